This is an optimization exercise on Yosys and OpenROAD, whose aim is small area and a short achievable clock period, not a production implementation. RTL that was checked went through simulation tests only; none was proved equivalent to the original. Order is by start time. A run may have started before the one above it ended, and the first run may already hold edits. Not every run is shown, and edits may drop behaviour that the tests do not exercise. No functional check of the RTL was part of runs 2 to 4, 9 to 12, 17 to 19 and 25. Power and IR drop assume default switching activity.

`flow/design.v`:
```
module welt_rx_flight (
    input  wire         clk,
    input  wire         rst,           
    input  wire         cfg_enc,       
    input  wire         in_valid,
    input  wire [255:0] in_data,       
    output reg          s_valid,
    output reg  [2:0]   s_kind,
    output reg          s_fwd,
    output reg          s_hfail,
    output reg          f_valid,
    output reg  [1:0]   f_result,
    output reg          f_crc_ok,
    output reg          f_hdr_ok,
    output reg  [15:0]  f_fseq,
    output reg          f_fill_next,
    output reg  [15:0]  f_ack_seq,
    output reg          f_nak,
    output reg  [1:0]   f_nak_rpl
);
    localparam [2:0] K_HEADER = 3'd0;
    localparam [2:0] K_DATA   = 3'd1;
    localparam [2:0] K_LINK   = 3'd2;
    localparam [2:0] K_FILL   = 3'd3;
    localparam [2:0] K_TAG    = 3'd4;
    localparam [2:0] K_SEAL   = 3'd5;
    localparam [1:0] R_ACCEPT  = 2'd0;
    localparam [1:0] R_EMPTY   = 2'd1;
    localparam [1:0] R_DISCARD = 2'd2;
    localparam [1:0] R_FAIL    = 2'd3;
    localparam [8:0] MAX_LEN = 9'd320;
    reg [4:0]  pos;           
    reg        fill_cur;      
    reg [8:0]  rem;           
    reg [8:0]  rem_saved;     
    reg [31:0] crc;           
    reg        hfail_seen;    
    reg [15:0] ack_seq;
    reg        nak;
    reg [1:0]  nak_rpl;
    reg [1:0]  last_rpl;      
    localparam [31:0]  S32_0 = 32'h74482112;
    localparam [255:0] D32_0 = 256'h04d101df481b4e5af182fa07eb46de2f17830a34c6f00657cee3d50174482112;
    localparam [31:0]  S32_1 = 32'he8904225;
    localparam [255:0] D32_1 = 256'h09a203be90369cb5e305f40fd68dbc5e2f0614698de00caf9dc7aa02e8904225;
    localparam [31:0]  S32_2 = 32'hd120844a;
    localparam [255:0] D32_2 = 256'h1344077d206d396bc60be81fad1b78bc5e0c28d31bc0195f3b8f5405d120844a;
    localparam [31:0]  S32_3 = 32'ha2410895;
    localparam [255:0] D32_3 = 256'h26880efa40da72d78c17d03f5a36f178bc1851a6378032be771ea80ba2410895;
    localparam [31:0]  S32_4 = 32'h4482112a;
    localparam [255:0] D32_4 = 256'h4d101df481b4e5af182fa07eb46de2f17830a34c6f00657cee3d50174482112a;
    localparam [31:0]  S32_5 = 32'h89042255;
    localparam [255:0] D32_5 = 256'h9a203be90369cb5e305f40fd68dbc5e2f0614698de00caf9dc7aa02e89042255;
    localparam [31:0]  S32_6 = 32'h664065b8;
    localparam [255:0] D32_6 = 256'h3091760d4ec8d8e6913c7bfd3af155eaf74187057af193a47616955c664065b8;
    localparam [31:0]  S32_7 = 32'hcc80cb71;
    localparam [255:0] D32_7 = 256'h6122ec1a9d91b1cd2278f7fa75e2abd5ee830e0af5e32748ec2d2ab8cc80cb71;
    localparam [31:0]  S32_8 = 32'h990196e3;
    localparam [255:0] D32_8 = 256'hc245d8353b23639a44f1eff4ebc557abdd061c15ebc64e91d85a5571990196e3;
    localparam [31:0]  S32_9 = 32'h464b0cd4;
    localparam [255:0] D32_9 = 256'h805ab1b53e5d896e786125ee3ccc7178ad8f321f117c9b747e577fe2464b0cd4;
    localparam [31:0]  S32_10 = 32'hf8de38bb;
    localparam [255:0] D32_10 = 256'h046462b534a05c860140b1db92de3cde4c9d6e0ae40930bf324d2ac5f8de38bb;
    localparam [31:0]  S32_11 = 32'hf1bc7176;
    localparam [255:0] D32_11 = 256'h08c8c56a6940b90c028163b725bc79bc993adc15c812617e649a558bf1bc7176;
    localparam [31:0]  S32_12 = 32'he378e2ec;
    localparam [255:0] D32_12 = 256'h11918ad4d28172180502c76e4b78f3793275b82b9024c2fcc934ab17e378e2ec;
    localparam [31:0]  S32_13 = 32'hc6f1c5d8;
    localparam [255:0] D32_13 = 256'h232315a9a502e4300a058edc96f1e6f264eb7057204985f99269562fc6f1c5d8;
    localparam [31:0]  S32_14 = 32'h8de38bb0;
    localparam [255:0] D32_14 = 256'h46462b534a05c860140b1db92de3cde4c9d6e0ae40930bf324d2ac5f8de38bb0;
    localparam [31:0]  S32_15 = 32'h1bc71760;
    localparam [255:0] D32_15 = 256'h8c8c56a6940b90c028163b725bc79bc993adc15c812617e649a558bf1bc71760;
    localparam [31:0]  S32_16 = 32'h43c60fd2;
    localparam [255:0] D32_16 = 256'h1dc9ac92600c6fdaa1ae8ce35cc9e9bc30d8888dc4bc299b5da9647f43c60fd2;
    localparam [31:0]  S32_17 = 32'h878c1fa5;
    localparam [255:0] D32_17 = 256'h3b935924c018dfb5435d19c6b993d37861b1111b89785336bb52c8fe878c1fa5;
    localparam [31:0]  S32_18 = 32'h0f183f4a;
    localparam [255:0] D32_18 = 256'h7726b2498031bf6a86ba338d7327a6f0c362223712f0a66d76a591fd0f183f4a;
    localparam [31:0]  S32_19 = 32'h1e307e95;
    localparam [255:0] D32_19 = 256'hee4d649300637ed50d74671ae64f4de186c4446e25e14cdaed4b23fa1e307e95;
    localparam [31:0]  S32_20 = 32'h4828dc39;
    localparam [255:0] D32_20 = 256'hd84bc8f948ddb3f0eb6a343227d845ec1a0b82e88d329fe2147592f54828dc39;
    localparam [31:0]  S32_21 = 32'he4199960;
    localparam [255:0] D32_21 = 256'hb446902dd9a029bb27569263a4f655f723940fe5dc953993e608f0ebe4199960;
    localparam [31:0]  S32_22 = 32'hbc7b13d3;
    localparam [255:0] D32_22 = 256'h6c5c2184fb5b1d2cbf2fdec0a2aa75c150ab15ff7fda757002f234d6bc7b13d3;
    localparam [31:0]  S32_23 = 32'h78f627a7;
    localparam [255:0] D32_23 = 256'hd8b84309f6b63a597e5fbd814554eb82a1562bfeffb4eae005e469ad78f627a7;
    localparam [31:0]  S32_24 = 32'h85a46e5d;
    localparam [255:0] D32_24 = 256'hb5a187cca5773ae80d3d810561ef092a552f5dc93999d397c52b065b85a46e5d;
    localparam [31:0]  S32_25 = 32'h7f00fda8;
    localparam [255:0] D32_25 = 256'h6f920e4602f53b8aebf9f80d2898cc7bbdddb1a6b5c3a17844b5d9b67f00fda8;
    localparam [31:0]  S32_26 = 32'hfe01fb50;
    localparam [255:0] D32_26 = 256'hdf241c8c05ea7715d7f3f01a513198f77bbb634d6b8742f0896bb36cfe01fb50;
    localparam [31:0]  S32_27 = 32'h884bd7b2;
    localparam [255:0] D32_27 = 256'hba9938c743cfa0715e651a334925efc1e0f5ccae11fe83b6dc34b3d8884bd7b2;
    localparam [31:0]  S32_28 = 32'h64df8e77;
    localparam [255:0] D32_28 = 256'h71e37051cf840eb84d48ce61790d01acd6689368e50d013a768ab2b064df8e77;
    localparam [31:0]  S32_29 = 32'hc9bf1cef;
    localparam [255:0] D32_29 = 256'he3c6e0a39f081d709a919cc2f21a0359acd126d1ca1a0274ed156560c9bf1cef;
    localparam [31:0]  S32_30 = 32'he73618cd;
    localparam [255:0] D32_30 = 256'hc35cc098760b74bbc4a1c3820f72d89c4e21479752c402be14c91fc0e73618cd;
    localparam [31:0]  S32_31 = 32'hba241089;
    localparam [255:0] D32_31 = 256'h826880efa40da72d78c17d03f5a36f178bc1851a6378032be771ea80ba241089;
    localparam [31:0]  S28_0 = 32'hcee3d501;
    localparam [223:0] D28_0 = 224'h04d101df481b4e5af182fa07eb46de2f17830a34c6f00657cee3d501;
    localparam [31:0]  S28_1 = 32'h9dc7aa02;
    localparam [223:0] D28_1 = 224'h09a203be90369cb5e305f40fd68dbc5e2f0614698de00caf9dc7aa02;
    localparam [31:0]  S28_2 = 32'h3b8f5405;
    localparam [223:0] D28_2 = 224'h1344077d206d396bc60be81fad1b78bc5e0c28d31bc0195f3b8f5405;
    localparam [31:0]  S28_3 = 32'h771ea80b;
    localparam [223:0] D28_3 = 224'h26880efa40da72d78c17d03f5a36f178bc1851a6378032be771ea80b;
    localparam [31:0]  S28_4 = 32'hee3d5017;
    localparam [223:0] D28_4 = 224'h4d101df481b4e5af182fa07eb46de2f17830a34c6f00657cee3d5017;
    localparam [31:0]  S28_5 = 32'hdc7aa02e;
    localparam [223:0] D28_5 = 224'h9a203be90369cb5e305f40fd68dbc5e2f0614698de00caf9dc7aa02e;
    localparam [31:0]  S28_6 = 32'h7616955c;
    localparam [223:0] D28_6 = 224'h3091760d4ec8d8e6913c7bfd3af155eaf74187057af193a47616955c;
    localparam [31:0]  S28_7 = 32'hec2d2ab8;
    localparam [223:0] D28_7 = 224'h6122ec1a9d91b1cd2278f7fa75e2abd5ee830e0af5e32748ec2d2ab8;
    localparam [31:0]  S28_8 = 32'hd85a5571;
    localparam [223:0] D28_8 = 224'hc245d8353b23639a44f1eff4ebc557abdd061c15ebc64e91d85a5571;
    localparam [31:0]  S28_9 = 32'h7e577fe2;
    localparam [223:0] D28_9 = 224'h805ab1b53e5d896e786125ee3ccc7178ad8f321f117c9b747e577fe2;
    localparam [31:0]  S28_10 = 32'h324d2ac5;
    localparam [223:0] D28_10 = 224'h046462b534a05c860140b1db92de3cde4c9d6e0ae40930bf324d2ac5;
    localparam [31:0]  S28_11 = 32'h649a558b;
    localparam [223:0] D28_11 = 224'h08c8c56a6940b90c028163b725bc79bc993adc15c812617e649a558b;
    localparam [31:0]  S28_12 = 32'hc934ab17;
    localparam [223:0] D28_12 = 224'h11918ad4d28172180502c76e4b78f3793275b82b9024c2fcc934ab17;
    localparam [31:0]  S28_13 = 32'h9269562f;
    localparam [223:0] D28_13 = 224'h232315a9a502e4300a058edc96f1e6f264eb7057204985f99269562f;
    localparam [31:0]  S28_14 = 32'h24d2ac5f;
    localparam [223:0] D28_14 = 224'h46462b534a05c860140b1db92de3cde4c9d6e0ae40930bf324d2ac5f;
    localparam [31:0]  S28_15 = 32'h49a558bf;
    localparam [223:0] D28_15 = 224'h8c8c56a6940b90c028163b725bc79bc993adc15c812617e649a558bf;
    localparam [31:0]  S28_16 = 32'h5da9647f;
    localparam [223:0] D28_16 = 224'h1dc9ac92600c6fdaa1ae8ce35cc9e9bc30d8888dc4bc299b5da9647f;
    localparam [31:0]  S28_17 = 32'hbb52c8fe;
    localparam [223:0] D28_17 = 224'h3b935924c018dfb5435d19c6b993d37861b1111b89785336bb52c8fe;
    localparam [31:0]  S28_18 = 32'h76a591fd;
    localparam [223:0] D28_18 = 224'h7726b2498031bf6a86ba338d7327a6f0c362223712f0a66d76a591fd;
    localparam [31:0]  S28_19 = 32'hed4b23fa;
    localparam [223:0] D28_19 = 224'hee4d649300637ed50d74671ae64f4de186c4446e25e14cdaed4b23fa;
    localparam [31:0]  S28_20 = 32'h147592f5;
    localparam [223:0] D28_20 = 224'hd84bc8f948ddb3f0eb6a343227d845ec1a0b82e88d329fe2147592f5;
    localparam [31:0]  S28_21 = 32'he608f0eb;
    localparam [223:0] D28_21 = 224'hb446902dd9a029bb27569263a4f655f723940fe5dc953993e608f0eb;
    localparam [31:0]  S28_22 = 32'h02f234d6;
    localparam [223:0] D28_22 = 224'h6c5c2184fb5b1d2cbf2fdec0a2aa75c150ab15ff7fda757002f234d6;
    localparam [31:0]  S28_23 = 32'h05e469ad;
    localparam [223:0] D28_23 = 224'hd8b84309f6b63a597e5fbd814554eb82a1562bfeffb4eae005e469ad;
    localparam [31:0]  S28_24 = 32'hc52b065b;
    localparam [223:0] D28_24 = 224'hb5a187cca5773ae80d3d810561ef092a552f5dc93999d397c52b065b;
    localparam [31:0]  S28_25 = 32'h44b5d9b6;
    localparam [223:0] D28_25 = 224'h6f920e4602f53b8aebf9f80d2898cc7bbdddb1a6b5c3a17844b5d9b6;
    localparam [31:0]  S28_26 = 32'h896bb36c;
    localparam [223:0] D28_26 = 224'hdf241c8c05ea7715d7f3f01a513198f77bbb634d6b8742f0896bb36c;
    localparam [31:0]  S28_27 = 32'hdc34b3d8;
    localparam [223:0] D28_27 = 224'hba9938c743cfa0715e651a334925efc1e0f5ccae11fe83b6dc34b3d8;
    localparam [31:0]  S28_28 = 32'h768ab2b0;
    localparam [223:0] D28_28 = 224'h71e37051cf840eb84d48ce61790d01acd6689368e50d013a768ab2b0;
    localparam [31:0]  S28_29 = 32'hed156560;
    localparam [223:0] D28_29 = 224'he3c6e0a39f081d709a919cc2f21a0359acd126d1ca1a0274ed156560;
    localparam [31:0]  S28_30 = 32'h14c91fc0;
    localparam [223:0] D28_30 = 224'hc35cc098760b74bbc4a1c3820f72d89c4e21479752c402be14c91fc0;
    localparam [31:0]  S28_31 = 32'he771ea80;
    localparam [223:0] D28_31 = 224'h826880efa40da72d78c17d03f5a36f178bc1851a6378032be771ea80;
    localparam [239:0] H_0 = 240'h1119581c0b049b854f2d5781057d4a8a10ff97d936ac8d5904cb50c8fe21;
    localparam [239:0] H_1 = 240'h2232b0381608360b9f5aae020bfa941421fe2fb36d581bb30896a190fd43;
    localparam [239:0] H_2 = 240'h446460712c106c163eb55c0516f4292942fc5f66dbb03666112c4321fb87;
    localparam [239:0] H_3 = 240'h88c8c0e25820d82c7c6ab90a2ce8535284f8bfccb6616dcc22588642f60f;
    localparam [239:0] H_4 = 240'h109181c5b140b059f8d4721558d0a7a408f17f996dc3da9845b00c85ec1f;
    localparam [239:0] H_5 = 240'h313b5b976885fb36bf84b2abb5dd05c3011d68ebed2a38688fab49c2271e;
    localparam [239:0] H_6 = 240'h6276b62ed10af76d7e0965576bbb0b86033ad0d6db5570d01e5793844f3c;
    localparam [239:0] H_7 = 240'hc4ec6c5da215eedbfc12caaed676170c0774a0adb7abe0a03dae26099f78;
    localparam [239:0] H_8 = 240'h88d9d9ba442bdcb7f925945daded2e180ee8405b6f57c1417b5c4d123ef1;
    localparam [239:0] H_9 = 240'h10b3b3758956b86ff34b28bb5adb5d301cd081b6deae8283f6b89a247ce2;
    localparam [239:0] H_10 = 240'h206667eb12ad70dfe6975076b5b6bb6038a0036dbd5d0507ed713549f8c4;
    localparam [239:0] H_11 = 240'h40ccced6255ae1becd2fa1ec6a6d77c1704007da7abb0a0edae36a92f089;
    localparam [239:0] H_12 = 240'h9181c5b140b059f8d4721558d0a7a408f17f996dc3da9845b00c85ec1f32;
    localparam [239:0] H_13 = 240'h22038b638160b3f0a9e52ab0a04f4911e2ff32db86b5318b60190ad93f64;
    localparam [239:0] H_14 = 240'h440616c702c166e153cb5560419f9222c4ff65b60d6b6316c13214b27fc8;
    localparam [239:0] H_15 = 240'h880c2c8e0582cdc2a796abc0823e254588ffcb6c1bd6c62c82652864ff90;
    localparam [15:0]  HK = 16'h2a45;
    wire [31:0] crc_slot;    
    wire [31:0] crc_seal;    
    wire [15:0] hchk;        
    assign crc_slot[0] = ^(crc & S32_0) ^ ^(in_data & D32_0);
    assign crc_slot[1] = ^(crc & S32_1) ^ ^(in_data & D32_1);
    assign crc_slot[2] = ^(crc & S32_2) ^ ^(in_data & D32_2);
    assign crc_slot[3] = ^(crc & S32_3) ^ ^(in_data & D32_3);
    assign crc_slot[4] = ^(crc & S32_4) ^ ^(in_data & D32_4);
    assign crc_slot[5] = ^(crc & S32_5) ^ ^(in_data & D32_5);
    assign crc_slot[6] = ^(crc & S32_6) ^ ^(in_data & D32_6);
    assign crc_slot[7] = ^(crc & S32_7) ^ ^(in_data & D32_7);
    assign crc_slot[8] = ^(crc & S32_8) ^ ^(in_data & D32_8);
    assign crc_slot[9] = ^(crc & S32_9) ^ ^(in_data & D32_9);
    assign crc_slot[10] = ^(crc & S32_10) ^ ^(in_data & D32_10);
    assign crc_slot[11] = ^(crc & S32_11) ^ ^(in_data & D32_11);
    assign crc_slot[12] = ^(crc & S32_12) ^ ^(in_data & D32_12);
    assign crc_slot[13] = ^(crc & S32_13) ^ ^(in_data & D32_13);
    assign crc_slot[14] = ^(crc & S32_14) ^ ^(in_data & D32_14);
    assign crc_slot[15] = ^(crc & S32_15) ^ ^(in_data & D32_15);
    assign crc_slot[16] = ^(crc & S32_16) ^ ^(in_data & D32_16);
    assign crc_slot[17] = ^(crc & S32_17) ^ ^(in_data & D32_17);
    assign crc_slot[18] = ^(crc & S32_18) ^ ^(in_data & D32_18);
    assign crc_slot[19] = ^(crc & S32_19) ^ ^(in_data & D32_19);
    assign crc_slot[20] = ^(crc & S32_20) ^ ^(in_data & D32_20);
    assign crc_slot[21] = ^(crc & S32_21) ^ ^(in_data & D32_21);
    assign crc_slot[22] = ^(crc & S32_22) ^ ^(in_data & D32_22);
    assign crc_slot[23] = ^(crc & S32_23) ^ ^(in_data & D32_23);
    assign crc_slot[24] = ^(crc & S32_24) ^ ^(in_data & D32_24);
    assign crc_slot[25] = ^(crc & S32_25) ^ ^(in_data & D32_25);
    assign crc_slot[26] = ^(crc & S32_26) ^ ^(in_data & D32_26);
    assign crc_slot[27] = ^(crc & S32_27) ^ ^(in_data & D32_27);
    assign crc_slot[28] = ^(crc & S32_28) ^ ^(in_data & D32_28);
    assign crc_slot[29] = ^(crc & S32_29) ^ ^(in_data & D32_29);
    assign crc_slot[30] = ^(crc & S32_30) ^ ^(in_data & D32_30);
    assign crc_slot[31] = ^(crc & S32_31) ^ ^(in_data & D32_31);
    assign crc_seal[0] = ^(crc & S28_0) ^ ^(in_data[223:0] & D28_0);
    assign crc_seal[1] = ^(crc & S28_1) ^ ^(in_data[223:0] & D28_1);
    assign crc_seal[2] = ^(crc & S28_2) ^ ^(in_data[223:0] & D28_2);
    assign crc_seal[3] = ^(crc & S28_3) ^ ^(in_data[223:0] & D28_3);
    assign crc_seal[4] = ^(crc & S28_4) ^ ^(in_data[223:0] & D28_4);
    assign crc_seal[5] = ^(crc & S28_5) ^ ^(in_data[223:0] & D28_5);
    assign crc_seal[6] = ^(crc & S28_6) ^ ^(in_data[223:0] & D28_6);
    assign crc_seal[7] = ^(crc & S28_7) ^ ^(in_data[223:0] & D28_7);
    assign crc_seal[8] = ^(crc & S28_8) ^ ^(in_data[223:0] & D28_8);
    assign crc_seal[9] = ^(crc & S28_9) ^ ^(in_data[223:0] & D28_9);
    assign crc_seal[10] = ^(crc & S28_10) ^ ^(in_data[223:0] & D28_10);
    assign crc_seal[11] = ^(crc & S28_11) ^ ^(in_data[223:0] & D28_11);
    assign crc_seal[12] = ^(crc & S28_12) ^ ^(in_data[223:0] & D28_12);
    assign crc_seal[13] = ^(crc & S28_13) ^ ^(in_data[223:0] & D28_13);
    assign crc_seal[14] = ^(crc & S28_14) ^ ^(in_data[223:0] & D28_14);
    assign crc_seal[15] = ^(crc & S28_15) ^ ^(in_data[223:0] & D28_15);
    assign crc_seal[16] = ^(crc & S28_16) ^ ^(in_data[223:0] & D28_16);
    assign crc_seal[17] = ^(crc & S28_17) ^ ^(in_data[223:0] & D28_17);
    assign crc_seal[18] = ^(crc & S28_18) ^ ^(in_data[223:0] & D28_18);
    assign crc_seal[19] = ^(crc & S28_19) ^ ^(in_data[223:0] & D28_19);
    assign crc_seal[20] = ^(crc & S28_20) ^ ^(in_data[223:0] & D28_20);
    assign crc_seal[21] = ^(crc & S28_21) ^ ^(in_data[223:0] & D28_21);
    assign crc_seal[22] = ^(crc & S28_22) ^ ^(in_data[223:0] & D28_22);
    assign crc_seal[23] = ^(crc & S28_23) ^ ^(in_data[223:0] & D28_23);
    assign crc_seal[24] = ^(crc & S28_24) ^ ^(in_data[223:0] & D28_24);
    assign crc_seal[25] = ^(crc & S28_25) ^ ^(in_data[223:0] & D28_25);
    assign crc_seal[26] = ^(crc & S28_26) ^ ^(in_data[223:0] & D28_26);
    assign crc_seal[27] = ^(crc & S28_27) ^ ^(in_data[223:0] & D28_27);
    assign crc_seal[28] = ^(crc & S28_28) ^ ^(in_data[223:0] & D28_28);
    assign crc_seal[29] = ^(crc & S28_29) ^ ^(in_data[223:0] & D28_29);
    assign crc_seal[30] = ^(crc & S28_30) ^ ^(in_data[223:0] & D28_30);
    assign crc_seal[31] = ^(crc & S28_31) ^ ^(in_data[223:0] & D28_31);
    assign hchk[0] = ^(in_data[239:0] & H_0) ^ HK[0];
    assign hchk[1] = ^(in_data[239:0] & H_1) ^ HK[1];
    assign hchk[2] = ^(in_data[239:0] & H_2) ^ HK[2];
    assign hchk[3] = ^(in_data[239:0] & H_3) ^ HK[3];
    assign hchk[4] = ^(in_data[239:0] & H_4) ^ HK[4];
    assign hchk[5] = ^(in_data[239:0] & H_5) ^ HK[5];
    assign hchk[6] = ^(in_data[239:0] & H_6) ^ HK[6];
    assign hchk[7] = ^(in_data[239:0] & H_7) ^ HK[7];
    assign hchk[8] = ^(in_data[239:0] & H_8) ^ HK[8];
    assign hchk[9] = ^(in_data[239:0] & H_9) ^ HK[9];
    assign hchk[10] = ^(in_data[239:0] & H_10) ^ HK[10];
    assign hchk[11] = ^(in_data[239:0] & H_11) ^ HK[11];
    assign hchk[12] = ^(in_data[239:0] & H_12) ^ HK[12];
    assign hchk[13] = ^(in_data[239:0] & H_13) ^ HK[13];
    assign hchk[14] = ^(in_data[239:0] & H_14) ^ HK[14];
    assign hchk[15] = ^(in_data[239:0] & H_15) ^ HK[15];
    wire [10:0] flow_id = in_data[10:0];
    wire [8:0]  hdr_len = in_data[21:13];
    wire [15:0] hchk_rx = in_data[255:240];    
    wire is_seal = (pos == 5'd31);
    wire is_fill = (pos == 5'd0) && fill_cur;
    wire is_tag  = (pos == 5'd30) && cfg_enc;
    reg [2:0] kind;
    always @* begin
        if (is_seal)               kind = K_SEAL;
        else if (is_fill)          kind = K_FILL;
        else if (is_tag)           kind = K_TAG;
        else if (rem != 9'd0)      kind = K_DATA;
        else if (flow_id == 11'h7FF) kind = K_LINK;
        else                       kind = K_HEADER;
    end
    wire hchk_bad = (hchk != hchk_rx);
    wire hfail    = ((kind == K_HEADER) && (hchk_bad || hdr_len > MAX_LEN)) ||
                    ((kind == K_LINK) && hchk_bad);
    wire fwd      = ((kind == K_HEADER) || (kind == K_DATA)) &&
                    !hfail && !hfail_seen && !nak;
    reg [8:0] rem_next;
    always @* begin
        case (kind)
            K_DATA:   rem_next = rem - 9'd1;
            K_HEADER: rem_next = hdr_len;
            default:  rem_next = rem;
        endcase
    end
    wire [15:0] seal_fseq  = in_data[15:0];
    wire [1:0]  seal_rpl   = in_data[38:37];    
    wire        seal_fill  = in_data[35];       
    wire        seal_empty = in_data[152];      
    wire [31:0] seal_crc   = in_data[255:224];  
    wire [31:0] crc_seal_calc = ~crc_seal;
    wire        crc_ok        = (crc_seal_calc == seal_crc);
    wire        hdr_ok        = !hfail_seen;
    wire        good          = crc_ok && hdr_ok;
    reg [1:0] result;
    always @* begin
        if (!good)
            result = R_FAIL;
        else if (seal_empty)
            result = (seal_fseq == ack_seq) ? R_EMPTY : R_DISCARD;
        else if ((seal_fseq == ack_seq + 16'd1) && (!nak || seal_rpl != nak_rpl))
            result = R_ACCEPT;
        else
            result = R_DISCARD;
    end
    always @(posedge clk) begin
        if (rst) begin
            pos        <= 5'd0;
            fill_cur   <= 1'b0;
            rem        <= 9'd0;
            rem_saved  <= 9'd0;
            crc        <= 32'hFFFFFFFF;
            hfail_seen <= 1'b0;
            ack_seq    <= 16'hFFFF;
            nak        <= 1'b0;
            nak_rpl    <= 2'd0;
            last_rpl   <= 2'd0;
            s_valid    <= 1'b0;
            f_valid    <= 1'b0;
        end else begin
            s_valid <= in_valid;
            f_valid <= in_valid && is_seal;
            if (in_valid) begin
                pos     <= pos + 5'd1;
                s_kind  <= kind;
                s_fwd   <= fwd;
                s_hfail <= hfail;
                if (!is_seal) begin
                    rem <= rem_next;
                    if (hfail)
                        hfail_seen <= 1'b1;
                    if (!is_fill)
                        crc <= crc_slot;
                end else begin
                    crc        <= 32'hFFFFFFFF;
                    hfail_seen <= 1'b0;
                    fill_cur   <= seal_fill;
                    if (result == R_ACCEPT) begin
                        rem_saved <= rem;
                        ack_seq   <= seal_fseq;
                        last_rpl  <= seal_rpl;
                        nak       <= 1'b0;
                    end else begin
                        rem <= rem_saved;
                        if (result == R_FAIL && !nak) begin
                            nak     <= 1'b1;
                            nak_rpl <= last_rpl;
                        end
                    end
                    f_result    <= result;
                    f_crc_ok    <= crc_ok;
                    f_hdr_ok    <= hdr_ok;
                    f_fseq      <= seal_fseq;
                    f_fill_next <= seal_fill;
                    f_ack_seq   <= (result == R_ACCEPT) ? seal_fseq : ack_seq;
                    f_nak       <= (result == R_ACCEPT) ? 1'b0 :
                                   (result == R_FAIL) ? 1'b1 : nak;
                    f_nak_rpl   <= (result == R_FAIL && !nak) ? last_rpl : nak_rpl;
                end
            end
        end
    end
endmodule
```
`flow/run.sh`:
```
#!/bin/bash
# synth_recipe.tcl (not shown) runs the flow's synth.tcl, then flattens the netlist and writes it again
# the make line also repeats each setting of config.mk as NAME=value (left out here)
make -C /OpenROAD-flow-scripts/flow DESIGN_CONFIG=/design/flow/config.mk WORK_HOME=/design/flow/orfs CLKGATE_MAP_FILE= SYNTH_SCRIPT=/design/flow/synth_recipe.tcl finish
```
`flow/config.mk`:
```
export PLATFORM = sky130hd
export DESIGN_NAME = welt_rx_flight
export DESIGN_NICKNAME = welt_rx_flight
export VERILOG_FILES = /design/flow/design.v
export SDC_FILE = /design/flow/constraint.sdc
export NUM_CORES = 4
export LEC_CHECK = 0
export CAP_MARGIN = 40
export CORE_MARGIN = 2
export CORE_UTILIZATION = 25
export SLEW_MARGIN = 40
```
`flow/constraint.sdc`:
```
create_clock -name core_clock -period 10.0 [get_ports {clk}]
set_input_delay 2.0000 -clock core_clock [delete_from_list [all_inputs] [get_ports {clk}]]
set_output_delay 2.0000 -clock core_clock [all_outputs]
set_load 0.01 [all_outputs]
```
==> run summary, run 1 <==
----------------------------------------------------
[Status]
  Run status ... finished clean

[Synthesis]
  Flops & latches, synth ... 125
  Synth top area cells ... sky130_fd_sc_hd__xnor2_1 50%, sky130_fd_sc_hd__xnor3_1 19%, sky130_fd_sc_hd__xor2_1 12%, sky130_fd_sc_hd__dfxtp_1 3.3%, sky130_fd_sc_hd__edfxtp_1 2.7%
  Synthesized-area fraction occupied by adder cells ... 0.406%
  Mapped Area ... 0.0493 mm^2
  Post-synthesis share of cell area spent on xor and xnor gates ... 85.3%
  Area share of the largest cell type after synthesis ... 50.1%
  Post-synth EDFFs ... 45
  Mean instance size in the synthesized netlist ... 10.1 um^2
  Number of warnings issued by yosys ... 1
  Seq/Total Area, Yosys ... 6.00%
  Fraction of the mapped netlist area in compound gates ... 1.91%
  Post-synth cell types ... 65
  Instance count of the mapped netlist ... 4897
  Mux share of post-synthesis cell area ... 0.650%
  Largest family of logic cells by synthesized area ... XOR/XNOR gates
  Synth Flop Type ... sky130_fd_sc_hd__dfxtp_1
  Simple-gate share of the synthesized area ... 2.46%
  Nets in the synthesized netlist ... 5173
  Share of async-settable or async-resettable flops after synthesis ... 0%
  Dominant cell type by area after synthesis ... sky130_fd_sc_hd__xnor2_1

[Layout]
  Most common library cell in the layout ignoring fill and taps ... sky130_fd_sc_hd__xnor2_1
  Layout Nets ... 5932
  Count of fill cells added during filler insertion ... 20200
  Fraction of final layout cells with drive strength greater than 1 ... 23.4%
  Commonest cells after routing, fill and taps aside ... 2528 x sky130_fd_sc_hd__xnor2_1, 764 x sky130_fd_sc_hd__buf_4, 611 x sky130_fd_sc_hd__xor2_1
  Final standard cell area without fillers ... 0.0639 mm^2
  Post-layout util ... 32.7%
  Signed area change from the synthesized netlist to the final layout ... 29.8%

[Global route]
  Total routing usage reported by global routing ... 60.0%
  Initial antenna violation count ... 61
  Total grt overflow ... 0
  Wire length of the first global-routing pass ... 714000 um
  Number of global-route vias before repair ... 44300
  Maximum number of pins on one net before global-route repair ... 65

[CTS]
  Post-CTS Setup Inserts ... 0
  Clock transition at the register clock pins on the worst setup and hold paths after CTS ... 0.06 ns
  Latest clock arrival within the worst-skew pair ... 0.49 ns
  Longest Clk Path Bufs ... 2
  CTS Buf Count ... 17
  Root Buffer Master ... sky130_fd_sc_hd__clkbuf_16
  Post-CTS resize count ... 0
  Clock tree from TritonCTS ... built
  Total number of H-tree levels ... 4
  Number of clock sinks ... 125
  CTS hold repair buffers ... 0

[Timing]
  RSZ-0062 raised after global routing ... no
  Max Clk Rate ... 113 MHz
  Max Clock Skew ... 0.0165 ns
  Headroom to the max-slew limit ... 25.2%
  Pins over their slew limit ... 0
  Ratio of final minimum period to clock period ... 88.8%
  Min Hold Slack ... 0.472 ns
  Post-Route Setup TNS ... 0 ns
  Hold Fails Final Rpt ... 0
  Number of setup violations in the final report ... 0
  Fin crit period ... 8.88 ns
  Actual transition at the worst max-transition pin ... 1.12 ns

[Min path]
  Worst min path class ... reg2reg

[Floorplanning]
  Horizontal die dimension ... 448 um
  Row cnt ... 162
  Number of I/O pins ... 307
  Starting density of the core ... 25.2%
  Area of the core ... 0.195 mm^2
  Area of the die ... 0.201 mm^2
  Die Y-Extent ... 448 um

[Power]
  Max VDD drop ... 0.000285 V
  Static leakage ... 25.6 nW
  Total power divided by cell area ... 569 mW/mm^2

[Drt]
  Vias after detailed routing ... 52600
  Average wire per standard cell ... 74.0 um
  Remaining design rule violation count ... 0
  Count of nets left with antenna violations after detail routing ... 0
  Number of iterations in the first detailed-routing pass ... 6
  Via density per instance ... 6.30
  Number of violations reported at the end of detailed-routing iteration 0 ... 11000
  Detailed-route wire length ... 618000 um

[Setup path]
  Worst setup startpoint ... in_data[169]
  Setup slack, reg-to-reg ... 3.31 ns
  Crit path largest cell delay ... 0.94 ns
  Crit path arrival time ... 9.27 ns
  Critical register-to-register path startpoint ... crc[28]
  Critical Path Sink ... rem[8]
  Worst r2r path cells ... 15
  Slowest library cell on the worst path ... sky130_fd_sc_hd__clkdlybuf4s50_1
  Worst-path fanout max ... 7
  Critical Path, Cell by Cell ... clkdlybuf4s50_1 > buf_4 > xor3_1 > xnor3_1 > xnor3_1 > xnor3_1 > xnor2_1 > xnor3_1 > nor4_1 > nand4_1 > buf_4 > or4b_1 > buf_4 > buf_4 > mux2i_1 > a221oi_1
  Endpoint of the lowest-slack register-to-register path ... rem[8]
  Data required time of the critical path ... 10.38 ns
  Type of destination of the critical path ... flip-flop
  Kind of critical path ... in2reg
  Kind of start point of the critical path ... input pin

[Placement]
  Port Buffer Count ... 306
  Routability-driven placement congestion ratio ... 1.28
  Detail Placement HPWL ... 522000 um
  Cell Area, Placed ... 0.0627 mm^2

[Run]
  Max-capacitance violation count ... 0

----------------------------------------------------
==> final cells by class <==
cell class / count / area (um^2) / share of cell area, %
repair buffers: 1083 / 8710 / 13.6
clock inverters: 12 / 124 / 0.194
flip-flops and latches: 125 / 2970 / 4.64
inverters: 15 / 56.3 / 0.0881
well taps: 2624 / 3280 / 5.14
multi-input cells: 4414 / 48200 / 75.4
clock buffers: 20 / 468 / 0.732
diodes: 59 / 148 / 0.231
==> logic make-up after synthesis <==
| logic type | Yosys count |
|---|---|
| AOI/OAI and AO/OA | 138 |
| muxes | 30 |
| adders and majority gates | 16 |
| DFF | 125 |
| xor gates and xnor gates | 3998 |
| buffers and inverters | 358 |
| and+or+nand+nor | 232 |
==> stage by stage <==
stage                     setup WS, ns  power [mW]  std cells
after floorplan                   3.73        18.6       4897
after global placement           0.452        32.7       8239
after detailed placement          1.20        32.9       8255
after CTS                         1.70        33.6       8287
after global routing              1.42        35.1       8307
final                             1.12        36.4       8352
==> sequential cells by signal, summed over array words and instances (netlist names), 2 cells and up <==
signal     flops
ack_seq       16
crc           32
f_ack_seq     16
f_fseq        16
f_nak_rpl      2
f_result       2
last_rpl       2
nak_rpl        2
pos            5
rem            9
rem_saved      9
s_kind         3
==> power by group <==
group | total, mW | switching [mW] | internal [mW]
Sequential | 0.740 | 0.133 | 0.607
Combinational | 35.0 | 21.5 | 13.4
Clock | 0.662 | 0.293 | 0.368
Total | 36.4 | 22.0 | 14.4
==> metal layers <==
metal / vias to the layer above / global-route usage [%] / part of all wire [%]
li1: 17000 / - / -
met1: 26700 / 63.5 / 35
met2: 6743 / 74.5 / 36
met3: 2155 / 42.6 / 17
met4: 60 / 57.7 / 12
met5: - / 15.0 / 0.71
==> cell usage after synthesis (all sizes together), types with 4 or more instances <==
master   instances
o22a            16
edfxtp          45
o21ai           32
nand2           31
a21oi           25
nand4           13
buf            195
o21bai          32
mux2            16
ha              16
xnor3          423
nor2            66
nor3            40
xor3            51
nor3b            6
mux2i           14
nand2b           9
or4              5
xor2           677
clkbuf         148
nand3           21
xnor2         2847
inv             15
o21a             5
nor4b            4
dfxtp           80
and2             5
nor4            11
a2111oi          4
o31ai            4
a211oi           4
==> worst max-delay path: cells and delay by family <==
kind                   cells  cell delay (ns)
AND/OR/NAND/NOR            3             1.69
multiplexers               1             0.13
buffers and inverters      5             2.06
XOR/XNOR                   6             3.08
AO/OA/AOI/OAI              1             0.27
==> how the worst min path moves through the flow <==
stage,startpoint,to,slack [ns],depth (start not counted)
5_1_grt,rem_saved[7],rem_saved[7],0.50,2
2_1_floorplan,fill_cur,fill_cur,0.44,1
3_5_place_dp,rem_saved[2],rem_saved[2],0.46,2
4_1_cts,rem_saved[2],rem_saved[2],0.47,2
3_3_place_gp,nak_rpl[0],nak_rpl[0],0.48,2
6_report,rem_saved[2],rem_saved[2],0.47,2
==> inputs of run 2 (changes only) <==
==> flow/design.v (replaced) <==
module welt_rx_flight (
    input  wire         clk,
    input  wire         rst,           
    input  wire         cfg_enc,       
    input  wire         in_valid,
    input  wire [255:0] in_data,       
    output reg          s_valid,
    output reg  [2:0]   s_kind,
    output reg          s_fwd,
    output reg          s_hfail,
    output reg          f_valid,
    output reg  [1:0]   f_result,
    output reg          f_crc_ok,
    output reg          f_hdr_ok,
    output reg  [15:0]  f_fseq,
    output reg          f_fill_next,
    output wire [15:0]  f_ack_seq,
    output wire         f_nak,
    output wire [1:0]   f_nak_rpl
);
    localparam [2:0] K_HEADER = 3'd0;
    localparam [2:0] K_DATA   = 3'd1;
    localparam [2:0] K_LINK   = 3'd2;
    localparam [2:0] K_FILL   = 3'd3;
    localparam [2:0] K_TAG    = 3'd4;
    localparam [2:0] K_SEAL   = 3'd5;
    localparam [1:0] R_ACCEPT  = 2'd0;
    localparam [1:0] R_EMPTY   = 2'd1;
    localparam [1:0] R_DISCARD = 2'd2;
    localparam [1:0] R_FAIL    = 2'd3;
    localparam [8:0] MAX_LEN = 9'd320;
    reg         v1;
    reg [255:0] d1;
    always @(posedge clk) begin
        v1 <= in_valid && !rst;
        d1 <= in_data;
    end
    reg [4:0]  pos;         
    reg        fill_cur;    
    reg        restart;     
    reg [31:0] s;           
    wire [31:0] bd;         
    wire [31:0] as_;        
    wire [15:0] hs;         
    wire t0 = d1[181] ^ d1[240];
    wire t1 = s[2] ^ s[23];
    wire t2 = d1[179] ^ d1[195];
    wire t3 = s[19] ^ s[24];
    wire t4 = d1[162] ^ d1[182];
    wire t5 = d1[178] ^ d1[188];
    wire t6 = d1[180] ^ d1[190];
    wire t7 = d1[183] ^ d1[200];
    wire t8 = s[0] ^ s[31];
    wire t9 = s[4] ^ s[10];
    wire t10 = d1[54] ^ d1[63];
    wire t11 = d1[67] ^ d1[72];
    wire t12 = d1[165] ^ d1[175];
    wire t13 = d1[176] ^ d1[185];
    wire t14 = d1[177] ^ d1[187];
    wire t15 = d1[189] ^ d1[198];
    wire t16 = d1[191] ^ d1[201];
    wire t17 = d1[241] ^ d1[242];
    wire t18 = s[11] ^ s[18];
    wire t19 = d1[1] ^ d1[249];
    wire t20 = d1[7] ^ d1[148];
    wire t21 = d1[17] ^ d1[164];
    wire t22 = d1[25] ^ d1[78];
    wire t23 = d1[26] ^ d1[79];
    wire t24 = d1[28] ^ d1[196];
    wire t25 = d1[44] ^ d1[161];
    wire t26 = d1[68] ^ d1[192];
    wire t27 = d1[152] ^ d1[203];
    wire t28 = d1[197] ^ d1[205];
    wire t29 = d1[199] ^ d1[207];
    wire t30 = s[8] ^ s[16];
    wire t31 = s[14] ^ s[17];
    wire t32 = d1[5] ^ d1[140];
    wire t33 = d1[22] ^ d1[56];
    wire t34 = d1[24] ^ d1[70];
    wire t35 = d1[31] ^ d1[168];
    wire t36 = d1[32] ^ d1[210];
    wire t37 = d1[46] ^ d1[82];
    wire t38 = d1[48] ^ d1[208];
    wire t39 = d1[49] ^ d1[149];
    wire t40 = d1[50] ^ d1[150];
    wire t41 = d1[51] ^ d1[58];
    wire t42 = d1[66] ^ d1[73];
    wire t43 = d1[143] ^ d1[202];
    wire t44 = d1[151] ^ d1[204];
    wire t45 = d1[160] ^ d1[206];
    wire t46 = s[1] ^ s[3];
    wire t47 = s[7] ^ s[28];
    wire t48 = s[21] ^ s[30];
    wire t49 = d1[4] ^ d1[215];
    wire t50 = d1[6] ^ d1[147];
    wire t51 = d1[9] ^ d1[246];
    wire t52 = d1[12] ^ d1[186];
    wire t53 = d1[27] ^ d1[34];
    wire t54 = d1[30] ^ d1[69];
    wire t55 = d1[36] ^ d1[43];
    wire t56 = d1[38] ^ d1[45];
    wire t57 = d1[47] ^ d1[83];
    wire t58 = d1[53] ^ d1[65];
    wire t59 = d1[62] ^ d1[81];
    wire t60 = d1[64] ^ d1[71];
    wire t61 = d1[85] ^ d1[239];
    wire t62 = d1[86] ^ d1[221];
    wire t63 = d1[134] ^ d1[163];
    wire t64 = d1[137] ^ d1[138];
    wire t65 = d1[142] ^ d1[193];
    wire t66 = d1[144] ^ d1[184];
    wire t67 = d1[154] ^ d1[213];
    wire t68 = d1[155] ^ d1[214];
    wire t69 = d1[166] ^ d1[172];
    wire t70 = d1[211] ^ d1[243];
    wire t71 = s[6] ^ s[13];
    wire t72 = d1[8] ^ d1[15];
    wire t73 = d1[10] ^ d1[194];
    wire t74 = d1[13] ^ d1[170];
    wire t75 = d1[14] ^ d1[115];
    wire t76 = d1[18] ^ d1[159];
    wire t77 = d1[21] ^ d1[74];
    wire t78 = d1[23] ^ d1[39];
    wire t79 = d1[29] ^ d1[75];
    wire t80 = d1[33] ^ d1[60];
    wire t81 = d1[35] ^ d1[128];
    wire t82 = d1[55] ^ d1[209];
    wire t83 = d1[76] ^ d1[218];
    wire t84 = d1[95] ^ d1[132];
    wire t85 = d1[98] ^ d1[171];
    wire t86 = d1[111] ^ d1[245];
    wire t87 = d1[130] ^ d1[139];
    wire t88 = d1[153] ^ d1[212];
    wire t89 = d1[167] ^ d1[173];
    wire t90 = d1[174] ^ t21;
    wire t91 = s[15] ^ s[20];
    wire t92 = s[25] ^ s[26];
    wire t93 = s[27] ^ t3;
    wire t94 = s[29] ^ t9;
    wire t95 = d1[0] ^ d1[41];
    wire t96 = d1[2] ^ d1[250];
    wire t97 = d1[3] ^ d1[251];
    wire t98 = d1[11] ^ d1[52];
    wire t99 = d1[37] ^ d1[90];
    wire t100 = d1[42] ^ d1[61];
    wire t101 = d1[57] ^ d1[220];
    wire t102 = d1[59] ^ d1[229];
    wire t103 = d1[77] ^ d1[219];
    wire t104 = d1[80] ^ d1[87];
    wire t105 = d1[84] ^ d1[237];
    wire t106 = d1[93] ^ d1[217];
    wire t107 = d1[99] ^ d1[131];
    wire t108 = d1[102] ^ d1[248];
    wire t109 = d1[129] ^ d1[145];
    wire t110 = d1[133] ^ d1[169];
    wire t111 = d1[135] ^ d1[224];
    wire t112 = d1[141] ^ t16;
    wire t113 = d1[156] ^ t4;
    wire t114 = d1[247] ^ t0;
    wire t115 = s[12] ^ t8;
    wire t116 = t1 ^ t18;
    wire t117 = t6 ^ t29;
    wire t118 = d1[16] ^ d1[157];
    wire t119 = d1[19] ^ d1[216];
    wire t120 = d1[20] ^ t10;
    wire t121 = d1[65] ^ d1[94];
    wire t122 = d1[96] ^ t7;
    wire t123 = d1[107] ^ d1[254];
    wire t124 = d1[110] ^ d1[244];
    wire t125 = d1[112] ^ d1[158];
    wire t126 = d1[113] ^ d1[223];
    wire t127 = d1[117] ^ d1[227];
    wire t128 = d1[118] ^ d1[228];
    wire t129 = d1[125] ^ d1[232];
    wire t130 = d1[126] ^ d1[233];
    wire t131 = d1[136] ^ d1[146];
    wire t132 = d1[209] ^ d1[238];
    wire t133 = d1[231] ^ t39;
    wire t134 = d1[235] ^ t37;
    wire t135 = s[5] ^ t46;
    wire t136 = t15 ^ t33;
    wire t137 = d1[40] ^ d1[200];
    wire t138 = d1[61] ^ t70;
    wire t139 = d1[91] ^ d1[226];
    wire t140 = d1[92] ^ t77;
    wire t141 = d1[97] ^ d1[121];
    wire t142 = d1[100] ^ t50;
    wire t143 = d1[101] ^ d1[236];
    wire t144 = d1[103] ^ t19;
    wire t145 = d1[105] ^ d1[252];
    wire t146 = d1[106] ^ d1[253];
    wire t147 = d1[108] ^ d1[255];
    wire t148 = d1[109] ^ t41;
    wire t149 = d1[114] ^ d1[196];
    wire t150 = d1[116] ^ t2;
    wire t151 = d1[123] ^ t5;
    wire t152 = d1[127] ^ d1[234];
    wire t153 = d1[136] ^ t17;
    wire t154 = d1[146] ^ d1[194];
    wire t155 = d1[181] ^ t54;
    wire t156 = d1[192] ^ t52;
    wire t157 = d1[206] ^ t12;
    wire t158 = d1[222] ^ t22;
    wire t159 = d1[230] ^ t35;
    wire t160 = d1[247] ^ t36;
    wire t161 = s[22] ^ t92;
    wire t162 = t14 ^ t20;
    wire t163 = t28 ^ t42;
    wire t164 = t38 ^ t62;
    wire t165 = t48 ^ t115;
    wire t166 = t55 ^ t66;
    wire t167 = d1[6] ^ d1[104];
    wire t168 = d1[7] ^ t23;
    wire t169 = d1[19] ^ t27;
    wire t170 = d1[23] ^ t61;
    wire t171 = d1[29] ^ d1[122];
    wire t172 = d1[37] ^ d1[167];
    wire t173 = d1[38] ^ d1[203];
    wire t174 = d1[39] ^ d1[182];
    wire t175 = d1[52] ^ t90;
    wire t176 = d1[53] ^ t59;
    wire t177 = d1[56] ^ d1[168];
    wire t178 = d1[57] ^ t117;
    wire t179 = d1[59] ^ t13;
    wire t180 = d1[66] ^ d1[120];
    wire t181 = d1[74] ^ t11;
    wire t182 = d1[81] ^ t68;
    wire t183 = d1[88] ^ t51;
    wire t184 = d1[92] ^ t78;
    wire t185 = d1[93] ^ d1[179];
    wire t186 = d1[134] ^ t34;
    wire t187 = d1[156] ^ t58;
    wire t188 = d1[166] ^ t13;
    wire t189 = d1[180] ^ t24;
    wire t190 = d1[202] ^ t44;
    wire t191 = d1[204] ^ t126;
    wire t192 = d1[210] ^ d1[242];
    wire t193 = d1[211] ^ t151;
    wire t194 = s[9] ^ t161;
    wire t195 = s[12] ^ t47;
    wire t196 = s[25] ^ t94;
    wire t197 = s[26] ^ t31;
    wire t198 = t1 ^ t30;
    wire t199 = t2 ^ t60;
    wire t200 = t25 ^ t73;
    wire t201 = t25 ^ t106;
    wire t202 = t26 ^ t69;
    wire t203 = t26 ^ t102;
    wire t204 = t40 ^ t43;
    wire t205 = t49 ^ t53;
    wire t206 = t56 ^ t86;
    wire t207 = t64 ^ t74;
    wire t208 = t75 ^ t81;
    wire t209 = t79 ^ t85;
    wire t210 = t104 ^ t132;
    wire t211 = d1[0] ^ d1[13];
    wire t212 = d1[1] ^ d1[215];
    wire t213 = d1[2] ^ d1[46];
    wire t214 = d1[3] ^ d1[47];
    wire t215 = d1[4] ^ d1[20];
    wire t216 = d1[8] ^ d1[26];
    wire t217 = d1[9] ^ t65;
    wire t218 = d1[10] ^ d1[82];
    wire t219 = d1[11] ^ t20;
    wire t220 = d1[15] ^ t150;
    wire t221 = d1[16] ^ t122;
    wire t222 = d1[18] ^ d1[244];
    wire t223 = d1[24] ^ t57;
    wire t224 = d1[25] ^ t96;
    wire t225 = d1[27] ^ d1[49];
    wire t226 = d1[28] ^ t147;
    wire t227 = d1[30] ^ d1[51];
    wire t228 = d1[32] ^ d1[195];
    wire t229 = d1[33] ^ d1[113];
    wire t230 = d1[34] ^ t32;
    wire t231 = d1[35] ^ d1[145];
    wire t232 = d1[36] ^ d1[142];
    wire t233 = d1[41] ^ d1[190];
    wire t234 = d1[42] ^ d1[69];
    wire t235 = d1[48] ^ d1[97];
    wire t236 = d1[50] ^ d1[213];
    wire t237 = d1[54] ^ d1[157];
    wire t238 = d1[55] ^ d1[188];
    wire t239 = d1[60] ^ d1[94];
    wire t240 = d1[62] ^ t89;
    wire t241 = d1[63] ^ d1[141];
    wire t242 = d1[64] ^ d1[225];
    wire t243 = d1[67] ^ d1[85];
    wire t244 = d1[68] ^ t108;
    wire t245 = d1[70] ^ t133;
    wire t246 = d1[73] ^ d1[200];
    wire t247 = d1[75] ^ d1[142];
    wire t248 = d1[77] ^ t88;
    wire t249 = d1[79] ^ t105;
    wire t250 = d1[80] ^ d1[191];
    wire t251 = d1[83] ^ d1[130];
    wire t252 = d1[84] ^ t45;
    wire t253 = d1[89] ^ d1[193];
    wire t254 = d1[91] ^ d1[149];
    wire t255 = d1[95] ^ d1[241];
    wire t256 = d1[100] ^ t100;
    wire t257 = d1[104] ^ d1[186];
    wire t258 = d1[114] ^ t164;
    wire t259 = d1[119] ^ d1[185];
    wire t260 = d1[124] ^ d1[217];
    wire t261 = d1[125] ^ t10;
    wire t262 = d1[128] ^ d1[216];
    wire t263 = d1[129] ^ d1[245];
    wire t264 = d1[132] ^ d1[187];
    wire t265 = d1[135] ^ d1[219];
    wire t266 = d1[139] ^ d1[150];
    wire t267 = d1[140] ^ t6;
    wire t268 = d1[145] ^ d1[174];
    wire t269 = d1[148] ^ d1[237];
    wire t270 = d1[151] ^ d1[177];
    wire t271 = d1[152] ^ t109;
    wire t272 = d1[158] ^ t4;
    wire t273 = d1[159] ^ t72;
    wire t274 = d1[160] ^ d1[218];
    wire t275 = d1[169] ^ d1[189];
    wire t276 = d1[170] ^ d1[248];
    wire t277 = d1[176] ^ t7;
    wire t278 = d1[177] ^ t76;
    wire t279 = d1[178] ^ t84;
    wire t280 = d1[184] ^ d1[212];
    wire t281 = d1[197] ^ t173;
    wire t282 = d1[198] ^ t23;
    wire t283 = d1[201] ^ d1[249];
    wire t284 = d1[207] ^ t144;
    wire t285 = d1[208] ^ d1[222];
    wire t286 = d1[214] ^ t80;
    wire t287 = d1[225] ^ d1[232];
    wire t288 = d1[236] ^ t27;
    wire t289 = d1[238] ^ d1[243];
    wire t290 = d1[240] ^ t17;
    wire t291 = d1[246] ^ t82;
    wire t292 = d1[254] ^ t63;
    wire t293 = s[1] ^ s[5];
    wire t294 = s[2] ^ t93;
    wire t295 = s[6] ^ t30;
    wire t296 = t5 ^ t101;
    wire t297 = t11 ^ t140;
    wire t298 = t33 ^ t103;
    wire t299 = t67 ^ t83;
    wire t300 = t87 ^ t107;
    wire t301 = t95 ^ t112;
    wire t302 = t111 ^ t113;
    wire t303 = t118 ^ t127;
    wire t304 = t129 ^ t162;
    wire t305 = t141 ^ t170;
    wire t306 = d1[3] ^ t125;
    wire t307 = d1[5] ^ d1[165];
    wire t308 = d1[6] ^ d1[117];
    wire t309 = d1[8] ^ t43;
    wire t310 = d1[11] ^ d1[72];
    wire t311 = d1[14] ^ d1[138];
    wire t312 = d1[17] ^ d1[89];
    wire t313 = d1[21] ^ d1[172];
    wire t314 = d1[21] ^ t163;
    wire t315 = d1[22] ^ d1[230];
    wire t316 = d1[27] ^ d1[205];
    wire t317 = d1[29] ^ d1[252];
    wire t318 = d1[30] ^ t57;
    wire t319 = d1[31] ^ d1[228];
    wire t320 = d1[37] ^ d1[191];
    wire t321 = d1[40] ^ d1[43];
    wire t322 = d1[40] ^ t160;
    wire t323 = d1[42] ^ t254;
    wire t324 = d1[44] ^ d1[71];
    wire t325 = d1[45] ^ d1[98];
    wire t326 = d1[46] ^ t28;
    wire t327 = d1[47] ^ d1[173];
    wire t328 = d1[58] ^ d1[111];
    wire t329 = d1[63] ^ t12;
    wire t330 = d1[71] ^ t121;
    wire t331 = d1[73] ^ d1[122];
    wire t332 = d1[76] ^ d1[234];
    wire t333 = d1[78] ^ t143;
    wire t334 = d1[80] ^ t99;
    wire t335 = d1[86] ^ d1[135];
    wire t336 = d1[87] ^ d1[233];
    wire t337 = d1[88] ^ t19;
    wire t338 = d1[90] ^ d1[123];
    wire t339 = d1[94] ^ t158;
    wire t340 = d1[96] ^ d1[144];
    wire t341 = d1[99] ^ d1[101];
    wire t342 = d1[103] ^ d1[220];
    wire t343 = d1[104] ^ t103;
    wire t344 = d1[108] ^ d1[193];
    wire t345 = d1[109] ^ t89;
    wire t346 = d1[110] ^ d1[156];
    wire t347 = d1[112] ^ t0;
    wire t348 = d1[114] ^ t207;
    wire t349 = d1[115] ^ t276;
    wire t350 = d1[118] ^ d1[133];
    wire t351 = d1[120] ^ t110;
    wire t352 = d1[121] ^ t117;
    wire t353 = d1[127] ^ d1[158];
    wire t354 = d1[131] ^ t45;
    wire t355 = d1[132] ^ t130;
    wire t356 = d1[137] ^ t149;
    wire t357 = d1[143] ^ t44;
    wire t358 = d1[149] ^ d1[161];
    wire t359 = d1[151] ^ t121;
    wire t360 = d1[153] ^ d1[224];
    wire t361 = d1[154] ^ d1[195];
    wire t362 = d1[155] ^ t24;
    wire t363 = d1[157] ^ d1[235];
    wire t364 = d1[159] ^ t269;
    wire t365 = d1[163] ^ t174;
    wire t366 = d1[165] ^ t153;
    wire t367 = d1[170] ^ t63;
    wire t368 = d1[171] ^ t32;
    wire t369 = d1[172] ^ t15;
    wire t370 = d1[174] ^ t124;
    wire t371 = d1[175] ^ t14;
    wire t372 = d1[176] ^ d1[253];
    wire t373 = d1[180] ^ d1[183];
    wire t374 = d1[182] ^ t128;
    wire t375 = d1[185] ^ t157;
    wire t376 = d1[189] ^ d1[255];
    wire t377 = d1[191] ^ t97;
    wire t378 = d1[197] ^ t274;
    wire t379 = d1[198] ^ t61;
    wire t380 = d1[201] ^ t120;
    wire t381 = d1[202] ^ t105;
    wire t382 = d1[221] ^ t41;
    wire t383 = d1[223] ^ t109;
    wire t384 = d1[223] ^ t119;
    wire t385 = d1[226] ^ t65;
    wire t386 = d1[227] ^ t56;
    wire t387 = d1[234] ^ t179;
    wire t388 = d1[239] ^ t81;
    wire t389 = d1[240] ^ t29;
    wire t390 = d1[241] ^ t166;
    wire t391 = d1[250] ^ t155;
    wire t392 = d1[251] ^ t83;
    wire t393 = s[0] ^ t31;
    wire t394 = s[3] ^ s[10];
    wire t395 = s[4] ^ s[8];
    wire t396 = s[9] ^ t165;
    wire t397 = s[13] ^ s[29];
    wire t398 = s[15] ^ s[22];
    wire t399 = s[16] ^ t116;
    wire t400 = s[17] ^ t93;
    wire t401 = s[18] ^ t71;
    wire t402 = s[23] ^ s[27];
    wire t403 = s[28] ^ s[30];
    wire t404 = t0 ^ t51;
    wire t405 = t3 ^ t91;
    wire t406 = t7 ^ t139;
    wire t407 = t8 ^ t116;
    wire t408 = t13 ^ t22;
    wire t409 = t16 ^ t98;
    wire t410 = t30 ^ t48;
    wire t411 = t35 ^ t184;
    wire t412 = t36 ^ t40;
    wire t413 = t37 ^ t175;
    wire t414 = t38 ^ t52;
    wire t415 = t42 ^ t203;
    wire t416 = t55 ^ t185;
    wire t417 = t58 ^ t97;
    wire t418 = t59 ^ t131;
    wire t419 = t64 ^ t208;
    wire t420 = t68 ^ t200;
    wire t421 = t69 ^ t136;
    wire t422 = t72 ^ t152;
    wire t423 = t74 ^ t167;
    wire t424 = t78 ^ t311;
    wire t425 = t80 ^ t159;
    wire t426 = t88 ^ t299;
    wire t427 = t94 ^ t405;
    wire t428 = t96 ^ t183;
    wire t429 = t98 ^ t180;
    wire t430 = t99 ^ t237;
    wire t431 = t108 ^ t408;
    wire t432 = t123 ^ t136;
    wire t433 = t130 ^ t148;
    wire t434 = t134 ^ t142;
    wire t435 = t137 ^ t215;
    wire t436 = t146 ^ t242;
    wire t437 = t148 ^ t241;
    wire t438 = t154 ^ t256;
    wire t439 = t156 ^ t191;
    wire t440 = t168 ^ t258;
    wire t441 = t169 ^ t243;
    wire t442 = t172 ^ t265;
    wire t443 = t181 ^ t363;
    wire t444 = t193 ^ t219;
    wire t445 = t201 ^ t209;
    wire t446 = t202 ^ t275;
    wire t447 = t206 ^ t373;
    wire t448 = t221 ^ t267;
    wire t449 = t264 ^ t338;
    wire t450 = d1[0] ^ d1[194];
    wire t451 = d1[1] ^ d1[199];
    wire t452 = d1[2] ^ t62;
    wire t453 = d1[4] ^ d1[17];
    wire t454 = d1[5] ^ d1[9];
    wire t455 = d1[7] ^ t166;
    wire t456 = d1[10] ^ t114;
    wire t457 = d1[12] ^ d1[16];
    wire t458 = d1[12] ^ d1[117];
    wire t459 = d1[14] ^ t375;
    wire t460 = d1[18] ^ d1[208];
    wire t461 = d1[19] ^ d1[143];
    wire t462 = d1[20] ^ t24;
    wire t463 = d1[22] ^ t2;
    wire t464 = d1[24] ^ d1[115];
    wire t465 = d1[25] ^ d1[108];
    wire t466 = d1[26] ^ d1[127];
    wire t467 = d1[27] ^ d1[110];
    wire t468 = d1[28] ^ d1[69];
    wire t469 = d1[31] ^ d1[216];
    wire t470 = d1[32] ^ t101;
    wire t471 = d1[33] ^ d1[143];
    wire t472 = d1[34] ^ d1[181];
    wire t473 = d1[35] ^ d1[250];
    wire t474 = d1[36] ^ d1[44];
    wire t475 = d1[36] ^ d1[50];
    wire t476 = d1[39] ^ d1[235];
    wire t477 = d1[41] ^ d1[136];
    wire t478 = d1[41] ^ d1[141];
    wire t479 = d1[43] ^ t224;
    wire t480 = d1[44] ^ t273;
    wire t481 = d1[45] ^ d1[122];
    wire t482 = d1[48] ^ d1[51];
    wire t483 = d1[48] ^ t107;
    wire t484 = d1[49] ^ d1[161];
    wire t485 = d1[52] ^ d1[119];
    wire t486 = d1[52] ^ d1[120];
    wire t487 = d1[53] ^ t182;
    wire t488 = d1[54] ^ d1[99];
    wire t489 = d1[55] ^ t54;
    wire t490 = d1[56] ^ d1[85];
    wire t491 = d1[56] ^ t159;
    wire t492 = d1[57] ^ d1[169];
    wire t493 = d1[58] ^ d1[128];
    wire t494 = d1[59] ^ d1[166];
    wire t495 = d1[60] ^ t79;
    wire t496 = d1[61] ^ t318;
    wire t497 = d1[62] ^ t220;
    wire t498 = d1[64] ^ t101;
    wire t499 = d1[66] ^ t424;
    wire t500 = d1[67] ^ t83;
    wire t501 = d1[68] ^ d1[102];
    wire t502 = d1[71] ^ d1[179];
    wire t503 = d1[72] ^ d1[116];
    wire t504 = d1[74] ^ t266;
    wire t505 = d1[75] ^ t178;
    wire t506 = d1[76] ^ d1[86];
    wire t507 = d1[77] ^ d1[209];
    wire t508 = d1[78] ^ d1[111];
    wire t509 = d1[79] ^ t138;
    wire t510 = d1[81] ^ d1[92];
    wire t511 = d1[82] ^ t285;
    wire t512 = d1[84] ^ t155;
    wire t513 = d1[88] ^ t67;
    wire t514 = d1[89] ^ t104;
    wire t515 = d1[93] ^ d1[196];
    wire t516 = d1[95] ^ d1[215];
    wire t517 = d1[96] ^ d1[139];
    wire t518 = d1[97] ^ t448;
    wire t519 = d1[98] ^ t70;
    wire t520 = d1[102] ^ d1[175];
    wire t521 = d1[103] ^ t53;
    wire t522 = d1[103] ^ t257;
    wire t523 = d1[105] ^ d1[171];
    wire t524 = d1[105] ^ t114;
    wire t525 = d1[106] ^ d1[207];
    wire t526 = d1[107] ^ d1[124];
    wire t527 = d1[107] ^ t187;
    wire t528 = d1[109] ^ d1[205];
    wire t529 = d1[110] ^ t227;
    wire t530 = d1[112] ^ t32;
    wire t531 = d1[116] ^ d1[133];
    wire t532 = d1[119] ^ t199;
    wire t533 = d1[121] ^ d1[180];
    wire t534 = d1[122] ^ t413;
    wire t535 = d1[123] ^ t134;
    wire t536 = d1[124] ^ t82;
    wire t537 = d1[125] ^ t125;
    wire t538 = d1[126] ^ d1[190];
    wire t539 = d1[130] ^ d1[218];
    wire t540 = d1[131] ^ d1[217];
    wire t541 = d1[133] ^ t87;
    wire t542 = d1[134] ^ t110;
    wire t543 = d1[138] ^ d1[147];
    wire t544 = d1[139] ^ t84;
    wire t545 = d1[141] ^ t347;
    wire t546 = d1[144] ^ t14;
    wire t547 = d1[146] ^ d1[187];
    wire t548 = d1[147] ^ t145;
    wire t549 = d1[148] ^ d1[196];
    wire t550 = d1[148] ^ t176;
    wire t551 = d1[150] ^ t289;
    wire t552 = d1[153] ^ t73;
    wire t553 = d1[154] ^ t66;
    wire t554 = d1[155] ^ t58;
    wire t555 = d1[158] ^ t205;
    wire t556 = d1[160] ^ t388;
    wire t557 = d1[162] ^ d1[248];
    wire t558 = d1[162] ^ t510;
    wire t559 = d1[163] ^ d1[233];
    wire t560 = d1[164] ^ t5;
    wire t561 = d1[164] ^ t230;
    wire t562 = d1[167] ^ t232;
    wire t563 = d1[168] ^ d1[222];
    wire t564 = d1[168] ^ t76;
    wire t565 = d1[171] ^ t106;
    wire t566 = d1[173] ^ t12;
    wire t567 = d1[176] ^ d1[229];
    wire t568 = d1[178] ^ t226;
    wire t569 = d1[179] ^ d1[252];
    wire t570 = d1[181] ^ t60;
    wire t571 = d1[182] ^ t355;
    wire t572 = d1[183] ^ t228;
    wire t573 = d1[184] ^ t75;
    wire t574 = d1[186] ^ d1[245];
    wire t575 = d1[186] ^ t57;
    wire t576 = d1[188] ^ t190;
    wire t577 = d1[189] ^ d1[211];
    wire t578 = d1[192] ^ t301;
    wire t579 = d1[199] ^ t34;
    wire t580 = d1[203] ^ t182;
    wire t581 = d1[204] ^ t110;
    wire t582 = d1[205] ^ t218;
    wire t583 = d1[206] ^ t142;
    wire t584 = d1[208] ^ t45;
    wire t585 = d1[210] ^ d1[247];
    wire t586 = d1[212] ^ t235;
    wire t587 = d1[214] ^ t90;
    wire t588 = d1[214] ^ t370;
    wire t589 = d1[215] ^ t70;
    wire t590 = d1[216] ^ t77;
    wire t591 = d1[219] ^ t67;
    wire t592 = d1[220] ^ t181;
    wire t593 = d1[221] ^ t43;
    wire t594 = d1[224] ^ t113;
    wire t595 = d1[225] ^ d1[226];
    wire t596 = d1[228] ^ t63;
    wire t597 = d1[228] ^ t85;
    wire t598 = d1[229] ^ t177;
    wire t599 = d1[230] ^ t192;
    wire t600 = d1[231] ^ t25;
    wire t601 = d1[231] ^ t171;
    wire t602 = d1[236] ^ t210;
    wire t603 = d1[237] ^ t73;
    wire t604 = d1[238] ^ t156;
    wire t605 = d1[239] ^ t348;
    wire t606 = d1[242] ^ t437;
    wire t607 = d1[243] ^ t87;
    wire t608 = d1[244] ^ t153;
    wire t609 = d1[244] ^ t238;
    wire t610 = d1[245] ^ t95;
    wire t611 = d1[246] ^ t284;
    wire t612 = d1[249] ^ t383;
    wire t613 = d1[251] ^ t145;
    wire t614 = d1[254] ^ t84;
    wire t615 = d1[255] ^ t185;
    wire t616 = s[0] ^ t194;
    wire t617 = s[3] ^ t71;
    wire t618 = s[6] ^ s[20];
    wire t619 = s[7] ^ t293;
    wire t620 = s[9] ^ s[24];
    wire t621 = s[11] ^ s[19];
    wire t622 = s[13] ^ t47;
    wire t623 = s[14] ^ s[23];
    wire t624 = s[17] ^ t3;
    wire t625 = s[18] ^ t135;
    wire t626 = s[19] ^ t197;
    wire t627 = s[21] ^ t398;
    wire t628 = s[22] ^ t71;
    wire t629 = s[28] ^ t31;
    wire t630 = s[28] ^ t197;
    wire t631 = s[29] ^ t395;
    wire t632 = s[31] ^ t1;
    wire t633 = t0 ^ t433;
    wire t634 = t2 ^ t246;
    wire t635 = t4 ^ t447;
    wire t636 = t8 ^ t9;
    wire t637 = t11 ^ t129;
    wire t638 = t12 ^ t188;
    wire t639 = t14 ^ t40;
    wire t640 = t15 ^ t22;
    wire t641 = t17 ^ t270;
    wire t642 = t18 ^ t135;
    wire t643 = t18 ^ t295;
    wire t644 = t19 ^ t44;
    wire t645 = t20 ^ t419;
    wire t646 = t21 ^ t484;
    wire t647 = t23 ^ t90;
    wire t648 = t24 ^ t283;
    wire t649 = t27 ^ t128;
    wire t650 = t28 ^ t263;
    wire t651 = t31 ^ t91;
    wire t652 = t32 ^ t143;
    wire t653 = t34 ^ t49;
    wire t654 = t38 ^ t137;
    wire t655 = t39 ^ t72;
    wire t656 = t39 ^ t229;
    wire t657 = t45 ^ t222;
    wire t658 = t46 ^ t91;
    wire t659 = t47 ^ t93;
    wire t660 = t49 ^ t179;
    wire t661 = t50 ^ t102;
    wire t662 = t50 ^ t372;
    wire t663 = t51 ^ t563;
    wire t664 = t54 ^ t292;
    wire t665 = t56 ^ t223;
    wire t666 = t59 ^ t236;
    wire t667 = t60 ^ t225;
    wire t668 = t61 ^ t353;
    wire t669 = t62 ^ t114;
    wire t670 = t65 ^ t451;
    wire t671 = t66 ^ t259;
    wire t672 = t67 ^ t262;
    wire t673 = t69 ^ t169;
    wire t674 = t71 ^ t410;
    wire t675 = t76 ^ t210;
    wire t676 = t79 ^ t319;
    wire t677 = t80 ^ t234;
    wire t678 = t85 ^ t382;
    wire t679 = t86 ^ t158;
    wire t680 = t86 ^ t174;
    wire t681 = t88 ^ t245;
    wire t682 = t91 ^ t195;
    wire t683 = t92 ^ t198;
    wire t684 = t95 ^ t160;
    wire t685 = t97 ^ t112;
    wire t686 = t99 ^ t371;
    wire t687 = t100 ^ t216;
    wire t688 = t100 ^ t449;
    wire t689 = t111 ^ t232;
    wire t690 = t111 ^ t314;
    wire t691 = t113 ^ t528;
    wire t692 = t118 ^ t149;
    wire t693 = t119 ^ t235;
    wire t694 = t119 ^ t577;
    wire t695 = t120 ^ t123;
    wire t696 = t120 ^ t360;
    wire t697 = t122 ^ t201;
    wire t698 = t124 ^ t199;
    wire t699 = t124 ^ t272;
    wire t700 = t125 ^ t138;
    wire t701 = t128 ^ t192;
    wire t702 = t131 ^ t186;
    wire t703 = t131 ^ t239;
    wire t704 = t133 ^ t365;
    wire t705 = t138 ^ t167;
    wire t706 = t139 ^ t164;
    wire t707 = t140 ^ t475;
    wire t708 = t145 ^ t533;
    wire t709 = t146 ^ t248;
    wire t710 = t157 ^ t404;
    wire t711 = t163 ^ t303;
    wire t712 = t171 ^ t204;
    wire t713 = t176 ^ t439;
    wire t714 = t177 ^ t343;
    wire t715 = t178 ^ t381;
    wire t716 = t183 ^ t335;
    wire t717 = t184 ^ t252;
    wire t718 = t186 ^ t200;
    wire t719 = t187 ^ t188;
    wire t720 = t189 ^ t261;
    wire t721 = t189 ^ t305;
    wire t722 = t193 ^ t309;
    wire t723 = t196 ^ t623;
    wire t724 = t198 ^ t400;
    wire t725 = t204 ^ t247;
    wire t726 = t205 ^ t312;
    wire t727 = t207 ^ t435;
    wire t728 = t208 ^ t359;
    wire t729 = t211 ^ t298;
    wire t730 = t211 ^ t361;
    wire t731 = t212 ^ t296;
    wire t732 = t213 ^ t273;
    wire t733 = t213 ^ t418;
    wire t734 = t216 ^ t357;
    wire t735 = t217 ^ t240;
    wire t736 = t218 ^ t307;
    wire t737 = t220 ^ t283;
    wire t738 = t223 ^ t333;
    wire t739 = t226 ^ t368;
    wire t740 = t227 ^ t260;
    wire t741 = t229 ^ t323;
    wire t742 = t231 ^ t325;
    wire t743 = t231 ^ t341;
    wire t744 = t233 ^ t247;
    wire t745 = t236 ^ t259;
    wire t746 = t238 ^ t305;
    wire t747 = t239 ^ t483;
    wire t748 = t240 ^ t250;
    wire t749 = t244 ^ t277;
    wire t750 = t249 ^ t649;
    wire t751 = t250 ^ t340;
    wire t752 = t251 ^ t297;
    wire t753 = t251 ^ t409;
    wire t754 = t252 ^ t580;
    wire t755 = t253 ^ t286;
    wire t756 = t253 ^ t345;
    wire t757 = t255 ^ t415;
    wire t758 = t255 ^ t597;
    wire t759 = t261 ^ t337;
    wire t760 = t263 ^ t441;
    wire t761 = t268 ^ t380;
    wire t762 = t271 ^ t652;
    wire t763 = t272 ^ t369;
    wire t764 = t278 ^ t329;
    wire t765 = t278 ^ t582;
    wire t766 = t279 ^ t304;
    wire t767 = t279 ^ t748;
    wire t768 = t280 ^ t286;
    wire t769 = t280 ^ t464;
    wire t770 = t281 ^ t432;
    wire t771 = t282 ^ t336;
    wire t772 = t282 ^ t639;
    wire t773 = t284 ^ t584;
    wire t774 = t285 ^ t442;
    wire t775 = t287 ^ t324;
    wire t776 = t287 ^ t470;
    wire t777 = t288 ^ t420;
    wire t778 = t288 ^ t702;
    wire t779 = t289 ^ t689;
    wire t780 = t290 ^ t374;
    wire t781 = t290 ^ t589;
    wire t782 = t291 ^ t417;
    wire t783 = t296 ^ t386;
    wire t784 = t298 ^ t320;
    wire t785 = t300 ^ t352;
    wire t786 = t301 ^ t735;
    wire t787 = t302 ^ t530;
    wire t788 = t303 ^ t304;
    wire t789 = t306 ^ t367;
    wire t790 = t308 ^ t614;
    wire t791 = t313 ^ t745;
    wire t792 = t315 ^ t507;
    wire t793 = t316 ^ t423;
    wire t794 = t317 ^ t349;
    wire t795 = t328 ^ t389;
    wire t796 = t330 ^ t561;
    wire t797 = t331 ^ t366;
    wire t798 = t332 ^ t414;
    wire t799 = t342 ^ t502;
    wire t800 = t344 ^ t508;
    wire t801 = t346 ^ t490;
    wire t802 = t350 ^ t376;
    wire t803 = t354 ^ t468;
    wire t804 = t356 ^ t438;
    wire t805 = t358 ^ t594;
    wire t806 = t362 ^ t660;
    wire t807 = t364 ^ t486;
    wire t808 = t377 ^ t416;
    wire t809 = t384 ^ t794;
    wire t810 = t385 ^ t503;
    wire t811 = t387 ^ t428;
    wire t812 = t391 ^ t392;
    wire t813 = t403 ^ t427;
    wire t814 = t406 ^ t458;
    wire t815 = t411 ^ t429;
    wire t816 = t412 ^ t576;
    wire t817 = t421 ^ t592;
    wire t818 = t425 ^ t453;
    wire t819 = t431 ^ t541;
    wire t820 = t436 ^ t489;
    wire t821 = t440 ^ t524;
    wire t822 = t443 ^ t552;
    wire t823 = t466 ^ t686;
    wire t824 = t482 ^ t556;
    wire t825 = t492 ^ t722;
    wire t826 = t494 ^ t789;
    wire t827 = t517 ^ t783;
    wire t828 = t578 ^ t818;
    wire t829 = t595 ^ t697;
    wire t830 = t609 ^ t795;
    wire t831 = t620 ^ t636;
    wire t832 = t634 ^ t807;
    wire t833 = t673 ^ t742;
    wire t834 = t695 ^ t744;
    wire t835 = t726 ^ t805;
    wire t836 = t740 ^ t781;
    wire t837 = t755 ^ t782;
    assign bd[0] = d1[70] ^ d1[72] ^ d1[91] ^ d1[208] ^ t28 ^ t55 ^ t107 ^ t154 ^ t190 ^ t192 ^ t447 ^ t454 ^ t495 ^ t527 ^ t529 ^ t535 ^ t546 ^ t559 ^ t604 ^ t672 ^ t692 ^ t696 ^ t729 ^ t754 ^ t756;
    assign as_[0] = s[16] ^ t165 ^ t622 ^ t642 ^ t723;
    assign bd[1] = d1[77] ^ d1[99] ^ d1[102] ^ d1[207] ^ d1[223] ^ t6 ^ t222 ^ t234 ^ t268 ^ t309 ^ t329 ^ t472 ^ t544 ^ t549 ^ t554 ^ t586 ^ t644 ^ t671 ^ t678 ^ t680 ^ t718 ^ t771 ^ t810 ^ t828;
    assign as_[1] = t47 ^ t394 ^ t397 ^ t621 ^ t651 ^ t683;
    assign bd[2] = d1[175] ^ d1[192] ^ d1[213] ^ t43 ^ t98 ^ t127 ^ t158 ^ t163 ^ t245 ^ t321 ^ t351 ^ t438 ^ t460 ^ t488 ^ t521 ^ t570 ^ t572 ^ t574 ^ t670 ^ t751 ^ t787 ^ t811 ^ t833;
    assign as_[2] = s[4] ^ s[28] ^ t116 ^ t293 ^ t397 ^ t400 ^ t616;
    assign bd[3] = d1[104] ^ d1[195] ^ d1[203] ^ d1[247] ^ t89 ^ t141 ^ t166 ^ t277 ^ t367 ^ t374 ^ t439 ^ t461 ^ t462 ^ t478 ^ t583 ^ t733 ^ t743 ^ t772 ^ t775 ^ t822 ^ t837;
    assign as_[3] = s[2] ^ s[11] ^ s[12] ^ s[14] ^ t295 ^ t813;
    assign bd[4] = d1[47] ^ d1[89] ^ d1[136] ^ d1[184] ^ d1[187] ^ d1[198] ^ t42 ^ t64 ^ t98 ^ t106 ^ t110 ^ t156 ^ t157 ^ t199 ^ t224 ^ t388 ^ t467 ^ t538 ^ t558 ^ t564 ^ t613 ^ t741 ^ t761 ^ t779 ^ t806 ^ t827;
    assign as_[4] = t394 ^ t396 ^ t399 ^ t618 ^ t629;
    assign bd[5] = d1[39] ^ d1[129] ^ d1[193] ^ t37 ^ t52 ^ t189 ^ t230 ^ t266 ^ t275 ^ t297 ^ t317 ^ t378 ^ t436 ^ t593 ^ t596 ^ t605 ^ t693 ^ t703 ^ t719 ^ t808 ^ t823 ^ t830;
    assign as_[5] = s[1] ^ s[11] ^ s[21] ^ s[31] ^ t47 ^ t294 ^ t395 ^ t628;
    assign bd[6] = d1[88] ^ d1[193] ^ d1[232] ^ d1[237] ^ d1[241] ^ t77 ^ t82 ^ t147 ^ t152 ^ t234 ^ t334 ^ t426 ^ t480 ^ t525 ^ t691 ^ t698 ^ t712 ^ t713 ^ t753 ^ t806 ^ t833;
    assign as_[6] = s[8] ^ t9 ^ t165 ^ t402 ^ t628 ^ t630;
    assign bd[7] = d1[7] ^ d1[23] ^ d1[101] ^ t40 ^ t155 ^ t175 ^ t203 ^ t214 ^ t281 ^ t321 ^ t339 ^ t349 ^ t354 ^ t471 ^ t506 ^ t518 ^ t519 ^ t543 ^ t553 ^ t698 ^ t776 ^ t786 ^ t802;
    assign as_[7] = s[31] ^ t46 ^ t195 ^ t398 ^ t624 ^ t631;
    assign bd[8] = d1[142] ^ d1[173] ^ d1[205] ^ t5 ^ t243 ^ t322 ^ t360 ^ t446 ^ t518 ^ t579 ^ t593 ^ t606 ^ t607 ^ t615 ^ t676 ^ t704 ^ t732 ^ t784 ^ t790 ^ t804;
    assign as_[8] = s[3] ^ s[5] ^ t9 ^ t294 ^ t616 ^ t682;
    assign bd[9] = d1[204] ^ d1[207] ^ d1[225] ^ t109 ^ t260 ^ t264 ^ t291 ^ t314 ^ t318 ^ t332 ^ t346 ^ t379 ^ t411 ^ t413 ^ t430 ^ t570 ^ t573 ^ t583 ^ t700 ^ t730 ^ t731 ^ t777 ^ t800;
    assign as_[9] = t71 ^ t407 ^ t658 ^ t659;
    assign bd[10] = d1[2] ^ d1[101] ^ d1[113] ^ t76 ^ t136 ^ t154 ^ t212 ^ t219 ^ t248 ^ t249 ^ t322 ^ t443 ^ t459 ^ t469 ^ t497 ^ t515 ^ t537 ^ t539 ^ t554 ^ t581 ^ t665 ^ t691 ^ t706 ^ t830;
    assign as_[10] = t196 ^ t294 ^ t393 ^ t617;
    assign bd[11] = d1[51] ^ d1[82] ^ d1[183] ^ d1[233] ^ t29 ^ t44 ^ t143 ^ t162 ^ t209 ^ t214 ^ t244 ^ t310 ^ t334 ^ t385 ^ t474 ^ t481 ^ t548 ^ t555 ^ t560 ^ t585 ^ t598 ^ t671 ^ t690 ^ t730 ^ t761 ^ t804;
    assign as_[11] = s[19] ^ t194 ^ t401 ^ t619 ^ t631;
    assign bd[12] = d1[25] ^ d1[38] ^ d1[106] ^ t11 ^ t68 ^ t82 ^ t266 ^ t326 ^ t343 ^ t359 ^ t444 ^ t506 ^ t520 ^ t547 ^ t579 ^ t613 ^ t633 ^ t654 ^ t655 ^ t750 ^ t763 ^ t828;
    assign as_[12] = t8 ^ t194 ^ t198 ^ t625 ^ t813;
    assign bd[13] = d1[4] ^ d1[5] ^ d1[37] ^ d1[43] ^ d1[67] ^ d1[83] ^ d1[152] ^ d1[194] ^ t108 ^ t144 ^ t254 ^ t315 ^ t326 ^ t362 ^ t369 ^ t375 ^ t386 ^ t418 ^ t543 ^ t573 ^ t590 ^ t743 ^ t798 ^ t820 ^ t825 ^ t832;
    assign as_[13] = s[30] ^ t115 ^ t135 ^ t397 ^ t724;
    assign bd[14] = d1[152] ^ d1[169] ^ d1[199] ^ d1[201] ^ d1[206] ^ t152 ^ t212 ^ t217 ^ t230 ^ t233 ^ t277 ^ t327 ^ t457 ^ t485 ^ t526 ^ t548 ^ t640 ^ t675 ^ t687 ^ t704 ^ t709 ^ t757 ^ t799 ^ t801 ^ t816;
    assign as_[14] = t18 ^ t94 ^ t115 ^ t294 ^ t630;
    assign bd[15] = d1[58] ^ d1[63] ^ d1[137] ^ d1[144] ^ d1[226] ^ t74 ^ t96 ^ t132 ^ t245 ^ t248 ^ t260 ^ t327 ^ t352 ^ t434 ^ t454 ^ t474 ^ t501 ^ t504 ^ t522 ^ t547 ^ t549 ^ t676 ^ t717 ^ t719 ^ t737 ^ t770;
    assign as_[15] = t135 ^ t651 ^ t674 ^ t831;
    assign bd[16] = d1[93] ^ d1[131] ^ t114 ^ t379 ^ t465 ^ t478 ^ t562 ^ t648 ^ t653 ^ t664 ^ t680 ^ t688 ^ t696 ^ t706 ^ t752 ^ t796 ^ t809 ^ t832;
    assign as_[16] = s[15] ^ s[27] ^ t626 ^ t674;
    assign bd[17] = d1[9] ^ d1[120] ^ d1[184] ^ t27 ^ t112 ^ t122 ^ t123 ^ t129 ^ t146 ^ t178 ^ t204 ^ t270 ^ t321 ^ t452 ^ t513 ^ t550 ^ t599 ^ t647 ^ t677 ^ t694 ^ t793 ^ t800 ^ t822 ^ t824;
    assign as_[17] = s[25] ^ t116 ^ t617 ^ t627;
    assign bd[18] = d1[35] ^ d1[49] ^ d1[253] ^ t202 ^ t217 ^ t302 ^ t312 ^ t432 ^ t476 ^ t480 ^ t529 ^ t565 ^ t566 ^ t572 ^ t669 ^ t688 ^ t759 ^ t768 ^ t778 ^ t819;
    assign as_[18] = t196 ^ t295 ^ t407 ^ t627 ^ t629;
    assign bd[19] = d1[252] ^ t87 ^ t139 ^ t225 ^ t237 ^ t267 ^ t445 ^ t450 ^ t496 ^ t545 ^ t546 ^ t560 ^ t574 ^ t662 ^ t727 ^ t728 ^ t757 ^ t770 ^ t774;
    assign as_[19] = s[1] ^ s[15] ^ t396 ^ t643 ^ t723;
    assign bd[20] = d1[10] ^ d1[54] ^ d1[140] ^ d1[197] ^ t60 ^ t147 ^ t172 ^ t268 ^ t299 ^ t358 ^ t377 ^ t379 ^ t391 ^ t481 ^ t499 ^ t505 ^ t515 ^ t522 ^ t523 ^ t654 ^ t661 ^ t738 ^ t788 ^ t816;
    assign as_[20] = s[22] ^ t399 ^ t622 ^ t626;
    assign bd[21] = d1[92] ^ d1[185] ^ d1[238] ^ t53 ^ t64 ^ t177 ^ t228 ^ t257 ^ t265 ^ t269 ^ t310 ^ t326 ^ t337 ^ t376 ^ t384 ^ t406 ^ t417 ^ t473 ^ t477 ^ t537 ^ t553 ^ t587 ^ t606 ^ t718 ^ t767 ^ t823;
    assign as_[21] = t3 ^ t48 ^ t194 ^ t393 ^ t618 ^ t642;
    assign bd[22] = d1[18] ^ d1[129] ^ d1[217] ^ t26 ^ t53 ^ t141 ^ t190 ^ t246 ^ t306 ^ t361 ^ t409 ^ t455 ^ t459 ^ t509 ^ t511 ^ t514 ^ t523 ^ t568 ^ t633 ^ t681 ^ t777 ^ t834;
    assign as_[22] = t407 ^ t410 ^ t619 ^ t624;
    assign bd[23] = d1[95] ^ d1[253] ^ d1[254] ^ t112 ^ t159 ^ t162 ^ t191 ^ t233 ^ t271 ^ t291 ^ t366 ^ t497 ^ t499 ^ t500 ^ t512 ^ t670 ^ t707 ^ t739 ^ t747 ^ t763 ^ t827;
    assign as_[23] = s[24] ^ s[27] ^ t394 ^ t401 ^ t403 ^ t632;
    assign bd[24] = d1[126] ^ d1[147] ^ d1[241] ^ t10 ^ t149 ^ t228 ^ t339 ^ t414 ^ t505 ^ t540 ^ t591 ^ t602 ^ t610 ^ t656 ^ t694 ^ t711 ^ t717 ^ t732 ^ t749 ^ t801 ^ t826;
    assign as_[24] = s[6] ^ s[14] ^ t1 ^ t165 ^ t625 ^ t659;
    assign bd[25] = d1[28] ^ d1[30] ^ d1[134] ^ d1[180] ^ d1[233] ^ t21 ^ t42 ^ t127 ^ t190 ^ t262 ^ t276 ^ t333 ^ t350 ^ t378 ^ t390 ^ t404 ^ t550 ^ t600 ^ t638 ^ t678 ^ t699 ^ t746 ^ t752 ^ t774 ^ t799;
    assign as_[25] = s[12] ^ t196 ^ t401 ^ t658 ^ t724;
    assign bd[26] = d1[13] ^ d1[74] ^ d1[167] ^ d1[190] ^ d1[197] ^ t16 ^ t82 ^ t84 ^ t126 ^ t182 ^ t214 ^ t328 ^ t364 ^ t435 ^ t472 ^ t498 ^ t500 ^ t565 ^ t646 ^ t668 ^ t677 ^ t692 ^ t701 ^ t716 ^ t769 ^ t772 ^ t773;
    assign as_[26] = s[10] ^ s[20] ^ t135 ^ t161 ^ t195 ^ t393 ^ t402;
    assign bd[27] = d1[24] ^ d1[149] ^ d1[209] ^ d1[222] ^ d1[232] ^ t10 ^ t35 ^ t63 ^ t107 ^ t257 ^ t387 ^ t442 ^ t445 ^ t485 ^ t501 ^ t612 ^ t635 ^ t669 ^ t750 ^ t765 ^ t797 ^ t817;
    assign as_[27] = s[13] ^ s[27] ^ t9 ^ t46 ^ t48 ^ t683;
    assign bd[28] = d1[80] ^ d1[138] ^ t34 ^ t35 ^ t53 ^ t75 ^ t89 ^ t176 ^ t390 ^ t431 ^ t463 ^ t534 ^ t536 ^ t538 ^ t596 ^ t610 ^ t644 ^ t668 ^ t672 ^ t710 ^ t747 ^ t788;
    assign as_[28] = s[16] ^ s[17] ^ s[20] ^ s[27] ^ t396 ^ t621;
    assign bd[29] = d1[70] ^ d1[75] ^ d1[96] ^ d1[198] ^ d1[202] ^ t5 ^ t16 ^ t41 ^ t203 ^ t258 ^ t378 ^ t389 ^ t477 ^ t479 ^ t531 ^ t585 ^ t675 ^ t700 ^ t714 ^ t728 ^ t736 ^ t791 ^ t835;
    assign as_[29] = s[26] ^ t195 ^ t293 ^ t427 ^ t632;
    assign bd[30] = d1[23] ^ d1[116] ^ d1[169] ^ d1[217] ^ t81 ^ t130 ^ t151 ^ t160 ^ t224 ^ t256 ^ t271 ^ t320 ^ t324 ^ t335 ^ t353 ^ t487 ^ t544 ^ t575 ^ t598 ^ t611 ^ t638 ^ t647 ^ t655 ^ t720 ^ t765 ^ t780;
    assign as_[30] = s[7] ^ s[30] ^ t197 ^ t402 ^ t643 ^ t831;
    assign bd[31] = d1[26] ^ d1[87] ^ d1[155] ^ t126 ^ t170 ^ t281 ^ t297 ^ t319 ^ t330 ^ t421 ^ t455 ^ t467 ^ t542 ^ t684 ^ t725 ^ t759 ^ t790 ^ t797 ^ t812 ^ t829;
    assign as_[31] = s[17] ^ s[21] ^ t92 ^ t399 ^ t682;
    assign hs[0] = d1[94] ^ d1[219] ^ t150 ^ t153 ^ t180 ^ t222 ^ t249 ^ t310 ^ t325 ^ t422 ^ t430 ^ t452 ^ t487 ^ t493 ^ t542 ^ t562 ^ t605 ^ t607 ^ t640 ^ t650 ^ t708 ^ t710 ^ t712 ^ t749 ^ t776 ^ t835;
    assign hs[1] = d1[5] ^ d1[8] ^ d1[45] ^ d1[76] ^ d1[112] ^ d1[220] ^ t118 ^ t168 ^ t210 ^ t225 ^ t327 ^ t339 ^ t351 ^ t437 ^ t476 ^ t512 ^ t532 ^ t559 ^ t567 ^ t588 ^ t611 ^ t705 ^ t708 ^ t713 ^ t760 ^ t769 ^ t784 ^ t829;
    assign hs[2] = d1[227] ^ d1[236] ^ t22 ^ t26 ^ t36 ^ t121 ^ t186 ^ t191 ^ t206 ^ t371 ^ t380 ^ t491 ^ t498 ^ t516 ^ t534 ^ t539 ^ t666 ^ t699 ^ t709 ^ t721 ^ t793 ^ t810 ^ t811 ^ t821;
    assign hs[3] = d1[73] ^ d1[128] ^ d1[213] ^ d1[235] ^ t6 ^ t36 ^ t133 ^ t142 ^ t171 ^ t202 ^ t372 ^ t390 ^ t422 ^ t456 ^ t504 ^ t509 ^ t531 ^ t558 ^ t665 ^ t685 ^ t693 ^ t727 ^ t756 ^ t762 ^ t766 ^ t792 ^ t803;
    assign hs[4] = d1[32] ^ d1[203] ^ t65 ^ t68 ^ t105 ^ t292 ^ t356 ^ t357 ^ t426 ^ t434 ^ t448 ^ t479 ^ t521 ^ t532 ^ t540 ^ t545 ^ t551 ^ t566 ^ t608 ^ t716 ^ t729 ^ t766 ^ t815 ^ t824;
    assign hs[5] = d1[106] ^ d1[248] ^ t41 ^ t75 ^ t104 ^ t123 ^ t127 ^ t134 ^ t221 ^ t365 ^ t575 ^ t591 ^ t601 ^ t603 ^ t667 ^ t679 ^ t690 ^ t758 ^ t764 ^ t803 ^ t821 ^ t825 ^ t837;
    assign hs[6] = d1[90] ^ d1[234] ^ t15 ^ t180 ^ t188 ^ t206 ^ t300 ^ t307 ^ t336 ^ t348 ^ t383 ^ t444 ^ t555 ^ t564 ^ t587 ^ t637 ^ t661 ^ t733 ^ t734 ^ t758 ^ t773 ^ t792 ^ t808 ^ t834;
    assign hs[7] = d1[33] ^ d1[64] ^ d1[207] ^ t134 ^ t154 ^ t215 ^ t308 ^ t334 ^ t347 ^ t381 ^ t412 ^ t424 ^ t444 ^ t445 ^ t569 ^ t571 ^ t588 ^ t590 ^ t641 ^ t664 ^ t681 ^ t762 ^ t786 ^ t819;
    assign hs[8] = d1[67] ^ d1[166] ^ t114 ^ t175 ^ t187 ^ t274 ^ t351 ^ t420 ^ t457 ^ t513 ^ t514 ^ t571 ^ t608 ^ t615 ^ t645 ^ t650 ^ t656 ^ t685 ^ t714 ^ t721 ^ t731 ^ t734 ^ t738 ^ t779;
    assign hs[9] = d1[50] ^ d1[65] ^ d1[183] ^ d1[194] ^ t23 ^ t34 ^ t102 ^ t205 ^ t242 ^ t322 ^ t340 ^ t429 ^ t449 ^ t488 ^ t493 ^ t496 ^ t525 ^ t526 ^ t568 ^ t586 ^ t602 ^ t646 ^ t663 ^ t737 ^ t754 ^ t780 ^ t809 ^ t817;
    assign hs[10] = d1[21] ^ d1[78] ^ d1[212] ^ d1[240] ^ t11 ^ t49 ^ t78 ^ t172 ^ t214 ^ t246 ^ t316 ^ t323 ^ t355 ^ t428 ^ t434 ^ t446 ^ t461 ^ t536 ^ t567 ^ t569 ^ t599 ^ t600 ^ t645 ^ t703 ^ t739 ^ t751 ^ t764 ^ t785 ^ t798;
    assign hs[11] = d1[81] ^ d1[85] ^ d1[135] ^ d1[174] ^ d1[178] ^ t57 ^ t144 ^ t168 ^ t241 ^ t270 ^ t300 ^ t313 ^ t422 ^ t426 ^ t463 ^ t469 ^ t520 ^ t603 ^ t604 ^ t635 ^ t662 ^ t725 ^ t741 ^ t778 ^ t796 ^ t802 ^ t836;
    assign hs[12] = d1[46] ^ d1[83] ^ d1[108] ^ d1[109] ^ t103 ^ t152 ^ t173 ^ t244 ^ t262 ^ t392 ^ t416 ^ t440 ^ t450 ^ t495 ^ t653 ^ t657 ^ t679 ^ t701 ^ t705 ^ t715 ^ t767 ^ t775 ^ t787 ^ t791 ^ t815;
    assign hs[13] = d1[0] ^ d1[38] ^ t302 ^ t331 ^ t342 ^ t368 ^ t382 ^ t419 ^ t430 ^ t456 ^ t471 ^ t516 ^ t535 ^ t551 ^ t641 ^ t648 ^ t657 ^ t663 ^ t760 ^ t771 ^ t785 ^ t814 ^ t820 ^ t826;
    assign hs[14] = d1[100] ^ d1[119] ^ d1[161] ^ d1[221] ^ d1[253] ^ t150 ^ t209 ^ t345 ^ t415 ^ t425 ^ t460 ^ t462 ^ t465 ^ t473 ^ t527 ^ t557 ^ t581 ^ t612 ^ t637 ^ t666 ^ t667 ^ t684 ^ t715 ^ t736 ^ t746 ^ t814 ^ t836;
    assign hs[15] = d1[34] ^ d1[65] ^ d1[86] ^ d1[118] ^ d1[146] ^ d1[224] ^ t17 ^ t19 ^ t132 ^ t137 ^ t292 ^ t341 ^ t344 ^ t370 ^ t423 ^ t433 ^ t441 ^ t446 ^ t491 ^ t511 ^ t519 ^ t557 ^ t601 ^ t687 ^ t707 ^ t711 ^ t720 ^ t753 ^ t768 ^ t812;
    wire is_seal = (pos == 5'd31);
    wire is_fill = (pos == 5'd0) && fill_cur;
    wire is_tag  = (pos == 5'd30) && cfg_enc;
    wire [31:0] s_next = (restart ? 32'hc07643fc : as_) ^ bd;
    wire        hbad   = (hs != 16'ha53d);
    reg        v2;
    reg        seal2, fill2, tag2;
    reg        hbad2;
    reg [21:0] f2;          
    reg        fn2;         
    reg [1:0]  rpl2;        
    reg        empty2;      
    always @(posedge clk) begin
        if (rst) begin
            pos      <= 5'd0;
            fill_cur <= 1'b0;
            restart  <= 1'b1;
            v2       <= 1'b0;
        end else begin
            v2 <= v1;
            if (v1) begin
                pos     <= pos + 5'd1;
                restart <= is_seal || is_fill;
                s       <= s_next;
                if (is_seal)
                    fill_cur <= d1[35];
            end
        end
        seal2  <= is_seal;
        fill2  <= is_fill;
        tag2   <= is_tag;
        hbad2  <= hbad;
        f2     <= d1[21:0];
        fn2    <= d1[35];
        rpl2   <= d1[38:37];
        empty2 <= d1[152];
    end
    reg [8:0]  rem;
    reg [8:0]  rem_saved;
    reg        hfail_seen;
    reg [15:0] ack_seq;
    reg        nak;
    reg [1:0]  nak_rpl;
    reg [1:0]  last_rpl;
    wire [8:0]  hdr_len  = f2[21:13];
    wire [15:0] fseq     = f2[15:0];
    wire        is_link  = (f2[10:0] == 11'h7FF);
    reg [2:0] kind;
    always @* begin
        if (seal2)              kind = K_SEAL;
        else if (fill2)         kind = K_FILL;
        else if (tag2)          kind = K_TAG;
        else if (rem != 9'd0)   kind = K_DATA;
        else if (is_link)       kind = K_LINK;
        else                    kind = K_HEADER;
    end
    wire hfail = ((kind == K_HEADER) && (hbad2 || hdr_len > MAX_LEN)) ||
                 ((kind == K_LINK) && hbad2);
    wire fwd   = ((kind == K_HEADER) || (kind == K_DATA)) &&
                 !hfail && !hfail_seen && !nak;
    wire crc_ok = (s == 32'ha047508c);
    wire good   = crc_ok && !hfail_seen;
    reg [1:0] result;
    always @* begin
        if (!good)
            result = R_FAIL;
        else if (empty2)
            result = (fseq == ack_seq) ? R_EMPTY : R_DISCARD;
        else if ((fseq == ack_seq + 16'd1) && (!nak || rpl2 != nak_rpl))
            result = R_ACCEPT;
        else
            result = R_DISCARD;
    end
    always @(posedge clk) begin
        if (rst) begin
            rem        <= 9'd0;
            rem_saved  <= 9'd0;
            hfail_seen <= 1'b0;
            ack_seq    <= 16'hFFFF;
            nak        <= 1'b0;
            nak_rpl    <= 2'd0;
            last_rpl   <= 2'd0;
            s_valid    <= 1'b0;
            f_valid    <= 1'b0;
        end else begin
            s_valid <= v2;
            f_valid <= v2 && seal2;
            if (v2) begin
                if (!seal2) begin
                    if (kind == K_DATA)
                        rem <= rem - 9'd1;
                    else if (kind == K_HEADER)
                        rem <= hdr_len;
                    if (hfail)
                        hfail_seen <= 1'b1;
                end else begin
                    hfail_seen <= 1'b0;
                    if (result == R_ACCEPT) begin
                        rem_saved <= rem;
                        ack_seq   <= fseq;
                        last_rpl  <= rpl2;
                        nak       <= 1'b0;
                    end else begin
                        rem <= rem_saved;
                        if (result == R_FAIL && !nak) begin
                            nak     <= 1'b1;
                            nak_rpl <= last_rpl;
                        end
                    end
                end
            end
        end
        s_kind      <= kind;
        s_fwd       <= fwd;
        s_hfail     <= hfail;
        f_result    <= result;
        f_crc_ok    <= crc_ok;
        f_hdr_ok    <= !hfail_seen;
        f_fseq      <= fseq;
        f_fill_next <= fn2;
    end
    assign f_ack_seq = ack_seq;
    assign f_nak     = nak;
    assign f_nak_rpl = nak_rpl;
endmodule
==> run summary, run 2 <==
----------------------------------------------------
[Synthesis]
  Number of warnings issued by yosys ... 1 (unchanged)
  Synth Flop Type ... sky130_fd_sc_hd__dfxtp_1
  Nets in the synthesized netlist ... 3290 (-36%)
  Post-synth EDFFs ... 32 (-29%)
  Top cells by count, synth ... 1636 x sky130_fd_sc_hd__xnor2_1, 390 x sky130_fd_sc_hd__xor2_1, 363 x sky130_fd_sc_hd__dfxtp_1
  Synth top area cells ... sky130_fd_sc_hd__xnor2_1 47%, sky130_fd_sc_hd__dfxtp_1 24%, sky130_fd_sc_hd__xor2_1 11%, sky130_fd_sc_hd__xnor3_1 5.2%, sky130_fd_sc_hd__edfxtp_1 3.2%
  Post-synth cell types ... 52 (-20%)
  Most numerous cell in the Yosys netlist ... sky130_fd_sc_hd__xnor2_1
  Mean instance size in the synthesized netlist ... 10.1 um^2 (about the same)
  Instance count of the mapped netlist ... 3023 (-38%)
  Share of async-settable or async-resettable flops after synthesis ... 0% (unchanged)
  Dominant cell type by area after synthesis ... sky130_fd_sc_hd__xnor2_1
  Seq/Total Area, Yosys ... 27.1% (+21 points)
  Area share of the largest cell type after synthesis ... 47.2% (-2.9 points)
  Flops & latches, synth ... 395 (+220%)
  Mapped Area ... 0.0304 mm^2 (-38%)

[CTS]
  Longest Clk Path Bufs ... 3 (+1)
  CTS Buf Count ... 49 (+32)
  Latest clock arrival within the worst-skew pair ... 0.66 ns (+0.17 ns)
  Total number of H-tree levels ... 2 (-2)
  CTS hold repair buffers ... 0 (unchanged)
  Post-CTS resize count ... 0 (unchanged)
  Clock transition at the register clock pins on the worst setup and hold paths after CTS ... 0.07 ns (about the same)
  Root Buffer Master ... sky130_fd_sc_hd__clkbuf_16
  Clock tree from TritonCTS ... built
  Number of clock sinks ... 395 (+220%)
  Post-CTS Setup Inserts ... 0 (unchanged)

[Placement]
  Port Buffer Count ... 306 (unchanged)
  Routability-driven placement congestion ratio ... 1.09 (-15%)
  Detail Placement HPWL ... 186000 um (-64%)
  Dpl ws ... 5.52 ns (+4.32 ns)
  Number of cells in the design after placement ... 4875 (-41%)
  Cell Area, Placed ... 0.0366 mm^2 (-42%)

[Layout]
  Commonest cells after routing, fill and taps aside ... 1531 x sky130_fd_sc_hd__xnor2_1, 371 x sky130_fd_sc_hd__xor2_1, 357 x sky130_fd_sc_hd__dfxtp_1
  Top register by number of flip-flops ... d1
  Most common library cell in the layout ignoring fill and taps ... sky130_fd_sc_hd__xnor2_1
  Max FFs per register ... 256 (+700%)
  Final standard cell area without fillers ... 0.0383 mm^2 (-40%)
  Non-filler instance count after layout ... 4965 (-41%)
  Layout Nets ... 3581 (-40%)
  Post-layout util ... 31.8% (-0.91 points)
  Largest registers ... d1 (256), s (32), f2 (22)
  Signed area change from the synthesized netlist to the final layout ... 25.9%
  Fraction of final layout cells with drive strength greater than 1 ... 10.4% (-13 points)

[Global route]
  Maximum number of pins on one net before global-route repair ... 53 (-18%)
  Initial antenna violation count ... 5 (-92%)
  Total routing usage reported by global routing ... 33.3% (-27 points)
  Total grt overflow ... 0 (unchanged)
  Wire length of the first global-routing pass ... 263000 um (-63%)
  Number of global-route vias before repair ... 23200 (-48%)

[Timing]
  Max Clock Skew ... 0.0449 ns (+0.0284 ns)
  RSZ-0062 raised after global routing ... no
  Pins over their slew limit ... 0 (unchanged)
  Ratio of final minimum period to clock period ... 46.0% (-43 points)
  Headroom to the max-slew limit ... 31.8% (+6.6 points)
  Worst Slack Setup Final ... 5.40 ns (+4.28 ns)
  Post-Route Setup TNS ... 0 ns (unchanged)
  Max Clk Rate ... 217 MHz (+93%)
  Fin crit period ... 4.60 ns (-4.28 ns)
  Actual transition at the worst max-transition pin ... 1.02 ns (-0.106 ns)
  Min Hold Slack ... 0.329 ns (-0.143 ns)
  Hold Fails Final Rpt ... 0 (unchanged)
  Number of setup violations in the final report ... 0 (unchanged)

[Power]
  Net load switching power ... 8.28 mW (-62%)
  Clk pwr share ... 10.8% (+9.0 points)
  Static leakage ... 13.5 nW (-47%)
  Post-layout power ... 16.6 mW (-54%)
  Total power divided by cell area ... 433 mW/mm^2 (-24%)
  Combinational Power Share ... 75.0% (-21 points)
  Max VDD drop ... 0.000349 V (+23%)
  Share of power burned in registers ... 14.2% (+12 points)
  Switching part of the total ... 50.0% (-10 points)
  Internal power contribution ... 8.29 mW (-42%)

[Min path]
  Worst min path class ... reg2reg

[Floorplanning]
  Starting density of the core ... 25.3% (+0.054 points)
  Horizontal die dimension ... 353 um (-21%)
  Area of the core ... 0.120 mm^2 (-38%)
  Die Y-Extent ... 353 um (-21%)
  Number of I/O pins ... 307 (unchanged)
  Row cnt ... 127 (-22%)
  Area of the die ... 0.124 mm^2 (-38%)

[Setup path]
  Kind of critical path ... reg2reg
  Data required time of the critical path ... 10.50 ns (+0.12 ns)
  Crit path arrival time ... 5.10 ns (-4.17 ns)
  Kind of start point of the critical path ... flip-flop
  Type of destination of the critical path ... flip-flop
  Worst-path fanout max ... 6 (-1)

[Drt]
  Number of iterations in the first detailed-routing pass ... 5 (-1)
  Number of violations reported at the end of detailed-routing iteration 0 ... 2435 (-78%)
  Detailed-route wire length ... 212000 um (-66%)
  Count of nets left with antenna violations after detail routing ... 0 (unchanged)
  Vias after detailed routing ... 23000 (-56%)
  Average wire per standard cell ... 42.7 um (-42%)
  Via density per instance ... 4.63 (-26%)
  Remaining design rule violation count ... 0 (unchanged)

[Run]
  Max-capacitance violation count ... 0 (unchanged)

[Status]
  Run status ... finished clean

----------------------------------------------------
==> run 2: cell types whose count changed after synthesis, moves of 22 or more <==
cell / delta
sky130_fd_sc_hd__xnor2_1: -1179
sky130_fd_sc_hd__xnor3_1: -352
sky130_fd_sc_hd__dfxtp_1: +283
sky130_fd_sc_hd__xor2_1: -281
sky130_fd_sc_hd__buf_2: -148
sky130_fd_sc_hd__xor3_1: -45
sky130_fd_sc_hd__clkbuf_1: +35
sky130_fd_sc_hd__o21ai_0: -25
sky130_fd_sc_hd__buf_1: -24
sky130_fd_sc_hd__xnor2_2: -24
sky130_fd_sc_hd__nor2_1: +22
==> run 2: routing by layer <==
metal  part of all wire, %  wire, um  GRT usage [%]
met4                   7.7     16400           21.2
met3                   6.3     13300           6.00
met5                 0.015        31              0
met1                    41     87500           41.6
met2                    45     95000           53.0
==> run 2: final timing paths <==
check | startpoint | endpoint | slack (ns) | cells after the start
worst max-delay path | d1[82] | hbad2 | 5.40 | 9
worst min register to register | fn2 | f_fill_next | 0.33 | 0
worst max register to register | d1[82] | hbad2 | 5.40 | 9
worst min-delay path | fn2 | f_fill_next | 0.33 | 0
==> run 2: power groups by stage <==
stage	sequential [mW]	clock, mW	combinational [mW]
floorplan	2.10	0	8.25
global placement	2.39	0	12.2
detailed placement	2.38	0	12.2
CTS	2.35	1.83	12.3
global route	2.36	1.89	12.9
finish	2.36	1.79	12.4
==> run 2: critical path: stages (launching register included) <==
cell and delay (ns):
sky130_fd_sc_hd__dfxtp_1 0.72, sky130_fd_sc_hd__xor3_2 0.60, sky130_fd_sc_hd__xnor3_1 0.58, sky130_fd_sc_hd__xnor3_1 0.62
sky130_fd_sc_hd__xnor3_1 0.45, sky130_fd_sc_hd__xnor3_1 0.56, sky130_fd_sc_hd__and2_1 0.18, sky130_fd_sc_hd__mux2i_1 0.07
sky130_fd_sc_hd__nor4_1 0.46, sky130_fd_sc_hd__o2111ai_1 0.19
==> run 2: layout make-up <==
type	instances	area, um^2
diodes	1	2.50
clock buffers	63	1370
clock inverters	26	225
fillers	12500	82000
inverters	15	56.3
multi-input cells	2420	22300
flip-flops and latches	395	8240
well taps	1612	2020
repair buffers	433	4010
==> run 2: logic make-up after synthesis <==
logic type | synth area share, %
XOR/XNOR | 64.1
flip-flops | 27.1
AND/OR/NAND/NOR | 3.86
buffers and inverters | 2.71
AO/OA/AOI/OAI | 1.40
multiplexers | 0.527
adder cells (fa/ha/maj) | 0.288
## Run 3: large edit since run 2, in outline
flow/design.v: 1087 -> 945 lines; modules unchanged: 0
  welt_rx_flight: edited, 1087 -> 945 lines, shown in part
==> module welt_rx_flight, changes in run 3, first 58 of 1583 lines <==
@@ -41,9 +41,9 @@
     reg [31:0] s;           
-    wire [31:0] bd;         
-    wire [31:0] as_;        
+    wire [31:0] se = restart ? 32'h9a317c73 : s;    
+    wire [31:0] s_next;     
     wire [15:0] hs;         
     wire t0 = d1[181] ^ d1[240];
-    wire t1 = s[2] ^ s[23];
+    wire t1 = se[2] ^ se[23];
     wire t2 = d1[179] ^ d1[195];
-    wire t3 = s[19] ^ s[24];
+    wire t3 = se[19] ^ se[24];
     wire t4 = d1[162] ^ d1[182];
@@ -52,4 +52,4 @@
     wire t7 = d1[183] ^ d1[200];
-    wire t8 = s[0] ^ s[31];
-    wire t9 = s[4] ^ s[10];
+    wire t8 = se[0] ^ se[31];
+    wire t9 = se[4] ^ se[10];
     wire t10 = d1[54] ^ d1[63];
@@ -62,3 +62,3 @@
     wire t17 = d1[241] ^ d1[242];
-    wire t18 = s[11] ^ s[18];
+    wire t18 = se[11] ^ se[18];
     wire t19 = d1[1] ^ d1[249];
@@ -74,4 +74,4 @@
     wire t29 = d1[199] ^ d1[207];
-    wire t30 = s[8] ^ s[16];
-    wire t31 = s[14] ^ s[17];
+    wire t30 = se[8] ^ se[16];
+    wire t31 = se[14] ^ se[17];
     wire t32 = d1[5] ^ d1[140];
@@ -90,5 +90,5 @@
     wire t45 = d1[160] ^ d1[206];
-    wire t46 = s[1] ^ s[3];
-    wire t47 = s[7] ^ s[28];
-    wire t48 = s[21] ^ s[30];
+    wire t46 = se[1] ^ se[3];
+    wire t47 = se[7] ^ se[28];
+    wire t48 = se[21] ^ se[30];
     wire t49 = d1[4] ^ d1[215];
@@ -115,3 +115,3 @@
     wire t70 = d1[211] ^ d1[243];
-    wire t71 = s[6] ^ s[13];
+    wire t71 = se[6] ^ se[13];
     wire t72 = d1[8] ^ d1[15];
@@ -134,830 +134,689 @@
     wire t89 = d1[167] ^ d1[173];
-    wire t90 = d1[174] ^ t21;
-    wire t91 = s[15] ^ s[20];
-    wire t92 = s[25] ^ s[26];
-    wire t93 = s[27] ^ t3;
-    wire t94 = s[29] ^ t9;
-    wire t95 = d1[0] ^ d1[41];
-    wire t96 = d1[2] ^ d1[250];
-    wire t97 = d1[3] ^ d1[251];
-    wire t98 = d1[11] ^ d1[52];
==> run summary, run 3 <==
----------------------------------------------------
[Layout]
  Largest registers ... d1 (256), s (32), f2 (22)
  Fraction of final layout cells with drive strength greater than 1 ... 11.6% (+1.2 points)
  Register area ... 0.00854 mm^2 (+3.7%)
  Non-filler instance count after layout ... 5045 (+1.6%)
  Max FFs per register ... 256 (unchanged)
  Antenna fix cells ... 0 (-1)
  Final standard cell area without fillers ... 0.0386 mm^2 (+1.0%)
  Most common library cell in the layout ignoring fill and taps ... sky130_fd_sc_hd__xnor2_1
  Multi-input combinational cell area ... 0.0223 mm^2 (-0.20%)
  Signed area change from the synthesized netlist to the final layout ... 25.0%
  Top register by number of flip-flops ... d1
  Count of fill cells added during filler insertion ... 12700 (+1.3%)
  Layout Nets ... 3635 (+1.5%)
  Commonest cells after routing, fill and taps aside ... 1570 x sky130_fd_sc_hd__xnor2_1, 370 x sky130_fd_sc_hd__dfxtp_1, 365 x sky130_fd_sc_hd__xor2_1

[Placement]
  Port Buffer Count ... 306 (unchanged)
  Number of cells in the design after placement ... 4953 (+1.6%)
  Detail Placement HPWL ... 193000 um (+3.4%)
  Dpl ws ... 5.87 ns (+0.350 ns)
  Cell Area, Placed ... 0.0368 mm^2 (+0.70%)
  Routability-driven placement congestion ratio ... 1.10 (+1.0%)

[Global route]
  Initial antenna violation count ... 3 (-2)
  Total grt overflow ... 0 (unchanged)
  Total routing usage reported by global routing ... 34.0% (+0.69 points)
  Number of global-route vias before repair ... 23500 (+1.2%)
  Maximum number of pins on one net before global-route repair ... 53 (unchanged)
  Wire length of the first global-routing pass ... 271000 um (+3.1%)

[Synthesis]
  Nets in the synthesized netlist ... 3343 (+1.6%)
  Top cells by count, synth ... 1648 x sky130_fd_sc_hd__xnor2_1, 378 x sky130_fd_sc_hd__dfxtp_1, 378 x sky130_fd_sc_hd__xor2_1
  Post-synth cell types ... 59 (+13%)
  Instance count of the mapped netlist ... 3076 (+1.8%)
  Post-synth EDFFs ... 32 (unchanged)
  Dominant cell type by area after synthesis ... sky130_fd_sc_hd__xnor2_1
  Seq/Total Area, Yosys ... 27.6% (+0.51 points)
  Synth top area cells ... sky130_fd_sc_hd__xnor2_1 47%, sky130_fd_sc_hd__dfxtp_1 24%, sky130_fd_sc_hd__xor2_1 11%, sky130_fd_sc_hd__edfxtp_1 3.1%, sky130_fd_sc_hd__xnor2_2 3.1%
  Mapped Area ... 0.0309 mm^2 (+1.7%)
  Share of async-settable or async-resettable flops after synthesis ... 0% (unchanged)
  Flops & latches, synth ... 410 (+3.8%)
  Synth Flop Type ... sky130_fd_sc_hd__dfxtp_1
  Number of warnings issued by yosys ... 1 (unchanged)
  Most numerous cell in the Yosys netlist ... sky130_fd_sc_hd__xnor2_1
  Mean instance size in the synthesized netlist ... 10.1 um^2 (about the same)
  Area share of the largest cell type after synthesis ... 46.7% (-0.47 points)

[Drt]
  Number of iterations in the first detailed-routing pass ... 5 (unchanged)
  Average wire per standard cell ... 43.5 um (+1.8%)
  Count of nets left with antenna violations after detail routing ... 0 (unchanged)
  Number of violations reported at the end of detailed-routing iteration 0 ... 3098 (+27%)
  Via density per instance ... 4.74 (+2.4%)
  Remaining design rule violation count ... 0 (unchanged)
  Vias after detailed routing ... 23900 (+4.0%)
  Detailed-route wire length ... 220000 um (+3.4%)

[CTS]
  CTS Buf Count ... 50 (+2.0%)
  Number of clock sinks ... 410 (+3.8%)
  Clock tree from TritonCTS ... built
  Longest Clk Path Bufs ... 3 (unchanged)
  Root Buffer Master ... sky130_fd_sc_hd__clkbuf_16
  Latest clock arrival within the worst-skew pair ... 0.67 ns (about the same)
  Total number of H-tree levels ... 2 (unchanged)
  Post-CTS Setup Inserts ... 0 (unchanged)
  CTS hold repair buffers ... 0 (unchanged)
  Clock transition at the register clock pins on the worst setup and hold paths after CTS ... 0.06 ns (about the same)
  Post-CTS resize count ... 0 (unchanged)

[Timing]
  Max Clk Rate ... 244 MHz (+12%)
  Worst Slack Setup Final ... 5.90 ns (+0.498 ns)
  Hold Fails Final Rpt ... 0 (unchanged)
  Post-Route Setup TNS ... 0 ns (unchanged)
  RSZ-0062 raised after global routing ... no
  Headroom to the max-slew limit ... 29.7% (-2.1 points)
  Actual transition at the worst max-transition pin ... 1.05 ns (+0.0311 ns)
  Number of setup violations in the final report ... 0 (unchanged)
  Fin crit period ... 4.10 ns (-0.498 ns)
  Pins over their slew limit ... 0 (unchanged)
  Ratio of final minimum period to clock period ... 41.0% (-5.0 points)
  Max Clock Skew ... 0.0362 ns (-0.00871 ns)

[Floorplanning]
  Horizontal die dimension ... 356 um (+0.86%)
  Number of I/O pins ... 307 (unchanged)
  Row cnt ... 129 (+1.6%)
  Area of the die ... 0.126 mm^2 (+1.7%)
  Area of the core ... 0.123 mm^2 (+2.4%)
  Starting density of the core ... 25.1% (-0.16 points)
  Die Y-Extent ... 356 um (+0.86%)

[Setup path]
  Critical register-to-register path startpoint ... s[13]
  Kind of critical path ... reg2reg
  Worst r2r path cells ... 8 (-1)
  Worst-path fanout max ... 34 (+28)
  Critical path buffer and inverter count ... 2 (+2)
  Number of stages on the worst setup path ... 8 (-1)
  Critical Path Sink ... ack_seq[9]
  Data required time of the critical path ... 10.54 ns (+0.04 ns)
  Worst setup startpoint ... s[13]
  Endpoint of the lowest-slack register-to-register path ... ack_seq[9]
  Critical Path, Cell by Cell ... nor4b_1 > nand4_1 > nor3_1 > buf_4 > nor2b_1 > nand4_1 > buf_4 > a211o_1
  Crit path arrival time ... 4.64 ns (-0.46 ns)
  Crit path largest cell delay ... 0.69 ns (-0.03 ns)
  Type of destination of the critical path ... flip-flop
  Slowest library cell on the worst path ... sky130_fd_sc_hd__edfxtp_1
  Setup slack, reg-to-reg ... 5.90 ns (+0.50 ns)
  Dominant delay contributor by cell family on the critical path ... simple AND/OR/NAND/NOR gates
  Kind of start point of the critical path ... flip-flop

[Power]
  Max VDD drop ... 0.000174 V (-50%)
  Static leakage ... 13.4 nW (-1.3%)
  Total power divided by cell area ... 364 mW/mm^2 (-16%)

[Status]
  Run status ... finished clean

[Run]
  Max-capacitance violation count ... 0 (unchanged)

[Min path]
  Worst min path class ... reg2reg

----------------------------------------------------
==> run 3: area by class of cell <==
cell class              count  share of cell area, %
clock buffers              58                   3.47
clock inverters            34                   1.01
inverters                  27                  0.262
multi-input cells        2462                   57.7
flip-flops and latches    410                   22.1
well taps                1637                   5.30
repair buffers            417                   10.2
==> run 3: worst min path at each step <==
stage	start	to	depth (start not counted)	slack, ns
3_3_place_gp	d1[20]	f2[20]	0	0.36
5_1_grt	d1[20]	f2[20]	0	0.38
2_1_floorplan	fn2	f_fill_next	0	0.31
3_5_place_dp	d1[20]	f2[20]	0	0.36
4_1_cts	d1[20]	f2[20]	0	0.38
6_report	d1[20]	f2[20]	0	0.38
==> run 3: kinds of logic (layout without fill, tap and decap cells) <==
| kind of cell | count (synthesis) | count (layout) | share of synthesized area [%] |
|---|---|---|---|
| compound gates | 64 | 64 | 1.49 |
| fa+ha+maj | 7 | 7 | 0.283 |
| simple gates | 247 | 247 | 3.99 |
| buf+inv | 204 | 536 | 2.89 |
| mux | 17 | 17 | 0.554 |
| xor+xnor | 2127 | 2127 | 63.2 |
| flops | 410 | 410 | 27.6 |
==> run 3: through the flow <==
step | power, mW | hold WS [ns] | util (%)
floorplan | 8.44 | 0.310 | -
global placement | 11.8 | 0.362 | 29.3
detailed placement | 11.8 | 0.362 | 29.9
CTS | 13.8 | 0.376 | 31.3
global route | 14.3 | 0.379 | 31.4
finish | 14.1 | 0.380 | 31.4
==> run 3: worst register-to-register path, cell delays in order (launching register included) <==
cell                       delay (ns)
sky130_fd_sc_hd__edfxtp_1        0.69
sky130_fd_sc_hd__nor4b_1         0.47
sky130_fd_sc_hd__nand4_1         0.49
sky130_fd_sc_hd__nor3_1          0.30
sky130_fd_sc_hd__buf_4           0.18
sky130_fd_sc_hd__nor2b_1         0.31
sky130_fd_sc_hd__nand4_1         0.67
sky130_fd_sc_hd__buf_4           0.53
sky130_fd_sc_hd__a211o_1         0.36
==> run 3: layer usage <==
layer / wire (um) / vias up / GRT usage, %
met3: 17600 / 514 / 7.40
met1: 88500 / 11900 / 42.6
met4: 20100 / 6 / 25.3
met2: 93400 / 1468 / 51.3
met5: 48 / - / 0
li1: - / 10000 / -
==> run 3: power breakdown <==
part | total, mW | switching [mW] | internal (mW) | leakage (nW)
clock | 1.98 | 0.862 | 1.11 | 0.862
combinational | 9.50 | 5.49 | 4.01 | 9.03
sequential | 2.59 | 0.475 | 2.12 | 3.46
==> inputs of run 4 (changes only) <==
==> flow/design.v (replaced) <==
module welt_rx_flight (
    input  wire         clk,
    input  wire         rst,           
    input  wire         cfg_enc,       
    input  wire         in_valid,
    input  wire [255:0] in_data,       
    output reg          s_valid,
    output reg  [2:0]   s_kind,
    output reg          s_fwd,
    output reg          s_hfail,
    output reg          f_valid,
    output reg  [1:0]   f_result,
    output reg          f_crc_ok,
    output reg          f_hdr_ok,
    output reg  [15:0]  f_fseq,
    output reg          f_fill_next,
    output wire [15:0]  f_ack_seq,
    output wire         f_nak,
    output wire [1:0]   f_nak_rpl
);
    localparam [2:0] K_HEADER = 3'd0;
    localparam [2:0] K_DATA   = 3'd1;
    localparam [2:0] K_LINK   = 3'd2;
    localparam [2:0] K_FILL   = 3'd3;
    localparam [2:0] K_TAG    = 3'd4;
    localparam [2:0] K_SEAL   = 3'd5;
    localparam [1:0] R_ACCEPT  = 2'd0;
    localparam [1:0] R_EMPTY   = 2'd1;
    localparam [1:0] R_DISCARD = 2'd2;
    localparam [1:0] R_FAIL    = 2'd3;
    localparam [8:0] MAX_LEN = 9'd320;
    reg         v1;
    reg [255:0] d1;
    always @(posedge clk) begin
        v1 <= in_valid && !rst;
        d1 <= in_data;
    end
    reg [4:0]  pos;         
    reg        fill_cur;    
    reg        restart;     
    reg [31:0] s;           
    wire [31:0] se = restart ? 32'h9a317c73 : s;    
    wire [31:0] s_next;     
    wire [15:0] hs;         
    wire t0 = d1[181] ^ d1[240];
    wire t1 = se[2] ^ se[23];
    wire t2 = d1[179] ^ d1[195];
    wire t3 = d1[197] ^ se[1];
    wire t4 = se[19] ^ se[24];
    wire t5 = d1[162] ^ d1[182];
    wire t6 = d1[178] ^ d1[188];
    wire t7 = d1[180] ^ d1[190];
    wire t8 = d1[183] ^ d1[200];
    wire t9 = se[0] ^ se[31];
    wire t10 = se[4] ^ se[10];
    wire t11 = d1[54] ^ d1[63];
    wire t12 = d1[67] ^ d1[72];
    wire t13 = d1[165] ^ d1[175];
    wire t14 = d1[176] ^ d1[185];
    wire t15 = d1[177] ^ d1[187];
    wire t16 = d1[189] ^ d1[198];
    wire t17 = d1[191] ^ d1[201];
    wire t18 = d1[241] ^ d1[242];
    wire t19 = se[11] ^ se[18];
    wire t20 = d1[1] ^ d1[249];
    wire t21 = d1[7] ^ d1[148];
    wire t22 = d1[17] ^ d1[164];
    wire t23 = d1[25] ^ d1[78];
    wire t24 = d1[26] ^ d1[79];
    wire t25 = d1[28] ^ d1[196];
    wire t26 = d1[44] ^ d1[161];
    wire t27 = d1[68] ^ d1[192];
    wire t28 = d1[152] ^ d1[203];
    wire t29 = d1[199] ^ d1[207];
    wire t30 = se[8] ^ se[16];
    wire t31 = se[14] ^ se[17];
    wire t32 = d1[5] ^ d1[140];
    wire t33 = d1[22] ^ d1[56];
    wire t34 = d1[24] ^ d1[70];
    wire t35 = d1[31] ^ d1[168];
    wire t36 = d1[32] ^ d1[210];
    wire t37 = d1[46] ^ d1[82];
    wire t38 = d1[48] ^ d1[208];
    wire t39 = d1[49] ^ d1[149];
    wire t40 = d1[50] ^ d1[150];
    wire t41 = d1[51] ^ d1[58];
    wire t42 = d1[66] ^ d1[73];
    wire t43 = d1[143] ^ d1[202];
    wire t44 = d1[151] ^ d1[204];
    wire t45 = d1[160] ^ d1[206];
    wire t46 = d1[186] ^ se[30];
    wire t47 = d1[193] ^ se[28];
    wire t48 = d1[194] ^ d1[205];
    wire t49 = d1[4] ^ d1[215];
    wire t50 = d1[6] ^ d1[147];
    wire t51 = d1[9] ^ d1[246];
    wire t52 = d1[27] ^ d1[34];
    wire t53 = d1[30] ^ d1[69];
    wire t54 = d1[36] ^ d1[43];
    wire t55 = d1[38] ^ d1[45];
    wire t56 = d1[47] ^ d1[83];
    wire t57 = d1[53] ^ d1[65];
    wire t58 = d1[62] ^ d1[81];
    wire t59 = d1[64] ^ d1[71];
    wire t60 = d1[74] ^ se[13];
    wire t61 = d1[85] ^ d1[239];
    wire t62 = d1[86] ^ d1[221];
    wire t63 = d1[134] ^ d1[163];
    wire t64 = d1[137] ^ d1[138];
    wire t65 = d1[144] ^ d1[184];
    wire t66 = d1[154] ^ d1[213];
    wire t67 = d1[155] ^ d1[214];
    wire t68 = d1[159] ^ se[27];
    wire t69 = d1[166] ^ d1[172];
    wire t70 = d1[211] ^ d1[243];
    wire t71 = se[3] ^ se[25];
    wire t72 = se[5] ^ t3;
    wire t73 = se[6] ^ se[21];
    wire t74 = d1[8] ^ d1[15];
    wire t75 = d1[10] ^ d1[247];
    wire t76 = d1[13] ^ d1[170];
    wire t77 = d1[14] ^ d1[115];
    wire t78 = d1[18] ^ d1[169];
    wire t79 = d1[21] ^ d1[76];
    wire t80 = d1[23] ^ d1[39];
    wire t81 = d1[29] ^ d1[75];
    wire t82 = d1[33] ^ d1[60];
    wire t83 = d1[35] ^ d1[128];
    wire t84 = d1[41] ^ d1[142];
    wire t85 = d1[42] ^ se[26];
    wire t86 = d1[55] ^ d1[209];
    wire t87 = d1[95] ^ d1[132];
    wire t88 = d1[98] ^ d1[171];
    wire t89 = d1[111] ^ d1[245];
    wire t90 = d1[130] ^ d1[139];
    wire t91 = d1[153] ^ d1[212];
    wire t92 = d1[167] ^ d1[173];
    wire t93 = d1[174] ^ t22;
    wire t94 = d1[218] ^ d1[244];
    wire t95 = se[15] ^ se[20];
    wire t96 = se[29] ^ t4;
    wire t97 = d1[0] ^ t7;
    wire t98 = d1[2] ^ d1[250];
    wire t99 = d1[3] ^ d1[251];
    wire t100 = d1[11] ^ d1[52];
    wire t101 = d1[12] ^ d1[156];
    wire t102 = d1[37] ^ d1[90];
    wire t103 = d1[57] ^ d1[220];
    wire t104 = d1[59] ^ d1[229];
    wire t105 = d1[61] ^ d1[80];
    wire t106 = d1[77] ^ d1[219];
    wire t107 = d1[84] ^ d1[237];
    wire t108 = d1[93] ^ d1[217];
    wire t109 = d1[99] ^ d1[131];
    wire t110 = d1[102] ^ d1[248];
    wire t111 = d1[110] ^ se[12];
    wire t112 = d1[129] ^ d1[145];
    wire t113 = d1[135] ^ d1[224];
    wire t114 = d1[141] ^ t17;
    wire t115 = t1 ^ t19;
    wire t116 = t9 ^ t10;
    wire t117 = d1[16] ^ d1[157];
    wire t118 = d1[19] ^ d1[216];
    wire t119 = d1[20] ^ t11;
    wire t120 = d1[40] ^ se[22];
    wire t121 = d1[65] ^ d1[94];
    wire t122 = d1[87] ^ d1[238];
    wire t123 = d1[96] ^ t8;
    wire t124 = d1[107] ^ d1[254];
    wire t125 = d1[112] ^ d1[158];
    wire t126 = d1[113] ^ d1[223];
    wire t127 = d1[114] ^ se[7];
    wire t128 = d1[117] ^ d1[227];
    wire t129 = d1[118] ^ d1[228];
    wire t130 = d1[122] ^ t0;
    wire t131 = d1[125] ^ d1[232];
    wire t132 = d1[126] ^ d1[233];
    wire t133 = d1[133] ^ d1[136];
    wire t134 = d1[146] ^ d1[235];
    wire t135 = d1[231] ^ t39;
    wire t136 = d1[234] ^ t5;
    wire t137 = t16 ^ t33;
    wire t138 = d1[91] ^ d1[226];
    wire t139 = d1[92] ^ t73;
    wire t140 = d1[97] ^ d1[121];
    wire t141 = d1[100] ^ t50;
    wire t142 = d1[101] ^ d1[236];
    wire t143 = d1[103] ^ t20;
    wire t144 = d1[105] ^ d1[252];
    wire t145 = d1[106] ^ d1[253];
    wire t146 = d1[108] ^ d1[255];
    wire t147 = d1[109] ^ t41;
    wire t148 = d1[116] ^ t2;
    wire t149 = d1[123] ^ t6;
    wire t150 = d1[180] ^ t18;
    wire t151 = d1[181] ^ t53;
    wire t152 = d1[206] ^ t13;
    wire t153 = d1[222] ^ t23;
    wire t154 = d1[230] ^ t35;
    wire t155 = t0 ^ t30;
    wire t156 = t12 ^ t60;
    wire t157 = t15 ^ t21;
    wire t158 = t27 ^ t70;
    wire t159 = t29 ^ t38;
    wire t160 = t31 ^ t68;
    wire t161 = t54 ^ t65;
    wire t162 = d1[4] ^ d1[200];
    wire t163 = d1[6] ^ d1[104];
    wire t164 = d1[7] ^ t24;
    wire t165 = d1[19] ^ t28;
    wire t166 = d1[23] ^ t61;
    wire t167 = d1[37] ^ d1[167];
    wire t168 = d1[38] ^ d1[203];
    wire t169 = d1[39] ^ d1[182];
    wire t170 = d1[52] ^ t93;
    wire t171 = d1[53] ^ t58;
    wire t172 = d1[56] ^ d1[168];
    wire t173 = d1[59] ^ t14;
    wire t174 = d1[66] ^ d1[120];
    wire t175 = d1[67] ^ d1[169];
    wire t176 = d1[80] ^ t66;
    wire t177 = d1[81] ^ d1[127];
    wire t178 = d1[88] ^ d1[142];
    wire t179 = d1[89] ^ t75;
    wire t180 = d1[92] ^ t79;
    wire t181 = d1[93] ^ d1[179];
    wire t182 = d1[104] ^ se[26];
    wire t183 = d1[119] ^ t105;
    wire t184 = d1[130] ^ t94;
    wire t185 = d1[134] ^ t34;
    wire t186 = d1[145] ^ d1[192];
    wire t187 = d1[146] ^ t43;
    wire t188 = d1[148] ^ t71;
    wire t189 = d1[156] ^ t62;
    wire t190 = d1[166] ^ t14;
    wire t191 = d1[186] ^ d1[191];
    wire t192 = d1[196] ^ t44;
    wire t193 = d1[204] ^ t126;
    wire t194 = d1[205] ^ t74;
    wire t195 = d1[208] ^ t42;
    wire t196 = d1[209] ^ t45;
    wire t197 = d1[210] ^ d1[242];
    wire t198 = d1[211] ^ t149;
    wire t199 = d1[247] ^ t36;
    wire t200 = se[9] ^ t46;
    wire t201 = t2 ^ t59;
    wire t202 = t25 ^ t63;
    wire t203 = t26 ^ t88;
    wire t204 = t37 ^ t51;
    wire t205 = t48 ^ t57;
    wire t206 = t49 ^ t52;
    wire t207 = t55 ^ t89;
    wire t208 = t64 ^ t76;
    wire t209 = t72 ^ t127;
    wire t210 = t77 ^ t83;
    wire t211 = t85 ^ t160;
    wire t212 = d1[1] ^ d1[215];
    wire t213 = d1[2] ^ d1[46];
    wire t214 = d1[3] ^ d1[47];
    wire t215 = d1[8] ^ d1[26];
    wire t216 = d1[9] ^ t40;
    wire t217 = d1[10] ^ se[7];
    wire t218 = d1[11] ^ t21;
    wire t219 = d1[12] ^ d1[91];
    wire t220 = d1[13] ^ t67;
    wire t221 = d1[15] ^ t148;
    wire t222 = d1[16] ^ t123;
    wire t223 = d1[18] ^ d1[185];
    wire t224 = d1[20] ^ d1[74];
    wire t225 = d1[24] ^ t56;
    wire t226 = d1[25] ^ t98;
    wire t227 = d1[27] ^ d1[49];
    wire t228 = d1[28] ^ t146;
    wire t229 = d1[29] ^ d1[248];
    wire t230 = d1[30] ^ d1[51];
    wire t231 = d1[32] ^ d1[195];
    wire t232 = d1[33] ^ d1[113];
    wire t233 = d1[34] ^ t32;
    wire t234 = d1[35] ^ t47;
    wire t235 = d1[36] ^ d1[201];
    wire t236 = d1[41] ^ t8;
    wire t237 = d1[42] ^ d1[184];
    wire t238 = d1[43] ^ t96;
    wire t239 = d1[44] ^ t116;
    wire t240 = d1[48] ^ d1[97];
    wire t241 = d1[50] ^ d1[213];
    wire t242 = d1[54] ^ d1[157];
    wire t243 = d1[55] ^ d1[188];
    wire t244 = d1[60] ^ d1[94];
    wire t245 = d1[61] ^ t69;
    wire t246 = d1[62] ^ t92;
    wire t247 = d1[63] ^ d1[141];
    wire t248 = d1[64] ^ d1[225];
    wire t249 = d1[68] ^ t81;
    wire t250 = d1[69] ^ t43;
    wire t251 = d1[70] ^ d1[202];
    wire t252 = d1[75] ^ d1[218];
    wire t253 = d1[76] ^ d1[86];
    wire t254 = d1[77] ^ t91;
    wire t255 = d1[79] ^ t107;
    wire t256 = d1[82] ^ t158;
    wire t257 = d1[85] ^ d1[176];
    wire t258 = d1[87] ^ t84;
    wire t259 = d1[95] ^ d1[241];
    wire t260 = d1[110] ^ d1[214];
    wire t261 = d1[114] ^ t174;
    wire t262 = d1[117] ^ t18;
    wire t263 = d1[124] ^ d1[217];
    wire t264 = d1[125] ^ t11;
    wire t265 = d1[128] ^ d1[216];
    wire t266 = d1[129] ^ d1[245];
    wire t267 = d1[132] ^ d1[187];
    wire t268 = d1[135] ^ d1[219];
    wire t269 = d1[136] ^ d1[143];
    wire t270 = d1[139] ^ d1[150];
    wire t271 = d1[149] ^ t133;
    wire t272 = d1[151] ^ d1[177];
    wire t273 = d1[152] ^ t36;
    wire t274 = d1[158] ^ d1[190];
    wire t275 = d1[161] ^ t104;
    wire t276 = d1[165] ^ t112;
    wire t277 = d1[172] ^ t1;
    wire t278 = d1[178] ^ d1[194];
    wire t279 = d1[189] ^ d1[255];
    wire t280 = d1[191] ^ t87;
    wire t281 = d1[193] ^ d1[235];
    wire t282 = d1[198] ^ se[28];
    wire t283 = d1[207] ^ d1[212];
    wire t284 = d1[214] ^ t99;
    wire t285 = d1[220] ^ d1[222];
    wire t286 = d1[223] ^ d1[249];
    wire t287 = d1[225] ^ d1[232];
    wire t288 = d1[230] ^ d1[234];
    wire t289 = d1[236] ^ t28;
    wire t290 = d1[240] ^ t78;
    wire t291 = d1[246] ^ se[6];
    wire t292 = se[3] ^ t9;
    wire t293 = se[13] ^ t192;
    wire t294 = se[17] ^ t161;
    wire t295 = se[22] ^ t102;
    wire t296 = t4 ^ t125;
    wire t297 = t6 ^ t103;
    wire t298 = t10 ^ t95;
    wire t299 = t23 ^ t110;
    wire t300 = t24 ^ t82;
    wire t301 = t27 ^ t90;
    wire t302 = t32 ^ t80;
    wire t303 = t33 ^ t106;
    wire t304 = t67 ^ t132;
    wire t305 = t101 ^ t111;
    wire t306 = t108 ^ t137;
    wire t307 = t109 ^ t207;
    wire t308 = t117 ^ t128;
    wire t309 = t118 ^ t139;
    wire t310 = t131 ^ t157;
    wire t311 = t136 ^ t173;
    wire t312 = t140 ^ t166;
    wire t313 = d1[0] ^ se[9];
    wire t314 = d1[0] ^ t37;
    wire t315 = d1[5] ^ d1[84];
    wire t316 = d1[5] ^ t58;
    wire t317 = d1[6] ^ d1[254];
    wire t318 = d1[9] ^ t134;
    wire t319 = d1[11] ^ d1[72];
    wire t320 = d1[14] ^ d1[138];
    wire t321 = d1[17] ^ t5;
    wire t322 = d1[21] ^ d1[160];
    wire t323 = d1[22] ^ t2;
    wire t324 = d1[27] ^ d1[88];
    wire t325 = d1[29] ^ t208;
    wire t326 = d1[30] ^ t3;
    wire t327 = d1[31] ^ d1[196];
    wire t328 = d1[33] ^ d1[244];
    wire t329 = d1[36] ^ d1[197];
    wire t330 = d1[37] ^ t143;
    wire t331 = d1[45] ^ d1[98];
    wire t332 = d1[45] ^ d1[174];
    wire t333 = d1[46] ^ t72;
    wire t334 = d1[47] ^ d1[173];
    wire t335 = d1[52] ^ d1[73];
    wire t336 = d1[57] ^ d1[108];
    wire t337 = d1[58] ^ d1[111];
    wire t338 = d1[61] ^ t56;
    wire t339 = d1[63] ^ t13;
    wire t340 = d1[67] ^ d1[171];
    wire t341 = d1[71] ^ d1[83];
    wire t342 = d1[71] ^ t40;
    wire t343 = d1[73] ^ t26;
    wire t344 = d1[78] ^ t7;
    wire t345 = d1[88] ^ d1[237];
    wire t346 = d1[89] ^ t115;
    wire t347 = d1[90] ^ d1[123];
    wire t348 = d1[94] ^ t153;
    wire t349 = d1[96] ^ d1[144];
    wire t350 = d1[99] ^ d1[101];
    wire t351 = d1[100] ^ t48;
    wire t352 = d1[102] ^ t30;
    wire t353 = d1[103] ^ d1[202];
    wire t354 = d1[106] ^ t86;
    wire t355 = d1[109] ^ d1[133];
    wire t356 = d1[112] ^ d1[133];
    wire t357 = d1[112] ^ t97;
    wire t358 = d1[115] ^ d1[170];
    wire t359 = d1[120] ^ t175;
    wire t360 = d1[121] ^ t266;
    wire t361 = d1[122] ^ d1[250];
    wire t362 = d1[127] ^ t295;
    wire t363 = d1[131] ^ t222;
    wire t364 = d1[135] ^ t177;
    wire t365 = d1[139] ^ se[10];
    wire t366 = d1[140] ^ t120;
    wire t367 = d1[142] ^ d1[243];
    wire t368 = d1[147] ^ t42;
    wire t369 = d1[149] ^ t167;
    wire t370 = d1[151] ^ t121;
    wire t371 = d1[153] ^ d1[224];
    wire t372 = d1[154] ^ d1[195];
    wire t373 = d1[155] ^ t25;
    wire t374 = d1[158] ^ se[18];
    wire t375 = d1[159] ^ t113;
    wire t376 = d1[163] ^ t169;
    wire t377 = d1[166] ^ t122;
    wire t378 = d1[171] ^ d1[200];
    wire t379 = d1[174] ^ d1[238];
    wire t380 = d1[175] ^ t15;
    wire t381 = d1[176] ^ t141;
    wire t382 = d1[180] ^ d1[233];
    wire t383 = d1[182] ^ t129;
    wire t384 = d1[183] ^ se[25];
    wire t385 = d1[183] ^ t307;
    wire t386 = d1[194] ^ t203;
    wire t387 = d1[198] ^ t202;
    wire t388 = d1[199] ^ t16;
    wire t389 = d1[201] ^ t145;
    wire t390 = d1[207] ^ t112;
    wire t391 = d1[208] ^ t119;
    wire t392 = d1[209] ^ t122;
    wire t393 = d1[221] ^ t29;
    wire t394 = d1[226] ^ t95;
    wire t395 = d1[227] ^ t55;
    wire t396 = d1[228] ^ t37;
    wire t397 = d1[237] ^ t38;
    wire t398 = d1[239] ^ t83;
    wire t399 = d1[241] ^ t171;
    wire t400 = d1[251] ^ t100;
    wire t401 = d1[253] ^ t74;
    wire t402 = se[2] ^ t96;
    wire t403 = se[4] ^ se[8];
    wire t404 = se[11] ^ t57;
    wire t405 = se[12] ^ t6;
    wire t406 = se[12] ^ t86;
    wire t407 = se[14] ^ t15;
    wire t408 = se[15] ^ t73;
    wire t409 = se[16] ^ se[21];
    wire t410 = se[17] ^ t238;
    wire t411 = se[19] ^ t61;
    wire t412 = se[23] ^ t19;
    wire t413 = se[27] ^ t47;
    wire t414 = se[29] ^ t293;
    wire t415 = se[30] ^ t34;
    wire t416 = t7 ^ t135;
    wire t417 = t12 ^ t69;
    wire t418 = t14 ^ t299;
    wire t419 = t17 ^ t256;
    wire t420 = t20 ^ t31;
    wire t421 = t22 ^ t51;
    wire t422 = t25 ^ t312;
    wire t423 = t35 ^ t63;
    wire t424 = t39 ^ t194;
    wire t425 = t44 ^ t215;
    wire t426 = t44 ^ t294;
    wire t427 = t45 ^ t197;
    wire t428 = t46 ^ t68;
    wire t429 = t52 ^ t100;
    wire t430 = t54 ^ t181;
    wire t431 = t59 ^ t115;
    wire t432 = t62 ^ t130;
    wire t433 = t64 ^ t210;
    wire t434 = t69 ^ t311;
    wire t435 = t70 ^ t164;
    wire t436 = t71 ^ t255;
    wire t437 = t76 ^ t163;
    wire t438 = t78 ^ t144;
    wire t439 = t79 ^ t219;
    wire t440 = t80 ^ t141;
    wire t441 = t82 ^ t154;
    wire t442 = t84 ^ t114;
    wire t443 = t85 ^ t351;
    wire t444 = t90 ^ t102;
    wire t445 = t99 ^ t142;
    wire t446 = t101 ^ t393;
    wire t447 = t104 ^ t259;
    wire t448 = t109 ^ t204;
    wire t449 = t119 ^ t235;
    wire t450 = t124 ^ t155;
    wire t451 = t137 ^ t221;
    wire t452 = t147 ^ t247;
    wire t453 = t150 ^ t329;
    wire t454 = t151 ^ t180;
    wire t455 = t156 ^ t243;
    wire t456 = t159 ^ t189;
    wire t457 = t183 ^ t392;
    wire t458 = t185 ^ t420;
    wire t459 = t186 ^ t234;
    wire t460 = t188 ^ t300;
    wire t461 = t198 ^ t218;
    wire t462 = t225 ^ t445;
    wire t463 = t267 ^ t347;
    wire t464 = d1[2] ^ d1[157];
    wire t465 = d1[3] ^ d1[59];
    wire t466 = d1[4] ^ d1[174];
    wire t467 = d1[7] ^ se[7];
    wire t468 = d1[8] ^ d1[57];
    wire t469 = d1[8] ^ d1[244];
    wire t470 = d1[10] ^ t66;
    wire t471 = d1[12] ^ t193;
    wire t472 = d1[14] ^ t152;
    wire t473 = d1[16] ^ t212;
    wire t474 = d1[18] ^ d1[168];
    wire t475 = d1[19] ^ t134;
    wire t476 = d1[20] ^ d1[253];
    wire t477 = d1[21] ^ d1[164];
    wire t478 = d1[22] ^ d1[77];
    wire t479 = d1[24] ^ d1[115];
    wire t480 = d1[25] ^ t12;
    wire t481 = d1[26] ^ d1[136];
    wire t482 = d1[28] ^ d1[92];
    wire t483 = d1[31] ^ t121;
    wire t484 = d1[32] ^ t103;
    wire t485 = d1[34] ^ d1[181];
    wire t486 = d1[35] ^ d1[185];
    wire t487 = d1[39] ^ t191;
    wire t488 = d1[40] ^ d1[50];
    wire t489 = d1[40] ^ t55;
    wire t490 = d1[41] ^ t106;
    wire t491 = d1[42] ^ t439;
    wire t492 = d1[43] ^ d1[48];
    wire t493 = d1[44] ^ t110;
    wire t494 = d1[48] ^ t244;
    wire t495 = d1[49] ^ t283;
    wire t496 = d1[51] ^ d1[137];
    wire t497 = d1[54] ^ d1[99];
    wire t498 = d1[55] ^ t53;
    wire t499 = d1[56] ^ d1[189];
    wire t500 = d1[56] ^ t23;
    wire t501 = d1[57] ^ t80;
    wire t502 = d1[58] ^ d1[128];
    wire t503 = d1[60] ^ d1[109];
    wire t504 = d1[62] ^ t5;
    wire t505 = d1[64] ^ d1[193];
    wire t506 = d1[65] ^ d1[74];
    wire t507 = d1[66] ^ t320;
    wire t508 = d1[68] ^ d1[219];
    wire t509 = d1[69] ^ t87;
    wire t510 = d1[70] ^ d1[103];
    wire t511 = d1[71] ^ t211;
    wire t512 = d1[72] ^ d1[116];
    wire t513 = d1[73] ^ t32;
    wire t514 = d1[75] ^ d1[217];
    wire t515 = d1[76] ^ t151;
    wire t516 = d1[78] ^ t26;
    wire t517 = d1[80] ^ d1[132];
    wire t518 = d1[81] ^ d1[107];
    wire t519 = d1[82] ^ d1[177];
    wire t520 = d1[83] ^ t60;
    wire t521 = d1[84] ^ d1[236];
    wire t522 = d1[85] ^ t165;
    wire t523 = d1[86] ^ t264;
    wire t524 = d1[93] ^ t138;
    wire t525 = d1[95] ^ d1[215];
    wire t526 = d1[96] ^ se[31];
    wire t527 = d1[97] ^ t279;
    wire t528 = d1[98] ^ d1[118];
    wire t529 = d1[100] ^ t75;
    wire t530 = d1[102] ^ d1[175];
    wire t531 = d1[103] ^ d1[150];
    wire t532 = d1[104] ^ t179;
    wire t533 = d1[105] ^ d1[114];
    wire t534 = d1[105] ^ t217;
    wire t535 = d1[108] ^ d1[200];
    wire t536 = d1[110] ^ t170;
    wire t537 = d1[111] ^ t48;
    wire t538 = d1[116] ^ t172;
    wire t539 = d1[119] ^ t1;
    wire t540 = d1[119] ^ t107;
    wire t541 = d1[120] ^ t62;
    wire t542 = d1[121] ^ t98;
    wire t543 = d1[124] ^ d1[127];
    wire t544 = d1[124] ^ d1[252];
    wire t545 = d1[125] ^ se[0];
    wire t546 = d1[126] ^ d1[245];
    wire t547 = d1[131] ^ d1[241];
    wire t548 = d1[133] ^ d1[248];
    wire t549 = d1[134] ^ t43;
    wire t550 = d1[136] ^ d1[152];
    wire t551 = d1[137] ^ t327;
    wire t552 = d1[138] ^ d1[147];
    wire t553 = d1[140] ^ d1[141];
    wire t554 = d1[141] ^ t387;
    wire t555 = d1[143] ^ d1[243];
    wire t556 = d1[144] ^ d1[238];
    wire t557 = d1[145] ^ t332;
    wire t558 = d1[146] ^ d1[193];
    wire t559 = d1[146] ^ t461;
    wire t560 = d1[148] ^ t335;
    wire t561 = d1[154] ^ t65;
    wire t562 = d1[155] ^ t87;
    wire t563 = d1[156] ^ d1[181];
    wire t564 = d1[159] ^ t206;
    wire t565 = d1[160] ^ t0;
    wire t566 = d1[161] ^ d1[167];
    wire t567 = d1[162] ^ t92;
    wire t568 = d1[162] ^ t237;
    wire t569 = d1[163] ^ d1[192];
    wire t570 = d1[164] ^ t50;
    wire t571 = d1[165] ^ t252;
    wire t572 = d1[170] ^ t1;
    wire t573 = d1[172] ^ t136;
    wire t574 = d1[173] ^ t13;
    wire t575 = d1[176] ^ t242;
    wire t576 = d1[177] ^ d1[231];
    wire t577 = d1[178] ^ d1[238];
    wire t578 = d1[179] ^ t132;
    wire t579 = d1[179] ^ t353;
    wire t580 = d1[180] ^ t380;
    wire t581 = d1[184] ^ d1[225];
    wire t582 = d1[184] ^ t162;
    wire t583 = d1[185] ^ se[6];
    wire t584 = d1[186] ^ t56;
    wire t585 = d1[187] ^ t31;
    wire t586 = d1[189] ^ t145;
    wire t587 = d1[190] ^ t135;
    wire t588 = d1[192] ^ t530;
    wire t589 = d1[196] ^ t209;
    wire t590 = d1[197] ^ t361;
    wire t591 = d1[198] ^ t217;
    wire t592 = d1[199] ^ se[0];
    wire t593 = d1[202] ^ t241;
    wire t594 = d1[203] ^ t18;
    wire t595 = d1[203] ^ t46;
    wire t596 = d1[204] ^ t212;
    wire t597 = d1[205] ^ d1[209];
    wire t598 = d1[206] ^ d1[234];
    wire t599 = d1[210] ^ t209;
    wire t600 = d1[212] ^ t245;
    wire t601 = d1[215] ^ t230;
    wire t602 = d1[216] ^ t91;
    wire t603 = d1[217] ^ t226;
    wire t604 = d1[218] ^ t274;
    wire t605 = d1[220] ^ t257;
    wire t606 = d1[221] ^ t41;
    wire t607 = d1[222] ^ t147;
    wire t608 = d1[223] ^ d1[233];
    wire t609 = d1[224] ^ t271;
    wire t610 = d1[226] ^ d1[229];
    wire t611 = d1[228] ^ se[28];
    wire t612 = d1[228] ^ t274;
    wire t613 = d1[229] ^ t290;
    wire t614 = d1[231] ^ t184;
    wire t615 = d1[232] ^ t434;
    wire t616 = d1[233] ^ t113;
    wire t617 = d1[235] ^ t360;
    wire t618 = d1[239] ^ t325;
    wire t619 = d1[240] ^ t187;
    wire t620 = d1[240] ^ t275;
    wire t621 = d1[242] ^ t280;
    wire t622 = d1[245] ^ t195;
    wire t623 = d1[246] ^ t227;
    wire t624 = d1[247] ^ t384;
    wire t625 = d1[250] ^ t138;
    wire t626 = d1[252] ^ t53;
    wire t627 = d1[254] ^ t229;
    wire t628 = se[1] ^ se[21];
    wire t629 = se[2] ^ t4;
    wire t630 = se[3] ^ se[24];
    wire t631 = se[9] ^ t187;
    wire t632 = se[13] ^ t431;
    wire t633 = se[15] ^ t358;
    wire t634 = se[16] ^ t282;
    wire t635 = se[19] ^ t65;
    wire t636 = se[20] ^ t52;
    wire t637 = se[20] ^ t108;
    wire t638 = se[23] ^ t17;
    wire t639 = se[25] ^ t168;
    wire t640 = se[27] ^ t128;
    wire t641 = se[28] ^ t424;
    wire t642 = se[29] ^ t301;
    wire t643 = se[30] ^ t228;
    wire t644 = se[31] ^ t3;
    wire t645 = t5 ^ t285;
    wire t646 = t8 ^ t130;
    wire t647 = t9 ^ t426;
    wire t648 = t10 ^ t436;
    wire t649 = t11 ^ t428;
    wire t650 = t12 ^ t213;
    wire t651 = t13 ^ t190;
    wire t652 = t16 ^ t152;
    wire t653 = t20 ^ t308;
    wire t654 = t21 ^ t433;
    wire t655 = t24 ^ t248;
    wire t656 = t26 ^ t452;
    wire t657 = t27 ^ t254;
    wire t658 = t28 ^ t114;
    wire t659 = t29 ^ t124;
    wire t660 = t30 ^ t291;
    wire t661 = t34 ^ t199;
    wire t662 = t35 ^ t180;
    wire t663 = t36 ^ t275;
    wire t664 = t40 ^ t146;
    wire t665 = t40 ^ t566;
    wire t666 = t41 ^ t45;
    wire t667 = t42 ^ t77;
    wire t668 = t47 ^ t97;
    wire t669 = t47 ^ t116;
    wire t670 = t49 ^ t89;
    wire t671 = t49 ^ t201;
    wire t672 = t51 ^ t331;
    wire t673 = t57 ^ t263;
    wire t674 = t59 ^ t88;
    wire t675 = t60 ^ t630;
    wire t676 = t61 ^ t220;
    wire t677 = t64 ^ t200;
    wire t678 = t66 ^ t220;
    wire t679 = t67 ^ t206;
    wire t680 = t71 ^ t81;
    wire t681 = t72 ^ t510;
    wire t682 = t77 ^ t323;
    wire t683 = t78 ^ t153;
    wire t684 = t81 ^ t227;
    wire t685 = t82 ^ t375;
    wire t686 = t84 ^ t233;
    wire t687 = t86 ^ t291;
    wire t688 = t89 ^ t250;
    wire t689 = t90 ^ t143;
    wire t690 = t91 ^ t429;
    wire t691 = t92 ^ t265;
    wire t692 = t93 ^ t131;
    wire t693 = t94 ^ t106;
    wire t694 = t96 ^ t155;
    wire t695 = t97 ^ t236;
    wire t696 = t98 ^ t178;
    wire t697 = t105 ^ t278;
    wire t698 = t107 ^ t246;
    wire t699 = t108 ^ t260;
    wire t700 = t110 ^ t292;
    wire t701 = t111 ^ t467;
    wire t702 = t113 ^ t693;
    wire t703 = t114 ^ t240;
    wire t704 = t115 ^ t123;
    wire t705 = t116 ^ t162;
    wire t706 = t117 ^ t303;
    wire t707 = t118 ^ t196;
    wire t708 = t120 ^ t129;
    wire t709 = t124 ^ t284;
    wire t710 = t125 ^ t456;
    wire t711 = t127 ^ t629;
    wire t712 = t129 ^ t249;
    wire t713 = t130 ^ t310;
    wire t714 = t133 ^ t178;
    wire t715 = t135 ^ t356;
    wire t716 = t139 ^ t585;
    wire t717 = t142 ^ t374;
    wire t718 = t144 ^ t313;
    wire t719 = t150 ^ t364;
    wire t720 = t154 ^ t193;
    wire t721 = t156 ^ t286;
    wire t722 = t159 ^ t191;
    wire t723 = t161 ^ t224;
    wire t724 = t163 ^ t435;
    wire t725 = t164 ^ t432;
    wire t726 = t165 ^ t459;
    wire t727 = t167 ^ t268;
    wire t728 = t168 ^ t287;
    wire t729 = t170 ^ t176;
    wire t730 = t172 ^ t205;
    wire t731 = t176 ^ t305;
    wire t732 = t179 ^ t281;
    wire t733 = t182 ^ t268;
    wire t734 = t182 ^ t277;
    wire t735 = t183 ^ t493;
    wire t736 = t184 ^ t199;
    wire t737 = t186 ^ t365;
    wire t738 = t190 ^ t196;
    wire t739 = t195 ^ t441;
    wire t740 = t197 ^ t324;
    wire t741 = t198 ^ t397;
    wire t742 = t200 ^ t239;
    wire t743 = t201 ^ t253;
    wire t744 = t208 ^ t447;
    wire t745 = t210 ^ t370;
    wire t746 = t211 ^ t345;
    wire t747 = t214 ^ t403;
    wire t748 = t216 ^ t272;
    wire t749 = t223 ^ t251;
    wire t750 = t228 ^ t349;
    wire t751 = t230 ^ t318;
    wire t752 = t231 ^ t296;
    wire t753 = t232 ^ t257;
    wire t754 = t232 ^ t297;
    wire t755 = t233 ^ t619;
    wire t756 = t236 ^ t284;
    wire t757 = t237 ^ t408;
    wire t758 = t245 ^ t416;
    wire t759 = t246 ^ t561;
    wire t760 = t251 ^ t314;
    wire t761 = t253 ^ t708;
    wire t762 = t254 ^ t451;
    wire t763 = t258 ^ t343;
    wire t764 = t258 ^ t608;
    wire t765 = t260 ^ t600;
    wire t766 = t261 ^ t269;
    wire t767 = t262 ^ t317;
    wire t768 = t262 ^ t446;
    wire t769 = t263 ^ t289;
    wire t770 = t264 ^ t306;
    wire t771 = t265 ^ t341;
    wire t772 = t269 ^ t381;
    wire t773 = t270 ^ t396;
    wire t774 = t271 ^ t379;
    wire t775 = t273 ^ t390;
    wire t776 = t276 ^ t316;
    wire t777 = t277 ^ t395;
    wire t778 = t278 ^ t573;
    wire t779 = t281 ^ t398;
    wire t780 = t283 ^ t469;
    wire t781 = t288 ^ t478;
    wire t782 = t289 ^ t346;
    wire t783 = t290 ^ t355;
    wire t784 = t296 ^ t372;
    wire t785 = t297 ^ t413;
    wire t786 = t298 ^ t322;
    wire t787 = t302 ^ t442;
    wire t788 = t305 ^ t669;
    wire t789 = t308 ^ t501;
    wire t790 = t309 ^ t362;
    wire t791 = t315 ^ t334;
    wire t792 = t321 ^ t490;
    wire t793 = t326 ^ t338;
    wire t794 = t328 ^ t444;
    wire t795 = t330 ^ t359;
    wire t796 = t333 ^ t486;
    wire t797 = t336 ^ t593;
    wire t798 = t337 ^ t455;
    wire t799 = t339 ^ t576;
    wire t800 = t340 ^ t604;
    wire t801 = t342 ^ t483;
    wire t802 = t344 ^ t369;
    wire t803 = t352 ^ t394;
    wire t804 = t357 ^ t553;
    wire t805 = t363 ^ t743;
    wire t806 = t366 ^ t527;
    wire t807 = t367 ^ t438;
    wire t808 = t371 ^ t680;
    wire t809 = t373 ^ t520;
    wire t810 = t377 ^ t465;
    wire t811 = t378 ^ t534;
    wire t812 = t382 ^ t569;
    wire t813 = t383 ^ t660;
    wire t814 = t386 ^ t466;
    wire t815 = t389 ^ t500;
    wire t816 = t400 ^ t568;
    wire t817 = t405 ^ t745;
    wire t818 = t407 ^ t412;
    wire t819 = t409 ^ t691;
    wire t820 = t410 ^ t552;
    wire t821 = t411 ^ t415;
    wire t822 = t414 ^ t635;
    wire t823 = t417 ^ t544;
    wire t824 = t419 ^ t607;
    wire t825 = t421 ^ t495;
    wire t826 = t425 ^ t473;
    wire t827 = t427 ^ t503;
    wire t828 = t443 ^ t592;
    wire t829 = t449 ^ t477;
    wire t830 = t450 ^ t642;
    wire t831 = t457 ^ t605;
    wire t832 = t460 ^ t485;
    wire t833 = t468 ^ t741;
    wire t834 = t475 ^ t772;
    wire t835 = t476 ^ t684;
    wire t836 = t481 ^ t790;
    wire t837 = t488 ^ t506;
    wire t838 = t492 ^ t779;
    wire t839 = t502 ^ t679;
    wire t840 = t517 ^ t578;
    wire t841 = t533 ^ t725;
    wire t842 = t535 ^ t627;
    wire t843 = t550 ^ t777;
    wire t844 = t563 ^ t632;
    wire t845 = t631 ^ t828;
    wire t846 = t638 ^ t746;
    wire t847 = t657 ^ t815;
    wire t848 = t687 ^ t785;
    wire t849 = t706 ^ t812;
    wire t850 = t722 ^ t802;
    wire t851 = t734 ^ t792;
    wire t852 = t750 ^ t823;
    assign s_next[0] = ((((((d1[72] ^ d1[89]) ^ (d1[91] ^ d1[123])) ^ t209) ^ (t391 ^ t678)) ^ ((t751 ^ t760) ^ (t808 ^ t818))) ^ (((t819 ^ t827) ^ ((t205 ^ t595) ^ ((t54 ^ t315) ^ (t518 ^ t556)))) ^ ((t385 ^ t414) ^ (t788 ^ t849))));
    assign s_next[1] = ((((t458 ^ t668) ^ (t688 ^ t703)) ^ ((t764 ^ t803) ^ ((t154 ^ t339) ^ (t404 ^ t539)))) ^ ((((t562 ^ t591) ^ (t606 ^ t737)) ^ ((t780 ^ (d1[99] ^ t85)) ^ ((t169 ^ t223) ^ (t512 ^ (d1[17] ^ d1[77]))))) ^ (t822 ^ (t814 ^ t832))));
    assign s_next[2] = ((((t622 ^ t681) ^ (t683 ^ t715)) ^ (((t429 ^ t640) ^ (t672 ^ t696)) ^ (((se[4] ^ t32) ^ (t105 ^ t113)) ^ ((t120 ^ t191) ^ (t231 ^ t349))))) ^ ((t844 ^ t845) ^ ((((t384 ^ t497) ^ ((d1[1] ^ d1[120]) ^ (d1[175] ^ d1[213]))) ^ t410) ^ (t434 ^ t726))));
    assign s_next[3] = ((((t459 ^ t471) ^ (t532 ^ t723)) ^ ((t756 ^ t813) ^ (((d1[194] ^ d1[195]) ^ t298) ^ (t300 ^ t342)))) ^ ((((t404 ^ t406) ^ (t407 ^ t595)) ^ ((t650 ^ (d1[206] ^ t58)) ^ ((t92 ^ t140) ^ (t287 ^ t350)))) ^ (t834 ^ (t554 ^ (((d1[44] ^ d1[153]) ^ (d1[157] ^ d1[170])) ^ t402)))));
    assign s_next[4] = ((((t449 ^ t671) ^ (t677 ^ t716)) ^ ((t754 ^ t774) ^ (t807 ^ t816))) ^ (((((d1[126] ^ d1[168]) ^ t152) ^ (t173 ^ t226)) ^ ((t292 ^ t373) ^ (t375 ^ t395))) ^ (((t398 ^ t634) ^ (t637 ^ t737)) ^ (((d1[190] ^ t42) ^ (t111 ^ t219)) ^ (((d1[27] ^ d1[47]) ^ (d1[81] ^ d1[96])) ^ t346)))));
    assign s_next[5] = (((((t322 ^ t403) ^ t446) ^ (t580 ^ t711)) ^ ((t773 ^ ((d1[129] ^ d1[169]) ^ t190)) ^ ((t202 ^ t404) ^ (t413 ^ t430)))) ^ ((((t487 ^ t586) ^ (t644 ^ (d1[252] ^ t94))) ^ t836) ^ ((((t99 ^ t240) ^ (t244 ^ t248)) ^ t618) ^ (t755 ^ t798))));
    assign s_next[6] = ((((t362 ^ t399) ^ (t671 ^ t731)) ^ ((t809 ^ ((d1[122] ^ d1[207]) ^ t184)) ^ ((t193 ^ t194) ^ (t250 ^ t354)))) ^ ((((t664 ^ (se[8] ^ t46)) ^ ((t73 ^ t79) ^ (t91 ^ t100))) ^ t615) ^ (t846 ^ (t726 ^ ((t331 ^ (d1[29] ^ d1[109])) ^ t239)))));
    assign s_next[7] = ((((t348 ^ t442) ^ (t668 ^ t759)) ^ ((t806 ^ ((d1[143] ^ se[3]) ^ t151)) ^ ((t158 ^ t216) ^ (t484 ^ t633)))) ^ ((((t644 ^ t701) ^ (t728 ^ t747)) ^ t805) ^ (t820 ^ (((t45 ^ t104) ^ (t328 ^ t528)) ^ ((t548 ^ (d1[23] ^ d1[101])) ^ t170)))));
    assign s_next[8] = ((((t222 ^ t452) ^ (t621 ^ t661)) ^ ((t711 ^ t806) ^ (t808 ^ ((d1[221] ^ se[5]) ^ t298)))) ^ ((((t301 ^ t303) ^ (t376 ^ t405)) ^ ((t551 ^ (t68 ^ t74)) ^ ((t175 ^ t181) ^ (t213 ^ t317)))) ^ (t845 ^ (((t367 ^ t611) ^ ((d1[37] ^ d1[85]) ^ (d1[117] ^ d1[173]))) ^ t758))));
    assign s_next[9] = ((((t440 ^ t662) ^ (t676 ^ t769)) ^ ((t784 ^ t793) ^ ((t292 ^ t314) ^ (t390 ^ t516)))) ^ ((((t537 ^ t591) ^ (t596 ^ t667)) ^ (((d1[108] ^ t70) ^ (t95 ^ t102)) ^ ((t242 ^ t267) ^ (t581 ^ t598)))) ^ (t844 ^ (t536 ^ t848))));
    assign s_next[10] = (((t798 ^ (t402 ^ t472)) ^ ((t736 ^ t783) ^ (((d1[155] ^ d1[216]) ^ t160) ^ (t205 ^ t218)))) ^ ((((t225 ^ t489) ^ (t504 ^ t524)) ^ ((t596 ^ (t134 ^ t327)) ^ ((t464 ^ t545) ^ (t583 ^ (d1[101] ^ d1[113]))))) ^ (t762 ^ (t648 ^ t710))));
    assign s_next[11] = (((t829 ^ (((d1[13] ^ d1[82]) ^ (d1[122] ^ d1[142])) ^ t443)) ^ ((t735 ^ (t157 ^ t206)) ^ ((t249 ^ t295) ^ (t368 ^ t557)))) ^ ((((t616 ^ t624) ^ (t717 ^ t718)) ^ ((t747 ^ (t6 ^ t29)) ^ ((t88 ^ t172) ^ (t319 ^ t372)))) ^ (t822 ^ (((t496 ^ t558) ^ (t583 ^ t610)) ^ t599))));
    assign s_next[12] = ((((t441 ^ t658) ^ (t694 ^ t705)) ^ ((t761 ^ (t147 ^ t304)) ^ ((t354 ^ t370) ^ (t388 ^ t415)))) ^ ((((t480 ^ t588) ^ (t718 ^ (d1[251] ^ t38))) ^ t559) ^ ((((t95 ^ t270) ^ (t374 ^ (d1[38] ^ d1[187]))) ^ t641) ^ (t851 ^ (t333 ^ t436)))));
    assign s_next[13] = ((((t682 ^ t700) ^ (t809 ^ (t187 ^ t316))) ^ (((t428 ^ t439) ^ (t498 ^ t560)) ^ ((t582 ^ (t30 ^ t48)) ^ ((t145 ^ t248) ^ (t288 ^ t350))))) ^ ((t820 ^ t833) ^ ((t795 ^ t796) ^ (t843 ^ (((d1[145] ^ d1[149]) ^ (d1[216] ^ se[12])) ^ t652)))));
    assign s_next[14] = (((t831 ^ t847) ^ ((t402 ^ t587) ^ (t686 ^ t826))) ^ (((((d1[52] ^ d1[107]) ^ t216) ^ (t273 ^ t368)) ^ ((t376 ^ t388) ^ (t438 ^ t447))) ^ (((t579 ^ (d1[188] ^ t8)) ^ ((t19 ^ t334) ^ (t543 ^ t598))) ^ (t511 ^ t788))));
    assign s_next[15] = ((((t416 ^ t440) ^ (t681 ^ t716)) ^ ((t738 ^ t773) ^ (t803 ^ ((d1[156] ^ d1[249]) ^ t249)))) ^ ((((t318 ^ t542) ^ (t551 ^ t659)) ^ ((t673 ^ t675) ^ (t791 ^ (t76 ^ t168)))) ^ (t762 ^ (((t235 ^ t556) ^ ((d1[58] ^ d1[63]) ^ (d1[104] ^ d1[148]))) ^ t742))));
    assign s_next[16] = (((t829 ^ (((d1[130] ^ d1[131]) ^ (d1[167] ^ d1[247])) ^ t211)) ^ ((t309 ^ t686) ^ (t721 ^ t821))) ^ (((t842 ^ (t155 ^ t397)) ^ ((t463 ^ t524) ^ (t541 ^ t560))) ^ (((t626 ^ t633) ^ (t670 ^ (t2 ^ t121))) ^ (((t169 ^ t341) ^ (t371 ^ (d1[25] ^ d1[61]))) ^ t554))));
    assign s_next[17] = (((t838 ^ ((t464 ^ (d1[51] ^ d1[153])) ^ t460)) ^ ((t658 ^ t692) ^ (t704 ^ t748))) ^ (((t757 ^ ((d1[160] ^ d1[211]) ^ t156)) ^ ((t171 ^ t250) ^ (t344 ^ t437))) ^ (((t470 ^ t537) ^ (t541 ^ t586)) ^ ((t659 ^ t740) ^ ((d1[230] ^ t118) ^ (t120 ^ t336))))));
    assign s_next[18] = (((t830 ^ (t239 ^ t418)) ^ ((t458 ^ t685) ^ (t751 ^ t757))) ^ (((((d1[171] ^ se[22]) ^ t189) ^ (t234 ^ t321)) ^ ((t401 ^ t463) ^ (t574 ^ t624))) ^ (((t714 ^ (t231 ^ (d1[39] ^ d1[49]))) ^ t765) ^ (t770 ^ t782))));
    assign s_next[19] = (((t830 ^ (t306 ^ t386)) ^ ((t622 ^ t705) ^ (t744 ^ t793))) ^ (((t818 ^ t835) ^ (((d1[222] ^ d1[252]) ^ t200) ^ (t408 ^ t570))) ^ (((t575 ^ t639) ^ (t727 ^ (t138 ^ (d1[40] ^ d1[144])))) ^ (t804 ^ t817))));
    assign s_next[20] = (((t850 ^ ((t353 ^ (d1[54] ^ d1[93])) ^ t293)) ^ ((t310 ^ t431) ^ (t462 ^ t515))) ^ (((t663 ^ t789) ^ (t811 ^ (t366 ^ t411))) ^ (((t507 ^ t557) ^ (t590 ^ t634)) ^ ((t664 ^ (d1[188] ^ t31)) ^ ((t50 ^ t66) ^ (t182 ^ t252))))));
    assign s_next[21] = ((((t458 ^ t621) ^ (t677 ^ t730)) ^ ((t752 ^ t756) ^ (t759 ^ (t93 ^ t188)))) ^ ((((t380 ^ t625) ^ (t636 ^ t733)) ^ (((d1[223] ^ t19) ^ (t279 ^ t319)) ^ ((t345 ^ t545) ^ (t577 ^ (d1[10] ^ d1[80]))))) ^ (t836 ^ (t656 ^ t796))));
    assign s_next[22] = ((((t472 ^ t587) ^ (t643 ^ t690)) ^ ((t763 ^ t784) ^ (t811 ^ (t304 ^ t697)))) ^ ((((t749 ^ (se[5] ^ t140)) ^ ((t514 ^ t628) ^ ((d1[3] ^ d1[7]) ^ (d1[79] ^ d1[129])))) ^ t647) ^ (t824 ^ (t782 ^ (t391 ^ t450)))));
    assign s_next[23] = (((t843 ^ t848) ^ ((((d1[95] ^ d1[253]) ^ (d1[254] ^ se[18])) ^ t221) ^ (t454 ^ t643))) ^ (((t720 ^ t800) ^ ((t157 ^ t276) ^ (t388 ^ t494))) ^ (((t504 ^ t507) ^ (t675 ^ (t18 ^ t109))) ^ (((t365 ^ t526) ^ ((d1[1] ^ d1[36]) ^ (d1[50] ^ d1[84]))) ^ t787))));
    assign s_next[24] = ((((t309 ^ t348) ^ (t649 ^ t695)) ^ ((t700 ^ t731) ^ (t752 ^ t789))) ^ (((t810 ^ (t159 ^ t196)) ^ ((t368 ^ t572) ^ (t753 ^ (se[18] ^ t63)))) ^ ((((t213 ^ t499) ^ (t508 ^ t514)) ^ ((t521 ^ t546) ^ (t547 ^ (d1[211] ^ se[14])))) ^ (t589 ^ t641))));
    assign s_next[25] = ((((t312 ^ t399) ^ (t455 ^ t614)) ^ ((t651 ^ t694) ^ (t786 ^ (t188 ^ t195)))) ^ ((((t203 ^ t326) ^ (t421 ^ t572)) ^ ((t579 ^ t606) ^ (t640 ^ t645))) ^ (((t717 ^ t727) ^ (t771 ^ (t111 ^ t382))) ^ (((t482 ^ t548) ^ ((d1[78] ^ d1[118]) ^ (d1[134] ^ se[6]))) ^ t426))));
    assign s_next[26] = (((t832 ^ (t676 ^ t761)) ^ ((t800 ^ t825) ^ (((se[0] ^ se[10]) ^ t143) ^ (t364 ^ t406)))) ^ ((((t427 ^ t509) ^ (t582 ^ t637)) ^ ((t665 ^ (t15 ^ t103)) ^ ((t117 ^ t126) ^ (t214 ^ t224)))) ^ (t846 ^ (((t282 ^ t337) ^ (t479 ^ (d1[64] ^ d1[208]))) ^ t589))));
    assign s_next[27] = (((((t597 ^ t628) ^ t306) ^ (t432 ^ t649)) ^ ((t712 ^ t721) ^ (((d1[18] ^ d1[24]) ^ t150) ^ (t203 ^ t276)))) ^ ((((t352 ^ t369) ^ (t423 ^ t539)) ^ ((t733 ^ (d1[136] ^ t28)) ^ ((t75 ^ t285) ^ (t335 ^ t519)))) ^ (t615 ^ (t385 ^ t648))));
    assign s_next[28] = (((((t546 ^ (d1[41] ^ d1[138])) ^ t399) ^ (t418 ^ t448)) ^ ((t653 ^ t682) ^ (t819 ^ t821))) ^ (((((se[11] ^ se[27]) ^ t152) ^ (t406 ^ t423)) ^ ((t494 ^ t612) ^ (t636 ^ (t313 ^ t543)))) ^ (t647 ^ (t713 ^ t729))));
    assign s_next[29] = (((t851 ^ (t238 ^ t457)) ^ ((t564 ^ t609) ^ (t620 ^ t786))) ^ ((((t526 ^ t179) ^ (t226 ^ t538)) ^ ((t571 ^ t749) ^ ((d1[5] ^ t41) ^ (t241 ^ t282)))) ^ ((t419 ^ t599) ^ (t710 ^ t817))));
    assign s_next[30] = ((((t523 ^ t603) ^ (t613 ^ t651)) ^ ((t719 ^ t775) ^ (t813 ^ ((se[7] ^ se[24]) ^ t93)))) ^ ((((t149 ^ t280) ^ (t304 ^ t338)) ^ ((t412 ^ t529) ^ (t538 ^ (t24 ^ t25)))) ^ ((((t83 ^ t519) ^ ((d1[23] ^ d1[53]) ^ (d1[139] ^ d1[158]))) ^ t511) ^ (t742 ^ (t330 ^ t424)))));
    assign s_next[31] = (((t770 ^ (((d1[74] ^ d1[169]) ^ (d1[225] ^ d1[251])) ^ t294)) ^ ((t454 ^ t704) ^ (t763 ^ t767))) ^ (((t801 ^ (t166 ^ t199)) ^ ((t394 ^ t417) ^ (t549 ^ t562))) ^ (((t571 ^ t590) ^ (t639 ^ t701)) ^ (((se[26] ^ t20) ^ (t126 ^ t133)) ^ ((t324 ^ t409) ^ (t611 ^ (d1[0] ^ d1[26])))))));
    assign hs[0] = ((((t453 ^ t609) ^ (t646 ^ t652)) ^ ((t807 ^ ((d1[94] ^ d1[244]) ^ t136)) ^ ((t148 ^ t189) ^ (t194 ^ t255)))) ^ ((((t261 ^ t299) ^ (t360 ^ t444)) ^ ((t484 ^ t549) ^ (t575 ^ t665))) ^ (((t672 ^ (t177 ^ t287)) ^ ((t319 ^ t508) ^ ((d1[2] ^ d1[17]) ^ (d1[53] ^ d1[89])))) ^ (t618 ^ t839))));
    assign hs[1] = (((t849 ^ (t348 ^ t471)) ^ ((t515 ^ t617) ^ ((t123 ^ t165) ^ (t171 ^ t201)))) ^ ((((t487 ^ t623) ^ (t699 ^ t780)) ^ ((t791 ^ (t144 ^ t332)) ^ ((t356 ^ t479) ^ (t581 ^ t610)))) ^ ((t656 ^ t724) ^ (t795 ^ t831))));
    assign hs[2] = (((t847 ^ (t311 ^ t580)) ^ ((t720 ^ t736) ^ (((d1[227] ^ d1[236]) ^ t119) ^ (t185 ^ t204)))) ^ ((((t207 ^ t437) ^ (t696 ^ (t38 ^ t58))) ^ (((t103 ^ t121) ^ (t241 ^ t505)) ^ ((t512 ^ t525) ^ ((d1[27] ^ d1[158]) ^ (d1[205] ^ d1[226]))))) ^ (t841 ^ (t422 ^ t536))));
    assign hs[3] = ((((((d1[79] ^ d1[116]) ^ (d1[128] ^ d1[178])) ^ t325) ^ (t381 ^ t462)) ^ ((t703 ^ t707) ^ (t723 ^ t732))) ^ ((((t158 ^ t273) ^ (t401 ^ t489)) ^ ((t509 ^ t513) ^ (t567 ^ t781))) ^ ((((d1[213] ^ t112) ^ (t162 ^ t177)) ^ ((t270 ^ t355) ^ (t482 ^ t547))) ^ (t713 ^ t758))));
    assign hs[4] = ((((t440 ^ t603) ^ (t678 ^ t690)) ^ ((t766 ^ ((d1[135] ^ d1[243]) ^ t192)) ^ ((t204 ^ t303) ^ (t423 ^ t540)))) ^ ((((t565 ^ t574) ^ (t594 ^ (d1[254] ^ t87))) ^ t805) ^ ((((t94 ^ t178) ^ (t496 ^ t531)) ^ t804) ^ (t838 ^ ((t577 ^ (d1[32] ^ d1[92])) ^ t310)))));
    assign hs[5] = ((((t709 ^ t732) ^ (t799 ^ (t176 ^ t205))) ^ (((t354 ^ t376) ^ (t396 ^ t584)) ^ ((t623 ^ t666) ^ (t667 ^ t674)))) ^ ((t833 ^ t841) ^ ((((d1[219] ^ t128) ^ (t229 ^ t259)) ^ t363) ^ ((((d1[21] ^ d1[28]) ^ (d1[87] ^ d1[197])) ^ t683) ^ (t685 ^ t688)))));
    assign hs[6] = ((((t564 ^ t689) ^ (t692 ^ t709)) ^ ((t738 ^ t744) ^ (t764 ^ t766))) ^ (((t776 ^ (t425 ^ t430)) ^ ((t612 ^ t650) ^ (t781 ^ (t16 ^ t50)))) ^ (t559 ^ (((t88 ^ t474) ^ ((d1[75] ^ d1[90]) ^ (d1[191] ^ d1[207]))) ^ (t307 ^ t391)))));
    assign hs[7] = ((((t418 ^ t698) ^ (t715 ^ t748)) ^ ((t760 ^ t767) ^ (t775 ^ t794))) ^ (((t840 ^ ((d1[21] ^ d1[182]) ^ t602)) ^ ((t626 ^ t699) ^ ((t0 ^ t63) ^ (t81 ^ t134)))) ^ ((((t142 ^ t224) ^ (t320 ^ t505)) ^ t461) ^ (t787 ^ t814))));
    assign hs[8] = (((((t266 ^ t555) ^ t453) ^ (t462 ^ t532)) ^ ((t702 ^ t730) ^ (t754 ^ t826))) ^ (((((d1[132] ^ d1[182]) ^ t114) ^ (t304 ^ t359)) ^ ((t377 ^ t516) ^ (t565 ^ t714))) ^ ((((d1[255] ^ t39) ^ (t101 ^ t181)) ^ t422) ^ (t654 ^ t729))));
    assign hs[9] = (((t839 ^ t852) ^ ((t620 ^ t661) ^ (t707 ^ t825))) ^ (((((d1[168] ^ d1[183]) ^ t383) ^ (t463 ^ t594)) ^ ((t655 ^ t697) ^ (t837 ^ (d1[201] ^ t56)))) ^ ((((t100 ^ t122) ^ (t174 ^ t229)) ^ ((t240 ^ t285) ^ (t286 ^ t358))) ^ (((t497 ^ t518) ^ (t521 ^ (d1[30] ^ d1[106]))) ^ t451))));
    assign hs[10] = (((t852 ^ (((d1[159] ^ d1[189]) ^ (d1[205] ^ d1[212])) ^ t448)) ^ ((t491 ^ t613) ^ (t799 ^ t840))) ^ ((((t301 ^ t302) ^ (t343 ^ t542)) ^ ((t740 ^ (t49 ^ t86)) ^ ((t214 ^ t244) ^ (t288 ^ t378)))) ^ (t834 ^ (t654 ^ t850))));
    assign hs[11] = ((((t491 ^ t689) ^ (t719 ^ t769)) ^ ((t774 ^ t801) ^ ((t185 ^ t323) ^ (t401 ^ t470)))) ^ ((((t570 ^ t584) ^ (t588 ^ t601)) ^ ((t602 ^ t753) ^ ((d1[237] ^ t247) ^ (t252 ^ t272)))) ^ ((t385 ^ t755) ^ (t778 ^ ((t279 ^ (d1[118] ^ d1[142])) ^ t435)))));
    assign hs[12] = ((((t456 ^ t662) ^ (t698 ^ t702)) ^ ((t712 ^ t735) ^ (t797 ^ t827))) ^ (((((d1[46] ^ d1[127]) ^ t153) ^ (t261 ^ t280)) ^ ((t302 ^ t400) ^ (t430 ^ t670))) ^ (((t728 ^ t771) ^ t724) ^ (t778 ^ ((t34 ^ t223) ^ t357)))));
    assign hs[13] = ((((t387 ^ t433) ^ (t448 ^ t522)) ^ ((t617 ^ t646) ^ (t794 ^ t810))) ^ ((((t97 ^ t389) ^ (t498 ^ t513)) ^ ((t616 ^ t645) ^ (t655 ^ t666))) ^ ((((t75 ^ t125) ^ (t138 ^ t242)) ^ ((t272 ^ t340) ^ (t474 ^ t525))) ^ (((t531 ^ t555) ^ ((d1[38] ^ d1[123]) ^ (d1[170] ^ d1[249]))) ^ t768))));
    assign hs[14] = ((((t256 ^ t663) ^ (t695 ^ t776)) ^ ((t783 ^ t797) ^ (t835 ^ ((d1[204] ^ d1[248]) ^ t148)))) ^ ((((t480 ^ t529) ^ (t540 ^ t567)) ^ ((t601 ^ t625) ^ (t673 ^ t674))) ^ ((((t131 ^ t243) ^ (t286 ^ (d1[35] ^ d1[107]))) ^ t422) ^ (t739 ^ t768))));
    assign hs[15] = ((((t454 ^ t522) ^ (t523 ^ t614)) ^ ((t653 ^ t816) ^ (t842 ^ (t202 ^ t437)))) ^ ((((t837 ^ (d1[224] ^ t132)) ^ ((t175 ^ t215) ^ (t350 ^ t361))) ^ t824) ^ ((((t379 ^ t499) ^ (t528 ^ t558)) ^ t739) ^ (t765 ^ ((t597 ^ (d1[34] ^ d1[83])) ^ t453)))));
    wire is_seal = (pos == 5'd31);
    wire is_fill = (pos == 5'd0) && fill_cur;
    wire is_tag  = (pos == 5'd30) && cfg_enc;
    reg        v2;
    reg        seal2, fill2, tag2;
    reg [15:0] hs2;         
    reg [21:0] f2;          
    reg        fn2;         
    reg [1:0]  rpl2;        
    reg        empty2;      
    always @(posedge clk) begin
        if (rst) begin
            pos      <= 5'd0;
            fill_cur <= 1'b0;
            restart  <= 1'b1;
            v2       <= 1'b0;
        end else begin
            v2 <= v1;
            if (v1) begin
                pos     <= pos + 5'd1;
                restart <= is_seal || is_fill;
                s       <= s_next;
                if (is_seal)
                    fill_cur <= d1[35];
            end
        end
        seal2  <= is_seal;
        fill2  <= is_fill;
        tag2   <= is_tag;
        hs2    <= hs ^ 16'ha53d;
        f2     <= d1[21:0];
        fn2    <= d1[35];
        rpl2   <= d1[38:37];
        empty2 <= d1[152];
    end
    reg [8:0]  rem;
    reg [8:0]  rem_saved;
    reg        hfail_seen;
    reg [15:0] ack_seq;
    reg        nak;
    reg [1:0]  nak_rpl;
    reg [1:0]  last_rpl;
    wire [8:0]  hdr_len  = f2[21:13];
    wire [15:0] fseq     = f2[15:0];
    wire        is_link  = (f2[10:0] == 11'h7FF);
    wire        hbad2    = (hs2 != 16'd0);
    reg [2:0] kind;
    always @* begin
        if (seal2)              kind = K_SEAL;
        else if (fill2)         kind = K_FILL;
        else if (tag2)          kind = K_TAG;
        else if (rem != 9'd0)   kind = K_DATA;
        else if (is_link)       kind = K_LINK;
        else                    kind = K_HEADER;
    end
    wire hfail = ((kind == K_HEADER) && (hbad2 || hdr_len > MAX_LEN)) ||
                 ((kind == K_LINK) && hbad2);
    wire fwd   = ((kind == K_HEADER) || (kind == K_DATA)) &&
                 !hfail && !hfail_seen && !nak;
    wire crc_ok = (s == 32'ha047508c);
    wire good   = crc_ok && !hfail_seen;
    reg [1:0] result;
    always @* begin
        if (!good)
            result = R_FAIL;
        else if (empty2)
            result = (fseq == ack_seq) ? R_EMPTY : R_DISCARD;
        else if ((fseq == ack_seq + 16'd1) && (!nak || rpl2 != nak_rpl))
            result = R_ACCEPT;
        else
            result = R_DISCARD;
    end
    always @(posedge clk) begin
        if (rst) begin
            rem        <= 9'd0;
            rem_saved  <= 9'd0;
            hfail_seen <= 1'b0;
            ack_seq    <= 16'hFFFF;
            nak        <= 1'b0;
            nak_rpl    <= 2'd0;
            last_rpl   <= 2'd0;
            s_valid    <= 1'b0;
            f_valid    <= 1'b0;
        end else begin
            s_valid <= v2;
            f_valid <= v2 && seal2;
            if (v2) begin
                if (!seal2) begin
                    if (kind == K_DATA)
                        rem <= rem - 9'd1;
                    else if (kind == K_HEADER)
                        rem <= hdr_len;
                    if (hfail)
                        hfail_seen <= 1'b1;
                end else begin
                    hfail_seen <= 1'b0;
                    if (result == R_ACCEPT) begin
                        rem_saved <= rem;
                        ack_seq   <= fseq;
                        last_rpl  <= rpl2;
                        nak       <= 1'b0;
                    end else begin
                        rem <= rem_saved;
                        if (result == R_FAIL && !nak) begin
                            nak     <= 1'b1;
                            nak_rpl <= last_rpl;
                        end
                    end
                end
            end
        end
        s_kind      <= kind;
        s_fwd       <= fwd;
        s_hfail     <= hfail;
        f_result    <= result;
        f_crc_ok    <= crc_ok;
        f_hdr_ok    <= !hfail_seen;
        f_fseq      <= fseq;
        f_fill_next <= fn2;
    end
    assign f_ack_seq = ack_seq;
    assign f_nak     = nak;
    assign f_nak_rpl = nak_rpl;
endmodule
==> run summary, run 4 <==
----------------------------------------------------
[Status]
  Run status ... finished clean

[Layout]
  Signed area change from the synthesized netlist to the final layout ... 27.1%
  Top register by number of flip-flops ... d1
  Multi-input combinational cell area ... 0.0218 mm^2 (-2.3%)
  Largest registers ... d1 (256), s (32), f2 (22)
  Post-layout util ... 32.1% (+0.76 points)
  Max FFs per register ... 256 (unchanged)
  Register area ... 0.00854 mm^2 (unchanged)
  Final standard cell area without fillers ... 0.0381 mm^2 (-1.5%)
  Non-filler instance count after layout ... 5011 (-0.67%)
  Commonest cells after routing, fill and taps aside ... 1599 x sky130_fd_sc_hd__xnor2_1, 370 x sky130_fd_sc_hd__dfxtp_1, 367 x sky130_fd_sc_hd__xor2_1
  Fraction of final layout cells with drive strength greater than 1 ... 10.1% (-1.5 points)
  Most common library cell in the layout ignoring fill and taps ... sky130_fd_sc_hd__xnor2_1
  Count of fill cells added during filler insertion ... 12300 (-3.5%)
  Layout Nets ... 3641 (+0.17%)

[Placement]
  Detail Placement HPWL ... 186000 um (-3.4%)
  Number of cells in the design after placement ... 4923 (-0.61%)
  Port Buffer Count ... 306 (unchanged)
  Dpl ws ... 5.84 ns (-0.0311 ns)
  Cell Area, Placed ... 0.0363 mm^2 (-1.4%)
  Routability-driven placement congestion ratio ... 1.10 (about the same)

[CTS]
  CTS hold repair buffers ... 0 (unchanged)
  Post-CTS Setup Inserts ... 0 (unchanged)
  Latest clock arrival within the worst-skew pair ... 0.66 ns (about the same)
  Root Buffer Master ... sky130_fd_sc_hd__clkbuf_16
  Total number of H-tree levels ... 2 (unchanged)
  Number of clock sinks ... 410 (unchanged)
  Clock tree from TritonCTS ... built
  Post-CTS resize count ... 0 (unchanged)
  Longest Clk Path Bufs ... 3 (unchanged)
  CTS Buf Count ... 49 (-2.0%)
  Clock transition at the register clock pins on the worst setup and hold paths after CTS ... 0.06 ns (about the same)

[Timing]
  Min Hold Slack ... 0.327 ns (-0.0537 ns)
  Worst Slack Setup Final ... 5.71 ns (-0.186 ns)
  Pins over their slew limit ... 0 (unchanged)
  Ratio of final minimum period to clock period ... 42.9% (+1.9 points)
  Number of setup violations in the final report ... 0 (unchanged)
  RSZ-0062 raised after global routing ... no
  Post-Route Setup TNS ... 0 ns (unchanged)
  Fin crit period ... 4.29 ns (+0.186 ns)
  Hold Fails Final Rpt ... 0 (unchanged)
  Headroom to the max-slew limit ... 27.8% (-1.9 points)
  Max Clock Skew ... 0.0333 ns (-0.00285 ns)
  Actual transition at the worst max-transition pin ... 1.08 ns (+0.0285 ns)
  Max Clk Rate ... 233 MHz (-4.3%)

[Drt]
  Number of violations reported at the end of detailed-routing iteration 0 ... 3093 (-0.16%)
  Remaining design rule violation count ... 0 (unchanged)
  Average wire per standard cell ... 42.4 um (-2.6%)
  Count of nets left with antenna violations after detail routing ... 0 (unchanged)
  Detailed-route wire length ... 212000 um (-3.2%)
  Number of iterations in the first detailed-routing pass ... 5 (unchanged)
  Vias after detailed routing ... 23800 (-0.54%)
  Via density per instance ... 4.75 (+0.13%)

[Synthesis]
  Number of warnings issued by yosys ... 1 (unchanged)
  Post-synth EDFFs ... 32 (unchanged)
  Instance count of the mapped netlist ... 3036 (-1.3%)
  Share of async-settable or async-resettable flops after synthesis ... 0% (unchanged)
  Area share of the largest cell type after synthesis ... 49.4% (+2.7 points)
  Mean instance size in the synthesized netlist ... 9.86 um^2 (-1.8%)
  Seq/Total Area, Yosys ... 28.5% (+0.89 points)
  Post-synth cell types ... 60 (+1.7%)
  Top cells by count, synth ... 1690 x sky130_fd_sc_hd__xnor2_1, 390 x sky130_fd_sc_hd__xor2_1, 378 x sky130_fd_sc_hd__dfxtp_1
  Most numerous cell in the Yosys netlist ... sky130_fd_sc_hd__xnor2_1
  Synth Flop Type ... sky130_fd_sc_hd__dfxtp_1
  Nets in the synthesized netlist ... 3303 (-1.2%)
  Synth top area cells ... sky130_fd_sc_hd__xnor2_1 49%, sky130_fd_sc_hd__dfxtp_1 25%, sky130_fd_sc_hd__xor2_1 11%, sky130_fd_sc_hd__edfxtp_1 3.2%, sky130_fd_sc_hd__nor2_1 1.5%
  Dominant cell type by area after synthesis ... sky130_fd_sc_hd__xnor2_1
  Mapped Area ... 0.0299 mm^2 (-3.1%)
  Flops & latches, synth ... 410 (unchanged)

[Setup path]
  Crit path largest cell delay ... 0.63 ns (-0.06 ns)
  Critical register-to-register path startpoint ... ack_seq[1]
  Kind of start point of the critical path ... flip-flop
  Type of destination of the critical path ... flip-flop
  Dominant delay contributor by cell family on the critical path ... simple AND/OR/NAND/NOR gates
  Kind of critical path ... reg2reg
  Worst setup startpoint ... ack_seq[1]
  Data required time of the critical path ... 10.53 ns (about the same)
  Crit path arrival time ... 4.82 ns (+0.18 ns)
  Critical path buffer and inverter count ... 0 (-2)
  Worst-path fanout max ... 18 (-47%)
  Setup slack, reg-to-reg ... 5.71 ns (-0.19 ns)
  Critical Path, Cell by Cell ... ha_1 > nand2_1 > or4_1 > a32o_1 > a21oi_1 > nand4b_1 > or3_1 > or2_1 > mux2_2
  Slowest library cell on the worst path ... sky130_fd_sc_hd__or3_1

[Power]
  Static leakage ... 12.9 nW (-3.3%)
  Total power divided by cell area ... 357 mW/mm^2 (-1.9%)
  Post-layout power ... 13.6 mW (-3.4%)
  Max VDD drop ... 0.000146 V (-16%)

[Floorplanning]
  Area of the die ... 0.123 mm^2 (-3.1%)
  Starting density of the core ... 25.3% (+0.19 points)
  Area of the core ... 0.118 mm^2 (-3.9%)
  Number of I/O pins ... 307 (unchanged)
  Horizontal die dimension ... 350 um (-1.6%)
  Die Y-Extent ... 350 um (-1.6%)
  Row cnt ... 126 (-2.3%)

[Global route]
  Total routing usage reported by global routing ... 34.0% (about the same)
  Maximum number of pins on one net before global-route repair ... 78 (+47%)
  Total grt overflow ... 0 (unchanged)
  Number of global-route vias before repair ... 22800 (-3.0%)
  Initial antenna violation count ... 4 (+1)
  Wire length of the first global-routing pass ... 262000 um (-3.6%)

[Min path]
  Worst min path class ... reg2reg
  Critical hold path startpoint ... fn2

[Run]
  Max-capacitance violation count ... 0 (unchanged)

----------------------------------------------------
==> run 4: changes by cell type in the layout (fill, tap and decap cells not counted), sizes merged, moves of 8 or more <==
| cell | before | now |
|---|---|---|
| inv | 44 | 20 |
| nor2b | 9 | 28 |
| xnor2 | 1709 | 1692 |
| o21ai | 6 | 22 |
| a211o | 16 | 2 |
| buf | 112 | 124 |
| nor2 | 134 | 123 |
| nand2 | 15 | 23 |
| xor2 | 399 | 391 |
==> run 4: kinds of logic (layout without fill, tap and decap cells) <==
logic type,after synthesis,in the layout,synth area share [%]
AOI/OAI and AO/OA,71,71,1.58
and+or+nand+nor,267,267,4.44
DFF,410,410,28.5
other,0,2,0
xor gates and xnor gates,2099,2099,62.2
muxes,26,26,0.890
buffers and inverters,156,529,2.13
adders and majority gates,7,7,0.292
==> run 4: area by class of cell <==
type | count | area share (%)
multi-input cells | 2470 | 57.2
flip-flops and latches | 410 | 22.4
repair buffers | 429 | 10.5
well taps | 1600 | 5.26
clock buffers | 65 | 3.62
clock inverters | 21 | 0.819
inverters | 14 | 0.138
diodes | 2 | 0.0132
==> run 4: worst paths after layout <==
| kind | endpoint | cells past startpoint |
|---|---|---|
| worst max-delay path | rem_saved[2] | 9 |
| worst min-delay path | f_fill_next | 0 |
| worst max register to register | rem_saved[2] | 9 |
| worst min register to register | f_fill_next | 0 |
==> run 4: worst reg2reg max path, delay by kind of cell, from the launching register on <==
| kind | cells | cell delay [ns] |
|---|---|---|
| compound gates | 2 | 0.56 |
| fa+ha+maj | 1 | 0.47 |
| flops | 1 | 0.49 |
| mux | 1 | 0.42 |
| simple gates | 5 | 2.25 |
==> run 4: where the power goes <==
part	total [mW]	switching, mW	internal (mW)
logic	9.14	5.34	3.80
registers	2.53	0.414	2.11
clock network	1.92	0.812	1.11
==> run 4: metal layers <==
metal | wire (um) | global-route usage, %
met5 | 24 | 0
met4 | 16300 | 21.8
met3 | 16800 | 6.57
met2 | 90200 | 51.0
met1 | 89100 | 44.5
==> inputs of run 5 (changes only) <==
--- a/flow/design.v
+++ b/flow/design.v
@@ -37,2 +37,12 @@
     end
+    reg [8:0]  rem;         
+    reg        rem_nz;      
+    reg [8:0]  rem_saved;   
+    reg        saved_nz;    
+    reg        hfail_seen;
+    reg [15:0] ack_seq;
+    reg [15:0] ack_seq_p1;  
+    reg        nak;
+    reg [1:0]  nak_rpl;
+    reg [1:0]  last_rpl;    
     reg [4:0]  pos;         
@@ -953,4 +963,14 @@
     reg        fn2;         
-    reg [1:0]  rpl2;        
     reg        empty2;      
+    reg        link2;       
+    reg        lenz2;       
+    reg        lenover2;    
+    reg        eq0_2;       
+    reg        acc2;        
+    reg [1:0]  rpl2;        
+    wire [15:0] d_fseq  = d1[15:0];
+    wire [1:0]  d_rpl   = d1[38:37];
+    wire        d_empty = d1[152];
+    wire        d_eq1   = (d_fseq == ack_seq_p1);
+    wire        d_acc   = !d_empty && d_eq1 && (!nak || d_rpl != nak_rpl);
     always @(posedge clk) begin
@@ -977,15 +997,12 @@
         fn2    <= d1[35];
-        rpl2   <= d1[38:37];
-        empty2 <= d1[152];
+        rpl2     <= d_rpl;
+        empty2   <= d_empty;
+        link2    <= (d1[10:0] == 11'h7FF);
+        lenz2    <= (d1[21:13] == 9'd0);
+        lenover2 <= (d1[21:13] > MAX_LEN);
+        eq0_2    <= (d_fseq == ack_seq);
+        acc2     <= d_acc;
     end
-    reg [8:0]  rem;
-    reg [8:0]  rem_saved;
-    reg        hfail_seen;
-    reg [15:0] ack_seq;
-    reg        nak;
-    reg [1:0]  nak_rpl;
-    reg [1:0]  last_rpl;
     wire [8:0]  hdr_len  = f2[21:13];
     wire [15:0] fseq     = f2[15:0];
-    wire        is_link  = (f2[10:0] == 11'h7FF);
     wire        hbad2    = (hs2 != 16'd0);
@@ -996,12 +1013,14 @@
         else if (tag2)          kind = K_TAG;
-        else if (rem != 9'd0)   kind = K_DATA;
-        else if (is_link)       kind = K_LINK;
+        else if (rem_nz)        kind = K_DATA;
+        else if (link2)         kind = K_LINK;
         else                    kind = K_HEADER;
     end
-    wire hfail = ((kind == K_HEADER) && (hbad2 || hdr_len > MAX_LEN)) ||
-                 ((kind == K_LINK) && hbad2);
-    wire fwd   = ((kind == K_HEADER) || (kind == K_DATA)) &&
-                 !hfail && !hfail_seen && !nak;
+    wire is_hdr  = !seal2 && !fill2 && !tag2 && !rem_nz && !link2;
+    wire is_data = !seal2 && !fill2 && !tag2 && rem_nz;
+    wire is_link = !seal2 && !fill2 && !tag2 && !rem_nz && link2;
+    wire hfail   = (is_hdr && (hbad2 || lenover2)) || (is_link && hbad2);
+    wire fwd     = (is_hdr || is_data) && !hfail && !hfail_seen && !nak;
     wire crc_ok = (s == 32'ha047508c);
     wire good   = crc_ok && !hfail_seen;
+    wire accept = good && acc2;
     reg [1:0] result;
@@ -1011,4 +1030,4 @@
         else if (empty2)
-            result = (fseq == ack_seq) ? R_EMPTY : R_DISCARD;
-        else if ((fseq == ack_seq + 16'd1) && (!nak || rpl2 != nak_rpl))
+            result = eq0_2 ? R_EMPTY : R_DISCARD;
+        else if (acc2)
             result = R_ACCEPT;
@@ -1017,2 +1036,3 @@
     end
+    wire rem_is1 = (rem == 9'd1);
     always @(posedge clk) begin
@@ -1020,5 +1040,8 @@
             rem        <= 9'd0;
+            rem_nz     <= 1'b0;
             rem_saved  <= 9'd0;
+            saved_nz   <= 1'b0;
             hfail_seen <= 1'b0;
             ack_seq    <= 16'hFFFF;
+            ack_seq_p1 <= 16'h0000;
             nak        <= 1'b0;
@@ -1033,6 +1056,9 @@
                 if (!seal2) begin
-                    if (kind == K_DATA)
-                        rem <= rem - 9'd1;
-                    else if (kind == K_HEADER)
-                        rem <= hdr_len;
+                    if (is_data) begin
+                        rem    <= rem - 9'd1;
+                        rem_nz <= !rem_is1;
+                    end else if (is_hdr) begin
+                        rem    <= hdr_len;
+                        rem_nz <= !lenz2;
+                    end
                     if (hfail)
@@ -1041,10 +1067,13 @@
                     hfail_seen <= 1'b0;
-                    if (result == R_ACCEPT) begin
-                        rem_saved <= rem;
-                        ack_seq   <= fseq;
-                        last_rpl  <= rpl2;
-                        nak       <= 1'b0;
+                    if (accept) begin
+                        rem_saved  <= rem;
+                        saved_nz   <= rem_nz;
+                        ack_seq    <= fseq;
+                        ack_seq_p1 <= fseq + 16'd1;
+                        last_rpl   <= rpl2;
+                        nak        <= 1'b0;
                     end else begin
-                        rem <= rem_saved;
-                        if (result == R_FAIL && !nak) begin
+                        rem    <= rem_saved;
+                        rem_nz <= saved_nz;
+                        if (!good && !nak) begin
                             nak     <= 1'b1;
==> run summary, run 5 <==
----------------------------------------------------
[CTS]
  Root Buffer Master ... sky130_fd_sc_hd__clkbuf_16
  Clock transition at the register clock pins on the worst setup and hold paths after CTS ... 0.07 ns (about the same)
  Number of clock sinks ... 433 (+5.6%)
  CTS hold repair buffers ... 0 (unchanged)
  Total number of H-tree levels ... 2 (unchanged)
  Latest clock arrival within the worst-skew pair ... 0.69 ns (+0.03 ns)
  Post-CTS resize count ... 0 (unchanged)
  Longest Clk Path Bufs ... 3 (unchanged)
  Post-CTS Setup Inserts ... 0 (unchanged)
  CTS Buf Count ... 55 (+12%)
  Clock tree from TritonCTS ... built

[Power]
  Total power divided by cell area ... 357 mW/mm^2 (about the same)
  Internal power contribution ... 7.51 mW (+6.9%)
  Static leakage ... 14.5 nW (+12%)
  Max VDD drop ... 0.000144 V (-1.8%)
  Clk pwr share ... 14.4% (+0.3 points)
  Switching part of the total ... 47.5% (-0.82 points)
  Combinational Power Share ... 66.9% (-0.4 points)
  Share of power burned in registers ... 18.7% (about the same)
  Net load switching power ... 6.79 mW (+3.4%)

[Synthesis]
  Flops & latches, synth ... 433 (+5.6%)
  Synth top area cells ... sky130_fd_sc_hd__xnor2_1 41%, sky130_fd_sc_hd__dfxtp_1 25%, sky130_fd_sc_hd__xor2_1 11%, sky130_fd_sc_hd__xnor3_1 6.7%, sky130_fd_sc_hd__edfxtp_1 3.0%
  Dominant cell type by area after synthesis ... sky130_fd_sc_hd__xnor2_1
  Synth Flop Type ... sky130_fd_sc_hd__dfxtp_1
  Mapped Area ... 0.0318 mm^2 (+6.1%)
  Post-synth cell types ... 56 (-6.7%)
  Share of async-settable or async-resettable flops after synthesis ... 0% (unchanged)
  Most numerous cell in the Yosys netlist ... sky130_fd_sc_hd__xnor2_1
  Mean instance size in the synthesized netlist ... 10.4 um^2 (+5.9%)
  Top cells by count, synth ... 1477 x sky130_fd_sc_hd__xnor2_1, 410 x sky130_fd_sc_hd__xor2_1, 401 x sky130_fd_sc_hd__dfxtp_1
  Seq/Total Area, Yosys ... 28.3% (-0.18 points)
  Nets in the synthesized netlist ... 3309 (+0.18%)
  Post-synth EDFFs ... 32 (unchanged)
  Number of warnings issued by yosys ... 1 (unchanged)
  Instance count of the mapped netlist ... 3042 (+0.20%)
  Area share of the largest cell type after synthesis ... 40.7% (-8.7 points)

[Setup path]
  Type of destination of the critical path ... flip-flop
  Critical Path, Cell by Cell ... buf_4 > nor2b_1 > xnor2_1 > xnor3_1 > xnor2_1 > xor2_1 > xnor2_1 > xnor2_1
  Setup slack, reg-to-reg ... 5.54 ns (-0.17 ns)
  Crit path arrival time ... 4.88 ns (+0.06 ns)
  Worst-path fanout max ... 50 (+32)
  Dominant delay contributor by cell family on the critical path ... XOR/XNOR gates
  Slowest library cell on the worst path ... sky130_fd_sc_hd__dfxtp_2
  Crit path largest cell delay ... 0.65 ns (+0.02 ns)
  CP most frequent cell ... sky130_fd_sc_hd__xnor2_1
  Kind of start point of the critical path ... flip-flop
  Data required time of the critical path ... 10.42 ns (-0.11 ns)
  Kind of critical path ... reg2reg
  Critical path buffer and inverter count ... 1 (+1)

[Layout]
  Layout Nets ... 3630 (-0.30%)
  Final standard cell area without fillers ... 0.0400 mm^2 (+5.2%)
  Largest registers ... d1 (256), s (32), f2 (22)
  Max FFs per register ... 256 (unchanged)
  Top register by number of flip-flops ... d1
  Most common library cell in the layout ignoring fill and taps ... sky130_fd_sc_hd__xnor2_1
  Signed area change from the synthesized netlist to the final layout ... 26.0%
  Fraction of final layout cells with drive strength greater than 1 ... 13.1% (+3.0 points)
  Commonest cells after routing, fill and taps aside ... 1367 x sky130_fd_sc_hd__xnor2_1, 396 x sky130_fd_sc_hd__dfxtp_1, 387 x sky130_fd_sc_hd__xor2_1
  Count of fill cells added during filler insertion ... 13100 (+6.7%)

[Drt]
  Remaining design rule violation count ... 0 (unchanged)
  Vias after detailed routing ... 24400 (+2.6%)
  Average wire per standard cell ... 46.5 um (+9.8%)
  Detailed-route wire length ... 235000 um (+11%)
  Via density per instance ... 4.83 (+1.6%)
  Number of iterations in the first detailed-routing pass ... 5 (unchanged)
  Number of violations reported at the end of detailed-routing iteration 0 ... 3407 (+10%)
  Count of nets left with antenna violations after detail routing ... 0 (unchanged)

[Placement]
  Port Buffer Count ... 306 (unchanged)
  Detail Placement HPWL ... 205000 um (+10%)
  Cell Area, Placed ... 0.0382 mm^2 (+5.1%)
  Routability-driven placement congestion ratio ... 1.07 (-2.4%)

[Global route]
  Initial antenna violation count ... 3 (-1)
  Total grt overflow ... 0 (unchanged)
  Number of global-route vias before repair ... 23400 (+2.8%)
  Maximum number of pins on one net before global-route repair ... 68 (-13%)
  Total routing usage reported by global routing ... 35.4% (+1.4 points)
  Wire length of the first global-routing pass ... 287000 um (+9.8%)

[Floorplanning]
  Area of the die ... 0.130 mm^2 (+6.0%)
  Number of I/O pins ... 307 (unchanged)
  Row cnt ... 130 (+3.2%)
  Starting density of the core ... 25.2% (-0.065 points)
  Die Y-Extent ... 360 um (+3.0%)
  Horizontal die dimension ... 360 um (+3.0%)
  Area of the core ... 0.126 mm^2 (+6.3%)

[Timing]
  Hold Fails Final Rpt ... 0 (unchanged)
  Pins over their slew limit ... 0 (unchanged)
  Headroom to the max-slew limit ... 30.2% (+2.4 points)
  Post-Route Setup TNS ... 0 ns (unchanged)
  Fin crit period ... 4.46 ns (+0.169 ns)
  RSZ-0062 raised after global routing ... no
  Ratio of final minimum period to clock period ... 44.6% (+1.7 points)
  Max Clk Rate ... 224 MHz (-3.8%)
  Actual transition at the worst max-transition pin ... 1.04 ns (-0.0353 ns)
  Max Clock Skew ... 0.0321 ns (-0.00120 ns)
  Number of setup violations in the final report ... 0 (unchanged)

[Min path]
  Worst min path class ... reg2reg

[Run]
  Max-capacitance violation count ... 0 (unchanged)

[Status]
  Run status ... finished clean

----------------------------------------------------
[run 5: cell count changes after synthesis, moves of 25 or more]
cell | before | now
sky130_fd_sc_hd__xnor3_1 | 15 | 94
sky130_fd_sc_hd__xnor2_2 | 2 | 27
sky130_fd_sc_hd__clkbuf_1 | 116 | 77
sky130_fd_sc_hd__nand2_1 | 23 | 78
sky130_fd_sc_hd__xnor2_1 | 1690 | 1477
sky130_fd_sc_hd__buf_2 | 17 | 79
[run 5: final timing paths]
check	from	endpoint	cells past startpoint
worst max-delay path	restart	s[14]	8
worst max register to register	restart	s[14]	8
worst min register to register	fn2	f_fill_next	0
worst min-delay path	fn2	f_fill_next	0
[run 5: power groups by stage]
stage | Combinational [mW] | Clock [mW] | Sequential, mW
floorplan | 5.98 | 0 | 2.34
global placement | 9.24 | 0 | 2.68
detailed placement | 9.24 | 0 | 2.69
CTS | 9.29 | 2.10 | 2.65
global route | 9.63 | 2.16 | 2.65
finish | 9.57 | 2.06 | 2.67
[run 5: final cells by class]
class	count	area, um^2	share of cell area, %
repair buffers	439	4060	10.1
well taps	1650	2060	5.16
flip-flops and latches	433	8990	22.5
diodes	2	5.00	0.0125
inverters	9	33.8	0.0844
multi-input cells	2425	23100	57.6
clock buffers	62	1440	3.60
clock inverters	39	372	0.928
[run 5: cells by family (layout without fill, tap and decap cells)]
| family | count (synthesis) | count (layout) | synth area share, % |
|---|---|---|---|
| muxes | 4 | 4 | 0.126 |
| adders and majority gates | 7 | 7 | 0.276 |
| and+or+nand+nor | 296 | 296 | 4.59 |
| other | 0 | 2 | 0 |
| buffers and inverters | 184 | 549 | 2.71 |
| xor gates and xnor gates | 2046 | 2046 | 62.5 |
| DFF | 433 | 433 | 28.3 |
| AOI/OAI and AO/OA | 72 | 72 | 1.49 |
[run 5: worst reg2reg max path: stages (launching register included)]
cell and delay [ns]:
sky130_fd_sc_hd__dfxtp_2 0.65, sky130_fd_sc_hd__buf_4 0.66, sky130_fd_sc_hd__nor2b_1 0.27, sky130_fd_sc_hd__xnor2_1 0.62, sky130_fd_sc_hd__xnor3_1 0.60, sky130_fd_sc_hd__xnor2_1 0.50
sky130_fd_sc_hd__xor2_1 0.61, sky130_fd_sc_hd__xnor2_1 0.16, sky130_fd_sc_hd__xnor2_1 0.15
[run 5: through the flow]
step	util (%)	cells	setup slack [ns]	hold WS, ns	power [mW]
floorplan	-	3042	5.79	0.310	8.33
global placement	29.6	4955	4.69	0.312	11.9
detailed placement	30.3	4956	5.54	0.312	11.9
CTS	31.8	5057	5.54	0.327	14.0
global route	31.8	5057	5.46	0.351	14.4
finish	31.8	5059	5.54	0.326	14.3
[run 5: routing by layer]
layer	global-route usage (%)	share of wire, %	vias up
li1	-	-	10100
met1	47.4	42	12500
met2	52.6	42	1441
met3	6.18	7.8	400
met4	21.9	7.5	2
met5	0	0.0051	-
==> inputs of run 6 (changes only) <==
==> flow/flow/run.sh (new file) <==
#!/bin/bash
# Layout flow: the standard ORFS flow (standard.sh, unchanged synthesis),
# with two placement/repair settings passed to ORFS through the environment:
#  - the port buffers that ORFS inserts on every input and output are
#    sky130_fd_sc_hd__buf_1 instead of the default pick (clkdlybuf4s50_1);
#  - timing repair works to a setup slack margin (SETUP_SLACK_MARGIN ns).
# The clock, its period and the I/O constraints are the standard flow's own.
set -euo pipefail
export BUFFER_PORTS_ARGS="-buffer_cell sky130_fd_sc_hd__buf_1"
export SETUP_SLACK_MARGIN=6.5
bash standard.sh > standard.log 2>&1
==> flow/standard.sh (new file) <==
#!/bin/bash
# synth_recipe.tcl (not shown) runs the flow's synth.tcl, then flattens the netlist and writes it again
# the make line also repeats each setting of config.mk as NAME=value (left out here)
make -C /OpenROAD-flow-scripts/flow DESIGN_CONFIG=/design/flow/config.mk WORK_HOME=/design/flow/orfs CLKGATE_MAP_FILE= SYNTH_SCRIPT=/design/flow/synth_recipe.tcl "${@:-finish}"
removed: flow/run.sh
==> run summary, run 6 <==
----------------------------------------------------
[Timing]
  RSZ-0062 raised after global routing ... yes
  Number of setup violations in the final report ... 0 (unchanged)
  Pins over their slew limit ... 0 (unchanged)
  Hold Fails Final Rpt ... 0 (unchanged)
  Ratio of final minimum period to clock period ... 37.2% (-7.4 points)
  Fin crit period ... 3.72 ns (-0.740 ns)
  Max Clock Skew ... 0.0347 ns (+0.00252 ns)
  Post-Route Setup TNS ... 0 ns (unchanged)
  Actual transition at the worst max-transition pin ... 1.07 ns (+0.0291 ns)
  Headroom to the max-slew limit ... 28.2% (-2.0 points)
  Max Clk Rate ... 269 MHz (+20%)

[CTS]
  Latest clock arrival within the worst-skew pair ... 0.68 ns (about the same)
  Clock tree from TritonCTS ... built
  CTS hold repair buffers ... 0 (unchanged)
  Longest Clk Path Bufs ... 3 (unchanged)
  CTS Buf Count ... 51 (-7.3%)
  Number of clock sinks ... 433 (unchanged)
  Clock transition at the register clock pins on the worst setup and hold paths after CTS ... 0.06 ns (about the same)
  Total number of H-tree levels ... 2 (unchanged)
  Root Buffer Master ... sky130_fd_sc_hd__clkbuf_16

[Synthesis]
  Simple-gate share of the synthesized area ... 4.59% (unchanged)
  Synth Flop Type ... sky130_fd_sc_hd__dfxtp_1
  Synthesized-area fraction occupied by adder cells ... 0.276% (unchanged)
  Mean instance size in the synthesized netlist ... 10.4 um^2 (unchanged)
  Area share of the largest cell type after synthesis ... 40.7% (unchanged)
  Post-synth EDFFs ... 32 (unchanged)
  Mapped Area ... 0.0318 mm^2 (unchanged)
  Seq/Total Area, Yosys ... 28.3% (unchanged)
  Largest family of logic cells by synthesized area ... XOR/XNOR gates
  Dominant cell type by area after synthesis ... sky130_fd_sc_hd__xnor2_1
  Most numerous cell in the Yosys netlist ... sky130_fd_sc_hd__xnor2_1
  Nets in the synthesized netlist ... 3309 (unchanged)
  Share of async-settable or async-resettable flops after synthesis ... 0% (unchanged)
  Post-synthesis share of cell area spent on xor and xnor gates ... 62.5% (unchanged)
  Number of warnings issued by yosys ... 1 (unchanged)
  Top cells by count, synth ... 1477 x sky130_fd_sc_hd__xnor2_1, 410 x sky130_fd_sc_hd__xor2_1, 401 x sky130_fd_sc_hd__dfxtp_1
  Synth top area cells ... sky130_fd_sc_hd__xnor2_1 41%, sky130_fd_sc_hd__dfxtp_1 25%, sky130_fd_sc_hd__xor2_1 11%, sky130_fd_sc_hd__xnor3_1 6.7%, sky130_fd_sc_hd__edfxtp_1 3.0%
  Mux share of post-synthesis cell area ... 0.126% (unchanged)
  Post-synth cell types ... 56 (unchanged)
  Fraction of the mapped netlist area in compound gates ... 1.49% (unchanged)
  Instance count of the mapped netlist ... 3042 (unchanged)
  Flops & latches, synth ... 433 (unchanged)

[Power]
  Combinational Power Share ... 66.2% (-0.7 points)
  Net load switching power ... 6.48 mW (-4.5%)
  Share of power burned in registers ... 18.9% (+0.2 points)
  Static leakage ... 13.8 nW (-5.1%)
  Switching part of the total ... 46.3% (-1.2 points)
  Max VDD drop ... 0.000171 V (+19%)
  Total power divided by cell area ... 363 mW/mm^2 (+1.6%)
  Clk pwr share ... 14.9% (+0.5 points)
  Internal power contribution ... 7.51 mW (about the same)

[Drt]
  Average wire per standard cell ... 43.5 um (-6.5%)
  Remaining design rule violation count ... 0 (unchanged)
  Detailed-route wire length ... 220000 um (-6.6%)
  Count of nets left with antenna violations after detail routing ... 0 (unchanged)
  Number of iterations in the first detailed-routing pass ... 7 (+2)
  Via density per instance ... 4.85 (+0.42%)
  Number of violations reported at the end of detailed-routing iteration 0 ... 3490 (+2.4%)
  Vias after detailed routing ... 24500 (+0.26%)

[Global route]
  Maximum number of pins on one net before global-route repair ... 69 (+1.5%)
  Total grt overflow ... 0 (unchanged)
  Initial antenna violation count ... 7 (+4)
  Wire length of the first global-routing pass ... 271000 um (-5.6%)
  Total routing usage reported by global routing ... 33.1% (-2.3 points)
  Number of global-route vias before repair ... 23400 (+0.11%)

[Floorplanning]
  Row cnt ... 130 (unchanged)
  Number of I/O pins ... 307 (unchanged)
  Horizontal die dimension ... 360 um (unchanged)
  Starting density of the core ... 25.2% (unchanged)
  Area of the core ... 0.126 mm^2 (unchanged)
  Area of the die ... 0.130 mm^2 (unchanged)
  Die Y-Extent ... 360 um (unchanged)

[Setup path]
  Data required time of the critical path ... 10.42 ns (about the same)
  Kind of critical path ... reg2reg
  Setup slack, reg-to-reg ... 6.28 ns (+0.74 ns)
  Kind of start point of the critical path ... flip-flop
  Type of destination of the critical path ... flip-flop
  Crit path arrival time ... 4.13 ns (-0.75 ns)
  Worst-path fanout max ... 5 (-90%)
  Worst r2r path cells ... 7 (-1)

[Placement]
  Number of cells in the design after placement ... 4941 (-0.30%)
  Routability-driven placement congestion ratio ... 1.14 (+6.2%)
  Detail Placement HPWL ... 189000 um (-7.8%)
  Port Buffer Count ... 306 (unchanged)

[Min path]
  Cells on Worst Hold Path ... 0 (unchanged)
  Worst min path class ... reg2reg

[Layout]
  Non-filler instance count after layout ... 5051 (-0.16%)
  Commonest cells after routing, fill and taps aside ... 1358 x sky130_fd_sc_hd__xnor2_1, 380 x sky130_fd_sc_hd__xor2_1, 376 x sky130_fd_sc_hd__dfxtp_1
  Fraction of final layout cells with drive strength greater than 1 ... 14.1% (+0.97 points)
  Most common library cell in the layout ignoring fill and taps ... sky130_fd_sc_hd__xnor2_1
  Register area ... 0.00902 mm^2 (+0.31%)
  Multi-input combinational cell area ... 0.0234 mm^2 (+1.4%)
  Signed area change from the synthesized netlist to the final layout ... 21.4%
  Layout Nets ... 3624 (-0.17%)
  Max FFs per register ... 256 (unchanged)
  Largest registers ... d1 (256), s (32), f2 (22)
  Top register by number of flip-flops ... d1
  Count of fill cells added during filler insertion ... 13200 (+1.0%)

[Run]
  Max-capacitance violation count ... 0 (unchanged)

[Status]
  Run status ... finished clean

----------------------------------------------------
run 6: cell counts after synthesis:
Identical to the previous run, type by type.
run 6: kinds of logic after synthesis:
group | after synthesis
flops | 433
fa+ha+maj | 7
compound gates | 72
buf+inv | 184
mux | 4
xor+xnor | 2046
simple gates | 296
run 6: critical path, stage by stage, from the launching register on:
cell and delay (ns):
sky130_fd_sc_hd__dfxtp_1 0.79, sky130_fd_sc_hd__xnor2_1 0.22, sky130_fd_sc_hd__xnor2_2 0.53, sky130_fd_sc_hd__xnor2_1 0.23, sky130_fd_sc_hd__xnor2_1 0.53, sky130_fd_sc_hd__xnor2_1 0.24, sky130_fd_sc_hd__xnor2_1 0.62, sky130_fd_sc_hd__xnor3_1 0.31
run 6: worst paths after layout:
| check | endpoint | startpoint |
|---|---|---|
| max | s[15] | d1[196] |
| min | f_fill_next | fn2 |
| max reg2reg | s[15] | d1[196] |
| min reg2reg | f_fill_next | fn2 |
run 6: layer usage:
metal / part of all wire [%] / vias up / global-route usage (%)
met5: 0.035 / - / 0
li1: - / 10000 / -
met3: 8.6 / 486 / 6.21
met4: 9.3 / 12 / 24.8
met2: 42 / 1596 / 49.5
met1: 40 / 12300 / 42.1
run 6: layout make-up:
type                       count  share of cell area, %
clock buffer                  58                   3.56
antenna                        1                0.00649
multi-input combinational   2425                   60.6
clock inverter                38                   1.26
tap                         1650                   5.35
timing repair buffer         437                   5.73
sequential                   433                   23.4
inverter                       9                 0.0876
run 6: what timing repair did:
item                                    4_1_cts  5_1_grt
endpoints found under the setup margin       75       46
pin swaps                                     1        5
gates cloned                                  0        0
resized for setup                            71       30
setup buffers                                 2       11
run 6: power groups by stage:
stage,logic (mW),registers (mW),clock network (mW)
after floorplan,5.98,2.34,0
after global routing,9.36,2.63,2.19
after detailed placement,8.82,2.66,0
final,9.26,2.64,2.09
after CTS,8.94,2.63,2.12
after global placement,8.83,2.66,0
run 6: through the flow:
| step | worst slack [ns] | hold WS [ns] | util [%] | power (mW) | area (um^2) |
|---|---|---|---|---|---|
| 3_5_place_dp | 5.55 | 0.320 | 28.5 | 11.5 | 35900 |
| 2_1_floorplan | 6.73 | 0.310 | - | 8.33 | 31800 |
| 5_1_grt | 6.39 | 0.338 | 30.6 | 14.2 | 38600 |
| 6_report | 6.28 | 0.330 | 30.6 | 14.0 | 38600 |
| 3_3_place_gp | 5.59 | 0.310 | 27.9 | 11.5 | 35200 |
| 4_1_cts | 6.41 | 0.334 | 30.4 | 13.7 | 38300 |
==> inputs of run 7 (changes only) <==
--- a/flow/config.mk
+++ b/flow/config.mk
@@ -7,5 +7,5 @@
 export LEC_CHECK = 0
-export CAP_MARGIN = 40
+export CAP_MARGIN = 20
 export CORE_MARGIN = 2
-export CORE_UTILIZATION = 25
-export SLEW_MARGIN = 40
+export CORE_UTILIZATION = 50
+export SLEW_MARGIN = 20
==> run summary, run 7 <==
----------------------------------------------------
[Synthesis]
  Instance count of the mapped netlist ... 3042 (unchanged)
  Nets in the synthesized netlist ... 3309 (unchanged)
  Number of warnings issued by yosys ... 1 (unchanged)
  Synth top area cells ... sky130_fd_sc_hd__xnor2_1 41%, sky130_fd_sc_hd__dfxtp_1 25%, sky130_fd_sc_hd__xor2_1 11%, sky130_fd_sc_hd__xnor3_1 6.7%, sky130_fd_sc_hd__edfxtp_1 3.0%
  Post-synth EDFFs ... 32 (unchanged)
  Synth Flop Type ... sky130_fd_sc_hd__dfxtp_1
  Post-synth cell types ... 56 (unchanged)
  Dominant cell type by area after synthesis ... sky130_fd_sc_hd__xnor2_1
  Area share of the largest cell type after synthesis ... 40.7% (unchanged)
  Top cells by count, synth ... 1477 x sky130_fd_sc_hd__xnor2_1, 410 x sky130_fd_sc_hd__xor2_1, 401 x sky130_fd_sc_hd__dfxtp_1
  Mapped Area ... 0.0318 mm^2 (unchanged)
  Flops & latches, synth ... 433 (unchanged)
  Seq/Total Area, Yosys ... 28.3% (unchanged)
  Mean instance size in the synthesized netlist ... 10.4 um^2 (unchanged)
  Most numerous cell in the Yosys netlist ... sky130_fd_sc_hd__xnor2_1
  Share of async-settable or async-resettable flops after synthesis ... 0% (unchanged)

[Global route]
  Total routing usage reported by global routing ... 54.9% (+22 points)
  Number of global-route vias before repair ... 24300 (+3.9%)
  Initial antenna violation count ... 8 (+1)
  Total grt overflow ... 0 (unchanged)
  Maximum number of pins on one net before global-route repair ... 72 (+4.3%)
  Wire length of the first global-routing pass ... 234000 um (-14%)

[Setup path]
  Kind of critical path ... reg2reg
  Dominant delay contributor by cell family on the critical path ... XOR/XNOR gates
  CP most frequent cell ... sky130_fd_sc_hd__xnor2_2
  Crit path arrival time ... 4.16 ns (+0.03 ns)
  Kind of start point of the critical path ... flip-flop
  Worst r2r path cells ... 7 (unchanged)
  Critical Path, Cell by Cell ... xnor2_2 > xor2_2 > xnor2_2 > xor2_1 > xnor2_1 > xnor2_2 > xnor2_1
  Worst-path fanout max ... 4 (-1)
  Endpoint of the lowest-slack register-to-register path ... s[1]
  Data required time of the critical path ... 10.37 ns (-0.05 ns)
  Type of destination of the critical path ... flip-flop
  Crit path largest cell delay ... 0.69 ns (-0.10 ns)
  Slowest library cell on the worst path ... sky130_fd_sc_hd__xor2_1
  Setup slack, reg-to-reg ... 6.20 ns (-0.08 ns)
  Critical path buffer and inverter count ... 0 (unchanged)
  Critical register-to-register path startpoint ... d1[98]

[CTS]
  CTS Buf Count ... 47 (-7.8%)
  Clock transition at the register clock pins on the worst setup and hold paths after CTS ... 0.07 ns (about the same)
  Clock tree from TritonCTS ... built
  Post-CTS Setup Inserts ... 0 (-2)
  CTS hold repair buffers ... 0 (unchanged)
  Total number of H-tree levels ... 2 (unchanged)
  Latest clock arrival within the worst-skew pair ... 0.65 ns (-0.03 ns)
  Longest Clk Path Bufs ... 3 (unchanged)
  Number of clock sinks ... 433 (unchanged)
  Root Buffer Master ... sky130_fd_sc_hd__clkbuf_16

[Floorplanning]
  Area of the die ... 0.0656 mm^2 (-50%)
  Die Y-Extent ... 256 um (-29%)
  Row cnt ... 92 (-29%)
  Number of I/O pins ... 307 (unchanged)
  Horizontal die dimension ... 256 um (-29%)
  Starting density of the core ... 50.4% (+25 points)
  Area of the core ... 0.0630 mm^2 (-50%)

[Power]
  Total power divided by cell area ... 371 mW/mm^2 (+2.2%)
  Post-layout power ... 13.4 mW (-4.1%)
  Max VDD drop ... 0.000180 V (+5.3%)
  Clk pwr share ... 13.6% (-1.3 points)
  Internal power contribution ... 7.26 mW (-3.3%)
  Net load switching power ... 6.16 mW (-4.9%)
  Combinational Power Share ... 66.4% (+0.2 points)
  Switching part of the total ... 45.9% (-0.42 points)
  Share of power burned in registers ... 20.0% (+1.1 points)
  Static leakage ... 13.0 nW (-5.5%)

[Timing]
  Number of setup violations in the final report ... 0 (unchanged)
  Max Clock Skew ... 0.0459 ns (+0.0112 ns)
  Max Clk Rate ... 263 MHz (-2.0%)
  RSZ-0062 raised after global routing ... yes
  Ratio of final minimum period to clock period ... 38.0% (+0.77 points)
  Pins over their slew limit ... 0 (unchanged)
  Headroom to the max-slew limit ... 11.9% (-16 points)
  Post-Route Setup TNS ... 0 ns (unchanged)
  Hold Fails Final Rpt ... 0 (unchanged)
  Actual transition at the worst max-transition pin ... 1.31 ns (+0.243 ns)
  Fin crit period ... 3.80 ns (+0.0773 ns)

[Layout]
  Max FFs per register ... 256 (unchanged)
  Non-filler instance count after layout ... 4157 (-18%)
  Post-layout util ... 57.5% (+27 points)
  Signed area change from the synthesized netlist to the final layout ... 13.9%
  Largest registers ... d1 (256), s (32), f2 (22)
  Layout Nets ... 3539 (-2.3%)
  Fraction of final layout cells with drive strength greater than 1 ... 9.97% (-4.1 points)
  Commonest cells after routing, fill and taps aside ... 1398 x sky130_fd_sc_hd__xnor2_1, 395 x sky130_fd_sc_hd__xor2_1, 377 x sky130_fd_sc_hd__dfxtp_1
  Top register by number of flip-flops ... d1
  Most common library cell in the layout ignoring fill and taps ... sky130_fd_sc_hd__xnor2_1

[Drt]
  Vias after detailed routing ... 25800 (+5.3%)
  Count of nets left with antenna violations after detail routing ... 0 (unchanged)
  Number of iterations in the first detailed-routing pass ... 6 (-1)
  Via density per instance ... 6.20 (+28%)
  Number of violations reported at the end of detailed-routing iteration 0 ... 4640 (+33%)
  Detailed-route wire length ... 184000 um (-16%)
  Average wire per standard cell ... 44.3 um (+1.8%)
  Remaining design rule violation count ... 0 (unchanged)

[Run]
  Max-capacitance violation count ... 0 (unchanged)

[Placement]
  Port Buffer Count ... 306 (unchanged)
  Number of cells in the design after placement ... 4067 (-18%)
  Detail Placement HPWL ... 153000 um (-19%)
  Routability-driven placement congestion ratio ... 1.24 (+9.1%)

[Min path]
  Hold-critical path endpoint ... f_fill_next
  Cells on Worst Hold Path ... 0 (unchanged)
  Worst min path class ... reg2reg
  Critical hold path startpoint ... fn2

[Status]
  Run status ... finished clean

----------------------------------------------------
==> run 7: cell counts after synthesis <==
No cell type changed its count.
==> run 7: cells by family (layout without fill, tap and decap cells) <==
logic type	count (synthesis)	in the layout	share of synthesized area (%)
xor gates and xnor gates	2046	2046	62.5
DFF	433	433	28.3
and+or+nand+nor	296	297	4.59
buffers and inverters	184	451	2.71
AOI/OAI and AO/OA	72	72	1.49
adders and majority gates	7	7	0.276
muxes	4	4	0.126
other	0	1	0
==> run 7: repair_timing <==
item	4_1_cts	5_1_grt
endpoints found under the setup margin	83	88
pin swaps	0	1
gates cloned	1	0
gates resized for setup	71	61
==> run 7: through the flow <==
stage,setup slack (ns),hold WS (ns),cell area (um^2)
after floorplan,6.73,0.310,31800
after global placement,5.58,0.314,33600
after detailed placement,5.54,0.331,33600
after CTS,6.33,0.341,35700
after global routing,6.38,0.342,36200
final,6.20,0.337,36200
==> run 7: worst max-delay path by stage <==
stage | depth (start not counted) | startpoint | slack, ns | end
floorplan | 3 | rst | 6.73 | s[0]
global placement | 8 | restart | 5.58 | s[7]
detailed placement | 8 | restart | 5.54 | s[7]
CTS | 7 | d1[144] | 6.33 | s[7]
global route | 7 | d1[98] | 6.38 | s[1]
finish | 7 | d1[98] | 6.20 | s[1]
==> run 7: power by group through the flow <==
stage          registers (mW)  logic [mW]  clock network [mW]
2_1_floorplan            2.34        5.98                   0
3_3_place_gp             2.67        8.25                   0
3_5_place_dp             2.67        8.23                   0
4_1_cts                  2.64        8.32                1.82
5_1_grt                  2.66        8.93                1.89
6_report                 2.68        8.92                1.82
==> run 7: worst reg2reg max path, cell delays in order, from the launching register on <==
cell and delay, ns:
sky130_fd_sc_hd__dfxtp_1 0.51, sky130_fd_sc_hd__xnor2_2 0.58, sky130_fd_sc_hd__xor2_2 0.28, sky130_fd_sc_hd__xnor2_2 0.51, sky130_fd_sc_hd__xor2_1 0.70, sky130_fd_sc_hd__xnor2_1 0.22, sky130_fd_sc_hd__xnor2_2 0.60, sky130_fd_sc_hd__xnor2_1 0.13
==> run 7: area by class of cell <==
type                    count  area, um^2
diodes                      1        2.50
clock buffers              60        1320
clock inverters            27         285
fillers                  5488       26800
inverters                   9        33.8
multi-input cells        2426       22900
flip-flops and latches    433        9020
well taps                 846        1060
repair buffers            355        1550
==> run 7: routing by layer <==
layer	track usage, %	routed length [um]	vias to the layer above
met3	30.7	30800	834
li1	-	-	9872
met2	72.1	68000	2574
met4	46.4	20900	12
met1	63.8	64200	12500
met5	1.02	137	-
==> inputs of run 8 (changes only) <==
--- a/flow/config.mk
+++ b/flow/config.mk
@@ -9,3 +9,3 @@
 export CORE_MARGIN = 2
-export CORE_UTILIZATION = 50
+export CORE_UTILIZATION = 65
 export SLEW_MARGIN = 20
==> run summary, run 8 <==
----------------------------------------------------
[Status]
  Run status ... stopped before the end
  Exit stage ... global routing (5_1_grt)
  Tool Error ... [ERROR GRT-0116] Global routing finished with congestion. Check the congestion regions in the DRC Viewer.

[Floorplanning]
  Horizontal die dimension ... 225 um (-12%)
  Starting density of the core ... 65.4% (+15 points)
  Number of I/O pins ... 307 (unchanged)
  Die Y-Extent ... 225 um (-12%)
  Row cnt ... 81 (-12%)

[Synthesis]
  Share of async-settable or async-resettable flops after synthesis ... 0% (unchanged)
  Area share of the largest cell type after synthesis ... 40.7% (unchanged)
  Flops & latches, synth ... 433 (unchanged)
  Synth top area cells ... sky130_fd_sc_hd__xnor2_1 41%, sky130_fd_sc_hd__dfxtp_1 25%, sky130_fd_sc_hd__xor2_1 11%, sky130_fd_sc_hd__xnor3_1 6.7%, sky130_fd_sc_hd__edfxtp_1 3.0%
  Post-synth cell types ... 56 (unchanged)
  Number of warnings issued by yosys ... 1 (unchanged)
  Mapped Area ... 0.0318 mm^2 (unchanged)
  Top cells by count, synth ... 1477 x sky130_fd_sc_hd__xnor2_1, 410 x sky130_fd_sc_hd__xor2_1, 401 x sky130_fd_sc_hd__dfxtp_1
  Post-synth EDFFs ... 32 (unchanged)
  Most numerous cell in the Yosys netlist ... sky130_fd_sc_hd__xnor2_1
  Synth Flop Type ... sky130_fd_sc_hd__dfxtp_1
  Nets in the synthesized netlist ... 3309 (unchanged)
  Mean instance size in the synthesized netlist ... 10.4 um^2 (unchanged)
  Seq/Total Area, Yosys ... 28.3% (unchanged)
  Instance count of the mapped netlist ... 3042 (unchanged)
  Dominant cell type by area after synthesis ... sky130_fd_sc_hd__xnor2_1

[Placement]
  Dpl ws ... 5.61 ns (+0.0658 ns)
  Port Buffer Count ... 306 (unchanged)
  Routability-driven placement congestion ratio ... 1.43 (+15%)
  Detail Placement HPWL ... 135000 um (-11%)

[CTS]
  Total number of H-tree levels ... 2 (unchanged)
  Longest Clk Path Bufs ... 3 (unchanged)
  Post-CTS Setup Inserts ... 0 (unchanged)
  Number of clock sinks ... 433 (unchanged)
  CTS hold repair buffers ... 0 (unchanged)
  Root Buffer Master ... sky130_fd_sc_hd__clkbuf_16
  CTS Buf Count ... 45 (-4.3%)

[Global route]
  Total grt overflow ... 10
  Total routing usage reported by global routing ... 67.9%
  Maximum number of pins on one net before global-route repair ... 72
  Number of global-route vias before repair ... 26800
  Wire length of the first global-routing pass ... 230000 um

----------------------------------------------------
==> run 8: cell counts after synthesis <==
No cell type changed its count.
==> run 8: worst max-delay path by stage <==
stage,slack (ns),start,to,cells after the start
4_1_cts,6.41,d1[69],s[7],7
3_5_place_dp,5.61,restart,s[7],8
3_3_place_gp,5.65,restart,s[7],8
2_1_floorplan,6.73,rst,s[0],3
==> run 8: per-stage QoR <==
stage / cells / cell area [um^2]
after global placement: 3833 / 33200
after detailed placement: 3835 / 33200
after CTS: 3917 / 35100
after floorplan: 3042 / 31800
==> run 8: cell families after synthesis <==
group	synth area share, %
xor gates and xnor gates	62.5
DFF	28.3
adders and majority gates	0.276
and+or+nand+nor	4.59
AOI/OAI and AO/OA	1.49
muxes	0.126
buffers and inverters	2.71
==> run 8: power groups by stage <==
stage / logic, mW / registers (mW) / clock network, mW
floorplan: 5.98 / 2.34 / 0
global placement: 7.96 / 2.63 / 0
detailed placement: 8.03 / 2.63 / 0
CTS: 8.08 / 2.60 / 1.83
==> run 8: routing by layer <==
metal	track usage, %	GRT overflow
met4	55.9	4
met3	51.9	2
met5	24.4	0
met1	73.2	0
met2	83.8	4
==> run 8: what timing repair did <==
item                       CTS
cloned                       1
gates resized for setup     36
hold endpoints to repair     0
pin swaps                    1
setup endpoints to repair   75
==> inputs of run 9 (changes only) <==
--- a/flow/design.v
+++ b/flow/design.v
@@ -31,8 +31,4 @@
     localparam [8:0] MAX_LEN = 9'd320;
-    reg         v1;
-    reg [255:0] d1;
-    always @(posedge clk) begin
-        v1 <= in_valid && !rst;
-        d1 <= in_data;
-    end
+    wire         v1 = in_valid;
+    wire [255:0] d1 = in_data;
     reg [8:0]  rem;         
--- a/flow/config.mk
+++ b/flow/config.mk
@@ -9,3 +9,3 @@
 export CORE_MARGIN = 2
-export CORE_UTILIZATION = 65
+export CORE_UTILIZATION = 40
 export SLEW_MARGIN = 20
==> run summary, run 9 <==
----------------------------------------------------
[Synthesis]
  Area share of the largest cell type after synthesis ... 34.0% (-6.7 points)
  Flops & latches, synth ... 176 (-59%)
  Synth Flop Type ... sky130_fd_sc_hd__dfxtp_1
  Largest family of logic cells by synthesized area ... XOR/XNOR gates
  Mapped Area ... 0.0286 mm^2 (-10%)
  Synth top area cells ... sky130_fd_sc_hd__xnor2_1 34%, sky130_fd_sc_hd__xnor3_1 27%, sky130_fd_sc_hd__dfxtp_1 10%, sky130_fd_sc_hd__xor2_1 9.8%, sky130_fd_sc_hd__xor3_1 3.4%
  Fraction of the mapped netlist area in compound gates ... 1.04% (-0.45 points)
  Synthesized-area fraction occupied by adder cells ... 0.306% (+0.031 points)
  Instance count of the mapped netlist ... 2592 (-15%)
  Post-synth cell types ... 50 (-11%)
  Top cells by count, synth ... 1111 x sky130_fd_sc_hd__xnor2_1, 337 x sky130_fd_sc_hd__xnor3_1, 321 x sky130_fd_sc_hd__xor2_1
  Nets in the synthesized netlist ... 2859 (-14%)
  Dominant cell type by area after synthesis ... sky130_fd_sc_hd__xnor2_1
  Number of warnings issued by yosys ... 1 (unchanged)
  Most numerous cell in the Yosys netlist ... sky130_fd_sc_hd__xnor2_1
  Seq/Total Area, Yosys ... 13.4% (-15 points)
  Simple-gate share of the synthesized area ... 4.33% (-0.26 points)
  Post-synth EDFFs ... 32 (unchanged)
  Mean instance size in the synthesized netlist ... 11.0 um^2 (+5.6%)
  Share of async-settable or async-resettable flops after synthesis ... 0% (unchanged)
  Post-synthesis share of cell area spent on xor and xnor gates ... 75.9% (+13 points)
  Mux share of post-synthesis cell area ... 1.65% (+1.5 points)

[Status]
  Run status ... finished clean

[Setup path]
  Type of destination of the critical path ... flip-flop
  Crit path arrival time ... 4.50 ns
  Worst setup startpoint ... in_data[26]
  Dominant delay contributor by cell family on the critical path ... XOR/XNOR gates
  Critical register-to-register path startpoint ... restart
  Data required time of the critical path ... 10.27 ns
  Critical path buffer and inverter count ... 2
  Crit path largest cell delay ... 0.62 ns
  Worst-path fanout max ... 2
  Kind of critical path ... in2reg
  Kind of start point of the critical path ... input pin
  Setup slack, reg-to-reg ... 6.17 ns
  Slowest library cell on the worst path ... sky130_fd_sc_hd__xnor3_2
  Endpoint of the lowest-slack register-to-register path ... s[16]
  Critical Path, Cell by Cell ... buf_12 > xnor2_4 > xnor3_2 > xnor3_2 > buf_6 > xnor3_1 > xnor2_2 > xnor3_1
  Worst r2r path cells ... 7

[Timing]
  Pins over their slew limit ... 0
  Headroom to the max-slew limit ... 28.6%
  Max Clk Rate ... 236 MHz
  Hold Fails Final Rpt ... 0
  Worst Slack Setup Final ... 5.77 ns
  RSZ-0062 raised after global routing ... yes
  Max Clock Skew ... 0.0453 ns
  Ratio of final minimum period to clock period ... 42.3%
  Actual transition at the worst max-transition pin ... 1.07 ns
  Fin crit period ... 4.23 ns
  Number of setup violations in the final report ... 0
  Post-Route Setup TNS ... 0 ns

[Power]
  Internal power contribution ... 8.24 mW
  Switching part of the total ... 45.1%
  Net load switching power ... 6.77 mW
  Post-layout power ... 15.0 mW
  Clk pwr share ... 5.2%
  Max VDD drop ... 0.000206 V
  Combinational Power Share ... 85.2%
  Static leakage ... 20.2 nW
  Total power divided by cell area ... 324 mW/mm^2
  Share of power burned in registers ... 9.6%

[Layout]
  Layout Nets ... 3560
  Fraction of final layout cells with drive strength greater than 1 ... 49.8%
  Non-filler instance count after layout ... 4262
  Count of fill cells added during filler insertion ... 5229
  Register area ... 0.00384 mm^2
  Top register by number of flip-flops ... s
  Multi-input combinational cell area ... 0.0320 mm^2
  Signed area change from the synthesized netlist to the final layout ... 62.0%
  Post-layout util ... 65.1%
  Largest registers ... s (32), f2 (22)
  Commonest cells after routing, fill and taps aside ... 625 x sky130_fd_sc_hd__xnor2_1, 406 x sky130_fd_sc_hd__buf_4, 289 x sky130_fd_sc_hd__xnor2_2
  Most common library cell in the layout ignoring fill and taps ... sky130_fd_sc_hd__xnor2_1
  Max FFs per register ... 32

[Floorplanning]
  Number of I/O pins ... 307 (unchanged)
  Area of the die ... 0.0736 mm^2
  Area of the core ... 0.0711 mm^2
  Die Y-Extent ... 271 um (+21%)
  Starting density of the core ... 40.2% (-25 points)
  Horizontal die dimension ... 271 um (+21%)
  Row cnt ... 98 (+21%)

[Drt]
  Detailed-route wire length ... 212000 um
  Number of violations reported at the end of detailed-routing iteration 0 ... 4157
  Remaining design rule violation count ... 0
  Average wire per standard cell ... 49.8 um
  Count of nets left with antenna violations after detail routing ... 0
  Vias after detailed routing ... 26800
  Via density per instance ... 6.30
  Number of iterations in the first detailed-routing pass ... 8

[CTS]
  Latest clock arrival within the worst-skew pair ... 0.53 ns
  Longest Clk Path Bufs ... 2 (-1)
  Number of clock sinks ... 176 (-59%)
  CTS Buf Count ... 17 (-62%)
  Clock tree from TritonCTS ... built
  Root Buffer Master ... sky130_fd_sc_hd__clkbuf_16
  Total number of H-tree levels ... 4 (+2)
  Clock transition at the register clock pins on the worst setup and hold paths after CTS ... 0.09 ns
  CTS hold repair buffers ... 0 (unchanged)

[Min path]
  Worst min path class ... reg2reg
  Hold-critical path endpoint ... f_fill_next
  Critical hold path startpoint ... fn2
  Cells on Worst Hold Path ... 0

[Placement]
  Port Buffer Count ... 306 (unchanged)
  Detail Placement HPWL ... 167000 um (+24%)
  Dpl ws ... 3.75 ns (-1.85 ns)
  Number of cells in the design after placement ... 3730 (-2.7%)
  Routability-driven placement congestion ratio ... 1.21 (-15%)

[Global route]
  Wire length of the first global-routing pass ... 263000 um
  Number of global-route vias before repair ... 25100
  Initial antenna violation count ... 8
  Total routing usage reported by global routing ... 56.4%
  Maximum number of pins on one net before global-route repair ... 69
  Total grt overflow ... 0

[Run]
  Max-capacitance violation count ... 0

----------------------------------------------------
## run 9: worst max-delay path by stage
stage	to	slack [ns]	cells past startpoint
2_1_floorplan	s[2]	5.99	7
3_3_place_gp	s[29]	3.59	7
3_5_place_dp	s[30]	3.75	7
4_1_cts	s[22]	5.96	9
5_1_grt	s[30]	5.84	8
6_report	s[30]	5.77	8
## run 9: cell families after synthesis
family / count (synthesis)
AOI/OAI and AO/OA: 47
xor gates and xnor gates: 1843
adders and majority gates: 7
buffers and inverters: 224
DFF: 176
muxes: 47
and+or+nand+nor: 248
## run 9: layout make-up
| class | count | share of cell area [%] |
|---|---|---|
| flip-flops and latches | 176 | 8.30 |
| repair buffers | 893 | 18.5 |
| well taps | 950 | 2.57 |
| multi-input cells | 2192 | 69.2 |
| clock buffers | 17 | 0.918 |
| diodes | 6 | 0.0324 |
| inverters | 13 | 0.105 |
| clock inverters | 15 | 0.457 |
## run 9: power by group through the flow
stage	Sequential, mW	Combinational, mW	Clock, mW
after floorplan	1.24	6.99	0
after global placement	1.43	9.80	0
after detailed placement	1.42	9.75	0
after CTS	1.41	11.5	0.783
after global routing	1.43	12.7	0.804
final	1.44	12.8	0.783
## run 9: worst reg2reg max path: cells and delay by family, from the launching register on
kind	cells	cell delay (ns)
xor+xnor	5	1.88
buf+inv	1	0.34
flops	1	0.48
simple gates	1	0.89
## run 9: timing repair
action | in CTS | in global routing
resized for setup | 1168 | 376
setup buffers | 338 | 155
endpoints found under the setup margin | 93 | 93
pin swaps | 309 | 227
## run 9: stage by stage
step / hold WS, ns / area [um^2]
global placement: 0.312 / 32600
global route: 0.361 / 46300
detailed placement: 0.319 / 32700
finish: 0.338 / 46300
floorplan: 0.310 / 31400
CTS: 0.340 / 42700
## run 9: routing by layer
layer  share of wire (%)  up-vias  wire length [um]  GRT usage, %
met3                  17     1054             35500          32.3
met5                0.31        -               668          2.44
met2                  39     2971             83200          77.6
met1                  31    13100             66300          59.7
met4                  13       15             26800          54.1
li1                    -     9657                 -             -
==> run 10: too many edits to list; what changed since run 9 <==
flow/design.v: 1094 -> 1056 lines; modules unchanged: 0
  welt_rx_flight: edited, 1094 -> 1056 lines, shown in part
==> module welt_rx_flight, changes in run 10, first 56 of 2017 lines <==
@@ -31,4 +31,6 @@
     localparam [8:0] MAX_LEN = 9'd320;
-    wire         v1 = in_valid;
-    wire [255:0] d1 = in_data;
+    reg [4:0]  pos;         
+    reg        fill_cur;    
+    reg        restart;     
+    reg [31:0] s;           
     reg [8:0]  rem;         
@@ -37,3 +39,3 @@
     reg        saved_nz;    
-    reg        hfail_seen;
+    reg        hfail_seen;  
     reg [15:0] ack_seq;
@@ -43,910 +45,821 @@
     reg [1:0]  last_rpl;    
-    reg [4:0]  pos;         
-    reg        fill_cur;    
-    reg        restart;     
-    reg [31:0] s;           
-    wire [31:0] se = restart ? 32'h9a317c73 : s;    
-    wire [31:0] s_next;     
-    wire [15:0] hs;         
-    wire t0 = d1[181] ^ d1[240];
-    wire t1 = se[2] ^ se[23];
-    wire t2 = d1[179] ^ d1[195];
-    wire t3 = d1[197] ^ se[1];
-    wire t4 = se[19] ^ se[24];
-    wire t5 = d1[162] ^ d1[182];
-    wire t6 = d1[178] ^ d1[188];
-    wire t7 = d1[180] ^ d1[190];
-    wire t8 = d1[183] ^ d1[200];
-    wire t9 = se[0] ^ se[31];
-    wire t10 = se[4] ^ se[10];
-    wire t11 = d1[54] ^ d1[63];
-    wire t12 = d1[67] ^ d1[72];
-    wire t13 = d1[165] ^ d1[175];
-    wire t14 = d1[176] ^ d1[185];
-    wire t15 = d1[177] ^ d1[187];
-    wire t16 = d1[189] ^ d1[198];
-    wire t17 = d1[191] ^ d1[201];
-    wire t18 = d1[241] ^ d1[242];
-    wire t19 = se[11] ^ se[18];
-    wire t20 = d1[1] ^ d1[249];
-    wire t21 = d1[7] ^ d1[148];
-    wire t22 = d1[17] ^ d1[164];
-    wire t23 = d1[25] ^ d1[78];
-    wire t24 = d1[26] ^ d1[79];
-    wire t25 = d1[28] ^ d1[196];
-    wire t26 = d1[44] ^ d1[161];
-    wire t27 = d1[68] ^ d1[192];
-    wire t28 = d1[152] ^ d1[203];
-    wire t29 = d1[199] ^ d1[207];
-    wire t30 = se[8] ^ se[16];
-    wire t31 = se[14] ^ se[17];
-    wire t32 = d1[5] ^ d1[140];
==> flow/flow/run.sh (replaced) <==
#!/bin/bash
# Layout flow: the standard ORFS flow (standard.sh, unchanged synthesis).
# The only change: the port buffers that ORFS inserts on every input and
# output are sky130_fd_sc_hd__buf_1 instead of ORFS's default pick
# (clkdlybuf4s50_1, a slow delay cell).  Clock, period and I/O constraints
# are the standard flow's own.
set -euo pipefail
export BUFFER_PORTS_ARGS="-buffer_cell sky130_fd_sc_hd__buf_1"
bash standard.sh > standard.log 2>&1
==> run summary, run 10 <==
----------------------------------------------------
[Status]
  Run status ... finished clean

[Floorplanning]
  Horizontal die dimension ... 281 um (+3.6%)
  Area of the die ... 0.0790 mm^2 (+7.3%)
  Area of the core ... 0.0759 mm^2 (+6.8%)
  Row cnt ... 101 (+3.1%)
  Die Y-Extent ... 281 um (+3.6%)
  Starting density of the core ... 40.4% (+0.22 points)
  Number of I/O pins ... 307 (unchanged)

[Synthesis]
  Post-synth cell types ... 66 (+32%)
  Number of warnings issued by yosys ... 1 (unchanged)
  Share of async-settable or async-resettable flops after synthesis ... 0% (unchanged)
  Synth top area cells ... sky130_fd_sc_hd__xnor2_1 48%, sky130_fd_sc_hd__dfxtp_1 14%, sky130_fd_sc_hd__xor2_1 13%, sky130_fd_sc_hd__edfxtp_1 5.3%, sky130_fd_sc_hd__xnor3_1 5.1%
  Nets in the synthesized netlist ... 3464 (+21%)
  Instance count of the mapped netlist ... 3197 (+23%)
  Flops & latches, synth ... 262 (+49%)
  Seq/Total Area, Yosys ... 18.8% (+5.4 points)
  Mean instance size in the synthesized netlist ... 9.60 um^2 (-13%)
  Top cells by count, synth ... 1697 x sky130_fd_sc_hd__xnor2_1, 454 x sky130_fd_sc_hd__xor2_1, 208 x sky130_fd_sc_hd__dfxtp_1
  Area share of the largest cell type after synthesis ... 48.4% (+14 points)
  Most numerous cell in the Yosys netlist ... sky130_fd_sc_hd__xnor2_1
  Dominant cell type by area after synthesis ... sky130_fd_sc_hd__xnor2_1
  Post-synth EDFFs ... 54 (+69%)
  Mapped Area ... 0.0307 mm^2 (+7.4%)
  Synth Flop Type ... sky130_fd_sc_hd__dfxtp_1

[CTS]
  Clock tree from TritonCTS ... built
  Post-CTS Setup Inserts ... 0 (-100%)
  CTS hold repair buffers ... 0 (unchanged)
  CTS Buf Count ... 30 (+13)
  Latest clock arrival within the worst-skew pair ... 0.61 ns (+0.08 ns)
  Number of clock sinks ... 262 (+49%)
  Post-CTS resize count ... 0 (-100%)
  Clock transition at the register clock pins on the worst setup and hold paths after CTS ... 0.06 ns (-0.03 ns)
  Total number of H-tree levels ... 1 (-3)
  Longest Clk Path Bufs ... 3 (+1)
  Root Buffer Master ... sky130_fd_sc_hd__clkbuf_16

[Setup path]
  Endpoint of the lowest-slack register-to-register path ... rem[4]
  Kind of start point of the critical path ... input pin
  Setup slack, reg-to-reg ... 6.55 ns (+0.38 ns)
  Crit path arrival time ... 5.06 ns (+0.56 ns)
  Worst r2r path cells ... 9 (+2)
  Worst setup startpoint ... in_data[6]
  Critical register-to-register path startpoint ... s[2]
  Kind of critical path ... in2reg
  Worst-path fanout max ... 9 (+7)
  Data required time of the critical path ... 10.50 ns (+0.23 ns)
  Critical Path Sink ... p0[42]
  Type of destination of the critical path ... flip-flop

[Drt]
  Number of iterations in the first detailed-routing pass ... 5 (-3)
  Detailed-route wire length ... 153000 um (-28%)
  Via density per instance ... 5.30 (-16%)
  Remaining design rule violation count ... 0 (unchanged)
  Number of violations reported at the end of detailed-routing iteration 0 ... 3171 (-24%)
  Vias after detailed routing ... 23500 (-13%)
  Count of nets left with antenna violations after detail routing ... 0 (unchanged)
  Average wire per standard cell ... 34.6 um (-31%)

[Placement]
  Dpl ws ... 4.94 ns (+1.19 ns)
  Number of cells in the design after placement ... 4369 (+17%)
  Port Buffer Count ... 306 (unchanged)
  Detail Placement HPWL ... 131000 um (-22%)
  Routability-driven placement congestion ratio ... 1.10 (-9.0%)

[Layout]
  Layout Nets ... 3640 (+2.2%)
  Multi-input combinational cell area ... 0.0238 mm^2 (-26%)
  Most common library cell in the layout ignoring fill and taps ... sky130_fd_sc_hd__xnor2_1
  Fraction of final layout cells with drive strength greater than 1 ... 5.62% (-44 points)
  Non-filler instance count after layout ... 4428 (+3.9%)
  Count of fill cells added during filler insertion ... 7557 (+45%)
  Register area ... 0.00579 mm^2 (+51%)
  Commonest cells after routing, fill and taps aside ... 1692 x sky130_fd_sc_hd__xnor2_1, 454 x sky130_fd_sc_hd__xor2_1, 305 x sky130_fd_sc_hd__buf_1
  Largest registers ... p0 (48), p1 (48), s (32)
  Post-layout util ... 44.3% (-21 points)
  Signed area change from the synthesized netlist to the final layout ... 9.61%

[Timing]
  Max Clk Rate ... 219 MHz (-7.2%)
  Max Clock Skew ... 0.0331 ns (-0.0123 ns)
  Fin crit period ... 4.56 ns (+0.326 ns)
  Number of setup violations in the final report ... 0 (unchanged)
  Ratio of final minimum period to clock period ... 45.6% (+3.3 points)
  Worst Slack Setup Final ... 5.44 ns (-0.326 ns)
  Headroom to the max-slew limit ... 18.8% (-9.8 points)
  Hold Fails Final Rpt ... 0 (unchanged)
  Post-Route Setup TNS ... 0 ns (unchanged)
  Pins over their slew limit ... 0 (unchanged)
  Actual transition at the worst max-transition pin ... 1.21 ns (+0.143 ns)
  Min Hold Slack ... 0.403 ns (+0.0650 ns)
  RSZ-0062 raised after global routing ... no

[Min path]
  Worst min path class ... reg2reg

[Global route]
  Total routing usage reported by global routing ... 38.0% (-18 points)
  Total grt overflow ... 0 (unchanged)
  Number of global-route vias before repair ... 22500 (-11%)
  Initial antenna violation count ... 1 (-7)
  Maximum number of pins on one net before global-route repair ... 71 (+2.9%)
  Wire length of the first global-routing pass ... 201000 um (-23%)

[Power]
  Static leakage ... 11.3 nW (-44%)
  Net load switching power ... 4.75 mW (-30%)
  Share of power burned in registers ... 17.7% (+8.1 points)
  Switching part of the total ... 47.2% (+2.1 points)
  Internal power contribution ... 5.32 mW (-35%)
  Max VDD drop ... 0.000166 V (-20%)
  Clk pwr share ... 11.0% (+5.8 points)
  Combinational Power Share ... 71.3% (-14 points)
  Total power divided by cell area ... 299 mW/mm^2 (-7.6%)

[Run]
  Max-capacitance violation count ... 0 (unchanged)

----------------------------------------------------
==> run 10: cell count changes after synthesis, moves of 15 or more <==
cell,previous run,this run
sky130_fd_sc_hd__buf_2,71,101
sky130_fd_sc_hd__clkbuf_1,131,108
sky130_fd_sc_hd__dfxtp_1,144,208
sky130_fd_sc_hd__edfxtp_1,32,54
sky130_fd_sc_hd__mux2i_1,47,17
sky130_fd_sc_hd__nand2_1,14,86
sky130_fd_sc_hd__nand2b_1,21,3
sky130_fd_sc_hd__nand3_1,12,27
sky130_fd_sc_hd__xnor2_1,1111,1697
sky130_fd_sc_hd__xnor3_1,337,70
sky130_fd_sc_hd__xor2_1,321,454
sky130_fd_sc_hd__xor3_1,41,6
==> run 10: critical path, stage by stage <==
cell and delay, ns:
sky130_fd_sc_hd__buf_1 0.07, sky130_fd_sc_hd__buf_4 0.22, sky130_fd_sc_hd__xnor2_1 0.97, sky130_fd_sc_hd__xnor2_1 0.18, sky130_fd_sc_hd__xnor2_1 0.94, sky130_fd_sc_hd__xor2_1 0.23
sky130_fd_sc_hd__xnor2_1 0.24, sky130_fd_sc_hd__xnor2_1 0.15
==> run 10: worst min-delay path by stage <==
stage                     slack (ns)  cells past startpoint        from     endpoint
after floorplan                 0.39                      0        fn_a  f_fill_next
after global placement          0.39                      0  fseq_a[12]   f_fseq[12]
after detailed placement        0.39                      0  fseq_a[12]   f_fseq[12]
after CTS                       0.40                      0   fseq_a[6]    f_fseq[6]
after global routing            0.41                      0   fseq_a[5]    f_fseq[5]
final                           0.40                      0    rpl_a[1]    sl_rpl[1]
==> run 10: through the flow <==
stage | area, um^2 | total power, mW
after floorplan | 30700 | 6.77
after global placement | 32600 | 8.84
after detailed placement | 32600 | 8.81
after CTS | 33600 | 9.96
after global routing | 33600 | 10.4
final | 33600 | 10.1
==> run 10: layer usage <==
metal  track usage, %  vias up  wire length (um)
li1                 -    10200                 -
met3             10.4      277             16400
met2             55.9     1386             63500
met5                0        -                13
met1             52.7    11600             66300
met4             14.2        2              6940
==> run 10: final cells by class <==
type,instances,share of cell area [%]
multi-input combinational,2691,70.9
sequential,262,17.2
timing repair buffer,376,5.04
tap,1030,3.83
clock buffer,34,2.28
clock inverter,22,0.636
inverter,12,0.134
antenna,1,0.00744
==> run 10: cells by family after synthesis <==
kind of cell | synth area share, %
buffers and inverters | 3.63
multiplexers | 0.628
adder cells (fa/ha/maj) | 0.285
flip-flops | 18.8
XOR/XNOR | 69.9
AND/OR/NAND/NOR | 5.13
AO/OA/AOI/OAI | 1.54
==> run 10: power by group through the flow <==
stage	clock (mW)	sequential [mW]	combinational (mW)
after floorplan	0	1.59	5.18
after global placement	0	1.81	7.04
after detailed placement	0	1.80	7.01
after CTS	1.13	1.78	7.05
after global routing	1.16	1.80	7.46
final	1.11	1.78	7.18
==> run 11: too many edits to list; what changed since run 10 <==
flow/design.v: 1056 -> 1108 lines; modules unchanged: 0
  welt_rx_flight: edited, 1056 -> 1108 lines, shown in part
==> module welt_rx_flight as of run 11, first 53 of 1108 lines <==
module welt_rx_flight (
    input  wire         clk,
    input  wire         rst,           
    input  wire         cfg_enc,       
    input  wire         in_valid,
    input  wire [255:0] in_data,       
    output reg          s_valid,
    output reg  [2:0]   s_kind,
    output reg          s_fwd,
    output reg          s_hfail,
    output reg          f_valid,
    output reg  [1:0]   f_result,
    output reg          f_crc_ok,
    output reg          f_hdr_ok,
    output reg  [15:0]  f_fseq,
    output reg          f_fill_next,
    output wire [15:0]  f_ack_seq,
    output wire         f_nak,
    output wire [1:0]   f_nak_rpl
);
    localparam [2:0] K_HEADER = 3'd0;
    localparam [2:0] K_DATA   = 3'd1;
    localparam [2:0] K_LINK   = 3'd2;
    localparam [2:0] K_FILL   = 3'd3;
    localparam [2:0] K_TAG    = 3'd4;
    localparam [2:0] K_SEAL   = 3'd5;
    localparam [1:0] R_ACCEPT  = 2'd0;
    localparam [1:0] R_EMPTY   = 2'd1;
    localparam [1:0] R_DISCARD = 2'd2;
    localparam [1:0] R_FAIL    = 2'd3;
    localparam [8:0] MAX_LEN = 9'd320;
    reg [4:0]  pos;         
    reg        fill_cur;    
    reg        restart;     
    reg [31:0] s;           
    reg [8:0]  rem;         
    reg        rem_nz;      
    reg [8:0]  rem_saved;   
    reg        saved_nz;    
    reg        hfail_seen;  
    reg [15:0] ack_seq;
    reg [15:0] ack_seq_p1;  
    reg        nak;
    reg [1:0]  nak_rpl;
    reg [1:0]  last_rpl;    
    wire [47:0] pw0;      
    wire c0_0 = in_data[54] ^ in_data[63];
    wire c0_1 = in_data[25] ^ in_data[32];
    wire c0_2 = in_data[51] ^ in_data[58];
    wire c0_3 = in_data[6] ^ in_data[7];
    wire c0_4 = in_data[1] ^ in_data[26];
    wire c0_5 = in_data[37] ^ in_data[44];
    wire c0_6 = in_data[22] ^ in_data[56];
==> run summary, run 11 <==
----------------------------------------------------
[Power]
  Total power divided by cell area ... 337 mW/mm^2 (+13%)
  Static leakage ... 11.4 nW (+0.70%)
  Max VDD drop ... 0.000207 V (+25%)
  Post-layout power ... 12.2 mW (+21%)

[Floorplanning]
  Die Y-Extent ... 292 um (+3.8%)
  Horizontal die dimension ... 292 um (+3.8%)
  Area of the die ... 0.0850 mm^2 (+7.7%)
  Area of the core ... 0.0820 mm^2 (+7.9%)
  Starting density of the core ... 40.4% (-0.059 points)
  Number of I/O pins ... 307 (unchanged)
  Row cnt ... 105 (+4.0%)

[Timing]
  Fin crit period ... 4.32 ns (-0.240 ns)
  Max Clock Skew ... 0.0358 ns (+0.00272 ns)
  Post-Route Setup TNS ... 0 ns (unchanged)
  Actual transition at the worst max-transition pin ... 1.17 ns (-0.0352 ns)
  Hold Fails Final Rpt ... 0 (unchanged)
  Headroom to the max-slew limit ... 21.0% (+2.2 points)
  Max Clk Rate ... 232 MHz (+5.5%)
  Pins over their slew limit ... 0 (unchanged)
  RSZ-0062 raised after global routing ... no
  Number of setup violations in the final report ... 0 (unchanged)
  Ratio of final minimum period to clock period ... 43.2% (-2.4 points)

[Setup path]
  Type of destination of the critical path ... flip-flop
  Data required time of the critical path ... 10.46 ns (-0.04 ns)
  Kind of critical path ... in2reg
  Kind of start point of the critical path ... input pin
  Worst-path fanout max ... 8 (-1)
  Crit path arrival time ... 4.78 ns (-0.28 ns)

[CTS]
  Post-CTS Setup Inserts ... 0 (unchanged)
  Total number of H-tree levels ... 2 (+1)
  Latest clock arrival within the worst-skew pair ... 0.58 ns (-0.03 ns)
  Post-CTS resize count ... 0 (unchanged)
  CTS Buf Count ... 41 (+37%)
  Root Buffer Master ... sky130_fd_sc_hd__clkbuf_16
  Number of clock sinks ... 358 (+37%)
  Longest Clk Path Bufs ... 3 (unchanged)
  Clock tree from TritonCTS ... built
  CTS hold repair buffers ... 0 (unchanged)
  Clock transition at the register clock pins on the worst setup and hold paths after CTS ... 0.06 ns (about the same)

[Global route]
  Total routing usage reported by global routing ... 27.6% (-10 points)
  Maximum number of pins on one net before global-route repair ... 63 (-11%)
  Initial antenna violation count ... 2 (+1)
  Total grt overflow ... 0 (unchanged)
  Number of global-route vias before repair ... 23600 (+4.9%)
  Wire length of the first global-routing pass ... 169000 um (-16%)

[Synthesis]
  Seq/Total Area, Yosys ... 23.3% (+4.4 points)
  Instance count of the mapped netlist ... 3506 (+9.7%)
  Post-synth EDFFs ... 54 (unchanged)
  Number of warnings issued by yosys ... 1 (unchanged)
  Dominant cell type by area after synthesis ... sky130_fd_sc_hd__xnor2_1
  Synth Flop Type ... sky130_fd_sc_hd__dfxtp_1
  Most numerous cell in the Yosys netlist ... sky130_fd_sc_hd__xnor2_1
  Flops & latches, synth ... 358 (+37%)
  Mean instance size in the synthesized netlist ... 9.44 um^2 (-1.7%)
  Post-synth cell types ... 59 (-11%)
  Top cells by count, synth ... 1998 x sky130_fd_sc_hd__xnor2_1, 480 x sky130_fd_sc_hd__xor2_1, 304 x sky130_fd_sc_hd__dfxtp_1
  Share of async-settable or async-resettable flops after synthesis ... 0% (unchanged)
  Area share of the largest cell type after synthesis ... 52.9% (+4.5 points)
  Nets in the synthesized netlist ... 3774 (+8.9%)
  Synth top area cells ... sky130_fd_sc_hd__xnor2_1 53%, sky130_fd_sc_hd__dfxtp_1 18%, sky130_fd_sc_hd__xor2_1 13%, sky130_fd_sc_hd__edfxtp_1 4.9%, sky130_fd_sc_hd__clkbuf_1 1.8%
  Mapped Area ... 0.0331 mm^2 (+7.8%)

[Drt]
  Average wire per standard cell ... 25.4 um (-26%)
  Number of iterations in the first detailed-routing pass ... 5 (unchanged)
  Via density per instance ... 4.91 (-7.3%)
  Remaining design rule violation count ... 0 (unchanged)
  Number of violations reported at the end of detailed-routing iteration 0 ... 1870 (-41%)
  Vias after detailed routing ... 23200 (-0.95%)
  Detailed-route wire length ... 120000 um (-21%)
  Count of nets left with antenna violations after detail routing ... 0 (unchanged)

[Layout]
  Most common library cell in the layout ignoring fill and taps ... sky130_fd_sc_hd__xnor2_1
  Layout Nets ... 3898 (+7.1%)
  Fraction of final layout cells with drive strength greater than 1 ... 3.36% (-2.3 points)
  Post-layout util ... 44.1% (-0.24 points)
  Final standard cell area without fillers ... 0.0361 mm^2 (+7.4%)
  Count of fill cells added during filler insertion ... 8172 (+8.1%)
  Commonest cells after routing, fill and taps aside ... 1997 x sky130_fd_sc_hd__xnor2_1, 480 x sky130_fd_sc_hd__xor2_1, 305 x sky130_fd_sc_hd__buf_1
  Non-filler instance count after layout ... 4732 (+6.9%)
  Signed area change from the synthesized netlist to the final layout ... 9.17%

[Placement]
  Number of cells in the design after placement ... 4657 (+6.6%)
  Detail Placement HPWL ... 99900 um (-23%)
  Routability-driven placement congestion ratio ... 0.991 (-10%)
  Cell Area, Placed ... 0.0347 mm^2 (+6.3%)
  Port Buffer Count ... 306 (unchanged)

[Min path]
  Worst min path class ... reg2reg

[Run]
  Max-capacitance violation count ... 0 (unchanged)

[Status]
  Run status ... finished clean

----------------------------------------------------
-- run 11: changes by cell type after synthesis, sizes merged, moves of 17 or more --
cell / delta
buf: -36
clkbuf: +53
dfxtp: +96
nand3b: +17
xnor2: +274
xnor3: -65
-- run 11: layer usage --
metal,global-route usage (%),vias to the layer above,share of wire (%)
met1,35.2,11200,42
met3,2.71,257,5.2
met5,0,-,0.012
met4,12.1,2,4.9
li1,-,10900,-
met2,47.2,901,48
-- run 11: kinds of logic after synthesis --
kind of cell | share of synthesized area [%]
compound gates | 1.54
fa+ha+maj | 0.303
mux | 0.563
simple gates | 4.56
buf+inv | 3.50
flops | 23.3
xor+xnor | 66.2
-- run 11: final timing paths --
path	from	end	slack [ns]	depth (start not counted)
worst max-delay path	in_data[179]	p2[42]	5.68	7
worst min-delay path	fseq_a[0]	f_fseq[0]	0.40	0
worst min register to register	fseq_a[0]	f_fseq[0]	0.40	0
worst max register to register	s[8]	ack_seq_p1[15]	6.52	7
-- run 11: layout make-up --
cell class	instances	area, um^2	share of cell area (%)
Multi-Input combinational cell	2887	24200	67.1
Antenna cell	1	2.50	0.00693
Inverter	12	45.0	0.125
Clock buffer	50	1110	3.08
Sequential cell	358	7710	21.3
Tap cell	1070	1340	3.71
Timing Repair Buffer	330	1330	3.68
Clock inverter	24	344	0.953
-- run 11: through the flow --
step           setup slack (ns)  hold slack [ns]
6_report                   5.68            0.401
5_1_grt                    5.56            0.406
4_1_cts                    5.70            0.402
3_5_place_dp               5.12            0.389
3_3_place_gp               5.18            0.385
2_1_floorplan              5.92            0.386
-- run 11: power breakdown --
part / internal (mW) / switching [mW]
Combinational: 3.73 / 4.17
Clock: 0.981 / 0.633
Sequential: 2.16 / 0.506
-- run 11: worst max-delay path, cell delays in order --
cell,delay [ns]
sky130_fd_sc_hd__buf_1,0.53
sky130_fd_sc_hd__xor2_1,0.29
sky130_fd_sc_hd__xnor2_1,0.54
sky130_fd_sc_hd__xor2_1,0.65
sky130_fd_sc_hd__xnor2_1,0.23
sky130_fd_sc_hd__xnor2_1,0.33
sky130_fd_sc_hd__xnor2_1,0.19
==> inputs of run 12 (changes only) <==
==> flow/design.v: back to that of run 10 <==
--- a/flow/config.mk
+++ b/flow/config.mk
@@ -7,5 +7,5 @@
 export LEC_CHECK = 0
-export CAP_MARGIN = 20
+export CAP_MARGIN = 40
 export CORE_MARGIN = 2
 export CORE_UTILIZATION = 40
-export SLEW_MARGIN = 20
+export SLEW_MARGIN = 70
==> run summary, run 12 <==
----------------------------------------------------
[CTS]
  Latest clock arrival within the worst-skew pair ... 0.60 ns (+0.02 ns)
  Number of clock sinks ... 262 (-27%)
  Clock tree from TritonCTS ... built
  Root Buffer Master ... sky130_fd_sc_hd__clkbuf_16
  Clock transition at the register clock pins on the worst setup and hold paths after CTS ... 0.06 ns (about the same)
  CTS hold repair buffers ... 0 (unchanged)
  Post-CTS resize count ... 0 (unchanged)
  Longest Clk Path Bufs ... 3 (unchanged)
  Post-CTS Setup Inserts ... 0 (unchanged)
  Total number of H-tree levels ... 1 (-1)
  CTS Buf Count ... 30 (-27%)

[Timing]
  Max Clk Rate ... 249 MHz (+7.5%)
  Headroom to the max-slew limit ... 66.4% (+45 points)
  Hold Fails Final Rpt ... 0 (unchanged)
  Pins over their slew limit ... 0 (unchanged)
  Post-Route Setup TNS ... 0 ns (unchanged)
  RSZ-0062 raised after global routing ... no
  Fin crit period ... 4.02 ns (-0.301 ns)
  Ratio of final minimum period to clock period ... 40.2% (-3.0 points)
  Number of setup violations in the final report ... 0 (unchanged)
  Max Clock Skew ... 0.0234 ns (-0.0124 ns)
  Actual transition at the worst max-transition pin ... 0.500 ns (-0.674 ns)

[Power]
  Internal power contribution ... 5.79 mW (-16%)
  Share of power burned in registers ... 16.2% (-5.7 points)
  Post-layout power ... 10.8 mW (-12%)
  Clk pwr share ... 10.9% (-2.4 points)
  Net load switching power ... 4.98 mW (-6.2%)
  Max VDD drop ... 0.000171 V (-17%)
  Total power divided by cell area ... 278 mW/mm^2 (-18%)
  Combinational Power Share ... 72.9% (+8.0 points)
  Static leakage ... 14.5 nW (+28%)
  Switching part of the total ... 46.2% (+2.7 points)

[Setup path]
  Worst-path fanout max ... 6 (-2)
  Crit path arrival time ... 4.47 ns (-0.31 ns)
  Data required time of the critical path ... 10.46 ns (about the same)
  Kind of start point of the critical path ... input pin
  Type of destination of the critical path ... flip-flop
  Kind of critical path ... in2reg

[Floorplanning]
  Area of the die ... 0.0790 mm^2 (-7.1%)
  Row cnt ... 101 (-3.8%)
  Area of the core ... 0.0759 mm^2 (-7.4%)
  Horizontal die dimension ... 281 um (-3.6%)
  Die Y-Extent ... 281 um (-3.6%)
  Number of I/O pins ... 307 (unchanged)
  Starting density of the core ... 40.4% (+0.059 points)

[Synthesis]
  Mean instance size in the synthesized netlist ... 9.60 um^2 (+1.7%)
  Area share of the largest cell type after synthesis ... 48.4% (-4.5 points)
  Number of warnings issued by yosys ... 1 (unchanged)
  Post-synth EDFFs ... 54 (unchanged)
  Share of async-settable or async-resettable flops after synthesis ... 0% (unchanged)
  Synth top area cells ... sky130_fd_sc_hd__xnor2_1 48%, sky130_fd_sc_hd__dfxtp_1 14%, sky130_fd_sc_hd__xor2_1 13%, sky130_fd_sc_hd__edfxtp_1 5.3%, sky130_fd_sc_hd__xnor3_1 5.1%
  Synth Flop Type ... sky130_fd_sc_hd__dfxtp_1
  Post-synth cell types ... 66 (+12%)
  Mapped Area ... 0.0307 mm^2 (-7.2%)
  Instance count of the mapped netlist ... 3197 (-8.8%)
  Seq/Total Area, Yosys ... 18.8% (-4.4 points)
  Most numerous cell in the Yosys netlist ... sky130_fd_sc_hd__xnor2_1
  Dominant cell type by area after synthesis ... sky130_fd_sc_hd__xnor2_1
  Flops & latches, synth ... 262 (-27%)
  Top cells by count, synth ... 1697 x sky130_fd_sc_hd__xnor2_1, 454 x sky130_fd_sc_hd__xor2_1, 208 x sky130_fd_sc_hd__dfxtp_1
  Nets in the synthesized netlist ... 3464 (-8.2%)

[Placement]
  Port Buffer Count ... 306 (unchanged)
  Number of cells in the design after placement ... 4506 (-3.2%)
  Cell Area, Placed ... 0.0372 mm^2 (+7.4%)
  Routability-driven placement congestion ratio ... 1.10 (+11%)
  Detail Placement HPWL ... 133000 um (+33%)

[Status]
  Run status ... finished clean

[Global route]
  Total routing usage reported by global routing ... 38.8% (+11 points)
  Number of global-route vias before repair ... 23500 (-0.35%)
  Initial antenna violation count ... 3 (+1)
  Total grt overflow ... 0 (unchanged)
  Maximum number of pins on one net before global-route repair ... 55 (-13%)
  Wire length of the first global-routing pass ... 206000 um (+21%)

[Drt]
  Average wire per standard cell ... 33.8 um (+33%)
  Detailed-route wire length ... 155000 um (+28%)
  Number of violations reported at the end of detailed-routing iteration 0 ... 2749 (+47%)
  Count of nets left with antenna violations after detail routing ... 0 (unchanged)
  Number of iterations in the first detailed-routing pass ... 7 (+2)
  Remaining design rule violation count ... 0 (unchanged)
  Via density per instance ... 5.25 (+6.8%)
  Vias after detailed routing ... 24000 (+3.1%)

[Layout]
  Commonest cells after routing, fill and taps aside ... 1372 x sky130_fd_sc_hd__xnor2_1, 363 x sky130_fd_sc_hd__xor2_1, 319 x sky130_fd_sc_hd__xnor2_2
  Count of fill cells added during filler insertion ... 7079 (-13%)
  Largest registers ... p0 (48), p1 (48), s (32)
  Most common library cell in the layout ignoring fill and taps ... sky130_fd_sc_hd__xnor2_1
  Post-layout util ... 51.1% (+7.0 points)
  Antenna fix cells ... 0 (-1)
  Layout Nets ... 3782 (-3.0%)
  Signed area change from the synthesized netlist to the final layout ... 26.4%
  Fraction of final layout cells with drive strength greater than 1 ... 27.3% (+24 points)
  Non-filler instance count after layout ... 4569 (-3.4%)
  Final standard cell area without fillers ... 0.0388 mm^2 (+7.4%)

[Min path]
  Worst min path class ... reg2reg

[Run]
  Max-capacitance violation count ... 0 (unchanged)

----------------------------------------------------
[run 12: changes by cell type after synthesis, moves of 17 or more]
cell	change
sky130_fd_sc_hd__nand3b_1	-17
sky130_fd_sc_hd__buf_2	+36
sky130_fd_sc_hd__clkbuf_1	-54
sky130_fd_sc_hd__xnor2_2	+23
sky130_fd_sc_hd__dfxtp_1	-96
sky130_fd_sc_hd__xor2_1	-26
sky130_fd_sc_hd__xnor3_1	+65
sky130_fd_sc_hd__xnor2_1	-301
[run 12: cell type report]
cell class / count / area [um^2] / area share, %
Clock buffer: 38 / 853 / 2.20
Clock inverter: 18 / 194 / 0.500
Inverter: 12 / 45.0 / 0.116
Multi-Input combinational cell: 2691 / 27800 / 71.8
Sequential cell: 262 / 5790 / 14.9
Tap cell: 1030 / 1290 / 3.32
Timing Repair Buffer: 518 / 2780 / 7.16
[run 12: cells by family (layout without fill, tap and decap cells)]
family / after synthesis / in the layout / share of synthesized area [%]
and+or+nand+nor: 316 / 316 / 5.13
xor gates and xnor gates: 2278 / 2278 / 69.9
adders and majority gates: 7 / 7 / 0.285
DFF: 262 / 262 / 18.8
buffers and inverters: 244 / 586 / 3.63
AOI/OAI and AO/OA: 71 / 71 / 1.54
muxes: 19 / 19 / 0.628
[run 12: critical path, cell delays in order]
cell                      delay [ns]
sky130_fd_sc_hd__buf_1          0.07
sky130_fd_sc_hd__buf_4          0.20
sky130_fd_sc_hd__xnor2_4        0.26
sky130_fd_sc_hd__buf_4          0.27
sky130_fd_sc_hd__xor2_1         0.40
sky130_fd_sc_hd__xor2_1         0.27
sky130_fd_sc_hd__xnor2_2        0.16
sky130_fd_sc_hd__xnor2_1        0.35
sky130_fd_sc_hd__xnor3_1        0.46
[run 12: layer usage]
metal  vias up  GRT usage (%)  share of wire, %
li1      10500              -                 -
met1     11800           53.3                42
met2      1434           56.5                42
met3       266           11.7                11
met4         8           14.7               4.5
met5         -           1.50              0.12
[run 12: stage by stage]
step	hold WS, ns	setup slack [ns]
final	0.403	5.98
after global routing	0.408	5.95
after CTS	0.402	6.02
after detailed placement	0.389	5.40
after global placement	0.386	4.82
after floorplan	0.386	5.93
[run 12: path summary, 6_finish.rpt]
kind / from / slack (ns) / depth (start not counted) / endpoint
setup / recovery: in_data[199] / 5.98 / 9 / p1[45]
setup reg to reg: s[0] / 6.73 / 10 / rem[8]
hold / removal: fseq_a[12] / 0.40 / 0 / f_fseq[12]
hold reg to reg: fseq_a[12] / 0.40 / 0 / f_fseq[12]
[run 12: power groups by stage]
stage          Sequential, mW  Clock, mW  Combinational [mW]
6_report                 1.74       1.17                7.85
5_1_grt                  1.76       1.23                8.17
4_1_cts                  1.75       1.19                7.66
3_5_place_dp             1.77          0                7.62
3_3_place_gp             1.81          0                7.04
2_1_floorplan            1.59          0                5.18
==> inputs of run 13 (changes only) <==
==> flow/design.v: back to that of run 5 <==
--- a/flow/config.mk
+++ b/flow/config.mk
@@ -9,3 +9,3 @@
 export CORE_MARGIN = 2
-export CORE_UTILIZATION = 40
+export CORE_UTILIZATION = 50
 export SLEW_MARGIN = 70
==> run summary, run 13 <==
----------------------------------------------------
[Layout]
  Multi-input combinational cell area ... 0.0274 mm^2 (-1.6%)
  Fraction of final layout cells with drive strength greater than 1 ... 32.2% (+4.9 points)
  Post-layout util ... 67.4% (+16 points)
  Top register by number of flip-flops ... d1
  Largest registers ... d1 (256), s (32), f2 (22)
  Commonest cells after routing, fill and taps aside ... 1058 x sky130_fd_sc_hd__xnor2_1, 375 x sky130_fd_sc_hd__xnor2_2, 322 x sky130_fd_sc_hd__xor2_1
  Layout Nets ... 3747 (-0.93%)
  Max FFs per register ... 256
  Most common library cell in the layout ignoring fill and taps ... sky130_fd_sc_hd__xnor2_1
  Register area ... 0.00925 mm^2 (+60%)
  Count of fill cells added during filler insertion ... 4783 (-32%)
  Final standard cell area without fillers ... 0.0424 mm^2 (+9.3%)
  Signed area change from the synthesized netlist to the final layout ... 33.5%

[Synthesis]
  Flops & latches, synth ... 433 (+65%)
  Fraction of the mapped netlist area in compound gates ... 1.49% (-0.056 points)
  Dominant cell type by area after synthesis ... sky130_fd_sc_hd__xnor2_1
  Most numerous cell in the Yosys netlist ... sky130_fd_sc_hd__xnor2_1
  Mean instance size in the synthesized netlist ... 10.4 um^2 (+8.8%)
  Post-synth EDFFs ... 32 (-41%)
  Mapped Area ... 0.0318 mm^2 (+3.5%)
  Simple-gate share of the synthesized area ... 4.59% (-0.54 points)
  Area share of the largest cell type after synthesis ... 40.7% (-7.7 points)
  Synthesized-area fraction occupied by adder cells ... 0.276% (-0.0096 points)
  Number of warnings issued by yosys ... 1 (unchanged)
  Post-synth cell types ... 56 (-15%)
  Seq/Total Area, Yosys ... 28.3% (+9.4 points)
  Share of async-settable or async-resettable flops after synthesis ... 0% (unchanged)
  Synth Flop Type ... sky130_fd_sc_hd__dfxtp_1
  Synth top area cells ... sky130_fd_sc_hd__xnor2_1 41%, sky130_fd_sc_hd__dfxtp_1 25%, sky130_fd_sc_hd__xor2_1 11%, sky130_fd_sc_hd__xnor3_1 6.7%, sky130_fd_sc_hd__edfxtp_1 3.0%
  Top cells by count, synth ... 1477 x sky130_fd_sc_hd__xnor2_1, 410 x sky130_fd_sc_hd__xor2_1, 401 x sky130_fd_sc_hd__dfxtp_1
  Instance count of the mapped netlist ... 3042 (-4.8%)
  Mux share of post-synthesis cell area ... 0.126% (-0.50 points)
  Post-synthesis share of cell area spent on xor and xnor gates ... 62.5% (-7.4 points)
  Largest family of logic cells by synthesized area ... XOR/XNOR gates
  Nets in the synthesized netlist ... 3309 (-4.5%)

[Global route]
  Number of global-route vias before repair ... 26300 (+12%)
  Total routing usage reported by global routing ... 57.4% (+19 points)
  Initial antenna violation count ... 6 (+3)
  Wire length of the first global-routing pass ... 247000 um (+20%)
  Total grt overflow ... 0 (unchanged)
  Maximum number of pins on one net before global-route repair ... 70 (+27%)

[Power]
  Switching part of the total ... 46.3% (+0.062 points)
  Net load switching power ... 6.90 mW (+39%)
  Internal power contribution ... 8.00 mW (+38%)
  Max VDD drop ... 0.000210 V (+23%)
  Share of power burned in registers ... 17.9% (+1.7 points)
  Combinational Power Share ... 69.0% (-3.9 points)
  Total power divided by cell area ... 351 mW/mm^2 (+27%)
  Clk pwr share ... 13.1% (+2.2 points)
  Static leakage ... 16.2 nW (+11%)

[Setup path]
  Slowest library cell on the worst path ... sky130_fd_sc_hd__xnor3_2
  Number of stages on the worst setup path ... 7 (-2)
  Kind of start point of the critical path ... flip-flop
  Critical Path, Cell by Cell ... xnor3_2 > xor2_2 > xor3_2 > xnor2_1 > xnor3_2 > xnor2_1 > xnor2_1
  Crit path arrival time ... 4.18 ns (-0.29 ns)
  CP most frequent cell ... sky130_fd_sc_hd__xnor2_1
  Worst r2r path cells ... 7 (-3)
  Worst-path fanout max ... 5 (-1)
  Dominant delay contributor by cell family on the critical path ... XOR/XNOR gates
  Type of destination of the critical path ... flip-flop
  Critical register-to-register path startpoint ... d1[179]
  Data required time of the critical path ... 10.38 ns (-0.08 ns)
  Kind of critical path ... reg2reg
  Crit path largest cell delay ... 0.68 ns (+0.22 ns)
  Critical path buffer and inverter count ... 0 (-3)
  Worst setup startpoint ... d1[179]

[Status]
  Run status ... finished clean

[Min path]
  Critical hold path startpoint ... fn2
  Cells on Worst Hold Path ... 0 (unchanged)
  Worst min path class ... reg2reg

[Timing]
  Number of setup violations in the final report ... 0 (unchanged)
  Worst Slack Setup Final ... 6.20 ns (+0.217 ns)
  Pins over their slew limit ... 0 (unchanged)
  Ratio of final minimum period to clock period ... 38.0% (-2.2 points)
  Actual transition at the worst max-transition pin ... 0.603 ns (+0.103 ns)
  RSZ-0062 raised after global routing ... no
  Max Clock Skew ... 0.0417 ns (+0.0183 ns)
  Fin crit period ... 3.80 ns (-0.217 ns)
  Post-Route Setup TNS ... 0 ns (unchanged)
  Hold Fails Final Rpt ... 0 (unchanged)
  Max Clk Rate ... 263 MHz (+5.7%)
  Headroom to the max-slew limit ... 59.5% (-6.9 points)
  Min Hold Slack ... 0.359 ns (-0.0439 ns)

[Drt]
  Detailed-route wire length ... 192000 um (+25%)
  Number of iterations in the first detailed-routing pass ... 8 (+1)
  Count of nets left with antenna violations after detail routing ... 0 (unchanged)
  Number of violations reported at the end of detailed-routing iteration 0 ... 4979 (+81%)
  Remaining design rule violation count ... 0 (unchanged)
  Vias after detailed routing ... 27700 (+16%)
  Average wire per standard cell ... 44.0 um (+30%)
  Via density per instance ... 6.34 (+21%)

[CTS]
  CTS Buf Count ... 49 (+63%)
  Latest clock arrival within the worst-skew pair ... 0.66 ns (+0.06 ns)
  Post-CTS resize count ... 0 (unchanged)
  Number of clock sinks ... 433 (+65%)
  Post-CTS Setup Inserts ... 0 (unchanged)
  Longest Clk Path Bufs ... 3 (unchanged)
  Clock tree from TritonCTS ... built
  Root Buffer Master ... sky130_fd_sc_hd__clkbuf_16
  Clock transition at the register clock pins on the worst setup and hold paths after CTS ... 0.06 ns (about the same)
  Total number of H-tree levels ... 2 (+1)
  CTS hold repair buffers ... 0 (unchanged)

[Floorplanning]
  Die Y-Extent ... 256 um (-8.9%)
  Horizontal die dimension ... 256 um (-8.9%)
  Area of the core ... 0.0630 mm^2 (-17%)
  Row cnt ... 92 (-8.9%)
  Starting density of the core ... 50.4% (+10 points)
  Area of the die ... 0.0656 mm^2 (-17%)
  Number of I/O pins ... 307 (unchanged)

[Placement]
  Routability-driven placement congestion ratio ... 1.30 (+18%)
  Dpl ws ... 6.42 ns (+1.02 ns)
  Cell Area, Placed ... 0.0392 mm^2 (+5.3%)
  Port Buffer Count ... 306 (unchanged)
  Detail Placement HPWL ... 159000 um (+20%)

[Run]
  Max-capacitance violation count ... 0 (unchanged)

----------------------------------------------------
run 13: cell count changes after synthesis, sizes merged, moves of 14 or more:
cell    before   now
dfxtp      208   401
nand3       27    11
nand3b       1    15
xnor2     1730  1512
xor2       472   433
buf        123    94
xnor3       70    96
clkbuf     109    81
edfxtp      54    32
run 13: through the flow:
stage                     cells  power, mW
after floorplan            3042       8.33
after global placement     4089       11.2
after detailed placement   4256       11.9
after CTS                  4348       13.8
after global routing       4367       14.8
final                      4371       14.9
run 13: final cells by class:
cell class / instances / area share (%)
diodes: 4 / 0.0236
clock buffers: 69 / 3.43
clock inverters: 23 / 0.681
inverters: 9 / 0.0796
multi-input cells: 2425 / 64.6
flip-flops and latches: 433 / 21.8
well taps: 846 / 2.50
repair buffers: 562 / 6.87
run 13: worst paths after layout:
kind / end / slack, ns
hold / removal: f_fill_next / 0.36
hold reg to reg: f_fill_next / 0.36
setup / recovery: s[10] / 6.20
setup reg to reg: s[10] / 6.20
run 13: cell families (layout without fill, tap and decap cells):
group,after synthesis,in the layout
mux,4,4
buf+inv,184,663
flops,433,433
other cells,0,4
simple gates,296,296
xor+xnor,2046,2046
fa+ha+maj,7,7
compound gates,72,72
run 13: worst register-to-register path, cell delays in order (launching register included):
cell                      delay (ns)
sky130_fd_sc_hd__dfxtp_2        0.55
sky130_fd_sc_hd__xnor3_2        0.65
sky130_fd_sc_hd__xor2_2         0.39
sky130_fd_sc_hd__xor3_2         0.50
sky130_fd_sc_hd__xnor2_1        0.38
sky130_fd_sc_hd__xnor3_2        0.68
sky130_fd_sc_hd__xnor2_1        0.30
sky130_fd_sc_hd__xnor2_1        0.11
run 13: power groups by stage:
stage	registers, mW	logic (mW)	clock network, mW
2_1_floorplan	2.34	5.98	0
3_3_place_gp	2.66	8.52	0
3_5_place_dp	2.66	9.21	0
4_1_cts	2.63	9.25	1.95
5_1_grt	2.64	10.2	2.02
6_report	2.66	10.3	1.96
run 13: per-layer routing:
layer / wire length [um] / up-vias / global-route usage [%]
li1: - / 10300 / -
met1: 63800 / 13300 / 64.3
met2: 71800 / 3072 / 74.7
met3: 34600 / 1047 / 36.0
met4: 22000 / 14 / 48.9
met5: 407 / - / 5.77
==> inputs of run 14 (changes only) <==
--- a/flow/config.mk
+++ b/flow/config.mk
@@ -7,5 +7,5 @@
 export LEC_CHECK = 0
-export CAP_MARGIN = 40
+export CAP_MARGIN = 20
 export CORE_MARGIN = 2
 export CORE_UTILIZATION = 50
-export SLEW_MARGIN = 70
+export SLEW_MARGIN = 20
==> run summary, run 14 <==
----------------------------------------------------
[Floorplanning]
  Area of the core ... 0.0630 mm^2 (unchanged)
  Area of the die ... 0.0656 mm^2 (unchanged)
  Starting density of the core ... 50.4% (unchanged)
  Row cnt ... 92 (unchanged)
  Horizontal die dimension ... 256 um (unchanged)
  Die Y-Extent ... 256 um (unchanged)
  Number of I/O pins ... 307 (unchanged)

[Timing]
  Post-Route Setup TNS ... 0 ns (unchanged)
  Max Clk Rate ... 213 MHz (-19%)
  Headroom to the max-slew limit ... 7.82% (-52 points)
  Min Hold Slack ... 0.347 ns (-0.0114 ns)
  Number of setup violations in the final report ... 0 (unchanged)
  Fin crit period ... 4.69 ns (+0.889 ns)
  Pins over their slew limit ... 0 (unchanged)
  Ratio of final minimum period to clock period ... 46.9% (+8.9 points)
  Hold Fails Final Rpt ... 0 (unchanged)
  RSZ-0062 raised after global routing ... no
  Max Clock Skew ... 0.0590 ns (+0.0173 ns)
  Actual transition at the worst max-transition pin ... 1.37 ns (+0.769 ns)

[Setup path]
  Type of destination of the critical path ... flip-flop
  Slowest library cell on the worst path ... sky130_fd_sc_hd__xor2_1
  Dominant delay contributor by cell family on the critical path ... XOR/XNOR gates
  Critical path buffer and inverter count ... 0 (unchanged)
  Kind of critical path ... reg2reg
  Data required time of the critical path ... 10.38 ns (about the same)
  CP most frequent cell ... sky130_fd_sc_hd__xnor2_1
  Worst-path fanout max ... 8 (+3)
  Critical Path, Cell by Cell ... xor2_1 > xnor2_1 > xnor3_1 > xnor2_1 > xnor3_1 > xnor2_1 > xnor2_1
  Crit path largest cell delay ... 0.92 ns (+0.24 ns)
  Crit path arrival time ... 5.07 ns (+0.89 ns)
  Kind of start point of the critical path ... flip-flop

[Drt]
  Number of violations reported at the end of detailed-routing iteration 0 ... 5207 (+4.6%)
  Remaining design rule violation count ... 0 (unchanged)
  Detailed-route wire length ... 188000 um (-2.2%)
  Via density per instance ... 6.29 (-0.79%)
  Count of nets left with antenna violations after detail routing ... 0 (unchanged)
  Vias after detailed routing ... 26300 (-5.0%)
  Number of iterations in the first detailed-routing pass ... 8 (unchanged)
  Average wire per standard cell ... 45.0 um (+2.1%)

[CTS]
  Longest Clk Path Bufs ... 3 (unchanged)
  Total number of H-tree levels ... 2 (unchanged)
  Root Buffer Master ... sky130_fd_sc_hd__clkbuf_16
  Latest clock arrival within the worst-skew pair ... 0.65 ns (about the same)
  Clock transition at the register clock pins on the worst setup and hold paths after CTS ... 0.06 ns (about the same)
  Post-CTS Setup Inserts ... 0 (unchanged)
  Clock tree from TritonCTS ... built
  CTS hold repair buffers ... 0 (unchanged)
  Number of clock sinks ... 433 (unchanged)
  CTS Buf Count ... 48 (-2.0%)
  Post-CTS resize count ... 0 (unchanged)

[Synthesis]
  Area share of the largest cell type after synthesis ... 40.7% (unchanged)
  Mapped Area ... 0.0318 mm^2 (unchanged)
  Top cells by count, synth ... 1477 x sky130_fd_sc_hd__xnor2_1, 410 x sky130_fd_sc_hd__xor2_1, 401 x sky130_fd_sc_hd__dfxtp_1
  Post-synth EDFFs ... 32 (unchanged)
  Synth Flop Type ... sky130_fd_sc_hd__dfxtp_1
  Nets in the synthesized netlist ... 3309 (unchanged)
  Synth top area cells ... sky130_fd_sc_hd__xnor2_1 41%, sky130_fd_sc_hd__dfxtp_1 25%, sky130_fd_sc_hd__xor2_1 11%, sky130_fd_sc_hd__xnor3_1 6.7%, sky130_fd_sc_hd__edfxtp_1 3.0%
  Number of warnings issued by yosys ... 1 (unchanged)
  Instance count of the mapped netlist ... 3042 (unchanged)
  Flops & latches, synth ... 433 (unchanged)
  Seq/Total Area, Yosys ... 28.3% (unchanged)
  Mean instance size in the synthesized netlist ... 10.4 um^2 (unchanged)
  Most numerous cell in the Yosys netlist ... sky130_fd_sc_hd__xnor2_1
  Post-synth cell types ... 56 (unchanged)
  Share of async-settable or async-resettable flops after synthesis ... 0% (unchanged)
  Dominant cell type by area after synthesis ... sky130_fd_sc_hd__xnor2_1

[Layout]
  Post-layout util ... 56.7% (-11 points)
  Signed area change from the synthesized netlist to the final layout ... 12.4%
  Count of fill cells added during filler insertion ... 5537 (+16%)
  Fraction of final layout cells with drive strength greater than 1 ... 7.89% (-24 points)
  Most common library cell in the layout ignoring fill and taps ... sky130_fd_sc_hd__xnor2_1
  Largest registers ... d1 (256), s (32), f2 (22)
  Layout Nets ... 3566 (-4.8%)
  Top register by number of flip-flops ... d1
  Commonest cells after routing, fill and taps aside ... 1452 x sky130_fd_sc_hd__xnor2_1, 405 x sky130_fd_sc_hd__xor2_1, 400 x sky130_fd_sc_hd__dfxtp_1
  Max FFs per register ... 256 (unchanged)

[Placement]
  Routability-driven placement congestion ratio ... 1.30 (unchanged)
  Port Buffer Count ... 306 (unchanged)
  Detail Placement HPWL ... 156000 um (-2.3%)

[Power]
  Total power divided by cell area ... 386 mW/mm^2 (+9.9%)
  Post-layout power ... 13.8 mW (-7.5%)
  Max VDD drop ... 0.000193 V (-8.5%)
  Static leakage ... 12.8 nW (-21%)

[Global route]
  Maximum number of pins on one net before global-route repair ... 72 (+2.9%)
  Total grt overflow ... 0 (unchanged)
  Initial antenna violation count ... 6 (unchanged)
  Wire length of the first global-routing pass ... 241000 um (-2.4%)
  Number of global-route vias before repair ... 25200 (-4.4%)
  Total routing usage reported by global routing ... 56.0% (-1.3 points)

[Status]
  Run status ... finished clean

[Run]
  Max-capacitance violation count ... 0 (unchanged)

[Min path]
  Worst min path class ... reg2reg

----------------------------------------------------
-- run 14: cell count changes in the layout (fill, tap and decap cells not counted), moves of 14 or more --
cell / previous run / this run
sky130_fd_sc_hd__dfxtp_4: 17 / 0
sky130_fd_sc_hd__xnor2_2: 375 / 52
sky130_fd_sc_hd__nor2_1: 87 / 101
sky130_fd_sc_hd__dfxtp_2: 158 / 1
sky130_fd_sc_hd__xor2_4: 62 / 1
sky130_fd_sc_hd__xnor2_1: 1058 / 1452
sky130_fd_sc_hd__buf_4: 115 / 70
sky130_fd_sc_hd__xor2_1: 322 / 405
sky130_fd_sc_hd__dfxtp_1: 226 / 400
sky130_fd_sc_hd__xnor2_4: 79 / 8
sky130_fd_sc_hd__xor2_2: 49 / 27
sky130_fd_sc_hd__buf_2: 116 / 0
-- run 14: routing by layer --
metal	wire length (um)	global-route usage (%)	part of all wire, %
met5	653	4.09	0.35
met4	21000	47.9	11
met2	69600	72.7	37
met3	32700	34.9	17
met1	64300	63.1	34
-- run 14: final cells by class --
cell class              instances  area, um^2  share of cell area [%]
inverters                       9        33.8                  0.0947
flip-flops and latches        433        8990                    25.2
well taps                     846        1060                    2.97
multi-input cells            2425       22200                    62.1
diodes                          6        15.0                  0.0421
clock buffers                  66        1420                    3.98
repair buffers                382        1750                    4.89
clock inverters                20         269                   0.754
-- run 14: worst paths after layout --
check                           start           to  slack [ns]  depth (start not counted)
worst max register to register  d1[8]        s[14]        5.31                          7
worst max-delay path            d1[8]        s[14]        5.31                          7
worst min-delay path              fn2  f_fill_next        0.35                          0
worst min register to register    fn2  f_fill_next        0.35                          0
-- run 14: logic make-up (layout without fill, tap and decap cells) --
logic type	count (synthesis)	in the layout	share of synthesized area [%]
muxes	4	4	0.126
and+or+nand+nor	296	296	4.59
DFF	433	433	28.3
other	0	6	0
xor gates and xnor gates	2046	2046	62.5
adders and majority gates	7	7	0.276
AOI/OAI and AO/OA	72	72	1.49
buffers and inverters	184	477	2.71
-- run 14: power breakdown --
| group | switching [mW] | total, mW | internal (mW) |
|---|---|---|---|
| Sequential | 0.463 | 2.67 | 2.21 |
| Clock | 0.828 | 1.91 | 1.09 |
| Combinational | 5.19 | 9.19 | 4.00 |
| Total | 6.48 | 13.8 | 7.29 |
-- run 14: through the flow --
step | area (um^2) | setup WS (ns) | std cells
final | 35700 | 5.31 | 4187
after global routing | 35700 | 5.53 | 4182
after floorplan | 31800 | 5.79 | 3042
after detailed placement | 33800 | 5.86 | 4090
after CTS | 35500 | 5.81 | 4176
after global placement | 33700 | 5.25 | 4089
==> inputs of run 15 (changes only) <==
--- a/flow/config.mk
+++ b/flow/config.mk
@@ -7,5 +7,5 @@
 export LEC_CHECK = 0
-export CAP_MARGIN = 20
+export CAP_MARGIN = 0
 export CORE_MARGIN = 2
 export CORE_UTILIZATION = 50
-export SLEW_MARGIN = 20
+export SLEW_MARGIN = 0
==> run summary, run 15 <==
----------------------------------------------------
[Status]
  Run status ... failed layout checks
  Layout violations ..... max-capacitance violations, max-slew violations

[Synthesis]
  Fraction of the mapped netlist area in compound gates ... 1.49% (unchanged)
  Area share of the largest cell type after synthesis ... 40.7% (unchanged)
  Synth Flop Type ... sky130_fd_sc_hd__dfxtp_1
  Seq/Total Area, Yosys ... 28.3% (unchanged)
  Synthesized-area fraction occupied by adder cells ... 0.276% (unchanged)
  Instance count of the mapped netlist ... 3042 (unchanged)
  Flops & latches, synth ... 433 (unchanged)
  Mapped Area ... 0.0318 mm^2 (unchanged)
  Most numerous cell in the Yosys netlist ... sky130_fd_sc_hd__xnor2_1
  Post-synthesis share of cell area spent on xor and xnor gates ... 62.5% (unchanged)
  Share of async-settable or async-resettable flops after synthesis ... 0% (unchanged)
  Post-synth EDFFs ... 32 (unchanged)
  Synth top area cells ... sky130_fd_sc_hd__xnor2_1 41%, sky130_fd_sc_hd__dfxtp_1 25%, sky130_fd_sc_hd__xor2_1 11%, sky130_fd_sc_hd__xnor3_1 6.7%, sky130_fd_sc_hd__edfxtp_1 3.0%
  Nets in the synthesized netlist ... 3309 (unchanged)
  Simple-gate share of the synthesized area ... 4.59% (unchanged)
  Largest family of logic cells by synthesized area ... XOR/XNOR gates
  Top cells by count, synth ... 1477 x sky130_fd_sc_hd__xnor2_1, 410 x sky130_fd_sc_hd__xor2_1, 401 x sky130_fd_sc_hd__dfxtp_1
  Dominant cell type by area after synthesis ... sky130_fd_sc_hd__xnor2_1
  Post-synth cell types ... 56 (unchanged)
  Number of warnings issued by yosys ... 1 (unchanged)
  Mux share of post-synthesis cell area ... 0.126% (unchanged)
  Mean instance size in the synthesized netlist ... 10.4 um^2 (unchanged)

[Timing]
  Fin crit period ... 4.78 ns (+0.0928 ns)
  Post-Route Setup TNS ... 0 ns (unchanged)
  RSZ-0062 raised after global routing ... no
  Pins over their slew limit ... 17 (+17)
  Headroom to the max-slew limit ... -17.2% (-25 points)
  Actual transition at the worst max-transition pin ... 1.75 ns (+0.372 ns)
  Number of setup violations in the final report ... 0 (unchanged)
  Hold Fails Final Rpt ... 0 (unchanged)
  Max Clock Skew ... 0.0318 ns (-0.0271 ns)
  Ratio of final minimum period to clock period ... 47.8% (+0.93 points)
  Max Clk Rate ... 209 MHz (-1.9%)

[Layout]
  Commonest cells after routing, fill and taps aside ... 1467 x sky130_fd_sc_hd__xnor2_1, 409 x sky130_fd_sc_hd__xor2_1, 400 x sky130_fd_sc_hd__dfxtp_1
  Layout Nets ... 3562 (-0.11%)
  Most common library cell in the layout ignoring fill and taps ... sky130_fd_sc_hd__xnor2_1
  Top register by number of flip-flops ... d1
  Count of fill cells added during filler insertion ... 5581 (+0.79%)
  Non-filler instance count after layout ... 4180 (-0.17%)
  Signed area change from the synthesized netlist to the final layout ... 11.6%
  Largest registers ... d1 (256), s (32), f2 (22)
  Max FFs per register ... 256 (unchanged)
  Fraction of final layout cells with drive strength greater than 1 ... 7.09% (-0.80 points)

[Min path]
  Critical hold path startpoint ... fn2
  Worst min path class ... reg2reg

[Floorplanning]
  Number of I/O pins ... 307 (unchanged)
  Starting density of the core ... 50.4% (unchanged)
  Area of the core ... 0.0630 mm^2 (unchanged)
  Die Y-Extent ... 256 um (unchanged)
  Row cnt ... 92 (unchanged)
  Area of the die ... 0.0656 mm^2 (unchanged)
  Horizontal die dimension ... 256 um (unchanged)

[Placement]
  Number of cells in the design after placement ... 4089 (-0.024%)
  Port Buffer Count ... 306 (unchanged)
  Routability-driven placement congestion ratio ... 1.30 (unchanged)
  Detail Placement HPWL ... 156000 um (-0.17%)

[CTS]
  Latest clock arrival within the worst-skew pair ... 0.64 ns (about the same)
  Clock transition at the register clock pins on the worst setup and hold paths after CTS ... 0.06 ns (about the same)
  CTS Buf Count ... 48 (unchanged)
  Post-CTS resize count ... 0 (unchanged)
  Number of clock sinks ... 433 (unchanged)
  Root Buffer Master ... sky130_fd_sc_hd__clkbuf_16
  Clock tree from TritonCTS ... built
  CTS hold repair buffers ... 0 (unchanged)
  Longest Clk Path Bufs ... 3 (unchanged)
  Post-CTS Setup Inserts ... 0 (unchanged)
  Total number of H-tree levels ... 2 (unchanged)

[Global route]
  Total grt overflow ... 0 (unchanged)
  Total routing usage reported by global routing ... 56.0% (about the same)
  Maximum number of pins on one net before global-route repair ... 72 (unchanged)
  Number of global-route vias before repair ... 25100 (-0.40%)
  Initial antenna violation count ... 7 (+1)
  Wire length of the first global-routing pass ... 240000 um (-0.18%)

[Setup path]
  Critical register-to-register path startpoint ... d1[228]
  Worst-path fanout max ... 5 (-3)
  Critical Path, Cell by Cell ... xnor2_1 > xnor2_1 > xnor2_1 > xnor2_1 > xnor2_1 > xnor3_1
  Critical path buffer and inverter count ... 0 (unchanged)
  CP most frequent cell ... sky130_fd_sc_hd__xnor2_1
  Data required time of the critical path ... 10.36 ns (-0.02 ns)
  Crit path largest cell delay ... 1.18 ns (+0.26 ns)
  Slowest library cell on the worst path ... sky130_fd_sc_hd__xnor2_1
  Dominant delay contributor by cell family on the critical path ... XOR/XNOR gates
  Worst setup startpoint ... d1[228]
  Type of destination of the critical path ... flip-flop
  Kind of critical path ... reg2reg
  Crit path arrival time ... 5.14 ns (+0.07 ns)
  Kind of start point of the critical path ... flip-flop

[Drt]
  Average wire per standard cell ... 45.0 um (+0.15%)
  Remaining design rule violation count ... 0 (unchanged)
  Via density per instance ... 6.34 (+0.80%)
  Count of nets left with antenna violations after detail routing ... 0 (unchanged)
  Number of violations reported at the end of detailed-routing iteration 0 ... 5269 (+1.2%)
  Detailed-route wire length ... 188000 um (about the same)
  Vias after detailed routing ... 26500 (+0.63%)
  Number of iterations in the first detailed-routing pass ... 10 (+2)

[Power]
  Static leakage ... 12.7 nW (-1.1%)
  Total power divided by cell area ... 384 mW/mm^2 (-0.38%)
  Max VDD drop ... 0.000193 V (+0.17%)

[Run]
  Max-capacitance violation count ... 8 (+8)

----------------------------------------------------
run 15: changes by cell type in the layout (fill, tap and decap cells not counted), sizes merged:
cell    before  now
buf        381  377
clkbuf      67   62
bufinv       3    4
inv         15   17
diode        6    5
run 15: power breakdown:
part / leakage, nW / total [mW] / internal (mW) / switching (mW)
clock network: 0.805 / 1.89 / 1.06 / 0.826
logic: 8.23 / 9.07 / 3.98 / 5.08
registers: 3.65 / 2.67 / 2.20 / 0.469
run 15: cell families (layout without fill, tap and decap cells):
logic type | count (synthesis) | count (layout)
adder cells (fa/ha/maj) | 7 | 7
other | 0 | 5
AND/OR/NAND/NOR | 296 | 296
buffers and inverters | 184 | 471
multiplexers | 4 | 4
flip-flops | 433 | 433
XOR/XNOR | 2046 | 2046
AO/OA/AOI/OAI | 72 | 72
run 15: worst paths after layout:
check	slack, ns	endpoint	depth (start not counted)
worst max register to register	5.22	s[30]	6
worst min register to register	0.34	f_fill_next	0
worst min-delay path	0.34	f_fill_next	0
worst max-delay path	5.22	s[30]	6
run 15: layout make-up:
| class | count | area, um^2 | area share, % |
|---|---|---|---|
| multi-input combinational | 2425 | 22000 | 62.1 |
| sequential | 433 | 8990 | 25.4 |
| timing repair buffer | 378 | 1700 | 4.80 |
| clock buffer | 61 | 1330 | 3.75 |
| tap | 846 | 1060 | 2.99 |
| clock inverter | 23 | 324 | 0.914 |
| inverter | 9 | 33.8 | 0.0953 |
| antenna | 5 | 12.5 | 0.0353 |
run 15: metal layers:
| metal | GRT usage, % | vias to the layer above | share of wire (%) |
|---|---|---|---|
| met5 | 5.19 | - | 0.28 |
| met4 | 47.6 | 16 | 11 |
| met3 | 34.4 | 949 | 17 |
| met2 | 72.7 | 2813 | 37 |
| met1 | 63.4 | 12800 | 35 |
| li1 | - | 9909 | - |
run 15: stage by stage:
stage | total power, mW | cell area [um^2] | hold slack, ns | utilization [%] | setup WS, ns
after detailed placement | 11.1 | 33700 | 0.340 | 53.5 | 5.88
after global routing | 13.6 | 35400 | 0.353 | 56.3 | 5.50
after floorplan | 8.33 | 31800 | 0.310 | - | 5.79
after global placement | 11.2 | 33700 | 0.314 | 53.5 | 5.25
final | 13.6 | 35500 | 0.342 | 56.3 | 5.22
after CTS | 12.9 | 35400 | 0.354 | 56.1 | 5.83
==> inputs of run 16 (changes only) <==
--- a/flow/config.mk
+++ b/flow/config.mk
@@ -7,5 +7,7 @@
 export LEC_CHECK = 0
-export CAP_MARGIN = 0
+export CAP_MARGIN = 20
 export CORE_MARGIN = 2
 export CORE_UTILIZATION = 50
-export SLEW_MARGIN = 0
+export CTS_BUF_LIST = sky130_fd_sc_hd__clkbuf_8
+export CTS_CLUSTER_SIZE = 30
+export SLEW_MARGIN = 20
==> run summary, run 16 <==
----------------------------------------------------
[CTS]
  Post-CTS resize count ... 0 (unchanged)
  Post-CTS Setup Inserts ... 0 (unchanged)
  CTS hold repair buffers ... 0 (unchanged)
  Number of clock sinks ... 433 (unchanged)
  Longest Clk Path Bufs ... 3 (unchanged)
  Latest clock arrival within the worst-skew pair ... 0.75 ns (+0.11 ns)
  Root Buffer Master ... sky130_fd_sc_hd__clkbuf_8
  Clock tree from TritonCTS ... built
  Clock transition at the register clock pins on the worst setup and hold paths after CTS ... 0.06 ns (about the same)
  Total number of H-tree levels ... 3 (+1)
  CTS Buf Count ... 75 (+56%)

[Placement]
  Detail Placement HPWL ... 156000 um (+0.17%)
  Routability-driven placement congestion ratio ... 1.30 (unchanged)
  Port Buffer Count ... 306 (unchanged)

[Synthesis]
  Post-synth cell types ... 56 (unchanged)
  Mapped Area ... 0.0318 mm^2 (unchanged)
  Seq/Total Area, Yosys ... 28.3% (unchanged)
  Synth top area cells ... sky130_fd_sc_hd__xnor2_1 41%, sky130_fd_sc_hd__dfxtp_1 25%, sky130_fd_sc_hd__xor2_1 11%, sky130_fd_sc_hd__xnor3_1 6.7%, sky130_fd_sc_hd__edfxtp_1 3.0%
  Number of warnings issued by yosys ... 1 (unchanged)
  Synth Flop Type ... sky130_fd_sc_hd__dfxtp_1
  Top cells by count, synth ... 1477 x sky130_fd_sc_hd__xnor2_1, 410 x sky130_fd_sc_hd__xor2_1, 401 x sky130_fd_sc_hd__dfxtp_1
  Nets in the synthesized netlist ... 3309 (unchanged)
  Mean instance size in the synthesized netlist ... 10.4 um^2 (unchanged)
  Instance count of the mapped netlist ... 3042 (unchanged)
  Dominant cell type by area after synthesis ... sky130_fd_sc_hd__xnor2_1
  Area share of the largest cell type after synthesis ... 40.7% (unchanged)
  Post-synth EDFFs ... 32 (unchanged)
  Flops & latches, synth ... 433 (unchanged)
  Share of async-settable or async-resettable flops after synthesis ... 0% (unchanged)
  Most numerous cell in the Yosys netlist ... sky130_fd_sc_hd__xnor2_1

[Status]
  Run status ... finished clean

[Drt]
  Vias after detailed routing ... 26800 (+1.0%)
  Number of iterations in the first detailed-routing pass ... 7 (-3)
  Average wire per standard cell ... 44.8 um (-0.39%)
  Detailed-route wire length ... 190000 um (+0.70%)
  Remaining design rule violation count ... 0 (unchanged)
  Count of nets left with antenna violations after detail routing ... 0 (unchanged)
  Number of violations reported at the end of detailed-routing iteration 0 ... 5074 (-3.7%)
  Via density per instance ... 6.34 (about the same)

[Setup path]
  Kind of critical path ... reg2reg
  CP most frequent cell ... sky130_fd_sc_hd__xnor2_1
  Type of destination of the critical path ... flip-flop
  Crit path largest cell delay ... 1.05 ns (-0.13 ns)
  Critical Path, Cell by Cell ... xor2_1 > xnor2_1 > xor2_1 > xnor2_1 > xnor2_1 > xnor3_1 > xnor2_1
  Kind of start point of the critical path ... flip-flop
  Worst-path fanout max ... 5 (unchanged)
  Slowest library cell on the worst path ... sky130_fd_sc_hd__xor2_1
  Data required time of the critical path ... 10.61 ns (+0.25 ns)
  Worst r2r path cells ... 7 (+1)
  Crit path arrival time ... 5.34 ns (+0.20 ns)

[Layout]
  Fraction of final layout cells with drive strength greater than 1 ... 8.65% (+1.6 points)
  Top register by number of flip-flops ... d1
  Most common library cell in the layout ignoring fill and taps ... sky130_fd_sc_hd__xnor2_1
  Layout Nets ... 3592 (+0.84%)
  Max FFs per register ... 256 (unchanged)
  Signed area change from the synthesized netlist to the final layout ... 11.9%
  Largest registers ... d1 (256), s (32), f2 (22)
  Commonest cells after routing, fill and taps aside ... 1447 x sky130_fd_sc_hd__xnor2_1, 406 x sky130_fd_sc_hd__xor2_1, 400 x sky130_fd_sc_hd__dfxtp_1

[Timing]
  Max Clock Skew ... 0.0389 ns (+0.00704 ns)
  Actual transition at the worst max-transition pin ... 1.36 ns (-0.388 ns)
  Max Clk Rate ... 212 MHz (+1.2%)
  Post-Route Setup TNS ... 0 ns (unchanged)
  Ratio of final minimum period to clock period ... 47.3% (-0.56 points)
  RSZ-0062 raised after global routing ... no
  Pins over their slew limit ... 0 (-17)
  Fin crit period ... 4.73 ns (-0.0564 ns)
  Hold Fails Final Rpt ... 0 (unchanged)
  Headroom to the max-slew limit ... 8.91% (+26 points)
  Number of setup violations in the final report ... 0 (unchanged)

[Power]
  Clk pwr share ... 12.9% (-1.0 points)
  Share of power burned in registers ... 19.7% (about the same)
  Post-layout power ... 13.6 mW (-0.46%)
  Internal power contribution ... 7.11 mW (-1.9%)
  Static leakage ... 12.9 nW (+1.4%)
  Total power divided by cell area ... 382 mW/mm^2 (-0.71%)
  Switching part of the total ... 47.6% (+0.79 points)
  Max VDD drop ... 0.000191 V (-1.2%)
  Combinational Power Share ... 67.5% (+1.0 points)
  Net load switching power ... 6.46 mW (+1.2%)

[Floorplanning]
  Row cnt ... 92 (unchanged)
  Area of the die ... 0.0656 mm^2 (unchanged)
  Die Y-Extent ... 256 um (unchanged)
  Horizontal die dimension ... 256 um (unchanged)
  Area of the core ... 0.0630 mm^2 (unchanged)
  Number of I/O pins ... 307 (unchanged)
  Starting density of the core ... 50.4% (unchanged)

[Global route]
  Total grt overflow ... 0 (unchanged)
  Initial antenna violation count ... 9 (+2)
  Maximum number of pins on one net before global-route repair ... 72 (unchanged)
  Number of global-route vias before repair ... 25200 (+0.45%)
  Total routing usage reported by global routing ... 56.5% (+0.47 points)
  Wire length of the first global-routing pass ... 241000 um (+0.53%)

[Run]
  Max-capacitance violation count ... 0 (-8)

[Min path]
  Cells on Worst Hold Path ... 0 (unchanged)
  Worst min path class ... reg2reg

----------------------------------------------------
==> run 16: cell counts after synthesis <==
No cell type changed its count.
==> run 16: cells by family (layout without fill, tap and decap cells) <==
kind of cell	Yosys count	after routing	share of synthesized area, %
buf+inv	184	516	2.71
flops	433	433	28.3
mux	4	4	0.126
xor+xnor	2046	2046	62.5
simple gates	296	296	4.59
compound gates	72	72	1.49
fa+ha+maj	7	7	0.276
other cells	0	6	0
==> run 16: critical path, delay by kind of cell (launching register included) <==
kind                      cells  cell delay (ns)
xor gates and xnor gates      7             3.85
DFF                           1             0.75
==> run 16: power groups by stage <==
stage | sequential, mW | clock (mW) | combinational (mW)
final | 2.67 | 1.74 | 9.15
after global routing | 2.64 | 1.81 | 9.03
after CTS | 2.63 | 1.74 | 8.47
after detailed placement | 2.66 | 0 | 8.43
after global placement | 2.66 | 0 | 8.52
after floorplan | 2.34 | 0 | 5.98
==> run 16: final cells by class <==
type	count	area, um^2
sequential	433	8990
fill	5566	27400
antenna	6	15.0
clock buffer	86	1180
clock inverter	40	347
tap	846	1060
multi-input combinational	2425	22200
inverter	9	33.8
timing repair buffer	381	1730
==> run 16: path summary, 6_finish.rpt <==
path | end | startpoint | slack, ns
worst max-delay path | hs2[0] | d1[237] | 5.27
worst min-delay path | f_fill_next | fn2 | 0.34
worst max register to register | hs2[0] | d1[237] | 5.27
worst min register to register | f_fill_next | fn2 | 0.34
==> run 16: metrics by stage <==
stage                     utilization [%]  cells  setup WS (ns)  hold WS [ns]  cell area, um^2
after floorplan                         -   3042           5.79         0.310            31800
after global placement               53.5   4089           5.25         0.314            33700
after detailed placement             53.6   4090           5.86         0.336            33800
after CTS                            56.1   4216           5.85         0.349            35300
after global routing                 56.4   4221           5.50         0.358            35500
final                                56.5   4226           5.27         0.344            35500
==> run 16: metal layers <==
metal	up-vias	wire length, um	track usage [%]
met2	2891	70200	72.9
met5	-	615	2.63
li1	9991	-	-
met1	13000	64600	63.4
met4	12	20700	47.6
met3	933	33400	36.7
==> inputs of run 17 (changes only) <==
--- a/flow/design.v
+++ b/flow/design.v
@@ -15,3 +15,3 @@
     output reg  [15:0]  f_fseq,
-    output reg          f_fill_next,
+    output wire         f_fill_next,
     output wire [15:0]  f_ack_seq,
@@ -43,3 +43,2 @@
     reg [15:0] ack_seq;
-    reg [15:0] ack_seq_p1;  
     reg        nak;
@@ -961,4 +960,3 @@
     reg [15:0] hs2;         
-    reg [21:0] f2;          
-    reg        fn2;         
+    reg [8:0]  len2;        
     reg        empty2;      
@@ -973,3 +971,3 @@
     wire        d_empty = d1[152];
-    wire        d_eq1   = (d_fseq == ack_seq_p1);
+    wire        d_eq1   = (d_fseq == ack_seq + 16'd1);
     wire        d_acc   = !d_empty && d_eq1 && (!nak || d_rpl != nak_rpl);
@@ -987,4 +985,6 @@
                 s       <= s_next;
-                if (is_seal)
+                if (is_seal) begin
                     fill_cur <= d1[35];
+                    f_fseq   <= d_fseq;
+                end
             end
@@ -995,4 +995,3 @@
         hs2    <= hs ^ 16'ha53d;
-        f2     <= d1[21:0];
-        fn2    <= d1[35];
+        len2   <= d1[21:13];
         rpl2     <= d_rpl;
@@ -1005,4 +1004,3 @@
     end
-    wire [8:0]  hdr_len  = f2[21:13];
-    wire [15:0] fseq     = f2[15:0];
+    wire [8:0]  hdr_len  = len2;
     wire        hbad2    = (hs2 != 16'd0);
@@ -1045,3 +1043,2 @@
             ack_seq    <= 16'hFFFF;
-            ack_seq_p1 <= 16'h0000;
             nak        <= 1'b0;
@@ -1070,4 +1067,3 @@
                         saved_nz   <= rem_nz;
-                        ack_seq    <= fseq;
-                        ack_seq_p1 <= fseq + 16'd1;
+                        ack_seq    <= f_fseq;
                         last_rpl   <= rpl2;
@@ -1091,4 +1087,2 @@
         f_hdr_ok    <= !hfail_seen;
-        f_fseq      <= fseq;
-        f_fill_next <= fn2;
     end
@@ -1097,2 +1091,3 @@
     assign f_nak_rpl = nak_rpl;
+    assign f_fill_next = fill_cur;
 endmodule
==> flow/flow/run.sh (replaced) <==
#!/bin/bash
# Layout flow: the standard ORFS flow (standard.sh, unchanged synthesis),
# with two ORFS settings passed through the environment:
#  - the port buffers that ORFS inserts on every input and output are
#    sky130_fd_sc_hd__buf_1 instead of ORFS's default pick (clkdlybuf4s50_1);
set -euo pipefail
export BUFFER_PORTS_ARGS="-buffer_cell sky130_fd_sc_hd__buf_1"
export SETUP_SLACK_MARGIN=6.5
bash standard.sh > standard.log 2>&1
--- a/flow/config.mk
+++ b/flow/config.mk
@@ -10,4 +10,2 @@
 export CORE_UTILIZATION = 50
-export CTS_BUF_LIST = sky130_fd_sc_hd__clkbuf_8
-export CTS_CLUSTER_SIZE = 30
 export SLEW_MARGIN = 20
==> run summary, run 17 <==
----------------------------------------------------
[Placement]
  Port Buffer Count ... 306 (unchanged)
  Routability-driven placement congestion ratio ... 1.35 (+3.4%)
  Detail Placement HPWL ... 145000 um (-7.2%)
  Cell Area, Placed ... 0.0350 mm^2 (+3.6%)

[Synthesis]
  Post-synth cell types ... 56 (unchanged)
  Synth top area cells ... sky130_fd_sc_hd__xnor2_1 28%, sky130_fd_sc_hd__xnor3_1 24%, sky130_fd_sc_hd__dfxtp_1 21%, sky130_fd_sc_hd__xor2_1 8.3%, sky130_fd_sc_hd__edfxtp_1 4.3%
  Mapped Area ... 0.0332 mm^2 (+4.4%)
  Synth Flop Type ... sky130_fd_sc_hd__dfxtp_1
  Share of async-settable or async-resettable flops after synthesis ... 0% (unchanged)
  Dominant cell type by area after synthesis ... sky130_fd_sc_hd__xnor2_1
  Seq/Total Area, Yosys ... 25.7% (-2.6 points)
  Area share of the largest cell type after synthesis ... 27.8% (-13 points)
  Most numerous cell in the Yosys netlist ... sky130_fd_sc_hd__xnor2_1
  Nets in the synthesized netlist ... 3085 (-6.8%)
  Post-synth EDFFs ... 48 (+50%)
  Instance count of the mapped netlist ... 2818 (-7.4%)
  Flops & latches, synth ... 402 (-7.2%)
  Top cells by count, synth ... 1052 x sky130_fd_sc_hd__xnor2_1, 355 x sky130_fd_sc_hd__xnor3_1, 354 x sky130_fd_sc_hd__dfxtp_1
  Number of warnings issued by yosys ... 1 (unchanged)
  Mean instance size in the synthesized netlist ... 11.8 um^2 (+13%)

[Timing]
  Post-Route Setup TNS ... 0 ns (unchanged)
  Headroom to the max-slew limit ... 12.5% (+3.5 points)
  Min Hold Slack ... 0.444 ns (+0.0996 ns)
  Hold Fails Final Rpt ... 0 (unchanged)
  Number of setup violations in the final report ... 0 (unchanged)
  RSZ-0062 raised after global routing ... yes
  Max Clock Skew ... 0.0349 ns (-0.00395 ns)
  Ratio of final minimum period to clock period ... 40.5% (-6.7 points)
  Fin crit period ... 4.05 ns (-0.672 ns)
  Pins over their slew limit ... 0 (unchanged)
  Actual transition at the worst max-transition pin ... 1.30 ns (-0.0529 ns)
  Max Clk Rate ... 247 MHz (+17%)

[Floorplanning]
  Number of I/O pins ... 307 (unchanged)
  Die Y-Extent ... 262 um (+2.2%)
  Starting density of the core ... 50.5% (about the same)
  Horizontal die dimension ... 262 um (+2.2%)
  Area of the core ... 0.0657 mm^2 (+4.4%)
  Row cnt ... 94 (+2.2%)
  Area of the die ... 0.0684 mm^2 (+4.4%)

[Layout]
  Most common library cell in the layout ignoring fill and taps ... sky130_fd_sc_hd__xnor2_1
  Count of fill cells added during filler insertion ... 5455 (-2.0%)
  Signed area change from the synthesized netlist to the final layout ... 13.0%
  Fraction of final layout cells with drive strength greater than 1 ... 10.1% (+1.5 points)
  Top register by number of flip-flops ... d1
  Post-layout util ... 57.0% (+0.56 points)
  Max FFs per register ... 256 (unchanged)
  Layout Nets ... 3299 (-8.2%)
  Largest registers ... d1 (256), s (32)
  Commonest cells after routing, fill and taps aside ... 984 x sky130_fd_sc_hd__xnor2_1, 352 x sky130_fd_sc_hd__xnor3_1, 331 x sky130_fd_sc_hd__dfxtp_1
  Final standard cell area without fillers ... 0.0375 mm^2 (+5.5%)

[Min path]
  Hold-critical path endpoint ... last_rpl[1]
  Critical hold path startpoint ... rpl2[1]
  Cells on Worst Hold Path ... 2 (+2)
  Worst min path class ... reg2reg

[Setup path]
  Setup slack, reg-to-reg ... 5.95 ns (+0.67 ns)
  Dominant delay contributor by cell family on the critical path ... XOR/XNOR gates
  Data required time of the critical path ... 10.35 ns (-0.26 ns)
  Kind of start point of the critical path ... flip-flop
  Endpoint of the lowest-slack register-to-register path ... s[5]
  Crit path arrival time ... 4.40 ns (-0.94 ns)
  Slowest library cell on the worst path ... sky130_fd_sc_hd__dfxtp_1
  Kind of critical path ... reg2reg
  Type of destination of the critical path ... flip-flop
  Critical register-to-register path startpoint ... d1[225]
  Critical path buffer and inverter count ... 0 (unchanged)
  Worst r2r path cells ... 6 (-1)
  Crit path largest cell delay ... 1.19 ns (+0.14 ns)
  Critical Path, Cell by Cell ... xnor2_2 > xnor2_1 > xnor2_2 > xnor3_1 > xnor2_1 > xnor3_1
  Worst-path fanout max ... 5 (unchanged)

[Drt]
  Detailed-route wire length ... 185000 um (-2.4%)
  Count of nets left with antenna violations after detail routing ... 0 (unchanged)
  Average wire per standard cell ... 47.0 um (+4.7%)
  Number of violations reported at the end of detailed-routing iteration 0 ... 5458 (+7.6%)
  Number of iterations in the first detailed-routing pass ... 9 (+2)
  Vias after detailed routing ... 26500 (-1.2%)
  Remaining design rule violation count ... 0 (unchanged)
  Via density per instance ... 6.72 (+6.0%)

[Status]
  Run status ... finished clean

[Power]
  Max VDD drop ... 0.000176 V (-7.9%)
  Static leakage ... 15.9 nW (+24%)
  Post-layout power ... 13.8 mW (+1.8%)
  Share of power burned in registers ... 18.7% (-1.0 points)
  Total power divided by cell area ... 368 mW/mm^2 (-3.5%)
  Net load switching power ... 5.93 mW (-8.2%)
  Clk pwr share ... 12.7% (-0.2 points)
  Internal power contribution ... 7.88 mW (+11%)
  Switching part of the total ... 42.9% (-4.7 points)
  Combinational Power Share ... 68.6% (+1.1 points)

[Global route]
  Total grt overflow ... 0 (unchanged)
  Number of global-route vias before repair ... 24700 (-2.0%)
  Maximum number of pins on one net before global-route repair ... 71 (-1.4%)
  Initial antenna violation count ... 8 (-1)
  Wire length of the first global-routing pass ... 235000 um (-2.6%)
  Total routing usage reported by global routing ... 53.8% (-2.7 points)

[CTS]
  Clock tree from TritonCTS ... built
  Root Buffer Master ... sky130_fd_sc_hd__clkbuf_16
  Clock transition at the register clock pins on the worst setup and hold paths after CTS ... 0.06 ns (about the same)
  CTS hold repair buffers ... 0 (unchanged)
  Number of clock sinks ... 402 (-7.2%)
  Total number of H-tree levels ... 2 (-1)
  CTS Buf Count ... 44 (-41%)
  Latest clock arrival within the worst-skew pair ... 0.63 ns (-0.12 ns)
  Longest Clk Path Bufs ... 3 (unchanged)

[Run]
  Max-capacitance violation count ... 0 (unchanged)

----------------------------------------------------
-- run 17: cell types whose count changed in the layout (fill, tap and decap cells not counted), sizes merged, moves of 6 or more --
cell    delta
xnor2    -425
o21ai      +7
clkbuf    -30
xnor3    +259
inv        -9
xor3      +31
edfxtp    +16
a21oi      +6
buf       -10
dfxtp     -47
a211oi    -17
nand4      -6
nor3       +9
xor2     -105
-- run 17: layer usage --
layer	part of all wire [%]	track usage (%)	wire, um	vias up
li1	-	-	-	9440
met1	31	57.2	58000	12600
met2	37	71.0	68500	3259
met3	19	37.0	34900	1110
met4	12	47.1	23000	11
met5	0.26	2.57	490	-
-- run 17: repair_timing --
item	4_1_cts	5_1_grt
resized for setup	39	62
setup buffers	4	4
endpoints found under the setup margin	54	62
pin swaps	1	1
-- run 17: per-stage QoR --
stage | cells | worst slack [ns]
after floorplan | 2818 | 6.57
after CTS | 3921 | 6.49
final | 3938 | 5.95
after global placement | 3835 | 5.84
after detailed placement | 3836 | 5.94
after global routing | 3931 | 6.30
-- run 17: area by class of cell --
type | count | area [um^2] | area share [%]
diodes | 7 | 17.5 | 0.0467
well taps | 864 | 1080 | 2.88
flip-flops and latches | 402 | 8560 | 22.8
repair buffers | 372 | 1700 | 4.54
inverters | 17 | 63.8 | 0.170
clock buffers | 55 | 1230 | 3.29
clock inverters | 26 | 297 | 0.791
multi-input cells | 2195 | 24500 | 65.4
-- run 17: cell families (layout without fill, tap and decap cells) --
| family | Yosys count | count (layout) | share of synthesized area, % |
|---|---|---|---|
| AOI/OAI and AO/OA | 65 | 65 | 1.16 |
| other | 0 | 7 | 0 |
| muxes | 10 | 10 | 0.313 |
| buffers and inverters | 221 | 470 | 2.81 |
| xor gates and xnor gates | 1806 | 1806 | 65.3 |
| DFF | 402 | 402 | 25.7 |
| and+or+nand+nor | 307 | 307 | 4.48 |
| adders and majority gates | 7 | 7 | 0.264 |
-- run 17: how the worst max path moves through the flow --
| stage | startpoint | end | slack, ns | cells after the start |
|---|---|---|---|---|
| after floorplan | rst | f_fseq[0] | 6.57 | 3 |
| after global placement | rst | f_fseq[11] | 5.84 | 4 |
| after detailed placement | s[25] | rem_saved[8] | 5.94 | 6 |
| after CTS | d1[205] | s[2] | 6.49 | 6 |
| after global routing | d1[225] | s[5] | 6.30 | 6 |
| final | d1[225] | s[5] | 5.95 | 6 |
-- run 17: power by group through the flow --
stage / combinational, mW / sequential [mW] / clock, mW
after floorplan: 6.38 / 2.21 / 0
after global placement: 8.56 / 2.54 / 0
after detailed placement: 8.54 / 2.55 / 0
after CTS: 8.64 / 2.52 / 1.76
after global routing: 9.35 / 2.55 / 1.82
final: 9.47 / 2.59 / 1.76
-- run 17: tightest hold or removal path, delay by kind of cell, from the launching register on --
family / cells / cell delay [ns]
flip-flops: 1 / 0.30
AND/OR/NAND/NOR: 1 / 0.05
AO/OA/AOI/OAI: 1 / 0.05
==> inputs of run 18 (changes only) <==
==> flow/design.v: back to that of run 10 <==
==> run summary, run 18 <==
----------------------------------------------------
[Synthesis]
  Synthesized-area fraction occupied by adder cells ... 0.285% (+0.021 points)
  Dominant cell type by area after synthesis ... sky130_fd_sc_hd__xnor2_1
  Nets in the synthesized netlist ... 3464 (+12%)
  Most numerous cell in the Yosys netlist ... sky130_fd_sc_hd__xnor2_1
  Largest family of logic cells by synthesized area ... XOR/XNOR gates
  Share of async-settable or async-resettable flops after synthesis ... 0% (unchanged)
  Simple-gate share of the synthesized area ... 5.13% (+0.64 points)
  Fraction of the mapped netlist area in compound gates ... 1.54% (+0.38 points)
  Instance count of the mapped netlist ... 3197 (+13%)
  Synth Flop Type ... sky130_fd_sc_hd__dfxtp_1
  Mapped Area ... 0.0307 mm^2 (-7.5%)
  Post-synthesis share of cell area spent on xor and xnor gates ... 69.9% (+4.7 points)
  Flops & latches, synth ... 262 (-35%)
  Seq/Total Area, Yosys ... 18.8% (-6.9 points)
  Mean instance size in the synthesized netlist ... 9.60 um^2 (-18%)
  Area share of the largest cell type after synthesis ... 48.4% (+21 points)
  Number of warnings issued by yosys ... 1 (unchanged)
  Post-synth cell types ... 66 (+18%)
  Synth top area cells ... sky130_fd_sc_hd__xnor2_1 48%, sky130_fd_sc_hd__dfxtp_1 14%, sky130_fd_sc_hd__xor2_1 13%, sky130_fd_sc_hd__edfxtp_1 5.3%, sky130_fd_sc_hd__xnor3_1 5.1%
  Mux share of post-synthesis cell area ... 0.628% (+0.31 points)
  Post-synth EDFFs ... 54 (+13%)
  Top cells by count, synth ... 1697 x sky130_fd_sc_hd__xnor2_1, 454 x sky130_fd_sc_hd__xor2_1, 208 x sky130_fd_sc_hd__dfxtp_1

[Setup path]
  Kind of critical path ... in2reg
  Data required time of the critical path ... 10.49 ns (+0.14 ns)
  Type of destination of the critical path ... flip-flop
  Worst r2r path cells ... 9 (+3)
  Worst-path fanout max ... 5 (unchanged)
  Kind of start point of the critical path ... input pin
  Crit path arrival time ... 4.20 ns (-0.20 ns)

[Layout]
  Fraction of final layout cells with drive strength greater than 1 ... 24.6% (+14 points)
  Most common library cell in the layout ignoring fill and taps ... sky130_fd_sc_hd__xnor2_1
  Commonest cells after routing, fill and taps aside ... 1419 x sky130_fd_sc_hd__xnor2_1, 365 x sky130_fd_sc_hd__xor2_1, 220 x sky130_fd_sc_hd__xnor2_2
  Layout Nets ... 3716 (+13%)
  Antenna fix cells ... 0 (-7)
  Signed area change from the synthesized netlist to the final layout ... 25.8%
  Non-filler instance count after layout ... 4253 (+8.0%)
  Largest registers ... p0 (48), p1 (48), s (32)
  Final standard cell area without fillers ... 0.0386 mm^2 (+3.1%)

[CTS]
  Total number of H-tree levels ... 1 (-1)
  Root Buffer Master ... sky130_fd_sc_hd__clkbuf_16
  Latest clock arrival within the worst-skew pair ... 0.59 ns (-0.04 ns)
  CTS hold repair buffers ... 0 (unchanged)
  Longest Clk Path Bufs ... 3 (unchanged)
  Number of clock sinks ... 262 (-35%)
  Clock tree from TritonCTS ... built
  Clock transition at the register clock pins on the worst setup and hold paths after CTS ... 0.07 ns (about the same)
  CTS Buf Count ... 28 (-36%)

[Drt]
  Count of nets left with antenna violations after detail routing ... 0 (unchanged)
  Average wire per standard cell ... 33.2 um (-29%)
  Via density per instance ... 5.81 (-14%)
  Vias after detailed routing ... 24700 (-6.7%)
  Number of violations reported at the end of detailed-routing iteration 0 ... 3504 (-36%)
  Number of iterations in the first detailed-routing pass ... 8 (-1)
  Remaining design rule violation count ... 0 (unchanged)
  Detailed-route wire length ... 141000 um (-24%)

[Placement]
  Number of cells in the design after placement ... 4086 (+6.5%)
  Detail Placement HPWL ... 118000 um (-18%)
  Cell Area, Placed ... 0.0339 mm^2 (-3.2%)
  Port Buffer Count ... 306 (unchanged)
  Routability-driven placement congestion ratio ... 1.13 (-16%)

[Min path]
  Worst min path class ... reg2reg
  Cells on Worst Hold Path ... 0 (-2)

[Timing]
  Max Clk Rate ... 270 MHz (+9.2%)
  RSZ-0062 raised after global routing ... yes
  Fin crit period ... 3.71 ns (-0.343 ns)
  Pins over their slew limit ... 0 (unchanged)
  Hold Fails Final Rpt ... 0 (unchanged)
  Number of setup violations in the final report ... 0 (unchanged)
  Max Clock Skew ... 0.0254 ns (-0.00948 ns)
  Headroom to the max-slew limit ... 32.5% (+20 points)
  Ratio of final minimum period to clock period ... 37.1% (-3.4 points)
  Actual transition at the worst max-transition pin ... 1.01 ns (-0.294 ns)
  Post-Route Setup TNS ... 0 ns (unchanged)

[Power]
  Static leakage ... 14.2 nW (-11%)
  Max VDD drop ... 0.000162 V (-7.9%)
  Total power divided by cell area ... 278 mW/mm^2 (-25%)

[Floorplanning]
  Die Y-Extent ... 252 um (-3.7%)
  Horizontal die dimension ... 252 um (-3.7%)
  Area of the die ... 0.0634 mm^2 (-7.4%)
  Starting density of the core ... 50.8% (+0.31 points)
  Area of the core ... 0.0605 mm^2 (-8.0%)
  Row cnt ... 90 (-4.3%)
  Number of I/O pins ... 307 (unchanged)

[Global route]
  Wire length of the first global-routing pass ... 188000 um (-20%)
  Total grt overflow ... 0 (unchanged)
  Total routing usage reported by global routing ... 43.2% (-11 points)
  Maximum number of pins on one net before global-route repair ... 71 (unchanged)
  Number of global-route vias before repair ... 23700 (-3.8%)
  Initial antenna violation count ... 2 (-6)

[Run]
  Max-capacitance violation count ... 0 (unchanged)

[Status]
  Run status ... finished clean

----------------------------------------------------
-- run 18: cell count changes after synthesis, sizes merged, moves of 10 or more --
cell    change
mux2i      +10
xor2      +144
xnor2     +643
nand4      +10
xnor3     -285
buf        +44
clkbuf     -16
nand3b     -16
xor3       -30
dfxtp     -146
a211oi     +11
nand3      +16
-- run 18: path summary, 6_finish.rpt --
kind                       to  slack (ns)         start
setup / recovery       p1[32]        6.29  in_data[134]
hold / removal    f_fill_next        0.39          fn_a
setup reg to reg       rem[4]        6.53         s[15]
hold reg to reg   f_fill_next        0.39          fn_a
-- run 18: critical path, stage by stage --
cell	delay [ns]
sky130_fd_sc_hd__buf_2	0.20
sky130_fd_sc_hd__xnor2_2	0.46
sky130_fd_sc_hd__xnor2_1	0.22
sky130_fd_sc_hd__xnor2_1	0.18
sky130_fd_sc_hd__xnor2_1	0.47
sky130_fd_sc_hd__xnor3_1	0.45
sky130_fd_sc_hd__xnor2_1	0.20
-- run 18: kinds of logic after synthesis --
group | Yosys count
xor gates and xnor gates | 2278
and+or+nand+nor | 316
DFF | 262
buffers and inverters | 244
AOI/OAI and AO/OA | 71
muxes | 19
adders and majority gates | 7
-- run 18: final cells by class --
| cell class | count | area [um^2] |
|---|---|---|
| flip-flops and latches | 262 | 5790 |
| well taps | 782 | 978 |
| clock buffers | 32 | 778 |
| inverters | 12 | 45.0 |
| fillers | 4934 | 21800 |
| multi-input cells | 2691 | 28000 |
| repair buffers | 454 | 2830 |
| clock inverters | 20 | 199 |
-- run 18: report_power, final --
group	switching (mW)	leakage, nW	internal (mW)	total (mW)
clock	0.494	0.491	0.602	1.10
sequential	0.263	2.21	1.49	1.75
combinational	4.23	11.5	3.66	7.89
-- run 18: layer usage --
layer	vias up	part of all wire [%]	global-route usage (%)
met2	1847	41	62.1
met1	12100	40	57.8
met5	-	0	0
met4	0	5.1	17.4
met3	394	14	16.8
li1	10300	-	-
-- run 18: stage by stage --
step	hold slack [ns]	setup WS [ns]	total power [mW]	utilization [%]
2_1_floorplan	0.386	6.26	6.91	-
3_3_place_gp	0.386	5.02	8.82	56.0
3_5_place_dp	0.389	5.13	8.84	56.0
4_1_cts	0.379	6.41	10.3	61.5
5_1_grt	0.395	6.38	11.0	63.9
6_report	0.388	6.29	10.7	63.9
-- run 18: repair_timing --
| action | 4_1_cts | 5_1_grt |
|---|---|---|
| resized for setup | 423 | 152 |
| pin swaps | 49 | 56 |
| setup buffers | 52 | 63 |
| setup endpoints to repair | 97 | 76 |
==> inputs of run 19 (changes only) <==
==> flow/design.v: back to that of run 17 <==
==> flow/flow/run.sh (replaced) <==
#!/bin/bash
# Layout flow: the standard ORFS flow (standard.sh, unchanged synthesis),
# with ORFS settings passed through the environment:
#  - the port buffers that ORFS inserts on every input and output are
#    sky130_fd_sc_hd__buf_1 instead of ORFS's default pick (clkdlybuf4s50_1);
#  - ORFS's timing repair works to a setup slack margin of SETUP_SLACK_MARGIN ns;
set -euo pipefail
export BUFFER_PORTS_ARGS="-buffer_cell sky130_fd_sc_hd__buf_1"
export SETUP_SLACK_MARGIN=6.5
export POST_RESIZE_TCL="$(pwd)/flow/post_resize.tcl"
bash standard.sh > standard.log 2>&1
==> flow/flow/post_resize.tcl (new file) <==
# ORFS hook after the placement-stage repair_design (3_4_place_resized), before
# detailed placement legalizes: repair setup timing towards the margin too.
log_cmd repair_timing -setup -setup_margin $::env(SETUP_SLACK_MARGIN) -repair_tns 100 -verbose
==> run summary, run 19 <==
----------------------------------------------------
[Status]
  Tool Error ... Error: resize.tcl, 39 can't read "::env(SETUP_SLACK_MARGIN)": no such variable
  Exit stage ... placement repair (3_4_place_resized)
  Run status ... stopped before the end

[Synthesis]
  Instance count of the mapped netlist ... 2818 (-12%)
  Most numerous cell in the Yosys netlist ... sky130_fd_sc_hd__xnor2_1
  Seq/Total Area, Yosys ... 25.7% (+6.9 points)
  Post-synth cell types ... 56 (-15%)
  Mapped Area ... 0.0332 mm^2 (+8.1%)
  Area share of the largest cell type after synthesis ... 27.8% (-21 points)
  Nets in the synthesized netlist ... 3085 (-11%)
  Share of async-settable or async-resettable flops after synthesis ... 0% (unchanged)
  Flops & latches, synth ... 402 (+53%)
  Top cells by count, synth ... 1052 x sky130_fd_sc_hd__xnor2_1, 355 x sky130_fd_sc_hd__xnor3_1, 354 x sky130_fd_sc_hd__dfxtp_1
  Post-synth EDFFs ... 48 (-11%)
  Mean instance size in the synthesized netlist ... 11.8 um^2 (+23%)
  Synth Flop Type ... sky130_fd_sc_hd__dfxtp_1
  Number of warnings issued by yosys ... 1 (unchanged)
  Synth top area cells ... sky130_fd_sc_hd__xnor2_1 28%, sky130_fd_sc_hd__xnor3_1 24%, sky130_fd_sc_hd__dfxtp_1 21%, sky130_fd_sc_hd__xor2_1 8.3%, sky130_fd_sc_hd__edfxtp_1 4.3%
  Dominant cell type by area after synthesis ... sky130_fd_sc_hd__xnor2_1

[Placement]
  Port Buffer Count ... 306 (unchanged)
  Routability-driven placement congestion ratio ... 1.35 (+20%)

[Floorplanning]
  Number of I/O pins ... 307 (unchanged)
  Starting density of the core ... 50.5% (-0.31 points)
  Row cnt ... 94 (+4.4%)
  Horizontal die dimension ... 262 um (+3.9%)
  Die Y-Extent ... 262 um (+3.9%)

----------------------------------------------------
==> run 19: metrics by stage <==
step	worst slack (ns)	power, mW	area (um^2)
3_3_place_gp	5.84	11.1	34900
2_1_floorplan	6.57	8.59	33200
==> run 19: logic make-up after synthesis <==
family / count (synthesis) / synth area share (%)
adder cells (fa/ha/maj): 7 / 0.264
buffers and inverters: 221 / 2.81
XOR/XNOR: 1806 / 65.3
AND/OR/NAND/NOR: 307 / 4.48
multiplexers: 10 / 0.313
flip-flops: 402 / 25.7
AO/OA/AOI/OAI: 65 / 1.16
==> run 19: how the worst min path moves through the flow <==
stage | to | slack (ns) | depth (start not counted)
after global placement | f_hdr_ok | 0.42 | 1
after floorplan | len2[5] | 0.33 | 0
==> run 19: power groups by stage <==
stage	clock, mW	combinational, mW	sequential [mW]
2_1_floorplan	0	6.38	2.21
3_3_place_gp	0	8.56	2.54
==> inputs of run 20 (changes only) <==
--- a/flow/design.v
+++ b/flow/design.v
@@ -15,3 +15,3 @@
     output reg  [15:0]  f_fseq,
-    output wire         f_fill_next,
+    output reg          f_fill_next,
     output wire [15:0]  f_ack_seq,
@@ -43,2 +43,3 @@
     reg [15:0] ack_seq;
+    reg [15:0] ack_seq_p1;  
     reg        nak;
@@ -960,3 +961,4 @@
     reg [15:0] hs2;         
-    reg [8:0]  len2;        
+    reg [21:0] f2;          
+    reg        fn2;         
     reg        empty2;      
@@ -971,3 +973,3 @@
     wire        d_empty = d1[152];
-    wire        d_eq1   = (d_fseq == ack_seq + 16'd1);
+    wire        d_eq1   = (d_fseq == ack_seq_p1);
     wire        d_acc   = !d_empty && d_eq1 && (!nak || d_rpl != nak_rpl);
@@ -985,6 +987,4 @@
                 s       <= s_next;
-                if (is_seal) begin
+                if (is_seal)
                     fill_cur <= d1[35];
-                    f_fseq   <= d_fseq;
-                end
             end
@@ -995,3 +995,4 @@
         hs2    <= hs ^ 16'ha53d;
-        len2   <= d1[21:13];
+        f2     <= d1[21:0];
+        fn2    <= d1[35];
         rpl2     <= d_rpl;
@@ -1004,3 +1005,4 @@
     end
-    wire [8:0]  hdr_len  = len2;
+    wire [8:0]  hdr_len  = f2[21:13];
+    wire [15:0] fseq     = f2[15:0];
     wire        hbad2    = (hs2 != 16'd0);
@@ -1043,2 +1045,3 @@
             ack_seq    <= 16'hFFFF;
+            ack_seq_p1 <= 16'h0000;
             nak        <= 1'b0;
@@ -1067,3 +1070,4 @@
                         saved_nz   <= rem_nz;
-                        ack_seq    <= f_fseq;
+                        ack_seq    <= fseq;
+                        ack_seq_p1 <= fseq + 16'd1;
                         last_rpl   <= rpl2;
@@ -1087,2 +1091,4 @@
         f_hdr_ok    <= !hfail_seen;
+        f_fseq      <= fseq;
+        f_fill_next <= fn2;
     end
@@ -1091,3 +1097,2 @@
     assign f_nak_rpl = nak_rpl;
-    assign f_fill_next = fill_cur;
 endmodule
==> flow/flow/run.sh (replaced) <==
#!/bin/bash
# Layout flow: the standard ORFS flow (standard.sh, unchanged synthesis),
# with two ORFS settings passed through the environment:
#  - the port buffers that ORFS inserts on every input and output are
#    sky130_fd_sc_hd__buf_1 instead of ORFS's default pick (clkdlybuf4s50_1);
set -euo pipefail
export BUFFER_PORTS_ARGS="-buffer_cell sky130_fd_sc_hd__buf_1"
export SETUP_SLACK_MARGIN=6.5
bash standard.sh > standard.log 2>&1
removed: flow/flow/post_resize.tcl
==> run summary, run 20 <==
----------------------------------------------------
[Min path]
  Worst min path class ... reg2reg
  Critical hold path startpoint ... fn2

[Synthesis]
  Nets in the synthesized netlist ... 3309 (+7.3%)
  Mapped Area ... 0.0318 mm^2 (-4.2%)
  Share of async-settable or async-resettable flops after synthesis ... 0% (unchanged)
  Post-synth cell types ... 56 (unchanged)
  Flops & latches, synth ... 433 (+7.7%)
  Synth Flop Type ... sky130_fd_sc_hd__dfxtp_1
  Seq/Total Area, Yosys ... 28.3% (+2.6 points)
  Area share of the largest cell type after synthesis ... 40.7% (+13 points)
  Top cells by count, synth ... 1477 x sky130_fd_sc_hd__xnor2_1, 410 x sky130_fd_sc_hd__xor2_1, 401 x sky130_fd_sc_hd__dfxtp_1
  Most numerous cell in the Yosys netlist ... sky130_fd_sc_hd__xnor2_1
  Synth top area cells ... sky130_fd_sc_hd__xnor2_1 41%, sky130_fd_sc_hd__dfxtp_1 25%, sky130_fd_sc_hd__xor2_1 11%, sky130_fd_sc_hd__xnor3_1 6.7%, sky130_fd_sc_hd__edfxtp_1 3.0%
  Instance count of the mapped netlist ... 3042 (+7.9%)
  Number of warnings issued by yosys ... 1 (unchanged)
  Mean instance size in the synthesized netlist ... 10.4 um^2 (-11%)
  Post-synth EDFFs ... 32 (-33%)
  Dominant cell type by area after synthesis ... sky130_fd_sc_hd__xnor2_1

[Setup path]
  CP most frequent cell ... sky130_fd_sc_hd__xnor2_2
  Critical Path, Cell by Cell ... xnor2_2 > xor2_2 > xnor2_2 > xor2_1 > xnor2_1 > xnor2_2 > xnor2_1
  Critical path buffer and inverter count ... 0
  Slowest library cell on the worst path ... sky130_fd_sc_hd__xor2_1
  Critical register-to-register path startpoint ... d1[98]
  Kind of start point of the critical path ... flip-flop
  Worst-path fanout max ... 4
  Kind of critical path ... reg2reg
  Type of destination of the critical path ... flip-flop
  Crit path arrival time ... 4.16 ns
  Data required time of the critical path ... 10.37 ns
  Crit path largest cell delay ... 0.69 ns
  Dominant delay contributor by cell family on the critical path ... XOR/XNOR gates
  Worst setup startpoint ... d1[98]

[CTS]
  Number of clock sinks ... 433
  Longest Clk Path Bufs ... 3
  CTS Buf Count ... 47
  Clock tree from TritonCTS ... built
  Clock transition at the register clock pins on the worst setup and hold paths after CTS ... 0.07 ns
  Root Buffer Master ... sky130_fd_sc_hd__clkbuf_16
  Total number of H-tree levels ... 2
  Post-CTS Setup Inserts ... 0
  Latest clock arrival within the worst-skew pair ... 0.65 ns

[Floorplanning]
  Area of the core ... 0.0630 mm^2
  Number of I/O pins ... 307 (unchanged)
  Starting density of the core ... 50.4% (about the same)
  Row cnt ... 92 (-2.1%)
  Horizontal die dimension ... 256 um (-2.1%)
  Area of the die ... 0.0656 mm^2
  Die Y-Extent ... 256 um (-2.1%)

[Timing]
  Fin crit period ... 3.80 ns
  Max Clock Skew ... 0.0459 ns
  Max Clk Rate ... 263 MHz
  Ratio of final minimum period to clock period ... 38.0%
  Hold Fails Final Rpt ... 0
  Actual transition at the worst max-transition pin ... 1.31 ns
  Worst Slack Setup Final ... 6.20 ns
  Headroom to the max-slew limit ... 11.9%
  Number of setup violations in the final report ... 0
  Pins over their slew limit ... 0
  RSZ-0062 raised after global routing ... yes
  Post-Route Setup TNS ... 0 ns

[Drt]
  Detailed-route wire length ... 184000 um
  Average wire per standard cell ... 44.3 um
  Remaining design rule violation count ... 0
  Vias after detailed routing ... 25800
  Number of iterations in the first detailed-routing pass ... 6
  Number of violations reported at the end of detailed-routing iteration 0 ... 4640
  Via density per instance ... 6.20
  Count of nets left with antenna violations after detail routing ... 0

[Layout]
  Signed area change from the synthesized netlist to the final layout ... 13.9%
  Most common library cell in the layout ignoring fill and taps ... sky130_fd_sc_hd__xnor2_1
  Count of fill cells added during filler insertion ... 5488
  Commonest cells after routing, fill and taps aside ... 1398 x sky130_fd_sc_hd__xnor2_1, 395 x sky130_fd_sc_hd__xor2_1, 377 x sky130_fd_sc_hd__dfxtp_1
  Max FFs per register ... 256
  Top register by number of flip-flops ... d1
  Largest registers ... d1 (256), s (32), f2 (22)
  Final standard cell area without fillers ... 0.0362 mm^2
  Fraction of final layout cells with drive strength greater than 1 ... 9.97%
  Layout Nets ... 3539

[Power]
  Total power divided by cell area ... 371 mW/mm^2
  Max VDD drop ... 0.000180 V
  Post-layout power ... 13.4 mW
  Static leakage ... 13.0 nW

[Global route]
  Initial antenna violation count ... 8
  Number of global-route vias before repair ... 24300
  Total routing usage reported by global routing ... 54.9%
  Wire length of the first global-routing pass ... 234000 um
  Maximum number of pins on one net before global-route repair ... 72
  Total grt overflow ... 0

[Placement]
  Routability-driven placement congestion ratio ... 1.24 (-7.8%)
  Detail Placement HPWL ... 153000 um
  Cell Area, Placed ... 0.0336 mm^2
  Dpl ws ... 5.54 ns
  Port Buffer Count ... 306 (unchanged)

[Status]
  Run status ... finished clean

[Run]
  Max-capacitance violation count ... 0

----------------------------------------------------
[run 20: cell count changes after synthesis, sizes merged, moves of 7 or more]
cell and change:
xnor2 +425, xnor3 -259, xor2 +105, dfxtp +47, clkbuf -44, xor3 -31, a211oi +17, edfxtp -16
buf +15, nor3 -9, inv -8, o21ai -7
[run 20: final timing paths]
kind,endpoint,slack (ns),cells after the start
worst min-delay path,f_fill_next,0.34,0
worst min register to register,f_fill_next,0.34,0
worst max-delay path,s[1],6.20,7
worst max register to register,s[1],6.20,7
[run 20: metal layers]
layer | GRT usage (%) | share of wire (%) | up-vias
met3 | 30.7 | 17 | 834
met1 | 63.8 | 35 | 12500
met4 | 46.4 | 11 | 12
li1 | - | - | 9872
met2 | 72.1 | 37 | 2574
met5 | 1.02 | 0.074 | -
[run 20: cell families (layout without fill, tap and decap cells)]
logic type / Yosys count / in the layout / share of synthesized area, %
other cells: 0 / 1 / 0
compound gates: 72 / 72 / 1.49
xor+xnor: 2046 / 2046 / 62.5
fa+ha+maj: 7 / 7 / 0.276
buf+inv: 184 / 451 / 2.71
simple gates: 296 / 297 / 4.59
flops: 433 / 433 / 28.3
mux: 4 / 4 / 0.126
[run 20: cell type report]
type	instances	area, um^2	share of cell area (%)
multi-input combinational	2426	22900	63.3
sequential	433	9020	24.9
timing repair buffer	355	1550	4.29
clock buffer	60	1320	3.64
tap	846	1060	2.93
clock inverter	27	285	0.788
inverter	9	33.8	0.0934
antenna	1	2.50	0.00692
[run 20: metrics by stage]
step                instances  utilization (%)  hold slack [ns]
CTS                      4155             56.7            0.341
finish                   4157             57.5            0.337
detailed placement       4067             53.4            0.331
global placement         4066             53.3            0.314
floorplan                3042                -            0.310
global route             4156             57.5            0.342
[run 20: timing repair]
item	CTS	global route
gates cloned	1	0
hold buffers	0	0
resized for setup	71	61
pin swaps	0	1
setup endpoints to repair	83	88
[run 20: report_power, final]
part	internal [mW]	leakage, nW	switching (mW)
logic	4.05	8.58	4.87
clock network	1.01	0.798	0.818
registers	2.21	3.65	0.474
==> inputs of run 21 (changes only) <==
==> flow/flow/run.sh (replaced) <==
#!/bin/bash
# Layout flow: the standard ORFS flow (standard.sh, unchanged synthesis),
# with ORFS settings passed through the environment:
#  - the port buffers that ORFS inserts on every input and output are
#    sky130_fd_sc_hd__buf_1 instead of ORFS's default pick (clkdlybuf4s50_1);
#  - ORFS's timing repair works to a setup slack margin of SETUP_SLACK_MARGIN ns;
set -euo pipefail
export BUFFER_PORTS_ARGS="-buffer_cell sky130_fd_sc_hd__buf_1"
export SETUP_SLACK_MARGIN=6.5
export POST_RESIZE_TCL="$(pwd)/flow/post_resize.tcl"
bash standard.sh > standard.log 2>&1
==> flow/flow/post_resize.tcl (new file) <==
# ORFS hook after the placement-stage repair_design (3_4_place_resized), before
# detailed placement legalizes: repair setup timing towards the margin too.
log_cmd repair_timing -setup -setup_margin 6.5 -repair_tns 100 -verbose
==> run summary, run 21 <==
----------------------------------------------------
[Power]
  Max VDD drop ... 0.000231 V (+28%)
  Switching part of the total ... 45.8% (about the same)
  Combinational Power Share ... 66.7% (+0.3 points)
  Clk pwr share ... 13.1% (-0.5 points)
  Internal power contribution ... 7.20 mW (-0.89%)
  Total power divided by cell area ... 368 mW/mm^2 (-0.77%)
  Net load switching power ... 6.09 mW (-1.1%)
  Static leakage ... 13.0 nW (-0.16%)
  Post-layout power ... 13.3 mW (-0.97%)
  Share of power burned in registers ... 20.2% (+0.2 points)

[Global route]
  Number of global-route vias before repair ... 24300 (-0.16%)
  Total routing usage reported by global routing ... 54.8% (-0.11 points)
  Wire length of the first global-routing pass ... 233000 um (about the same)
  Initial antenna violation count ... 2 (-6)
  Total grt overflow ... 0 (unchanged)
  Maximum number of pins on one net before global-route repair ... 72 (unchanged)

[Timing]
  Max Clk Rate ... 261 MHz (-1.1%)
  Number of setup violations in the final report ... 0 (unchanged)
  Min Hold Slack ... 0.362 ns (+0.0256 ns)
  Post-Route Setup TNS ... 0 ns (unchanged)
  Pins over their slew limit ... 0 (unchanged)
  RSZ-0062 raised after global routing ... yes
  Fin crit period ... 3.84 ns (+0.0418 ns)
  Max Clock Skew ... 0.0631 ns (+0.0172 ns)
  Headroom to the max-slew limit ... 15.3% (+3.3 points)
  Hold Fails Final Rpt ... 0 (unchanged)
  Ratio of final minimum period to clock period ... 38.4% (+0.42 points)
  Actual transition at the worst max-transition pin ... 1.26 ns (-0.0498 ns)

[Drt]
  Count of nets left with antenna violations after detail routing ... 0 (unchanged)
  Via density per instance ... 6.21 (+0.25%)
  Detailed-route wire length ... 184000 um (about the same)
  Remaining design rule violation count ... 0 (unchanged)
  Vias after detailed routing ... 25800 (+0.30%)
  Number of violations reported at the end of detailed-routing iteration 0 ... 4791 (+3.3%)
  Number of iterations in the first detailed-routing pass ... 6 (unchanged)
  Average wire per standard cell ... 44.3 um (about the same)

[Layout]
  Non-filler instance count after layout ... 4159 (+0.048%)
  Top register by number of flip-flops ... d1
  Fraction of final layout cells with drive strength greater than 1 ... 9.76% (-0.21 points)
  Most common library cell in the layout ignoring fill and taps ... sky130_fd_sc_hd__xnor2_1
  Signed area change from the synthesized netlist to the final layout ... 13.7%
  Layout Nets ... 3544 (+0.14%)
  Commonest cells after routing, fill and taps aside ... 1397 x sky130_fd_sc_hd__xnor2_1, 394 x sky130_fd_sc_hd__xor2_1, 381 x sky130_fd_sc_hd__dfxtp_1
  Largest registers ... d1 (256), s (32), f2 (22)
  Count of fill cells added during filler insertion ... 5514 (+0.47%)
  Max FFs per register ... 256 (unchanged)

[Synthesis]
  Seq/Total Area, Yosys ... 28.3% (unchanged)
  Flops & latches, synth ... 433 (unchanged)
  Area share of the largest cell type after synthesis ... 40.7% (unchanged)
  Nets in the synthesized netlist ... 3309 (unchanged)
  Post-synth EDFFs ... 32 (unchanged)
  Most numerous cell in the Yosys netlist ... sky130_fd_sc_hd__xnor2_1
  Number of warnings issued by yosys ... 1 (unchanged)
  Mapped Area ... 0.0318 mm^2 (unchanged)
  Dominant cell type by area after synthesis ... sky130_fd_sc_hd__xnor2_1
  Synth top area cells ... sky130_fd_sc_hd__xnor2_1 41%, sky130_fd_sc_hd__dfxtp_1 25%, sky130_fd_sc_hd__xor2_1 11%, sky130_fd_sc_hd__xnor3_1 6.7%, sky130_fd_sc_hd__edfxtp_1 3.0%
  Instance count of the mapped netlist ... 3042 (unchanged)
  Synth Flop Type ... sky130_fd_sc_hd__dfxtp_1
  Mean instance size in the synthesized netlist ... 10.4 um^2 (unchanged)
  Share of async-settable or async-resettable flops after synthesis ... 0% (unchanged)
  Top cells by count, synth ... 1477 x sky130_fd_sc_hd__xnor2_1, 410 x sky130_fd_sc_hd__xor2_1, 401 x sky130_fd_sc_hd__dfxtp_1
  Post-synth cell types ... 56 (unchanged)

[Min path]
  Cells on Worst Hold Path ... 0 (unchanged)
  Critical hold path startpoint ... d1[2]
  Hold-critical path endpoint ... f2[2]
  Worst min path class ... reg2reg

[CTS]
  Total number of H-tree levels ... 2 (unchanged)
  Root Buffer Master ... sky130_fd_sc_hd__clkbuf_16
  Longest Clk Path Bufs ... 3 (unchanged)
  Clock transition at the register clock pins on the worst setup and hold paths after CTS ... 0.06 ns (about the same)
  Clock tree from TritonCTS ... built
  Number of clock sinks ... 433 (unchanged)
  CTS Buf Count ... 46 (-2.1%)
  Post-CTS Setup Inserts ... 0 (unchanged)
  CTS hold repair buffers ... 0 (unchanged)
  Latest clock arrival within the worst-skew pair ... 0.65 ns (about the same)

[Floorplanning]
  Row cnt ... 92 (unchanged)
  Starting density of the core ... 50.4% (unchanged)
  Die Y-Extent ... 256 um (unchanged)
  Area of the die ... 0.0656 mm^2 (unchanged)
  Number of I/O pins ... 307 (unchanged)
  Area of the core ... 0.0630 mm^2 (unchanged)
  Horizontal die dimension ... 256 um (unchanged)

[Setup path]
  Critical Path, Cell by Cell ... xnor3_1 > xor2_1 > xnor3_1 > xnor2_1 > xnor3_1 > xnor2_1 > xnor2_1
  Kind of start point of the critical path ... flip-flop
  Kind of critical path ... reg2reg
  Worst r2r path cells ... 7 (unchanged)
  Slowest library cell on the worst path ... sky130_fd_sc_hd__dfxtp_1
  Critical path buffer and inverter count ... 0 (unchanged)
  Dominant delay contributor by cell family on the critical path ... XOR/XNOR gates
  Setup slack, reg-to-reg ... 6.16 ns (-0.04 ns)
  Data required time of the critical path ... 10.38 ns (about the same)
  Endpoint of the lowest-slack register-to-register path ... s[10]
  Crit path arrival time ... 4.21 ns (+0.05 ns)
  Crit path largest cell delay ... 0.85 ns (+0.16 ns)
  Worst-path fanout max ... 7 (+3)
  Critical register-to-register path startpoint ... d1[32]
  Type of destination of the critical path ... flip-flop

[Placement]
  Number of cells in the design after placement ... 4073 (+0.15%)
  Detail Placement HPWL ... 153000 um (+0.34%)
  Routability-driven placement congestion ratio ... 1.24 (unchanged)
  Port Buffer Count ... 306 (unchanged)

[Status]
  Run status ... finished clean

[Run]
  Max-capacitance violation count ... 0 (unchanged)

----------------------------------------------------
==> run 21: cell counts after synthesis <==
Identical to the previous run, type by type.
==> run 21: cell families after synthesis <==
| family | Yosys count | share of synthesized area, % |
|---|---|---|
| XOR/XNOR | 2046 | 62.5 |
| adder cells (fa/ha/maj) | 7 | 0.276 |
| AND/OR/NAND/NOR | 296 | 4.59 |
| flip-flops | 433 | 28.3 |
| buffers and inverters | 184 | 2.71 |
| AO/OA/AOI/OAI | 72 | 1.49 |
| multiplexers | 4 | 0.126 |
==> run 21: cell type report <==
cell class | instances | area, um^2 | area share (%)
Sequential cell | 433 | 9010 | 25.0
Clock inverter | 13 | 144 | 0.398
Tap cell | 846 | 1060 | 2.93
Antenna cell | 3 | 7.51 | 0.0208
Inverter | 9 | 33.8 | 0.0935
Multi-Input combinational cell | 2426 | 22900 | 63.3
Timing Repair Buffer | 361 | 1620 | 4.48
Clock buffer | 68 | 1370 | 3.78
==> run 21: worst max-delay path by stage <==
| stage | start | to | slack (ns) | depth (start not counted) |
|---|---|---|---|---|
| after detailed placement | d1[0] | s[7] | 6.34 | 6 |
| after CTS | d1[164] | s[7] | 6.44 | 6 |
| after floorplan | rst | s[0] | 6.73 | 3 |
| after global placement | restart | s[7] | 5.58 | 8 |
| final | d1[32] | s[10] | 6.16 | 7 |
| after global routing | d1[32] | s[10] | 6.21 | 7 |
==> run 21: power by group through the flow <==
stage	clock, mW	sequential (mW)	combinational [mW]
2_1_floorplan	0	2.34	5.98
3_3_place_gp	0	2.67	8.25
3_5_place_dp	0	2.68	8.27
4_1_cts	1.74	2.64	8.33
5_1_grt	1.81	2.66	8.87
6_report	1.74	2.69	8.86
==> run 21: routing by layer <==
metal	track usage (%)	part of all wire [%]
met5	2.85	0.18
met3	29.8	17
met4	45.6	11
met1	63.9	35
met2	72.6	38
==> run 21: what timing repair did <==
action	in CTS	in global routing
hold endpoints to repair	0	0
pin swaps	0	1
resized for setup	10	44
setup endpoints to repair	13	71
cloned	0	1
==> run 21: per-stage QoR <==
| stage | instance area [um^2] | worst slack, ns | util, % |
|---|---|---|---|
| after floorplan | 31800 | 6.73 | - |
| after global placement | 33600 | 5.58 | 53.3 |
| after detailed placement | 34100 | 6.34 | 54.2 |
| after CTS | 35700 | 6.44 | 56.7 |
| after global routing | 36100 | 6.21 | 57.3 |
| final | 36100 | 6.16 | 57.4 |
## Run 22: large edit since run 21, in outline
flow/design.v: 1098 -> 1080 lines; modules unchanged: 0
  welt_rx_flight: edited, 1098 -> 1080 lines, shown in part
==> module welt_rx_flight, changes in run 22, first 55 of 1843 lines <==
@@ -15,3 +15,3 @@
     output reg  [15:0]  f_fseq,
-    output reg          f_fill_next,
+    output wire         f_fill_next,
     output wire [15:0]  f_ack_seq,
@@ -43,3 +43,2 @@
     reg [15:0] ack_seq;
-    reg [15:0] ack_seq_p1;  
     reg        nak;
@@ -56,901 +55,888 @@
     wire t1 = se[2] ^ se[23];
-    wire t2 = d1[179] ^ d1[195];
-    wire t3 = d1[197] ^ se[1];
+    wire t2 = d1[197] ^ se[1];
+    wire t3 = d1[179] ^ d1[195];
     wire t4 = se[19] ^ se[24];
-    wire t5 = d1[162] ^ d1[182];
-    wire t6 = d1[178] ^ d1[188];
-    wire t7 = d1[180] ^ d1[190];
-    wire t8 = d1[183] ^ d1[200];
-    wire t9 = se[0] ^ se[31];
-    wire t10 = se[4] ^ se[10];
+    wire t5 = d1[190] ^ d1[200];
+    wire t6 = d1[180] ^ d1[242];
+    wire t7 = se[4] ^ se[10];
+    wire t8 = d1[162] ^ d1[182];
+    wire t9 = d1[178] ^ d1[188];
+    wire t10 = se[0] ^ se[31];
     wire t11 = d1[54] ^ d1[63];
-    wire t12 = d1[67] ^ d1[72];
-    wire t13 = d1[165] ^ d1[175];
-    wire t14 = d1[176] ^ d1[185];
-    wire t15 = d1[177] ^ d1[187];
-    wire t16 = d1[189] ^ d1[198];
-    wire t17 = d1[191] ^ d1[201];
-    wire t18 = d1[241] ^ d1[242];
-    wire t19 = se[11] ^ se[18];
-    wire t20 = d1[1] ^ d1[249];
-    wire t21 = d1[7] ^ d1[148];
-    wire t22 = d1[17] ^ d1[164];
-    wire t23 = d1[25] ^ d1[78];
-    wire t24 = d1[26] ^ d1[79];
-    wire t25 = d1[28] ^ d1[196];
-    wire t26 = d1[44] ^ d1[161];
-    wire t27 = d1[68] ^ d1[192];
-    wire t28 = d1[152] ^ d1[203];
-    wire t29 = d1[199] ^ d1[207];
-    wire t30 = se[8] ^ se[16];
-    wire t31 = se[14] ^ se[17];
+    wire t12 = se[11] ^ se[18];
+    wire t13 = d1[191] ^ d1[207];
+    wire t14 = d1[176] ^ d1[186];
+    wire t15 = d1[183] ^ d1[203];
+    wire t16 = d1[67] ^ d1[72];
+    wire t17 = d1[185] ^ se[17];
removed: flow/flow/post_resize.tcl
==> flow/flow/run.sh (replaced) <==
#!/bin/bash
# Layout flow: the standard ORFS flow (standard.sh, unchanged synthesis),
# with two ORFS settings passed through the environment:
#  - the port buffers that ORFS inserts on every input and output are
#    sky130_fd_sc_hd__buf_1 instead of ORFS's default pick (clkdlybuf4s50_1);
set -euo pipefail
export BUFFER_PORTS_ARGS="-buffer_cell sky130_fd_sc_hd__buf_1"
export SETUP_SLACK_MARGIN=6.5
bash standard.sh > standard.log 2>&1
==> run summary, run 22 <==
----------------------------------------------------
[Setup path]
  Crit path arrival time ... 4.24 ns (+0.03 ns)
  Slowest library cell on the worst path ... sky130_fd_sc_hd__dfxtp_1
  Setup slack, reg-to-reg ... 6.24 ns (+0.08 ns)
  Data required time of the critical path ... 10.48 ns (+0.10 ns)
  Critical Path, Cell by Cell ... xor2_1 > xnor2_1 > xnor2_1 > xnor3_1 > xnor3_1 > xnor2_2 > xnor2_1
  Endpoint of the lowest-slack register-to-register path ... hs2[2]
  Critical Path Sink ... hs2[2]
  Kind of start point of the critical path ... flip-flop
  CP most frequent cell ... sky130_fd_sc_hd__xnor2_1
  Kind of critical path ... reg2reg
  Worst setup startpoint ... d1[223]
  Critical register-to-register path startpoint ... d1[223]
  Worst r2r path cells ... 7 (unchanged)
  Type of destination of the critical path ... flip-flop
  Worst-path fanout max ... 5 (-2)
  Crit path largest cell delay ... 0.96 ns (+0.11 ns)

[Global route]
  Initial antenna violation count ... 15 (+13)
  Number of global-route vias before repair ... 24300 (+0.029%)
  Wire length of the first global-routing pass ... 236000 um (+0.95%)
  Total grt overflow ... 0 (unchanged)
  Maximum number of pins on one net before global-route repair ... 75 (+4.2%)
  Total routing usage reported by global routing ... 57.5% (+2.6 points)

[Drt]
  Average wire per standard cell ... 45.5 um (+2.8%)
  Number of violations reported at the end of detailed-routing iteration 0 ... 4741 (-1.0%)
  Detailed-route wire length ... 186000 um (+1.1%)
  Remaining design rule violation count ... 0 (unchanged)
  Count of nets left with antenna violations after detail routing ... 0 (unchanged)
  Vias after detailed routing ... 26100 (+1.1%)
  Via density per instance ... 6.39 (+2.8%)
  Number of iterations in the first detailed-routing pass ... 7 (+1)

[Synthesis]
  Synth Flop Type ... sky130_fd_sc_hd__dfxtp_1
  Share of async-settable or async-resettable flops after synthesis ... 0% (unchanged)
  Top cells by count, synth ... 1475 x sky130_fd_sc_hd__xnor2_1, 391 x sky130_fd_sc_hd__xor2_1, 354 x sky130_fd_sc_hd__dfxtp_1
  Number of warnings issued by yosys ... 1 (unchanged)
  Post-synth EDFFs ... 48 (+50%)
  Most numerous cell in the Yosys netlist ... sky130_fd_sc_hd__xnor2_1
  Nets in the synthesized netlist ... 3271 (-1.1%)
  Dominant cell type by area after synthesis ... sky130_fd_sc_hd__xnor2_1
  Mapped Area ... 0.0309 mm^2 (-2.6%)
  Mean instance size in the synthesized netlist ... 10.3 um^2 (-1.3%)
  Synth top area cells ... sky130_fd_sc_hd__xnor2_1 42%, sky130_fd_sc_hd__dfxtp_1 23%, sky130_fd_sc_hd__xor2_1 11%, sky130_fd_sc_hd__xnor3_1 9.3%, sky130_fd_sc_hd__edfxtp_1 4.7%
  Area share of the largest cell type after synthesis ... 41.7% (+1.0 points)
  Post-synth cell types ... 52 (-7.1%)
  Seq/Total Area, Yosys ... 27.6% (-0.74 points)
  Flops & latches, synth ... 402 (-7.2%)
  Instance count of the mapped netlist ... 3004 (-1.2%)

[CTS]
  Total number of H-tree levels ... 2 (unchanged)
  Number of clock sinks ... 402 (-7.2%)
  Clock tree from TritonCTS ... built
  Clock transition at the register clock pins on the worst setup and hold paths after CTS ... 0.07 ns (about the same)
  Latest clock arrival within the worst-skew pair ... 0.62 ns (-0.03 ns)
  Longest Clk Path Bufs ... 3 (unchanged)
  CTS Buf Count ... 47 (+2.2%)
  Root Buffer Master ... sky130_fd_sc_hd__clkbuf_16

[Power]
  Post-layout power ... 13.7 mW (+3.4%)
  Max VDD drop ... 0.000198 V (-15%)
  Static leakage ... 13.3 nW (+2.2%)
  Total power divided by cell area ... 385 mW/mm^2 (+4.6%)

[Placement]
  Detail Placement HPWL ... 153000 um (+0.28%)
  Port Buffer Count ... 306 (unchanged)
  Dpl ws ... 5.97 ns (-0.367 ns)
  Routability-driven placement congestion ratio ... 1.34 (+8.0%)
  Cell Area, Placed ... 0.0331 mm^2 (-3.0%)

[Layout]
  Largest registers ... d1 (256), s (32)
  Layout Nets ... 3525 (-0.54%)
  Top register by number of flip-flops ... d1
  Signed area change from the synthesized netlist to the final layout ... 15.4%
  Fraction of final layout cells with drive strength greater than 1 ... 9.84% (+0.078 points)
  Most common library cell in the layout ignoring fill and taps ... sky130_fd_sc_hd__xnor2_1
  Post-layout util ... 58.1% (+0.73 points)
  Max FFs per register ... 256 (unchanged)
  Commonest cells after routing, fill and taps aside ... 1389 x sky130_fd_sc_hd__xnor2_1, 373 x sky130_fd_sc_hd__xor2_1, 327 x sky130_fd_sc_hd__dfxtp_1
  Final standard cell area without fillers ... 0.0357 mm^2 (-1.1%)

[Timing]
  Ratio of final minimum period to clock period ... 37.6% (-0.79 points)
  Headroom to the max-slew limit ... 8.48% (-6.8 points)
  Number of setup violations in the final report ... 0 (unchanged)
  Fin crit period ... 3.76 ns (-0.0794 ns)
  Pins over their slew limit ... 0 (unchanged)
  Actual transition at the worst max-transition pin ... 1.36 ns (+0.101 ns)
  Worst Slack Setup Final ... 6.24 ns (+0.0794 ns)
  Hold Fails Final Rpt ... 0 (unchanged)
  RSZ-0062 raised after global routing ... yes
  Post-Route Setup TNS ... 0 ns (unchanged)
  Max Clock Skew ... 0.0180 ns (-0.0450 ns)
  Max Clk Rate ... 266 MHz (+2.1%)

[Floorplanning]
  Starting density of the core ... 50.3% (-0.11 points)
  Horizontal die dimension ... 253 um (-1.3%)
  Area of the die ... 0.0639 mm^2 (-2.5%)
  Area of the core ... 0.0615 mm^2 (-2.4%)
  Number of I/O pins ... 307 (unchanged)
  Row cnt ... 91 (-1.1%)
  Die Y-Extent ... 253 um (-1.3%)

[Min path]
  Worst min path class ... reg2reg

[Run]
  Max-capacitance violation count ... 0 (unchanged)

[Status]
  Run status ... finished clean

----------------------------------------------------
run 22: cell types whose count changed after synthesis, sizes merged, moves of 23 or more:
cell and delta:
dfxtp -47, xor2 -39, clkbuf +89, xnor2 -35, xnor3 +32, nor2 +23, buf -74, nand2 -38
run 22: cell type report:
cell class | count | area, um^2
Antenna cell | 6 | 15.0
Clock buffer | 61 | 1330
Clock inverter | 24 | 292
Fill cell | 5428 | 25800
Inverter | 13 | 48.8
Multi-Input combinational cell | 2399 | 22600
Sequential cell | 402 | 8560
Tap cell | 790 | 988
Timing Repair Buffer | 395 | 1880
run 22: layer usage:
metal,GRT usage (%),up-vias,routed length (um),part of all wire (%)
met5,10.4,-,1090,0.59
met3,34.9,968,32900,18
met1,65.1,12500,62900,34
li1,-,9853,-,-
met2,74.4,2802,68500,37
met4,48.5,27,20900,11
run 22: worst min-delay path by stage:
stage                 start          end  cells after the start
global placement    rpl2[1]  last_rpl[1]                      2
detailed placement  rpl2[0]  last_rpl[0]                      2
finish              rpl2[0]  last_rpl[0]                      2
floorplan            d1[38]      rpl2[1]                      0
global route        rpl2[0]  last_rpl[0]                      2
CTS                 rpl2[0]  last_rpl[0]                      2
run 22: where the power goes:
part | internal [mW] | switching [mW] | leakage (nW) | total, mW
sequential | 2.09 | 0.475 | 3.40 | 2.56
clock | 1.05 | 0.783 | 0.793 | 1.84
combinational | 4.21 | 5.13 | 9.09 | 9.34
total | 7.35 | 6.39 | 13.3 | 13.7
run 22: repair_timing:
| item | 4_1_cts | 5_1_grt |
|---|---|---|
| setup endpoints to repair | 34 | 37 |
| gates resized for setup | 64 | 71 |
| setup buffers | 2 | 3 |
| hold buffers | 0 | 0 |
| pin swaps | 1 | 2 |
run 22: metrics by stage:
| step | std cells | hold WS (ns) |
|---|---|---|
| global placement | 3988 | 0.420 |
| detailed placement | 3993 | 0.432 |
| finish | 4090 | 0.435 |
| global route | 4085 | 0.466 |
| CTS | 4080 | 0.441 |
| floorplan | 3004 | 0.326 |
run 22: logic make-up after synthesis:
kind of cell | Yosys count | share of synthesized area [%]
buffers and inverters | 203 | 2.53
adders and majority gates | 7 | 0.283
AOI/OAI and AO/OA | 88 | 1.77
DFF | 402 | 27.6
xor gates and xnor gates | 2009 | 63.2
and+or+nand+nor | 286 | 4.41
muxes | 9 | 0.299
run 22: critical path, delay by kind of cell, from the launching register on:
family	cells	cell delay, ns
xor gates and xnor gates	7	2.64
DFF	1	0.96
==> inputs of run 23 (changes only) <==
--- a/flow/flow/run.sh
+++ b/flow/flow/run.sh
@@ -7,3 +7,3 @@
 export BUFFER_PORTS_ARGS="-buffer_cell sky130_fd_sc_hd__buf_1"
-export SETUP_SLACK_MARGIN=6.5
+export SETUP_SLACK_MARGIN=6.7
 bash standard.sh > standard.log 2>&1
==> run summary, run 23 <==
----------------------------------------------------
[Setup path]
  Setup slack, reg-to-reg ... 6.32 ns (+0.08 ns)
  Critical register-to-register path startpoint ... d1[220]
  Data required time of the critical path ... 10.51 ns (+0.03 ns)
  Endpoint of the lowest-slack register-to-register path ... hs2[13]
  Kind of start point of the critical path ... flip-flop
  Worst-path fanout max ... 4 (-1)
  Crit path arrival time ... 4.19 ns (-0.05 ns)
  Kind of critical path ... reg2reg
  Type of destination of the critical path ... flip-flop
  Worst r2r path cells ... 7 (unchanged)

[Synthesis]
  Flops & latches, synth ... 402 (unchanged)
  Synth Flop Type ... sky130_fd_sc_hd__dfxtp_1
  Top cells by count, synth ... 1475 x sky130_fd_sc_hd__xnor2_1, 391 x sky130_fd_sc_hd__xor2_1, 354 x sky130_fd_sc_hd__dfxtp_1
  Instance count of the mapped netlist ... 3004 (unchanged)
  Seq/Total Area, Yosys ... 27.6% (unchanged)
  Most numerous cell in the Yosys netlist ... sky130_fd_sc_hd__xnor2_1
  Mapped Area ... 0.0309 mm^2 (unchanged)
  Post-synth cell types ... 52 (unchanged)
  Mean instance size in the synthesized netlist ... 10.3 um^2 (unchanged)
  Post-synth EDFFs ... 48 (unchanged)
  Dominant cell type by area after synthesis ... sky130_fd_sc_hd__xnor2_1
  Nets in the synthesized netlist ... 3271 (unchanged)
  Area share of the largest cell type after synthesis ... 41.7% (unchanged)
  Number of warnings issued by yosys ... 1 (unchanged)
  Share of async-settable or async-resettable flops after synthesis ... 0% (unchanged)
  Synth top area cells ... sky130_fd_sc_hd__xnor2_1 42%, sky130_fd_sc_hd__dfxtp_1 23%, sky130_fd_sc_hd__xor2_1 11%, sky130_fd_sc_hd__xnor3_1 9.3%, sky130_fd_sc_hd__edfxtp_1 4.7%

[Power]
  Share of power burned in registers ... 18.3% (-0.4 points)
  Max VDD drop ... 0.000197 V (-0.14%)
  Internal power contribution ... 7.35 mW (about the same)
  Clk pwr share ... 12.6% (-0.8 points)
  Combinational Power Share ... 69.0% (+1.0 points)
  Switching part of the total ... 46.3% (-0.14 points)
  Total power divided by cell area ... 379 mW/mm^2 (-1.6%)
  Net load switching power ... 6.35 mW (-0.58%)
  Static leakage ... 13.5 nW (+1.5%)

[Timing]
  Ratio of final minimum period to clock period ... 36.8% (-0.79 points)
  Post-Route Setup TNS ... 0 ns (unchanged)
  Max Clk Rate ... 272 MHz (+2.2%)
  RSZ-0062 raised after global routing ... yes
  Pins over their slew limit ... 0 (unchanged)
  Max Clock Skew ... 0.0442 ns (+0.0262 ns)
  Hold Fails Final Rpt ... 0 (unchanged)
  Headroom to the max-slew limit ... 7.50% (-0.98 points)
  Number of setup violations in the final report ... 0 (unchanged)
  Fin crit period ... 3.68 ns (-0.0794 ns)
  Actual transition at the worst max-transition pin ... 1.38 ns (+0.0146 ns)
  Worst Slack Setup Final ... 6.32 ns (+0.0794 ns)

[CTS]
  Total number of H-tree levels ... 2 (unchanged)
  CTS Buf Count ... 45 (-4.3%)
  Clock tree from TritonCTS ... built
  Longest Clk Path Bufs ... 3 (unchanged)
  Number of clock sinks ... 402 (unchanged)
  Latest clock arrival within the worst-skew pair ... 0.65 ns (+0.03 ns)
  Root Buffer Master ... sky130_fd_sc_hd__clkbuf_16
  Clock transition at the register clock pins on the worst setup and hold paths after CTS ... 0.06 ns (about the same)
  CTS hold repair buffers ... 0 (unchanged)

[Placement]
  Detail Placement HPWL ... 140000 um (-8.7%)
  Dpl ws ... 5.81 ns (-0.161 ns)
  Cell Area, Placed ... 0.0329 mm^2 (-0.68%)
  Number of cells in the design after placement ... 3972 (-0.53%)
  Routability-driven placement congestion ratio ... 1.38 (+2.6%)
  Port Buffer Count ... 306 (unchanged)

[Layout]
  Largest registers ... d1 (256), s (32)
  Max FFs per register ... 256 (unchanged)
  Most common library cell in the layout ignoring fill and taps ... sky130_fd_sc_hd__xnor2_1
  Commonest cells after routing, fill and taps aside ... 1347 x sky130_fd_sc_hd__xnor2_1, 359 x sky130_fd_sc_hd__xor2_1, 305 x sky130_fd_sc_hd__buf_1
  Top register by number of flip-flops ... d1
  Signed area change from the synthesized netlist to the final layout ... 17.0%
  Fraction of final layout cells with drive strength greater than 1 ... 12.6% (+2.8 points)
  Layout Nets ... 3519 (-0.17%)
  Post-layout util ... 58.9% (+0.80 points)
  Final standard cell area without fillers ... 0.0362 mm^2 (+1.4%)
  Non-filler instance count after layout ... 4083 (-0.17%)

[Drt]
  Detailed-route wire length ... 178000 um (-4.7%)
  Number of violations reported at the end of detailed-routing iteration 0 ... 5355 (+13%)
  Via density per instance ... 6.55 (+2.6%)
  Average wire per standard cell ... 43.5 um (-4.5%)
  Count of nets left with antenna violations after detail routing ... 0 (unchanged)
  Number of iterations in the first detailed-routing pass ... 14 (+7)
  Remaining design rule violation count ... 0 (unchanged)
  Vias after detailed routing ... 26800 (+2.4%)

[Run]
  Max-capacitance violation count ... 0 (unchanged)

[Global route]
  Total routing usage reported by global routing ... 54.2% (-3.2 points)
  Wire length of the first global-routing pass ... 226000 um (-4.0%)
  Maximum number of pins on one net before global-route repair ... 81 (+8.0%)
  Total grt overflow ... 0 (unchanged)
  Number of global-route vias before repair ... 25000 (+3.0%)
  Initial antenna violation count ... 4 (-11)

[Floorplanning]
  Starting density of the core ... 50.3% (unchanged)
  Number of I/O pins ... 307 (unchanged)
  Area of the die ... 0.0639 mm^2 (unchanged)
  Area of the core ... 0.0615 mm^2 (unchanged)
  Row cnt ... 91 (unchanged)
  Die Y-Extent ... 253 um (unchanged)
  Horizontal die dimension ... 253 um (unchanged)

[Min path]
  Cells on Worst Hold Path ... 2 (unchanged)
  Hold-critical path endpoint ... last_rpl[1]
  Worst min path class ... reg2reg
  Critical hold path startpoint ... rpl2[1]

[Status]
  Run status ... finished clean

----------------------------------------------------
-- run 23: cell types whose count changed in the layout (fill, tap and decap cells not counted), moves of 3 or more --
cell,before,now
sky130_fd_sc_hd__xnor3_2,4,7
sky130_fd_sc_hd__clkinv_2,6,10
sky130_fd_sc_hd__dfxtp_2,26,60
sky130_fd_sc_hd__xor2_2,17,28
sky130_fd_sc_hd__buf_4,83,80
sky130_fd_sc_hd__xnor2_4,7,19
sky130_fd_sc_hd__dfxtp_1,327,292
sky130_fd_sc_hd__xnor3_1,124,121
sky130_fd_sc_hd__xnor2_2,81,111
sky130_fd_sc_hd__xor2_1,373,359
sky130_fd_sc_hd__bufinv_16,4,1
sky130_fd_sc_hd__xnor2_1,1389,1347
sky130_fd_sc_hd__xor2_4,4,7
-- run 23: routing by layer --
metal  vias to the layer above  GRT usage, %  wire length (um)
li1                       9834             -                 -
met1                     12600          59.7             58500
met2                      3131          69.9             64400
met3                      1168          34.8             32000
met4                        32          47.4             21400
met5                         -          12.4              1190
-- run 23: kinds of logic after synthesis --
group,count (synthesis),synth area share [%]
flops,402,27.6
mux,9,0.299
fa+ha+maj,7,0.283
simple gates,286,4.41
compound gates,88,1.77
xor+xnor,2009,63.2
buf+inv,203,2.53
-- run 23: metrics by stage --
step                      power, mW  hold WS, ns
after floorplan                8.35        0.326
after global placement         10.8        0.416
after detailed placement       10.9        0.438
after CTS                      12.7        0.446
after global routing           13.7        0.470
final                          13.7        0.442
-- run 23: area by class of cell --
class | count | area [um^2]
clock inverter | 25 | 239
inverter | 13 | 48.8
sequential | 402 | 8610
multi-input combinational | 2400 | 23200
timing repair buffer | 390 | 1810
clock buffer | 59 | 1300
fill | 5153 | 25300
tap | 790 | 988
antenna | 4 | 10.0
-- run 23: power groups by stage --
stage	sequential, mW	combinational, mW	clock [mW]
2_1_floorplan	2.21	6.14	0
3_3_place_gp	2.51	8.31	0
3_5_place_dp	2.52	8.34	0
4_1_cts	2.48	8.48	1.74
5_1_grt	2.49	9.39	1.79
6_report	2.51	9.46	1.73
-- run 23: worst max path at each step --
stage                        from  cells past startpoint   endpoint  slack (ns)
after floorplan               rst                      3  f_fseq[0]        6.63
after global placement        rst                      4  f_fseq[0]        5.85
after detailed placement      rst                      4  f_fseq[4]        5.81
after CTS                 d1[148]                      6      s[10]        6.69
after global routing      d1[211]                      7    hs2[14]        6.53
final                     d1[220]                      7    hs2[13]        6.32
-- run 23: critical path, stage by stage, from the launching register on --
cell	delay, ns
sky130_fd_sc_hd__dfxtp_1	0.70
sky130_fd_sc_hd__xor2_1	0.75
sky130_fd_sc_hd__xnor2_1	0.50
sky130_fd_sc_hd__xnor2_1	0.35
sky130_fd_sc_hd__xnor2_1	0.11
sky130_fd_sc_hd__xnor2_1	0.68
sky130_fd_sc_hd__xnor3_1	0.34
sky130_fd_sc_hd__xnor2_1	0.13
-- run 23: timing repair --
item | in CTS | in global routing
setup buffers | 5 | 14
resized for setup | 125 | 120
pin swaps | 2 | 4
endpoints found under the setup margin | 108 | 53
cloned | 1 | 0
==> inputs of run 24 (changes only) <==
--- a/flow/flow/run.sh
+++ b/flow/flow/run.sh
@@ -7,3 +7,3 @@
 export BUFFER_PORTS_ARGS="-buffer_cell sky130_fd_sc_hd__buf_1"
-export SETUP_SLACK_MARGIN=6.7
+export SETUP_SLACK_MARGIN=6.5
 bash standard.sh > standard.log 2>&1
--- a/flow/config.mk
+++ b/flow/config.mk
@@ -9,3 +9,3 @@
 export CORE_MARGIN = 2
-export CORE_UTILIZATION = 50
+export CORE_UTILIZATION = 40
 export SLEW_MARGIN = 20
==> run summary, run 24 <==
----------------------------------------------------
[Drt]
  Remaining design rule violation count ... 0 (unchanged)
  Count of nets left with antenna violations after detail routing ... 0 (unchanged)
  Average wire per standard cell ... 45.4 um (+4.5%)
  Vias after detailed routing ... 24800 (-7.1%)
  Number of iterations in the first detailed-routing pass ... 6 (-8)
  Via density per instance ... 5.71 (-13%)
  Detailed-route wire length ... 198000 um (+11%)
  Number of violations reported at the end of detailed-routing iteration 0 ... 4244 (-21%)

[Synthesis]
  Nets in the synthesized netlist ... 3271 (unchanged)
  Mapped Area ... 0.0309 mm^2 (unchanged)
  Instance count of the mapped netlist ... 3004 (unchanged)
  Post-synth EDFFs ... 48 (unchanged)
  Share of async-settable or async-resettable flops after synthesis ... 0% (unchanged)
  Mean instance size in the synthesized netlist ... 10.3 um^2 (unchanged)
  Top cells by count, synth ... 1475 x sky130_fd_sc_hd__xnor2_1, 391 x sky130_fd_sc_hd__xor2_1, 354 x sky130_fd_sc_hd__dfxtp_1
  Most numerous cell in the Yosys netlist ... sky130_fd_sc_hd__xnor2_1
  Flops & latches, synth ... 402 (unchanged)
  Number of warnings issued by yosys ... 1 (unchanged)
  Synth top area cells ... sky130_fd_sc_hd__xnor2_1 42%, sky130_fd_sc_hd__dfxtp_1 23%, sky130_fd_sc_hd__xor2_1 11%, sky130_fd_sc_hd__xnor3_1 9.3%, sky130_fd_sc_hd__edfxtp_1 4.7%
  Post-synth cell types ... 52 (unchanged)
  Area share of the largest cell type after synthesis ... 41.7% (unchanged)
  Seq/Total Area, Yosys ... 27.6% (unchanged)
  Dominant cell type by area after synthesis ... sky130_fd_sc_hd__xnor2_1
  Synth Flop Type ... sky130_fd_sc_hd__dfxtp_1

[Setup path]
  Worst-path fanout max ... 5 (+1)
  Type of destination of the critical path ... flip-flop
  Data required time of the critical path ... 10.37 ns (-0.14 ns)
  Crit path arrival time ... 4.07 ns (-0.12 ns)
  Kind of start point of the critical path ... flip-flop
  Kind of critical path ... reg2reg

[Layout]
  Commonest cells after routing, fill and taps aside ... 1391 x sky130_fd_sc_hd__xnor2_1, 366 x sky130_fd_sc_hd__xor2_1, 336 x sky130_fd_sc_hd__dfxtp_1
  Top register by number of flip-flops ... d1
  Signed area change from the synthesized netlist to the final layout ... 17.0% (about the same)
  Max FFs per register ... 256 (unchanged)
  Largest registers ... d1 (256), s (32)
  Layout Nets ... 3546 (+0.77%)
  Final standard cell area without fillers ... 0.0362 mm^2 (about the same)
  Most common library cell in the layout ignoring fill and taps ... sky130_fd_sc_hd__xnor2_1
  Fraction of final layout cells with drive strength greater than 1 ... 10.2% (-2.4 points)

[Placement]
  Port Buffer Count ... 306 (unchanged)
  Detail Placement HPWL ... 169000 um (+20%)
  Cell Area, Placed ... 0.0336 mm^2 (+2.2%)
  Routability-driven placement congestion ratio ... 1.17 (-15%)

[CTS]
  CTS Buf Count ... 47 (+4.4%)
  Longest Clk Path Bufs ... 3 (unchanged)
  Clock tree from TritonCTS ... built
  Root Buffer Master ... sky130_fd_sc_hd__clkbuf_16
  Latest clock arrival within the worst-skew pair ... 0.63 ns (-0.02 ns)
  Number of clock sinks ... 402 (unchanged)
  Clock transition at the register clock pins on the worst setup and hold paths after CTS ... 0.06 ns (about the same)
  CTS hold repair buffers ... 0 (unchanged)
  Total number of H-tree levels ... 2 (unchanged)

[Min path]
  Worst min path class ... reg2reg

[Floorplanning]
  Area of the core ... 0.0763 mm^2 (+24%)
  Number of I/O pins ... 307 (unchanged)
  Row cnt ... 101 (+11%)
  Starting density of the core ... 40.5% (-9.8 points)
  Area of the die ... 0.0796 mm^2 (+25%)
  Horizontal die dimension ... 282 um (+12%)
  Die Y-Extent ... 282 um (+12%)

[Timing]
  RSZ-0062 raised after global routing ... yes
  Headroom to the max-slew limit ... 17.2% (+9.7 points)
  Pins over their slew limit ... 0 (unchanged)
  Number of setup violations in the final report ... 0 (unchanged)
  Ratio of final minimum period to clock period ... 37.1% (+0.28 points)
  Max Clk Rate ... 270 MHz (-0.75%)
  Hold Fails Final Rpt ... 0 (unchanged)
  Fin crit period ... 3.71 ns (+0.0276 ns)
  Actual transition at the worst max-transition pin ... 1.23 ns (-0.144 ns)
  Post-Route Setup TNS ... 0 ns (unchanged)
  Max Clock Skew ... 0.0312 ns (-0.0131 ns)

[Power]
  Total power divided by cell area ... 383 mW/mm^2 (+1.1%)
  Static leakage ... 13.4 nW (-0.60%)
  Max VDD drop ... 0.000178 V (-9.8%)

[Run]
  Max-capacitance violation count ... 0 (unchanged)

[Global route]
  Maximum number of pins on one net before global-route repair ... 55 (-32%)
  Wire length of the first global-routing pass ... 246000 um (+8.5%)
  Number of global-route vias before repair ... 23200 (-7.3%)
  Total routing usage reported by global routing ... 49.0% (-5.2 points)
  Initial antenna violation count ... 10 (+6)
  Total grt overflow ... 0 (unchanged)

[Status]
  Run status ... finished clean

----------------------------------------------------
[run 24: cell counts after synthesis]
No cell type changed its count.
[run 24: through the flow]
step | instances | hold WS, ns | utilization (%) | setup WS, ns | power, mW
2_1_floorplan | 3004 | 0.326 | - | 6.57 | 8.35
3_3_place_gp | 4256 | 0.422 | 44.0 | 5.34 | 11.4
3_5_place_dp | 4257 | 0.426 | 44.1 | 5.44 | 11.4
4_1_cts | 4346 | 0.442 | 46.9 | 6.31 | 13.4
5_1_grt | 4348 | 0.453 | 47.4 | 6.43 | 14.0
6_report | 4350 | 0.444 | 47.4 | 6.29 | 13.9
[run 24: cell families after synthesis]
kind of cell | Yosys count | share of synthesized area (%)
compound gates | 88 | 1.77
xor+xnor | 2009 | 63.2
fa+ha+maj | 7 | 0.283
buf+inv | 203 | 2.53
flops | 402 | 27.6
mux | 9 | 0.299
simple gates | 286 | 4.41
[run 24: final cells by class]
class	count	area [um^2]
fill	7446	40100
multi-input combinational	2399	22600
sequential	402	8550
timing repair buffer	416	2000
clock buffer	65	1370
tap	1030	1290
clock inverter	23	333
inverter	13	48.8
antenna	2	5.00
[run 24: per-layer routing]
metal	GRT usage, %	part of all wire (%)	vias up
li1	-	-	9884
met1	63.1	39	12300
met2	67.1	39	2126
met3	16.7	13	563
met5	0	0.060	-
met4	36.9	9.4	10
[run 24: path summary, 6_finish.rpt]
check | startpoint | to | slack (ns) | depth (start not counted)
worst max-delay path | d1[208] | s[20] | 6.29 | 7
worst min-delay path | rpl2[0] | last_rpl[0] | 0.44 | 2
worst max register to register | d1[208] | s[20] | 6.29 | 7
worst min register to register | rpl2[0] | last_rpl[0] | 0.44 | 2
[run 24: critical path, stage by stage, from the launching register on]
cell and delay, ns:
sky130_fd_sc_hd__dfxtp_1 0.50, sky130_fd_sc_hd__xnor2_1 0.75, sky130_fd_sc_hd__xnor3_1 0.38, sky130_fd_sc_hd__xnor2_1 0.59
sky130_fd_sc_hd__xnor2_1 0.25, sky130_fd_sc_hd__xnor3_1 0.46, sky130_fd_sc_hd__xnor2_1 0.26, sky130_fd_sc_hd__xnor3_1 0.26
[run 24: repair_timing]
item | 4_1_cts | 5_1_grt
resized for setup | 71 | 53
endpoints found under the setup margin | 60 | 31
pin swaps | 0 | 2
endpoints found under the hold margin | 0 | 0
setup buffers | 1 | 2
[run 24: power breakdown]
part	switching, mW	total, mW	internal, mW	leakage (nW)
clock	0.778	1.90	1.12	0.838
sequential	0.449	2.54	2.09	3.40
combinational	5.18	9.42	4.24	9.17
==> inputs of run 25 (changes only) <==
--- a/flow/design.v
+++ b/flow/design.v
@@ -49,6 +49,7 @@
     reg        restart;     
-    reg [31:0] s;           
+    reg [31:0] s_a, s_b;    
+    wire [31:0] s  = s_a ^ s_b;
     wire [31:0] se = restart ? 32'h9a317c73 : s;    
-    wire [31:0] s_next;     
-    wire [15:0] hs;         
+    wire [31:0] s_next_a, s_next_b;
+    wire [15:0] hs_a, hs_b;
     wire t0 = d1[181] ^ d1[240];
@@ -893,50 +894,98 @@
     wire t839 = t471 ^ t555;
-    assign s_next[0] = ((((t707 ^ (t279 ^ t376)) ^ ((t449 ^ t593) ^ ((t15 ^ t62) ^ (t75 ^ t116)))) ^ (t512 ^ t839)) ^ (((((t255 ^ (d1[51] ^ d1[75])) ^ ((d1[91] ^ d1[213]) ^ (d1[216] ^ se[14]))) ^ t514) ^ (t556 ^ t576)) ^ ((t711 ^ t774) ^ ((t206 ^ t547) ^ (t608 ^ t616)))));
-    assign s_next[1] = (((t830 ^ (((d1[201] ^ d1[221]) ^ (d1[233] ^ se[29])) ^ t525)) ^ ((t538 ^ t579) ^ (t667 ^ t690))) ^ ((((t219 ^ t387) ^ (t392 ^ t395)) ^ ((t706 ^ t810) ^ ((t198 ^ t324) ^ (t533 ^ (d1[99] ^ d1[190]))))) ^ ((t692 ^ t701) ^ (t724 ^ t799))));
-    assign s_next[2] = ((t755 ^ ((((se[4] ^ t8) ^ (t14 ^ t27)) ^ ((t31 ^ t68) ^ (t117 ^ t139))) ^ t756)) ^ (((((t295 ^ t822) ^ ((d1[98] ^ d1[103]) ^ (d1[181] ^ d1[234]))) ^ t443) ^ (t772 ^ (t399 ^ t412))) ^ (((t499 ^ t807) ^ ((t119 ^ t543) ^ (t796 ^ t819))) ^ t735)));
-    assign s_next[3] = ((((t487 ^ t525) ^ (t628 ^ t712)) ^ ((((d1[141] ^ d1[143]) ^ t175) ^ (t401 ^ t459)) ^ ((t527 ^ t604) ^ (t766 ^ (d1[225] ^ t14))))) ^ ((t708 ^ t811) ^ ((t351 ^ t792) ^ (((t561 ^ (d1[36] ^ d1[104])) ^ t288) ^ (t322 ^ t365)))));
-    assign s_next[4] = ((((t807 ^ ((d1[243] ^ d1[251]) ^ t104)) ^ ((t228 ^ t433) ^ (t530 ^ t781))) ^ (t516 ^ t817)) ^ ((t828 ^ (((t120 ^ t566) ^ ((d1[105] ^ d1[162]) ^ (d1[187] ^ d1[220]))) ^ t514)) ^ ((t799 ^ (t348 ^ t405)) ^ ((t472 ^ t490) ^ (t592 ^ t754)))));
-    assign s_next[5] = ((((t657 ^ t725) ^ (t782 ^ ((d1[188] ^ d1[239]) ^ t183))) ^ (((t193 ^ t195) ^ (t269 ^ t271)) ^ ((t304 ^ t368) ^ (t382 ^ t442)))) ^ ((((t765 ^ (se[28] ^ t39)) ^ ((t561 ^ (d1[34] ^ d1[53])) ^ ((d1[58] ^ d1[93]) ^ (d1[169] ^ d1[175])))) ^ t513) ^ (t761 ^ (t833 ^ (t450 ^ t521)))));
-    assign s_next[6] = ((((t657 ^ t667) ^ (t730 ^ t827)) ^ ((((d1[110] ^ d1[213]) ^ t113) ^ (t313 ^ t373)) ^ ((t414 ^ (se[30] ^ t17)) ^ ((t100 ^ t254) ^ ((d1[4] ^ d1[11]) ^ (d1[44] ^ d1[109])))))) ^ ((t626 ^ (t545 ^ t618)) ^ ((t686 ^ t776) ^ ((t160 ^ t399) ^ (t416 ^ t446)))));
-    assign s_next[7] = ((((t439 ^ t779) ^ (t782 ^ t787)) ^ ((t803 ^ (t152 ^ t260)) ^ (((t53 ^ t64) ^ (t103 ^ t328)) ^ ((t743 ^ (d1[86] ^ d1[101])) ^ ((d1[131] ^ d1[170]) ^ (d1[189] ^ se[29])))))) ^ ((t588 ^ t693) ^ ((t618 ^ t829) ^ ((t330 ^ t377) ^ (t385 ^ t417)))));
-    assign s_next[8] = (((t738 ^ t837) ^ ((t646 ^ t777) ^ ((t171 ^ t179) ^ (t188 ^ t236)))) ^ ((((t260 ^ t437) ^ (t466 ^ t670)) ^ ((t718 ^ (se[5] ^ t38)) ^ ((t44 ^ t45) ^ (t139 ^ t197)))) ^ (t788 ^ (((t349 ^ t364) ^ ((d1[46] ^ d1[140]) ^ (d1[153] ^ se[0]))) ^ t613))));
-    assign s_next[9] = ((((t493 ^ t741) ^ (t789 ^ ((d1[132] ^ d1[225]) ^ t146))) ^ (((t402 ^ (d1[246] ^ t39)) ^ ((t47 ^ t57) ^ (t97 ^ t108))) ^ t723)) ^ ((t804 ^ (((t173 ^ t649) ^ (t694 ^ (d1[0] ^ d1[90]))) ^ t444)) ^ ((t595 ^ t609) ^ (t684 ^ t823))));
-    assign s_next[10] = ((((t742 ^ t780) ^ (((d1[188] ^ se[2]) ^ t105) ^ (t264 ^ t332))) ^ t786) ^ (((((t34 ^ t44) ^ (t47 ^ t407)) ^ ((t430 ^ t441) ^ ((d1[14] ^ d1[40]) ^ (d1[125] ^ d1[157])))) ^ (t504 ^ t556)) ^ ((t699 ^ t750) ^ ((t408 ^ t416) ^ (t499 ^ t564)))));
-    assign s_next[11] = ((((t768 ^ t789) ^ ((t144 ^ t171) ^ (t318 ^ t671))) ^ t735) ^ ((((t781 ^ t810) ^ (t813 ^ (se[18] ^ t259))) ^ (((t311 ^ t321) ^ (t418 ^ t568)) ^ t576)) ^ ((t784 ^ (((d1[3] ^ d1[137]) ^ (d1[164] ^ d1[207])) ^ t176)) ^ ((t388 ^ t420) ^ (t454 ^ t491)))));
-    assign s_next[12] = ((((((d1[25] ^ d1[46]) ^ t126) ^ (t170 ^ t177)) ^ ((t227 ^ t249) ^ (t509 ^ t565))) ^ (t642 ^ t736)) ^ ((t753 ^ ((t687 ^ (d1[187] ^ t49)) ^ t830)) ^ ((((t125 ^ t140) ^ t314) ^ (t322 ^ t355)) ^ ((t564 ^ t716) ^ (t764 ^ t787)))));
-    assign s_next[13] = (((t811 ^ t817) ^ ((((t4 ^ t59) ^ (t97 ^ t363)) ^ t338) ^ (t714 ^ ((t505 ^ (d1[8] ^ d1[30])) ^ t226)))) ^ (t838 ^ (((t360 ^ t652) ^ (t697 ^ t764)) ^ ((((d1[138] ^ se[29]) ^ t271) ^ (t275 ^ t532)) ^ t626))));
-    assign s_next[14] = ((((t672 ^ t763) ^ (t771 ^ t793)) ^ ((t801 ^ (t93 ^ t432)) ^ ((t447 ^ t492) ^ (t509 ^ t650)))) ^ (((((se[14] ^ t43) ^ (t94 ^ t109)) ^ ((t148 ^ t165) ^ (t172 ^ t263))) ^ t723) ^ (t788 ^ (((t312 ^ t611) ^ ((d1[26] ^ d1[119]) ^ (d1[173] ^ d1[252]))) ^ t760))));
-    assign s_next[15] = ((t786 ^ (((t451 ^ t483) ^ (t543 ^ (t17 ^ t84))) ^ t751)) ^ (((((t337 ^ t363) ^ (t529 ^ t598)) ^ t274) ^ (t468 ^ t572)) ^ ((t627 ^ t837) ^ ((((d1[102] ^ d1[150]) ^ (d1[226] ^ se[9])) ^ t305) ^ ((t52 ^ t169) ^ (t276 ^ t382))))));
-    assign s_next[16] = (((t708 ^ t828) ^ ((((t92 ^ t140) ^ (t611 ^ (d1[21] ^ d1[65]))) ^ t572) ^ (t615 ^ t722))) ^ (((t733 ^ t767) ^ ((((d1[115] ^ d1[131]) ^ (d1[153] ^ se[19])) ^ t635) ^ ((t268 ^ t488) ^ (t796 ^ (t22 ^ t75))))) ^ t838));
-    assign s_next[17] = (((t728 ^ t792) ^ ((t316 ^ t521) ^ (t586 ^ ((se[21] ^ se[25]) ^ t128)))) ^ ((((t246 ^ t272) ^ (t520 ^ t671)) ^ (((t139 ^ t165) ^ (t406 ^ t484)) ^ ((t798 ^ t802) ^ ((d1[35] ^ d1[86]) ^ (d1[108] ^ se[15]))))) ^ ((t428 ^ t636) ^ (t675 ^ t711))));
-    assign s_next[18] = ((((t658 ^ t660) ^ (t768 ^ (t55 ^ t105))) ^ (((t243 ^ t382) ^ (t766 ^ (t56 ^ t59))) ^ t539)) ^ ((t693 ^ t715) ^ ((((t123 ^ t649) ^ ((d1[171] ^ d1[173]) ^ (se[16] ^ se[22]))) ^ t683) ^ ((t160 ^ t241) ^ (t435 ^ t600)))));
-    assign s_next[19] = ((((t400 ^ t596) ^ (t659 ^ t660)) ^ ((t703 ^ t707) ^ (t793 ^ (t76 ^ t124)))) ^ ((((t229 ^ t791) ^ ((d1[151] ^ t5) ^ (t61 ^ t90))) ^ (((t161 ^ t254) ^ (t390 ^ t421)) ^ t274)) ^ ((t590 ^ t615) ^ (t829 ^ ((t484 ^ t734) ^ t211)))));
-    assign s_next[20] = ((((t758 ^ t790) ^ (((d1[150] ^ se[13]) ^ t190) ^ (t224 ^ t251))) ^ (((t334 ^ t650) ^ (t818 ^ (se[16] ^ t86))) ^ t797)) ^ ((t834 ^ (((t112 ^ t150) ^ (t303 ^ t315)) ^ t583)) ^ ((t609 ^ t728) ^ (((t721 ^ (d1[78] ^ d1[149])) ^ t331) ^ (t372 ^ t538)))));
-    assign s_next[21] = (((((t262 ^ t394) ^ (t492 ^ (t25 ^ t37))) ^ t512) ^ (t513 ^ t756)) ^ ((t773 ^ (((t112 ^ t161) ^ (t259 ^ t477)) ^ t578)) ^ ((t627 ^ ((t759 ^ (d1[242] ^ se[21])) ^ t472)) ^ ((t573 ^ t769) ^ (t821 ^ (t134 ^ t260))))));
-    assign s_next[22] = ((((t369 ^ t493) ^ (t541 ^ t608)) ^ ((t628 ^ t821) ^ ((t124 ^ t631) ^ ((se[5] ^ t221) ^ (t456 ^ t580))))) ^ ((t753 ^ ((((d1[105] ^ d1[107]) ^ (d1[109] ^ d1[126])) ^ ((d1[158] ^ d1[203]) ^ (d1[254] ^ se[1]))) ^ t685)) ^ ((t719 ^ t760) ^ (t772 ^ (t241 ^ t331)))));
-    assign s_next[23] = ((((t814 ^ ((d1[253] ^ se[24]) ^ t196)) ^ ((t222 ^ t276) ^ (t277 ^ t352))) ^ (((t687 ^ t698) ^ (t710 ^ t826)) ^ (((se[30] ^ t20) ^ (t51 ^ t74)) ^ ((t294 ^ t533) ^ ((d1[1] ^ d1[96]) ^ (d1[145] ^ d1[227])))))) ^ (t836 ^ ((t610 ^ t640) ^ (t709 ^ (t331 ^ t427)))));
-    assign s_next[24] = (((((t688 ^ t820) ^ (t831 ^ (t33 ^ t58))) ^ t516) ^ (t642 ^ t653)) ^ ((t773 ^ t839) ^ ((((t345 ^ t620) ^ (t743 ^ (d1[59] ^ d1[94]))) ^ (((d1[160] ^ d1[180]) ^ (d1[207] ^ se[28])) ^ t323)) ^ ((t438 ^ t519) ^ ((t272 ^ t347) ^ (t383 ^ t398))))));
-    assign s_next[25] = ((((((d1[66] ^ d1[71]) ^ (d1[74] ^ d1[101])) ^ t290) ^ (t697 ^ (t190 ^ t403))) ^ (((t482 ^ t549) ^ (t612 ^ t656)) ^ (((d1[158] ^ t16) ^ (t26 ^ t38)) ^ ((t43 ^ t90) ^ (t106 ^ t300))))) ^ ((t715 ^ t761) ^ ((((t620 ^ t641) ^ (t759 ^ t794)) ^ t231) ^ (t623 ^ t692))));
-    assign s_next[26] = ((((t646 ^ t690) ^ (t705 ^ t739)) ^ ((t780 ^ (t52 ^ t132)) ^ ((t152 ^ t318) ^ (t527 ^ t612)))) ^ ((((t746 ^ (t374 ^ t409)) ^ ((t505 ^ t694) ^ (t809 ^ (d1[42] ^ d1[67])))) ^ t797) ^ ((t709 ^ t776) ^ (t795 ^ (((d1[115] ^ d1[171]) ^ (se[14] ^ se[20])) ^ t256)))));
-    assign s_next[27] = (((t724 ^ (((d1[52] ^ d1[118]) ^ (d1[222] ^ d1[234])) ^ t218)) ^ ((t461 ^ t730) ^ (((se[1] ^ se[21]) ^ t185) ^ (t275 ^ t278)))) ^ ((((t466 ^ t473) ^ (t644 ^ t831)) ^ (((t51 ^ t65) ^ (t150 ^ t429)) ^ t494)) ^ ((t617 ^ t625) ^ (t704 ^ t722))));
-    assign s_next[28] = ((((((d1[122] ^ d1[124]) ^ (d1[176] ^ se[9])) ^ t226) ^ (t547 ^ t548)) ^ ((t703 ^ t712) ^ (t771 ^ (t83 ^ t135)))) ^ ((((t227 ^ t393) ^ (t482 ^ t818)) ^ ((t826 ^ (se[11] ^ t21)) ^ ((t50 ^ t58) ^ (t614 ^ t822)))) ^ (t624 ^ (t740 ^ t783))));
-    assign s_next[29] = ((((t592 ^ t725) ^ ((t113 ^ t219) ^ ((t40 ^ t56) ^ (t136 ^ t258)))) ^ t836) ^ (((((t598 ^ t679) ^ (t702 ^ t770)) ^ (((d1[5] ^ d1[17]) ^ (d1[119] ^ d1[151])) ^ ((d1[208] ^ d1[218]) ^ (d1[219] ^ se[26])))) ^ (t504 ^ t546)) ^ ((t603 ^ t719) ^ ((t309 ^ t322) ^ (t384 ^ t534)))));
-    assign s_next[30] = ((((t431 ^ t541) ^ (t659 ^ t705)) ^ (((t126 ^ t273) ^ (t301 ^ t380)) ^ ((t729 ^ t765) ^ ((t7 ^ t25) ^ (t95 ^ t245))))) ^ ((t664 ^ (((t529 ^ (d1[23] ^ d1[82])) ^ ((d1[100] ^ d1[139]) ^ (d1[229] ^ se[7]))) ^ t425)) ^ ((t545 ^ t704) ^ (t750 ^ (t206 ^ t282)))));
-    assign s_next[31] = ((((((d1[94] ^ d1[155]) ^ (d1[169] ^ d1[247])) ^ t302) ^ (t370 ^ t448)) ^ ((t635 ^ t652) ^ (t803 ^ (t162 ^ t437)))) ^ ((((t528 ^ t698) ^ (t746 ^ (t34 ^ t54))) ^ (((t66 ^ t123) ^ (t220 ^ t341)) ^ ((t422 ^ t637) ^ (t794 ^ (d1[75] ^ d1[88]))))) ^ ((t494 ^ t583) ^ (t595 ^ t619))));
-    assign hs[0] = ((((((d1[98] ^ d1[116]) ^ t207) ^ (t265 ^ t593)) ^ ((t644 ^ t688) ^ (t813 ^ (d1[244] ^ t3)))) ^ t681) ^ (((((t20 ^ t28) ^ (t70 ^ t95)) ^ ((t141 ^ t172) ^ (t220 ^ t339))) ^ (((t802 ^ t809) ^ ((d1[17] ^ d1[32]) ^ (d1[36] ^ d1[90]))) ^ t231)) ^ ((t590 ^ t714) ^ (t744 ^ (t335 ^ t531)))));
-    assign hs[1] = ((((t381 ^ t399) ^ (t445 ^ t531)) ^ ((t739 ^ t805) ^ (t814 ^ (t149 ^ t278)))) ^ ((((t389 ^ t419) ^ (t532 ^ (t107 ^ t138))) ^ (((t245 ^ t568) ^ ((d1[7] ^ d1[105]) ^ (d1[120] ^ d1[173]))) ^ t619)) ^ ((t701 ^ t762) ^ (t774 ^ (((d1[192] ^ d1[209]) ^ (d1[212] ^ d1[235])) ^ t234)))));
-    assign hs[2] = ((((((d1[59] ^ d1[88]) ^ (d1[174] ^ d1[175])) ^ t416) ^ (t579 ^ t672)) ^ ((t769 ^ ((d1[185] ^ d1[227]) ^ t163)) ^ ((t233 ^ t343) ^ (t361 ^ t473)))) ^ ((((t824 ^ (t28 ^ t117)) ^ ((t158 ^ t182) ^ (t375 ^ t702))) ^ t696) ^ (t835 ^ (t732 ^ t740))));
-    assign hs[3] = ((((t658 ^ t669) ^ (t790 ^ (t163 ^ t164))) ^ (((t169 ^ t265) ^ (t604 ^ t656)) ^ (((t0 ^ t33) ^ (t66 ^ t80)) ^ ((t121 ^ t244) ^ (t317 ^ t404))))) ^ (t832 ^ ((t738 ^ t833) ^ ((((d1[19] ^ d1[24]) ^ (d1[89] ^ d1[131])) ^ t232) ^ (t436 ^ t491)))));
-    assign hs[4] = (((((t293 ^ t354) ^ (t413 ^ t483)) ^ ((t528 ^ (d1[217] ^ t24)) ^ ((t721 ^ t757) ^ ((d1[92] ^ d1[112]) ^ (d1[131] ^ d1[140]))))) ^ t681) ^ ((t624 ^ (t457 ^ t636)) ^ ((t683 ^ (t283 ^ t424)) ^ ((t607 ^ t801) ^ (t805 ^ ((d1[143] ^ d1[147]) ^ t273))))));
-    assign hs[5] = ((((((d1[197] ^ d1[211]) ^ t233) ^ (t240 ^ t277)) ^ ((t530 ^ t670) ^ (t729 ^ (d1[254] ^ t30)))) ^ ((((t92 ^ t114) ^ (t148 ^ t187)) ^ ((t238 ^ t641) ^ ((d1[28] ^ d1[39]) ^ (d1[114] ^ d1[193])))) ^ t653)) ^ ((t834 ^ (t546 ^ t633)) ^ ((t654 ^ t825) ^ ((t234 ^ t256) ^ (t616 ^ t716)))));
-    assign hs[6] = ((((t487 ^ t779) ^ (((d1[145] ^ d1[159]) ^ t98) ^ (t367 ^ t520))) ^ (((t820 ^ (t25 ^ t166)) ^ ((t203 ^ t363) ^ (t429 ^ (d1[2] ^ d1[107])))) ^ t800)) ^ ((t806 ^ t835) ^ ((t744 ^ t783) ^ ((t232 ^ t257) ^ (t299 ^ t319)))));
-    assign hs[7] = ((((t381 ^ t519) ^ (t600 ^ t745)) ^ ((t758 ^ ((d1[236] ^ d1[244]) ^ t167)) ^ ((t212 ^ t252) ^ (t423 ^ t437)))) ^ ((((t488 ^ (t9 ^ t29)) ^ ((t80 ^ t89) ^ (t255 ^ t374))) ^ t806) ^ ((((t477 ^ t614) ^ (t798 ^ (d1[14] ^ d1[62]))) ^ t784) ^ ((t283 ^ t305) ^ (t327 ^ t362)))));
-    assign hs[8] = (((((t260 ^ t549) ^ (t819 ^ (t137 ^ (d1[16] ^ d1[120])))) ^ t664) ^ (t800 ^ t804)) ^ (((t426 ^ t460) ^ (t654 ^ t699)) ^ ((t713 ^ t732) ^ ((t310 ^ t816) ^ (((d1[160] ^ d1[201]) ^ t207) ^ (t214 ^ t237))))));
-    assign hs[9] = ((t755 ^ (t588 ^ (((t187 ^ t221) ^ (t325 ^ t566)) ^ t358))) ^ (((t458 ^ t468) ^ (t767 ^ t795)) ^ ((((t757 ^ (d1[15] ^ d1[97])) ^ t248) ^ (t356 ^ t534)) ^ ((t745 ^ t827) ^ (((d1[168] ^ d1[215]) ^ t378) ^ (t452 ^ t791))))));
-    assign hs[10] = ((((t777 ^ t808) ^ (t816 ^ ((d1[167] ^ d1[210]) ^ t146))) ^ (((t152 ^ t223) ^ (t289 ^ t297)) ^ ((t357 ^ t565) ^ ((d1[229] ^ t14) ^ (t36 ^ t87))))) ^ ((t751 ^ (((t182 ^ t770) ^ ((d1[12] ^ d1[78]) ^ (d1[126] ^ d1[159]))) ^ t411)) ^ ((t610 ^ t633) ^ ((t490 ^ t586) ^ (t596 ^ t665)))));
-    assign hs[11] = ((t832 ^ (((t415 ^ t631) ^ ((d1[255] ^ t71) ^ (t79 ^ t235))) ^ t479)) ^ (((((t303 ^ t379) ^ ((d1[94] ^ d1[141]) ^ (d1[164] ^ d1[175]))) ^ t613) ^ (t625 ^ t686)) ^ ((t762 ^ (t455 ^ t476)) ^ ((t548 ^ t665) ^ (((d1[218] ^ d1[241]) ^ t212) ^ (t246 ^ t291))))));
-    assign hs[12] = ((((t607 ^ t754) ^ (t763 ^ (t142 ^ t146))) ^ (((t156 ^ t279) ^ (t318 ^ t371)) ^ ((t680 ^ (t61 ^ t429)) ^ ((t580 ^ (d1[44] ^ d1[60])) ^ ((d1[108] ^ d1[172]) ^ (d1[194] ^ d1[202])))))) ^ ((t479 ^ t736) ^ ((t603 ^ t605) ^ ((t344 ^ t377) ^ (t381 ^ t573)))));
-    assign hs[13] = ((((((d1[95] ^ d1[117]) ^ (d1[160] ^ d1[163])) ^ t440) ^ (t741 ^ t742)) ^ (((t118 ^ t190) ^ (t366 ^ t386)) ^ ((t710 ^ t718) ^ ((d1[171] ^ t32) ^ (t37 ^ t48))))) ^ (((((t78 ^ t109) ^ (t166 ^ t225)) ^ ((t244 ^ t284) ^ (t679 ^ t734))) ^ t696) ^ ((t605 ^ t617) ^ (t675 ^ t685))));
-    assign hs[14] = ((((t346 ^ t377) ^ (t453 ^ t476)) ^ ((((d1[239] ^ d1[249]) ^ t185) ^ (t224 ^ t228)) ^ ((t287 ^ t329) ^ (t336 ^ t353)))) ^ ((((t359 ^ t410) ^ (t706 ^ (t36 ^ t158))) ^ (((t210 ^ t300) ^ (t342 ^ t374)) ^ t733)) ^ ((t823 ^ t825) ^ ((((d1[50] ^ d1[117]) ^ (d1[129] ^ d1[237])) ^ t248) ^ (t257 ^ t288)))));
-    assign hs[15] = ((((((d1[98] ^ d1[118]) ^ (d1[191] ^ d1[251])) ^ t309) ^ (t669 ^ t808)) ^ (((t280 ^ t434) ^ (t680 ^ t824)) ^ (((t60 ^ t72) ^ (t73 ^ t79)) ^ ((t82 ^ t94) ^ (t99 ^ t125))))) ^ ((t539 ^ (((t350 ^ t637) ^ ((d1[8] ^ d1[34]) ^ (d1[40] ^ d1[82]))) ^ t578)) ^ ((t623 ^ t640) ^ (t684 ^ t713))));
+    assign s_next_a[0] = (((t707 ^ (t279 ^ t376)) ^ ((t449 ^ t593) ^ ((t15 ^ t62) ^ (t75 ^ t116)))) ^ (t512 ^ t839));
+    assign s_next_b[0] = (((((t255 ^ (d1[51] ^ d1[75])) ^ ((d1[91] ^ d1[213]) ^ (d1[216] ^ se[14]))) ^ t514) ^ (t556 ^ t576)) ^ ((t711 ^ t774) ^ ((t206 ^ t547) ^ (t608 ^ t616))));
+    assign s_next_a[1] = ((t830 ^ (((d1[201] ^ d1[221]) ^ (d1[233] ^ se[29])) ^ t525)) ^ ((t538 ^ t579) ^ (t667 ^ t690)));
+    assign s_next_b[1] = ((((t219 ^ t387) ^ (t392 ^ t395)) ^ ((t706 ^ t810) ^ ((t198 ^ t324) ^ (t533 ^ (d1[99] ^ d1[190]))))) ^ ((t692 ^ t701) ^ (t724 ^ t799)));
+    assign s_next_a[2] = (t755 ^ ((((se[4] ^ t8) ^ (t14 ^ t27)) ^ ((t31 ^ t68) ^ (t117 ^ t139))) ^ t756));
+    assign s_next_b[2] = (((((t295 ^ t822) ^ ((d1[98] ^ d1[103]) ^ (d1[181] ^ d1[234]))) ^ t443) ^ (t772 ^ (t399 ^ t412))) ^ (((t499 ^ t807) ^ ((t119 ^ t543) ^ (t796 ^ t819))) ^ t735));
+    assign s_next_a[3] = (((t487 ^ t525) ^ (t628 ^ t712)) ^ ((((d1[141] ^ d1[143]) ^ t175) ^ (t401 ^ t459)) ^ ((t527 ^ t604) ^ (t766 ^ (d1[225] ^ t14)))));
+    assign s_next_b[3] = ((t708 ^ t811) ^ ((t351 ^ t792) ^ (((t561 ^ (d1[36] ^ d1[104])) ^ t288) ^ (t322 ^ t365))));
+    assign s_next_a[4] = (((t807 ^ ((d1[243] ^ d1[251]) ^ t104)) ^ ((t228 ^ t433) ^ (t530 ^ t781))) ^ (t516 ^ t817));
+    assign s_next_b[4] = ((t828 ^ (((t120 ^ t566) ^ ((d1[105] ^ d1[162]) ^ (d1[187] ^ d1[220]))) ^ t514)) ^ ((t799 ^ (t348 ^ t405)) ^ ((t472 ^ t490) ^ (t592 ^ t754))));
+    assign s_next_a[5] = (((t657 ^ t725) ^ (t782 ^ ((d1[188] ^ d1[239]) ^ t183))) ^ (((t193 ^ t195) ^ (t269 ^ t271)) ^ ((t304 ^ t368) ^ (t382 ^ t442))));
+    assign s_next_b[5] = ((((t765 ^ (se[28] ^ t39)) ^ ((t561 ^ (d1[34] ^ d1[53])) ^ ((d1[58] ^ d1[93]) ^ (d1[169] ^ d1[175])))) ^ t513) ^ (t761 ^ (t833 ^ (t450 ^ t521))));
+    assign s_next_a[6] = (((t657 ^ t667) ^ (t730 ^ t827)) ^ ((((d1[110] ^ d1[213]) ^ t113) ^ (t313 ^ t373)) ^ ((t414 ^ (se[30] ^ t17)) ^ ((t100 ^ t254) ^ ((d1[4] ^ d1[11]) ^ (d1[44] ^ d1[109]))))));
+    assign s_next_b[6] = ((t626 ^ (t545 ^ t618)) ^ ((t686 ^ t776) ^ ((t160 ^ t399) ^ (t416 ^ t446))));
+    assign s_next_a[7] = (((t439 ^ t779) ^ (t782 ^ t787)) ^ ((t803 ^ (t152 ^ t260)) ^ (((t53 ^ t64) ^ (t103 ^ t328)) ^ ((t743 ^ (d1[86] ^ d1[101])) ^ ((d1[131] ^ d1[170]) ^ (d1[189] ^ se[29]))))));
+    assign s_next_b[7] = ((t588 ^ t693) ^ ((t618 ^ t829) ^ ((t330 ^ t377) ^ (t385 ^ t417))));
+    assign s_next_a[8] = ((t738 ^ t837) ^ ((t646 ^ t777) ^ ((t171 ^ t179) ^ (t188 ^ t236))));
+    assign s_next_b[8] = ((((t260 ^ t437) ^ (t466 ^ t670)) ^ ((t718 ^ (se[5] ^ t38)) ^ ((t44 ^ t45) ^ (t139 ^ t197)))) ^ (t788 ^ (((t349 ^ t364) ^ ((d1[46] ^ d1[140]) ^ (d1[153] ^ se[0]))) ^ t613)));
+    assign s_next_a[9] = (((t493 ^ t741) ^ (t789 ^ ((d1[132] ^ d1[225]) ^ t146))) ^ (((t402 ^ (d1[246] ^ t39)) ^ ((t47 ^ t57) ^ (t97 ^ t108))) ^ t723));
+    assign s_next_b[9] = ((t804 ^ (((t173 ^ t649) ^ (t694 ^ (d1[0] ^ d1[90]))) ^ t444)) ^ ((t595 ^ t609) ^ (t684 ^ t823)));
+    assign s_next_a[10] = (((t742 ^ t780) ^ (((d1[188] ^ se[2]) ^ t105) ^ (t264 ^ t332))) ^ t786);
+    assign s_next_b[10] = (((((t34 ^ t44) ^ (t47 ^ t407)) ^ ((t430 ^ t441) ^ ((d1[14] ^ d1[40]) ^ (d1[125] ^ d1[157])))) ^ (t504 ^ t556)) ^ ((t699 ^ t750) ^ ((t408 ^ t416) ^ (t499 ^ t564))));
+    assign s_next_a[11] = (((t768 ^ t789) ^ ((t144 ^ t171) ^ (t318 ^ t671))) ^ t735);
+    assign s_next_b[11] = ((((t781 ^ t810) ^ (t813 ^ (se[18] ^ t259))) ^ (((t311 ^ t321) ^ (t418 ^ t568)) ^ t576)) ^ ((t784 ^ (((d1[3] ^ d1[137]) ^ (d1[164] ^ d1[207])) ^ t176)) ^ ((t388 ^ t420) ^ (t454 ^ t491))));
+    assign s_next_a[12] = (((((d1[25] ^ d1[46]) ^ t126) ^ (t170 ^ t177)) ^ ((t227 ^ t249) ^ (t509 ^ t565))) ^ (t642 ^ t736));
+    assign s_next_b[12] = ((t753 ^ ((t687 ^ (d1[187] ^ t49)) ^ t830)) ^ ((((t125 ^ t140) ^ t314) ^ (t322 ^ t355)) ^ ((t564 ^ t716) ^ (t764 ^ t787))));
+    assign s_next_a[13] = ((t811 ^ t817) ^ ((((t4 ^ t59) ^ (t97 ^ t363)) ^ t338) ^ (t714 ^ ((t505 ^ (d1[8] ^ d1[30])) ^ t226))));
+    assign s_next_b[13] = (t838 ^ (((t360 ^ t652) ^ (t697 ^ t764)) ^ ((((d1[138] ^ se[29]) ^ t271) ^ (t275 ^ t532)) ^ t626)));
+    assign s_next_a[14] = (((t672 ^ t763) ^ (t771 ^ t793)) ^ ((t801 ^ (t93 ^ t432)) ^ ((t447 ^ t492) ^ (t509 ^ t650))));
+    assign s_next_b[14] = (((((se[14] ^ t43) ^ (t94 ^ t109)) ^ ((t148 ^ t165) ^ (t172 ^ t263))) ^ t723) ^ (t788 ^ (((t312 ^ t611) ^ ((d1[26] ^ d1[119]) ^ (d1[173] ^ d1[252]))) ^ t760)));
+    assign s_next_a[15] = (t786 ^ (((t451 ^ t483) ^ (t543 ^ (t17 ^ t84))) ^ t751));
+    assign s_next_b[15] = (((((t337 ^ t363) ^ (t529 ^ t598)) ^ t274) ^ (t468 ^ t572)) ^ ((t627 ^ t837) ^ ((((d1[102] ^ d1[150]) ^ (d1[226] ^ se[9])) ^ t305) ^ ((t52 ^ t169) ^ (t276 ^ t382)))));
+    assign s_next_a[16] = ((t708 ^ t828) ^ ((((t92 ^ t140) ^ (t611 ^ (d1[21] ^ d1[65]))) ^ t572) ^ (t615 ^ t722)));
+    assign s_next_b[16] = (((t733 ^ t767) ^ ((((d1[115] ^ d1[131]) ^ (d1[153] ^ se[19])) ^ t635) ^ ((t268 ^ t488) ^ (t796 ^ (t22 ^ t75))))) ^ t838);
+    assign s_next_a[17] = ((t728 ^ t792) ^ ((t316 ^ t521) ^ (t586 ^ ((se[21] ^ se[25]) ^ t128))));
+    assign s_next_b[17] = ((((t246 ^ t272) ^ (t520 ^ t671)) ^ (((t139 ^ t165) ^ (t406 ^ t484)) ^ ((t798 ^ t802) ^ ((d1[35] ^ d1[86]) ^ (d1[108] ^ se[15]))))) ^ ((t428 ^ t636) ^ (t675 ^ t711)));
+    assign s_next_a[18] = (((t658 ^ t660) ^ (t768 ^ (t55 ^ t105))) ^ (((t243 ^ t382) ^ (t766 ^ (t56 ^ t59))) ^ t539));
+    assign s_next_b[18] = ((t693 ^ t715) ^ ((((t123 ^ t649) ^ ((d1[171] ^ d1[173]) ^ (se[16] ^ se[22]))) ^ t683) ^ ((t160 ^ t241) ^ (t435 ^ t600))));
+    assign s_next_a[19] = (((t400 ^ t596) ^ (t659 ^ t660)) ^ ((t703 ^ t707) ^ (t793 ^ (t76 ^ t124))));
+    assign s_next_b[19] = ((((t229 ^ t791) ^ ((d1[151] ^ t5) ^ (t61 ^ t90))) ^ (((t161 ^ t254) ^ (t390 ^ t421)) ^ t274)) ^ ((t590 ^ t615) ^ (t829 ^ ((t484 ^ t734) ^ t211))));
+    assign s_next_a[20] = (((t758 ^ t790) ^ (((d1[150] ^ se[13]) ^ t190) ^ (t224 ^ t251))) ^ (((t334 ^ t650) ^ (t818 ^ (se[16] ^ t86))) ^ t797));
+    assign s_next_b[20] = ((t834 ^ (((t112 ^ t150) ^ (t303 ^ t315)) ^ t583)) ^ ((t609 ^ t728) ^ (((t721 ^ (d1[78] ^ d1[149])) ^ t331) ^ (t372 ^ t538))));
+    assign s_next_a[21] = ((((t262 ^ t394) ^ (t492 ^ (t25 ^ t37))) ^ t512) ^ (t513 ^ t756));
+    assign s_next_b[21] = ((t773 ^ (((t112 ^ t161) ^ (t259 ^ t477)) ^ t578)) ^ ((t627 ^ ((t759 ^ (d1[242] ^ se[21])) ^ t472)) ^ ((t573 ^ t769) ^ (t821 ^ (t134 ^ t260)))));
+    assign s_next_a[22] = (((t369 ^ t493) ^ (t541 ^ t608)) ^ ((t628 ^ t821) ^ ((t124 ^ t631) ^ ((se[5] ^ t221) ^ (t456 ^ t580)))));
+    assign s_next_b[22] = ((t753 ^ ((((d1[105] ^ d1[107]) ^ (d1[109] ^ d1[126])) ^ ((d1[158] ^ d1[203]) ^ (d1[254] ^ se[1]))) ^ t685)) ^ ((t719 ^ t760) ^ (t772 ^ (t241 ^ t331))));
+    assign s_next_a[23] = (((t814 ^ ((d1[253] ^ se[24]) ^ t196)) ^ ((t222 ^ t276) ^ (t277 ^ t352))) ^ (((t687 ^ t698) ^ (t710 ^ t826)) ^ (((se[30] ^ t20) ^ (t51 ^ t74)) ^ ((t294 ^ t533) ^ ((d1[1] ^ d1[96]) ^ (d1[145] ^ d1[227]))))));
+    assign s_next_b[23] = (t836 ^ ((t610 ^ t640) ^ (t709 ^ (t331 ^ t427))));
+    assign s_next_a[24] = ((((t688 ^ t820) ^ (t831 ^ (t33 ^ t58))) ^ t516) ^ (t642 ^ t653));
+    assign s_next_b[24] = ((t773 ^ t839) ^ ((((t345 ^ t620) ^ (t743 ^ (d1[59] ^ d1[94]))) ^ (((d1[160] ^ d1[180]) ^ (d1[207] ^ se[28])) ^ t323)) ^ ((t438 ^ t519) ^ ((t272 ^ t347) ^ (t383 ^ t398)))));
+    assign s_next_a[25] = (((((d1[66] ^ d1[71]) ^ (d1[74] ^ d1[101])) ^ t290) ^ (t697 ^ (t190 ^ t403))) ^ (((t482 ^ t549) ^ (t612 ^ t656)) ^ (((d1[158] ^ t16) ^ (t26 ^ t38)) ^ ((t43 ^ t90) ^ (t106 ^ t300)))));
+    assign s_next_b[25] = ((t715 ^ t761) ^ ((((t620 ^ t641) ^ (t759 ^ t794)) ^ t231) ^ (t623 ^ t692)));
+    assign s_next_a[26] = (((t646 ^ t690) ^ (t705 ^ t739)) ^ ((t780 ^ (t52 ^ t132)) ^ ((t152 ^ t318) ^ (t527 ^ t612))));
+    assign s_next_b[26] = ((((t746 ^ (t374 ^ t409)) ^ ((t505 ^ t694) ^ (t809 ^ (d1[42] ^ d1[67])))) ^ t797) ^ ((t709 ^ t776) ^ (t795 ^ (((d1[115] ^ d1[171]) ^ (se[14] ^ se[20])) ^ t256))));
+    assign s_next_a[27] = ((t724 ^ (((d1[52] ^ d1[118]) ^ (d1[222] ^ d1[234])) ^ t218)) ^ ((t461 ^ t730) ^ (((se[1] ^ se[21]) ^ t185) ^ (t275 ^ t278))));
+    assign s_next_b[27] = ((((t466 ^ t473) ^ (t644 ^ t831)) ^ (((t51 ^ t65) ^ (t150 ^ t429)) ^ t494)) ^ ((t617 ^ t625) ^ (t704 ^ t722)));
+    assign s_next_a[28] = (((((d1[122] ^ d1[124]) ^ (d1[176] ^ se[9])) ^ t226) ^ (t547 ^ t548)) ^ ((t703 ^ t712) ^ (t771 ^ (t83 ^ t135))));
+    assign s_next_b[28] = ((((t227 ^ t393) ^ (t482 ^ t818)) ^ ((t826 ^ (se[11] ^ t21)) ^ ((t50 ^ t58) ^ (t614 ^ t822)))) ^ (t624 ^ (t740 ^ t783)));
+    assign s_next_a[29] = (((t592 ^ t725) ^ ((t113 ^ t219) ^ ((t40 ^ t56) ^ (t136 ^ t258)))) ^ t836);
+    assign s_next_b[29] = (((((t598 ^ t679) ^ (t702 ^ t770)) ^ (((d1[5] ^ d1[17]) ^ (d1[119] ^ d1[151])) ^ ((d1[208] ^ d1[218]) ^ (d1[219] ^ se[26])))) ^ (t504 ^ t546)) ^ ((t603 ^ t719) ^ ((t309 ^ t322) ^ (t384 ^ t534))));
+    assign s_next_a[30] = (((t431 ^ t541) ^ (t659 ^ t705)) ^ (((t126 ^ t273) ^ (t301 ^ t380)) ^ ((t729 ^ t765) ^ ((t7 ^ t25) ^ (t95 ^ t245)))));
+    assign s_next_b[30] = ((t664 ^ (((t529 ^ (d1[23] ^ d1[82])) ^ ((d1[100] ^ d1[139]) ^ (d1[229] ^ se[7]))) ^ t425)) ^ ((t545 ^ t704) ^ (t750 ^ (t206 ^ t282))));
+    assign s_next_a[31] = (((((d1[94] ^ d1[155]) ^ (d1[169] ^ d1[247])) ^ t302) ^ (t370 ^ t448)) ^ ((t635 ^ t652) ^ (t803 ^ (t162 ^ t437))));
+    assign s_next_b[31] = ((((t528 ^ t698) ^ (t746 ^ (t34 ^ t54))) ^ (((t66 ^ t123) ^ (t220 ^ t341)) ^ ((t422 ^ t637) ^ (t794 ^ (d1[75] ^ d1[88]))))) ^ ((t494 ^ t583) ^ (t595 ^ t619)));
+    assign hs_a[0] = (((((d1[98] ^ d1[116]) ^ t207) ^ (t265 ^ t593)) ^ ((t644 ^ t688) ^ (t813 ^ (d1[244] ^ t3)))) ^ t681);
+    assign hs_b[0] = (((((t20 ^ t28) ^ (t70 ^ t95)) ^ ((t141 ^ t172) ^ (t220 ^ t339))) ^ (((t802 ^ t809) ^ ((d1[17] ^ d1[32]) ^ (d1[36] ^ d1[90]))) ^ t231)) ^ ((t590 ^ t714) ^ (t744 ^ (t335 ^ t531))));
+    assign hs_a[1] = (((t381 ^ t399) ^ (t445 ^ t531)) ^ ((t739 ^ t805) ^ (t814 ^ (t149 ^ t278))));
+    assign hs_b[1] = ((((t389 ^ t419) ^ (t532 ^ (t107 ^ t138))) ^ (((t245 ^ t568) ^ ((d1[7] ^ d1[105]) ^ (d1[120] ^ d1[173]))) ^ t619)) ^ ((t701 ^ t762) ^ (t774 ^ (((d1[192] ^ d1[209]) ^ (d1[212] ^ d1[235])) ^ t234))));
+    assign hs_a[2] = (((((d1[59] ^ d1[88]) ^ (d1[174] ^ d1[175])) ^ t416) ^ (t579 ^ t672)) ^ ((t769 ^ ((d1[185] ^ d1[227]) ^ t163)) ^ ((t233 ^ t343) ^ (t361 ^ t473))));
+    assign hs_b[2] = ((((t824 ^ (t28 ^ t117)) ^ ((t158 ^ t182) ^ (t375 ^ t702))) ^ t696) ^ (t835 ^ (t732 ^ t740)));
+    assign hs_a[3] = (((t658 ^ t669) ^ (t790 ^ (t163 ^ t164))) ^ (((t169 ^ t265) ^ (t604 ^ t656)) ^ (((t0 ^ t33) ^ (t66 ^ t80)) ^ ((t121 ^ t244) ^ (t317 ^ t404)))));
+    assign hs_b[3] = (t832 ^ ((t738 ^ t833) ^ ((((d1[19] ^ d1[24]) ^ (d1[89] ^ d1[131])) ^ t232) ^ (t436 ^ t491))));
+    assign hs_a[4] = ((((t293 ^ t354) ^ (t413 ^ t483)) ^ ((t528 ^ (d1[217] ^ t24)) ^ ((t721 ^ t757) ^ ((d1[92] ^ d1[112]) ^ (d1[131] ^ d1[140]))))) ^ t681);
+    assign hs_b[4] = ((t624 ^ (t457 ^ t636)) ^ ((t683 ^ (t283 ^ t424)) ^ ((t607 ^ t801) ^ (t805 ^ ((d1[143] ^ d1[147]) ^ t273)))));
+    assign hs_a[5] = (((((d1[197] ^ d1[211]) ^ t233) ^ (t240 ^ t277)) ^ ((t530 ^ t670) ^ (t729 ^ (d1[254] ^ t30)))) ^ ((((t92 ^ t114) ^ (t148 ^ t187)) ^ ((t238 ^ t641) ^ ((d1[28] ^ d1[39]) ^ (d1[114] ^ d1[193])))) ^ t653));
+    assign hs_b[5] = ((t834 ^ (t546 ^ t633)) ^ ((t654 ^ t825) ^ ((t234 ^ t256) ^ (t616 ^ t716))));
+    assign hs_a[6] = (((t487 ^ t779) ^ (((d1[145] ^ d1[159]) ^ t98) ^ (t367 ^ t520))) ^ (((t820 ^ (t25 ^ t166)) ^ ((t203 ^ t363) ^ (t429 ^ (d1[2] ^ d1[107])))) ^ t800));
+    assign hs_b[6] = ((t806 ^ t835) ^ ((t744 ^ t783) ^ ((t232 ^ t257) ^ (t299 ^ t319))));
+    assign hs_a[7] = (((t381 ^ t519) ^ (t600 ^ t745)) ^ ((t758 ^ ((d1[236] ^ d1[244]) ^ t167)) ^ ((t212 ^ t252) ^ (t423 ^ t437))));
+    assign hs_b[7] = ((((t488 ^ (t9 ^ t29)) ^ ((t80 ^ t89) ^ (t255 ^ t374))) ^ t806) ^ ((((t477 ^ t614) ^ (t798 ^ (d1[14] ^ d1[62]))) ^ t784) ^ ((t283 ^ t305) ^ (t327 ^ t362))));
+    assign hs_a[8] = ((((t260 ^ t549) ^ (t819 ^ (t137 ^ (d1[16] ^ d1[120])))) ^ t664) ^ (t800 ^ t804));
+    assign hs_b[8] = (((t426 ^ t460) ^ (t654 ^ t699)) ^ ((t713 ^ t732) ^ ((t310 ^ t816) ^ (((d1[160] ^ d1[201]) ^ t207) ^ (t214 ^ t237)))));
+    assign hs_a[9] = (t755 ^ (t588 ^ (((t187 ^ t221) ^ (t325 ^ t566)) ^ t358)));
+    assign hs_b[9] = (((t458 ^ t468) ^ (t767 ^ t795)) ^ ((((t757 ^ (d1[15] ^ d1[97])) ^ t248) ^ (t356 ^ t534)) ^ ((t745 ^ t827) ^ (((d1[168] ^ d1[215]) ^ t378) ^ (t452 ^ t791)))));
+    assign hs_a[10] = (((t777 ^ t808) ^ (t816 ^ ((d1[167] ^ d1[210]) ^ t146))) ^ (((t152 ^ t223) ^ (t289 ^ t297)) ^ ((t357 ^ t565) ^ ((d1[229] ^ t14) ^ (t36 ^ t87)))));
+    assign hs_b[10] = ((t751 ^ (((t182 ^ t770) ^ ((d1[12] ^ d1[78]) ^ (d1[126] ^ d1[159]))) ^ t411)) ^ ((t610 ^ t633) ^ ((t490 ^ t586) ^ (t596 ^ t665))));
+    assign hs_a[11] = (t832 ^ (((t415 ^ t631) ^ ((d1[255] ^ t71) ^ (t79 ^ t235))) ^ t479));
+    assign hs_b[11] = (((((t303 ^ t379) ^ ((d1[94] ^ d1[141]) ^ (d1[164] ^ d1[175]))) ^ t613) ^ (t625 ^ t686)) ^ ((t762 ^ (t455 ^ t476)) ^ ((t548 ^ t665) ^ (((d1[218] ^ d1[241]) ^ t212) ^ (t246 ^ t291)))));
+    assign hs_a[12] = (((t607 ^ t754) ^ (t763 ^ (t142 ^ t146))) ^ (((t156 ^ t279) ^ (t318 ^ t371)) ^ ((t680 ^ (t61 ^ t429)) ^ ((t580 ^ (d1[44] ^ d1[60])) ^ ((d1[108] ^ d1[172]) ^ (d1[194] ^ d1[202]))))));
+    assign hs_b[12] = ((t479 ^ t736) ^ ((t603 ^ t605) ^ ((t344 ^ t377) ^ (t381 ^ t573))));
+    assign hs_a[13] = (((((d1[95] ^ d1[117]) ^ (d1[160] ^ d1[163])) ^ t440) ^ (t741 ^ t742)) ^ (((t118 ^ t190) ^ (t366 ^ t386)) ^ ((t710 ^ t718) ^ ((d1[171] ^ t32) ^ (t37 ^ t48)))));
+    assign hs_b[13] = (((((t78 ^ t109) ^ (t166 ^ t225)) ^ ((t244 ^ t284) ^ (t679 ^ t734))) ^ t696) ^ ((t605 ^ t617) ^ (t675 ^ t685)));
+    assign hs_a[14] = (((t346 ^ t377) ^ (t453 ^ t476)) ^ ((((d1[239] ^ d1[249]) ^ t185) ^ (t224 ^ t228)) ^ ((t287 ^ t329) ^ (t336 ^ t353))));
+    assign hs_b[14] = ((((t359 ^ t410) ^ (t706 ^ (t36 ^ t158))) ^ (((t210 ^ t300) ^ (t342 ^ t374)) ^ t733)) ^ ((t823 ^ t825) ^ ((((d1[50] ^ d1[117]) ^ (d1[129] ^ d1[237])) ^ t248) ^ (t257 ^ t288))));
+    assign hs_a[15] = (((((d1[98] ^ d1[118]) ^ (d1[191] ^ d1[251])) ^ t309) ^ (t669 ^ t808)) ^ (((t280 ^ t434) ^ (t680 ^ t824)) ^ (((t60 ^ t72) ^ (t73 ^ t79)) ^ ((t82 ^ t94) ^ (t99 ^ t125)))));
+    assign hs_b[15] = ((t539 ^ (((t350 ^ t637) ^ ((d1[8] ^ d1[34]) ^ (d1[40] ^ d1[82]))) ^ t578)) ^ ((t623 ^ t640) ^ (t684 ^ t713)));
     wire is_seal = (pos == 5'd31);
@@ -946,3 +995,3 @@
     reg        seal2, fill2, tag2;
-    reg [15:0] hs2;         
+    reg [15:0] hs2_a, hs2_b;   
     reg [8:0]  len2;        
@@ -971,3 +1020,4 @@
                 restart <= is_seal || is_fill;
-                s       <= s_next;
+                s_a     <= s_next_a;
+                s_b     <= s_next_b;
                 if (is_seal) begin
@@ -981,3 +1031,4 @@
         tag2   <= is_tag;
-        hs2    <= hs ^ 16'ha53d;
+        hs2_a  <= hs_a ^ 16'ha53d;
+        hs2_b  <= hs_b;
         len2   <= d1[21:13];
@@ -992,3 +1043,3 @@
     wire [8:0]  hdr_len  = len2;
-    wire        hbad2    = (hs2 != 16'd0);
+    wire        hbad2    = (hs2_a != hs2_b);
     reg [2:0] kind;
--- a/flow/config.mk
+++ b/flow/config.mk
@@ -9,3 +9,3 @@
 export CORE_MARGIN = 2
-export CORE_UTILIZATION = 40
+export CORE_UTILIZATION = 50
 export SLEW_MARGIN = 20
==> run summary, run 25 <==
----------------------------------------------------
[Global route]
  Number of global-route vias before repair ... 24900 (+7.5%)
  Total grt overflow ... 0 (unchanged)
  Wire length of the first global-routing pass ... 238000 um (-2.9%)
  Initial antenna violation count ... 6 (-4)
  Total routing usage reported by global routing ... 55.2% (+6.2 points)
  Maximum number of pins on one net before global-route repair ... 65 (+18%)

[Synthesis]
  Synth top area cells ... sky130_fd_sc_hd__xnor2_1 43%, sky130_fd_sc_hd__dfxtp_1 23%, sky130_fd_sc_hd__xor2_1 11%, sky130_fd_sc_hd__edfxtp_1 7.4%, sky130_fd_sc_hd__xnor3_1 4.9%
  Area share of the largest cell type after synthesis ... 43.4% (+1.7 points)
  Simple-gate share of the synthesized area ... 3.23% (-1.2 points)
  Synthesized-area fraction occupied by adder cells ... 0.271% (-0.012 points)
  Post-synth EDFFs ... 80 (+67%)
  Mapped Area ... 0.0323 mm^2 (+4.3%)
  Top cells by count, synth ... 1600 x sky130_fd_sc_hd__xnor2_1, 418 x sky130_fd_sc_hd__xor2_1, 370 x sky130_fd_sc_hd__dfxtp_1
  Number of warnings issued by yosys ... 1 (unchanged)
  Post-synthesis share of cell area spent on xor and xnor gates ... 61.6% (-1.6 points)
  Largest family of logic cells by synthesized area ... XOR/XNOR gates
  Dominant cell type by area after synthesis ... sky130_fd_sc_hd__xnor2_1
  Instance count of the mapped netlist ... 3068 (+2.1%)
  Flops & latches, synth ... 450 (+12%)
  Most numerous cell in the Yosys netlist ... sky130_fd_sc_hd__xnor2_1
  Fraction of the mapped netlist area in compound gates ... 1.31% (-0.46 points)
  Seq/Total Area, Yosys ... 30.4% (+2.8 points)
  Mean instance size in the synthesized netlist ... 10.5 um^2 (+2.1%)
  Share of async-settable or async-resettable flops after synthesis ... 0% (unchanged)
  Nets in the synthesized netlist ... 3335 (+2.0%)
  Post-synth cell types ... 55 (+5.8%)
  Synth Flop Type ... sky130_fd_sc_hd__dfxtp_1
  Mux share of post-synthesis cell area ... 0.868% (+0.57 points)

[Setup path]
  Critical Path Sink ... s_a[23]
  Number of stages on the worst setup path ... 7 (unchanged)
  Endpoint of the lowest-slack register-to-register path ... s_a[23]
  CP most frequent cell ... sky130_fd_sc_hd__xnor2_1
  Kind of critical path ... reg2reg
  Crit path largest cell delay ... 0.87 ns (+0.12 ns)
  Data required time of the critical path ... 10.34 ns (-0.03 ns)
  Worst r2r path cells ... 7 (unchanged)
  Worst setup startpoint ... d1[113]
  Worst-path fanout max ... 3 (-2)
  Critical register-to-register path startpoint ... d1[113]
  Type of destination of the critical path ... flip-flop
  Kind of start point of the critical path ... flip-flop
  Setup slack, reg-to-reg ... 6.20 ns (-0.09 ns)
  Critical path buffer and inverter count ... 0 (unchanged)
  Critical Path, Cell by Cell ... xnor2_1 > xor2_1 > xor2_1 > xnor2_1 > xnor2_1 > xnor2_1 > xnor2_1
  Crit path arrival time ... 4.14 ns (+0.07 ns)
  Dominant delay contributor by cell family on the critical path ... XOR/XNOR gates
  Slowest library cell on the worst path ... sky130_fd_sc_hd__dfxtp_1

[Timing]
  Actual transition at the worst max-transition pin ... 1.32 ns (+0.0899 ns)
  Post-Route Setup TNS ... 0 ns (unchanged)
  Fin crit period ... 3.80 ns (+0.0935 ns)
  Ratio of final minimum period to clock period ... 38.0% (+0.94 points)
  Pins over their slew limit ... 0 (unchanged)
  Max Clk Rate ... 263 MHz (-2.5%)
  Hold Fails Final Rpt ... 0 (unchanged)
  Headroom to the max-slew limit ... 11.3% (-5.8 points)
  Max Clock Skew ... 0.0236 ns (-0.00760 ns)
  RSZ-0062 raised after global routing ... yes
  Number of setup violations in the final report ... 0 (unchanged)

[Layout]
  Antenna fix cells ... 0 (-2)
  Largest registers ... d1 (256), s_a (32), s_b (32)
  Top register by number of flip-flops ... d1
  Most common library cell in the layout ignoring fill and taps ... sky130_fd_sc_hd__xnor2_1
  Post-layout util ... 57.1% (+9.7 points)
  Fraction of final layout cells with drive strength greater than 1 ... 8.04% (-2.1 points)
  Layout Nets ... 3608 (+1.7%)
  Max FFs per register ... 256 (unchanged)
  Commonest cells after routing, fill and taps aside ... 1554 x sky130_fd_sc_hd__xnor2_1, 404 x sky130_fd_sc_hd__xor2_1, 363 x sky130_fd_sc_hd__dfxtp_1
  Signed area change from the synthesized netlist to the final layout ... 13.4%

[Placement]
  Detail Placement HPWL ... 155000 um (-8.2%)
  Routability-driven placement congestion ratio ... 1.32 (+13%)
  Port Buffer Count ... 306 (unchanged)

[CTS]
  CTS Buf Count ... 50 (+6.4%)
  Latest clock arrival within the worst-skew pair ... 0.64 ns (about the same)
  Root Buffer Master ... sky130_fd_sc_hd__clkbuf_16
  Post-CTS Setup Inserts ... 0 (-1)
  CTS hold repair buffers ... 0 (unchanged)
  Total number of H-tree levels ... 2 (unchanged)
  Clock transition at the register clock pins on the worst setup and hold paths after CTS ... 0.06 ns (about the same)
  Post-CTS resize count ... 21 (-70%)
  Number of clock sinks ... 450 (+12%)
  Clock tree from TritonCTS ... built
  Longest Clk Path Bufs ... 3 (unchanged)

[Floorplanning]
  Number of I/O pins ... 307 (unchanged)
  Horizontal die dimension ... 258 um (-8.5%)
  Starting density of the core ... 50.4% (+9.8 points)
  Area of the core ... 0.0641 mm^2 (-16%)
  Area of the die ... 0.0666 mm^2 (-16%)
  Row cnt ... 93 (-7.9%)
  Die Y-Extent ... 258 um (-8.5%)

[Min path]
  Critical hold path startpoint ... hfail_seen
  Worst min path class ... reg2reg

[Drt]
  Remaining design rule violation count ... 0 (unchanged)
  Number of iterations in the first detailed-routing pass ... 8 (+2)
  Count of nets left with antenna violations after detail routing ... 0 (unchanged)
  Via density per instance ... 6.19 (+8.4%)
  Vias after detailed routing ... 26200 (+5.5%)
  Detailed-route wire length ... 188000 um (-4.9%)
  Number of violations reported at the end of detailed-routing iteration 0 ... 5117 (+21%)
  Average wire per standard cell ... 44.3 um (-2.4%)

[Status]
  Run status ... finished clean

[Power]
  Max VDD drop ... 0.000170 V (-4.5%)
  Static leakage ... 12.7 nW (-5.3%)
  Total power divided by cell area ... 362 mW/mm^2 (-5.5%)

[Run]
  Max-capacitance violation count ... 0 (unchanged)

----------------------------------------------------
-- run 25: changes by cell type after synthesis, moves of 9 or more --
| cell | before | now |
|---|---|---|
| sky130_fd_sc_hd__a21oi_1 | 34 | 15 |
| sky130_fd_sc_hd__buf_2 | 13 | 35 |
| sky130_fd_sc_hd__clkbuf_1 | 170 | 119 |
| sky130_fd_sc_hd__dfxtp_1 | 354 | 370 |
| sky130_fd_sc_hd__edfxtp_1 | 48 | 80 |
| sky130_fd_sc_hd__mux2i_1 | 7 | 28 |
| sky130_fd_sc_hd__nor2_1 | 130 | 77 |
| sky130_fd_sc_hd__o21bai_1 | 16 | 0 |
| sky130_fd_sc_hd__xnor2_1 | 1475 | 1600 |
| sky130_fd_sc_hd__xnor2_2 | 2 | 24 |
| sky130_fd_sc_hd__xnor3_1 | 128 | 70 |
| sky130_fd_sc_hd__xor2_1 | 391 | 418 |
| sky130_fd_sc_hd__xor3_1 | 10 | 1 |
-- run 25: logic make-up after synthesis --
kind of cell,after synthesis
xor gates and xnor gates,2123
DFF,450
and+or+nand+nor,215
buffers and inverters,183
AOI/OAI and AO/OA,62
muxes,28
adders and majority gates,7
-- run 25: where the power goes --
| group | internal (mW) | switching [mW] | leakage (nW) |
|---|---|---|---|
| Sequential | 2.41 | 0.364 | 3.83 |
| Clock | 1.01 | 0.825 | 0.775 |
| Combinational | 3.56 | 5.06 | 8.10 |
-- run 25: per-stage QoR --
| step | cells | instance area (um^2) | setup WS, ns | hold WS, ns | total power [mW] |
|---|---|---|---|---|---|
| after floorplan | 3068 | 32300 | 6.13 | 0.326 | 8.07 |
| after global placement | 4141 | 34400 | 6.11 | 0.420 | 10.7 |
| after detailed placement | 4141 | 34500 | 6.26 | 0.434 | 10.7 |
| after CTS | 4233 | 36200 | 6.42 | 0.448 | 12.5 |
| after global routing | 4236 | 36600 | 6.42 | 0.463 | 13.2 |
| final | 4236 | 36600 | 6.20 | 0.449 | 13.2 |
-- run 25: final cells by class --
type	instances	area, um^2
clock inverters	25	229
well taps	855	1070
repair buffers	385	1760
inverters	19	71.3
flip-flops and latches	450	9820
clock buffers	67	1380
fillers	5635	27500
multi-input cells	2435	22300
-- run 25: worst min path at each step --
| stage | end | slack, ns | cells past startpoint |
|---|---|---|---|
| 2_1_floorplan | len2[8] | 0.33 | 0 |
| 3_3_place_gp | f_hdr_ok | 0.42 | 1 |
| 3_5_place_dp | f_hdr_ok | 0.43 | 1 |
| 4_1_cts | f_hdr_ok | 0.45 | 1 |
| 5_1_grt | f_hdr_ok | 0.46 | 1 |
| 6_report | f_hdr_ok | 0.45 | 1 |
-- run 25: per-layer routing --
metal / share of wire [%] / up-vias / track usage [%] / wire length (um)
met5: 0.21 / - / 3.35 / 392
met4: 11 / 18 / 47.8 / 21400
met3: 17 / 914 / 32.6 / 32100
met2: 37 / 2774 / 72.6 / 70000
met1: 34 / 12500 / 62.4 / 63900
li1: - / 10100 / - / -
==> inputs of run 26 (changes only) <==
==> flow/design.v: back to that of run 22 <==
==> flow/flow/run.sh (replaced) <==
#!/bin/bash
# Layout flow: the standard ORFS flow (standard.sh).  Synthesis is
# standard.sh's, unchanged.  The layout steps after it run the same make
# command with these ORFS settings:
#  - the port buffers that ORFS inserts on every input and output are
#    sky130_fd_sc_hd__buf_1 instead of ORFS's default pick (clkdlybuf4s50_1);
#  - ORFS's timing repair works to a setup slack margin of SETUP_SLACK_MARGIN ns;
set -euo pipefail
export BUFFER_PORTS_ARGS="-buffer_cell sky130_fd_sc_hd__buf_1"
export SETUP_SLACK_MARGIN=6.5
bash standard.sh synth > synth.log 2>&1
sed 's/CLKGATE_MAP_FILE= /CLKGATE_MAP_FILE= MATCH_CELL_FOOTPRINT=0 /' standard.sh > layout.sh
grep -q 'MATCH_CELL_FOOTPRINT=0' layout.sh
bash layout.sh > layout.log 2>&1
==> run summary, run 26 <==
----------------------------------------------------
[Run]
  Max-capacitance violation count ... 0 (unchanged)

[Setup path]
  Worst-path fanout max ... 6 (+3)
  Crit path arrival time ... 4.24 ns (+0.10 ns)
  Slowest library cell on the worst path ... sky130_fd_sc_hd__xnor2_1
  CP most frequent cell ... sky130_fd_sc_hd__xnor2_1
  Kind of start point of the critical path ... flip-flop
  Kind of critical path ... reg2reg
  Type of destination of the critical path ... flip-flop
  Crit path largest cell delay ... 0.80 ns (-0.07 ns)
  Critical Path, Cell by Cell ... xnor2_1 > buf_4 > xnor3_1 > xnor2_1 > xnor2_1 > xnor3_1 > xnor2_1
  Data required time of the critical path ... 10.38 ns (+0.04 ns)

[Synthesis]
  Mean instance size in the synthesized netlist ... 10.3 um^2 (-2.1%)
  Post-synth cell types ... 52 (-5.5%)
  Dominant cell type by area after synthesis ... sky130_fd_sc_hd__xnor2_1
  Synth top area cells ... sky130_fd_sc_hd__xnor2_1 42%, sky130_fd_sc_hd__dfxtp_1 23%, sky130_fd_sc_hd__xor2_1 11%, sky130_fd_sc_hd__xnor3_1 9.3%, sky130_fd_sc_hd__edfxtp_1 4.7%
  Post-synth EDFFs ... 48 (-40%)
  Top cells by count, synth ... 1475 x sky130_fd_sc_hd__xnor2_1, 391 x sky130_fd_sc_hd__xor2_1, 354 x sky130_fd_sc_hd__dfxtp_1
  Nets in the synthesized netlist ... 3271 (-1.9%)
  Mapped Area ... 0.0309 mm^2 (-4.1%)
  Share of async-settable or async-resettable flops after synthesis ... 0% (unchanged)
  Flops & latches, synth ... 402 (-11%)
  Area share of the largest cell type after synthesis ... 41.7% (-1.7 points)
  Synth Flop Type ... sky130_fd_sc_hd__dfxtp_1
  Seq/Total Area, Yosys ... 27.6% (-2.8 points)
  Number of warnings issued by yosys ... 1 (unchanged)
  Most numerous cell in the Yosys netlist ... sky130_fd_sc_hd__xnor2_1
  Instance count of the mapped netlist ... 3004 (-2.1%)

[Global route]
  Total grt overflow ... 0 (unchanged)
  Number of global-route vias before repair ... 24200 (-2.9%)
  Maximum number of pins on one net before global-route repair ... 75 (+15%)
  Wire length of the first global-routing pass ... 236000 um (-1.2%)
  Initial antenna violation count ... 6 (unchanged)
  Total routing usage reported by global routing ... 57.6% (+2.4 points)

[Drt]
  Count of nets left with antenna violations after detail routing ... 0 (unchanged)
  Number of iterations in the first detailed-routing pass ... 6 (-2)
  Vias after detailed routing ... 26100 (-0.31%)
  Detailed-route wire length ... 186000 um (-0.76%)
  Remaining design rule violation count ... 0 (unchanged)
  Via density per instance ... 6.39 (+3.2%)
  Average wire per standard cell ... 45.6 um (+2.7%)
  Number of violations reported at the end of detailed-routing iteration 0 ... 4798 (-6.2%)

[Placement]
  Routability-driven placement congestion ratio ... 1.34 (+1.7%)
  Port Buffer Count ... 306 (unchanged)
  Cell Area, Placed ... 0.0331 mm^2 (-3.8%)
  Number of cells in the design after placement ... 3993 (-3.6%)
  Dpl ws ... 5.97 ns (-0.291 ns)
  Detail Placement HPWL ... 154000 um (-0.70%)

[CTS]
  Clock transition at the register clock pins on the worst setup and hold paths after CTS ... 0.07 ns (about the same)
  Longest Clk Path Bufs ... 3 (unchanged)
  Number of clock sinks ... 402 (-11%)
  CTS Buf Count ... 47 (-6.0%)
  Root Buffer Master ... sky130_fd_sc_hd__clkbuf_16
  Latest clock arrival within the worst-skew pair ... 0.63 ns (about the same)
  Clock tree from TritonCTS ... built
  Total number of H-tree levels ... 2 (unchanged)

[Floorplanning]
  Number of I/O pins ... 307 (unchanged)
  Horizontal die dimension ... 253 um (-2.1%)
  Starting density of the core ... 50.3% (about the same)
  Area of the core ... 0.0615 mm^2 (-4.1%)
  Area of the die ... 0.0639 mm^2 (-4.1%)
  Row cnt ... 91 (-2.2%)
  Die Y-Extent ... 253 um (-2.1%)

[Power]
  Total power divided by cell area ... 386 mW/mm^2 (+6.6%)
  Max VDD drop ... 0.000198 V (+17%)
  Static leakage ... 13.3 nW (+4.7%)
  Post-layout power ... 13.8 mW (+4.0%)

[Timing]
  Worst Slack Setup Final ... 6.14 ns (-0.0580 ns)
  Ratio of final minimum period to clock period ... 38.6% (+0.58 points)
  Headroom to the max-slew limit ... 10.0% (-1.3 points)
  Max Clock Skew ... 0.0301 ns (+0.00652 ns)
  Actual transition at the worst max-transition pin ... 1.34 ns (+0.0167 ns)
  Hold Fails Final Rpt ... 0 (unchanged)
  Post-Route Setup TNS ... 0 ns (unchanged)
  Max Clk Rate ... 259 MHz (-1.5%)
  Min Hold Slack ... 0.435 ns (-0.0137 ns)
  Pins over their slew limit ... 0 (unchanged)
  Number of setup violations in the final report ... 0 (unchanged)
  Fin crit period ... 3.86 ns (+0.0580 ns)
  RSZ-0062 raised after global routing ... yes

[Layout]
  Commonest cells after routing, fill and taps aside ... 1390 x sky130_fd_sc_hd__xnor2_1, 373 x sky130_fd_sc_hd__xor2_1, 327 x sky130_fd_sc_hd__dfxtp_1
  Max FFs per register ... 256 (unchanged)
  Non-filler instance count after layout ... 4092 (-3.4%)
  Most common library cell in the layout ignoring fill and taps ... sky130_fd_sc_hd__xnor2_1
  Post-layout util ... 58.1% (+1.0 points)
  Largest registers ... d1 (256), s (32)
  Fraction of final layout cells with drive strength greater than 1 ... 9.98% (+1.9 points)
  Signed area change from the synthesized netlist to the final layout ... 15.4%
  Layout Nets ... 3526 (-2.3%)
  Top register by number of flip-flops ... d1
  Final standard cell area without fillers ... 0.0357 mm^2 (-2.4%)

[Min path]
  Worst min path class ... reg2reg

[Status]
  Run status ... finished clean

----------------------------------------------------
## run 26: cell types whose count changed after synthesis, moves of 19 or more
| cell | change |
|---|---|
| sky130_fd_sc_hd__buf_2 | -22 |
| sky130_fd_sc_hd__clkbuf_1 | +51 |
| sky130_fd_sc_hd__xnor2_2 | -22 |
| sky130_fd_sc_hd__a21oi_1 | +19 |
| sky130_fd_sc_hd__nor2_1 | +53 |
| sky130_fd_sc_hd__edfxtp_1 | -32 |
| sky130_fd_sc_hd__xnor3_1 | +58 |
| sky130_fd_sc_hd__mux2i_1 | -21 |
| sky130_fd_sc_hd__xor2_1 | -27 |
| sky130_fd_sc_hd__xnor2_1 | -125 |
## run 26: final cells by class
class,instances,area (um^2)
diodes,5,12.5
clock buffers,62,1370
inverters,13,48.8
clock inverters,25,293
flip-flops and latches,402,8560
fillers,5400,25800
multi-input cells,2399,22600
well taps,790,988
repair buffers,396,1890
## run 26: report_power, final
| part | leakage (nW) | switching [mW] | internal (mW) |
|---|---|---|---|
| combinational | 9.09 | 5.13 | 4.21 |
| sequential | 3.40 | 0.475 | 2.09 |
| clock | 0.813 | 0.810 | 1.06 |
| total | 13.3 | 6.42 | 7.36 |
## run 26: what timing repair did
| action | CTS | global route |
|---|---|---|
| setup buffers | 0 | 5 |
| endpoints found under the hold margin | 0 | 0 |
| pin swaps | 1 | 2 |
| setup endpoints to repair | 35 | 38 |
| hold buffers | 0 | 0 |
| gates resized for setup | 67 | 67 |
## run 26: worst paths after layout
path	start	to	slack (ns)	cells past startpoint
setup / recovery	d1[27]	s[2]	6.14	7
setup reg to reg	d1[27]	s[2]	6.14	7
hold reg to reg	rpl2[0]	last_rpl[0]	0.44	2
hold / removal	rpl2[0]	last_rpl[0]	0.44	2
## run 26: logic make-up (layout without fill, tap and decap cells)
group                    Yosys count  after routing  synth area share, %
AO/OA/AOI/OAI                     88             88                 1.77
XOR/XNOR                        2009           2009                 63.2
adder cells (fa/ha/maj)            7              7                0.283
buffers and inverters            203            496                 2.53
flip-flops                       402            402                 27.6
multiplexers                       9              9                0.299
other                              0              5                    0
AND/OR/NAND/NOR                  286            286                 4.41
## run 26: layer usage
| metal | share of wire [%] | vias to the layer above | global-route usage (%) |
|---|---|---|---|
| met5 | 0.26 | - | 5.87 |
| li1 | - | 9838 | - |
| met3 | 17 | 917 | 36.0 |
| met1 | 34 | 12600 | 65.1 |
| met4 | 11 | 16 | 48.5 |
| met2 | 37 | 2745 | 74.4 |
## run 26: critical path, delay by kind of cell, from the launching register on
kind / cells / cell delay (ns)
buffers and inverters: 1 / 0.25
XOR/XNOR: 6 / 2.66
flip-flops: 1 / 0.68
==> inputs of run 27 (changes only) <==
==> flow/flow/run.sh (replaced) <==
#!/bin/bash
# Layout flow: the standard ORFS flow (standard.sh, unchanged synthesis),
# with two ORFS settings passed through the environment:
#  - the port buffers that ORFS inserts on every input and output are
#    sky130_fd_sc_hd__buf_1 instead of ORFS's default pick (clkdlybuf4s50_1);
set -euo pipefail
export BUFFER_PORTS_ARGS="-buffer_cell sky130_fd_sc_hd__buf_1"
export SETUP_SLACK_MARGIN=6.5
bash standard.sh > standard.log 2>&1
--- a/flow/config.mk
+++ b/flow/config.mk
@@ -10,2 +10,3 @@
 export CORE_UTILIZATION = 50
+export PLACE_DENSITY = 0.72
 export SLEW_MARGIN = 20
==> run summary, run 27 <==
----------------------------------------------------
[Status]
  Run status ... finished clean

[Drt]
  Average wire per standard cell ... 45.6 um (+0.13%)
  Vias after detailed routing ... 25600 (-2.2%)
  Via density per instance ... 6.26 (-1.9%)
  Number of violations reported at the end of detailed-routing iteration 0 ... 4837 (+0.81%)
  Remaining design rule violation count ... 0 (unchanged)
  Count of nets left with antenna violations after detail routing ... 0 (unchanged)
  Number of iterations in the first detailed-routing pass ... 5 (-1)
  Detailed-route wire length ... 186000 um (-0.14%)

[Power]
  Clk pwr share ... 12.9% (-0.7 points)
  Total power divided by cell area ... 382 mW/mm^2 (-1.0%)
  Net load switching power ... 6.32 mW (-1.4%)
  Combinational Power Share ... 68.4% (+0.6 points)
  Static leakage ... 13.2 nW (-0.41%)
  Max VDD drop ... 0.000203 V (+2.5%)
  Internal power contribution ... 7.27 mW (-1.2%)
  Switching part of the total ... 46.5% (-0.059 points)
  Share of power burned in registers ... 18.7% (about the same)

[CTS]
  Longest Clk Path Bufs ... 3 (unchanged)
  Clock transition at the register clock pins on the worst setup and hold paths after CTS ... 0.07 ns (about the same)
  Root Buffer Master ... sky130_fd_sc_hd__clkbuf_16
  Number of clock sinks ... 402 (unchanged)
  CTS Buf Count ... 46 (-2.1%)
  CTS hold repair buffers ... 0 (unchanged)
  Latest clock arrival within the worst-skew pair ... 0.62 ns (about the same)
  Clock tree from TritonCTS ... built
  Total number of H-tree levels ... 2 (unchanged)

[Timing]
  RSZ-0062 raised after global routing ... yes
  Hold Fails Final Rpt ... 0 (unchanged)
  Ratio of final minimum period to clock period ... 38.9% (+0.29 points)
  Actual transition at the worst max-transition pin ... 1.43 ns (+0.0899 ns)
  Worst Slack Setup Final ... 6.11 ns (-0.0289 ns)
  Pins over their slew limit ... 0 (unchanged)
  Number of setup violations in the final report ... 0 (unchanged)
  Headroom to the max-slew limit ... 3.98% (-6.0 points)
  Max Clock Skew ... 0.0263 ns (-0.00383 ns)
  Max Clk Rate ... 257 MHz (-0.74%)
  Fin crit period ... 3.89 ns (+0.0289 ns)
  Post-Route Setup TNS ... 0 ns (unchanged)

[Layout]
  Signed area change from the synthesized netlist to the final layout ... 15.1%
  Fraction of final layout cells with drive strength greater than 1 ... 9.57% (-0.40 points)
  Max FFs per register ... 256 (unchanged)
  Post-layout util ... 57.9% (-0.17 points)
  Largest registers ... d1 (256), s (32)
  Layout Nets ... 3520 (-0.17%)
  Commonest cells after routing, fill and taps aside ... 1384 x sky130_fd_sc_hd__xnor2_1, 370 x sky130_fd_sc_hd__xor2_1, 336 x sky130_fd_sc_hd__dfxtp_1
  Top register by number of flip-flops ... d1
  Most common library cell in the layout ignoring fill and taps ... sky130_fd_sc_hd__xnor2_1

[Synthesis]
  Dominant cell type by area after synthesis ... sky130_fd_sc_hd__xnor2_1
  Instance count of the mapped netlist ... 3004 (unchanged)
  Share of async-settable or async-resettable flops after synthesis ... 0% (unchanged)
  Area share of the largest cell type after synthesis ... 41.7% (unchanged)
  Top cells by count, synth ... 1475 x sky130_fd_sc_hd__xnor2_1, 391 x sky130_fd_sc_hd__xor2_1, 354 x sky130_fd_sc_hd__dfxtp_1
  Synth Flop Type ... sky130_fd_sc_hd__dfxtp_1
  Flops & latches, synth ... 402 (unchanged)
  Nets in the synthesized netlist ... 3271 (unchanged)
  Seq/Total Area, Yosys ... 27.6% (unchanged)
  Post-synth EDFFs ... 48 (unchanged)
  Synth top area cells ... sky130_fd_sc_hd__xnor2_1 42%, sky130_fd_sc_hd__dfxtp_1 23%, sky130_fd_sc_hd__xor2_1 11%, sky130_fd_sc_hd__xnor3_1 9.3%, sky130_fd_sc_hd__edfxtp_1 4.7%
  Mean instance size in the synthesized netlist ... 10.3 um^2 (unchanged)
  Most numerous cell in the Yosys netlist ... sky130_fd_sc_hd__xnor2_1
  Post-synth cell types ... 52 (unchanged)
  Mapped Area ... 0.0309 mm^2 (unchanged)
  Number of warnings issued by yosys ... 1 (unchanged)

[Setup path]
  Kind of start point of the critical path ... flip-flop
  Kind of critical path ... reg2reg
  Data required time of the critical path ... 10.35 ns (-0.03 ns)
  Type of destination of the critical path ... flip-flop
  Crit path arrival time ... 4.24 ns (about the same)
  Critical register-to-register path startpoint ... d1[151]
  Worst-path fanout max ... 5 (-1)
  Worst setup startpoint ... d1[151]

[Floorplanning]
  Row cnt ... 91 (unchanged)
  Area of the die ... 0.0639 mm^2 (unchanged)
  Number of I/O pins ... 307 (unchanged)
  Die Y-Extent ... 253 um (unchanged)
  Starting density of the core ... 50.3% (unchanged)
  Horizontal die dimension ... 253 um (unchanged)
  Area of the core ... 0.0615 mm^2 (unchanged)

[Placement]
  Routability-driven placement congestion ratio ... 1.23 (-8.3%)
  Port Buffer Count ... 306 (unchanged)
  Dpl ws ... 5.99 ns (+0.0201 ns)
  Detail Placement HPWL ... 155000 um (+1.1%)

[Global route]
  Total grt overflow ... 0 (unchanged)
  Initial antenna violation count ... 2 (-4)
  Total routing usage reported by global routing ... 57.3% (-0.26 points)
  Maximum number of pins on one net before global-route repair ... 55 (-27%)
  Number of global-route vias before repair ... 23400 (-3.4%)
  Wire length of the first global-routing pass ... 233000 um (-1.1%)

[Min path]
  Worst min path class ... reg2reg
  Critical hold path startpoint ... rpl2[1]

[Run]
  Max-capacitance violation count ... 0 (unchanged)

----------------------------------------------------
-- run 27: changes by cell type in the layout (fill, tap and decap cells not counted), moves of 3 or more --
cell	before	now
sky130_fd_sc_hd__clkinv_2	5	8
sky130_fd_sc_hd__xnor2_4	6	11
sky130_fd_sc_hd__dfxtp_2	26	17
sky130_fd_sc_hd__xnor3_2	5	1
sky130_fd_sc_hd__xnor3_1	123	127
sky130_fd_sc_hd__inv_8	5	0
sky130_fd_sc_hd__bufinv_16	3	0
sky130_fd_sc_hd__diode_2	5	1
sky130_fd_sc_hd__xor2_1	373	370
sky130_fd_sc_hd__dfxtp_1	327	336
sky130_fd_sc_hd__xnor2_1	1390	1384
-- run 27: layout make-up --
type / instances / area (um^2)
Inverter: 13 / 48.8
Tap cell: 790 / 988
Clock buffer: 61 / 1350
Multi-Input combinational cell: 2399 / 22700
Timing Repair Buffer: 391 / 1830
Antenna cell: 1 / 2.50
Clock inverter: 24 / 181
Sequential cell: 402 / 8550
Fill cell: 5367 / 25900
-- run 27: path summary, 6_finish.rpt --
path            endpoint  slack (ns)  cells past startpoint
max                s[19]        6.11                      7
min          last_rpl[1]        0.44                      2
max reg2reg        s[19]        6.11                      7
min reg2reg  last_rpl[1]        0.44                      2
-- run 27: kinds of logic (layout without fill, tap and decap cells) --
| family | count (synthesis) | after routing | share of synthesized area, % |
|---|---|---|---|
| AOI/OAI and AO/OA | 88 | 88 | 1.77 |
| xor gates and xnor gates | 2009 | 2009 | 63.2 |
| adders and majority gates | 7 | 7 | 0.283 |
| buffers and inverters | 203 | 489 | 2.53 |
| DFF | 402 | 402 | 27.6 |
| muxes | 9 | 9 | 0.299 |
| other | 0 | 1 | 0 |
| and+or+nand+nor | 286 | 286 | 4.41 |
-- run 27: critical path, cell delays in order (launching register included) --
cell,delay (ns)
sky130_fd_sc_hd__dfxtp_1,0.44
sky130_fd_sc_hd__xnor2_1,1.17
sky130_fd_sc_hd__xnor2_1,0.55
sky130_fd_sc_hd__xnor2_1,0.26
sky130_fd_sc_hd__xnor2_1,0.26
sky130_fd_sc_hd__xnor2_1,0.16
sky130_fd_sc_hd__xnor3_1,0.41
sky130_fd_sc_hd__xnor3_1,0.36
-- run 27: repair_timing --
action,CTS,global route
setup buffers,0,1
resized for setup,73,54
pin swaps,0,3
endpoints found under the setup margin,40,35
-- run 27: routing by layer --
layer  GRT usage [%]  routed length, um
met1            67.4              64800
met2            74.2              68900
met3            31.7              31600
met4            48.8              20600
met5            2.32                208
-- run 27: power groups by stage --
stage,clock [mW],sequential (mW),combinational [mW]
5_1_grt,1.80,2.51,9.26
6_report,1.75,2.54,9.30
2_1_floorplan,0,2.21,6.14
4_1_cts,1.74,2.49,8.71
3_5_place_dp,0,2.52,8.59
3_3_place_gp,0,2.52,8.58
-- run 27: through the flow --
stage,cell area [um^2],std cells,power (mW),hold WS (ns)
2_1_floorplan,31000,3004,8.35,0.326
3_3_place_gp,33100,3990,11.1,0.420
3_5_place_dp,33100,3993,11.1,0.430
4_1_cts,35200,4078,12.9,0.439
5_1_grt,35600,4080,13.6,0.453
6_report,35600,4081,13.6,0.439
==> inputs of run 28 (changes only) <==
==> flow/flow/run.sh (replaced) <==
#!/bin/bash
# Layout flow: the standard ORFS flow (standard.sh, unchanged synthesis),
# with ORFS settings passed through the environment:
#  - the port buffers that ORFS inserts on every input and output are
#    sky130_fd_sc_hd__buf_1 instead of ORFS's default pick (clkdlybuf4s50_1);
#  - ORFS's timing repair works to a setup slack margin of SETUP_SLACK_MARGIN ns;
set -euo pipefail
export BUFFER_PORTS_ARGS="-buffer_cell sky130_fd_sc_hd__buf_1"
export SETUP_SLACK_MARGIN=6.5
export POST_RESIZE_TCL="$(pwd)/flow/post_resize.tcl"
bash standard.sh > standard.log 2>&1
==> flow/flow/post_resize.tcl (new file) <==
# ORFS hook at the end of the placement-stage repair_design
# (3_4_place_resized), before detailed placement legalizes the cells:
# the slot register d1 drives the wide XOR networks over long wires, so its
# flip-flops get the next drive strength (same cell type, dfxtp_1 -> dfxtp_4).
set n 0
foreach inst [get_cells {d1[*]*}] {
  if {[get_property [get_lib_cells -of_objects $inst] name] == "sky130_fd_sc_hd__dfxtp_1"} {
    replace_cell $inst sky130_fd_sc_hd__dfxtp_4
    incr n
  }
}
puts "post_resize.tcl: resized $n d1 flip-flops to dfxtp_4"
--- a/flow/config.mk
+++ b/flow/config.mk
@@ -10,3 +10,2 @@
 export CORE_UTILIZATION = 50
-export PLACE_DENSITY = 0.72
 export SLEW_MARGIN = 20
==> run summary, run 28 <==
----------------------------------------------------
[Setup path]
  CP most frequent cell ... sky130_fd_sc_hd__xnor2_1
  Kind of start point of the critical path ... flip-flop
  Crit path largest cell delay ... 0.59 ns (-0.58 ns)
  Worst setup startpoint ... d1[58]
  Crit path arrival time ... 4.29 ns (+0.05 ns)
  Slowest library cell on the worst path ... sky130_fd_sc_hd__xnor2_4
  Kind of critical path ... reg2reg
  Type of destination of the critical path ... flip-flop
  Setup slack, reg-to-reg ... 6.18 ns (+0.06 ns)
  Worst-path fanout max ... 5 (unchanged)
  Data required time of the critical path ... 10.47 ns (+0.12 ns)
  Critical register-to-register path startpoint ... d1[58]
  Critical Path, Cell by Cell ... buf_4 > xnor2_1 > buf_4 > xnor2_1 > xor2_1 > xnor2_1 > xnor2_4 > xnor2_1 > xnor3_1

[CTS]
  Latest clock arrival within the worst-skew pair ... 0.64 ns (+0.02 ns)
  Post-CTS Setup Inserts ... 0 (unchanged)
  Root Buffer Master ... sky130_fd_sc_hd__clkbuf_16
  Total number of H-tree levels ... 2 (unchanged)
  Number of clock sinks ... 402 (unchanged)
  Clock transition at the register clock pins on the worst setup and hold paths after CTS ... 0.06 ns (about the same)
  CTS Buf Count ... 46 (unchanged)
  Longest Clk Path Bufs ... 3 (unchanged)
  Clock tree from TritonCTS ... built

[Layout]
  Commonest cells after routing, fill and taps aside ... 1419 x sky130_fd_sc_hd__xnor2_1, 383 x sky130_fd_sc_hd__xor2_1, 305 x sky130_fd_sc_hd__buf_1
  Fraction of final layout cells with drive strength greater than 1 ... 15.4% (+5.8 points)
  Max FFs per register ... 256 (unchanged)
  Layout Nets ... 3520 (unchanged)
  Register area ... 0.00949 mm^2 (+11%)
  Most common library cell in the layout ignoring fill and taps ... sky130_fd_sc_hd__xnor2_1
  Final standard cell area without fillers ... 0.0362 mm^2 (+1.7%)
  Count of fill cells added during filler insertion ... 5278 (-1.7%)
  Post-layout util ... 58.9% (+1.0 points)
  Top register by number of flip-flops ... d1
  Signed area change from the synthesized netlist to the final layout ... 17.1%
  Largest registers ... d1 (256), s (32)
  Multi-input combinational cell area ... 0.0223 mm^2 (-1.7%)

[Synthesis]
  Top cells by count, synth ... 1475 x sky130_fd_sc_hd__xnor2_1, 391 x sky130_fd_sc_hd__xor2_1, 354 x sky130_fd_sc_hd__dfxtp_1
  Synth top area cells ... sky130_fd_sc_hd__xnor2_1 42%, sky130_fd_sc_hd__dfxtp_1 23%, sky130_fd_sc_hd__xor2_1 11%, sky130_fd_sc_hd__xnor3_1 9.3%, sky130_fd_sc_hd__edfxtp_1 4.7%
  Number of warnings issued by yosys ... 1 (unchanged)
  Nets in the synthesized netlist ... 3271 (unchanged)
  Area share of the largest cell type after synthesis ... 41.7% (unchanged)
  Mapped Area ... 0.0309 mm^2 (unchanged)
  Instance count of the mapped netlist ... 3004 (unchanged)
  Dominant cell type by area after synthesis ... sky130_fd_sc_hd__xnor2_1
  Seq/Total Area, Yosys ... 27.6% (unchanged)
  Post-synth cell types ... 52 (unchanged)
  Flops & latches, synth ... 402 (unchanged)
  Share of async-settable or async-resettable flops after synthesis ... 0% (unchanged)
  Mean instance size in the synthesized netlist ... 10.3 um^2 (unchanged)
  Most numerous cell in the Yosys netlist ... sky130_fd_sc_hd__xnor2_1
  Post-synth EDFFs ... 48 (unchanged)
  Synth Flop Type ... sky130_fd_sc_hd__dfxtp_1

[Drt]
  Remaining design rule violation count ... 0 (unchanged)
  Via density per instance ... 6.41 (+2.4%)
  Detailed-route wire length ... 186000 um (-0.16%)
  Average wire per standard cell ... 45.5 um (-0.36%)
  Number of violations reported at the end of detailed-routing iteration 0 ... 5013 (+3.6%)
  Number of iterations in the first detailed-routing pass ... 6 (+1)
  Count of nets left with antenna violations after detail routing ... 0 (unchanged)
  Vias after detailed routing ... 26200 (+2.6%)

[Timing]
  Max Clk Rate ... 262 MHz (+1.7%)
  Pins over their slew limit ... 0 (unchanged)
  Number of setup violations in the final report ... 0 (unchanged)
  Post-Route Setup TNS ... 0 ns (unchanged)
  Fin crit period ... 3.82 ns (-0.0635 ns)
  Headroom to the max-slew limit ... 6.49% (+2.5 points)
  Ratio of final minimum period to clock period ... 38.2% (-0.63 points)
  Actual transition at the worst max-transition pin ... 1.39 ns (-0.0373 ns)
  Hold Fails Final Rpt ... 0 (unchanged)
  Max Clock Skew ... 0.0278 ns (+0.00156 ns)
  RSZ-0062 raised after global routing ... yes

[Run]
  Max-capacitance violation count ... 0 (unchanged)

[Power]
  Static leakage ... 13.1 nW (-0.96%)
  Total power divided by cell area ... 376 mW/mm^2 (-1.4%)
  Max VDD drop ... 0.000228 V (+12%)

[Floorplanning]
  Area of the core ... 0.0615 mm^2 (unchanged)
  Horizontal die dimension ... 253 um (unchanged)
  Die Y-Extent ... 253 um (unchanged)
  Area of the die ... 0.0639 mm^2 (unchanged)
  Starting density of the core ... 50.3% (unchanged)
  Row cnt ... 91 (unchanged)
  Number of I/O pins ... 307 (unchanged)

[Global route]
  Total grt overflow ... 0 (unchanged)
  Maximum number of pins on one net before global-route repair ... 75 (+36%)
  Wire length of the first global-routing pass ... 235000 um (+0.85%)
  Number of global-route vias before repair ... 24200 (+3.7%)
  Initial antenna violation count ... 9 (+7)
  Total routing usage reported by global routing ... 57.4% (+0.082 points)

[Placement]
  Cell Area, Placed ... 0.0341 mm^2 (+2.9%)
  Routability-driven placement congestion ratio ... 1.34 (+9.0%)
  Port Buffer Count ... 306 (unchanged)
  Detail Placement HPWL ... 154000 um (-1.0%)

[Min path]
  Worst min path class ... reg2reg
  Critical hold path startpoint ... rpl2[0]

[Status]
  Run status ... finished clean

----------------------------------------------------
[run 28: logic make-up after synthesis]
logic type	count (synthesis)	share of synthesized area, %
xor gates and xnor gates	2009	63.2
DFF	402	27.6
and+or+nand+nor	286	4.41
buffers and inverters	203	2.53
AOI/OAI and AO/OA	88	1.77
muxes	9	0.299
adders and majority gates	7	0.283
[run 28: cell type report]
type | instances | area share [%]
multi-input cells | 2399 | 61.5
flip-flops and latches | 402 | 26.2
repair buffers | 391 | 5.09
clock buffers | 53 | 3.30
well taps | 790 | 2.73
clock inverters | 33 | 1.04
inverters | 13 | 0.135
diodes | 8 | 0.0552
[run 28: path summary, 6_finish.rpt]
kind | endpoint | depth (start not counted)
max reg2reg | hs2[15] | 9
max | hs2[15] | 9
min reg2reg | last_rpl[0] | 2
min | last_rpl[0] | 2
[run 28: timing repair]
| item | 4_1_cts | 5_1_grt |
|---|---|---|
| setup endpoints to repair | 19 | 29 |
| gates resized for setup | 22 | 37 |
| pin swaps | 0 | 1 |
| hold buffers | 0 | 0 |
[run 28: critical path: cells and delay by family (launching register included)]
kind                      cells  cell delay, ns
DFF                           1            0.33
xor gates and xnor gates      7            2.90
buffers and inverters         2            0.39
[run 28: layer usage]
| layer | global-route usage [%] | part of all wire [%] |
|---|---|---|
| met1 | 65.9 | 34 |
| met2 | 75.1 | 37 |
| met3 | 33.7 | 17 |
| met4 | 48.7 | 11 |
| met5 | 0.154 | 0.063 |
[run 28: metrics by stage]
step           total power [mW]  worst slack [ns]  hold slack, ns  instances
6_report                   13.6              6.18           0.434       4089
5_1_grt                    13.6              6.30           0.463       4081
4_1_cts                    12.9              6.33           0.440       4079
3_5_place_dp               11.0              6.08           0.432       3993
3_3_place_gp               11.1              5.67           0.420       3988
2_1_floorplan              8.35              6.57           0.326       3004
[run 28: report_power, final]
part | switching [mW] | total, mW | internal (mW)
clock network | 0.808 | 1.80 | 0.989
logic | 5.13 | 9.31 | 4.18
registers | 0.468 | 2.53 | 2.06
==> inputs of run 29 (changes only) <==
==> flow/flow/post_resize.tcl (replaced) <==
# ORFS hook at the end of the placement-stage repair_design
# (3_4_place_resized), before detailed placement legalizes the cells:
# the slot register d1 drives the wide XOR networks over long wires, so its
# flip-flops get the next drive strength (same cell type, dfxtp_1 -> dfxtp_2).
set n 0
foreach inst [get_cells {d1[*]*}] {
  if {[get_property [get_lib_cells -of_objects $inst] name] == "sky130_fd_sc_hd__dfxtp_1"} {
    replace_cell $inst sky130_fd_sc_hd__dfxtp_2
    incr n
  }
}
puts "post_resize.tcl: resized $n d1 flip-flops to dfxtp_2"
==> run summary, run 29 <==
----------------------------------------------------
[Floorplanning]
  Die Y-Extent ... 253 um (unchanged)
  Starting density of the core ... 50.3% (unchanged)
  Area of the core ... 0.0615 mm^2 (unchanged)
  Number of I/O pins ... 307 (unchanged)
  Row cnt ... 91 (unchanged)
  Area of the die ... 0.0639 mm^2 (unchanged)
  Horizontal die dimension ... 253 um (unchanged)

[Setup path]
  Critical Path, Cell by Cell ... buf_4 > xor2_4 > xnor3_1 > xnor2_1 > xnor2_2 > xnor2_1 > xnor2_1 > xnor2_1
  Crit path largest cell delay ... 1.10 ns (+0.51 ns)
  Setup slack, reg-to-reg ... 5.77 ns (-0.41 ns)
  Kind of critical path ... reg2reg
  Type of destination of the critical path ... flip-flop
  CP most frequent cell ... sky130_fd_sc_hd__xnor2_1
  Worst-path fanout max ... 7 (+2)
  Slowest library cell on the worst path ... sky130_fd_sc_hd__xnor2_1
  Endpoint of the lowest-slack register-to-register path ... s[8]
  Critical register-to-register path startpoint ... d1[8]
  Data required time of the critical path ... 10.38 ns (-0.09 ns)
  Crit path arrival time ... 4.61 ns (+0.32 ns)
  Worst r2r path cells ... 8 (-1)
  Kind of start point of the critical path ... flip-flop

[Timing]
  Ratio of final minimum period to clock period ... 42.3% (+4.1 points)
  RSZ-0062 raised after global routing ... yes
  Actual transition at the worst max-transition pin ... 1.41 ns (+0.0184 ns)
  Hold Fails Final Rpt ... 0 (unchanged)
  Min Hold Slack ... 0.439 ns (+0.00525 ns)
  Max Clk Rate ... 236 MHz (-9.6%)
  Post-Route Setup TNS ... 0 ns (unchanged)
  Pins over their slew limit ... 0 (unchanged)
  Fin crit period ... 4.23 ns (+0.408 ns)
  Max Clock Skew ... 0.0411 ns (+0.0132 ns)
  Headroom to the max-slew limit ... 5.25% (-1.2 points)
  Number of setup violations in the final report ... 0 (unchanged)

[CTS]
  Latest clock arrival within the worst-skew pair ... 0.66 ns (+0.02 ns)
  Longest Clk Path Bufs ... 3 (unchanged)
  Post-CTS Setup Inserts ... 0 (unchanged)
  Root Buffer Master ... sky130_fd_sc_hd__clkbuf_16
  Number of clock sinks ... 402 (unchanged)
  Clock transition at the register clock pins on the worst setup and hold paths after CTS ... 0.06 ns (about the same)
  Total number of H-tree levels ... 2 (unchanged)
  Clock tree from TritonCTS ... built
  CTS Buf Count ... 46 (unchanged)

[Synthesis]
  Seq/Total Area, Yosys ... 27.6% (unchanged)
  Flops & latches, synth ... 402 (unchanged)
  Instance count of the mapped netlist ... 3004 (unchanged)
  Post-synth EDFFs ... 48 (unchanged)
  Share of async-settable or async-resettable flops after synthesis ... 0% (unchanged)
  Synth Flop Type ... sky130_fd_sc_hd__dfxtp_1
  Area share of the largest cell type after synthesis ... 41.7% (unchanged)
  Mux share of post-synthesis cell area ... 0.299% (unchanged)
  Number of warnings issued by yosys ... 1 (unchanged)
  Post-synthesis share of cell area spent on xor and xnor gates ... 63.2% (unchanged)
  Mean instance size in the synthesized netlist ... 10.3 um^2 (unchanged)
  Synth top area cells ... sky130_fd_sc_hd__xnor2_1 42%, sky130_fd_sc_hd__dfxtp_1 23%, sky130_fd_sc_hd__xor2_1 11%, sky130_fd_sc_hd__xnor3_1 9.3%, sky130_fd_sc_hd__edfxtp_1 4.7%
  Mapped Area ... 0.0309 mm^2 (unchanged)
  Fraction of the mapped netlist area in compound gates ... 1.77% (unchanged)
  Largest family of logic cells by synthesized area ... XOR/XNOR gates
  Top cells by count, synth ... 1475 x sky130_fd_sc_hd__xnor2_1, 391 x sky130_fd_sc_hd__xor2_1, 354 x sky130_fd_sc_hd__dfxtp_1
  Post-synth cell types ... 52 (unchanged)
  Simple-gate share of the synthesized area ... 4.41% (unchanged)
  Synthesized-area fraction occupied by adder cells ... 0.283% (unchanged)
  Most numerous cell in the Yosys netlist ... sky130_fd_sc_hd__xnor2_1
  Dominant cell type by area after synthesis ... sky130_fd_sc_hd__xnor2_1
  Nets in the synthesized netlist ... 3271 (unchanged)

[Status]
  Run status ... finished clean

[Min path]
  Worst min path class ... reg2reg
  Critical hold path startpoint ... rpl2[0]
  Cells on Worst Hold Path ... 2 (unchanged)
  Hold-critical path endpoint ... last_rpl[0]

[Global route]
  Total grt overflow ... 0 (unchanged)
  Initial antenna violation count ... 7 (-2)
  Wire length of the first global-routing pass ... 236000 um (+0.39%)
  Maximum number of pins on one net before global-route repair ... 75 (unchanged)
  Total routing usage reported by global routing ... 57.7% (+0.31 points)
  Number of global-route vias before repair ... 24100 (-0.71%)

[Drt]
  Number of iterations in the first detailed-routing pass ... 7 (+1)
  Detailed-route wire length ... 187000 um (+0.44%)
  Vias after detailed routing ... 26200 (-0.21%)
  Count of nets left with antenna violations after detail routing ... 0 (unchanged)
  Average wire per standard cell ... 45.7 um (+0.57%)
  Via density per instance ... 6.41 (about the same)
  Remaining design rule violation count ... 0 (unchanged)
  Number of violations reported at the end of detailed-routing iteration 0 ... 5015 (+0.040%)

[Power]
  Max VDD drop ... 0.000183 V (-19%)
  Total power divided by cell area ... 384 mW/mm^2 (+2.1%)
  Static leakage ... 13.1 nW (-0.24%)

[Layout]
  Max FFs per register ... 256 (unchanged)
  Fraction of final layout cells with drive strength greater than 1 ... 15.6% (+0.19 points)
  Largest registers ... d1 (256), s (32)
  Layout Nets ... 3519 (-0.028%)
  Signed area change from the synthesized netlist to the final layout ... 15.2%
  Commonest cells after routing, fill and taps aside ... 1414 x sky130_fd_sc_hd__xnor2_1, 381 x sky130_fd_sc_hd__xor2_1, 305 x sky130_fd_sc_hd__buf_1
  Most common library cell in the layout ignoring fill and taps ... sky130_fd_sc_hd__xnor2_1
  Top register by number of flip-flops ... d1

[Placement]
  Detail Placement HPWL ... 154000 um (about the same)
  Port Buffer Count ... 306 (unchanged)
  Routability-driven placement congestion ratio ... 1.34 (unchanged)

[Run]
  Max-capacitance violation count ... 0 (unchanged)

----------------------------------------------------
-- run 29: cell count changes in the layout (fill, tap and decap cells not counted), sizes merged --
cell      change
buf           -1
bufinv        -4
clkbuf       +12
clkinv        -2
clkinvlp      -5
diode         -3
inv           -2
-- run 29: worst max path at each step --
stage               startpoint         end  slack [ns]  depth (start not counted)
finish                   d1[8]        s[8]        5.77                          8
global route             d1[8]        s[8]        6.07                          8
CTS                     d1[38]        s[4]        6.40                          8
detailed placement     d1[136]        s[4]        6.05                          7
global placement           rst  f_fseq[10]        5.67                          4
floorplan                  rst   f_fseq[0]        6.57                          3
-- run 29: power breakdown --
part	internal, mW	switching, mW
combinational	4.18	5.16
clock	0.997	0.801
sequential	2.10	0.468
total	7.27	6.43
-- run 29: repair_timing --
action	in CTS	in global routing
pin swaps	0	1
hold endpoints to repair	0	0
setup endpoints to repair	21	31
hold buffers	0	0
gates resized for setup	23	47
gates cloned	0	0
-- run 29: per-layer routing --
metal,part of all wire [%],global-route usage (%),routed length [um]
met5,0.16,3.40,306
met4,11,47.4,21000
met2,37,75.4,69200
met1,34,66.0,63800
met3,17,34.9,32400
-- run 29: critical path, delay by kind of cell, from the launching register on --
family / cells / cell delay, ns
XOR/XNOR: 7 / 3.39
buffers and inverters: 1 / 0.24
flip-flops: 1 / 0.31
-- run 29: final cells by class --
cell class	instances	area, um^2
Antenna cell	5	12.5
Clock buffer	65	1400
Clock inverter	20	191
Fill cell	5407	25800
Inverter	13	48.8
Multi-Input combinational cell	2399	22300
Sequential cell	402	8850
Tap cell	790	988
Timing Repair Buffer	390	1830
-- run 29: kinds of logic (layout without fill, tap and decap cells) --
kind of cell	after synthesis	after routing
AND/OR/NAND/NOR	286	286
adder cells (fa/ha/maj)	7	7
multiplexers	9	9
buffers and inverters	203	488
AO/OA/AOI/OAI	88	88
XOR/XNOR	2009	2009
other	0	5
flip-flops	402	402
-- run 29: per-stage QoR --
step	worst slack, ns	instances	cell area [um^2]	power, mW	util, %
after global routing	6.07	4079	35600	13.7	58.0
after floorplan	6.57	3004	31000	8.35	-
after global placement	5.67	3988	33000	11.1	53.7
final	5.77	4084	35600	13.7	58.0
after detailed placement	6.05	3993	33500	11.1	54.4
after CTS	6.40	4078	35200	12.9	57.3

==> what the ideal ports hide <==
Ports are ideal in the flow. The routed layouts listed here were re-timed in OpenROAD. Step 1: set_driving_cell puts a clkbuf_16 on clk and a buf_2 on each other input, an assumption about the parent block. Step 2 times the ports against the registers' clock, not the clock port: input delays grow and output delays shrink by t, the midpoint of the rising clock arrivals with the driver on. Three values: no drivers, after step 1, after step 2; two values: the first two.
run | shift t [ns] | setup WS [ns] | cell pins on the clock port's net
run 1 | 0.544 | 1.116 / 1.150 / 0.606 | 1
run 2 | 0.718 | 5.398 / 5.398 / 5.398 | 1
run 3 | 0.720 | 5.896 / 5.896 / 5.896 | 1
run 4 | 0.718 | 5.710 / 5.710 / 5.710 | 1
run 5 | 0.746 | 5.541 / 5.541 / 5.541 | 1
run 6 | 0.737 | 6.281 / 6.281 / 6.281 | 1
run 7 | 0.695 | 6.204 / 6.204 / 6.204 | 1
run 9 | 0.591 | 5.769 / 5.792 / 5.201 | 1
run 10 | 0.653 | 5.443 / 5.480 / 4.827 | 1
run 11 | 0.617 | 5.682 / 5.715 / 5.098 | 1
run 12 | 0.652 | 5.984 / 6.026 / 5.374 | 1
run 13 | 0.706 | 6.200 / 6.200 / 6.200 | 1
run 14 | 0.696 | 5.311 / 5.311 / 5.311 | 1
run 15 | 0.691 | 5.219 / 5.219 / 5.219 | 1
run 16 | 0.799 | 5.275 / 5.275 / 5.275 | 1
run 17 | 0.679 | 5.947 / 5.947 / 5.947 | 1
run 18 | 0.640 | 6.290 / 6.340 / 5.700 | 1
run 20 | 0.695 | 6.204 / 6.204 / 6.204 | 1
run 21 | 0.678 | 6.162 / 6.162 / 6.162 | 1
run 22 | 0.684 | 6.241 / 6.241 / 6.241 | 1
run 23 | 0.694 | 6.321 / 6.321 / 6.151 | 1
run 24 | 0.694 | 6.293 / 6.293 / 6.170 | 1
run 25 | 0.700 | 6.200 / 6.200 / 6.200 | 1
run 26 | 0.691 | 6.142 / 6.142 / 6.142 | 1
run 27 | 0.665 | 6.113 / 6.113 / 6.113 | 1
run 28 | 0.692 | 6.176 / 6.176 / 6.176 | 1
run 29 | 0.708 | 5.768 / 5.768 / 5.768 | 1
The setup slack of run 10, which loses most, moves by +0.037 ns with the drivers and by -0.616 ns with both steps.
